This is an optimization exercise on Yosys and OpenROAD, whose aim is small area and a short achievable clock period, not a production implementation. At most, simulation tests tie the RTL to the original design; equivalence was not proved. Runs are listed by start time; runs that overlapped did not see each other's results, and the first one shown may already differ from the original design. Not every run is shown, and edits may drop behaviour that the tests do not exercise. The RTL of runs 6, 10 to 12, 14, 15, 19 and 24 was laid out without a check of its function. No activity file was given, so power comes from the tool's default toggle rates.

==> flow/design.v <==
module rs_syn2 (
  input  wire       clk,
  input  wire       en,       
  input  wire       first,    
  input  wire [9:0] d_hi,     
  input  wire [9:0] d_lo,     
  output wire       zero      
);
  function [9:0] gf_mul(input [9:0] a, input [9:0] b);
    integer i;
    reg [9:0] r;
    begin
      r = 10'd0;
      for (i = 9; i >= 0; i = i - 1) begin
        r = {r[8:0], 1'b0} ^ (r[9] ? 10'h009 : 10'h000);
        if (b[i]) r = r ^ a;
      end
      gf_mul = r;
    end
  endfunction
  function [9:0] alpha_pow(input integer j);
    integer i;
    reg [9:0] r;
    begin
      r = 10'd1;
      for (i = 0; i < j; i = i + 1)
        r = gf_mul(r, 10'h002);
      alpha_pow = r;
    end
  endfunction
  reg [9:0] syn [0:47];
  reg [9:0] base, mid, nxt [0:47];
  reg       any;
  integer j;
  always @* begin
    for (j = 0; j < 48; j = j + 1) begin
      base   = first ? 10'd0 : syn[j];
      mid    = gf_mul(base, alpha_pow(j)) ^ d_hi;
      nxt[j] = gf_mul(mid, alpha_pow(j)) ^ d_lo;
    end
  end
  always @(posedge clk) begin
    if (en)
      for (j = 0; j < 48; j = j + 1)
        syn[j] <= nxt[j];
  end
  always @* begin
    any = 1'b0;
    for (j = 0; j < 48; j = j + 1)
      any = any | (|syn[j]);
  end
  assign zero = !any;
endmodule
module reel_block_rx (
  input  wire        clk,
  input  wire        rst,
  input  wire [39:0] in_data,
  input  wire        in_valid,
  output reg  [39:0] out_data,
  output reg         out_valid,
  output reg         stat_valid,
  output reg         stat_hdr_ok,
  output reg  [7:0]  stat_blk,
  output reg  [7:0]  stat_seq,
  output reg         stat_clean_a,
  output reg         stat_clean_b
);
  localparam [47:0] CLAPPER  = 48'hF3A6_0C59_D21E;
  localparam [57:0] SCR_INIT = 58'h2C5_9A37_E1D0_64BB;
  function [15:0] crc16_64(input [63:0] bits);
    integer i;
    reg [15:0] c;
    reg        fb;
    begin
      c = 16'hFFFF;
      for (i = 63; i >= 0; i = i - 1) begin
        fb = c[15] ^ bits[i];
        c  = {c[14:0], 1'b0} ^ (fb ? 16'h1021 : 16'h0000);
      end
      crc16_64 = c;
    end
  endfunction
  function [97:0] scramble40(input [57:0] s_in);
    integer i;
    reg [57:0] s;
    reg [39:0] ks;
    reg        f;
    begin
      s = s_in;
      for (i = 39; i >= 0; i = i - 1) begin
        f     = s[57] ^ s[38];
        ks[i] = f;
        s     = {s[56:0], f};
      end
      scramble40 = {s, ks};
    end
  endfunction
  reg [8:0]  word;      
  reg [57:0] scr;
  reg [39:0] hdr0;      
  wire is_hdr  = (word < 9'd2);
  wire is_data = (word >= 9'd2) && (word < 9'd424);
  wire last    = (word == 9'd447);
  wire [57:0] scr_base = (word == 9'd2) ? SCR_INIT : scr;
  wire [97:0] scr_out  = scramble40(scr_base);
  wire [39:0] plain    = is_hdr ? in_data : (in_data ^ scr_out[39:0]);
  wire [79:0] hdr      = {hdr0, in_data};    
  wire        hdr_good = (hdr[79:32] == CLAPPER) && (crc16_64(hdr[79:16]) == hdr[15:0]);
  reg        hdr_ok_r;
  reg [7:0]  blk_r;
  reg [7:0]  seq_r;
  wire zero_a, zero_b;
  rs_syn2 u_syn_a (
    .clk(clk), .en(in_valid), .first(word == 9'd0),
    .d_hi(plain[39:30]), .d_lo(plain[19:10]), .zero(zero_a)
  );
  rs_syn2 u_syn_b (
    .clk(clk), .en(in_valid), .first(word == 9'd0),
    .d_hi(plain[29:20]), .d_lo(plain[9:0]), .zero(zero_b)
  );
  reg end_pending;
  always @(posedge clk) begin
    if (rst) begin
      word        <= 9'd0;
      out_valid   <= 1'b0;
      stat_valid  <= 1'b0;
      end_pending <= 1'b0;
    end else begin
      out_valid   <= in_valid && is_data;
      end_pending <= in_valid && last;
      stat_valid  <= end_pending;
      if (in_valid) begin
        word <= last ? 9'd0 : word + 9'd1;
        if (!is_hdr)
          scr <= scr_out[97:40];
      end
    end
  end
  always @(posedge clk) begin
    if (in_valid) begin
      out_data <= plain;
      if (word == 9'd0)
        hdr0 <= in_data;
      if (word == 9'd1) begin
        hdr_ok_r <= hdr_good;
        blk_r    <= in_data[31:24];
        seq_r    <= in_data[23:16];
      end
    end
    if (end_pending) begin
      stat_hdr_ok  <= hdr_ok_r;
      stat_blk     <= blk_r;
      stat_seq     <= seq_r;
      stat_clean_a <= zero_a;
      stat_clean_b <= zero_b;
    end
  end
endmodule
==> flow/run.sh <==
#!/bin/bash
# synth_recipe.tcl (not shown) runs the flow's synth.tcl, then flattens the netlist and writes it again
# the make line also repeats each setting of config.mk as NAME=value (left out here)
make -C /OpenROAD-flow-scripts/flow DESIGN_CONFIG=/design/flow/config.mk WORK_HOME=/design/flow/orfs CLKGATE_MAP_FILE= SYNTH_SCRIPT=/design/flow/synth_recipe.tcl finish
==> flow/config.mk <==
export PLATFORM = sky130hd
export DESIGN_NAME = reel_block_rx
export DESIGN_NICKNAME = reel_block_rx
export VERILOG_FILES = /design/flow/design.v
export SDC_FILE = /design/flow/constraint.sdc
export NUM_CORES = 4
export LEC_CHECK = 0
export CAP_MARGIN = 20
export CORE_MARGIN = 2
export CORE_UTILIZATION = 40
export SLEW_MARGIN = 20
==> flow/constraint.sdc <==
create_clock -name core_clock -period 7.0 [get_ports {clk}]
set_input_delay 1.4000 -clock core_clock [delete_from_list [all_inputs] [get_ports {clk}]]
set_output_delay 1.4000 -clock core_clock [all_outputs]
set_load 0.01 [all_outputs]
==> results.txt, run 1 <==
Post-synth EDFFs between 1000 and 1500; Core Area ~220000 µm²; FF-to-FF End u_syn_a.syn[4][4]$_DFFE_PP_; Num CTS Buffers around 150; CTS tree done; area grow syn2layout 12.35%; Reg area 34290 µm²; max_cap viols 0; Final Critical Period about 5.5 ns; largest net degree at the start of global routing approximately 150; fin util 0.4520; synthesized flop and latch total 1146; Netlist Area Pre-Place 89430 µm²; filler cell count 20730; Setup Buffers After CTS 0; Cells after DPL 11250; HPWL after DPL about 210000 µm; final setup vio count 0; yosys warns 4; ANT nets after route 0; clk slew on worst S/H paths ~0.06 ns; highest fanout seen on the critical path 21; Syn Area/Cell between 10 and 15 µm²; crit-path cells or4_1 > nor4_2 > and2_1 > nor2_1 > nand2_1 > xor2_4 > buf_4 > clkinv_1 > xnor2_1 > xnor2_1; Worst EP required 7.50 ns; RSZ-0062 raised after global routing false; H-tree levels 4; share of cells above drive strength 1 0.06526; Post-synth ARST share 0; Residual DRC 0; Max-slew headroom 0.1760; Global Route Usage Sum 0.2568; synth unique cells 52; cell mode on critical path xnor2_1; gr ovfl total 0; io pins 104; minimum hold slack between 0.4 and 0.5 ns; initial core utilization 0.4023; FF-to-FF setup slack about 1.5 ns; first-pass GRT wire length between 400000 and 500000 µm; GPL Wtd Cong 0.9169; CTS sink count about 1100; CP max stage cell xnor2_1; Die Span Y 476.8 µm; Endpoint, Worst Hold stat_blk[0]$_DFFE_PP_; row cnt between 150 and 200; most frequent cell after synthesis xnor2_1; Worst Hold Path Cells 0; CP max stage delay approximately 1.0 ns; top cells by count, synth 3950 x xnor2_1, 1154 x xor2_1, 1134 x edfxtp_1; Reg2Reg Depth 10; Non-Filler Instances between 10000 and 15000; via count around 60000; Yosys top cell area share 0.3868; setup TNS 0 ns; Starting DRT DRC Count roughly 5600; post-synth net total 8326; vias in the first global route 59670; port bufs roughly 100; fmax ~180 MHz; fin nets between 8000 and 9000; Yosys top cell by area xnor2_1; hold buffers post-CTS 0; synth top area cells xnor2_1 39%, edfxtp_1 38%, xor2_1 11%, nor2_1 3.0%, nand2_1 1.8%; max-slew violations 0; vias per cell approximately 5.2; Worst Clk Skew 0.03884 ns; DR pass1 iterations 5; drt wl/cell approximately 26 µm; Synth Instances between 8000 and 9000; CTS max path bufs 3; fin crit share 0.7885; Hold Vio Cnt, Final 0; die area around 230000 µm²; clock latency on the worst-skew pair approximately 0.81 ns; hold crit path type flop to flop; Most used DFF post-synth edfxtp_1; wirelength, routed approximately 300000 µm; status no timing/DRC/antenna violations; CTS Root Cell clkbuf_16; Die W ~480 µm; Slew @ Worst Pin 1.227 ns; Seq/Total Area, Yosys 0.3834; Worst R2R Start word[3]$_SDFFE_PP0P_; initial antenna violation count 2; WP data arrival 6.02 ns; kind of end point of the critical path flop; hold path start blk_r[0]$_DFFE_PP_; Crit Path Category flop to flop; startpoint types flop; multi-input logic area roughly 55000 µm²; post_cts resized 0
-- critical path, delay by kind of cell, from the launching register on --
| kind | cells | cell delay (ns) |
|---|---|---|
| and+or+nand+nor | 5 | 2.32 |
| buffers and inverters | 2 | 0.89 |
| xor gates and xnor gates | 3 | 1.63 |
| DFF | 1 | 0.36 |
-- worst max-delay path by stage --
stage	startpoint	cells after the start	endpoint	slack (ns)
after global placement	in_data[39]	11	hdr_ok_r$_DFFE_PP_	1.43
after global routing	word[3]$_SDFFE_PP0P_	10	u_syn_a.syn[4][4]$_DFFE_PP_	1.26
after detailed placement	in_data[39]	11	hdr_ok_r$_DFFE_PP_	1.48
after floorplan	in_valid	3	scr[0]$_DFFE_PP_	2.32
final	word[3]$_SDFFE_PP0P_	10	u_syn_a.syn[4][4]$_DFFE_PP_	1.48
after CTS	word[3]$_SDFFE_PP0P_	10	u_syn_a.syn[4][4]$_DFFE_PP_	1.52
-- area by class of cell --
cell class              count  area share
flip-flops and latches   1146      0.3413
well taps                2975     0.03705
clock inverters            67    0.006351
repair buffers            314     0.02980
clock buffers             189     0.03913
diodes                      1  0.00002491
inverters                  47    0.001756
multi-input cells        6772      0.5446
-- flip-flops by register name, indices dropped and copies added (netlist names) --
| name | cells |
|---|---|
| u_syn_a.syn | 480 |
| word | 9 |
| hdr0 | 40 |
| blk_r | 8 |
| out_valid | 1 |
| hdr_ok_r | 1 |
| u_syn_b.syn | 480 |
| stat_seq | 8 |
| seq_r | 8 |
| stat_blk | 8 |
| end_pending | 1 |
| stat_clean_a | 1 |
| stat_hdr_ok | 1 |
| scr | 58 |
| stat_valid | 1 |
| stat_clean_b | 1 |
| out_data | 40 |
-- layer usage --
metal | GRT usage | routed length [µm]
met5 | 0 | 0
met4 | 0.09440 | 12120
met3 | 0.03456 | 19060
met2 | 0.4286 | 142900
met1 | 0.3387 | 125000
-- cell usage in the layout (no fill, tap or decap), types with 28 or more instances in the layout --
master           synthesis  routed
xnor2_1               3950    3884
clkdlybuf4s50_1          0     102
xnor3_1                 36      36
nand2_1                436     434
nand4_1                 71      71
clkbuf_16                0     151
edfxtp_1              1134    1134
clkbuf_1               154      37
nor2_1                 718     717
xnor2_2                 16      65
inv_1                   34      34
buf_4                    3     181
xor2_1                1154    1137
nor4_1                 254     253
buf_12                   0      28
-- cells by family (layout without fill, tap and decap cells) --
kind of cell               count (synthesis)  count (layout)  synth area share
muxes                                      2               2         0.0002239
xor gates and xnor gates                5191            5191            0.5206
buffers and inverters                    361             617           0.01682
DFF                                     1146            1146            0.3834
and+or+nand+nor                         1542            1542           0.07627
adders and majority gates                  4               4         0.0005596
AOI/OAI and AO/OA                         33              33          0.002085
other                                      0               1                 0
-- metrics by stage --
stage	cell area (µm²)	setup WS [ns]
global route	100500	1.261
CTS	100500	1.524
finish	100500	1.481
detailed placement	95900	1.484
floorplan	89430	2.325
global placement	95790	1.430
Power of run 1 is not shown: the default activity estimate is doubtful for this run.
==> inputs of run 2 (changes only) <==
==> flow/design.v (replaced) <==
module rs_syn2 (
  input  wire       clk,
  input  wire       en,
  input  wire       first,
  input  wire [9:0] d_hi,
  input  wire [9:0] d_lo,
  output wire       zero
);
  reg  [9:0] s0;
  wire [9:0] x0;
  reg  [9:0] s1;
  wire [9:0] x1;
  reg  [9:0] s2;
  wire [9:0] x2;
  reg  [9:0] s3;
  wire [9:0] x3;
  reg  [9:0] s4;
  wire [9:0] x4;
  reg  [9:0] s5;
  wire [9:0] x5;
  reg  [9:0] s6;
  wire [9:0] x6;
  reg  [9:0] s7;
  wire [9:0] x7;
  reg  [9:0] s8;
  wire [9:0] x8;
  reg  [9:0] s9;
  wire [9:0] x9;
  reg  [9:0] s10;
  wire [9:0] x10;
  reg  [9:0] s11;
  wire [9:0] x11;
  reg  [9:0] s12;
  wire [9:0] x12;
  reg  [9:0] s13;
  wire [9:0] x13;
  reg  [9:0] s14;
  wire [9:0] x14;
  reg  [9:0] s15;
  wire [9:0] x15;
  reg  [9:0] s16;
  wire [9:0] x16;
  reg  [9:0] s17;
  wire [9:0] x17;
  reg  [9:0] s18;
  wire [9:0] x18;
  reg  [9:0] s19;
  wire [9:0] x19;
  reg  [9:0] s20;
  wire [9:0] x20;
  reg  [9:0] s21;
  wire [9:0] x21;
  reg  [9:0] s22;
  wire [9:0] x22;
  reg  [9:0] s23;
  wire [9:0] x23;
  reg  [9:0] s24;
  wire [9:0] x24;
  reg  [9:0] s25;
  wire [9:0] x25;
  reg  [9:0] s26;
  wire [9:0] x26;
  reg  [9:0] s27;
  wire [9:0] x27;
  reg  [9:0] s28;
  wire [9:0] x28;
  reg  [9:0] s29;
  wire [9:0] x29;
  reg  [9:0] s30;
  wire [9:0] x30;
  reg  [9:0] s31;
  wire [9:0] x31;
  reg  [9:0] s32;
  wire [9:0] x32;
  reg  [9:0] s33;
  wire [9:0] x33;
  reg  [9:0] s34;
  wire [9:0] x34;
  reg  [9:0] s35;
  wire [9:0] x35;
  reg  [9:0] s36;
  wire [9:0] x36;
  reg  [9:0] s37;
  wire [9:0] x37;
  reg  [9:0] s38;
  wire [9:0] x38;
  reg  [9:0] s39;
  wire [9:0] x39;
  reg  [9:0] s40;
  wire [9:0] x40;
  reg  [9:0] s41;
  wire [9:0] x41;
  reg  [9:0] s42;
  wire [9:0] x42;
  reg  [9:0] s43;
  wire [9:0] x43;
  reg  [9:0] s44;
  wire [9:0] x44;
  reg  [9:0] s45;
  wire [9:0] x45;
  reg  [9:0] s46;
  wire [9:0] x46;
  reg  [9:0] s47;
  wire [9:0] x47;
  wire n1 = d_hi[1] ^ d_hi[6];
  wire n2 = d_hi[9] ^ n1;
  wire n3 = d_hi[3] ^ d_hi[4];
  wire n4 = d_hi[7] ^ n2;
  wire n5 = d_hi[2] ^ d_hi[5];
  wire n6 = d_hi[8] ^ n4;
  wire n7 = n5 ^ n6;
  wire n8 = d_hi[0] ^ d_hi[2];
  wire n9 = n8 ^ n2;
  wire n10 = d_hi[2] ^ d_hi[9];
  wire n11 = n3 ^ n10;
  wire n12 = n3 ^ n7;
  wire n13 = n3 ^ n4;
  wire n14 = d_hi[3] ^ n5;
  wire n15 = d_hi[1] ^ d_hi[5];
  wire n16 = d_hi[1] ^ d_hi[7];
  wire n17 = n3 ^ n16;
  wire n18 = d_lo[1] ^ d_lo[6];
  wire n19 = d_lo[9] ^ n18;
  wire n20 = d_lo[3] ^ d_lo[4];
  wire n21 = d_lo[7] ^ n19;
  wire n22 = d_lo[2] ^ d_lo[5];
  wire n23 = d_lo[8] ^ n21;
  wire n24 = n22 ^ n23;
  wire n25 = d_lo[0] ^ d_lo[2];
  wire n26 = n25 ^ n19;
  wire n27 = d_lo[2] ^ d_lo[9];
  wire n28 = n20 ^ n27;
  wire n29 = n20 ^ n24;
  wire n30 = n20 ^ n21;
  wire n31 = d_lo[3] ^ n22;
  wire n32 = d_lo[1] ^ d_lo[5];
  wire n33 = d_lo[1] ^ d_lo[7];
  wire n34 = n20 ^ n33;
  wire n35 = d_hi[1] ^ d_hi[5];
  wire n36 = d_hi[6] ^ d_hi[9];
  wire n37 = d_hi[3] ^ d_hi[4];
  wire n38 = n35 ^ n36;
  wire n39 = d_hi[2] ^ d_hi[5];
  wire n40 = d_hi[7] ^ n37;
  wire n41 = d_hi[0] ^ d_hi[3];
  wire n42 = n41 ^ n38;
  wire n43 = d_hi[2] ^ d_hi[7];
  wire n44 = d_hi[8] ^ n43;
  wire n45 = n38 ^ n44;
  wire n46 = d_hi[2] ^ d_hi[9];
  wire n47 = n35 ^ n37;
  wire n48 = n46 ^ n47;
  wire n49 = d_hi[3] ^ n39;
  wire n50 = d_hi[1] ^ n40;
  wire n51 = d_lo[1] ^ d_lo[5];
  wire n52 = d_lo[6] ^ d_lo[9];
  wire n53 = d_lo[3] ^ d_lo[4];
  wire n54 = n51 ^ n52;
  wire n55 = d_lo[2] ^ d_lo[5];
  wire n56 = d_lo[7] ^ n53;
  wire n57 = d_lo[0] ^ d_lo[3];
  wire n58 = n57 ^ n54;
  wire n59 = d_lo[2] ^ d_lo[7];
  wire n60 = d_lo[8] ^ n59;
  wire n61 = n54 ^ n60;
  wire n62 = d_lo[2] ^ d_lo[9];
  wire n63 = n51 ^ n53;
  wire n64 = n62 ^ n63;
  wire n65 = d_lo[3] ^ n55;
  wire n66 = d_lo[1] ^ n56;
  wire n67 = d_hi[2] ^ d_hi[5];
  wire n68 = d_hi[6] ^ d_hi[9];
  wire n69 = d_hi[1] ^ d_hi[7];
  wire n70 = d_hi[0] ^ d_hi[3];
  wire n71 = n68 ^ n70;
  wire n72 = d_hi[3] ^ d_hi[4];
  wire n73 = n69 ^ n72;
  wire n74 = d_hi[8] ^ n67;
  wire n75 = n69 ^ n74;
  wire n76 = d_hi[1] ^ d_hi[5];
  wire n77 = d_hi[9] ^ n67;
  wire n78 = d_lo[2] ^ d_lo[5];
  wire n79 = d_lo[6] ^ d_lo[9];
  wire n80 = d_lo[1] ^ d_lo[7];
  wire n81 = d_lo[0] ^ d_lo[3];
  wire n82 = n79 ^ n81;
  wire n83 = d_lo[3] ^ d_lo[4];
  wire n84 = n80 ^ n83;
  wire n85 = d_lo[8] ^ n78;
  wire n86 = n80 ^ n85;
  wire n87 = d_lo[1] ^ d_lo[5];
  wire n88 = d_lo[9] ^ n78;
  wire n89 = d_hi[0] ^ d_hi[3];
  wire n90 = d_hi[2] ^ d_hi[5];
  wire n91 = d_hi[1] ^ d_hi[4];
  wire n92 = d_hi[7] ^ n91;
  wire n93 = d_hi[6] ^ d_hi[9];
  wire n94 = d_hi[1] ^ d_hi[8];
  wire n95 = d_lo[0] ^ d_lo[3];
  wire n96 = d_lo[2] ^ d_lo[5];
  wire n97 = d_lo[1] ^ d_lo[4];
  wire n98 = d_lo[7] ^ n97;
  wire n99 = d_lo[6] ^ d_lo[9];
  wire n100 = d_lo[1] ^ d_lo[8];
  wire n101 = n7 ^ n12;
  wire n102 = n11 ^ n17;
  wire n103 = n11 ^ n15;
  wire n104 = n12 ^ d_hi[7];
  wire n105 = n13 ^ n17;
  wire n106 = n6 ^ n7;
  wire n107 = n9 ^ n14;
  wire n108 = n9 ^ n105;
  wire n109 = n15 ^ n106;
  wire n110 = d_hi[7] ^ n107;
  wire n111 = n17 ^ n103;
  wire n112 = n7 ^ n104;
  wire n113 = n107 ^ n108;
  wire n114 = n106 ^ n104;
  wire n115 = n45 ^ n36;
  wire n116 = n48 ^ d_hi[7];
  wire n117 = n49 ^ n39;
  wire n118 = n40 ^ n50;
  wire n119 = n42 ^ n35;
  wire n120 = n42 ^ n117;
  wire n121 = n36 ^ n118;
  wire n122 = d_hi[7] ^ n119;
  wire n123 = n39 ^ n115;
  wire n124 = n50 ^ n116;
  wire n125 = n120 ^ n119;
  wire n126 = n116 ^ n118;
  wire n127 = n117 ^ n115;
  wire n128 = n119 ^ n124;
  wire n129 = n118 ^ n123;
  wire n130 = n73 ^ d_hi[3];
  wire n131 = n75 ^ d_hi[7];
  wire n132 = n76 ^ d_hi[1];
  wire n133 = n77 ^ n67;
  wire n134 = n71 ^ n68;
  wire n135 = n71 ^ n132;
  wire n136 = d_hi[3] ^ n133;
  wire n137 = d_hi[7] ^ n134;
  wire n138 = d_hi[1] ^ n130;
  wire n139 = n67 ^ n131;
  wire n140 = n135 ^ n134;
  wire n141 = n133 ^ n131;
  wire n142 = n132 ^ n130;
  wire n143 = n134 ^ n139;
  wire n144 = n133 ^ n138;
  wire n145 = n132 ^ n137;
  wire n146 = n136 ^ n139;
  wire n147 = n138 ^ n140;
  wire n148 = n137 ^ n141;
  wire n149 = n136 ^ n142;
  wire n150 = n140 ^ n143;
  wire n151 = n90 ^ d_hi[5];
  wire n152 = n92 ^ d_hi[7];
  wire n153 = n93 ^ d_hi[9];
  wire n154 = n94 ^ d_hi[1];
  wire n155 = n89 ^ d_hi[3];
  wire n156 = n89 ^ n153;
  wire n157 = d_hi[5] ^ n154;
  wire n158 = d_hi[7] ^ n155;
  wire n159 = d_hi[9] ^ n151;
  wire n160 = d_hi[1] ^ n152;
  wire n161 = n155 ^ n156;
  wire n162 = n154 ^ n152;
  wire n163 = n151 ^ n153;
  wire n164 = n155 ^ n160;
  wire n165 = n154 ^ n159;
  wire n166 = n153 ^ n158;
  wire n167 = n157 ^ n160;
  wire n168 = n159 ^ n161;
  wire n169 = n158 ^ n162;
  wire n170 = n157 ^ n163;
  wire n171 = n161 ^ n164;
  wire n172 = n162 ^ n165;
  wire n173 = n163 ^ n166;
  wire n174 = n164 ^ n167;
  wire n175 = n165 ^ n168;
  wire n176 = n166 ^ n169;
  wire n177 = n170 ^ n167;
  wire n178 = n168 ^ n171;
  wire n179 = n169 ^ n172;
  wire n180 = n170 ^ n173;
  wire n181 = n171 ^ n174;
  wire n182 = n172 ^ n175;
  wire n183 = n173 ^ n176;
  wire n184 = d_hi[0] ^ d_lo[0];
  wire n185 = d_hi[1] ^ d_lo[1];
  wire n186 = d_hi[2] ^ d_lo[2];
  wire n187 = d_hi[3] ^ d_lo[3];
  wire n188 = d_hi[4] ^ d_lo[4];
  wire n189 = d_hi[5] ^ d_lo[5];
  wire n190 = d_hi[6] ^ d_lo[6];
  wire n191 = d_hi[7] ^ d_lo[7];
  wire n192 = d_hi[8] ^ d_lo[8];
  wire n193 = d_hi[9] ^ d_lo[9];
  wire n194 = n151 ^ n95;
  wire n195 = n152 ^ n96;
  wire n196 = n156 ^ n98;
  wire n197 = n157 ^ n99;
  wire n198 = n158 ^ n100;
  wire n199 = n159 ^ d_lo[3];
  wire n200 = n160 ^ d_lo[5];
  wire n201 = n153 ^ d_lo[7];
  wire n202 = n154 ^ d_lo[9];
  wire n203 = n155 ^ d_lo[1];
  wire n204 = s1[2] ^ s1[9];
  wire n205 = n130 ^ n82;
  wire n206 = n131 ^ n84;
  wire n207 = n135 ^ n86;
  wire n208 = n136 ^ n87;
  wire n209 = n137 ^ n88;
  wire n210 = n138 ^ n79;
  wire n211 = n139 ^ d_lo[3];
  wire n212 = n132 ^ d_lo[7];
  wire n213 = n133 ^ d_lo[1];
  wire n214 = n134 ^ n78;
  wire n215 = s2[2] ^ s2[9];
  wire n216 = n155 ^ n95;
  wire n217 = n151 ^ n96;
  wire n218 = n152 ^ n98;
  wire n219 = n161 ^ n99;
  wire n220 = n157 ^ n100;
  wire n221 = n158 ^ d_lo[3];
  wire n222 = n159 ^ d_lo[5];
  wire n223 = n160 ^ d_lo[7];
  wire n224 = n153 ^ d_lo[9];
  wire n225 = n154 ^ d_lo[1];
  wire n226 = s3[0] ^ s3[7];
  wire n227 = s3[1] ^ s3[8];
  wire n228 = s3[2] ^ s3[9];
  wire n229 = n115 ^ n58;
  wire n230 = n116 ^ n61;
  wire n231 = n120 ^ n64;
  wire n232 = n121 ^ n65;
  wire n233 = n122 ^ n56;
  wire n234 = n123 ^ n51;
  wire n235 = n124 ^ n52;
  wire n236 = n117 ^ d_lo[7];
  wire n237 = n118 ^ n55;
  wire n238 = n119 ^ n66;
  wire n239 = s4[2] ^ s4[9];
  wire n240 = n154 ^ n95;
  wire n241 = n155 ^ n96;
  wire n242 = n151 ^ n98;
  wire n243 = n162 ^ n99;
  wire n244 = n161 ^ n100;
  wire n245 = n157 ^ d_lo[3];
  wire n246 = n158 ^ d_lo[5];
  wire n247 = n159 ^ d_lo[7];
  wire n248 = n160 ^ d_lo[9];
  wire n249 = n153 ^ d_lo[1];
  wire n250 = s5[5] ^ s5[8];
  wire n251 = s5[6] ^ s5[9];
  wire n252 = s5[0] ^ s5[7];
  wire n253 = s5[1] ^ s5[8];
  wire n254 = s5[2] ^ s5[9];
  wire n255 = n134 ^ n82;
  wire n256 = n130 ^ n84;
  wire n257 = n131 ^ n86;
  wire n258 = n140 ^ n87;
  wire n259 = n136 ^ n88;
  wire n260 = n137 ^ n79;
  wire n261 = n138 ^ d_lo[3];
  wire n262 = n139 ^ d_lo[7];
  wire n263 = n132 ^ d_lo[1];
  wire n264 = n133 ^ n78;
  wire n265 = s6[0] ^ s6[7];
  wire n266 = s6[1] ^ s6[8];
  wire n267 = s6[2] ^ s6[9];
  wire n268 = n153 ^ n95;
  wire n269 = n154 ^ n96;
  wire n270 = n155 ^ n98;
  wire n271 = n163 ^ n99;
  wire n272 = n162 ^ n100;
  wire n273 = n161 ^ d_lo[3];
  wire n274 = n157 ^ d_lo[5];
  wire n275 = n158 ^ d_lo[7];
  wire n276 = n159 ^ d_lo[9];
  wire n277 = n160 ^ d_lo[1];
  wire n278 = s7[3] ^ s7[6];
  wire n279 = s7[4] ^ s7[7];
  wire n280 = s7[5] ^ s7[8];
  wire n281 = s7[6] ^ s7[9];
  wire n282 = s7[0] ^ s7[7];
  wire n283 = s7[1] ^ s7[8];
  wire n284 = s7[2] ^ s7[9];
  wire n285 = n103 ^ n26;
  wire n286 = n104 ^ n28;
  wire n287 = n108 ^ n29;
  wire n288 = n109 ^ n30;
  wire n289 = n110 ^ n23;
  wire n290 = n111 ^ n31;
  wire n291 = n112 ^ n32;
  wire n292 = n105 ^ d_lo[7];
  wire n293 = n106 ^ n34;
  wire n294 = n107 ^ n24;
  wire n295 = s8[2] ^ s8[9];
  wire n296 = n160 ^ n95;
  wire n297 = n153 ^ n96;
  wire n298 = n154 ^ n98;
  wire n299 = n164 ^ n99;
  wire n300 = n163 ^ n100;
  wire n301 = n162 ^ d_lo[3];
  wire n302 = n161 ^ d_lo[5];
  wire n303 = n157 ^ d_lo[7];
  wire n304 = n158 ^ d_lo[9];
  wire n305 = n159 ^ d_lo[1];
  wire n306 = s9[1] ^ s9[8];
  wire n307 = s9[2] ^ s9[9];
  wire n308 = s9[4] ^ n306;
  wire n309 = s9[5] ^ n307;
  wire n310 = s9[3] ^ s9[6];
  wire n311 = s9[4] ^ s9[7];
  wire n312 = s9[5] ^ s9[8];
  wire n313 = s9[6] ^ s9[9];
  wire n314 = s9[0] ^ s9[7];
  wire n315 = n133 ^ n82;
  wire n316 = n134 ^ n84;
  wire n317 = n130 ^ n86;
  wire n318 = n141 ^ n87;
  wire n319 = n140 ^ n88;
  wire n320 = n136 ^ n79;
  wire n321 = n137 ^ d_lo[3];
  wire n322 = n138 ^ d_lo[7];
  wire n323 = n139 ^ d_lo[1];
  wire n324 = n132 ^ n78;
  wire n325 = s10[5] ^ s10[8];
  wire n326 = s10[6] ^ s10[9];
  wire n327 = s10[0] ^ s10[7];
  wire n328 = s10[1] ^ s10[8];
  wire n329 = s10[2] ^ s10[9];
  wire n330 = n159 ^ n95;
  wire n331 = n160 ^ n96;
  wire n332 = n153 ^ n98;
  wire n333 = n165 ^ n99;
  wire n334 = n164 ^ n100;
  wire n335 = n163 ^ d_lo[3];
  wire n336 = n162 ^ d_lo[5];
  wire n337 = n161 ^ d_lo[7];
  wire n338 = n157 ^ d_lo[9];
  wire n339 = n158 ^ d_lo[1];
  wire n340 = s11[0] ^ s11[7];
  wire n341 = s11[1] ^ s11[8];
  wire n342 = s11[6] ^ s11[9];
  wire n343 = s11[2] ^ s11[6];
  wire n344 = s11[3] ^ n340;
  wire n345 = s11[4] ^ n341;
  wire n346 = s11[2] ^ s11[5];
  wire n347 = s11[9] ^ n346;
  wire n348 = s11[3] ^ s11[6];
  wire n349 = s11[4] ^ s11[7];
  wire n350 = s11[5] ^ s11[8];
  wire n351 = n119 ^ n58;
  wire n352 = n115 ^ n61;
  wire n353 = n116 ^ n64;
  wire n354 = n125 ^ n65;
  wire n355 = n121 ^ n56;
  wire n356 = n122 ^ n51;
  wire n357 = n123 ^ n52;
  wire n358 = n124 ^ d_lo[7];
  wire n359 = n117 ^ n55;
  wire n360 = n118 ^ n66;
  wire n361 = s12[0] ^ s12[7];
  wire n362 = s12[1] ^ s12[8];
  wire n363 = s12[2] ^ s12[9];
  wire n364 = n158 ^ n95;
  wire n365 = n159 ^ n96;
  wire n366 = n160 ^ n98;
  wire n367 = n166 ^ n99;
  wire n368 = n165 ^ n100;
  wire n369 = n164 ^ d_lo[3];
  wire n370 = n163 ^ d_lo[5];
  wire n371 = n162 ^ d_lo[7];
  wire n372 = n161 ^ d_lo[9];
  wire n373 = n157 ^ d_lo[1];
  wire n374 = s13[4] ^ s13[7];
  wire n375 = s13[5] ^ s13[8];
  wire n376 = s13[6] ^ s13[9];
  wire n377 = s13[0] ^ s13[4];
  wire n378 = s13[1] ^ s13[5];
  wire n379 = s13[2] ^ s13[6];
  wire n380 = s13[0] ^ s13[3];
  wire n381 = s13[7] ^ n380;
  wire n382 = s13[1] ^ s13[4];
  wire n383 = s13[8] ^ n382;
  wire n384 = s13[2] ^ s13[5];
  wire n385 = s13[9] ^ n384;
  wire n386 = s13[3] ^ s13[6];
  wire n387 = n132 ^ n82;
  wire n388 = n133 ^ n84;
  wire n389 = n134 ^ n86;
  wire n390 = n142 ^ n87;
  wire n391 = n141 ^ n88;
  wire n392 = n140 ^ n79;
  wire n393 = n136 ^ d_lo[3];
  wire n394 = n137 ^ d_lo[7];
  wire n395 = n138 ^ d_lo[1];
  wire n396 = n139 ^ n78;
  wire n397 = s14[3] ^ s14[6];
  wire n398 = s14[4] ^ s14[7];
  wire n399 = s14[5] ^ s14[8];
  wire n400 = s14[6] ^ s14[9];
  wire n401 = s14[0] ^ s14[7];
  wire n402 = s14[1] ^ s14[8];
  wire n403 = s14[2] ^ s14[9];
  wire n404 = n157 ^ n95;
  wire n405 = n158 ^ n96;
  wire n406 = n159 ^ n98;
  wire n407 = n167 ^ n99;
  wire n408 = n166 ^ n100;
  wire n409 = n165 ^ d_lo[3];
  wire n410 = n164 ^ d_lo[5];
  wire n411 = n163 ^ d_lo[7];
  wire n412 = n162 ^ d_lo[9];
  wire n413 = n161 ^ d_lo[1];
  wire n414 = s15[2] ^ s15[9];
  wire n415 = s15[5] ^ n414;
  wire n416 = s15[3] ^ s15[6];
  wire n417 = s15[4] ^ s15[7];
  wire n418 = s15[8] ^ n414;
  wire n419 = s15[3] ^ s15[9];
  wire n420 = s15[0] ^ s15[4];
  wire n421 = s15[1] ^ s15[5];
  wire n422 = s15[2] ^ s15[6];
  wire n423 = s15[0] ^ s15[3];
  wire n424 = s15[7] ^ n423;
  wire n425 = s15[1] ^ s15[4];
  wire n426 = s15[8] ^ n425;
  wire n427 = n7 ^ n26;
  wire n428 = n9 ^ n28;
  wire n429 = n11 ^ n29;
  wire n430 = n101 ^ n30;
  wire n431 = n13 ^ n23;
  wire n432 = n6 ^ n31;
  wire n433 = n14 ^ n32;
  wire n434 = n15 ^ d_lo[7];
  wire n435 = d_hi[7] ^ n34;
  wire n436 = n17 ^ n24;
  wire n437 = s16[1] ^ s16[8];
  wire n438 = s16[2] ^ s16[9];
  wire n439 = n161 ^ n95;
  wire n440 = n157 ^ n96;
  wire n441 = n158 ^ n98;
  wire n442 = n168 ^ n99;
  wire n443 = n167 ^ n100;
  wire n444 = n166 ^ d_lo[3];
  wire n445 = n165 ^ d_lo[5];
  wire n446 = n164 ^ d_lo[7];
  wire n447 = n163 ^ d_lo[9];
  wire n448 = n162 ^ d_lo[1];
  wire n449 = s17[0] ^ s17[7];
  wire n450 = s17[1] ^ s17[8];
  wire n451 = s17[2] ^ s17[9];
  wire n452 = s17[3] ^ n449;
  wire n453 = s17[4] ^ n450;
  wire n454 = s17[5] ^ n451;
  wire n455 = s17[6] ^ n449;
  wire n456 = s17[7] ^ n450;
  wire n457 = s17[8] ^ n451;
  wire n458 = s17[3] ^ s17[9];
  wire n459 = s17[0] ^ s17[4];
  wire n460 = s17[1] ^ s17[5];
  wire n461 = s17[2] ^ s17[6];
  wire n462 = n139 ^ n82;
  wire n463 = n132 ^ n84;
  wire n464 = n133 ^ n86;
  wire n465 = n143 ^ n87;
  wire n466 = n142 ^ n88;
  wire n467 = n141 ^ n79;
  wire n468 = n140 ^ d_lo[3];
  wire n469 = n136 ^ d_lo[7];
  wire n470 = n137 ^ d_lo[1];
  wire n471 = n138 ^ n78;
  wire n472 = s18[1] ^ s18[8];
  wire n473 = s18[2] ^ s18[9];
  wire n474 = s18[4] ^ n472;
  wire n475 = s18[5] ^ n473;
  wire n476 = s18[3] ^ s18[6];
  wire n477 = s18[4] ^ s18[7];
  wire n478 = s18[5] ^ s18[8];
  wire n479 = s18[6] ^ s18[9];
  wire n480 = s18[0] ^ s18[7];
  wire n481 = n162 ^ n95;
  wire n482 = n161 ^ n96;
  wire n483 = n157 ^ n98;
  wire n484 = n169 ^ n99;
  wire n485 = n168 ^ n100;
  wire n486 = n167 ^ d_lo[3];
  wire n487 = n166 ^ d_lo[5];
  wire n488 = n165 ^ d_lo[7];
  wire n489 = n164 ^ d_lo[9];
  wire n490 = n163 ^ d_lo[1];
  wire n491 = s19[0] ^ s19[7];
  wire n492 = s19[1] ^ s19[5];
  wire n493 = s19[2] ^ s19[6];
  wire n494 = s19[3] ^ n491;
  wire n495 = s19[4] ^ s19[5];
  wire n496 = s19[8] ^ n495;
  wire n497 = s19[5] ^ s19[6];
  wire n498 = s19[9] ^ n497;
  wire n499 = s19[6] ^ n491;
  wire n500 = s19[1] ^ s19[7];
  wire n501 = s19[8] ^ n500;
  wire n502 = s19[2] ^ s19[8];
  wire n503 = s19[9] ^ n502;
  wire n504 = s19[3] ^ s19[9];
  wire n505 = s19[0] ^ s19[4];
  wire n506 = n118 ^ n58;
  wire n507 = n119 ^ n61;
  wire n508 = n115 ^ n64;
  wire n509 = n126 ^ n65;
  wire n510 = n125 ^ n56;
  wire n511 = n121 ^ n51;
  wire n512 = n122 ^ n52;
  wire n513 = n123 ^ d_lo[7];
  wire n514 = n124 ^ n55;
  wire n515 = n117 ^ n66;
  wire n516 = s20[5] ^ s20[8];
  wire n517 = s20[6] ^ s20[9];
  wire n518 = s20[0] ^ s20[7];
  wire n519 = s20[1] ^ s20[8];
  wire n520 = s20[2] ^ s20[9];
  wire n521 = n163 ^ n95;
  wire n522 = n162 ^ n96;
  wire n523 = n161 ^ n98;
  wire n524 = n170 ^ n99;
  wire n525 = n169 ^ n100;
  wire n526 = n168 ^ d_lo[3];
  wire n527 = n167 ^ d_lo[5];
  wire n528 = n166 ^ d_lo[7];
  wire n529 = n165 ^ d_lo[9];
  wire n530 = n164 ^ d_lo[1];
  wire n531 = s21[3] ^ s21[9];
  wire n532 = s21[0] ^ s21[4];
  wire n533 = s21[1] ^ s21[5];
  wire n534 = s21[2] ^ s21[6];
  wire n535 = n531 ^ n534;
  wire n536 = s21[3] ^ s21[4];
  wire n537 = s21[7] ^ n536;
  wire n538 = s21[4] ^ s21[5];
  wire n539 = s21[8] ^ n538;
  wire n540 = s21[5] ^ s21[6];
  wire n541 = s21[9] ^ n540;
  wire n542 = s21[0] ^ s21[6];
  wire n543 = s21[7] ^ n542;
  wire n544 = s21[1] ^ s21[7];
  wire n545 = s21[8] ^ n544;
  wire n546 = s21[2] ^ s21[8];
  wire n547 = s21[9] ^ n546;
  wire n548 = n138 ^ n82;
  wire n549 = n139 ^ n84;
  wire n550 = n132 ^ n86;
  wire n551 = n144 ^ n87;
  wire n552 = n143 ^ n88;
  wire n553 = n142 ^ n79;
  wire n554 = n141 ^ d_lo[3];
  wire n555 = n140 ^ d_lo[7];
  wire n556 = n136 ^ d_lo[1];
  wire n557 = n137 ^ n78;
  wire n558 = s22[0] ^ s22[7];
  wire n559 = s22[1] ^ s22[8];
  wire n560 = s22[6] ^ s22[9];
  wire n561 = s22[2] ^ s22[6];
  wire n562 = s22[3] ^ n558;
  wire n563 = s22[4] ^ n559;
  wire n564 = s22[2] ^ s22[5];
  wire n565 = s22[9] ^ n564;
  wire n566 = s22[3] ^ s22[6];
  wire n567 = s22[4] ^ s22[7];
  wire n568 = s22[5] ^ s22[8];
  wire n569 = n164 ^ n95;
  wire n570 = n163 ^ n96;
  wire n571 = n162 ^ n98;
  wire n572 = n171 ^ n99;
  wire n573 = n170 ^ n100;
  wire n574 = n169 ^ d_lo[3];
  wire n575 = n168 ^ d_lo[5];
  wire n576 = n167 ^ d_lo[7];
  wire n577 = n166 ^ d_lo[9];
  wire n578 = n165 ^ d_lo[1];
  wire n579 = s23[1] ^ s23[8];
  wire n580 = s23[2] ^ s23[9];
  wire n581 = s23[7] ^ n579;
  wire n582 = s23[8] ^ n580;
  wire n583 = s23[3] ^ s23[9];
  wire n584 = s23[0] ^ s23[4];
  wire n585 = n584 ^ n581;
  wire n586 = s23[5] ^ n579;
  wire n587 = n580 ^ n586;
  wire n588 = s23[3] ^ s23[6];
  wire n589 = n580 ^ n588;
  wire n590 = s23[3] ^ s23[4];
  wire n591 = s23[7] ^ n590;
  wire n592 = s23[4] ^ s23[5];
  wire n593 = s23[8] ^ n592;
  wire n594 = s23[5] ^ s23[6];
  wire n595 = s23[9] ^ n594;
  wire n596 = s23[0] ^ s23[6];
  wire n597 = s23[7] ^ n596;
  wire n598 = n107 ^ n26;
  wire n599 = n103 ^ n28;
  wire n600 = n104 ^ n29;
  wire n601 = n113 ^ n30;
  wire n602 = n109 ^ n23;
  wire n603 = n110 ^ n31;
  wire n604 = n111 ^ n32;
  wire n605 = n112 ^ d_lo[7];
  wire n606 = n105 ^ n34;
  wire n607 = n106 ^ n24;
  wire n608 = s24[0] ^ s24[7];
  wire n609 = s24[1] ^ s24[8];
  wire n610 = s24[2] ^ s24[9];
  wire n611 = n165 ^ n95;
  wire n612 = n164 ^ n96;
  wire n613 = n163 ^ n98;
  wire n614 = n172 ^ n99;
  wire n615 = n171 ^ n100;
  wire n616 = n170 ^ d_lo[3];
  wire n617 = n169 ^ d_lo[5];
  wire n618 = n168 ^ d_lo[7];
  wire n619 = n167 ^ d_lo[9];
  wire n620 = n166 ^ d_lo[1];
  wire n621 = s25[6] ^ s25[9];
  wire n622 = s25[0] ^ s25[7];
  wire n623 = s25[1] ^ s25[8];
  wire n624 = s25[2] ^ s25[5];
  wire n625 = s25[3] ^ n621;
  wire n626 = s25[5] ^ n621;
  wire n627 = s25[6] ^ n622;
  wire n628 = s25[7] ^ n623;
  wire n629 = s25[6] ^ s25[8];
  wire n630 = n624 ^ n629;
  wire n631 = n622 ^ n625;
  wire n632 = s25[4] ^ n622;
  wire n633 = n623 ^ n632;
  wire n634 = s25[9] ^ n623;
  wire n635 = n624 ^ n634;
  wire n636 = s25[2] ^ n625;
  wire n637 = s25[3] ^ s25[4];
  wire n638 = s25[7] ^ n637;
  wire n639 = s25[4] ^ s25[5];
  wire n640 = s25[8] ^ n639;
  wire n641 = n137 ^ n82;
  wire n642 = n138 ^ n84;
  wire n643 = n139 ^ n86;
  wire n644 = n145 ^ n87;
  wire n645 = n144 ^ n88;
  wire n646 = n143 ^ n79;
  wire n647 = n142 ^ d_lo[3];
  wire n648 = n141 ^ d_lo[7];
  wire n649 = n140 ^ d_lo[1];
  wire n650 = n136 ^ n78;
  wire n651 = s26[4] ^ s26[7];
  wire n652 = s26[5] ^ s26[8];
  wire n653 = s26[6] ^ s26[9];
  wire n654 = s26[0] ^ s26[4];
  wire n655 = s26[1] ^ s26[5];
  wire n656 = s26[2] ^ s26[6];
  wire n657 = s26[0] ^ s26[3];
  wire n658 = s26[7] ^ n657;
  wire n659 = s26[1] ^ s26[4];
  wire n660 = s26[8] ^ n659;
  wire n661 = s26[2] ^ s26[5];
  wire n662 = s26[9] ^ n661;
  wire n663 = s26[3] ^ s26[6];
  wire n664 = n166 ^ n95;
  wire n665 = n165 ^ n96;
  wire n666 = n164 ^ n98;
  wire n667 = n173 ^ n99;
  wire n668 = n172 ^ n100;
  wire n669 = n171 ^ d_lo[3];
  wire n670 = n170 ^ d_lo[5];
  wire n671 = n169 ^ d_lo[7];
  wire n672 = n168 ^ d_lo[9];
  wire n673 = n167 ^ d_lo[1];
  wire n674 = s27[4] ^ s27[7];
  wire n675 = s27[5] ^ s27[8];
  wire n676 = s27[6] ^ s27[9];
  wire n677 = s27[0] ^ s27[3];
  wire n678 = s27[1] ^ n674;
  wire n679 = s27[2] ^ n675;
  wire n680 = s27[3] ^ n674;
  wire n681 = s27[4] ^ n675;
  wire n682 = s27[5] ^ n676;
  wire n683 = s27[4] ^ s27[6];
  wire n684 = n677 ^ n683;
  wire n685 = s27[5] ^ n678;
  wire n686 = s27[6] ^ n679;
  wire n687 = s27[7] ^ n676;
  wire n688 = n677 ^ n687;
  wire n689 = s27[0] ^ s27[8];
  wire n690 = n689 ^ n678;
  wire n691 = s27[1] ^ s27[9];
  wire n692 = n691 ^ n679;
  wire n693 = s27[2] ^ s27[3];
  wire n694 = n676 ^ n693;
  wire n695 = n117 ^ n58;
  wire n696 = n118 ^ n61;
  wire n697 = n119 ^ n64;
  wire n698 = n127 ^ n65;
  wire n699 = n126 ^ n56;
  wire n700 = n125 ^ n51;
  wire n701 = n121 ^ n52;
  wire n702 = n122 ^ d_lo[7];
  wire n703 = n123 ^ n55;
  wire n704 = n124 ^ n66;
  wire n705 = s28[3] ^ s28[6];
  wire n706 = s28[4] ^ s28[7];
  wire n707 = s28[5] ^ s28[8];
  wire n708 = s28[6] ^ s28[9];
  wire n709 = s28[0] ^ s28[7];
  wire n710 = s28[1] ^ s28[8];
  wire n711 = s28[2] ^ s28[9];
  wire n712 = n167 ^ n95;
  wire n713 = n166 ^ n96;
  wire n714 = n165 ^ n98;
  wire n715 = n174 ^ n99;
  wire n716 = n173 ^ n100;
  wire n717 = n172 ^ d_lo[3];
  wire n718 = n171 ^ d_lo[5];
  wire n719 = n170 ^ d_lo[7];
  wire n720 = n169 ^ d_lo[9];
  wire n721 = n168 ^ d_lo[1];
  wire n722 = s29[2] ^ s29[5];
  wire n723 = s29[3] ^ s29[6];
  wire n724 = s29[4] ^ s29[7];
  wire n725 = s29[1] ^ s29[8];
  wire n726 = s29[2] ^ s29[9];
  wire n727 = s29[0] ^ n723;
  wire n728 = s29[9] ^ n722;
  wire n729 = n725 ^ n728;
  wire n730 = n723 ^ n726;
  wire n731 = s29[3] ^ n724;
  wire n732 = s29[1] ^ s29[4];
  wire n733 = n726 ^ n732;
  wire n734 = s29[3] ^ n722;
  wire n735 = s29[4] ^ n727;
  wire n736 = s29[1] ^ s29[5];
  wire n737 = n724 ^ n736;
  wire n738 = s29[6] ^ s29[8];
  wire n739 = n722 ^ n738;
  wire n740 = s29[7] ^ s29[9];
  wire n741 = n740 ^ n727;
  wire n742 = s29[0] ^ n724;
  wire n743 = n725 ^ n742;
  wire n744 = n136 ^ n82;
  wire n745 = n137 ^ n84;
  wire n746 = n138 ^ n86;
  wire n747 = n146 ^ n87;
  wire n748 = n145 ^ n88;
  wire n749 = n144 ^ n79;
  wire n750 = n143 ^ d_lo[3];
  wire n751 = n142 ^ d_lo[7];
  wire n752 = n141 ^ d_lo[1];
  wire n753 = n140 ^ n78;
  wire n754 = s30[2] ^ s30[9];
  wire n755 = s30[5] ^ n754;
  wire n756 = s30[3] ^ s30[6];
  wire n757 = s30[4] ^ s30[7];
  wire n758 = s30[8] ^ n754;
  wire n759 = s30[3] ^ s30[9];
  wire n760 = s30[0] ^ s30[4];
  wire n761 = s30[1] ^ s30[5];
  wire n762 = s30[2] ^ s30[6];
  wire n763 = s30[0] ^ s30[3];
  wire n764 = s30[7] ^ n763;
  wire n765 = s30[1] ^ s30[4];
  wire n766 = s30[8] ^ n765;
  wire n767 = n168 ^ n95;
  wire n768 = n167 ^ n96;
  wire n769 = n166 ^ n98;
  wire n770 = n175 ^ n99;
  wire n771 = n174 ^ n100;
  wire n772 = n173 ^ d_lo[3];
  wire n773 = n172 ^ d_lo[5];
  wire n774 = n171 ^ d_lo[7];
  wire n775 = n170 ^ d_lo[9];
  wire n776 = n169 ^ d_lo[1];
  wire n777 = s31[0] ^ s31[3];
  wire n778 = s31[1] ^ s31[4];
  wire n779 = s31[2] ^ s31[5];
  wire n780 = s31[6] ^ n777;
  wire n781 = s31[0] ^ s31[7];
  wire n782 = s31[1] ^ s31[8];
  wire n783 = s31[7] ^ s31[9];
  wire n784 = n783 ^ n780;
  wire n785 = s31[8] ^ n778;
  wire n786 = n781 ^ n785;
  wire n787 = s31[9] ^ n779;
  wire n788 = n782 ^ n787;
  wire n789 = s31[2] ^ n781;
  wire n790 = n777 ^ n782;
  wire n791 = s31[2] ^ s31[9];
  wire n792 = n778 ^ n791;
  wire n793 = s31[3] ^ n779;
  wire n794 = s31[4] ^ n780;
  wire n795 = s31[5] ^ s31[7];
  wire n796 = n778 ^ n795;
  wire n797 = s31[6] ^ s31[8];
  wire n798 = n779 ^ n797;
  wire n799 = n17 ^ n26;
  wire n800 = n7 ^ n28;
  wire n801 = n9 ^ n29;
  wire n802 = n102 ^ n30;
  wire n803 = n101 ^ n23;
  wire n804 = n13 ^ n31;
  wire n805 = n6 ^ n32;
  wire n806 = n14 ^ d_lo[7];
  wire n807 = n15 ^ n34;
  wire n808 = d_hi[7] ^ n24;
  wire n809 = s32[6] ^ s32[9];
  wire n810 = s32[0] ^ s32[7];
  wire n811 = s32[1] ^ s32[8];
  wire n812 = s32[2] ^ s32[9];
  wire n813 = n169 ^ n95;
  wire n814 = n168 ^ n96;
  wire n815 = n167 ^ n98;
  wire n816 = n176 ^ n99;
  wire n817 = n175 ^ n100;
  wire n818 = n174 ^ d_lo[3];
  wire n819 = n173 ^ d_lo[5];
  wire n820 = n172 ^ d_lo[7];
  wire n821 = n171 ^ d_lo[9];
  wire n822 = n170 ^ d_lo[1];
  wire n823 = s33[0] ^ s33[3];
  wire n824 = s33[1] ^ s33[4];
  wire n825 = s33[2] ^ s33[5];
  wire n826 = s33[6] ^ s33[9];
  wire n827 = s33[5] ^ s33[7];
  wire n828 = n824 ^ n827;
  wire n829 = s33[6] ^ s33[8];
  wire n830 = n825 ^ n829;
  wire n831 = s33[7] ^ n823;
  wire n832 = n826 ^ n831;
  wire n833 = s33[0] ^ s33[5];
  wire n834 = s33[8] ^ n833;
  wire n835 = s33[1] ^ n826;
  wire n836 = s33[0] ^ s33[2];
  wire n837 = s33[7] ^ n836;
  wire n838 = s33[1] ^ s33[8];
  wire n839 = n823 ^ n838;
  wire n840 = s33[2] ^ s33[9];
  wire n841 = n824 ^ n840;
  wire n842 = s33[3] ^ n825;
  wire n843 = s33[4] ^ s33[6];
  wire n844 = n823 ^ n843;
  wire n845 = n140 ^ n82;
  wire n846 = n136 ^ n84;
  wire n847 = n137 ^ n86;
  wire n848 = n147 ^ n87;
  wire n849 = n146 ^ n88;
  wire n850 = n145 ^ n79;
  wire n851 = n144 ^ d_lo[3];
  wire n852 = n143 ^ d_lo[7];
  wire n853 = n142 ^ d_lo[1];
  wire n854 = n141 ^ n78;
  wire n855 = s34[0] ^ s34[7];
  wire n856 = s34[1] ^ s34[8];
  wire n857 = s34[2] ^ s34[9];
  wire n858 = s34[3] ^ n855;
  wire n859 = s34[4] ^ n856;
  wire n860 = s34[5] ^ n857;
  wire n861 = s34[6] ^ n855;
  wire n862 = s34[7] ^ n856;
  wire n863 = s34[8] ^ n857;
  wire n864 = s34[3] ^ s34[9];
  wire n865 = s34[0] ^ s34[4];
  wire n866 = s34[1] ^ s34[5];
  wire n867 = s34[2] ^ s34[6];
  wire n868 = n170 ^ n95;
  wire n869 = n169 ^ n96;
  wire n870 = n168 ^ n98;
  wire n871 = n177 ^ n99;
  wire n872 = n176 ^ n100;
  wire n873 = n175 ^ d_lo[3];
  wire n874 = n174 ^ d_lo[5];
  wire n875 = n173 ^ d_lo[7];
  wire n876 = n172 ^ d_lo[9];
  wire n877 = n171 ^ d_lo[1];
  wire n878 = s35[0] ^ s35[3];
  wire n879 = s35[1] ^ s35[4];
  wire n880 = s35[2] ^ s35[3];
  wire n881 = s35[5] ^ n880;
  wire n882 = s35[4] ^ s35[6];
  wire n883 = n878 ^ n882;
  wire n884 = s35[5] ^ s35[7];
  wire n885 = n879 ^ n884;
  wire n886 = s35[3] ^ s35[6];
  wire n887 = s35[8] ^ n886;
  wire n888 = s35[4] ^ s35[7];
  wire n889 = s35[9] ^ n888;
  wire n890 = s35[0] ^ s35[5];
  wire n891 = s35[8] ^ n890;
  wire n892 = s35[1] ^ s35[6];
  wire n893 = s35[9] ^ n892;
  wire n894 = s35[0] ^ s35[2];
  wire n895 = s35[7] ^ n894;
  wire n896 = s35[1] ^ s35[8];
  wire n897 = n878 ^ n896;
  wire n898 = s35[2] ^ s35[9];
  wire n899 = n879 ^ n898;
  wire n900 = n124 ^ n58;
  wire n901 = n117 ^ n61;
  wire n902 = n118 ^ n64;
  wire n903 = n128 ^ n65;
  wire n904 = n127 ^ n56;
  wire n905 = n126 ^ n51;
  wire n906 = n125 ^ n52;
  wire n907 = n121 ^ d_lo[7];
  wire n908 = n122 ^ n55;
  wire n909 = n123 ^ n66;
  wire n910 = s36[1] ^ s36[8];
  wire n911 = s36[2] ^ s36[9];
  wire n912 = s36[4] ^ n910;
  wire n913 = s36[5] ^ n911;
  wire n914 = s36[3] ^ s36[6];
  wire n915 = s36[4] ^ s36[7];
  wire n916 = s36[5] ^ s36[8];
  wire n917 = s36[6] ^ s36[9];
  wire n918 = s36[0] ^ s36[7];
  wire n919 = n171 ^ n95;
  wire n920 = n170 ^ n96;
  wire n921 = n169 ^ n98;
  wire n922 = n178 ^ n99;
  wire n923 = n177 ^ n100;
  wire n924 = n176 ^ d_lo[3];
  wire n925 = n175 ^ d_lo[5];
  wire n926 = n174 ^ d_lo[7];
  wire n927 = n173 ^ d_lo[9];
  wire n928 = n172 ^ d_lo[1];
  wire n929 = s37[0] ^ s37[8];
  wire n930 = s37[1] ^ s37[4];
  wire n931 = s37[2] ^ s37[9];
  wire n932 = s37[6] ^ s37[8];
  wire n933 = s37[1] ^ s37[3];
  wire n934 = n929 ^ n933;
  wire n935 = n930 ^ n931;
  wire n936 = s37[2] ^ s37[3];
  wire n937 = s37[5] ^ n936;
  wire n938 = n930 ^ n932;
  wire n939 = s37[5] ^ s37[7];
  wire n940 = n931 ^ n939;
  wire n941 = s37[3] ^ n932;
  wire n942 = s37[4] ^ s37[7];
  wire n943 = s37[9] ^ n942;
  wire n944 = s37[5] ^ n929;
  wire n945 = s37[1] ^ s37[6];
  wire n946 = s37[9] ^ n945;
  wire n947 = s37[0] ^ s37[2];
  wire n948 = s37[7] ^ n947;
  wire n949 = n141 ^ n82;
  wire n950 = n140 ^ n84;
  wire n951 = n136 ^ n86;
  wire n952 = n148 ^ n87;
  wire n953 = n147 ^ n88;
  wire n954 = n146 ^ n79;
  wire n955 = n145 ^ d_lo[3];
  wire n956 = n144 ^ d_lo[7];
  wire n957 = n143 ^ d_lo[1];
  wire n958 = n142 ^ n78;
  wire n959 = s38[0] ^ s38[7];
  wire n960 = s38[1] ^ s38[5];
  wire n961 = s38[2] ^ s38[6];
  wire n962 = s38[3] ^ n959;
  wire n963 = s38[4] ^ s38[5];
  wire n964 = s38[8] ^ n963;
  wire n965 = s38[5] ^ s38[6];
  wire n966 = s38[9] ^ n965;
  wire n967 = s38[6] ^ n959;
  wire n968 = s38[1] ^ s38[7];
  wire n969 = s38[8] ^ n968;
  wire n970 = s38[2] ^ s38[8];
  wire n971 = s38[9] ^ n970;
  wire n972 = s38[3] ^ s38[9];
  wire n973 = s38[0] ^ s38[4];
  wire n974 = n172 ^ n95;
  wire n975 = n171 ^ n96;
  wire n976 = n170 ^ n98;
  wire n977 = n179 ^ n99;
  wire n978 = n178 ^ n100;
  wire n979 = n177 ^ d_lo[3];
  wire n980 = n176 ^ d_lo[5];
  wire n981 = n175 ^ d_lo[7];
  wire n982 = n174 ^ d_lo[9];
  wire n983 = n173 ^ d_lo[1];
  wire n984 = s39[1] ^ s39[6];
  wire n985 = s39[0] ^ s39[7];
  wire n986 = s39[0] ^ s39[8];
  wire n987 = s39[7] ^ s39[9];
  wire n988 = s39[9] ^ n984;
  wire n989 = s39[2] ^ n985;
  wire n990 = s39[1] ^ s39[3];
  wire n991 = n986 ^ n990;
  wire n992 = s39[2] ^ s39[4];
  wire n993 = s39[6] ^ n992;
  wire n994 = s39[3] ^ s39[5];
  wire n995 = n985 ^ n994;
  wire n996 = s39[4] ^ s39[8];
  wire n997 = n984 ^ n996;
  wire n998 = s39[2] ^ s39[5];
  wire n999 = n987 ^ n998;
  wire n1000 = s39[3] ^ s39[6];
  wire n1001 = s39[8] ^ n1000;
  wire n1002 = s39[4] ^ n987;
  wire n1003 = s39[5] ^ n986;
  wire n1004 = n106 ^ n26;
  wire n1005 = n107 ^ n28;
  wire n1006 = n103 ^ n29;
  wire n1007 = n114 ^ n30;
  wire n1008 = n113 ^ n23;
  wire n1009 = n109 ^ n31;
  wire n1010 = n110 ^ n32;
  wire n1011 = n111 ^ d_lo[7];
  wire n1012 = n112 ^ n34;
  wire n1013 = n105 ^ n24;
  wire n1014 = s40[5] ^ s40[8];
  wire n1015 = s40[6] ^ s40[9];
  wire n1016 = s40[0] ^ s40[7];
  wire n1017 = s40[1] ^ s40[8];
  wire n1018 = s40[2] ^ s40[9];
  wire n1019 = n173 ^ n95;
  wire n1020 = n172 ^ n96;
  wire n1021 = n171 ^ n98;
  wire n1022 = n180 ^ n99;
  wire n1023 = n179 ^ n100;
  wire n1024 = n178 ^ d_lo[3];
  wire n1025 = n177 ^ d_lo[5];
  wire n1026 = n176 ^ d_lo[7];
  wire n1027 = n175 ^ d_lo[9];
  wire n1028 = n174 ^ d_lo[1];
  wire n1029 = s41[4] ^ s41[9];
  wire n1030 = s41[0] ^ s41[5];
  wire n1031 = s41[1] ^ s41[6];
  wire n1032 = s41[7] ^ n1029;
  wire n1033 = s41[8] ^ n1030;
  wire n1034 = s41[9] ^ n1031;
  wire n1035 = s41[0] ^ s41[2];
  wire n1036 = n1029 ^ n1035;
  wire n1037 = s41[1] ^ s41[3];
  wire n1038 = s41[5] ^ n1037;
  wire n1039 = s41[2] ^ s41[4];
  wire n1040 = s41[6] ^ n1039;
  wire n1041 = s41[3] ^ s41[7];
  wire n1042 = n1030 ^ n1041;
  wire n1043 = s41[4] ^ s41[8];
  wire n1044 = n1031 ^ n1043;
  wire n1045 = s41[2] ^ s41[5];
  wire n1046 = s41[7] ^ s41[9];
  wire n1047 = n1045 ^ n1046;
  wire n1048 = s41[3] ^ s41[6];
  wire n1049 = s41[8] ^ n1048;
  wire n1050 = n142 ^ n82;
  wire n1051 = n141 ^ n84;
  wire n1052 = n140 ^ n86;
  wire n1053 = n149 ^ n87;
  wire n1054 = n148 ^ n88;
  wire n1055 = n147 ^ n79;
  wire n1056 = n146 ^ d_lo[3];
  wire n1057 = n145 ^ d_lo[7];
  wire n1058 = n144 ^ d_lo[1];
  wire n1059 = n143 ^ n78;
  wire n1060 = s42[3] ^ s42[9];
  wire n1061 = s42[0] ^ s42[4];
  wire n1062 = s42[1] ^ s42[5];
  wire n1063 = s42[2] ^ s42[6];
  wire n1064 = n1060 ^ n1063;
  wire n1065 = s42[3] ^ s42[4];
  wire n1066 = s42[7] ^ n1065;
  wire n1067 = s42[4] ^ s42[5];
  wire n1068 = s42[8] ^ n1067;
  wire n1069 = s42[5] ^ s42[6];
  wire n1070 = s42[9] ^ n1069;
  wire n1071 = s42[0] ^ s42[6];
  wire n1072 = s42[7] ^ n1071;
  wire n1073 = s42[1] ^ s42[7];
  wire n1074 = s42[8] ^ n1073;
  wire n1075 = s42[2] ^ s42[8];
  wire n1076 = s42[9] ^ n1075;
  wire n1077 = n174 ^ n95;
  wire n1078 = n173 ^ n96;
  wire n1079 = n172 ^ n98;
  wire n1080 = n181 ^ n99;
  wire n1081 = n180 ^ n100;
  wire n1082 = n179 ^ d_lo[3];
  wire n1083 = n178 ^ d_lo[5];
  wire n1084 = n177 ^ d_lo[7];
  wire n1085 = n176 ^ d_lo[9];
  wire n1086 = n175 ^ d_lo[1];
  wire n1087 = s43[2] ^ s43[9];
  wire n1088 = s43[5] ^ s43[7];
  wire n1089 = s43[3] ^ s43[8];
  wire n1090 = s43[0] ^ n1087;
  wire n1091 = s43[4] ^ s43[6];
  wire n1092 = n1087 ^ n1088;
  wire n1093 = s43[6] ^ n1089;
  wire n1094 = s43[4] ^ s43[7];
  wire n1095 = s43[9] ^ n1094;
  wire n1096 = s43[7] ^ s43[8];
  wire n1097 = n1096 ^ n1090;
  wire n1098 = s43[1] ^ s43[9];
  wire n1099 = n1089 ^ n1098;
  wire n1100 = s43[4] ^ n1090;
  wire n1101 = s43[1] ^ s43[3];
  wire n1102 = s43[5] ^ n1101;
  wire n1103 = s43[2] ^ n1091;
  wire n1104 = s43[0] ^ s43[3];
  wire n1105 = n1088 ^ n1104;
  wire n1106 = s43[1] ^ s43[8];
  wire n1107 = n1091 ^ n1106;
  wire n1108 = n123 ^ n58;
  wire n1109 = n124 ^ n61;
  wire n1110 = n117 ^ n64;
  wire n1111 = n129 ^ n65;
  wire n1112 = n128 ^ n56;
  wire n1113 = n127 ^ n51;
  wire n1114 = n126 ^ n52;
  wire n1115 = n125 ^ d_lo[7];
  wire n1116 = n121 ^ n55;
  wire n1117 = n122 ^ n66;
  wire n1118 = s44[0] ^ s44[7];
  wire n1119 = s44[1] ^ s44[8];
  wire n1120 = s44[6] ^ s44[9];
  wire n1121 = s44[2] ^ s44[6];
  wire n1122 = s44[3] ^ n1118;
  wire n1123 = s44[4] ^ n1119;
  wire n1124 = s44[2] ^ s44[5];
  wire n1125 = s44[9] ^ n1124;
  wire n1126 = s44[3] ^ s44[6];
  wire n1127 = s44[4] ^ s44[7];
  wire n1128 = s44[5] ^ s44[8];
  wire n1129 = n175 ^ n95;
  wire n1130 = n174 ^ n96;
  wire n1131 = n173 ^ n98;
  wire n1132 = n182 ^ n99;
  wire n1133 = n181 ^ n100;
  wire n1134 = n180 ^ d_lo[3];
  wire n1135 = n179 ^ d_lo[5];
  wire n1136 = n178 ^ d_lo[7];
  wire n1137 = n177 ^ d_lo[9];
  wire n1138 = n176 ^ d_lo[1];
  wire n1139 = s45[0] ^ s45[7];
  wire n1140 = s45[1] ^ s45[8];
  wire n1141 = s45[2] ^ s45[9];
  wire n1142 = s45[3] ^ s45[5];
  wire n1143 = s45[4] ^ s45[6];
  wire n1144 = s45[8] ^ n1139;
  wire n1145 = s45[9] ^ n1140;
  wire n1146 = n1139 ^ n1142;
  wire n1147 = n1140 ^ n1143;
  wire n1148 = s45[5] ^ s45[7];
  wire n1149 = n1141 ^ n1148;
  wire n1150 = s45[5] ^ s45[6];
  wire n1151 = n1150 ^ n1144;
  wire n1152 = s45[6] ^ s45[7];
  wire n1153 = n1152 ^ n1145;
  wire n1154 = n1141 ^ n1144;
  wire n1155 = s45[3] ^ n1145;
  wire n1156 = s45[0] ^ s45[4];
  wire n1157 = n1141 ^ n1156;
  wire n1158 = s45[1] ^ n1142;
  wire n1159 = s45[2] ^ n1143;
  wire n1160 = n143 ^ n82;
  wire n1161 = n142 ^ n84;
  wire n1162 = n141 ^ n86;
  wire n1163 = n150 ^ n87;
  wire n1164 = n149 ^ n88;
  wire n1165 = n148 ^ n79;
  wire n1166 = n147 ^ d_lo[3];
  wire n1167 = n146 ^ d_lo[7];
  wire n1168 = n145 ^ d_lo[1];
  wire n1169 = n144 ^ n78;
  wire n1170 = s46[1] ^ s46[8];
  wire n1171 = s46[2] ^ s46[9];
  wire n1172 = s46[7] ^ n1170;
  wire n1173 = s46[8] ^ n1171;
  wire n1174 = s46[3] ^ s46[9];
  wire n1175 = s46[0] ^ s46[4];
  wire n1176 = n1175 ^ n1172;
  wire n1177 = s46[5] ^ n1170;
  wire n1178 = n1171 ^ n1177;
  wire n1179 = s46[3] ^ s46[6];
  wire n1180 = n1171 ^ n1179;
  wire n1181 = s46[3] ^ s46[4];
  wire n1182 = s46[7] ^ n1181;
  wire n1183 = s46[4] ^ s46[5];
  wire n1184 = s46[8] ^ n1183;
  wire n1185 = s46[5] ^ s46[6];
  wire n1186 = s46[9] ^ n1185;
  wire n1187 = s46[0] ^ s46[6];
  wire n1188 = s46[7] ^ n1187;
  wire n1189 = n176 ^ n95;
  wire n1190 = n175 ^ n96;
  wire n1191 = n174 ^ n98;
  wire n1192 = n183 ^ n99;
  wire n1193 = n182 ^ n100;
  wire n1194 = n181 ^ d_lo[3];
  wire n1195 = n180 ^ d_lo[5];
  wire n1196 = n179 ^ d_lo[7];
  wire n1197 = n178 ^ d_lo[9];
  wire n1198 = n177 ^ d_lo[1];
  wire n1199 = s47[3] ^ s47[5];
  wire n1200 = s47[4] ^ s47[6];
  wire n1201 = s47[0] ^ s47[7];
  wire n1202 = s47[8] ^ s47[9];
  wire n1203 = s47[1] ^ n1202;
  wire n1204 = s47[1] ^ n1199;
  wire n1205 = s47[2] ^ n1200;
  wire n1206 = n1199 ^ n1201;
  wire n1207 = s47[8] ^ n1199;
  wire n1208 = n1200 ^ n1207;
  wire n1209 = s47[5] ^ s47[7];
  wire n1210 = s47[9] ^ n1200;
  wire n1211 = n1209 ^ n1210;
  wire n1212 = s47[5] ^ s47[6];
  wire n1213 = s47[8] ^ n1201;
  wire n1214 = n1212 ^ n1213;
  wire n1215 = s47[6] ^ s47[7];
  wire n1216 = n1215 ^ n1203;
  wire n1217 = s47[2] ^ n1201;
  wire n1218 = n1202 ^ n1217;
  wire n1219 = s47[3] ^ n1203;
  wire n1220 = s47[0] ^ s47[2];
  wire n1221 = s47[4] ^ s47[9];
  wire n1222 = n1220 ^ n1221;
  assign x0[0] = (s0[0] & ~first) ^ n184;
  assign x0[1] = (s0[1] & ~first) ^ n185;
  assign x0[2] = (s0[2] & ~first) ^ n186;
  assign x0[3] = (s0[3] & ~first) ^ n187;
  assign x0[4] = (s0[4] & ~first) ^ n188;
  assign x0[5] = (s0[5] & ~first) ^ n189;
  assign x0[6] = (s0[6] & ~first) ^ n190;
  assign x0[7] = (s0[7] & ~first) ^ n191;
  assign x0[8] = (s0[8] & ~first) ^ n192;
  assign x0[9] = (s0[9] & ~first) ^ n193;
  assign x1[0] = (s1[9] & ~first) ^ n194;
  assign x1[1] = (s1[0] & ~first) ^ n195;
  assign x1[2] = (s1[1] & ~first) ^ n196;
  assign x1[3] = (n204 & ~first) ^ n197;
  assign x1[4] = (s1[3] & ~first) ^ n198;
  assign x1[5] = (s1[4] & ~first) ^ n199;
  assign x1[6] = (s1[5] & ~first) ^ n200;
  assign x1[7] = (s1[6] & ~first) ^ n201;
  assign x1[8] = (s1[7] & ~first) ^ n202;
  assign x1[9] = (s1[8] & ~first) ^ n203;
  assign x2[0] = (s2[9] & ~first) ^ n205;
  assign x2[1] = (s2[0] & ~first) ^ n206;
  assign x2[2] = (s2[1] & ~first) ^ n207;
  assign x2[3] = (n215 & ~first) ^ n208;
  assign x2[4] = (s2[3] & ~first) ^ n209;
  assign x2[5] = (s2[4] & ~first) ^ n210;
  assign x2[6] = (s2[5] & ~first) ^ n211;
  assign x2[7] = (s2[6] & ~first) ^ n212;
  assign x2[8] = (s2[7] & ~first) ^ n213;
  assign x2[9] = (s2[8] & ~first) ^ n214;
  assign x3[0] = (s3[7] & ~first) ^ n216;
  assign x3[1] = (s3[8] & ~first) ^ n217;
  assign x3[2] = (s3[9] & ~first) ^ n218;
  assign x3[3] = (n226 & ~first) ^ n219;
  assign x3[4] = (n227 & ~first) ^ n220;
  assign x3[5] = (n228 & ~first) ^ n221;
  assign x3[6] = (s3[3] & ~first) ^ n222;
  assign x3[7] = (s3[4] & ~first) ^ n223;
  assign x3[8] = (s3[5] & ~first) ^ n224;
  assign x3[9] = (s3[6] & ~first) ^ n225;
  assign x4[0] = (s4[9] & ~first) ^ n229;
  assign x4[1] = (s4[0] & ~first) ^ n230;
  assign x4[2] = (s4[1] & ~first) ^ n231;
  assign x4[3] = (n239 & ~first) ^ n232;
  assign x4[4] = (s4[3] & ~first) ^ n233;
  assign x4[5] = (s4[4] & ~first) ^ n234;
  assign x4[6] = (s4[5] & ~first) ^ n235;
  assign x4[7] = (s4[6] & ~first) ^ n236;
  assign x4[8] = (s4[7] & ~first) ^ n237;
  assign x4[9] = (s4[8] & ~first) ^ n238;
  assign x5[0] = (s5[5] & ~first) ^ n240;
  assign x5[1] = (s5[6] & ~first) ^ n241;
  assign x5[2] = (s5[7] & ~first) ^ n242;
  assign x5[3] = (n250 & ~first) ^ n243;
  assign x5[4] = (n251 & ~first) ^ n244;
  assign x5[5] = (n252 & ~first) ^ n245;
  assign x5[6] = (n253 & ~first) ^ n246;
  assign x5[7] = (n254 & ~first) ^ n247;
  assign x5[8] = (s5[3] & ~first) ^ n248;
  assign x5[9] = (s5[4] & ~first) ^ n249;
  assign x6[0] = (s6[7] & ~first) ^ n255;
  assign x6[1] = (s6[8] & ~first) ^ n256;
  assign x6[2] = (s6[9] & ~first) ^ n257;
  assign x6[3] = (n265 & ~first) ^ n258;
  assign x6[4] = (n266 & ~first) ^ n259;
  assign x6[5] = (n267 & ~first) ^ n260;
  assign x6[6] = (s6[3] & ~first) ^ n261;
  assign x6[7] = (s6[4] & ~first) ^ n262;
  assign x6[8] = (s6[5] & ~first) ^ n263;
  assign x6[9] = (s6[6] & ~first) ^ n264;
  assign x7[0] = (s7[3] & ~first) ^ n268;
  assign x7[1] = (s7[4] & ~first) ^ n269;
  assign x7[2] = (s7[5] & ~first) ^ n270;
  assign x7[3] = (n278 & ~first) ^ n271;
  assign x7[4] = (n279 & ~first) ^ n272;
  assign x7[5] = (n280 & ~first) ^ n273;
  assign x7[6] = (n281 & ~first) ^ n274;
  assign x7[7] = (n282 & ~first) ^ n275;
  assign x7[8] = (n283 & ~first) ^ n276;
  assign x7[9] = (n284 & ~first) ^ n277;
  assign x8[0] = (s8[9] & ~first) ^ n285;
  assign x8[1] = (s8[0] & ~first) ^ n286;
  assign x8[2] = (s8[1] & ~first) ^ n287;
  assign x8[3] = (n295 & ~first) ^ n288;
  assign x8[4] = (s8[3] & ~first) ^ n289;
  assign x8[5] = (s8[4] & ~first) ^ n290;
  assign x8[6] = (s8[5] & ~first) ^ n291;
  assign x8[7] = (s8[6] & ~first) ^ n292;
  assign x8[8] = (s8[7] & ~first) ^ n293;
  assign x8[9] = (s8[8] & ~first) ^ n294;
  assign x9[0] = (n306 & ~first) ^ n296;
  assign x9[1] = (n307 & ~first) ^ n297;
  assign x9[2] = (s9[3] & ~first) ^ n298;
  assign x9[3] = (n308 & ~first) ^ n299;
  assign x9[4] = (n309 & ~first) ^ n300;
  assign x9[5] = (n310 & ~first) ^ n301;
  assign x9[6] = (n311 & ~first) ^ n302;
  assign x9[7] = (n312 & ~first) ^ n303;
  assign x9[8] = (n313 & ~first) ^ n304;
  assign x9[9] = (n314 & ~first) ^ n305;
  assign x10[0] = (s10[5] & ~first) ^ n315;
  assign x10[1] = (s10[6] & ~first) ^ n316;
  assign x10[2] = (s10[7] & ~first) ^ n317;
  assign x10[3] = (n325 & ~first) ^ n318;
  assign x10[4] = (n326 & ~first) ^ n319;
  assign x10[5] = (n327 & ~first) ^ n320;
  assign x10[6] = (n328 & ~first) ^ n321;
  assign x10[7] = (n329 & ~first) ^ n322;
  assign x10[8] = (s10[3] & ~first) ^ n323;
  assign x10[9] = (s10[4] & ~first) ^ n324;
  assign x11[0] = (n342 & ~first) ^ n330;
  assign x11[1] = (n340 & ~first) ^ n331;
  assign x11[2] = (n341 & ~first) ^ n332;
  assign x11[3] = (n343 & ~first) ^ n333;
  assign x11[4] = (n344 & ~first) ^ n334;
  assign x11[5] = (n345 & ~first) ^ n335;
  assign x11[6] = (n347 & ~first) ^ n336;
  assign x11[7] = (n348 & ~first) ^ n337;
  assign x11[8] = (n349 & ~first) ^ n338;
  assign x11[9] = (n350 & ~first) ^ n339;
  assign x12[0] = (s12[7] & ~first) ^ n351;
  assign x12[1] = (s12[8] & ~first) ^ n352;
  assign x12[2] = (s12[9] & ~first) ^ n353;
  assign x12[3] = (n361 & ~first) ^ n354;
  assign x12[4] = (n362 & ~first) ^ n355;
  assign x12[5] = (n363 & ~first) ^ n356;
  assign x12[6] = (s12[3] & ~first) ^ n357;
  assign x12[7] = (s12[4] & ~first) ^ n358;
  assign x12[8] = (s12[5] & ~first) ^ n359;
  assign x12[9] = (s12[6] & ~first) ^ n360;
  assign x13[0] = (n374 & ~first) ^ n364;
  assign x13[1] = (n375 & ~first) ^ n365;
  assign x13[2] = (n376 & ~first) ^ n366;
  assign x13[3] = (n377 & ~first) ^ n367;
  assign x13[4] = (n378 & ~first) ^ n368;
  assign x13[5] = (n379 & ~first) ^ n369;
  assign x13[6] = (n381 & ~first) ^ n370;
  assign x13[7] = (n383 & ~first) ^ n371;
  assign x13[8] = (n385 & ~first) ^ n372;
  assign x13[9] = (n386 & ~first) ^ n373;
  assign x14[0] = (s14[3] & ~first) ^ n387;
  assign x14[1] = (s14[4] & ~first) ^ n388;
  assign x14[2] = (s14[5] & ~first) ^ n389;
  assign x14[3] = (n397 & ~first) ^ n390;
  assign x14[4] = (n398 & ~first) ^ n391;
  assign x14[5] = (n399 & ~first) ^ n392;
  assign x14[6] = (n400 & ~first) ^ n393;
  assign x14[7] = (n401 & ~first) ^ n394;
  assign x14[8] = (n402 & ~first) ^ n395;
  assign x14[9] = (n403 & ~first) ^ n396;
  assign x15[0] = (n415 & ~first) ^ n404;
  assign x15[1] = (n416 & ~first) ^ n405;
  assign x15[2] = (n417 & ~first) ^ n406;
  assign x15[3] = (n418 & ~first) ^ n407;
  assign x15[4] = (n419 & ~first) ^ n408;
  assign x15[5] = (n420 & ~first) ^ n409;
  assign x15[6] = (n421 & ~first) ^ n410;
  assign x15[7] = (n422 & ~first) ^ n411;
  assign x15[8] = (n424 & ~first) ^ n412;
  assign x15[9] = (n426 & ~first) ^ n413;
  assign x16[0] = (s16[8] & ~first) ^ n427;
  assign x16[1] = (s16[9] & ~first) ^ n428;
  assign x16[2] = (s16[0] & ~first) ^ n429;
  assign x16[3] = (n437 & ~first) ^ n430;
  assign x16[4] = (n438 & ~first) ^ n431;
  assign x16[5] = (s16[3] & ~first) ^ n432;
  assign x16[6] = (s16[4] & ~first) ^ n433;
  assign x16[7] = (s16[5] & ~first) ^ n434;
  assign x16[8] = (s16[6] & ~first) ^ n435;
  assign x16[9] = (s16[7] & ~first) ^ n436;
  assign x17[0] = (n452 & ~first) ^ n439;
  assign x17[1] = (n453 & ~first) ^ n440;
  assign x17[2] = (n454 & ~first) ^ n441;
  assign x17[3] = (n455 & ~first) ^ n442;
  assign x17[4] = (n456 & ~first) ^ n443;
  assign x17[5] = (n457 & ~first) ^ n444;
  assign x17[6] = (n458 & ~first) ^ n445;
  assign x17[7] = (n459 & ~first) ^ n446;
  assign x17[8] = (n460 & ~first) ^ n447;
  assign x17[9] = (n461 & ~first) ^ n448;
  assign x18[0] = (n472 & ~first) ^ n462;
  assign x18[1] = (n473 & ~first) ^ n463;
  assign x18[2] = (s18[3] & ~first) ^ n464;
  assign x18[3] = (n474 & ~first) ^ n465;
  assign x18[4] = (n475 & ~first) ^ n466;
  assign x18[5] = (n476 & ~first) ^ n467;
  assign x18[6] = (n477 & ~first) ^ n468;
  assign x18[7] = (n478 & ~first) ^ n469;
  assign x18[8] = (n479 & ~first) ^ n470;
  assign x18[9] = (n480 & ~first) ^ n471;
  assign x19[0] = (n492 & ~first) ^ n481;
  assign x19[1] = (n493 & ~first) ^ n482;
  assign x19[2] = (n494 & ~first) ^ n483;
  assign x19[3] = (n496 & ~first) ^ n484;
  assign x19[4] = (n498 & ~first) ^ n485;
  assign x19[5] = (n499 & ~first) ^ n486;
  assign x19[6] = (n501 & ~first) ^ n487;
  assign x19[7] = (n503 & ~first) ^ n488;
  assign x19[8] = (n504 & ~first) ^ n489;
  assign x19[9] = (n505 & ~first) ^ n490;
  assign x20[0] = (s20[5] & ~first) ^ n506;
  assign x20[1] = (s20[6] & ~first) ^ n507;
  assign x20[2] = (s20[7] & ~first) ^ n508;
  assign x20[3] = (n516 & ~first) ^ n509;
  assign x20[4] = (n517 & ~first) ^ n510;
  assign x20[5] = (n518 & ~first) ^ n511;
  assign x20[6] = (n519 & ~first) ^ n512;
  assign x20[7] = (n520 & ~first) ^ n513;
  assign x20[8] = (s20[3] & ~first) ^ n514;
  assign x20[9] = (s20[4] & ~first) ^ n515;
  assign x21[0] = (n531 & ~first) ^ n521;
  assign x21[1] = (n532 & ~first) ^ n522;
  assign x21[2] = (n533 & ~first) ^ n523;
  assign x21[3] = (n535 & ~first) ^ n524;
  assign x21[4] = (n537 & ~first) ^ n525;
  assign x21[5] = (n539 & ~first) ^ n526;
  assign x21[6] = (n541 & ~first) ^ n527;
  assign x21[7] = (n543 & ~first) ^ n528;
  assign x21[8] = (n545 & ~first) ^ n529;
  assign x21[9] = (n547 & ~first) ^ n530;
  assign x22[0] = (n560 & ~first) ^ n548;
  assign x22[1] = (n558 & ~first) ^ n549;
  assign x22[2] = (n559 & ~first) ^ n550;
  assign x22[3] = (n561 & ~first) ^ n551;
  assign x22[4] = (n562 & ~first) ^ n552;
  assign x22[5] = (n563 & ~first) ^ n553;
  assign x22[6] = (n565 & ~first) ^ n554;
  assign x22[7] = (n566 & ~first) ^ n555;
  assign x22[8] = (n567 & ~first) ^ n556;
  assign x22[9] = (n568 & ~first) ^ n557;
  assign x23[0] = (n581 & ~first) ^ n569;
  assign x23[1] = (n582 & ~first) ^ n570;
  assign x23[2] = (n583 & ~first) ^ n571;
  assign x23[3] = (n585 & ~first) ^ n572;
  assign x23[4] = (n587 & ~first) ^ n573;
  assign x23[5] = (n589 & ~first) ^ n574;
  assign x23[6] = (n591 & ~first) ^ n575;
  assign x23[7] = (n593 & ~first) ^ n576;
  assign x23[8] = (n595 & ~first) ^ n577;
  assign x23[9] = (n597 & ~first) ^ n578;
  assign x24[0] = (s24[7] & ~first) ^ n598;
  assign x24[1] = (s24[8] & ~first) ^ n599;
  assign x24[2] = (s24[9] & ~first) ^ n600;
  assign x24[3] = (n608 & ~first) ^ n601;
  assign x24[4] = (n609 & ~first) ^ n602;
  assign x24[5] = (n610 & ~first) ^ n603;
  assign x24[6] = (s24[3] & ~first) ^ n604;
  assign x24[7] = (s24[4] & ~first) ^ n605;
  assign x24[8] = (s24[5] & ~first) ^ n606;
  assign x24[9] = (s24[6] & ~first) ^ n607;
  assign x25[0] = (n626 & ~first) ^ n611;
  assign x25[1] = (n627 & ~first) ^ n612;
  assign x25[2] = (n628 & ~first) ^ n613;
  assign x25[3] = (n630 & ~first) ^ n614;
  assign x25[4] = (n631 & ~first) ^ n615;
  assign x25[5] = (n633 & ~first) ^ n616;
  assign x25[6] = (n635 & ~first) ^ n617;
  assign x25[7] = (n636 & ~first) ^ n618;
  assign x25[8] = (n638 & ~first) ^ n619;
  assign x25[9] = (n640 & ~first) ^ n620;
  assign x26[0] = (n651 & ~first) ^ n641;
  assign x26[1] = (n652 & ~first) ^ n642;
  assign x26[2] = (n653 & ~first) ^ n643;
  assign x26[3] = (n654 & ~first) ^ n644;
  assign x26[4] = (n655 & ~first) ^ n645;
  assign x26[5] = (n656 & ~first) ^ n646;
  assign x26[6] = (n658 & ~first) ^ n647;
  assign x26[7] = (n660 & ~first) ^ n648;
  assign x26[8] = (n662 & ~first) ^ n649;
  assign x26[9] = (n663 & ~first) ^ n650;
  assign x27[0] = (n680 & ~first) ^ n664;
  assign x27[1] = (n681 & ~first) ^ n665;
  assign x27[2] = (n682 & ~first) ^ n666;
  assign x27[3] = (n684 & ~first) ^ n667;
  assign x27[4] = (n685 & ~first) ^ n668;
  assign x27[5] = (n686 & ~first) ^ n669;
  assign x27[6] = (n688 & ~first) ^ n670;
  assign x27[7] = (n690 & ~first) ^ n671;
  assign x27[8] = (n692 & ~first) ^ n672;
  assign x27[9] = (n694 & ~first) ^ n673;
  assign x28[0] = (s28[3] & ~first) ^ n695;
  assign x28[1] = (s28[4] & ~first) ^ n696;
  assign x28[2] = (s28[5] & ~first) ^ n697;
  assign x28[3] = (n705 & ~first) ^ n698;
  assign x28[4] = (n706 & ~first) ^ n699;
  assign x28[5] = (n707 & ~first) ^ n700;
  assign x28[6] = (n708 & ~first) ^ n701;
  assign x28[7] = (n709 & ~first) ^ n702;
  assign x28[8] = (n710 & ~first) ^ n703;
  assign x28[9] = (n711 & ~first) ^ n704;
  assign x29[0] = (n729 & ~first) ^ n712;
  assign x29[1] = (n730 & ~first) ^ n713;
  assign x29[2] = (n731 & ~first) ^ n714;
  assign x29[3] = (n733 & ~first) ^ n715;
  assign x29[4] = (n734 & ~first) ^ n716;
  assign x29[5] = (n735 & ~first) ^ n717;
  assign x29[6] = (n737 & ~first) ^ n718;
  assign x29[7] = (n739 & ~first) ^ n719;
  assign x29[8] = (n741 & ~first) ^ n720;
  assign x29[9] = (n743 & ~first) ^ n721;
  assign x30[0] = (n755 & ~first) ^ n744;
  assign x30[1] = (n756 & ~first) ^ n745;
  assign x30[2] = (n757 & ~first) ^ n746;
  assign x30[3] = (n758 & ~first) ^ n747;
  assign x30[4] = (n759 & ~first) ^ n748;
  assign x30[5] = (n760 & ~first) ^ n749;
  assign x30[6] = (n761 & ~first) ^ n750;
  assign x30[7] = (n762 & ~first) ^ n751;
  assign x30[8] = (n764 & ~first) ^ n752;
  assign x30[9] = (n766 & ~first) ^ n753;
  assign x31[0] = (n784 & ~first) ^ n767;
  assign x31[1] = (n786 & ~first) ^ n768;
  assign x31[2] = (n788 & ~first) ^ n769;
  assign x31[3] = (n789 & ~first) ^ n770;
  assign x31[4] = (n790 & ~first) ^ n771;
  assign x31[5] = (n792 & ~first) ^ n772;
  assign x31[6] = (n793 & ~first) ^ n773;
  assign x31[7] = (n794 & ~first) ^ n774;
  assign x31[8] = (n796 & ~first) ^ n775;
  assign x31[9] = (n798 & ~first) ^ n776;
  assign x32[0] = (s32[6] & ~first) ^ n799;
  assign x32[1] = (s32[7] & ~first) ^ n800;
  assign x32[2] = (s32[8] & ~first) ^ n801;
  assign x32[3] = (n809 & ~first) ^ n802;
  assign x32[4] = (n810 & ~first) ^ n803;
  assign x32[5] = (n811 & ~first) ^ n804;
  assign x32[6] = (n812 & ~first) ^ n805;
  assign x32[7] = (s32[3] & ~first) ^ n806;
  assign x32[8] = (s32[4] & ~first) ^ n807;
  assign x32[9] = (s32[5] & ~first) ^ n808;
  assign x33[0] = (n828 & ~first) ^ n813;
  assign x33[1] = (n830 & ~first) ^ n814;
  assign x33[2] = (n832 & ~first) ^ n815;
  assign x33[3] = (n834 & ~first) ^ n816;
  assign x33[4] = (n835 & ~first) ^ n817;
  assign x33[5] = (n837 & ~first) ^ n818;
  assign x33[6] = (n839 & ~first) ^ n819;
  assign x33[7] = (n841 & ~first) ^ n820;
  assign x33[8] = (n842 & ~first) ^ n821;
  assign x33[9] = (n844 & ~first) ^ n822;
  assign x34[0] = (n858 & ~first) ^ n845;
  assign x34[1] = (n859 & ~first) ^ n846;
  assign x34[2] = (n860 & ~first) ^ n847;
  assign x34[3] = (n861 & ~first) ^ n848;
  assign x34[4] = (n862 & ~first) ^ n849;
  assign x34[5] = (n863 & ~first) ^ n850;
  assign x34[6] = (n864 & ~first) ^ n851;
  assign x34[7] = (n865 & ~first) ^ n852;
  assign x34[8] = (n866 & ~first) ^ n853;
  assign x34[9] = (n867 & ~first) ^ n854;
  assign x35[0] = (n881 & ~first) ^ n868;
  assign x35[1] = (n883 & ~first) ^ n869;
  assign x35[2] = (n885 & ~first) ^ n870;
  assign x35[3] = (n887 & ~first) ^ n871;
  assign x35[4] = (n889 & ~first) ^ n872;
  assign x35[5] = (n891 & ~first) ^ n873;
  assign x35[6] = (n893 & ~first) ^ n874;
  assign x35[7] = (n895 & ~first) ^ n875;
  assign x35[8] = (n897 & ~first) ^ n876;
  assign x35[9] = (n899 & ~first) ^ n877;
  assign x36[0] = (n910 & ~first) ^ n900;
  assign x36[1] = (n911 & ~first) ^ n901;
  assign x36[2] = (s36[3] & ~first) ^ n902;
  assign x36[3] = (n912 & ~first) ^ n903;
  assign x36[4] = (n913 & ~first) ^ n904;
  assign x36[5] = (n914 & ~first) ^ n905;
  assign x36[6] = (n915 & ~first) ^ n906;
  assign x36[7] = (n916 & ~first) ^ n907;
  assign x36[8] = (n917 & ~first) ^ n908;
  assign x36[9] = (n918 & ~first) ^ n909;
  assign x37[0] = (n934 & ~first) ^ n919;
  assign x37[1] = (n935 & ~first) ^ n920;
  assign x37[2] = (n937 & ~first) ^ n921;
  assign x37[3] = (n938 & ~first) ^ n922;
  assign x37[4] = (n940 & ~first) ^ n923;
  assign x37[5] = (n941 & ~first) ^ n924;
  assign x37[6] = (n943 & ~first) ^ n925;
  assign x37[7] = (n944 & ~first) ^ n926;
  assign x37[8] = (n946 & ~first) ^ n927;
  assign x37[9] = (n948 & ~first) ^ n928;
  assign x38[0] = (n960 & ~first) ^ n949;
  assign x38[1] = (n961 & ~first) ^ n950;
  assign x38[2] = (n962 & ~first) ^ n951;
  assign x38[3] = (n964 & ~first) ^ n952;
  assign x38[4] = (n966 & ~first) ^ n953;
  assign x38[5] = (n967 & ~first) ^ n954;
  assign x38[6] = (n969 & ~first) ^ n955;
  assign x38[7] = (n971 & ~first) ^ n956;
  assign x38[8] = (n972 & ~first) ^ n957;
  assign x38[9] = (n973 & ~first) ^ n958;
  assign x39[0] = (n988 & ~first) ^ n974;
  assign x39[1] = (n989 & ~first) ^ n975;
  assign x39[2] = (n991 & ~first) ^ n976;
  assign x39[3] = (n993 & ~first) ^ n977;
  assign x39[4] = (n995 & ~first) ^ n978;
  assign x39[5] = (n997 & ~first) ^ n979;
  assign x39[6] = (n999 & ~first) ^ n980;
  assign x39[7] = (n1001 & ~first) ^ n981;
  assign x39[8] = (n1002 & ~first) ^ n982;
  assign x39[9] = (n1003 & ~first) ^ n983;
  assign x40[0] = (s40[5] & ~first) ^ n1004;
  assign x40[1] = (s40[6] & ~first) ^ n1005;
  assign x40[2] = (s40[7] & ~first) ^ n1006;
  assign x40[3] = (n1014 & ~first) ^ n1007;
  assign x40[4] = (n1015 & ~first) ^ n1008;
  assign x40[5] = (n1016 & ~first) ^ n1009;
  assign x40[6] = (n1017 & ~first) ^ n1010;
  assign x40[7] = (n1018 & ~first) ^ n1011;
  assign x40[8] = (s40[3] & ~first) ^ n1012;
  assign x40[9] = (s40[4] & ~first) ^ n1013;
  assign x41[0] = (n1032 & ~first) ^ n1019;
  assign x41[1] = (n1033 & ~first) ^ n1020;
  assign x41[2] = (n1034 & ~first) ^ n1021;
  assign x41[3] = (n1036 & ~first) ^ n1022;
  assign x41[4] = (n1038 & ~first) ^ n1023;
  assign x41[5] = (n1040 & ~first) ^ n1024;
  assign x41[6] = (n1042 & ~first) ^ n1025;
  assign x41[7] = (n1044 & ~first) ^ n1026;
  assign x41[8] = (n1047 & ~first) ^ n1027;
  assign x41[9] = (n1049 & ~first) ^ n1028;
  assign x42[0] = (n1060 & ~first) ^ n1050;
  assign x42[1] = (n1061 & ~first) ^ n1051;
  assign x42[2] = (n1062 & ~first) ^ n1052;
  assign x42[3] = (n1064 & ~first) ^ n1053;
  assign x42[4] = (n1066 & ~first) ^ n1054;
  assign x42[5] = (n1068 & ~first) ^ n1055;
  assign x42[6] = (n1070 & ~first) ^ n1056;
  assign x42[7] = (n1072 & ~first) ^ n1057;
  assign x42[8] = (n1074 & ~first) ^ n1058;
  assign x42[9] = (n1076 & ~first) ^ n1059;
  assign x43[0] = (n1092 & ~first) ^ n1077;
  assign x43[1] = (n1093 & ~first) ^ n1078;
  assign x43[2] = (n1095 & ~first) ^ n1079;
  assign x43[3] = (n1097 & ~first) ^ n1080;
  assign x43[4] = (n1099 & ~first) ^ n1081;
  assign x43[5] = (n1100 & ~first) ^ n1082;
  assign x43[6] = (n1102 & ~first) ^ n1083;
  assign x43[7] = (n1103 & ~first) ^ n1084;
  assign x43[8] = (n1105 & ~first) ^ n1085;
  assign x43[9] = (n1107 & ~first) ^ n1086;
  assign x44[0] = (n1120 & ~first) ^ n1108;
  assign x44[1] = (n1118 & ~first) ^ n1109;
  assign x44[2] = (n1119 & ~first) ^ n1110;
  assign x44[3] = (n1121 & ~first) ^ n1111;
  assign x44[4] = (n1122 & ~first) ^ n1112;
  assign x44[5] = (n1123 & ~first) ^ n1113;
  assign x44[6] = (n1125 & ~first) ^ n1114;
  assign x44[7] = (n1126 & ~first) ^ n1115;
  assign x44[8] = (n1127 & ~first) ^ n1116;
  assign x44[9] = (n1128 & ~first) ^ n1117;
  assign x45[0] = (n1146 & ~first) ^ n1129;
  assign x45[1] = (n1147 & ~first) ^ n1130;
  assign x45[2] = (n1149 & ~first) ^ n1131;
  assign x45[3] = (n1151 & ~first) ^ n1132;
  assign x45[4] = (n1153 & ~first) ^ n1133;
  assign x45[5] = (n1154 & ~first) ^ n1134;
  assign x45[6] = (n1155 & ~first) ^ n1135;
  assign x45[7] = (n1157 & ~first) ^ n1136;
  assign x45[8] = (n1158 & ~first) ^ n1137;
  assign x45[9] = (n1159 & ~first) ^ n1138;
  assign x46[0] = (n1172 & ~first) ^ n1160;
  assign x46[1] = (n1173 & ~first) ^ n1161;
  assign x46[2] = (n1174 & ~first) ^ n1162;
  assign x46[3] = (n1176 & ~first) ^ n1163;
  assign x46[4] = (n1178 & ~first) ^ n1164;
  assign x46[5] = (n1180 & ~first) ^ n1165;
  assign x46[6] = (n1182 & ~first) ^ n1166;
  assign x46[7] = (n1184 & ~first) ^ n1167;
  assign x46[8] = (n1186 & ~first) ^ n1168;
  assign x46[9] = (n1188 & ~first) ^ n1169;
  assign x47[0] = (n1204 & ~first) ^ n1189;
  assign x47[1] = (n1205 & ~first) ^ n1190;
  assign x47[2] = (n1206 & ~first) ^ n1191;
  assign x47[3] = (n1208 & ~first) ^ n1192;
  assign x47[4] = (n1211 & ~first) ^ n1193;
  assign x47[5] = (n1214 & ~first) ^ n1194;
  assign x47[6] = (n1216 & ~first) ^ n1195;
  assign x47[7] = (n1218 & ~first) ^ n1196;
  assign x47[8] = (n1219 & ~first) ^ n1197;
  assign x47[9] = (n1222 & ~first) ^ n1198;
  always @(posedge clk) begin
    if (en) begin
      s0 <= x0;
      s1 <= x1;
      s2 <= x2;
      s3 <= x3;
      s4 <= x4;
      s5 <= x5;
      s6 <= x6;
      s7 <= x7;
      s8 <= x8;
      s9 <= x9;
      s10 <= x10;
      s11 <= x11;
      s12 <= x12;
      s13 <= x13;
      s14 <= x14;
      s15 <= x15;
      s16 <= x16;
      s17 <= x17;
      s18 <= x18;
      s19 <= x19;
      s20 <= x20;
      s21 <= x21;
      s22 <= x22;
      s23 <= x23;
      s24 <= x24;
      s25 <= x25;
      s26 <= x26;
      s27 <= x27;
      s28 <= x28;
      s29 <= x29;
      s30 <= x30;
      s31 <= x31;
      s32 <= x32;
      s33 <= x33;
      s34 <= x34;
      s35 <= x35;
      s36 <= x36;
      s37 <= x37;
      s38 <= x38;
      s39 <= x39;
      s40 <= x40;
      s41 <= x41;
      s42 <= x42;
      s43 <= x43;
      s44 <= x44;
      s45 <= x45;
      s46 <= x46;
      s47 <= x47;
    end
  end
  assign zero = ~|{s47, s46, s45, s44, s43, s42, s41, s40, s39, s38, s37, s36, s35, s34, s33, s32, s31, s30, s29, s28, s27, s26, s25, s24, s23, s22, s21, s20, s19, s18, s17, s16, s15, s14, s13, s12, s11, s10, s9, s8, s7, s6, s5, s4, s3, s2, s1, s0};
endmodule
module reel_block_rx (
  input  wire        clk,
  input  wire        rst,
  input  wire [39:0] in_data,
  input  wire        in_valid,
  output wire [39:0] out_data,
  output reg         out_valid,
  output reg         stat_valid,
  output reg         stat_hdr_ok,
  output reg  [7:0]  stat_blk,
  output reg  [7:0]  stat_seq,
  output reg         stat_clean_a,
  output reg         stat_clean_b
);
  localparam [47:0] CLAPPER  = 48'hF3A6_0C59_D21E;
  localparam [57:0] SCR_INIT = 58'h2C5_9A37_E1D0_64BB;
  function [15:0] crc16_40(input [15:0] c_in, input [39:0] bits);
    integer i;
    reg [15:0] c;
    reg        fb;
    begin
      c = c_in;
      for (i = 39; i >= 0; i = i - 1) begin
        fb = c[15] ^ bits[i];
        c  = {c[14:0], 1'b0} ^ (fb ? 16'h1021 : 16'h0000);
      end
      crc16_40 = c;
    end
  endfunction
  function [97:0] scramble40(input [57:0] s_in);
    integer i;
    reg [57:0] s;
    reg [39:0] ks;
    reg        f;
    begin
      s = s_in;
      for (i = 39; i >= 0; i = i - 1) begin
        f     = s[57] ^ s[38];
        ks[i] = f;
        s     = {s[56:0], f};
      end
      scramble40 = {s, ks};
    end
  endfunction
  localparam [97:0] SCR_W2 = scramble40(SCR_INIT);
  localparam [57:0] SCR2   = SCR_W2[97:40];
  wire take = in_valid && !rst;
  reg [8:0]  word;      
  reg [57:0] scr;
  wire [97:0] scr_adv = scramble40(scr);
  always @(posedge clk) begin
    if (rst) begin
      word <= 9'd0;
      scr  <= 58'd0;
    end else if (in_valid) begin
      if (word == 9'd447) begin
        word <= 9'd0;
        scr  <= 58'd0;
      end else begin
        word <= word + 9'd1;
        scr  <= (word == 9'd1) ? SCR2 : scr_adv[97:40];
      end
    end
  end
  reg [39:0] pdat;
  reg        pv, pw0, pw1, plast;
  always @(posedge clk) begin
    pdat      <= in_data ^ scr[39:0];
    pv        <= take;
    pw0       <= (word == 9'd0);
    pw1       <= (word == 9'd1);
    plast     <= (word == 9'd447);
    out_valid <= take && (word >= 9'd2) && (word < 9'd424);
  end
  assign out_data = pdat;
  reg [15:0] crc0;      
  reg        clap0;     
  wire [15:0] crc_in  = pw0 ? 16'hFFFF : crc0;
  wire [15:0] crc_out = crc16_40(crc_in, pdat);
  always @(posedge clk) begin
    if (pv && pw0) begin
      crc0  <= crc_out;
      clap0 <= (pdat == CLAPPER[47:8]);
    end
    if (pv && pw1) begin
      stat_hdr_ok <= clap0 && (pdat[39:32] == CLAPPER[7:0]) && (crc_out == 16'd0);
      stat_blk    <= pdat[31:24];
      stat_seq    <= pdat[23:16];
    end
  end
  wire zero_a, zero_b;
  rs_syn2 u_syn_a (
    .clk(clk), .en(pv), .first(pw0),
    .d_hi(pdat[39:30]), .d_lo(pdat[19:10]), .zero(zero_a)
  );
  rs_syn2 u_syn_b (
    .clk(clk), .en(pv), .first(pw0),
    .d_hi(pdat[29:20]), .d_lo(pdat[9:0]), .zero(zero_b)
  );
  reg end_pending;
  always @(posedge clk) begin
    if (rst) begin
      end_pending <= 1'b0;
      stat_valid  <= 1'b0;
    end else begin
      end_pending <= pv && plast;
      stat_valid  <= end_pending;
    end
    if (end_pending) begin
      stat_clean_a <= zero_a;
      stat_clean_b <= zero_b;
    end
  end
endmodule
==> run 2 against run 1 <==
Area after synthesis is 19% lower; final cell count is 21% lower; hold slack better by 0.033 ns; register-to-register slack improved by 1.7 ns; flip-flop and latch count fell by 36; non-clock buffer count is 49 lower; sequential share of layout area increased by 5.3 points; global-route usage increased by 0.92 points; fmax is 31% higher; clock skew up 0.026 ns.
==> results.txt, run 2 <==
status no timing/DRC/antenna violations (unchanged); fin nets 6665 (was 8473); max reg flops a little under 60; post_cts resized 0 (unchanged); CTS tree done (unchanged); Yosys top cell by area edfxtp_1 (was xnor2_1); clock latency on the worst-skew pair 0.82 ns (was 0.81 ns); post-synth net total 6546 (was 8326); Starting DRT DRC Count 5839 (was 5587); max-slew violations 0 (unchanged); yosys warns 2 (was 4); CTS max path bufs 3 (unchanged); fin crit share 0.6033 (was 0.7885); final setup vio count 0 (unchanged); Slew @ Worst Pin 1.296 ns (was 1.227 ns); vias in the first global route 47000 (was 59670); CTS Root Cell clkbuf_16 (unchanged); Seq/Total Area, Yosys 0.4444 (was 0.3834); sw frac 0.3979; first-pass GRT wire length 353000 µm (was 430800 µm); Most used DFF post-synth edfxtp_1 (unchanged); synth unique cells 48 (was 52); biggest regs scr: 58 flops, pdat: 40 flops, crc0: 16 flops (was u_syn_a.syn: 480 flops, u_syn_b.syn: 480 flops, scr: 58 flops); ANT nets after route 0 (unchanged); CTS sink count 1110 (was 1146); clk slew on worst S/H paths 0.06 ns (about the same); startpoint types flop (unchanged); Hold Vio Cnt, Final 0 (unchanged); net switching power figure roughly 16 mW; H-tree levels 4 (unchanged); minimum hold slack 0.4514 ns (was 0.4184 ns); vias per cell 5.337 (was 5.208); fmax 236.8 MHz (was 181.2 MHz); Post-synth ARST share 0 (unchanged); Residual DRC 0 (unchanged); sequential power share 0.322; filler cell count 16900 (was 20730); Synth Instances 6473 (was 8279); final worst setup slack 2.777 ns (was 1.481 ns); WP data arrival 2.82 ns (was 6.02 ns); hold buffers post-CTS 0 (unchanged); Core Area 180400 µm² (was 222300 µm²); Setup Buffers After CTS 0 (unchanged); DR pass1 iterations 6 (was 5); Worst Clk Skew 0.06488 ns (was 0.03884 ns); Clock power frac 0.180; Place WS 3.213 ns (was 1.484 ns); multi-input logic area 39510 µm² (was 54720 µm²); Syn Area/Cell 11.19 µm² (was 10.80 µm²); Max-slew headroom 0.1361 (was 0.1760); Die Span Y 429.5 µm (was 476.8 µm); row cnt 156 (was 173); port bufs 103 (unchanged); hold crit path type flop to flop (unchanged); gr ovfl total 0 (unchanged); Pleak 26.02 nW; fin util 0.4529 (was 0.4520); area grow syn2layout 12.76% (was 12.35%); most frequent cell after synthesis xnor2_1 (unchanged); Num CTS Buffers 137 (was 145); initial core utilization 0.4016 (was 0.4023); Final Critical Period 4.223 ns (was 5.519 ns); most frequent cells in the layout 2577 x xnor2_1, 996 x edfxtp_1, 779 x nor2_1, 750 x xor2_1, 234 x nor4_1 (was 3884 x xnor2_1, 1137 x xor2_1, 1134 x edfxtp_1, 717 x nor2_1, 434 x nand2_1); top cells by count, synth 2622 x xnor2_1, 996 x edfxtp_1, 779 x nor2_1 (was 3950 x xnor2_1, 1154 x xor2_1, 1134 x edfxtp_1); synth top area cells edfxtp_1 41%, xnor2_1 32%, xor2_1 9.2%, nor2_1 4.0%, dfxtp_1 3.2% (was xnor2_1 39%, edfxtp_1 38%, xor2_1 11%, nor2_1 3.0%, nand2_1 1.8%); peak supply drop ~0.76 mV; initial antenna violation count 8 (was 2); Global Route Usage Sum 0.2660 (was 0.2568); combinational share of power 0.498; share of cells above drive strength 1 0.07288 (was 0.06526); via count 48400 (was 59950); largest net degree at the start of global routing 200 (was 151); commonest non-fill, non-tap cell in the layout xnor2_1 (unchanged); Reg area 32240 µm² (was 34290 µm²); RSZ-0062 raised after global routing false (unchanged); PwrDens a little under 500 nW/µm²; Top reg by flops scr; kind of end point of the critical path output port (was flop); Post-synth EDFFs 996 (was 1134); Crit Path Category flop to output port (was flop to flop); Yosys top cell area share 0.4129 (was 0.3868); GPL Wtd Cong 0.9511 (was 0.9169); die area 184500 µm² (was 227400 µm²); internal power between 20 and 25 mW; highest fanout seen on the critical path 21 (unchanged); Die W 429.5 µm (was 476.8 µm); wirelength, routed 251200 µm (was 299100 µm); Netlist Area Pre-Place 72440 µm² (was 89430 µm²); max_cap viols 0 (unchanged); synthesized flop and latch total 1110 (was 1146); Worst EP required 5.60 ns (was 7.50 ns); HPWL after DPL 175100 µm (was 208300 µm); io pins 104 (unchanged); drt wl/cell 27.70 µm (was 25.98 µm)
==> run 2: logic make-up (layout without fill, tap and decap cells) <==
| family | after synthesis | after routing | share of synthesized area |
|---|---|---|---|
| XOR/XNOR | 3448 | 3448 | 0.4252 |
| AND/OR/NAND/NOR | 1449 | 1449 | 0.09849 |
| flip-flops | 1110 | 1110 | 0.4444 |
| buffers and inverters | 341 | 564 | 0.01895 |
| AO/OA/AOI/OAI | 93 | 93 | 0.007462 |
| adder cells (fa/ha/maj) | 30 | 30 | 0.005182 |
| multiplexers | 2 | 2 | 0.0002764 |
| other | 0 | 3 | 0 |
==> run 2: power by group through the flow <==
| stage | sequential [mW] | combinational [mW] | clock (mW) |
|---|---|---|---|
| finish | 12.7 | 19.6 | 7.12 |
| global placement | 12.8 | 19.2 | 0 |
| global route | 12.8 | 21.0 | 7.46 |
| CTS | 12.6 | 19.5 | 7.22 |
| floorplan | 11.9 | 15.1 | 0 |
| detailed placement | 12.8 | 19.4 | 0 |
==> run 2: stage by stage <==
stage	setup TNS, ns	power [mW]	cells	area, µm²
6_report	0	39.49	9069	81680
3_5_place_dp	0	32.12	8823	77260
4_1_cts	0	39.37	9066	81640
3_3_place_gp	0	31.92	8822	77130
5_1_grt	0	41.23	9067	81670
2_1_floorplan	-326.95	26.95	6473	72440
==> run 2: worst paths after layout <==
check / startpoint / end / slack (ns) / cells past startpoint
worst max-delay path: pdat[3]$_DFF_P_ / out_data[3] / 2.78 / 2
worst min-delay path: plast$_DFF_P_ / end_pending$_SDFF_PP0_ / 0.45 / 2
worst max register to register: pdat[11]$_DFF_P_ / u_syn_a.s16[2]$_DFFE_PP_ / 3.19 / 8
worst min register to register: plast$_DFF_P_ / end_pending$_SDFF_PP0_ / 0.45 / 2
==> run 2: cell type report <==
type	instances	area share
repair buffers	265	0.02889
clock inverters	57	0.007460
well taps	2370	0.03630
flip-flops and latches	1110	0.3947
inverters	56	0.002573
multi-input cells	5022	0.4838
diodes	3	0.00009191
clock buffers	186	0.04625
==> run 2: per-layer routing <==
layer	vias up	global-route usage	wire length, µm	share of wire
met2	2178	0.4143	113400	0.45
li1	21390	-	-	-
met3	376	0.04769	20490	0.082
met1	24450	0.3649	106400	0.42
met5	-	0	33	0.00013
met4	6	0.1076	10830	0.043
==> run 2: worst max-delay path, stage by stage (launching register included) <==
cell	delay [ns]
dfxtp_4	0.58
buf_4	0.66
clkdlybuf4s50_1	0.75
==> inputs of run 3 (changes only) <==
--- a/flow/config.mk
+++ b/flow/config.mk
@@ -9,3 +9,4 @@
 export CORE_MARGIN = 2
 export CORE_UTILIZATION = 40
+export SETUP_SLACK_MARGIN = 3.5
 export SLEW_MARGIN = 20
==> run 3 against run 2 <==
Non-clock buffer count increased by 29; critical path depth unchanged; sequential share of layout area decreased by 0.27 points; final cell count increased by 0.41%; first-iteration DRC count increased by 3.6%; clock power about the same; still clean; highest routed layer unchanged; total power increased by 0.29%; count of clock-buffer cells in the layout unchanged; sequential power about the same; setup slack improved by 0.76 ns; hold slack got worse by 0.0037 ns; global-route usage increased by 0.27 points.
==> results.txt, run 3 <==
die area 184500 µm² (unchanged); highest fanout seen on the critical path 16 (was 21); yosys warns 2 (unchanged); Yosys top cell area share 0.4129 (unchanged); commonest non-fill, non-tap cell in the layout xnor2_1 (unchanged); fin util 0.4563 (was 0.4529); fmax 289.0 MHz (was 236.8 MHz); hold buffers post-CTS 0 (unchanged); Hold Vio Cnt, Final 0 (unchanged); max reg flops 58 (unchanged); max_cap viols 0 (unchanged); Synth Instances 6473 (unchanged); Worst R2R Start pdat[39]$_DFF_P_ (was pdat[11]$_DFF_P_); most frequent cell after synthesis xnor2_1 (unchanged); Residual DRC 0 (unchanged); Post-synth ARST share 0 (unchanged); Final Critical Period 3.460 ns (was 4.223 ns); FF-to-FF End stat_hdr_ok$_DFFE_PP_ (was u_syn_a.s16[2]$_DFFE_PP_); Top reg by flops scr (unchanged); vias in the first global route 47280 (was 47000); top cells by count, synth 2622 x xnor2_1, 996 x edfxtp_1, 779 x nor2_1 (unchanged); fin crit share 0.4943 (was 0.6033); synth top area cells edfxtp_1 41%, xnor2_1 32%, xor2_1 9.2%, nor2_1 4.0%, dfxtp_1 3.2% (unchanged); Die W 429.5 µm (unchanged); Reg2Reg Depth 9 (was 8); Crit Path Category flop to output port (unchanged); startpoint types flop (unchanged); final setup vio count 0 (unchanged); Slew @ Worst Pin 1.267 ns (was 1.296 ns); row cnt 156 (unchanged); Starting DRT DRC Count 6052 (was 5839); Worst Clk Skew 0.06373 ns (was 0.06488 ns); Num CTS Buffers 137 (unchanged); kind of end point of the critical path output port (unchanged); hold crit path type flop to flop (unchanged); gr ovfl total 0 (unchanged); vias per cell 5.317 (was 5.337); largest net degree at the start of global routing 200 (unchanged); initial core utilization 0.4016 (unchanged); wirelength, routed 253500 µm (was 251200 µm); ANT nets after route 0 (unchanged); HPWL after DPL 175100 µm (unchanged); share of cells above drive strength 1 0.07926 (was 0.07288); H-tree levels 4 (unchanged); biggest regs scr: 58 flops, pdat: 40 flops, crc0: 16 flops (unchanged); Global Route Usage Sum 0.2687 (was 0.2660); Max-slew headroom 0.1551 (was 0.1361); first-pass GRT wire length 355900 µm (was 353000 µm); Die Span Y 429.5 µm (unchanged); CTS tree done (unchanged); Post-synth EDFFs 996 (unchanged); RSZ-0062 raised after global routing true (was false); PwrDens 481.3 nW/µm² (was 483.5 nW/µm²); WP data arrival 2.06 ns (was 2.82 ns); Worst EP required 5.60 ns (about the same); synthesized flop and latch total 1110 (unchanged); Worst Hold Path Cells 2 (unchanged); most frequent cells in the layout 2576 x xnor2_1, 996 x edfxtp_1, 779 x nor2_1, 744 x xor2_1, 234 x nor4_1 (was 2577 x xnor2_1, 996 x edfxtp_1, 779 x nor2_1, 750 x xor2_1, 234 x nor4_1); port bufs 103 (unchanged); CTS sink count 1110 (unchanged); max-slew violations 0 (unchanged); FF-to-FF setup slack 3.60 ns (was 3.19 ns); io pins 104 (unchanged); clock latency on the worst-skew pair 0.82 ns (about the same); minimum hold slack 0.4478 ns (was 0.4514 ns); via count 48420 (was 48400); Pleak 26.31 nW (was 26.02 nW); GPL Wtd Cong 0.9511 (unchanged); peak supply drop 0.7713 mV (was 0.7618 mV); initial antenna violation count 8 (unchanged); DR pass1 iterations 6 (unchanged); Seq/Total Area, Yosys 0.4444 (unchanged); fin nets 6694 (was 6665); area grow syn2layout 13.61% (was 12.76%); synth unique cells 48 (unchanged); status no timing/DRC/antenna violations (unchanged); post-synth net total 6546 (unchanged); Core Area 180400 µm² (unchanged); clk slew on worst S/H paths 0.06 ns (about the same); Netlist Area Pre-Place 72440 µm² (unchanged); Most used DFF post-synth edfxtp_1 (unchanged); hold path start plast$_DFF_P_ (unchanged); CTS Root Cell clkbuf_16 (unchanged); CTS max path bufs 3 (unchanged); Syn Area/Cell 11.19 µm² (unchanged); drt wl/cell 27.84 µm (was 27.70 µm); Endpoint, Worst Hold end_pending$_SDFF_PP0_ (unchanged); Yosys top cell by area edfxtp_1 (unchanged)
run 3: kinds of logic after synthesis:
logic type	count (synthesis)	share of synthesized area
AO/OA/AOI/OAI	93	0.007462
XOR/XNOR	3448	0.4252
adder cells (fa/ha/maj)	30	0.005182
buffers and inverters	341	0.01895
flip-flops	1110	0.4444
multiplexers	2	0.0002764
AND/OR/NAND/NOR	1449	0.09849
run 3: layout make-up:
cell class              instances  area (µm²)
repair buffers                294        2860
well taps                    2370        2965
multi-input cells            5022       39590
fillers                     16850       98060
flip-flops and latches       1110       32260
diodes                         11       27.53
clock buffers                 186        3777
inverters                      56       210.2
clock inverters                57       609.3
run 3: layer usage:
layer / vias to the layer above / GRT usage / share of wire
met1: 24440 / 0.3655 / 0.42
met5: - / 0 / 0.00020
met4: 8 / 0.1122 / 0.046
met2: 2141 / 0.4184 / 0.45
li1: 21450 / - / -
met3: 385 / 0.05093 / 0.082
run 3: repair_timing:
item | CTS | global route
endpoints found under the setup margin | 64 | 13
setup buffers | 16 | 12
gates resized for setup | 80 | 5
cloned | 1 | 0
run 3: power breakdown:
| group | total, mW | switching [mW] | internal [mW] |
|---|---|---|---|
| Clock | 7.12 | 3.12 | 4.00 |
| Sequential | 12.7 | 2.14 | 10.6 |
| Combinational | 19.8 | 10.5 | 9.29 |
run 3: critical path: stages, from the launching register on:
cell             delay, ns
dfxtp_4               0.41
buf_12                0.23
clkdlybuf4s50_1       0.58
run 3: through the flow:
stage | setup WS, ns | area, µm² | std cells | total power, mW | setup TNS (ns)
4_1_cts | 3.379 | 82110 | 9083 | 39.47 | 0
3_5_place_dp | 3.213 | 77260 | 8823 | 32.12 | 0
3_3_place_gp | 3.061 | 77130 | 8822 | 31.92 | 0
2_1_floorplan | -1.038 | 72440 | 6473 | 26.95 | -326.95
6_report | 3.540 | 82300 | 9106 | 39.61 | 0
5_1_grt | 3.441 | 82290 | 9103 | 41.35 | 0
run 3: worst max-delay path by stage:
stage | from | to | cells past startpoint
after floorplan | pv$_DFF_P_ | stat_blk[0]$_DFFE_PP_ | 1
after global placement | pdat[36]$_DFF_P_ | u_syn_a.s4[3]$_DFFE_PP_ | 5
after detailed placement | pdat[25]$_DFF_P_ | u_syn_b.s42[4]$_DFFE_PP_ | 5
after CTS | pdat[3]$_DFF_P_ | out_data[3] | 2
after global routing | pw0$_DFF_P_ | stat_hdr_ok$_DFFE_PP_ | 9
final | pdat[17]$_DFF_P_ | out_data[17] | 2
--- run 4: outline of the changes from run 3 ---
flow/design.v: 1974 -> 2024 lines; modules unchanged: 0
  rs_syn2: edited, 1860 -> 1911 lines, shown in part
  reel_block_rx: edited, 114 -> 113 lines
==> module rs_syn2, changes in run 4, first 63 of 3463 lines <==
@@ -7,4 +7,6 @@
   output wire       zero
 );
+  reg  [9:0] rh8, rl8;
+  reg  [9:0] rh9, rl9;
   reg  [9:0] s0;
   wire [9:0] x0;
@@ -103,1706 +105,1755 @@
   reg  [9:0] s47;
   wire [9:0] x47;
-  wire n1 = d_hi[1] ^ d_hi[6];
-  wire n2 = d_hi[9] ^ n1;
-  wire n3 = d_hi[3] ^ d_hi[4];
-  wire n4 = d_hi[7] ^ n2;
-  wire n5 = d_hi[2] ^ d_hi[5];
-  wire n6 = d_hi[8] ^ n4;
-  wire n7 = n5 ^ n6;
-  wire n8 = d_hi[0] ^ d_hi[2];
-  wire n9 = n8 ^ n2;
-  wire n10 = d_hi[2] ^ d_hi[9];
-  wire n11 = n3 ^ n10;
-  wire n12 = n3 ^ n7;
-  wire n13 = n3 ^ n4;
-  wire n14 = d_hi[3] ^ n5;
-  wire n15 = d_hi[1] ^ d_hi[5];
-  wire n16 = d_hi[1] ^ d_hi[7];
-  wire n17 = n3 ^ n16;
-  wire n18 = d_lo[1] ^ d_lo[6];
-  wire n19 = d_lo[9] ^ n18;
-  wire n20 = d_lo[3] ^ d_lo[4];
-  wire n21 = d_lo[7] ^ n19;
-  wire n22 = d_lo[2] ^ d_lo[5];
-  wire n23 = d_lo[8] ^ n21;
-  wire n24 = n22 ^ n23;
-  wire n25 = d_lo[0] ^ d_lo[2];
-  wire n26 = n25 ^ n19;
-  wire n27 = d_lo[2] ^ d_lo[9];
-  wire n28 = n20 ^ n27;
-  wire n29 = n20 ^ n24;
-  wire n30 = n20 ^ n21;
-  wire n31 = d_lo[3] ^ n22;
-  wire n32 = d_lo[1] ^ d_lo[5];
-  wire n33 = d_lo[1] ^ d_lo[7];
-  wire n34 = n20 ^ n33;
-  wire n35 = d_hi[1] ^ d_hi[5];
-  wire n36 = d_hi[6] ^ d_hi[9];
-  wire n37 = d_hi[3] ^ d_hi[4];
-  wire n38 = n35 ^ n36;
-  wire n39 = d_hi[2] ^ d_hi[5];
-  wire n40 = d_hi[7] ^ n37;
-  wire n41 = d_hi[0] ^ d_hi[3];
-  wire n42 = n41 ^ n38;
-  wire n43 = d_hi[2] ^ d_hi[7];
-  wire n44 = d_hi[8] ^ n43;
-  wire n45 = n38 ^ n44;
-  wire n46 = d_hi[2] ^ d_hi[9];
-  wire n47 = n35 ^ n37;
+  wire n100001 = d_hi[2] ^ d_hi[5];
+  wire n100002 = d_hi[6] ^ d_hi[9];
+  wire n100003 = d_hi[9] ^ n100001;
+  wire n100004 = d_hi[3] ^ d_hi[7];
+  wire n100005 = d_hi[7] ^ n100003;
+  wire n100006 = d_hi[1] ^ n100002;
==> module reel_block_rx, changes in run 4 <==
@@ -4,5 +4,5 @@
   input  wire [39:0] in_data,
   input  wire        in_valid,
-  output wire [39:0] out_data,
+  output reg  [39:0] out_data,
   output reg         out_valid,
   output reg         stat_valid,
@@ -63,8 +63,8 @@
     end
   end
-  reg [39:0] pdat;
+  wire [39:0] plain = in_data ^ scr[39:0];
   reg        pv, pw0, pw1, plast;
   always @(posedge clk) begin
-    pdat      <= in_data ^ scr[39:0];
+    out_data  <= plain;
     pv        <= take;
     pw0       <= (word == 9'd0);
@@ -73,18 +73,17 @@
     out_valid <= take && (word >= 9'd2) && (word < 9'd424);
   end
-  assign out_data = pdat;
   reg [15:0] crc0;      
   reg        clap0;     
   wire [15:0] crc_in  = pw0 ? 16'hFFFF : crc0;
-  wire [15:0] crc_out = crc16_40(crc_in, pdat);
+  wire [15:0] crc_out = crc16_40(crc_in, out_data);
   always @(posedge clk) begin
     if (pv && pw0) begin
       crc0  <= crc_out;
-      clap0 <= (pdat == CLAPPER[47:8]);
+      clap0 <= (out_data == CLAPPER[47:8]);
     end
     if (pv && pw1) begin
-      stat_hdr_ok <= clap0 && (pdat[39:32] == CLAPPER[7:0]) && (crc_out == 16'd0);
-      stat_blk    <= pdat[31:24];
-      stat_seq    <= pdat[23:16];
+      stat_hdr_ok <= clap0 && (out_data[39:32] == CLAPPER[7:0]) && (crc_out == 16'd0);
+      stat_blk    <= out_data[31:24];
+      stat_seq    <= out_data[23:16];
     end
   end
@@ -92,9 +91,9 @@
   rs_syn2 u_syn_a (
     .clk(clk), .en(pv), .first(pw0),
-    .d_hi(pdat[39:30]), .d_lo(pdat[19:10]), .zero(zero_a)
+    .d_hi(plain[39:30]), .d_lo(plain[19:10]), .zero(zero_a)
   );
   rs_syn2 u_syn_b (
     .clk(clk), .en(pv), .first(pw0),
-    .d_hi(pdat[29:20]), .d_lo(pdat[9:0]), .zero(zero_b)
+    .d_hi(plain[29:20]), .d_lo(plain[9:0]), .zero(zero_b)
   );
   reg end_pending;
--- a/flow/config.mk
+++ b/flow/config.mk
@@ -9,4 +9,3 @@
 export CORE_MARGIN = 2
 export CORE_UTILIZATION = 40
-export SETUP_SLACK_MARGIN = 3.5
 export SLEW_MARGIN = 20
==> run 4 against run 3 <==
Cell area barely moved; critical path depth rose by 3; final cell count rose by 1.8%; flip-flop and latch count rose by 58; global-route usage fell by 1.6 points; synthesized cell count rose by 2.7%; sequential share of layout area rose by 1.4 points; die area rose by 1.9%; area after synthesis rose by 1.9%; clock skew fell by 0.017 ns; via count fell by 0.27%; critical endpoint is now u_syn_b.s33[2]$_DFFE_PP_; highest routed layer unchanged.
==> results.txt, run 4 <==
final worst setup slack 2.689 ns (was 3.540 ns); CTS tree done (unchanged); fin crit share 0.6159 (was 0.4943); vias per cell 5.209 (was 5.317); setup TNS 0 ns (unchanged); area grow syn2layout 11.55% (was 13.61%); Slew @ Worst Pin 1.333 ns (was 1.267 ns); CTS max path bufs 3 (unchanged); row cnt 157 (was 156); vias in the first global route 47760 (was 47280); Worst EP required 7.47 ns (was 5.60 ns); Netlist Area Pre-Place 73790 µm² (was 72440 µm²); Post-synth EDFFs 996 (unchanged); Hold Vio Cnt, Final 0 (unchanged); combinational family with the most area after synthesis XOR/XNOR gates (unchanged); Starting DRT DRC Count 5505 (was 6052); ANT nets after route 0 (unchanged); wirelength, routed 240600 µm (was 253500 µm); hold crit path type flop to flop (unchanged); die area 187900 µm² (was 184500 µm²); fin util 0.4491 (was 0.4563); clk slew on worst S/H paths 0.06 ns (about the same); via count 48290 (was 48420); most frequent cell after synthesis xnor2_1 (unchanged); largest net degree at the start of global routing 217 (was 200); most frequent cells in the layout 2769 x xnor2_1, 996 x edfxtp_1, 861 x nor2_1, 706 x xor2_1, 229 x nor4_1 (was 2576 x xnor2_1, 996 x edfxtp_1, 779 x nor2_1, 744 x xor2_1, 234 x nor4_1); hold buffers post-CTS 0 (unchanged); Crit Path Category flop to flop (was flop to output port); Die W 433.5 µm (was 429.5 µm); post_cts resized 0 (was 80); Num CTS Buffers 140 (was 137); max reg flops 58 (unchanged); final setup vio count 0 (unchanged); Yosys top cell area share 0.4053 (was 0.4129); yosys warns 2 (unchanged); drt wl/cell 25.95 µm (was 27.84 µm); synth top area cells edfxtp_1 41%, xnor2_1 33%, xor2_1 8.6%, dfxtp_1 4.7%, nor2_1 4.4% (was edfxtp_1 41%, xnor2_1 32%, xor2_1 9.2%, nor2_1 4.0%, dfxtp_1 3.2%); H-tree levels 4 (unchanged); share of cells above drive strength 1 0.05672 (was 0.07926); Synth Instances 6646 (was 6473); top cells by count, synth 2778 x xnor2_1, 996 x edfxtp_1, 861 x nor2_1 (was 2622 x xnor2_1, 996 x edfxtp_1, 779 x nor2_1); GPL Wtd Cong 0.9007 (was 0.9511); Syn Area/Cell 11.10 µm² (was 11.19 µm²); adder-cell share of the synthesized area 0.005426 (was 0.005182); RSZ-0062 raised after global routing false (was true); CTS sink count 1168 (was 1110); Final Critical Period 4.311 ns (was 3.460 ns); post-synthesis xor/xnor area fraction 0.4229 (was 0.4252); Top reg by flops scr (unchanged); Die Span Y 433.5 µm (was 429.5 µm); status no timing/DRC/antenna violations (unchanged); Compound-Gate Fraction of Synth Area 0.007952 (was 0.007462); initial antenna violation count 3 (was 8); Place WS 2.742 ns (was 3.213 ns); WP data arrival 4.78 ns (was 2.06 ns); Core Area 183300 µm² (was 180400 µm²); post-synth net total 6721 (was 6546); post-synthesis mux area share 0.0001356 (was 0.0002764); Max-slew headroom 0.1047 (was 0.1551); io pins 104 (unchanged); Seq/Total Area, Yosys 0.4520 (was 0.4444); first-pass GRT wire length 345300 µm (was 355900 µm); startpoint types flop (unchanged); Setup Buffers After CTS 0 (was 16); highest fanout seen on the critical path 89 (was 16); port bufs 103 (unchanged); synthesized flop and latch total 1168 (was 1110); Most used DFF post-synth edfxtp_1 (unchanged); clock latency on the worst-skew pair 0.80 ns (was 0.82 ns); Post-synth ARST share 0 (unchanged); fin nets 6778 (was 6694); Yosys top cell by area edfxtp_1 (unchanged); commonest non-fill, non-tap cell in the layout xnor2_1 (unchanged); Residual DRC 0 (unchanged); Worst Clk Skew 0.04699 ns (was 0.06373 ns); DR pass1 iterations 6 (unchanged); Cells after DPL 9024 (was 8823); HPWL after DPL 165900 µm (was 175100 µm); Global Route Usage Sum 0.2530 (was 0.2687); biggest regs scr: 58 flops, out_data: 28 flops, crc0: 16 flops (was scr: 58 flops, pdat: 40 flops, crc0: 16 flops); Non-Filler Instances 9271 (was 9106); gr ovfl total 0 (unchanged); kind of end point of the critical path flop (was output port); fmax 232.0 MHz (was 289.0 MHz); simple-gate share of the synthesized area 0.09019 (was 0.09849); initial core utilization 0.4026 (was 0.4016); max-slew violations 0 (unchanged); synth unique cells 43 (was 48); max_cap viols 0 (unchanged); CTS Root Cell clkbuf_16 (unchanged)
-- run 4: changes by cell type in the layout (fill, tap and decap cells not counted), sizes merged, moves of 28 or more --
cell | before | now
a21oi | 62 | 32
a22oi | 0 | 30
buf | 192 | 140
dfxtp | 114 | 172
inv | 58 | 89
nand2 | 12 | 40
nand2b | 118 | 75
nor2 | 779 | 861
nor2b | 192 | 92
xnor2 | 2656 | 2782
xor2 | 778 | 723
-- run 4: critical path: stages, from the launching register on --
cell and delay (ns):
dfxtp_4 0.95, buf_4 0.85, buf_4 0.77, buf_4 0.85, nor2_1 0.14, xnor2_1 0.17
-- run 4: final cells by class --
type / instances / area, µm²
Fill cell: 17100 / 101000
Multi-Input combinational cell: 5069 / 39110
Sequential cell: 1168 / 33390
Clock buffer: 189 / 3822
Tap cell: 2464 / 3083
Timing Repair Buffer: 243 / 2165
Clock inverter: 55 / 436.7
Inverter: 81 / 304.0
Antenna cell: 2 / 5.005
-- run 4: final timing paths --
check / startpoint / to / slack [ns] / cells past startpoint
max: pw0$_DFF_P_ / u_syn_b.s33[2]$_DFFE_PP_ / 2.69 / 5
min: plast$_DFF_P_ / end_pending$_SDFF_PP0_ / 0.43 / 2
max reg2reg: pw0$_DFF_P_ / u_syn_b.s33[2]$_DFFE_PP_ / 2.69 / 5
min reg2reg: plast$_DFF_P_ / end_pending$_SDFF_PP0_ / 0.43 / 2
-- run 4: cells by family after synthesis --
family | count (synthesis)
AOI/OAI and AO/OA | 94
xor gates and xnor gates | 3525
adders and majority gates | 32
buffers and inverters | 409
DFF | 1168
muxes | 1
and+or+nand+nor | 1417
-- run 4: metal layers --
| layer | up-vias | track usage | wire [µm] |
|---|---|---|---|
| met1 | 24350 | 0.3509 | 104200 |
| met3 | 328 | 0.03427 | 16190 |
| met4 | 2 | 0.07500 | 7107 |
| li1 | 21730 | - | - |
| met5 | - | 0 | 13 |
| met2 | 1885 | 0.4102 | 113100 |
-- run 4: stage by stage --
step	hold slack [ns]	cell area (µm²)
global route	0.4460	82310
floorplan	0.4045	73800
finish	0.4276	82310
detailed placement	0.4267	78030
global placement	0.4210	77990
CTS	0.4350	82290
Power of run 4 is not shown: the default activity estimate is doubtful for this run.
==> inputs of run 5 (changes only) <==
--- a/flow/config.mk
+++ b/flow/config.mk
@@ -9,3 +9,4 @@
 export CORE_MARGIN = 2
 export CORE_UTILIZATION = 40
+export SETUP_SLACK_MARGIN = 4.5
 export SLEW_MARGIN = 20
==> run 5 against run 4 <==
Largest cell class unchanged; non-clock buffer count is 84 higher; setup slack better by 1.1 ns; critical path type unchanged; sequential share of layout area is 1.0 points lower; core utilization is 1.4 points higher; routed wire length is 3.0% higher; critical path depth is 5 higher.
==> results.txt, run 5 <==
gr ovfl total 0 (unchanged); fin crit share 0.4576 (was 0.6159); Starting DRT DRC Count 5768 (was 5505); placed inst area 78120 µm² (was 78030 µm²); Die W 433.5 µm (unchanged); Slew @ Worst Pin 1.321 ns (was 1.333 ns); synth unique cells 43 (unchanged); Yosys top cell by area edfxtp_1 (unchanged); most frequent cell after synthesis xnor2_1 (unchanged); synth top area cells edfxtp_1 41%, xnor2_1 33%, xor2_1 8.6%, dfxtp_1 4.7%, nor2_1 4.4% (unchanged); io pins 104 (unchanged); design area 84800 µm² (was 82310 µm²); kind of end point of the critical path flop (unchanged); minimum hold slack 0.4174 ns (was 0.4276 ns); initial core utilization 0.4026 (unchanged); crit-path cells buf_6 > xnor2_2 > nor2_2 > xnor2_2 > xnor3_2 > xnor2_4 > xor3_2 > xnor2_4 > nand4bb_1 > a2111oi_2 (was buf_4 > buf_4 > buf_4 > nor2_1 > xnor2_1); hold path start plast$_DFF_P_ (unchanged); Worst Hold Path Cells 2 (unchanged); max reg flops 58 (unchanged); clk slew on worst S/H paths 0.06 ns (about the same); post-synth net total 6721 (unchanged); via count 49130 (was 48290); Residual DRC 0 (unchanged); CTS tree done (unchanged); Post-synth EDFFs 996 (unchanged); Yosys top cell area share 0.4053 (unchanged); Final Critical Period 3.203 ns (was 4.311 ns); CP max stage delay 0.56 ns (was 0.95 ns); FF-to-FF End stat_hdr_ok$_DFFE_PP_ (was u_syn_b.s33[2]$_DFFE_PP_); fin nets 6861 (was 6778); port bufs 103 (unchanged); GPL Wtd Cong 0.9011 (was 0.9007); wirelength, routed 247700 µm (was 240600 µm); die area 187900 µm² (unchanged); Seq/Total Area, Yosys 0.4520 (unchanged); FF-to-FF setup slack 3.80 ns (was 2.69 ns); HPWL after DPL 167000 µm (was 165900 µm); Global Route Usage Sum 0.2603 (was 0.2530); Synth Instances 6646 (unchanged); Netlist Area Pre-Place 73790 µm² (unchanged); initial antenna violation count 0 (was 3); CTS max path bufs 3 (unchanged); Worst EP required 7.62 ns (was 7.47 ns); top cells by count, synth 2778 x xnor2_1, 996 x edfxtp_1, 861 x nor2_1 (unchanged); drt wl/cell 26.47 µm (was 25.95 µm); Endpoint, Worst Hold end_pending$_SDFF_PP0_ (unchanged); hold crit path type flop to flop (unchanged); synthesized flop and latch total 1168 (unchanged); status no timing/DRC/antenna violations (unchanged); RSZ-0062 raised after global routing true (was false); hold buffers post-CTS 0 (unchanged); max_cap viols 0 (unchanged); Hold Vio Cnt, Final 0 (unchanged); Syn Area/Cell 11.10 µm² (unchanged); Worst R2R Start crc0[14]$_DFFE_PP_ (was pw0$_DFF_P_); yosys warns 2 (unchanged); Top reg by flops scr (unchanged); clock latency on the worst-skew pair 0.81 ns (was 0.80 ns); WP data arrival 3.82 ns (was 4.78 ns); Reg2Reg Depth 10 (was 5); H-tree levels 4 (unchanged); vias in the first global route 48260 (was 47760); biggest regs scr: 58 flops, out_data: 28 flops, crc0: 16 flops (unchanged); Max-slew headroom 0.1129 (was 0.1047); ANT nets after route 0 (unchanged); Crit Path Category flop to flop (unchanged); CTS Root Cell clkbuf_16 (unchanged); Worst Clk Skew 0.03297 ns (was 0.04699 ns); DR pass1 iterations 7 (was 6); CP max stage cell xor3_2 (was dfxtp_4); Num CTS Buffers 138 (was 140); commonest non-fill, non-tap cell in the layout xnor2_1 (unchanged); first-pass GRT wire length 353400 µm (was 345300 µm); vias per cell 5.248 (was 5.209); most frequent cells in the layout 2716 x xnor2_1, 996 x edfxtp_1, 853 x nor2_1, 677 x xor2_1, 206 x nor4_1 (was 2769 x xnor2_1, 996 x edfxtp_1, 861 x nor2_1, 706 x xor2_1, 229 x nor4_1); final setup vio count 0 (unchanged); highest fanout seen on the critical path 3 (was 89); Core Area 183300 µm² (unchanged); setup TNS 0 ns (unchanged); CTS sink count 1168 (unchanged); fmax 312.2 MHz (was 232.0 MHz); max-slew violations 0 (unchanged); largest net degree at the start of global routing 151 (was 217); share of cells above drive strength 1 0.1022 (was 0.05672); startpoint types flop (unchanged); Die Span Y 433.5 µm (unchanged); row cnt 157 (unchanged); Most used DFF post-synth edfxtp_1 (unchanged); Post-synth ARST share 0 (unchanged); area grow syn2layout 14.91% (was 11.55%)
-- run 5: cell counts after synthesis --
No cell type changed its count.
-- run 5: metrics by stage --
| stage | setup slack, ns | util | std cells |
|---|---|---|---|
| after floorplan | -1.038 | - | 6646 |
| after global placement | 3.408 | 0.4261 | 9023 |
| after detailed placement | 3.382 | 0.4263 | 9023 |
| after CTS | 3.848 | 0.4584 | 9329 |
| after global routing | 3.690 | 0.4627 | 9360 |
| final | 3.797 | 0.4627 | 9361 |
-- run 5: cell type report --
class / instances / area (µm²)
clock buffer: 172 / 3707
antenna: 1 / 2.502
clock inverter: 78 / 852.1
fill: 16750 / 98480
multi-input combinational: 5070 / 40140
inverter: 81 / 304.0
sequential: 1168 / 33520
tap: 2464 / 3083
timing repair buffer: 327 / 3186
-- run 5: kinds of logic (layout without fill, tap and decap cells) --
group	Yosys count	count (layout)	share of synthesized area
simple gates	1417	1418	0.09019
other cells	0	1	0
compound gates	94	94	0.007952
flops	1168	1168	0.4520
xor+xnor	3525	3525	0.4229
mux	1	1	0.0001356
fa+ha+maj	32	32	0.005426
buf+inv	409	658	0.02147
-- run 5: critical path, delay by kind of cell (launching register included) --
kind / cells / cell delay [ns]
AO/OA/AOI/OAI: 1 / 0.29
flip-flops: 1 / 0.47
AND/OR/NAND/NOR: 2 / 0.33
XOR/XNOR: 6 / 1.75
buffers and inverters: 1 / 0.17
-- run 5: worst max-delay path by stage --
stage,start,depth (start not counted),slack [ns],end
after floorplan,pv$_DFF_P_,1,-1.04,stat_blk[0]$_DFFE_PP_
after global placement,pw0$_DFF_P_,9,3.41,stat_hdr_ok$_DFFE_PP_
after detailed placement,pw0$_DFF_P_,9,3.38,stat_hdr_ok$_DFFE_PP_
after CTS,out_data[29]$_DFF_P_,10,3.85,stat_hdr_ok$_DFFE_PP_
after global routing,crc0[14]$_DFFE_PP_,10,3.69,stat_hdr_ok$_DFFE_PP_
final,crc0[14]$_DFFE_PP_,10,3.80,stat_hdr_ok$_DFFE_PP_
-- run 5: what timing repair did --
action | 4_1_cts | 5_1_grt
setup endpoints to repair | 1102 | 472
resized for setup | 499 | 79
gates cloned | 4 | 1
hold endpoints to repair | 0 | 0
pin swaps | 22 | 20
setup buffers | 52 | 30
-- run 5: per-layer routing --
metal,routed length [µm],vias up,share of wire,GRT usage
met3,20280,356,0.082,0.04595
met2,112500,2120,0.45,0.4056
met4,7792,0,0.031,0.07523
li1,-,21900,-,-
met1,107100,24750,0.43,0.3690
met5,0,-,0,0
Power of run 5 is not shown: the default activity estimate is doubtful for this run.
==> inputs of run 6 (changes only) <==
--- a/flow/design.v
+++ b/flow/design.v
@@ -1986,16 +1986,21 @@
   reg [15:0] crc0;      
   reg        clap0;     
-  wire [15:0] crc_in  = pw0 ? 16'hFFFF : crc0;
-  wire [15:0] crc_out = crc16_40(crc_in, out_data);
+  reg [15:0] crc1;      
+  reg        clap1;     
+  reg [7:0]  blk_r, seq_r;
   always @(posedge clk) begin
     if (pv && pw0) begin
-      crc0  <= crc_out;
+      crc0  <= crc16_40(crc16_40(16'hFFFF, out_data), 40'd0);
       clap0 <= (out_data == CLAPPER[47:8]);
     end
     if (pv && pw1) begin
-      stat_hdr_ok <= clap0 && (out_data[39:32] == CLAPPER[7:0]) && (crc_out == 16'd0);
-      stat_blk    <= out_data[31:24];
-      stat_seq    <= out_data[23:16];
+      crc1  <= crc0 ^ crc16_40(16'h0000, out_data);
+      clap1 <= clap0 && (out_data[39:32] == CLAPPER[7:0]);
+      blk_r <= out_data[31:24];
+      seq_r <= out_data[23:16];
     end
+    stat_hdr_ok <= clap1 && (crc1 == 16'd0);
+    stat_blk    <= blk_r;
+    stat_seq    <= seq_r;
   end
   wire zero_a, zero_b;
@@ -2017,8 +2022,6 @@
       stat_valid  <= end_pending;
     end
-    if (end_pending) begin
-      stat_clean_a <= zero_a;
-      stat_clean_b <= zero_b;
-    end
+    stat_clean_a <= zero_a;
+    stat_clean_b <= zero_b;
   end
 endmodule
==> run 6 against run 5 <==
Still clean; final cell count up 3.0%; setup slack got worse by 0.67 ns; global-route usage fell by 0.38 points; synthesized cell count increased by 1.8%; flip-flop and latch count rose by 33; routed wire length grew 2.0%; clock skew is 0.0038 ns higher; die area increased by 2.9%; highest routed layer unchanged.
==> results.txt, run 6 <==
Max-slew headroom 0.1902 (was 0.1129); max reg flops 58 (unchanged); area grow syn2layout 16.68% (was 14.91%); CP bufs+invs 3 (was 1); hold buffers post-CTS 0 (unchanged); die area 193400 µm² (was 187900 µm²); kind of end point of the critical path flop (unchanged); synth unique cells 40 (was 43); Crit Path Category flop to flop (unchanged); vias in the first global route 48820 (was 48260); Place WS 2.859 ns (was 3.382 ns); wirelength, routed 252800 µm (was 247700 µm); max-slew violations 0 (unchanged); Most used DFF post-synth edfxtp_1 (unchanged); final setup vio count 0 (unchanged); HPWL after DPL 168500 µm (was 167000 µm); row cnt 159 (was 157); minimum hold slack 0.3423 ns (was 0.4174 ns); DR pass1 iterations 6 (was 7); hold crit path type flop to flop (unchanged); Final Critical Period 3.876 ns (was 3.203 ns); commonest non-fill, non-tap cell in the layout xnor2_1 (unchanged); WP data arrival 4.41 ns (was 3.82 ns); port bufs 103 (unchanged); Die Span Y 439.7 µm (was 433.5 µm); clk slew on worst S/H paths 0.06 ns (about the same); Starting DRT DRC Count 5168 (was 5768); share of cells above drive strength 1 0.1173 (was 0.1022); synth top area cells edfxtp_1 40%, xnor2_1 32%, xor2_1 8.3%, dfxtp_1 5.0%, nor2_1 4.2% (was edfxtp_1 41%, xnor2_1 33%, xor2_1 8.6%, dfxtp_1 4.7%, nor2_1 4.4%); Num CTS Buffers 147 (was 138); Global Route Usage Sum 0.2565 (was 0.2603); CTS Root Cell clkbuf_16 (unchanged); Netlist Area Pre-Place 75940 µm² (was 73790 µm²); Post-synth EDFFs 1010 (was 996); cell mode on critical path xnor3_2; final worst setup slack 3.124 ns (was 3.797 ns); Syn Area/Cell 11.22 µm² (was 11.10 µm²); vias per cell 5.175 (was 5.248); biggest regs scr: 58 flops, out_data: 28 flops (was scr: 58 flops, out_data: 28 flops, crc0: 16 flops); highest fanout seen on the critical path 4 (was 3); status no timing/DRC/antenna violations (unchanged); clock latency on the worst-skew pair 0.81 ns (about the same); Slew @ Worst Pin 1.211 ns (was 1.321 ns); initial antenna violation count 9 (was 0); most frequent cells in the layout 2735 x xnor2_1, 1010 x edfxtp_1, 839 x nor2_1, 658 x xor2_1, 222 x nor4_1 (was 2716 x xnor2_1, 996 x edfxtp_1, 853 x nor2_1, 677 x xor2_1, 206 x nor4_1); CTS max path bufs 3 (unchanged); fmax 258.0 MHz (was 312.2 MHz); fin crit share 0.5538 (was 0.4576); CTS sink count 1201 (was 1168); Residual DRC 0 (unchanged); startpoint types flop (unchanged); Top reg by flops scr (unchanged); yosys warns 2 (unchanged); first-pass GRT wire length 360200 µm (was 353400 µm); top cells by count, synth 2803 x xnor2_1, 1010 x edfxtp_1, 840 x nor2_1 (was 2778 x xnor2_1, 996 x edfxtp_1, 861 x nor2_1); ANT nets after route 0 (unchanged); largest net degree at the start of global routing 209 (was 151); Worst Clk Skew 0.03676 ns (was 0.03297 ns); Yosys top cell area share 0.3994 (was 0.4053); GPL Wtd Cong 0.8890 (was 0.9011); CTS tree done (unchanged); gr ovfl total 0 (unchanged); Core Area 188200 µm² (was 183300 µm²); CP delay by family, top XOR/XNOR gates (unchanged); CP max stage delay 0.50 ns (was 0.56 ns); Worst EP required 7.54 ns (was 7.62 ns); RSZ-0062 raised after global routing true (unchanged); Post-synth ARST share 0 (unchanged); fin nets 7060 (was 6861); io pins 104 (unchanged); post-synth net total 6843 (was 6721); most frequent cell after synthesis xnor2_1 (unchanged); crit-path cells xnor3_2 > buf_6 > xor2_4 > xnor3_2 > buf_6 > xor2_4 > xor3_2 > xnor3_2 > inv_2 > maj3_2 > mux2_4 > xor2_1 (was buf_6 > xnor2_2 > nor2_2 > xnor2_2 > xnor3_2 > xnor2_4 > xor3_2 > xnor2_4 > nand4bb_1 > a2111oi_2); drt wl/cell 26.20 µm (was 26.47 µm); CP max stage cell xnor3_2 (was xor3_2); Synth Instances 6768 (was 6646); Die W 439.7 µm (was 433.5 µm); Seq/Total Area, Yosys 0.4497 (was 0.4520); Yosys top cell by area edfxtp_1 (unchanged); initial core utilization 0.4035 (was 0.4026); max_cap viols 0 (unchanged); H-tree levels 4 (unchanged); via count 49920 (was 49130); synthesized flop and latch total 1201 (was 1168); Hold Vio Cnt, Final 0 (unchanged)
## run 6: cell count changes in the layout (fill, tap and decap cells not counted), moves of 26 or more
cell | before | now
nand2_1 | 40 | 12
nand2b_1 | 75 | 106
a21oi_1 | 32 | 63
nor2b_1 | 92 | 123
diode_2 | 1 | 50
a22oi_1 | 30 | 0
buf_4 | 167 | 207
xnor2_4 | 9 | 35
## run 6: path summary, 6_finish.rpt
check                    startpoint                   to  slack [ns]  cells past startpoint
max          u_syn_a.rh8[2]$_DFF_P_    crc0[2]$_DFFE_PP_        3.12                     12
min              seq_r[7]$_DFFE_PP_  stat_seq[7]$_DFF_P_        0.34                      0
max reg2reg  u_syn_a.rh8[2]$_DFF_P_    crc0[2]$_DFFE_PP_        3.12                     12
min reg2reg      seq_r[7]$_DFFE_PP_  stat_seq[7]$_DFF_P_        0.34                      0
## run 6: final cells by class
cell class                 count  area [µm²]
fill                       17270       99590
timing repair buffer         399        4131
tap                         2495        3122
clock inverter                57       491.7
multi-input combinational   5152       41920
inverter                      84       315.3
sequential                  1201       34330
clock buffer                 208        4180
antenna                       50       125.1
## run 6: metal layers
layer / share of wire / global-route usage
met1: 0.42 / 0.3489
met2: 0.47 / 0.4190
met3: 0.063 / 0.02874
met4: 0.042 / 0.09766
met5: 0 / 0
## run 6: logic make-up (layout without fill, tap and decap cells)
group	Yosys count	after routing	share of synthesized area
XOR/XNOR	3593	3593	0.4265
AND/OR/NAND/NOR	1431	1431	0.09030
flip-flops	1201	1201	0.4497
buffers and inverters	415	748	0.02130
AO/OA/AOI/OAI	93	93	0.006491
adder cells (fa/ha/maj)	34	34	0.005552
multiplexers	1	1	0.0001483
other	0	50	0
## run 6: repair_timing
action / 4_1_cts / 5_1_grt
pin swaps: 51 / 36
setup buffers: 108 / 42
gates cloned: 4 / 2
endpoints found under the setup margin: 763 / 695
resized for setup: 575 / 106
## run 6: stage by stage
stage | utilization | TNS, ns | area, µm² | std cells
2_1_floorplan | - | -356.76 | 76280 | 6768
3_3_place_gp | 0.4277 | 0 | 80490 | 9175
3_5_place_dp | 0.4279 | 0 | 80520 | 9175
4_1_cts | 0.4651 | 0 | 87520 | 9552
5_1_grt | 0.4708 | 0 | 88610 | 9646
6_report | 0.4708 | 0 | 88610 | 9646
Power of run 6 is left out: the tool's default activity adds up to more than one toggle a clock period on the data nets, which glitch-free logic cannot reach.
==> inputs of run 7 (changes only) <==
--- a/flow/design.v
+++ b/flow/design.v
@@ -1984,4 +1984,7 @@
     out_valid <= take && (word >= 9'd2) && (word < 9'd424);
   end
+  localparam [15:0] CRC_FF = crc16_40(16'hFFFF, 40'd0);
+  reg [15:0] bw;        
+  reg        qv0, qv1;  
   reg [15:0] crc0;      
   reg        clap0;     
@@ -1990,14 +1993,18 @@
   reg [7:0]  blk_r, seq_r;
   always @(posedge clk) begin
-    if (pv && pw0) begin
-      crc0  <= crc16_40(crc16_40(16'hFFFF, out_data), 40'd0);
+    bw  <= crc16_40(16'h0000, out_data);
+    qv0 <= pv && pw0;
+    qv1 <= pv && pw1;
+    if (pv && pw0)
       clap0 <= (out_data == CLAPPER[47:8]);
-    end
     if (pv && pw1) begin
-      crc1  <= crc0 ^ crc16_40(16'h0000, out_data);
       clap1 <= clap0 && (out_data[39:32] == CLAPPER[7:0]);
       blk_r <= out_data[31:24];
       seq_r <= out_data[23:16];
     end
+    if (qv0)
+      crc0 <= crc16_40(CRC_FF ^ bw, 40'd0);
+    if (qv1)
+      crc1 <= crc0 ^ bw;
     stat_hdr_ok <= clap1 && (crc1 == 16'd0);
     stat_blk    <= blk_r;
--- a/flow/config.mk
+++ b/flow/config.mk
@@ -6,7 +6,8 @@
 export NUM_CORES = 4
 export LEC_CHECK = 0
+export ABC_AREA = 1
 export CAP_MARGIN = 20
 export CORE_MARGIN = 2
 export CORE_UTILIZATION = 40
-export SETUP_SLACK_MARGIN = 4.5
+export SETUP_SLACK_MARGIN = 4.0
 export SLEW_MARGIN = 20
==> run 7 against run 6 <==
Flip-flop and latch count increased by 18; count of clock-buffer cells in the layout decreased by 12; core utilization decreased by 2.2 points; global-route usage decreased by 0.25 points; first-iteration DRC count increased by 45%; critical path depth decreased by 7.
==> results.txt, run 7 <==
drt wl/cell 23.62 µm (was 26.20 µm); cell mode on critical path nor4_1 (was xnor3_2); post-synthesis mux area share 0 (was 0.0001483); Num CTS Buffers 142 (was 147); synth unique cells 43 (was 40); placed inst area 82290 µm² (was 80520 µm²); CP max stage cell nor4_1 (was xnor3_2); kind of end point of the critical path flop (unchanged); fmax 336.6 MHz (was 258.0 MHz); Top reg by flops scr (unchanged); initial core utilization 0.4016 (was 0.4035); max-slew violations 0 (unchanged); HPWL after DPL 179300 µm (was 168500 µm); Die W 445.8 µm (was 439.7 µm); Non-Filler Instances 11010 (was 9646); Starting DRT DRC Count 7476 (was 5168); synthesized flop and latch total 1219 (was 1201); initial antenna violation count 6 (was 9); Worst EP required 7.66 ns (was 7.54 ns); Yosys top cell area share 0.3885 (was 0.3994); simple-gate share of the synthesized area 0.1639 (was 0.09030); CP delay by family, top simple AND/OR/NAND/NOR gates (was XOR/XNOR gates); status no timing/DRC/antenna violations (unchanged); Syn Area/Cell 9.456 µm² (was 11.22 µm²); most frequent cells in the layout 1559 x xor2_1, 1303 x nand2_1, 1010 x edfxtp_1, 942 x xnor2_1, 520 x inv_1 (was 2735 x xnor2_1, 1010 x edfxtp_1, 839 x nor2_1, 658 x xor2_1, 222 x nor4_1); CP bufs+invs 0 (was 3); first-pass GRT wire length 374900 µm (was 360200 µm); biggest regs scr: 58 flops, out_data: 28 flops (unchanged); via count 59480 (was 49920); hold crit path type flop to flop (unchanged); CTS Root Cell clkbuf_16 (unchanged); Final Critical Period 2.971 ns (was 3.876 ns); Post-synth EDFFs 1010 (unchanged); adder-cell share of the synthesized area 0.005129 (was 0.005552); CTS sink count 1219 (was 1201); clock latency on the worst-skew pair 0.83 ns (was 0.81 ns); Max-slew headroom 0.1152 (was 0.1902); Hold Vio Cnt, Final 0 (unchanged); Worst Clk Skew 0.04248 ns (was 0.03676 ns); post-synthesis xor/xnor area fraction 0.2861 (was 0.4265); Netlist Area Pre-Place 78070 µm² (was 75940 µm²); final setup vio count 0 (unchanged); gr ovfl total 0 (unchanged); wirelength, routed 260000 µm (was 252800 µm); RSZ-0062 raised after global routing false (was true); area grow syn2layout 11.82% (was 16.68%); Synth Instances 8256 (was 6768); Compound-Gate Fraction of Synth Area 0.06004 (was 0.006491); clk slew on worst S/H paths 0.06 ns (about the same); share of cells above drive strength 1 0.1135 (was 0.1173); port bufs 103 (unchanged); DR pass1 iterations 8 (was 6); largest net degree at the start of global routing 170 (was 209); CTS tree done (unchanged); most frequent cell after synthesis xor2_1 (was xnor2_1); Global Route Usage Sum 0.2541 (was 0.2565); multi-input logic area 40470 µm² (was 41920 µm²); post-synth net total 8331 (was 6843); crit-path cells nor4_1 > nand4_1 > nor4_1 > nand2_1 > nor3_1 (was xnor3_2 > buf_6 > xor2_4 > xnor3_2 > buf_6 > xor2_4 > xor3_2 > xnor3_2 > inv_2 > maj3_2 > mux2_4 > xor2_1); startpoint types flop (unchanged); vias in the first global route 55450 (was 48820); max reg flops 58 (unchanged); combinational family with the most area after synthesis XOR/XNOR gates (unchanged); Yosys top cell by area edfxtp_1 (unchanged); max_cap viols 0 (unchanged); Die Span Y 445.8 µm (was 439.7 µm); io pins 104 (unchanged); H-tree levels 4 (unchanged); synth top area cells edfxtp_1 39%, xor2_1 18%, xnor2_1 11%, nand2_1 6.3%, dfxtp_1 5.4% (was edfxtp_1 40%, xnor2_1 32%, xor2_1 8.3%, dfxtp_1 5.0%, nor2_1 4.2%); fin nets 8418 (was 7060); hold buffers post-CTS 0 (unchanged); GPL Wtd Cong 0.9325 (was 0.8890); Core Area 194400 µm² (was 188200 µm²); vias per cell 5.405 (was 5.175); WP data arrival 3.63 ns (was 4.41 ns); CP max stage delay 1.02 ns (was 0.50 ns); Post-synth ARST share 0 (unchanged); commonest non-fill, non-tap cell in the layout xor2_1 (was xnor2_1); design area 87300 µm² (was 88610 µm²); highest fanout seen on the critical path 3 (was 4); Cells after DPL 10730 (was 9175); filler cell count 18120 (was 17270); ANT nets after route 0 (unchanged); Crit Path Category flop to flop (unchanged); CTS max path bufs 3 (unchanged); die area 198700 µm² (was 193400 µm²); Slew @ Worst Pin 1.315 ns (was 1.211 ns); Residual DRC 0 (unchanged); row cnt 162 (was 159); Reg area 34640 µm² (was 34330 µm²); Most used DFF post-synth edfxtp_1 (unchanged); yosys warns 2 (unchanged); top cells by count, synth 1562 x xor2_1, 1303 x nand2_1, 1010 x edfxtp_1 (was 2803 x xnor2_1, 1010 x edfxtp_1, 840 x nor2_1); fin crit share 0.4244 (was 0.5538); Seq/Total Area, Yosys 0.4421 (was 0.4497)
-- run 7: layout make-up --
class                      instances  area share
antenna                            3  0.00008600
clock buffer                     196     0.04641
clock inverter                    66    0.007052
inverter                         540     0.02348
multi-input combinational       6195      0.4636
sequential                      1219      0.3968
tap                             2542     0.03643
timing repair buffer             245     0.02610
-- run 7: what timing repair did --
action                     4_1_cts  5_1_grt
gates cloned                     2        0
setup buffers                   11        1
setup endpoints to repair      111       89
resized for setup              186       10
-- run 7: cells by family (layout without fill, tap and decap cells) --
group | Yosys count | after routing
and+or+nand+nor | 2706 | 2706
xor gates and xnor gates | 2536 | 2536
DFF | 1219 | 1219
AOI/OAI and AO/OA | 921 | 921
buffers and inverters | 842 | 1047
adders and majority gates | 32 | 32
other | 0 | 3
-- run 7: worst register-to-register path, stage by stage (launching register included) --
cell	delay [ns]
edfxtp_1	0.42
nor4_1	1.03
nand4_1	0.18
nor4_1	0.71
nand2_1	0.12
nor3_1	0.38
-- run 7: metal layers --
metal,global-route usage,share of wire,vias up
li1,-,-,27450
met1,0.3586,0.43,28690
met2,0.3923,0.44,2922
met3,0.04618,0.097,410
met4,0.08222,0.033,4
met5,0,0.00010,-
-- run 7: through the flow --
stage | TNS [ns] | util | worst slack, ns | hold WS, ns
finish | 0 | 0.4491 | 4.029 | 0.3179
global route | 0 | 0.4491 | 4.000 | 0.3278
CTS | 0 | 0.4488 | 3.920 | 0.3246
detailed placement | 0 | 0.4233 | 3.296 | 0.3269
global placement | 0 | 0.4233 | 2.908 | 0.3257
floorplan | -309.69 | - | -0.7926 | 0.3233
-- run 7: final timing paths --
| path | to | from | slack (ns) | cells after the start |
|---|---|---|---|---|
| min | stat_blk[7]$_DFF_P_ | blk_r[7]$_DFFE_PP_ | 0.32 | 0 |
| max | stat_clean_a$_DFF_P_ | u_syn_a.s25[1]$_DFFE_PP_ | 4.03 | 5 |
| max reg2reg | stat_clean_a$_DFF_P_ | u_syn_a.s25[1]$_DFFE_PP_ | 4.03 | 5 |
| min reg2reg | stat_blk[7]$_DFF_P_ | blk_r[7]$_DFFE_PP_ | 0.32 | 0 |
Power of run 7 is not shown: the default activity estimate is doubtful for this run.
==> inputs of run 8 (changes only) <==
--- a/flow/config.mk
+++ b/flow/config.mk
@@ -6,5 +6,4 @@
 export NUM_CORES = 4
 export LEC_CHECK = 0
-export ABC_AREA = 1
 export CAP_MARGIN = 20
 export CORE_MARGIN = 2
==> run 8 against run 7 <==
Via count is 17% lower; hold slack better by 0.0012 ns; count of clock-buffer cells in the layout fell by 3; flip-flop and latch count stayed put; synthesized cell count is 18% lower; critical path depth decreased by 4; die area is 3.3% lower; final cell count shrank 14%; non-clock buffer count rose by 19; register-to-register slack improved by 0.07 ns.
==> results.txt, run 8 <==
status no timing/DRC/antenna violations (unchanged); DR pass1 iterations 5 (was 8); Worst EP required 5.60 ns (was 7.66 ns); area grow syn2layout 12.43% (was 11.82%); clock latency on the worst-skew pair 0.83 ns (about the same); share of cells above drive strength 1 0.07042 (was 0.1135); biggest regs scr: 58 flops, out_data: 28 flops (unchanged); Die Span Y 438.4 µm (was 445.8 µm); CTS Root Cell clkbuf_16 (unchanged); Netlist Area Pre-Place 75470 µm² (was 78070 µm²); CTS tree done (unchanged); Residual DRC 0 (unchanged); Global Route Usage Sum 0.2494 (was 0.2541); GPL Wtd Cong 0.8959 (was 0.9325); synth unique cells 39 (was 43); kind of end point of the critical path output port (was flop); synth top area cells edfxtp_1 40%, xnor2_1 32%, xor2_1 8.7%, dfxtp_1 5.5%, nor2_1 4.2% (was edfxtp_1 39%, xor2_1 18%, xnor2_1 11%, nand2_1 6.3%, dfxtp_1 5.4%); Top reg by flops scr (unchanged); met3 WL 21110 µm (was 25290 µm); ANT nets after route 0 (unchanged); Synth Instances 6748 (was 8256); fmax 339.7 MHz (was 336.6 MHz); placed inst area 79690 µm² (was 82290 µm²); hold crit path type flop to flop (unchanged); Max Used Layer met5 (unchanged); Seq/Total Area, Yosys 0.4573 (was 0.4421); clk slew on worst S/H paths 0.06 ns (about the same); Crit Path Category flop to output port (was flop to flop); WP data arrival 1.54 ns (was 3.63 ns); post-synth net total 6823 (was 8331); die area 192200 µm² (was 198700 µm²); filler cell count 17340 (was 18120); Core Area 187600 µm² (was 194400 µm²); via count 49440 (was 59480); vias in the first global route 48300 (was 55450); synthesized flop and latch total 1219 (unchanged); startpoint types flop (unchanged); most frequent cell after synthesis xnor2_1 (was xor2_1); routed wl met2 107900 µm (was 115200 µm); Cells after DPL 9150 (was 10730); Slew @ Worst Pin 1.184 ns (was 1.315 ns); CTS max path bufs 3 (unchanged); fin nets 6905 (was 8418); CP max stage delay 0.42 ns (was 1.02 ns); CTS sink count 1219 (unchanged); initial antenna violation count 7 (was 6); drt wl/cell 25.83 µm (was 23.62 µm); max_cap viols 0 (unchanged); CP bufs+invs 1 (was 0); CP delay by family, top flip-flops (was simple AND/OR/NAND/NOR gates); Max-slew headroom 0.2049 (was 0.1152); largest net degree at the start of global routing 171 (was 170); HPWL after DPL 165000 µm (was 179300 µm); Starting DRT DRC Count 6039 (was 7476); design area 84850 µm² (was 87300 µm²); wirelength, routed 243900 µm (was 260000 µm); Hold Vio Cnt, Final 0 (unchanged); io pins 104 (unchanged); vias per cell 5.236 (was 5.405); Yosys top cell area share 0.4019 (was 0.3885); Yosys top cell by area edfxtp_1 (unchanged); H-tree levels 4 (unchanged); Non-Filler Instances 9442 (was 11010); RSZ-0062 raised after global routing false (unchanged); port bufs 103 (unchanged); fin crit share 0.4206 (was 0.4244); crit-path cells dlygate4sd2_1 (was nor4_1 > nand4_1 > nor4_1 > nand2_1 > nor3_1); row cnt 159 (was 162); CP max stage cell dfxtp_2 (was nor4_1); initial core utilization 0.4023 (was 0.4016); top cells by count, synth 2788 x xnor2_1, 1010 x edfxtp_1, 837 x nor2_1 (was 1562 x xor2_1, 1303 x nand2_1, 1010 x edfxtp_1); hold buffers post-CTS 0 (unchanged); yosys warns 2 (unchanged); Post-synth ARST share 0 (unchanged); max-slew violations 0 (unchanged); Worst Clk Skew 0.04256 ns (was 0.04248 ns); Met1 Wirelength 107900 µm (was 110900 µm); minimum hold slack 0.3191 ns (was 0.3179 ns); Num CTS Buffers 146 (was 142); final setup vio count 0 (unchanged); Syn Area/Cell 11.18 µm² (was 9.456 µm²); Most used DFF post-synth edfxtp_1 (unchanged); gr ovfl total 0 (unchanged); Die W 438.4 µm (was 445.8 µm); Final Critical Period 2.944 ns (was 2.971 ns); highest fanout seen on the critical path 4 (was 3); commonest non-fill, non-tap cell in the layout xnor2_1 (was xor2_1); first-pass GRT wire length 349700 µm (was 374900 µm); Post-synth EDFFs 1010 (unchanged); most frequent cells in the layout 2779 x xnor2_1, 1010 x edfxtp_1, 837 x nor2_1, 732 x xor2_1, 226 x nor4_1 (was 1559 x xor2_1, 1303 x nand2_1, 1010 x edfxtp_1, 942 x xnor2_1, 520 x inv_1); max reg flops 58 (unchanged)
==> run 8: cell types whose count changed after synthesis, moves of 382 or more <==
cell / previous run / this run
or2_2: 382 / 0
xnor2_1: 962 / 2788
a21oi_1: 492 / 62
nand3_1: 479 / 7
nand2_1: 1303 / 10
xor2_1: 1562 / 752
nor2_1: 169 / 837
inv_1: 521 / 79
==> run 8: repair_timing <==
item	4_1_cts	5_1_grt
gates resized for setup	163	8
setup endpoints to repair	68	44
pin swaps	0	1
setup buffers	21	2
cloned	3	1
==> run 8: cells by family after synthesis <==
logic type      Yosys count  synth area share
xor+xnor               3568            0.4187
simple gates           1427           0.09093
flops                  1219            0.4573
buf+inv                 410           0.02130
compound gates           92          0.006466
fa+ha+maj                32          0.005305
==> run 8: cell type report <==
type	count	area, µm²	share of cell area
sequential	1219	34640	0.4083
clock inverter	69	570.5	0.006724
tap	2495	3122	0.03679
antenna	3	7.507	0.00008847
inverter	79	296.5	0.003495
clock buffer	193	4104	0.04837
multi-input combinational	5120	39630	0.4671
timing repair buffer	264	2475	0.02917
==> run 8: final timing paths <==
path / from / end / slack, ns / cells past startpoint
setup / recovery: out_data[12]$_DFF_P_ / out_data[12] / 4.06 / 1
hold / removal: seq_r[5]$_DFFE_PP_ / stat_seq[5]$_DFF_P_ / 0.32 / 0
hold reg to reg: seq_r[5]$_DFFE_PP_ / stat_seq[5]$_DFF_P_ / 0.32 / 0
setup reg to reg: u_syn_b.rh8[3]$_DFF_P_ / u_syn_b.s14[2]$_DFFE_PP_ / 4.10 / 6
==> run 8: per-stage QoR <==
stage,utilization,setup WS [ns],setup TNS [ns]
final,0.4523,4.056,0
after global routing,0.4523,4.006,0
after global placement,0.4246,2.863,0
after detailed placement,0.4248,3.204,0
after floorplan,-,-1.050,-311.59
after CTS,0.4518,3.968,0
==> run 8: routing by layer <==
| layer | vias up | GRT usage |
|---|---|---|
| met3 | 349 | 0.04423 |
| met1 | 24780 | 0.3613 |
| met4 | 4 | 0.07414 |
| met2 | 2212 | 0.3782 |
| li1 | 22090 | - |
| met5 | - | 0 |
Power of run 8 is not shown: the default activity estimate is doubtful for this run.
==> inputs of run 9 (changes only) <==
--- a/flow/config.mk
+++ b/flow/config.mk
@@ -8,5 +8,5 @@
 export CAP_MARGIN = 20
 export CORE_MARGIN = 2
-export CORE_UTILIZATION = 40
-export SETUP_SLACK_MARGIN = 4.0
+export CORE_UTILIZATION = 60
+export SETUP_SLACK_MARGIN = 4.2
 export SLEW_MARGIN = 20
==> run 9 against run 8 <==
Final cell count is 8.7% lower; synthesized cell count stayed put; fmax is 3.2% higher; global-route usage rose by 11 points; non-clock buffer count is 32 higher; die area is 33% lower; clock skew is 0.011 ns lower; hold slack better by 0.023 ns; critical path depth grew 6; sequential share of layout area up 0.55 points.
==> results.txt, run 9 <==
post-synth net total 6823 (unchanged); multi-input logic area 39770 µm² (was 39630 µm²); synth unique cells 39 (unchanged); first-pass GRT wire length 337500 µm (was 349700 µm); share of cells above drive strength 1 0.08082 (was 0.07042); Crit Path Category flop to flop (was flop to output port); die area 128600 µm² (was 192200 µm²); Antenna Cells 0 (was 3); startpoint types flop (unchanged); Max-slew headroom 0.1941 (was 0.2049); synthesized flop and latch total 1219 (unchanged); vias per cell 5.814 (was 5.236); kind of end point of the critical path flop (was output port); fin util 0.6690 (was 0.4523); fin nets 6930 (was 6905); Die W 358.7 µm (was 438.4 µm); CP max stage cell nor4_1 (was dfxtp_2); max reg flops 58 (unchanged); Reg area 34670 µm² (was 34640 µm²); commonest non-fill, non-tap cell in the layout xnor2_1 (unchanged); RSZ-0062 raised after global routing true (was false); Slew @ Worst Pin 1.198 ns (was 1.184 ns); largest net degree at the start of global routing 186 (was 171); cell mode on critical path nand4_1; CTS max path bufs 3 (unchanged); row cnt 130 (was 159); status no timing/DRC/antenna violations (unchanged); hold buffers post-CTS 0 (unchanged); CTS sink count 1219 (unchanged); port bufs 103 (unchanged); CTS tree done (unchanged); Worst Clk Skew 0.03144 ns (was 0.04256 ns); io pins 104 (unchanged); clock latency on the worst-skew pair 0.80 ns (was 0.83 ns); crit-path cells inv_1 > ha_1 > nor4b_1 > nand4_1 > nor4_1 > nand4_1 > nor2_1 (was dlygate4sd2_1); most frequent cell after synthesis xnor2_1 (unchanged); hold crit path type flop to flop (unchanged); Yosys top cell area share 0.4019 (unchanged); Global Route Usage Sum 0.3619 (was 0.2494); Final Critical Period 2.854 ns (was 2.944 ns); Starting DRT DRC Count 7505 (was 6039); vias in the first global route 47840 (was 48300); Post-synth ARST share 0 (unchanged); Yosys top cell by area edfxtp_1 (unchanged); DR pass1 iterations 5 (unchanged); Top reg by flops scr (unchanged); initial antenna violation count 4 (was 7); HPWL after DPL 160300 µm (was 165000 µm); CP bufs+invs 1 (unchanged); Residual DRC 0 (unchanged); top cells by count, synth 2788 x xnor2_1, 1010 x edfxtp_1, 837 x nor2_1 (unchanged); Hold Vio Cnt, Final 0 (unchanged); Post-synth EDFFs 1010 (unchanged); clk slew on worst S/H paths 0.06 ns (about the same); fmax 350.4 MHz (was 339.7 MHz); via count 50100 (was 49440); CTS Root Cell clkbuf_16 (unchanged); yosys warns 2 (unchanged); most frequent cells in the layout 2767 x xnor2_1, 1010 x edfxtp_1, 837 x nor2_1, 726 x xor2_1, 227 x nor4_1 (was 2779 x xnor2_1, 1010 x edfxtp_1, 837 x nor2_1, 732 x xor2_1, 226 x nor4_1); ANT nets after route 0 (unchanged); final setup vio count 0 (unchanged); wirelength, routed 235100 µm (was 243900 µm); Most used DFF post-synth edfxtp_1 (unchanged); Num CTS Buffers 140 (was 146); Syn Area/Cell 11.18 µm² (unchanged); Die Span Y 358.7 µm (was 438.4 µm); initial core utilization 0.6026 (was 0.4023); highest fanout seen on the critical path 3 (was 4); drt wl/cell 27.28 µm (was 25.83 µm); Core Area 125200 µm² (was 187600 µm²); Seq/Total Area, Yosys 0.4573 (unchanged); CP delay by family, top simple AND/OR/NAND/NOR gates (was flip-flops); CP max stage delay 0.93 ns (was 0.42 ns); Synth Instances 6748 (unchanged); max-slew violations 0 (unchanged); area grow syn2layout 11.02% (was 12.43%); H-tree levels 4 (unchanged); biggest regs scr: 58 flops, out_data: 28 flops (unchanged); gr ovfl total 0 (unchanged); WP data arrival 3.56 ns (was 1.54 ns); Worst EP required 7.71 ns (was 5.60 ns); FF-to-FF setup slack 4.15 ns (was 4.10 ns); filler cell count 9766 (was 17340); Netlist Area Pre-Place 75470 µm² (unchanged); synth top area cells edfxtp_1 40%, xnor2_1 32%, xor2_1 8.7%, dfxtp_1 5.5%, nor2_1 4.2% (unchanged); max_cap viols 0 (unchanged); GPL Wtd Cong 0.9580 (was 0.8959); fin crit share 0.4077 (was 0.4206)
## run 9: metrics by stage
step	cells	hold WS (ns)	setup WS, ns	setup TNS [ns]	instance area [µm²]
after floorplan	6748	0.3233	-1.050	-311.59	75470
after global placement	8312	0.3268	3.213	0	78610
after detailed placement	8312	0.3285	3.162	0	78670
after CTS	8611	0.3424	4.084	0	83600
after global routing	8616	0.3493	4.183	0	83790
final	8616	0.3422	4.146	0	83790
## run 9: metal layers
| layer | vias to the layer above | global-route usage | wire length (µm) |
|---|---|---|---|
| li1 | 22130 | - | - |
| met1 | 25070 | 0.5500 | 102900 |
| met2 | 2610 | 0.5321 | 102500 |
| met3 | 286 | 0.07269 | 24790 |
| met4 | 2 | 0.08000 | 4803 |
| met5 | - | 0 | 11 |
## run 9: path summary, 6_finish.rpt
| path | endpoint | from | cells after the start |
|---|---|---|---|
| min | stat_blk[1]$_DFF_P_ | blk_r[1]$_DFFE_PP_ | 0 |
| max | stat_clean_b$_DFF_P_ | u_syn_b.s25[5]$_DFFE_PP_ | 7 |
| max reg2reg | stat_clean_b$_DFF_P_ | u_syn_b.s25[5]$_DFFE_PP_ | 7 |
| min reg2reg | stat_blk[1]$_DFF_P_ | blk_r[1]$_DFFE_PP_ | 0 |
## run 9: area by class of cell
class,instances,area share
inverters,79,0.003539
clock inverters,67,0.005585
well taps,1650,0.02464
repair buffers,296,0.03081
multi-input cells,5119,0.4747
clock buffers,186,0.04696
flip-flops and latches,1219,0.4138
## run 9: repair_timing
item | in CTS | in global routing
gates cloned | 2 | 1
endpoints found under the hold margin | 0 | 0
setup buffers | 44 | 2
setup endpoints to repair | 102 | 79
pin swaps | 1 | 5
resized for setup | 300 | 26
## run 9: logic make-up after synthesis
group | count (synthesis) | synth area share
AOI/OAI and AO/OA | 92 | 0.006466
xor gates and xnor gates | 3568 | 0.4187
adders and majority gates | 32 | 0.005305
buffers and inverters | 410 | 0.02130
DFF | 1219 | 0.4573
and+or+nand+nor | 1427 | 0.09093
Power of run 9 is not shown: the default activity estimate is doubtful for this run.
==> inputs of run 10 (changes only) <==
--- a/flow/design.v
+++ b/flow/design.v
@@ -105,92 +105,111 @@
   reg  [9:0] s47;
   wire [9:0] x47;
-  wire n100001 = d_hi[2] ^ d_hi[5];
-  wire n100002 = d_hi[6] ^ d_hi[9];
-  wire n100003 = d_hi[9] ^ n100001;
-  wire n100004 = d_hi[3] ^ d_hi[7];
-  wire n100005 = d_hi[7] ^ n100003;
-  wire n100006 = d_hi[1] ^ n100002;
-  wire n100007 = d_hi[3] ^ n100001;
-  wire n100008 = d_hi[0] ^ n100002;
-  wire n100009 = n100004 ^ n100008;
-  wire n100010 = d_hi[4] ^ n100004;
-  wire n100011 = d_hi[1] ^ d_hi[7];
-  wire n100012 = d_hi[8] ^ n100011;
-  wire n100013 = d_hi[1] ^ d_hi[5];
-  wire n100014 = d_lo[2] ^ d_lo[5];
-  wire n100015 = d_lo[6] ^ d_lo[9];
-  wire n100016 = d_lo[1] ^ d_lo[7];
-  wire n100017 = d_lo[0] ^ d_lo[3];
-  wire n100018 = n100015 ^ n100017;
-  wire n100019 = d_lo[3] ^ d_lo[4];
-  wire n100020 = n100016 ^ n100019;
-  wire n100021 = d_lo[8] ^ n100014;
-  wire n100022 = n100016 ^ n100021;
-  wire n100023 = d_lo[1] ^ d_lo[5];
-  wire n100024 = d_lo[9] ^ n100014;
-  wire n100025 = d_hi[0] ^ d_hi[4];
-  wire n100026 = d_hi[2] ^ d_hi[6];
-  wire n100027 = d_hi[1] ^ d_hi[8];
-  wire n100028 = d_hi[5] ^ d_hi[8];
-  wire n100029 = d_hi[4] ^ n100027;
-  wire n100030 = d_hi[3] ^ d_hi[6];
-  wire n100031 = n100025 ^ n100030;
-  wire n100032 = n100026 ^ n100028;
-  wire n100033 = d_hi[7] ^ n100025;
-  wire n100034 = n100027 ^ n100033;
-  wire n100035 = d_hi[3] ^ d_hi[9];
-  wire n100036 = n100026 ^ n100035;
-  wire n100037 = d_hi[4] ^ n100028;
-  wire n100038 = d_hi[0] ^ d_hi[6];
-  wire n100039 = d_hi[7] ^ n100038;
-  wire n100040 = d_hi[2] ^ d_hi[8];
-  wire n100041 = d_hi[9] ^ n100040;
-  wire n100042 = d_lo[0] ^ d_lo[3];
-  wire n100043 = d_lo[2] ^ d_lo[5];
-  wire n100044 = d_lo[1] ^ d_lo[4];
-  wire n100045 = d_lo[7] ^ n100044;
-  wire n100046 = d_lo[6] ^ d_lo[9];
-  wire n100047 = d_lo[1] ^ d_lo[8];
+  wire n100001 = d_hi[4] ^ d_hi[6];
+  wire n100002 = d_hi[0] ^ d_hi[2];
+  wire n100003 = d_hi[7] ^ n100002;
+  wire n100004 = d_hi[3] ^ n100001;
+  wire n100005 = d_hi[8] ^ n100003;
+  wire n100006 = d_hi[0] ^ n100004;
+  wire n100007 = d_hi[8] ^ n100004;
+  wire n100008 = d_hi[3] ^ d_hi[6];
+  wire n100009 = d_hi[8] ^ n100008;
+  wire n100010 = d_hi[1] ^ d_hi[7];
+  wire n100011 = n100010 ^ n100006;
+  wire n100012 = d_hi[4] ^ d_hi[5];
+  wire n100013 = n100012 ^ n100005;
+  wire n100014 = d_hi[9] ^ n100002;
+  wire n100015 = n100014 ^ n100007;
+  wire n100016 = d_hi[1] ^ n100001;
+  wire n100017 = n100016 ^ n100005;
+  wire n100018 = d_hi[5] ^ n100007;
+  wire n100019 = d_hi[9] ^ n100005;
+  wire n100020 = d_hi[2] ^ n100001;
+  wire n100021 = d_lo[3] ^ d_lo[6];
+  wire n100022 = d_lo[0] ^ d_lo[7];
+  wire n100023 = d_lo[2] ^ d_lo[6];
+  wire n100024 = d_lo[4] ^ d_lo[8];
+  wire n100025 = d_lo[4] ^ n100023;
+  wire n100026 = d_lo[8] ^ n100021;
+  wire n100027 = d_lo[2] ^ n100022;
+  wire n100028 = d_lo[0] ^ d_lo[4];
+  wire n100029 = n100021 ^ n100028;
+  wire n100030 = d_lo[1] ^ n100022;
+  wire n100031 = n100024 ^ n100030;
+  wire n100032 = d_lo[5] ^ n100024;
+  wire n100033 = d_lo[2] ^ d_lo[8];
+  wire n100034 = d_lo[9] ^ n100033;
+  wire n100035 = d_hi[3] ^ d_hi[5];
+  wire n100036 = d_hi[7] ^ d_hi[9];
+  wire n100037 = d_hi[0] ^ d_hi[3];
+  wire n100038 = d_hi[1] ^ d_hi[8];
+  wire n100039 = d_hi[2] ^ n100035;
+  wire n100040 = d_hi[1] ^ d_hi[4];
+  wire n100041 = d_hi[5] ^ d_hi[7];
+  wire n100042 = n100040 ^ n100041;
+  wire n100043 = d_hi[6] ^ n100036;
+  wire n100044 = n100037 ^ n100043;
+  wire n100045 = d_hi[3] ^ d_hi[9];
+  wire n100046 = n100038 ^ n100045;
+  wire n100047 = d_hi[1] ^ n100035;
+  wire n100048 = d_hi[0] ^ d_hi[7];
+  wire n100049 = n100035 ^ n100048;
+  wire n100050 = d_hi[2] ^ d_hi[5];
+  wire n100051 = n100036 ^ n100050;
+  wire n100052 = d_hi[4] ^ n100036;
+  wire n100053 = d_hi[1] ^ d_hi[6];
+  wire n100054 = d_hi[9] ^ n100053;
+  wire n100055 = n100037 ^ n100038;
+  wire n100056 = d_lo[5] ^ d_lo[8];
+  wire n100057 = d_lo[0] ^ d_lo[7];
+  wire n100058 = d_lo[2] ^ d_lo[9];
+  wire n100059 = d_lo[4] ^ n100056;
+  wire n100060 = d_lo[6] ^ n100057;
+  wire n100061 = d_lo[8] ^ n100058;
+  wire n100062 = d_lo[0] ^ d_lo[4];
+  wire n100063 = d_lo[2] ^ d_lo[6];
+  wire n100064 = d_lo[1] ^ d_lo[4];
+  wire n100065 = d_lo[8] ^ n100064;
+  wire n100066 = d_lo[3] ^ d_lo[6];
   always @(posedge clk) begin
-    rh8[0] <= n100003;
-    rl8[0] <= n100018;
-    rh8[1] <= n100002;
-    rl8[1] <= n100020;
-    rh8[2] <= d_hi[3];
+    rh8[0] <= n100009;
+    rl8[0] <= n100023;
+    rh8[1] <= n100003;
+    rl8[1] <= n100021;
+    rh8[2] <= n100006;
     rl8[2] <= n100022;
-    rh8[3] <= n100005;
-    rl8[3] <= n100023;
-    rh8[4] <= n100006;
-    rl8[4] <= n100024;
-    rh8[5] <= n100007;
-    rl8[5] <= n100015;
-    rh8[6] <= n100009;
-    rl8[6] <= d_lo[3];
-    rh8[7] <= n100010;
-    rl8[7] <= d_lo[7];
-    rh8[8] <= n100012;
-    rl8[8] <= d_lo[1];
-    rh8[9] <= n100013;
-    rl8[9] <= n100014;
-    rh9[0] <= n100025;
-    rl9[0] <= n100042;
-    rh9[1] <= n100026;
-    rl9[1] <= n100043;
-    rh9[2] <= n100029;
-    rl9[2] <= n100045;
-    rh9[3] <= n100031;
-    rl9[3] <= n100046;
-    rh9[4] <= n100032;
-    rl9[4] <= n100047;
-    rh9[5] <= n100034;
-    rl9[5] <= d_lo[3];
-    rh9[6] <= n100036;
-    rl9[6] <= d_lo[5];
-    rh9[7] <= n100037;
-    rl9[7] <= d_lo[7];
-    rh9[8] <= n100039;
-    rl9[8] <= d_lo[9];
-    rh9[9] <= n100041;
-    rl9[9] <= d_lo[1];
+    rh8[3] <= n100011;
+    rl8[3] <= n100025;
+    rh8[4] <= n100013;
+    rl8[4] <= n100026;
+    rh8[5] <= n100015;
+    rl8[5] <= n100027;
+    rh8[6] <= n100017;
+    rl8[6] <= n100029;
+    rh8[7] <= n100018;
+    rl8[7] <= n100031;
+    rh8[8] <= n100019;
+    rl8[8] <= n100032;
+    rh8[9] <= n100020;
+    rl8[9] <= n100034;
+    rh9[0] <= n100039;
+    rl9[0] <= n100056;
+    rh9[1] <= n100042;
+    rl9[1] <= n100057;
+    rh9[2] <= n100044;
+    rl9[2] <= n100058;
+    rh9[3] <= n100046;
+    rl9[3] <= n100059;
+    rh9[4] <= n100047;
+    rl9[4] <= n100060;
+    rh9[5] <= n100049;
+    rl9[5] <= n100061;
+    rh9[6] <= n100051;
+    rl9[6] <= n100062;
+    rh9[7] <= n100052;
+    rl9[7] <= n100063;
+    rh9[8] <= n100054;
+    rl9[8] <= n100065;
+    rh9[9] <= n100055;
+    rl9[9] <= n100066;
   end
   wire n1 = rh8[2] ^ rh8[9];
@@ -1986,5 +2005,6 @@
   localparam [15:0] CRC_FF = crc16_40(16'hFFFF, 40'd0);
   reg [15:0] bw;        
-  reg        qv0, qv1;  
+  reg        cl_hi;     
+  reg        cl_lo;     
   reg [15:0] crc0;      
   reg        clap0;     
@@ -1993,18 +2013,17 @@
   reg [7:0]  blk_r, seq_r;
   always @(posedge clk) begin
-    bw  <= crc16_40(16'h0000, out_data);
-    qv0 <= pv && pw0;
-    qv1 <= pv && pw1;
-    if (pv && pw0)
-      clap0 <= (out_data == CLAPPER[47:8]);
+    bw    <= crc16_40(16'h0000, plain);
+    cl_hi <= (plain == CLAPPER[47:8]);
+    cl_lo <= (plain[39:32] == CLAPPER[7:0]);
+    if (pv && pw0) begin
+      crc0  <= crc16_40(CRC_FF ^ bw, 40'd0);
+      clap0 <= cl_hi;
+    end
     if (pv && pw1) begin
-      clap1 <= clap0 && (out_data[39:32] == CLAPPER[7:0]);
+      crc1  <= crc0 ^ bw;
+      clap1 <= clap0 && cl_lo;
       blk_r <= out_data[31:24];
       seq_r <= out_data[23:16];
     end
-    if (qv0)
-      crc0 <= crc16_40(CRC_FF ^ bw, 40'd0);
-    if (qv1)
-      crc1 <= crc0 ^ bw;
     stat_hdr_ok <= clap1 && (crc1 == 16'd0);
     stat_blk    <= blk_r;
--- a/flow/config.mk
+++ b/flow/config.mk
@@ -8,5 +8,7 @@
 export CAP_MARGIN = 20
 export CORE_MARGIN = 2
-export CORE_UTILIZATION = 60
-export SETUP_SLACK_MARGIN = 4.2
+export CORE_UTILIZATION = 40
+export CTS_CLUSTER_DIAMETER = 100
+export CTS_CLUSTER_SIZE = 20
+export SETUP_SLACK_MARGIN = 4.5
 export SLEW_MARGIN = 20
==> run 10 against run 9 <==
Core utilization decreased by 22 points; routed wire length rose by 4.4%; hold slack got worse by 0.0034 ns; cell area grew 2.7%; clock skew grew 0.0033 ns; register-to-register slack worse by 0.27 ns; setup slack worse by 0.46 ns; area after synthesis is 1.0% higher; critical path depth increased by 3; still clean; fmax down 14%; critical path type is now primary input to flop.
==> results.txt, run 10 <==
multi-input logic area 41740 µm² (was 39770 µm²); CP bufs+invs 3 (was 1); Non-Filler Instances 9478 (was 8616); Worst EP required 7.58 ns (was 7.71 ns); max_cap viols 0 (unchanged); GPL Wtd Cong 0.8858 (was 0.9580); Max-slew headroom 0.1936 (was 0.1941); Syn Area/Cell 11.26 µm² (was 11.18 µm²); vias per cell 5.286 (was 5.814); status no timing/DRC/antenna violations (unchanged); Yosys top cell area share 0.3977 (was 0.4019); Post-synth EDFFs 1010 (unchanged); via count 50100 (about the same); HPWL after DPL 165600 µm (was 160300 µm); CP max stage delay 0.49 ns (was 0.93 ns); clk slew on worst S/H paths 0.08 ns (was 0.06 ns); CP delay by family, top XOR/XNOR gates (was simple AND/OR/NAND/NOR gates); die area 194100 µm² (was 128600 µm²); fin crit share 0.4731 (was 0.4077); clock latency on the worst-skew pair 0.73 ns (was 0.80 ns); Seq/Total Area, Yosys 0.4568 (was 0.4573); Hold Vio Cnt, Final 0 (unchanged); vias in the first global route 48570 (was 47840); initial core utilization 0.4018 (was 0.6026); WP data arrival 3.89 ns (was 3.56 ns); synthesized flop and latch total 1235 (was 1219); Reg area 34970 µm² (was 34670 µm²); largest net degree at the start of global routing 216 (was 186); H-tree levels 3 (was 4); biggest regs scr: 58 flops, out_data: 40 flops (was scr: 58 flops, out_data: 28 flops); Num CTS Buffers 72 (was 140); DR pass1 iterations 5 (unchanged); synth top area cells edfxtp_1 40%, xnor2_1 33%, xor2_1 8.0%, dfxtp_1 5.9%, nor2_1 4.1% (was edfxtp_1 40%, xnor2_1 32%, xor2_1 8.7%, dfxtp_1 5.5%, nor2_1 4.2%); FF-to-FF setup slack 3.88 ns (was 4.15 ns); Most used DFF post-synth edfxtp_1 (unchanged); Slew @ Worst Pin 1.201 ns (was 1.198 ns); share of cells above drive strength 1 0.1057 (was 0.08082); CTS sink count 1235 (was 1219); Post-synth ARST share 0 (unchanged); crit-path cells buf_8 > xnor2_4 > buf_6 > xnor2_4 > xnor3_1 > xnor2_2 > xor2_2 > xor3_2 > buf_6 > xnor3_1 (was inv_1 > ha_1 > nor4b_1 > nand4_1 > nor4_1 > nand4_1 > nor2_1); design area 86020 µm² (was 83790 µm²); RSZ-0062 raised after global routing true (unchanged); area grow syn2layout 12.81% (was 11.02%); post-synth net total 6850 (was 6823); Worst Clk Skew 0.03475 ns (was 0.03144 ns); Starting DRT DRC Count 6514 (was 7505); initial antenna violation count 2 (was 4); row cnt 160 (was 130); filler cell count 17610 (was 9766); first-pass GRT wire length 350600 µm (was 337500 µm); fmax 302.0 MHz (was 350.4 MHz); Crit Path Category primary input to flop (was flop to flop); max-slew violations 0 (unchanged); CTS max path bufs 3 (unchanged); Synth Instances 6772 (was 6748); top cells by count, synth 2864 x xnor2_1, 1010 x edfxtp_1, 841 x nor2_1 (was 2788 x xnor2_1, 1010 x edfxtp_1, 837 x nor2_1); Residual DRC 0 (unchanged); Yosys top cell by area edfxtp_1 (unchanged); highest fanout seen on the critical path 3 (unchanged); startpoint types primary input (was flop); kind of end point of the critical path flop (unchanged); io pins 104 (unchanged); hold crit path type flop to flop (unchanged); wirelength, routed 245500 µm (was 235100 µm); drt wl/cell 25.90 µm (was 27.28 µm); ANT nets after route 0 (unchanged); fin util 0.4533 (was 0.6690); Die Span Y 440.6 µm (was 358.7 µm); Global Route Usage Sum 0.2462 (was 0.3619); synth unique cells 38 (was 39); most frequent cells in the layout 2784 x xnor2_1, 1010 x edfxtp_1, 838 x nor2_1, 640 x xor2_1, 215 x buf_4 (was 2767 x xnor2_1, 1010 x edfxtp_1, 837 x nor2_1, 726 x xor2_1, 227 x nor4_1); fin nets 6998 (was 6930); Final Critical Period 3.312 ns (was 2.854 ns); CTS tree done (unchanged); Core Area 189800 µm² (was 125200 µm²); port bufs 103 (unchanged); hold buffers post-CTS 0 (unchanged); gr ovfl total 0 (unchanged); Netlist Area Pre-Place 76250 µm² (was 75470 µm²); CP max stage cell xor3_2 (was nor4_1); Top reg by flops scr (unchanged); CTS Root Cell clkbuf_16 (unchanged); Die W 440.6 µm (was 358.7 µm); placed inst area 81030 µm² (was 78670 µm²); max reg flops 58 (unchanged); Cells after DPL 9221 (was 8312); final setup vio count 0 (unchanged); most frequent cell after synthesis xnor2_1 (unchanged); commonest non-fill, non-tap cell in the layout xnor2_1 (unchanged); yosys warns 2 (unchanged)
run 10: metrics by stage:
stage | hold slack, ns | TNS (ns) | setup WS, ns
floorplan | 0.3233 | -356.76 | -1.338
global placement | 0.3238 | 0 | 2.099
detailed placement | 0.3269 | 0 | 2.087
CTS | 0.3437 | 0 | 3.641
global route | 0.3483 | 0 | 3.612
finish | 0.3389 | 0 | 3.688
run 10: area by class of cell:
type	count	area share
clock buffer	115	0.02406
sequential	1235	0.4065
inverter	89	0.003971
timing repair buffer	384	0.04313
antenna	1	0.00002909
clock inverter	5	0.0005818
tap	2511	0.03652
multi-input combinational	5138	0.4852
run 10: worst paths after layout:
path                                           start             endpoint  cells after the start
worst min-delay path              blk_r[6]$_DFFE_PP_  stat_blk[6]$_DFF_P_                      0
worst max-delay path                     in_data[35]       bw[13]$_DFF_P_                     10
worst min register to register    blk_r[6]$_DFFE_PP_  stat_blk[6]$_DFF_P_                      0
worst max register to register  scr[30]$_SDFFE_PP0P_        bw[5]$_DFF_P_                     10
run 10: timing repair:
item,CTS,global route
pin swaps,58,44
endpoints found under the setup margin,780,467
resized for setup,576,131
gates cloned,2,2
setup buffers,104,28
run 10: layer usage:
layer | global-route usage | share of wire | up-vias
met1 | 0.3670 | 0.45 | 25430
met2 | 0.3804 | 0.45 | 2158
met4 | 0.05890 | 0.024 | 0
met3 | 0.02716 | 0.076 | 274
li1 | - | - | 22240
met5 | 0 | 0 | -
run 10: logic make-up (layout without fill, tap and decap cells):
logic type               count (synthesis)  in the layout  share of synthesized area
XOR/XNOR                              3615           3615                     0.4242
flip-flops                            1235           1235                     0.4568
adder cells (fa/ha/maj)                 35             35                   0.005743
buffers and inverters                  399            593                    0.01969
AND/OR/NAND/NOR                       1396           1396                    0.08609
AO/OA/AOI/OAI                           92             92                   0.007466
other                                    0              1                          0
run 10: worst reg2reg max path, cell delays in order (launching register included):
cell	delay (ns)
dfxtp_1	0.64
xnor2_4	0.19
xnor3_2	0.48
buf_6	0.14
buf_6	0.11
buf_6	0.10
xnor3_1	0.26
buf_4	0.13
xnor3_2	0.30
xnor2_2	0.23
xnor3_1	0.43
Power of run 10 is not shown: the default activity estimate is doubtful for this run.
==> inputs of run 11 (changes only) <==
--- a/flow/config.mk
+++ b/flow/config.mk
@@ -9,6 +9,4 @@
 export CORE_MARGIN = 2
 export CORE_UTILIZATION = 40
-export CTS_CLUSTER_DIAMETER = 100
-export CTS_CLUSTER_SIZE = 20
 export SETUP_SLACK_MARGIN = 4.5
 export SLEW_MARGIN = 20
==> run 11 against run 10 <==
Still clean on timing, DRC and antenna; core utilization grew 1.4 points; routed wire length grew 1.4%; first-iteration DRC count shrank 4.7%; final cell count grew 1.5%; fmax shrank 2.8%; highest routed layer is now met5.
==> results.txt, run 11 <==
port bufs 103 (unchanged); share of cells above drive strength 1 0.1219 (was 0.1057); wirelength, routed 248900 µm (was 245500 µm); Netlist Area Pre-Place 76250 µm² (unchanged); vias in the first global route 49140 (was 48570); fin nets 7078 (was 6998); CTS tree done (unchanged); max-slew violations 0 (unchanged); WP data arrival 4.06 ns (was 3.89 ns); design area 88610 µm² (was 86020 µm²); Residual DRC 0 (unchanged); via count 50530 (was 50100); max_cap viols 0 (unchanged); Syn Area/Cell 11.26 µm² (unchanged); fmax 293.6 MHz (was 302.0 MHz); Starting DRT DRC Count 6205 (was 6514); CTS sink count 1235 (unchanged); row cnt 160 (unchanged); initial core utilization 0.4018 (unchanged); Seq/Total Area, Yosys 0.4568 (unchanged); top cells by count, synth 2864 x xnor2_1, 1010 x edfxtp_1, 841 x nor2_1 (unchanged); Max-slew headroom 0.2138 (was 0.1936); Core Area 189800 µm² (unchanged); Die W 440.6 µm (unchanged); ANT nets after route 0 (unchanged); Reg area 34980 µm² (was 34970 µm²); minimum hold slack 0.3405 ns (was 0.3389 ns); max reg flops 58 (unchanged); startpoint types primary input (unchanged); Top reg by flops scr (unchanged); gr ovfl total 0 (unchanged); area grow syn2layout 16.20% (was 12.81%); clk slew on worst S/H paths 0.06 ns (was 0.08 ns); initial antenna violation count 2 (unchanged); Post-synth EDFFs 1010 (unchanged); die area 194100 µm² (unchanged); Most used DFF post-synth edfxtp_1 (unchanged); CTS max path bufs 3 (unchanged); kind of end point of the critical path flop (unchanged); Die Span Y 440.6 µm (unchanged); DR pass1 iterations 5 (unchanged); RSZ-0062 raised after global routing true (unchanged); hold crit path type flop to flop (unchanged); CP delay by family, top XOR/XNOR gates (unchanged); synth unique cells 38 (unchanged); GPL Wtd Cong 0.8858 (unchanged); Yosys top cell by area edfxtp_1 (unchanged); HPWL after DPL 165600 µm (unchanged); CP max stage cell xnor3_2 (was xor3_2); Post-synth ARST share 0 (unchanged); H-tree levels 4 (was 3); Worst Clk Skew 0.02915 ns (was 0.03475 ns); most frequent cell after synthesis xnor2_1 (unchanged); CTS Root Cell clkbuf_16 (unchanged); CP max stage delay 0.46 ns (was 0.49 ns); final setup vio count 0 (unchanged); Synth Instances 6772 (unchanged); commonest non-fill, non-tap cell in the layout xnor2_1 (unchanged); filler cell count 17340 (was 17610); status no timing/DRC/antenna violations (unchanged); vias per cell 5.254 (was 5.286); Crit Path Category primary input to flop (unchanged); Final Critical Period 3.406 ns (was 3.312 ns); io pins 104 (unchanged); CP bufs+invs 4 (was 3); first-pass GRT wire length 351800 µm (was 350600 µm); clock latency on the worst-skew pair 0.80 ns (was 0.73 ns); fin crit share 0.4866 (was 0.4731); Worst EP required 7.65 ns (was 7.58 ns); post-synth net total 6850 (unchanged); Yosys top cell area share 0.3977 (unchanged); synthesized flop and latch total 1235 (unchanged); Global Route Usage Sum 0.2496 (was 0.2462); largest net degree at the start of global routing 216 (unchanged); crit-path cells buf_2 > xnor2_4 > buf_6 > buf_4 > xor2_2 > xnor3_2 > xnor2_2 > xnor3_2 > buf_12 > xnor2_4 > xnor3_1 (was buf_8 > xnor2_4 > buf_6 > xnor2_4 > xnor3_1 > xnor2_2 > xor2_2 > xor3_2 > buf_6 > xnor3_1); Num CTS Buffers 141 (was 72); Slew @ Worst Pin 1.171 ns (was 1.201 ns); biggest regs scr: 58 flops, out_data: 40 flops (unchanged); highest fanout seen on the critical path 4 (was 3); drt wl/cell 25.89 µm (was 25.90 µm); synth top area cells edfxtp_1 40%, xnor2_1 33%, xor2_1 8.0%, dfxtp_1 5.9%, nor2_1 4.1% (unchanged); multi-input logic area 41870 µm² (was 41740 µm²); yosys warns 2 (unchanged); placed inst area 81030 µm² (unchanged); Hold Vio Cnt, Final 0 (unchanged); most frequent cells in the layout 2777 x xnor2_1, 1010 x edfxtp_1, 838 x nor2_1, 641 x xor2_1, 219 x buf_4 (was 2784 x xnor2_1, 1010 x edfxtp_1, 838 x nor2_1, 640 x xor2_1, 215 x buf_4)
-- run 11: repair_timing --
| action | in CTS | in global routing |
|---|---|---|
| pin swaps | 67 | 48 |
| resized for setup | 584 | 140 |
| setup endpoints to repair | 793 | 308 |
| cloned | 2 | 2 |
| setup buffers | 104 | 39 |
| hold buffers | 0 | 0 |
-- run 11: worst paths after layout --
kind	startpoint	to	slack, ns	cells past startpoint
worst min-delay path	blk_r[0]$_DFFE_PP_	stat_blk[0]$_DFF_P_	0.34	0
worst max register to register	scr[30]$_SDFFE_PP0P_	bw[14]$_DFF_P_	3.77	9
worst max-delay path	in_data[35]	bw[5]$_DFF_P_	3.59	11
worst min register to register	blk_r[0]$_DFFE_PP_	stat_blk[0]$_DFF_P_	0.34	0
-- run 11: final cells by class --
class                   instances  area share
multi-input cells            5138      0.4726
flip-flops and latches       1235      0.3947
clock buffers                 192     0.04514
repair buffers                395     0.04246
well taps                    2511     0.03546
clock inverters                56    0.005818
inverters                      89    0.003798
diodes                          1  0.00002824
-- run 11: per-stage QoR --
step	utilization	TNS [ns]	cells	setup WS, ns
after CTS	0.4613	0	9575	3.705
after global routing	0.4669	0	9617	3.581
final	0.4669	0	9617	3.594
after floorplan	-	-356.76	6772	-1.338
after detailed placement	0.4270	0	9221	2.087
after global placement	0.4268	0	9220	2.099
-- run 11: per-layer routing --
layer / track usage / wire (µm)
met3: 0.05245 / 22060
met4: 0.07674 / 7849
met2: 0.3773 / 110800
met1: 0.3565 / 108300
met5: 0 / 11
-- run 11: cell families (layout without fill, tap and decap cells) --
group | count (synthesis) | count (layout) | synth area share
AND/OR/NAND/NOR | 1396 | 1396 | 0.08609
other | 0 | 1 | 0
XOR/XNOR | 3615 | 3615 | 0.4242
flip-flops | 1235 | 1235 | 0.4568
AO/OA/AOI/OAI | 92 | 92 | 0.007466
adder cells (fa/ha/maj) | 35 | 35 | 0.005743
buffers and inverters | 399 | 732 | 0.01969
Power of run 11 is not shown: the default activity estimate is doubtful for this run.
==> inputs of run 12 (changes only) <==
--- a/flow/design.v
+++ b/flow/design.v
@@ -1927,5 +1927,16 @@
     end
   end
-  assign zero = ~|{s47, s46, s45, s44, s43, s42, s41, s40, s39, s38, s37, s36, s35, s34, s33, s32, s31, s30, s29, s28, s27, s26, s25, s24, s23, s22, s21, s20, s19, s18, s17, s16, s15, s14, s13, s12, s11, s10, s9, s8, s7, s6, s5, s4, s3, s2, s1, s0};
+  reg  [7:0] nz;    
+  always @(posedge clk) begin
+    nz[0] <= |{s5, s4, s3, s2, s1, s0};
+    nz[1] <= |{s11, s10, s9, s8, s7, s6};
+    nz[2] <= |{s17, s16, s15, s14, s13, s12};
+    nz[3] <= |{s23, s22, s21, s20, s19, s18};
+    nz[4] <= |{s29, s28, s27, s26, s25, s24};
+    nz[5] <= |{s35, s34, s33, s32, s31, s30};
+    nz[6] <= |{s41, s40, s39, s38, s37, s36};
+    nz[7] <= |{s47, s46, s45, s44, s43, s42};
+  end
+  assign zero = ~|nz;
 endmodule
 module reel_block_rx (
@@ -2004,7 +2015,7 @@
   end
   localparam [15:0] CRC_FF = crc16_40(16'hFFFF, 40'd0);
+  reg [39:0] hq;        
   reg [15:0] bw;        
-  reg        cl_hi;     
-  reg        cl_lo;     
+  reg        qv0, qv1;  
   reg [15:0] crc0;      
   reg        clap0;     
@@ -2013,17 +2024,19 @@
   reg [7:0]  blk_r, seq_r;
   always @(posedge clk) begin
-    bw    <= crc16_40(16'h0000, plain);
-    cl_hi <= (plain == CLAPPER[47:8]);
-    cl_lo <= (plain[39:32] == CLAPPER[7:0]);
-    if (pv && pw0) begin
-      crc0  <= crc16_40(CRC_FF ^ bw, 40'd0);
-      clap0 <= cl_hi;
-    end
+    hq  <= in_data;
+    bw  <= crc16_40(16'h0000, hq);
+    qv0 <= pv && pw0;
+    qv1 <= pv && pw1;
+    if (pv && pw0)
+      clap0 <= (hq == CLAPPER[47:8]);
     if (pv && pw1) begin
-      crc1  <= crc0 ^ bw;
-      clap1 <= clap0 && cl_lo;
-      blk_r <= out_data[31:24];
-      seq_r <= out_data[23:16];
-    end
+      clap1 <= clap0 && (hq[39:32] == CLAPPER[7:0]);
+      blk_r <= hq[31:24];
+      seq_r <= hq[23:16];
+    end
+    if (qv0)
+      crc0 <= crc16_40(CRC_FF ^ bw, 40'd0);
+    if (qv1)
+      crc1 <= crc0 ^ bw;
     stat_hdr_ok <= clap1 && (crc1 == 16'd0);
     stat_blk    <= blk_r;
@@ -2039,12 +2052,14 @@
     .d_hi(plain[29:20]), .d_lo(plain[9:0]), .zero(zero_b)
   );
-  reg end_pending;
+  reg end_pending, end_2;
   always @(posedge clk) begin
     if (rst) begin
       end_pending <= 1'b0;
+      end_2       <= 1'b0;
       stat_valid  <= 1'b0;
     end else begin
       end_pending <= pv && plast;
-      stat_valid  <= end_pending;
+      end_2       <= end_pending;
+      stat_valid  <= end_2;
     end
     stat_clean_a <= zero_a;
--- a/flow/config.mk
+++ b/flow/config.mk
@@ -9,4 +9,6 @@
 export CORE_MARGIN = 2
 export CORE_UTILIZATION = 40
-export SETUP_SLACK_MARGIN = 4.5
+export CTS_CLUSTER_DIAMETER = 100
+export CTS_CLUSTER_SIZE = 20
+export SETUP_SLACK_MARGIN = 4.45
 export SLEW_MARGIN = 20
==> run 12 against run 11 <==
Still clean; first-iteration DRC count fell by 21%; routed wire length decreased by 5.0%; count of clock-buffer cells in the layout fell by 67; final cell count down 1.5%; global-route usage decreased by 1.5 points; via count is 4.1% lower; flip-flop and latch count rose by 57; core utilization fell by 2.5 points; sequential share of layout area grew 2.9 points; clock skew grew 0.012 ns; cell area down 3.9%; area after synthesis grew 1.8%; largest cell class unchanged.
==> results.txt, run 12 <==
final setup vio count 0 (unchanged); vias in the first global route 48270 (was 49140); Residual DRC 0 (unchanged); WP data arrival 1.33 ns (was 4.06 ns); Worst R2R Start u_syn_b.rl8[3]$_DFF_P_ (was scr[30]$_SDFFE_PP0P_); area grow syn2layout 9.759% (was 16.20%); share of cells above drive strength 1 0.07024 (was 0.1219); Num CTS Buffers 77 (was 141); final worst setup slack 4.270 ns (was 3.594 ns); fin util 0.4423 (was 0.4669); highest fanout seen on the critical path 1 (was 4); Worst Clk Skew 0.04127 ns (was 0.02915 ns); Post-synth EDFFs 1010 (unchanged); first-pass GRT wire length 341900 µm (was 351800 µm); setup TNS 0 ns (unchanged); Yosys top cell area share 0.3908 (was 0.3977); startpoint types flop (was primary input); wirelength, routed 236400 µm (was 248900 µm); hold buffers post-CTS 0 (unchanged); Most used DFF post-synth edfxtp_1 (unchanged); Slew @ Worst Pin 1.199 ns (was 1.171 ns); Post-synth ARST share 0 (unchanged); kind of end point of the critical path output port (was flop); Reg2Reg Depth 6 (was 9); placed inst area 82030 µm² (was 81030 µm²); fin nets 6963 (was 7078); synth top area cells edfxtp_1 39%, xnor2_1 31%, xor2_1 8.5%, dfxtp_1 7.3%, nor2_1 4.1% (was edfxtp_1 40%, xnor2_1 33%, xor2_1 8.0%, dfxtp_1 5.9%, nor2_1 4.1%); H-tree levels 3 (was 4); commonest non-fill, non-tap cell in the layout xnor2_1 (unchanged); Endpoint, Worst Hold stat_blk[1]$_DFF_P_ (was stat_blk[0]$_DFF_P_); Seq/Total Area, Yosys 0.4635 (was 0.4568); hold path start blk_r[1]$_DFFE_PP_ (was blk_r[0]$_DFFE_PP_); Final Critical Period 2.730 ns (was 3.406 ns); crit-path cells buf_6 (was buf_2 > xnor2_4 > buf_6 > buf_4 > xor2_2 > xnor3_2 > xnor2_2 > xnor3_2 > buf_12 > xnor2_4 > xnor3_1); CTS Root Cell clkbuf_16 (unchanged); HPWL after DPL 158500 µm (was 165600 µm); DR pass1 iterations 6 (was 5); CTS tree done (unchanged); Worst EP required 5.60 ns (was 7.65 ns); Hold Vio Cnt, Final 0 (unchanged); Worst Hold Path Cells 0 (unchanged); biggest regs scr: 58 flops, hq: 40 flops, out_data: 40 flops (was scr: 58 flops, out_data: 40 flops); Netlist Area Pre-Place 77610 µm² (was 76250 µm²); row cnt 161 (was 160); max_cap viols 0 (unchanged); Core Area 192600 µm² (was 189800 µm²); ANT nets after route 0 (unchanged); hold crit path type flop to flop (unchanged); initial antenna violation count 1 (was 2); FF-to-FF setup slack 4.42 ns (was 3.77 ns); design area 85180 µm² (was 88610 µm²); CTS max path bufs 3 (unchanged); Top reg by flops scr (unchanged); Starting DRT DRC Count 4928 (was 6205); synthesized flop and latch total 1292 (was 1235); filler cell count 18070 (was 17340); most frequent cell after synthesis xnor2_1 (unchanged); die area 197600 µm² (was 194100 µm²); CP max stage cell dfxtp_4 (was xnor3_2); clk slew on worst S/H paths 0.09 ns (was 0.06 ns); Place WS 3.444 ns (was 2.087 ns); RSZ-0062 raised after global routing true (unchanged); port bufs 103 (unchanged); fin crit share 0.3900 (was 0.4866); clock latency on the worst-skew pair 0.73 ns (was 0.80 ns); Syn Area/Cell 11.30 µm² (was 11.26 µm²); top cells by count, synth 2788 x xnor2_1, 1010 x edfxtp_1, 840 x nor2_1 (was 2864 x xnor2_1, 1010 x edfxtp_1, 841 x nor2_1); yosys warns 2 (unchanged); Max-slew headroom 0.1979 (was 0.2138); fmax 366.3 MHz (was 293.6 MHz); CP delay by family, top flip-flops (was XOR/XNOR gates); largest net degree at the start of global routing 211 (was 216); CP max stage delay 0.46 ns (about the same); synth unique cells 43 (was 38); post-synth net total 6942 (was 6850); status no timing/DRC/antenna violations (unchanged); FF-to-FF End u_syn_b.s35[3]$_DFFE_PP_ (was bw[14]$_DFF_P_); CP bufs+invs 1 (was 4); GPL Wtd Cong 0.8683 (was 0.8858); Die Span Y 444.5 µm (was 440.6 µm); Global Route Usage Sum 0.2343 (was 0.2496); vias per cell 5.114 (was 5.254); most frequent cells in the layout 2759 x xnor2_1, 1010 x edfxtp_1, 840 x nor2_1, 714 x xor2_1, 202 x dfxtp_1 (was 2777 x xnor2_1, 1010 x edfxtp_1, 838 x nor2_1, 641 x xor2_1, 219 x buf_4); CTS sink count 1292 (was 1235); initial core utilization 0.4030 (was 0.4018); Synth Instances 6867 (was 6772); io pins 104 (unchanged); gr ovfl total 0 (unchanged); Yosys top cell by area edfxtp_1 (unchanged); drt wl/cell 24.94 µm (was 25.89 µm); Die W 444.5 µm (was 440.6 µm); max-slew violations 0 (unchanged); max reg flops 58 (unchanged); via count 48460 (was 50530); Crit Path Category flop to output port (was primary input to flop)
-- run 12: cell types whose count changed after synthesis, moves of 21 or more --
cell	delta
nand4_1	-25
xnor2_1	-76
nor3_1	+25
nor4_1	-40
or4_1	+25
xor2_1	+53
dfxtp_1	+57
buf_2	+21
-- run 12: area by class of cell --
cell class	count	area [µm²]	share of cell area
multi-input combinational	5176	40730	0.4782
sequential	1292	36130	0.4241
tap	2526	3161	0.03710
timing repair buffer	260	2425	0.02847
clock buffer	125	2201	0.02584
inverter	81	311.5	0.003657
clock inverter	14	221.5	0.002600
antenna	2	5.005	0.00005875
-- run 12: logic make-up (layout without fill, tap and decap cells) --
logic type	Yosys count	in the layout	synth area share
other cells	0	2	0
xor+xnor	3590	3590	0.4145
buf+inv	399	480	0.01964
mux	1	1	0.0001290
fa+ha+maj	32	32	0.005159
simple gates	1456	1456	0.08978
flops	1292	1292	0.4635
compound gates	97	97	0.007271
-- run 12: worst max path at each step --
| stage | cells past startpoint | slack [ns] | from | to |
|---|---|---|---|---|
| 2_1_floorplan | 1 | -1.05 | pv$_DFF_P_ | blk_r[0]$_DFFE_PP_ |
| 3_3_place_gp | 6 | 3.49 | in_valid | scr[57]$_SDFFE_PP0P_ |
| 3_5_place_dp | 6 | 3.44 | in_valid | scr[13]$_SDFFE_PP0P_ |
| 4_1_cts | 1 | 4.21 | out_data[37]$_DFF_P_ | out_data[37] |
| 5_1_grt | 1 | 4.23 | out_data[37]$_DFF_P_ | out_data[37] |
| 6_report | 1 | 4.27 | out_data[37]$_DFF_P_ | out_data[37] |
-- run 12: metrics by stage --
step                      cells  hold slack [ns]
after floorplan            6867           0.3233
after global placement     9322           0.3296
after detailed placement   9323           0.3269
after CTS                  9469           0.3475
after global routing       9475           0.3543
final                      9476           0.3470
-- run 12: layer usage --
metal / up-vias / part of all wire / track usage
met4: 0 / 0.034 / 0.07019
met3: 275 / 0.054 / 0.02703
met2: 1443 / 0.47 / 0.3820
met5: - / 0 / 0
met1: 24440 / 0.44 / 0.3264
li1: 22310 / - / -
-- run 12: repair_timing --
item | in CTS | in global routing
gates resized for setup | 391 | 61
pin swaps | 5 | 6
setup endpoints to repair | 308 | 169
setup buffers | 7 | 5
Power of run 12 is not shown: the default activity estimate is doubtful for this run.
==> inputs of run 13 (changes only) <==
==> flow/design.v: back to that of run 7 <==
--- a/flow/config.mk
+++ b/flow/config.mk
@@ -9,6 +9,4 @@
 export CORE_MARGIN = 2
 export CORE_UTILIZATION = 40
-export CTS_CLUSTER_DIAMETER = 100
-export CTS_CLUSTER_SIZE = 20
-export SETUP_SLACK_MARGIN = 4.45
+export SETUP_SLACK_MARGIN = 4.4
 export SLEW_MARGIN = 20
==> run 13 against run 12 <==
Still clean; global-route usage rose by 1.4 points; first-iteration DRC count increased by 20%; hold slack lost 0.0087 ns; count of clock-buffer cells in the layout rose by 72; fmax shrank 3.1%; critical endpoint is now out_data[15]; register-to-register slack got worse by 0.18 ns.
==> results.txt, run 13 <==
Global Route Usage Sum 0.2487 (was 0.2343); Yosys top cell area share 0.4019 (was 0.3908); HPWL after DPL 166600 µm (was 158500 µm); Slew @ Worst Pin 1.187 ns (was 1.199 ns); fin util 0.4574 (was 0.4423); gr ovfl total 0 (unchanged); DR pass1 iterations 6 (unchanged); row cnt 159 (was 161); CTS max path bufs 3 (unchanged); via count 49410 (was 48460); RSZ-0062 raised after global routing true (unchanged); vias per cell 5.205 (was 5.114); Starting DRT DRC Count 5891 (was 4928); Residual DRC 0 (unchanged); CTS sink count 1219 (was 1292); synthesized flop and latch total 1219 (was 1292); final setup vio count 0 (unchanged); Worst EP required 5.60 ns (about the same); Netlist Area Pre-Place 75470 µm² (was 77610 µm²); initial core utilization 0.4023 (was 0.4030); vias in the first global route 48500 (was 48270); commonest non-fill, non-tap cell in the layout xnor2_1 (unchanged); max-slew violations 0 (unchanged); Top reg by flops scr (unchanged); most frequent cells in the layout 2752 x xnor2_1, 1010 x edfxtp_1, 837 x nor2_1, 713 x xor2_1, 225 x nor4_1 (was 2759 x xnor2_1, 1010 x edfxtp_1, 840 x nor2_1, 714 x xor2_1, 202 x dfxtp_1); largest net degree at the start of global routing 199 (was 211); wirelength, routed 244400 µm (was 236400 µm); port bufs 103 (unchanged); Core Area 187600 µm² (was 192600 µm²); clock latency on the worst-skew pair 0.82 ns (was 0.73 ns); H-tree levels 4 (was 3); top cells by count, synth 2788 x xnor2_1, 1010 x edfxtp_1, 837 x nor2_1 (was 2788 x xnor2_1, 1010 x edfxtp_1, 840 x nor2_1); Post-synth ARST share 0 (unchanged); GRT met2 Usage 0.3816 (was 0.3820); Num CTS Buffers 144 (was 77); Die Span Y 438.4 µm (was 444.5 µm); Syn Area/Cell 11.18 µm² (was 11.30 µm²); most frequent cell after synthesis xnor2_1 (unchanged); share of cells above drive strength 1 0.09377 (was 0.07024); grt met3 use 0.04272 (was 0.02703); hold buffers post-CTS 0 (unchanged); GRT Max-Usage Layer met2 (unchanged); startpoint types flop (unchanged); yosys warns 2 (unchanged); CTS tree done (unchanged); Crit Path Category flop to output port (unchanged); post-synth net total 6823 (was 6942); met1 Track Usage GR 0.3582 (was 0.3264); Most used DFF post-synth edfxtp_1 (unchanged); fmax 354.8 MHz (was 366.3 MHz); Yosys top cell by area edfxtp_1 (unchanged); status no timing/DRC/antenna violations (unchanged); io pins 104 (unchanged); CTS Root Cell clkbuf_16 (unchanged); Seq/Total Area, Yosys 0.4573 (was 0.4635); synth unique cells 39 (was 43); Die W 438.4 µm (was 444.5 µm); Max-slew headroom 0.2015 (was 0.1979); Post-synth EDFFs 1010 (unchanged); fin nets 6950 (was 6963); drt wl/cell 25.75 µm (was 24.94 µm); highest fanout seen on the critical path 2 (was 1); max reg flops 58 (unchanged); ANT nets after route 0 (unchanged); WP data arrival 1.42 ns (was 1.33 ns); Worst Clk Skew 0.04637 ns (was 0.04127 ns); GPL Wtd Cong 0.9212 (was 0.8683); initial antenna violation count 7 (was 1); Synth Instances 6748 (was 6867); max_cap viols 0 (unchanged); area grow syn2layout 13.70% (was 9.759%); die area 192200 µm² (was 197600 µm²); Final Critical Period 2.818 ns (was 2.730 ns); kind of end point of the critical path output port (unchanged); biggest regs scr: 58 flops, out_data: 28 flops (was scr: 58 flops, hq: 40 flops, out_data: 40 flops); clk slew on worst S/H paths 0.06 ns (was 0.09 ns); Hold Vio Cnt, Final 0 (unchanged); fin crit share 0.4026 (was 0.3900); hold crit path type flop to flop (unchanged); synth top area cells edfxtp_1 40%, xnor2_1 32%, xor2_1 8.7%, dfxtp_1 5.5%, nor2_1 4.2% (was edfxtp_1 39%, xnor2_1 31%, xor2_1 8.5%, dfxtp_1 7.3%, nor2_1 4.1%); first-pass GRT wire length 350000 µm (was 341900 µm)
-- run 13: cell count changes after synthesis, moves of 28 or more --
cell     before  now
nor4_1      196  231
dfxtp_1     282  209
or4_1        37    9
a22oi_1      30    0
nor2b_1      93  121
nand2_1      43   10
-- run 13: kinds of logic after synthesis --
kind of cell,count (synthesis),synth area share
AO/OA/AOI/OAI,92,0.006466
AND/OR/NAND/NOR,1427,0.09093
flip-flops,1219,0.4573
adder cells (fa/ha/maj),32,0.005305
buffers and inverters,410,0.02130
XOR/XNOR,3568,0.4187
-- run 13: area by class of cell --
cell class | instances | area, µm²
fill | 17230 | 101800
multi-input combinational | 5119 | 40090
sequential | 1219 | 34710
clock buffer | 197 | 4040
tap | 2495 | 3122
timing repair buffer | 312 | 2943
clock inverter | 70 | 604.3
inverter | 79 | 296.5
antenna | 1 | 2.502
-- run 13: stage by stage --
step	area, µm²	setup slack (ns)	setup TNS, ns	hold slack, ns	cells
after global routing	85810	4.150	0	0.3415	9492
after floorplan	75500	-1.050	-311.59	0.3233	6748
after global placement	79680	3.506	0	0.3249	9153
after CTS	85220	4.128	0	0.3361	9468
final	85810	4.182	0	0.3383	9492
after detailed placement	79720	3.503	0	0.3269	9153
-- run 13: critical path, cell delays in order, from the launching register on --
cell and delay [ns]:
dfxtp_4 0.35, buf_12 0.13, buf_6 0.11
-- run 13: layer usage --
layer  vias up  routed length (µm)
met1     24820              108000
li1      22180                   -
met2      2093              109200
met3       314               20600
met5         -                  23
met4         4                6492
-- run 13: repair_timing --
action / in CTS / in global routing
gates cloned: 1 / 1
setup buffers: 47 / 22
endpoints found under the setup margin: 210 / 213
gates resized for setup: 452 / 61
pin swaps: 9 / 21
-- run 13: worst paths after layout --
check	startpoint	to	slack [ns]	cells after the start
min	blk_r[0]$_DFFE_PP_	stat_blk[0]$_DFF_P_	0.34	0
max	u_syn_a.rl9[6]$_DFF_P_	out_data[15]	4.18	2
min reg2reg	blk_r[0]$_DFFE_PP_	stat_blk[0]$_DFF_P_	0.34	0
max reg2reg	out_data[32]$_DFF_P_	bw[12]$_DFF_P_	4.24	8
Power of run 13 is not shown: the default activity estimate is doubtful for this run.
==> inputs of run 14 (changes only) <==
==> flow/design.v: back to that of run 12 <==
--- a/flow/config.mk
+++ b/flow/config.mk
@@ -8,5 +8,7 @@
 export CAP_MARGIN = 20
 export CORE_MARGIN = 2
-export CORE_UTILIZATION = 40
-export SETUP_SLACK_MARGIN = 4.4
+export CORE_UTILIZATION = 60
+export CTS_CLUSTER_DIAMETER = 100
+export CTS_CLUSTER_SIZE = 20
+export SETUP_SLACK_MARGIN = 4.5
 export SLEW_MARGIN = 20
==> run 14 against run 13 <==
Final cell count decreased by 8.8%; routed wire length fell by 9.6%; register-to-register slack better by 0.26 ns; count of clock-buffer cells in the layout is 74 lower; non-clock buffer count decreased by 66; flip-flop and latch count increased by 73; synthesized cell count rose by 1.8%; core utilization rose by 20 points; critical path depth is 1 lower.
==> results.txt, run 14 <==
Post-synth ARST share 0 (unchanged); Hold Vio Cnt, Final 0 (unchanged); Yosys top cell area share 0.3908 (was 0.4019); WP data arrival 1.23 ns (was 1.42 ns); fin util 0.6568 (was 0.4574); hold crit path type flop to flop (unchanged); crit-path cells buf_6 (was buf_12 > buf_6); design area 84070 µm² (was 85810 µm²); Seq/Total Area, Yosys 0.4635 (was 0.4573); fmax 380.9 MHz (was 354.8 MHz); max reg flops 58 (unchanged); H-tree levels 3 (was 4); via count 49220 (was 49410); Starting DRT DRC Count 6219 (was 5891); DR pass1 iterations 6 (unchanged); Die Span Y 363.7 µm (was 438.4 µm); kind of end point of the critical path output port (unchanged); fin crit share 0.3751 (was 0.4026); area grow syn2layout 8.332% (was 13.70%); first-pass GRT wire length 325200 µm (was 350000 µm); io pins 104 (unchanged); CP delay by family, top flip-flops (unchanged); top cells by count, synth 2788 x xnor2_1, 1010 x edfxtp_1, 840 x nor2_1 (was 2788 x xnor2_1, 1010 x edfxtp_1, 837 x nor2_1); Residual DRC 0 (unchanged); Reg area 36100 µm² (was 34710 µm²); Num CTS Buffers 74 (was 144); synth top area cells edfxtp_1 39%, xnor2_1 31%, xor2_1 8.5%, dfxtp_1 7.3%, nor2_1 4.1% (was edfxtp_1 40%, xnor2_1 32%, xor2_1 8.7%, dfxtp_1 5.5%, nor2_1 4.2%); largest net degree at the start of global routing 203 (was 199); GPL Wtd Cong 0.8899 (was 0.9212); drt wl/cell 25.52 µm (was 25.75 µm); final worst setup slack 4.374 ns (was 4.182 ns); Yosys top cell by area edfxtp_1 (unchanged); port bufs 103 (unchanged); synth unique cells 43 (was 39); CP bufs+invs 1 (was 2); Crit Path Category flop to output port (unchanged); biggest regs scr: 58 flops, hq: 40 flops, out_data: 40 flops (was scr: 58 flops, out_data: 28 flops); die area 132200 µm² (was 192200 µm²); filler cell count 10120 (was 17230); Place WS 3.405 ns (was 3.503 ns); placed inst area 81000 µm² (was 79720 µm²); ANT nets after route 0 (unchanged); Cells after DPL 8512 (was 9153); yosys warns 2 (unchanged); post-synth net total 6942 (was 6823); Worst Clk Skew 0.02881 ns (was 0.04637 ns); final setup vio count 0 (unchanged); share of cells above drive strength 1 0.06974 (was 0.09377); Netlist Area Pre-Place 77610 µm² (was 75470 µm²); CTS max path bufs 3 (unchanged); Post-synth EDFFs 1010 (unchanged); CP max stage delay 0.39 ns (was 0.35 ns); CTS tree done (unchanged); Syn Area/Cell 11.30 µm² (was 11.18 µm²); row cnt 131 (was 159); multi-input logic area 40980 µm² (was 40090 µm²); max-slew violations 0 (unchanged); CTS Root Cell clkbuf_16 (unchanged); most frequent cells in the layout 2744 x xnor2_1, 1010 x edfxtp_1, 839 x nor2_1, 704 x xor2_1, 204 x dfxtp_1 (was 2752 x xnor2_1, 1010 x edfxtp_1, 837 x nor2_1, 713 x xor2_1, 225 x nor4_1); Synth Instances 6867 (was 6748); Antenna Cells 0 (was 1); vias in the first global route 48440 (was 48500); gr ovfl total 0 (unchanged); HPWL after DPL 147600 µm (was 166600 µm); Slew @ Worst Pin 1.186 ns (was 1.187 ns); startpoint types flop (unchanged); fin nets 6946 (was 6950); highest fanout seen on the critical path 1 (was 2); wirelength, routed 220900 µm (was 244400 µm); most frequent cell after synthesis xnor2_1 (unchanged); CTS sink count 1292 (was 1219); initial antenna violation count 1 (was 7); commonest non-fill, non-tap cell in the layout xnor2_1 (unchanged); clk slew on worst S/H paths 0.08 ns (was 0.06 ns); Final Critical Period 2.626 ns (was 2.818 ns); Global Route Usage Sum 0.3318 (was 0.2487); status no timing/DRC/antenna violations (unchanged); Non-Filler Instances 8655 (was 9492); vias per cell 5.687 (was 5.205); Die W 363.7 µm (was 438.4 µm); max_cap viols 0 (unchanged); synthesized flop and latch total 1292 (was 1219); clock latency on the worst-skew pair 0.73 ns (was 0.82 ns); initial core utilization 0.6063 (was 0.4023); Most used DFF post-synth edfxtp_1 (unchanged); Core Area 128000 µm² (was 187600 µm²); Worst EP required 5.60 ns (about the same); RSZ-0062 raised after global routing true (unchanged); Max-slew headroom 0.2092 (was 0.2015); Top reg by flops scr (unchanged); CP max stage cell dfxtp_4 (unchanged)
-- run 14: changes by cell type after synthesis, moves of 26 or more --
cell     change
a21oi_1     -26
or4_1       +28
a22oi_1     +30
dfxtp_1     +73
nor4_1      -35
nand2_1     +33
nor2b_1     -28
-- run 14: path summary, 6_finish.rpt --
kind	from	endpoint	cells past startpoint	slack, ns
hold reg to reg	blk_r[2]$_DFFE_PP_	stat_blk[2]$_DFF_P_	0	0.35
setup reg to reg	u_syn_a.rh8[6]$_DFF_P_	u_syn_a.s35[4]$_DFFE_PP_	6	4.50
hold / removal	blk_r[2]$_DFFE_PP_	stat_blk[2]$_DFF_P_	0	0.35
setup / recovery	out_data[21]$_DFF_P_	out_data[21]	1	4.37
-- run 14: what timing repair did --
action,CTS,global route
cloned,0,1
endpoints found under the setup margin,476,388
pin swaps,8,5
setup buffers,8,3
gates resized for setup,393,76
hold buffers,0,0
-- run 14: cells by family after synthesis --
logic type	Yosys count	synth area share
AO/OA/AOI/OAI	97	0.007271
XOR/XNOR	3590	0.4145
adder cells (fa/ha/maj)	32	0.005159
buffers and inverters	399	0.01964
flip-flops	1292	0.4635
multiplexers	1	0.0001290
AND/OR/NAND/NOR	1456	0.08978
-- run 14: cell type report --
class                           instances  share of cell area
Clock buffer                          123             0.02433
Clock inverter                          8            0.001518
Inverter                               81            0.003780
Multi-Input combinational cell       5176              0.4874
Sequential cell                      1292              0.4293
Tap cell                             1729             0.02573
Timing Repair Buffer                  246             0.02787
-- run 14: per-stage QoR --
stage          hold WS (ns)  setup TNS (ns)
4_1_cts              0.3454               0
2_1_floorplan        0.3233         -311.59
6_report             0.3507               0
3_5_place_dp         0.3269               0
5_1_grt              0.3573               0
3_3_place_gp         0.3274               0
-- run 14: layer usage --
layer | track usage | vias to the layer above | wire length [µm]
met5 | 0 | - | 0
met4 | 0.07217 | 0 | 4940
met3 | 0.04368 | 264 | 18450
met2 | 0.5114 | 2107 | 99310
met1 | 0.5000 | 24580 | 98150
li1 | - | 22270 | -
Power of run 14 is not shown: the default activity estimate is doubtful for this run.
==> inputs of run 15 (changes only) <==
--- a/flow/config.mk
+++ b/flow/config.mk
@@ -8,7 +8,8 @@
 export CAP_MARGIN = 20
 export CORE_MARGIN = 2
-export CORE_UTILIZATION = 60
+export CORE_UTILIZATION = 40
 export CTS_CLUSTER_DIAMETER = 100
 export CTS_CLUSTER_SIZE = 20
+export PLACE_DENSITY = 0.8
 export SETUP_SLACK_MARGIN = 4.5
 export SLEW_MARGIN = 20
==> run 15 against run 14 <==
Synthesized cell count is the same; fmax shrank 4.4%; hold slack lost 0.010 ns; clock skew grew 0.015 ns; non-clock buffer count grew 2; global-route usage shrank 12 points; cell area grew 1.1%; setup slack lost 0.12 ns; via count grew 1.9%; first-iteration DRC count grew 2.7%; register-to-register slack is essentially flat; final cell count grew 9.3%.
==> results.txt, run 15 <==
GRT Max-Usage Layer met2 (unchanged); Global Route Usage Sum 0.2157 (was 0.3318); Residual DRC 0 (unchanged); H-tree levels 3 (unchanged); status no timing/DRC/antenna violations (unchanged); most frequent cell after synthesis xnor2_1 (unchanged); Worst Clk Skew 0.04387 ns (was 0.02881 ns); drt wl/cell 23.25 µm (was 25.52 µm); WP data arrival 1.35 ns (was 1.23 ns); share of cells above drive strength 1 0.06826 (was 0.06974); Crit Path Category flop to output port (unchanged); post-synth net total 6942 (unchanged); Core Area 192600 µm² (was 128000 µm²); CP bufs+invs 1 (unchanged); CP Launch Point out_data[16]$_DFF_P_ (was out_data[21]$_DFF_P_); die area 197600 µm² (was 132200 µm²); HPWL after DPL 144000 µm (was 147600 µm); port bufs 103 (unchanged); highest fanout seen on the critical path 1 (unchanged); Seq/Total Area, Yosys 0.4635 (unchanged); Hold Vio Cnt, Final 0 (unchanged); initial core utilization 0.4030 (was 0.6063); Yosys top cell area share 0.3908 (unchanged); final setup vio count 0 (unchanged); hold path start blk_r[3]$_DFFE_PP_ (was blk_r[2]$_DFFE_PP_); CTS tree done (unchanged); Netlist Area Pre-Place 77610 µm² (unchanged); kind of end point of the critical path output port (unchanged); commonest non-fill, non-tap cell in the layout xnor2_1 (unchanged); max reg flops 58 (unchanged); Final Critical Period 2.747 ns (was 2.626 ns); via count 50150 (was 49220); area grow syn2layout 9.557% (was 8.332%); vias in the first global route 49700 (was 48440); Post-synth EDFFs 1010 (unchanged); GRT met2 Usage 0.3399 (was 0.5114); CP max stage delay 0.48 ns (was 0.39 ns); biggest regs scr: 58 flops, hq: 40 flops, out_data: 40 flops (unchanged); hold crit path type flop to flop (unchanged); synth top area cells edfxtp_1 39%, xnor2_1 31%, xor2_1 8.5%, dfxtp_1 7.3%, nor2_1 4.1% (unchanged); clk slew on worst S/H paths 0.09 ns (was 0.08 ns); placed inst area 81980 µm² (was 81000 µm²); Worst R2R Start u_syn_a.rl8[1]$_DFF_P_ (was u_syn_a.rh8[6]$_DFF_P_); startpoint types flop (unchanged); gr ovfl total 0 (unchanged); max-slew violations 0 (unchanged); met1 Track Usage GR 0.2796 (was 0.5000); top cells by count, synth 2788 x xnor2_1, 1010 x edfxtp_1, 840 x nor2_1 (unchanged); CP delay by family, top flip-flops (unchanged); fmax 364.0 MHz (was 380.9 MHz); hold buffers post-CTS 0 (unchanged); fin crit share 0.3925 (was 0.3751); GPL Wtd Cong 0.9239 (was 0.8899); Synth Instances 6867 (unchanged); design area 85030 µm² (was 84070 µm²); max_cap viols 0 (unchanged); first-pass GRT wire length 323600 µm (was 325200 µm); DR pass1 iterations 5 (was 6); clock latency on the worst-skew pair 0.75 ns (was 0.73 ns); crit-path cells buf_6 (unchanged); Worst EP required 5.60 ns (about the same); grt met3 use 0.03848 (was 0.04368); most frequent cells in the layout 2757 x xnor2_1, 1010 x edfxtp_1, 839 x nor2_1, 704 x xor2_1, 211 x dfxtp_1 (was 2744 x xnor2_1, 1010 x edfxtp_1, 839 x nor2_1, 704 x xor2_1, 204 x dfxtp_1); Die W 444.5 µm (was 363.7 µm); Top reg by flops scr (unchanged); Syn Area/Cell 11.30 µm² (unchanged); io pins 104 (unchanged); vias per cell 5.303 (was 5.687); Post-synth ARST share 0 (unchanged); initial antenna violation count 3 (was 1); Most used DFF post-synth edfxtp_1 (unchanged); synthesized flop and latch total 1292 (unchanged); largest net degree at the start of global routing 214 (was 203); CP max stage cell dfxtp_4 (unchanged); CTS max path bufs 3 (unchanged); Die Span Y 444.5 µm (was 363.7 µm); Max-slew headroom 0.2486 (was 0.2092); Yosys top cell by area edfxtp_1 (unchanged); CTS sink count 1292 (unchanged); synth unique cells 43 (unchanged); fin nets 6949 (was 6946); row cnt 161 (was 131); yosys warns 2 (unchanged); Starting DRT DRC Count 6384 (was 6219); wirelength, routed 219900 µm (was 220900 µm); CTS Root Cell clkbuf_16 (unchanged); ANT nets after route 0 (unchanged); RSZ-0062 raised after global routing true (unchanged); Slew @ Worst Pin 1.123 ns (was 1.186 ns); Num CTS Buffers 75 (was 74)
[run 15: final cells by class]
| type | count | area [µm²] |
|---|---|---|
| sequential | 1292 | 36110 |
| fill | 17440 | 107600 |
| clock inverter | 12 | 158.9 |
| multi-input combinational | 5176 | 40910 |
| clock buffer | 120 | 2046 |
| timing repair buffer | 248 | 2330 |
| inverter | 81 | 309.0 |
| tap | 2526 | 3161 |
| antenna | 1 | 2.502 |
[run 15: path summary, 6_finish.rpt]
check | endpoint | slack [ns] | cells after the start
worst min register to register | stat_blk[3]$_DFF_P_ | 0.34 | 0
worst min-delay path | stat_blk[3]$_DFF_P_ | 0.34 | 0
worst max register to register | u_syn_a.s46[1]$_DFFE_PP_ | 4.51 | 4
worst max-delay path | out_data[16] | 4.25 | 1
[run 15: logic make-up (layout without fill, tap and decap cells)]
group / after synthesis / count (layout) / share of synthesized area
fa+ha+maj: 32 / 32 / 0.005159
flops: 1292 / 1292 / 0.4635
buf+inv: 399 / 461 / 0.01964
mux: 1 / 1 / 0.0001290
compound gates: 97 / 97 / 0.007271
simple gates: 1456 / 1456 / 0.08978
other cells: 0 / 1 / 0
xor+xnor: 3590 / 3590 / 0.4145
[run 15: repair_timing]
action | CTS | global route
pin swaps | 8 | 11
setup buffers | 4 | 9
gates resized for setup | 403 | 55
setup endpoints to repair | 663 | 422
cloned | 1 | 0
[run 15: layer usage]
layer  share of wire  routed length, µm
met1            0.39              86110
met2            0.45              99950
met3           0.089              19580
met4           0.065              14210
met5         0.00011                 25
[run 15: metrics by stage]
| step | hold slack (ns) | cells | TNS (ns) | utilization | setup WS [ns] |
|---|---|---|---|---|---|
| floorplan | 0.3233 | 6867 | -311.59 | - | -1.050 |
| global placement | 0.3242 | 9309 | 0 | 0.4256 | 3.234 |
| detailed placement | 0.3303 | 9309 | 0 | 0.4257 | 3.150 |
| CTS | 0.3460 | 9446 | 0 | 0.4394 | 4.224 |
| global route | 0.3517 | 9456 | 0 | 0.4415 | 4.224 |
| finish | 0.3403 | 9456 | 0 | 0.4415 | 4.253 |
Power of run 15 is not shown: the default activity estimate is doubtful for this run.
==> inputs of run 16 (changes only) <==
--- a/flow/design.v
+++ b/flow/design.v
@@ -2020,6 +2020,6 @@
   reg [15:0] crc0;      
   reg        clap0;     
-  reg [15:0] crc1;      
   reg        clap1;     
+  reg        hdr_r;     
   reg [7:0]  blk_r, seq_r;
   always @(posedge clk) begin
@@ -2038,6 +2038,6 @@
       crc0 <= crc16_40(CRC_FF ^ bw, 40'd0);
     if (qv1)
-      crc1 <= crc0 ^ bw;
-    stat_hdr_ok <= clap1 && (crc1 == 16'd0);
+      hdr_r <= clap1 && ((crc0 ^ bw) == 16'd0);
+    stat_hdr_ok <= hdr_r;
     stat_blk    <= blk_r;
     stat_seq    <= seq_r;
--- a/flow/config.mk
+++ b/flow/config.mk
@@ -8,8 +8,7 @@
 export CAP_MARGIN = 20
 export CORE_MARGIN = 2
-export CORE_UTILIZATION = 40
+export CORE_UTILIZATION = 60
 export CTS_CLUSTER_DIAMETER = 100
 export CTS_CLUSTER_SIZE = 20
-export PLACE_DENSITY = 0.8
-export SETUP_SLACK_MARGIN = 4.5
+export SETUP_SLACK_MARGIN = 4.6
 export SLEW_MARGIN = 20
==> run 16 against run 15 <==
Still clean on timing, DRC and antenna; final cell count fell by 8.8%; critical path depth did not move; via count down 2.9%; core utilization increased by 22 points; critical path type unchanged; highest routed layer is now met4.
==> results.txt, run 16 <==
Global Route Usage Sum 0.3425 (was 0.2157); row cnt 131 (was 161); CP max stage delay 0.38 ns (was 0.48 ns); synth top area cells edfxtp_1 39%, xnor2_1 32%, xor2_1 8.5%, dfxtp_1 7.3%, nor2_1 4.1% (was edfxtp_1 39%, xnor2_1 31%, xor2_1 8.5%, dfxtp_1 7.3%, nor2_1 4.1%); H-tree levels 3 (unchanged); max_cap viols 0 (unchanged); Die W 362.4 µm (was 444.5 µm); commonest non-fill, non-tap cell in the layout xnor2_1 (unchanged); fin nets 6982 (was 6949); initial core utilization 0.6044 (was 0.4030); Most used DFF post-synth edfxtp_1 (unchanged); post-synth net total 6943 (was 6942); Worst EP required 5.60 ns (about the same); share of cells above drive strength 1 0.07845 (was 0.06826); largest net degree at the start of global routing 185 (was 214); GPL Wtd Cong 0.9064 (was 0.9239); Seq/Total Area, Yosys 0.4609 (was 0.4635); vias per cell 5.648 (was 5.303); Netlist Area Pre-Place 77070 µm² (was 77610 µm²); kind of end point of the critical path output port (unchanged); startpoint types flop (unchanged); DR pass1 iterations 5 (unchanged); RSZ-0062 raised after global routing true (unchanged); gr ovfl total 0 (unchanged); clk slew on worst S/H paths 0.09 ns (about the same); synthesized flop and latch total 1277 (was 1292); first-pass GRT wire length 330400 µm (was 323600 µm); final setup vio count 0 (unchanged); CTS sink count 1277 (was 1292); hold buffers post-CTS 0 (unchanged); die area 131300 µm² (was 197600 µm²); CP max stage cell dfxtp_2 (was dfxtp_4); fmax 383.9 MHz (was 364.0 MHz); via count 48690 (was 50150); most frequent cells in the layout 2777 x xnor2_1, 995 x edfxtp_1, 851 x nor2_1, 696 x xor2_1, 211 x dfxtp_1 (was 2757 x xnor2_1, 1010 x edfxtp_1, 839 x nor2_1, 704 x xor2_1, 211 x dfxtp_1); CTS tree done (unchanged); Hold Vio Cnt, Final 0 (unchanged); crit-path cells buf_6 (unchanged); Num CTS Buffers 73 (was 75); max reg flops 58 (unchanged); CTS Root Cell clkbuf_16 (unchanged); design area 84210 µm² (was 85030 µm²); yosys warns 2 (unchanged); Yosys top cell by area edfxtp_1 (unchanged); Synth Instances 6868 (was 6867); status no timing/DRC/antenna violations (unchanged); Antenna Cells 0 (was 1); Final Critical Period 2.605 ns (was 2.747 ns); Post-synth ARST share 0 (unchanged); top cells by count, synth 2846 x xnor2_1, 995 x edfxtp_1, 852 x nor2_1 (was 2788 x xnor2_1, 1010 x edfxtp_1, 840 x nor2_1); Residual DRC 0 (unchanged); setup TNS 0 ns (unchanged); initial antenna violation count 3 (unchanged); most frequent cell after synthesis xnor2_1 (unchanged); clock latency on the worst-skew pair 0.73 ns (was 0.75 ns); io pins 104 (unchanged); biggest regs scr: 58 flops, hq: 40 flops, out_data: 40 flops (unchanged); placed inst area 80600 µm² (was 81980 µm²); synth unique cells 44 (was 43); CTS max path bufs 3 (unchanged); CP bufs+invs 1 (unchanged); Post-synth EDFFs 995 (was 1010); CP delay by family, top flip-flops (unchanged); HPWL after DPL 149400 µm (was 144000 µm); Starting DRT DRC Count 5428 (was 6384); max-slew violations 0 (unchanged); port bufs 103 (unchanged); Syn Area/Cell 11.22 µm² (was 11.30 µm²); Crit Path Category flop to output port (unchanged); WP data arrival 1.20 ns (was 1.35 ns); wirelength, routed 227600 µm (was 219900 µm); Die Span Y 362.4 µm (was 444.5 µm); highest fanout seen on the critical path 1 (unchanged); Slew @ Worst Pin 1.132 ns (was 1.123 ns); Core Area 127500 µm² (was 192600 µm²); fin crit share 0.3721 (was 0.3925); Yosys top cell area share 0.3877 (was 0.3908); area grow syn2layout 9.268% (was 9.557%); hold crit path type flop to flop (unchanged); Worst Clk Skew 0.03842 ns (was 0.04387 ns); ANT nets after route 0 (unchanged); drt wl/cell 26.40 µm (was 23.25 µm); Top reg by flops scr (unchanged); Max-slew headroom 0.2400 (was 0.2486); vias in the first global route 48100 (was 49700)
[run 16: changes by cell type after synthesis, sizes merged, moves of 15 or more]
cell / change
a21oi: +24
a22oi: -30
and2: -18
edfxtp: -15
nand2: -32
nand2b: +23
nor2b: +25
nor3: -23
xnor2: +62
xnor3: -21
[run 16: worst paths after layout]
kind                   startpoint             endpoint  slack [ns]  cells after the start
min            seq_r[0]$_DFFE_PP_  stat_seq[0]$_DFF_P_        0.33                      0
max reg2reg        hq[38]$_DFF_P_        bw[6]$_DFF_P_        4.52                      6
max          out_data[31]$_DFF_P_         out_data[31]        4.40                      1
min reg2reg    seq_r[0]$_DFFE_PP_  stat_seq[0]$_DFF_P_        0.33                      0
[run 16: repair_timing]
item,CTS,global route
gates cloned,1,2
pin swaps,18,16
setup buffers,19,17
setup endpoints to repair,655,253
resized for setup,422,86
endpoints found under the hold margin,0,0
[run 16: cell families (layout without fill, tap and decap cells)]
kind of cell             count (synthesis)  in the layout  synth area share
AO/OA/AOI/OAI                           91             91          0.006007
XOR/XNOR                              3631           3631            0.4180
adder cells (fa/ha/maj)                 32             32          0.005195
buffers and inverters                  393            484           0.01940
flip-flops                            1277           1277            0.4609
multiplexers                             1              1         0.0001461
AND/OR/NAND/NOR                       1443           1444           0.09036
[run 16: per-stage QoR]
| stage | hold slack, ns | setup slack (ns) | std cells | utilization |
|---|---|---|---|---|
| after CTS | 0.3383 | 4.283 | 8603 | 0.6545 |
| after global placement | 0.3235 | 3.523 | 8455 | 0.6320 |
| after detailed placement | 0.3269 | 3.700 | 8455 | 0.6321 |
| after global routing | 0.3482 | 4.348 | 8622 | 0.6604 |
| final | 0.3324 | 4.395 | 8622 | 0.6604 |
| after floorplan | 0.3233 | -1.050 | 6868 | - |
[run 16: layer usage]
metal	track usage	up-vias	routed length (µm)
met1	0.4581	24180	92890
met2	0.5653	1888	108500
met5	0	-	0
li1	-	22230	-
met3	0.03770	396	14730
met4	0.1494	0	11480
[run 16: layout make-up]
class	count	area [µm²]
Clock inverter	7	125.1
Clock buffer	121	2007
Sequential cell	1277	35640
Multi-Input combinational cell	5199	41430
Timing Repair Buffer	279	2643
Inverter	77	289.0
Fill cell	10020	43310
Tap cell	1662	2079
Power of run 16 is not shown: the default activity estimate is doubtful for this run.
==> inputs of run 17 (changes only) <==
--- a/flow/config.mk
+++ b/flow/config.mk
@@ -8,7 +8,7 @@
 export CAP_MARGIN = 20
 export CORE_MARGIN = 2
-export CORE_UTILIZATION = 60
-export CTS_CLUSTER_DIAMETER = 100
-export CTS_CLUSTER_SIZE = 20
+export CORE_UTILIZATION = 75
+export CTS_CLUSTER_DIAMETER = 60
+export CTS_CLUSTER_SIZE = 30
 export SETUP_SLACK_MARGIN = 4.6
 export SLEW_MARGIN = 20
==> run 17 against run 16 <==
Hold slack got worse by 0.030 ns; critical path depth did not move; cell area up 1.9%; setup slack worse by 0.044 ns; non-clock buffer count shrank 1; first-iteration DRC count grew 33%; clock skew increased by 0.0080 ns; register-to-register slack lost 0.04 ns; via count is 5.8% higher; synthesized cell count unchanged; core utilization up 18 points.
==> results.txt, run 17 <==
CP max stage delay 0.38 ns (about the same); fin crit share 0.3784 (was 0.3721); Yosys top cell by area edfxtp_1 (unchanged); die area 105300 µm² (was 131300 µm²); Starting DRT DRC Count 7197 (was 5428); Worst Hold Path Cells 0 (unchanged); port bufs 103 (unchanged); initial core utilization 0.7564 (was 0.6044); Post-synth EDFFs 995 (unchanged); met3 WL 21070 µm (was 14730 µm); Syn Area/Cell 11.22 µm² (unchanged); Non-Filler Instances 8406 (was 8622); Final Critical Period 2.649 ns (was 2.605 ns); first-pass GRT wire length 325400 µm (was 330400 µm); Num CTS Buffers 109 (was 73); vias in the first global route 51190 (was 48100); placed inst area 80190 µm² (was 80600 µm²); setup TNS 0 ns (unchanged); Slew @ Worst Pin 1.255 ns (was 1.132 ns); CP bufs+invs 1 (unchanged); Worst Clk Skew 0.04638 ns (was 0.03842 ns); Post-synth ARST share 0 (unchanged); wirelength, routed 221700 µm (was 227600 µm); GPL Wtd Cong 0.9308 (was 0.9064); crit-path cells buf_6 (unchanged); CTS sink count 1277 (unchanged); post-synth net total 6943 (unchanged); post-synthesis mux area share 0.0001461 (unchanged); most frequent cells in the layout 2769 x xnor2_1, 995 x edfxtp_1, 851 x nor2_1, 696 x xor2_1, 209 x dfxtp_1 (was 2777 x xnor2_1, 995 x edfxtp_1, 851 x nor2_1, 696 x xor2_1, 211 x dfxtp_1); DR pass1 iterations 6 (was 5); Core Area 101900 µm² (was 127500 µm²); synthesized flop and latch total 1277 (unchanged); post-synthesis xor/xnor area fraction 0.4180 (unchanged); FF-to-FF End bw[11]$_DFF_P_ (was bw[6]$_DFF_P_); ANT nets after route 0 (unchanged); startpoint types flop (unchanged); via count 51510 (was 48690); design area 85790 µm² (was 84210 µm²); CTS tree done (unchanged); most frequent cell after synthesis xnor2_1 (unchanged); Netlist Area Pre-Place 77070 µm² (unchanged); H-tree levels 3 (unchanged); final setup vio count 0 (unchanged); Cells after DPL 8160 (was 8455); Crit Path Category flop to output port (unchanged); Reg2Reg Depth 7 (was 6); vias per cell 6.127 (was 5.648); row cnt 117 (was 131); area grow syn2layout 11.31% (was 9.268%); max reg flops 58 (unchanged); top cells by count, synth 2846 x xnor2_1, 995 x edfxtp_1, 852 x nor2_1 (unchanged); highest fanout seen on the critical path 1 (unchanged); Die Span Y 324.6 µm (was 362.4 µm); fin nets 7017 (was 6982); HPWL after DPL 143500 µm (was 149400 µm); clk slew on worst S/H paths 0.10 ns (was 0.09 ns); fmax 377.5 MHz (was 383.9 MHz); drt wl/cell 26.37 µm (was 26.40 µm); CTS Root Cell clkbuf_16 (unchanged); CP delay by family, top flip-flops (unchanged); CTS max path bufs 3 (unchanged); Yosys top cell area share 0.3877 (unchanged); combinational family with the most area after synthesis XOR/XNOR gates (unchanged); gr ovfl total 0 (unchanged); max_cap viols 0 (unchanged); Most used DFF post-synth edfxtp_1 (unchanged); io pins 104 (unchanged); synth top area cells edfxtp_1 39%, xnor2_1 32%, xor2_1 8.5%, dfxtp_1 7.3%, nor2_1 4.1% (unchanged); max-slew violations 0 (unchanged); Global Route Usage Sum 0.4104 (was 0.3425); hold path start blk_r[7]$_DFFE_PP_ (was seq_r[0]$_DFFE_PP_); RSZ-0062 raised after global routing true (unchanged); Seq/Total Area, Yosys 0.4609 (unchanged); Hold Vio Cnt, Final 0 (unchanged); WP data arrival 1.25 ns (was 1.20 ns); synth unique cells 44 (unchanged); simple-gate share of the synthesized area 0.09036 (unchanged); status no timing/DRC/antenna violations (unchanged); Residual DRC 0 (unchanged); Top reg by flops scr (unchanged); kind of end point of the critical path output port (unchanged); largest net degree at the start of global routing 192 (was 185); biggest regs scr: 58 flops, hq: 40 flops, out_data: 40 flops (unchanged); CP max stage cell dfxtp_4 (was dfxtp_2); hold crit path type flop to flop (unchanged); commonest non-fill, non-tap cell in the layout xnor2_1 (unchanged); Met1 Wirelength 81690 µm (was 92890 µm); Worst R2R Start hq[33]$_DFF_P_ (was hq[38]$_DFF_P_); Max-slew headroom 0.1576 (was 0.2400); Die W 324.6 µm (was 362.4 µm); routed wl met2 103300 µm (was 108500 µm); Antenna Cells 0 (unchanged); Max Used Layer met4 (unchanged); Endpoint, Worst Hold stat_blk[7]$_DFF_P_ (was stat_seq[0]$_DFF_P_); adder-cell share of the synthesized area 0.005195 (unchanged); hold buffers post-CTS 0 (unchanged); Synth Instances 6868 (unchanged); initial antenna violation count 0 (was 3); share of cells above drive strength 1 0.09591 (was 0.07845); yosys warns 2 (unchanged); Compound-Gate Fraction of Synth Area 0.006007 (unchanged); FF-to-FF setup slack 4.48 ns (was 4.52 ns); Worst EP required 5.60 ns (about the same); clock latency on the worst-skew pair 0.75 ns (was 0.73 ns)
[run 17: cell counts after synthesis]
Identical to the previous run, type by type.
[run 17: layout make-up]
| class | instances | area (µm²) |
|---|---|---|
| inverter | 77 | 289.0 |
| fill | 5725 | 16100 |
| timing repair buffer | 278 | 2624 |
| tap | 1368 | 1712 |
| clock inverter | 89 | 1069 |
| multi-input combinational | 5199 | 41610 |
| sequential | 1277 | 35650 |
| clock buffer | 118 | 2835 |
[run 17: cells by family after synthesis]
logic type | Yosys count
XOR/XNOR | 3631
AND/OR/NAND/NOR | 1443
flip-flops | 1277
buffers and inverters | 393
AO/OA/AOI/OAI | 91
adder cells (fa/ha/maj) | 32
multiplexers | 1
[run 17: worst max path at each step]
stage | startpoint | endpoint | depth (start not counted)
floorplan | pv$_DFF_P_ | blk_r[0]$_DFFE_PP_ | 1
global placement | in_valid | scr[48]$_SDFFE_PP0P_ | 6
detailed placement | in_valid | scr[48]$_SDFFE_PP0P_ | 6
CTS | out_data[12]$_DFF_P_ | out_data[12] | 1
global route | out_data[16]$_DFF_P_ | out_data[16] | 1
finish | out_data[12]$_DFF_P_ | out_data[12] | 1
[run 17: layer usage]
metal,GRT usage,vias up
met2,0.6534,3117
li1,-,22410
met4,0.2461,0
met3,0.06729,770
met5,0,-
met1,0.5317,25210
[run 17: repair_timing]
item | in CTS | in global routing
resized for setup | 442 | 100
cloned | 1 | 1
pin swaps | 20 | 25
setup endpoints to repair | 659 | 183
setup buffers | 22 | 15
[run 17: stage by stage]
step / hold WS (ns) / utilization / setup slack, ns
2_1_floorplan: 0.3233 / - / -1.050
3_3_place_gp: 0.3246 / 0.7869 / 3.585
3_5_place_dp: 0.3269 / 0.7871 / 3.479
4_1_cts: 0.3191 / 0.8343 / 4.319
5_1_grt: 0.3176 / 0.8420 / 4.339
6_report: 0.3026 / 0.8420 / 4.351
Power of run 17 is not shown: the default activity estimate is doubtful for this run.
==> inputs of run 18 (changes only) <==
--- a/flow/config.mk
+++ b/flow/config.mk
@@ -9,6 +9,6 @@
 export CORE_MARGIN = 2
 export CORE_UTILIZATION = 75
-export CTS_CLUSTER_DIAMETER = 60
-export CTS_CLUSTER_SIZE = 30
-export SETUP_SLACK_MARGIN = 4.6
+export CTS_CLUSTER_DIAMETER = 100
+export CTS_CLUSTER_SIZE = 20
+export SETUP_SLACK_MARGIN = 4.55
 export SLEW_MARGIN = 20
==> run 18 against run 17 <==
Register-to-register slack lost 0.04 ns; global-route usage shrank 0.82 points; hold slack gained 0.041 ns; still clean; critical path type unchanged; count of clock-buffer cells in the layout grew 6; sequential share of layout area grew 1.2 points; setup slack gained 0.068 ns; critical endpoint is now out_data[14]; flip-flop and latch count is the same; final cell count shrank 1.1%; first-iteration DRC count shrank 13%; fmax grew 2.6%; non-clock buffer count shrank 20; highest routed layer unchanged.
==> results.txt, run 18 <==
max reg flops 58 (unchanged); Syn Area/Cell 11.22 µm² (unchanged); initial antenna violation count 1 (was 0); row cnt 117 (unchanged); CTS max path bufs 3 (unchanged); Post-synth EDFFs 995 (unchanged); CTS Root Cell clkbuf_16 (unchanged); share of cells above drive strength 1 0.07188 (was 0.09591); Top reg by flops scr (unchanged); Antenna Cells 0 (unchanged); synthesized flop and latch total 1277 (unchanged); highest fanout seen on the critical path 1 (unchanged); CP Launch Point out_data[14]$_DFF_P_ (was out_data[12]$_DFF_P_); max-slew violations 0 (unchanged); fmax 387.4 MHz (was 377.5 MHz); Max-slew headroom 0.1844 (was 0.1576); commonest non-fill, non-tap cell in the layout xnor2_1 (unchanged); crit-path cells buf_6 (unchanged); port bufs 103 (unchanged); hold crit path type flop to flop (unchanged); GPL Wtd Cong 0.9371 (was 0.9308); Hold Vio Cnt, Final 0 (unchanged); final worst setup slack 4.419 ns (was 4.351 ns); Slew @ Worst Pin 1.215 ns (was 1.255 ns); Crit Path Category flop to output port (unchanged); FF-to-FF End u_syn_a.s43[2]$_DFFE_PP_ (was bw[11]$_DFF_P_); synth top area cells edfxtp_1 39%, xnor2_1 32%, xor2_1 8.5%, dfxtp_1 7.3%, nor2_1 4.1% (unchanged); biggest regs scr: 58 flops, hq: 40 flops, out_data: 40 flops (unchanged); status no timing/DRC/antenna violations (unchanged); Yosys top cell area share 0.3877 (unchanged); CP max stage cell dfxtp_4 (unchanged); io pins 104 (unchanged); fin nets 6962 (was 7017); Place WS 3.460 ns (was 3.479 ns); clk slew on worst S/H paths 0.08 ns (was 0.10 ns); Final Critical Period 2.581 ns (was 2.649 ns); WP data arrival 1.18 ns (was 1.25 ns); area grow syn2layout 8.148% (was 11.31%); die area 105300 µm² (unchanged); post-synth net total 6943 (unchanged); gr ovfl total 0 (unchanged); Worst Clk Skew 0.01694 ns (was 0.04638 ns); CP max stage delay 0.37 ns (was 0.38 ns); clock latency on the worst-skew pair 0.70 ns (was 0.75 ns); Synth Instances 6868 (unchanged); vias per cell 6.066 (was 6.127); CTS tree done (unchanged); FF-to-FF setup slack 4.44 ns (was 4.48 ns); Num CTS Buffers 73 (was 109); first-pass GRT wire length 318100 µm (was 325400 µm); most frequent cell after synthesis xnor2_1 (unchanged); Most used DFF post-synth edfxtp_1 (unchanged); HPWL after DPL 142300 µm (was 143500 µm); Seq/Total Area, Yosys 0.4609 (unchanged); startpoint types flop (unchanged); Post-synth ARST share 0 (unchanged); H-tree levels 3 (unchanged); fin crit share 0.3687 (was 0.3784); wirelength, routed 216500 µm (was 221700 µm); synth unique cells 44 (unchanged); CTS sink count 1277 (unchanged); top cells by count, synth 2846 x xnor2_1, 995 x edfxtp_1, 852 x nor2_1 (unchanged); CP bufs+invs 1 (unchanged); ANT nets after route 0 (unchanged); initial core utilization 0.7564 (unchanged); RSZ-0062 raised after global routing true (unchanged); via count 50410 (was 51510); most frequent cells in the layout 2794 x xnor2_1, 995 x edfxtp_1, 851 x nor2_1, 701 x xor2_1, 215 x dfxtp_1 (was 2769 x xnor2_1, 995 x edfxtp_1, 851 x nor2_1, 696 x xor2_1, 209 x dfxtp_1); Reg2Reg Depth 4 (was 7); final setup vio count 0 (unchanged); Yosys top cell by area edfxtp_1 (unchanged); kind of end point of the critical path output port (unchanged); hold buffers post-CTS 0 (unchanged); yosys warns 2 (unchanged); Die Span Y 324.6 µm (unchanged); design area 83350 µm² (was 85790 µm²); Worst R2R Start u_syn_a.rl9[2]$_DFF_P_ (was hq[33]$_DFF_P_); Residual DRC 0 (unchanged); placed inst area 80060 µm² (was 80190 µm²); CP delay by family, top flip-flops (unchanged); DR pass1 iterations 6 (unchanged); CP Capture Point out_data[14] (was out_data[12]); Global Route Usage Sum 0.4022 (was 0.4104); Starting DRT DRC Count 6267 (was 7197); Worst EP required 5.60 ns (about the same); Core Area 101900 µm² (unchanged); Die W 324.6 µm (unchanged); drt wl/cell 26.05 µm (was 26.37 µm); Worst path depth 1 (unchanged); max_cap viols 0 (unchanged); Netlist Area Pre-Place 77070 µm² (unchanged); vias in the first global route 50140 (was 51190); largest net degree at the start of global routing 202 (was 192)
[run 18: repair_timing]
| action | 4_1_cts | 5_1_grt |
|---|---|---|
| pin swaps | 24 | 15 |
| cloned | 0 | 3 |
| endpoints found under the setup margin | 802 | 400 |
| hold endpoints to repair | 0 | 0 |
| gates resized for setup | 399 | 80 |
| setup buffers | 19 | 2 |
[run 18: metrics by stage]
stage | instances | utilization | hold WS, ns | TNS, ns
after floorplan | 6868 | - | 0.3233 | -311.59
after global placement | 8156 | 0.7856 | 0.3244 | 0
after detailed placement | 8156 | 0.7858 | 0.3296 | 0
after CTS | 8305 | 0.8129 | 0.3444 | 0
after global routing | 8310 | 0.8181 | 0.3438 | 0
final | 8310 | 0.8181 | 0.3436 | 0
[run 18: how the worst min path moves through the flow]
stage                             startpoint                   to  slack, ns  cells after the start
after floorplan           blk_r[0]$_DFFE_PP_  stat_blk[0]$_DFF_P_       0.32                      0
after global placement       hdr_r$_DFFE_PP_  stat_hdr_ok$_DFF_P_       0.32                      0
after detailed placement  seq_r[7]$_DFFE_PP_  stat_seq[7]$_DFF_P_       0.33                      0
after CTS                 seq_r[7]$_DFFE_PP_  stat_seq[7]$_DFF_P_       0.34                      0
after global routing      seq_r[7]$_DFFE_PP_  stat_seq[7]$_DFF_P_       0.34                      0
final                     seq_r[7]$_DFFE_PP_  stat_seq[7]$_DFF_P_       0.34                      0
[run 18: cells by family after synthesis]
family | count (synthesis) | share of synthesized area
xor+xnor | 3631 | 0.4180
simple gates | 1443 | 0.09036
flops | 1277 | 0.4609
buf+inv | 393 | 0.01940
compound gates | 91 | 0.006007
fa+ha+maj | 32 | 0.005195
mux | 1 | 0.0001461
[run 18: cell type report]
cell class              instances  area [µm²]
clock inverters                 6       78.83
multi-input cells            5200       41170
well taps                    1368        1712
inverters                      77       289.0
clock buffers                 124        2061
flip-flops and latches       1277       35630
repair buffers                258        2406
fillers                      6245       18540
[run 18: routing by layer]
layer  up-vias  routed length (µm)  global-route usage
li1      22180                   -                   -
met1     24610               79850              0.5210
met2      2897              100100              0.6399
met3       726               20340             0.06082
met4         0               16180              0.2510
met5         -                   0                   0
Power of run 18 is not shown: the default activity estimate is doubtful for this run.
==> inputs of run 19 (changes only) <==
--- a/flow/design.v
+++ b/flow/design.v
@@ -2015,5 +2015,4 @@
   end
   localparam [15:0] CRC_FF = crc16_40(16'hFFFF, 40'd0);
-  reg [39:0] hq;        
   reg [15:0] bw;        
   reg        qv0, qv1;  
@@ -2024,14 +2023,13 @@
   reg [7:0]  blk_r, seq_r;
   always @(posedge clk) begin
-    hq  <= in_data;
-    bw  <= crc16_40(16'h0000, hq);
+    bw  <= crc16_40(16'h0000, out_data);
     qv0 <= pv && pw0;
     qv1 <= pv && pw1;
     if (pv && pw0)
-      clap0 <= (hq == CLAPPER[47:8]);
+      clap0 <= (out_data == CLAPPER[47:8]);
     if (pv && pw1) begin
-      clap1 <= clap0 && (hq[39:32] == CLAPPER[7:0]);
-      blk_r <= hq[31:24];
-      seq_r <= hq[23:16];
+      clap1 <= clap0 && (out_data[39:32] == CLAPPER[7:0]);
+      blk_r <= out_data[31:24];
+      seq_r <= out_data[23:16];
     end
     if (qv0)
==> run 19 against run 18 <==
Still clean on timing, DRC and antenna; fmax down 2.2%; non-clock buffer count up 47; count of clock-buffer cells in the layout down 10; routed wire length up 1.6%; critical path depth up 6; die area down 1.0%; final cell count down 0.14%; via count up 1.1%.
==> results.txt, run 19 <==
status no timing/DRC/antenna violations (unchanged); port bufs 103 (unchanged); Post-synth ARST share 0 (unchanged); crit-path cells buf_4 > xor2_1 > xnor2_2 > xnor3_1 > xnor3_2 > xnor2_4 > xor3_1 (was buf_6); CP max stage cell xnor3_2 (was dfxtp_4); Starting DRT DRC Count 7022 (was 6267); most frequent cell after synthesis xnor2_1 (unchanged); Worst EP required 7.56 ns (was 5.60 ns); yosys warns 2 (unchanged); H-tree levels 3 (unchanged); met3 WL 21110 µm (was 20340 µm); Met1 Wirelength 80340 µm (was 79850 µm); Global Route Usage Sum 0.4136 (was 0.4022); synth unique cells 44 (unchanged); CP delay by family, top XOR/XNOR gates (was flip-flops); largest net degree at the start of global routing 197 (was 202); max_cap viols 0 (unchanged); Seq/Total Area, Yosys 0.4553 (was 0.4609); share of cells above drive strength 1 0.07811 (was 0.07188); Crit Path Category flop to flop (was flop to output port); top cells by count, synth 2846 x xnor2_1, 995 x edfxtp_1, 852 x nor2_1 (unchanged); CP max stage delay 0.47 ns (was 0.37 ns); Core Area 100400 µm² (was 101900 µm²); kind of end point of the critical path flop (was output port); multi-input logic area 41170 µm² (about the same); Syn Area/Cell 11.17 µm² (was 11.22 µm²); synthesized flop and latch total 1237 (was 1277); Hold Vio Cnt, Final 0 (unchanged); CTS max path bufs 3 (unchanged); drt wl/cell 26.50 µm (was 26.05 µm); Die Span Y 322.9 µm (was 324.6 µm); vias per cell 6.144 (was 6.066); Slew @ Worst Pin 1.201 ns (was 1.215 ns); biggest regs scr: 58 flops, out_data: 40 flops (was scr: 58 flops, hq: 40 flops, out_data: 40 flops); synth top area cells edfxtp_1 39%, xnor2_1 33%, xor2_1 8.6%, dfxtp_1 6.4%, nor2_1 4.2% (was edfxtp_1 39%, xnor2_1 32%, xor2_1 8.5%, dfxtp_1 7.3%, nor2_1 4.1%); Num CTS Buffers 71 (was 73); Residual DRC 0 (unchanged); Max Used Layer met5 (was met4); Yosys top cell area share 0.3918 (was 0.3877); Worst Clk Skew 0.02484 ns (was 0.01694 ns); fin crit share 0.3771 (was 0.3687); WP data arrival 3.20 ns (was 1.18 ns); max reg flops 58 (unchanged); max-slew violations 0 (unchanged); filler cell count 5940 (was 6245); fin nets 6966 (was 6962); Synth Instances 6828 (was 6868); startpoint types flop (unchanged); CTS tree done (unchanged); io pins 104 (unchanged); clock latency on the worst-skew pair 0.69 ns (was 0.70 ns); clk slew on worst S/H paths 0.10 ns (was 0.08 ns); CTS Root Cell clkbuf_16 (unchanged); initial antenna violation count 2 (was 1); Final Critical Period 2.640 ns (was 2.581 ns); CTS sink count 1237 (was 1277); HPWL after DPL 141500 µm (was 142300 µm); Max-slew headroom 0.1934 (was 0.1844); Most used DFF post-synth edfxtp_1 (unchanged); CP bufs+invs 1 (unchanged); highest fanout seen on the critical path 5 (was 1); most frequent cells in the layout 2791 x xnor2_1, 995 x edfxtp_1, 851 x nor2_1, 706 x xor2_1, 193 x nor4_1 (was 2794 x xnor2_1, 995 x edfxtp_1, 851 x nor2_1, 701 x xor2_1, 215 x dfxtp_1); die area 104300 µm² (was 105300 µm²); area grow syn2layout 8.842% (was 8.148%); Reg area 34910 µm² (was 35630 µm²); first-pass GRT wire length 319800 µm (was 318100 µm); placed inst area 79220 µm² (was 80060 µm²); design area 83010 µm² (was 83350 µm²); Top reg by flops scr (unchanged); vias in the first global route 50190 (was 50140); via count 50980 (was 50410); row cnt 116 (was 117); DR pass1 iterations 7 (was 6); final setup vio count 0 (unchanged); post-synth net total 6903 (was 6943); hold crit path type flop to flop (unchanged); gr ovfl total 0 (unchanged); initial core utilization 0.7594 (was 0.7564); hold buffers post-CTS 0 (unchanged); ANT nets after route 0 (unchanged); Yosys top cell by area edfxtp_1 (unchanged); routed wl met2 102300 µm (was 100100 µm); commonest non-fill, non-tap cell in the layout xnor2_1 (unchanged); Netlist Area Pre-Place 76270 µm² (was 77070 µm²); RSZ-0062 raised after global routing true (unchanged); Die W 322.9 µm (was 324.6 µm); fmax 378.8 MHz (was 387.4 MHz); GPL Wtd Cong 0.9436 (was 0.9371); Post-synth EDFFs 995 (unchanged); wirelength, routed 219900 µm (was 216500 µm)
## run 19: worst register-to-register path, delay by kind of cell, from the launching register on
kind / cells / cell delay (ns)
xor+xnor: 6 / 1.97
flops: 1 / 0.38
buf+inv: 1 / 0.16
## run 19: metrics by stage
stage	setup slack, ns	TNS, ns	cells	util	hold WS, ns
floorplan	-1.050	-311.59	6828	-	0.3233
global route	4.329	0	8296	0.8265	0.3469
finish	4.360	0	8298	0.8265	0.3412
CTS	4.377	0	8280	0.8199	0.3460
detailed placement	3.693	0	8099	0.7888	0.3269
global placement	3.701	0	8098	0.7886	0.3239
## run 19: logic make-up after synthesis
family,count (synthesis),share of synthesized area
buffers and inverters,393,0.01960
multiplexers,1,0.0001476
adder cells (fa/ha/maj),32,0.005250
XOR/XNOR,3631,0.4223
AND/OR/NAND/NOR,1443,0.09131
flip-flops,1237,0.4553
AO/OA/AOI/OAI,91,0.006070
## run 19: final timing paths
| check | start | end | slack, ns | depth (start not counted) |
|---|---|---|---|---|
| worst max-delay path | out_data[37]$_DFF_P_ | bw[6]$_DFF_P_ | 4.36 | 7 |
| worst min-delay path | seq_r[2]$_DFFE_PP_ | stat_seq[2]$_DFF_P_ | 0.34 | 0 |
| worst max register to register | out_data[37]$_DFF_P_ | bw[6]$_DFF_P_ | 4.36 | 7 |
| worst min register to register | seq_r[2]$_DFFE_PP_ | stat_seq[2]$_DFF_P_ | 0.34 | 0 |
## run 19: layout make-up
| class | instances | area share |
|---|---|---|
| Inverter | 77 | 0.003482 |
| Clock buffer | 114 | 0.02360 |
| Tap cell | 1357 | 0.02045 |
| Timing Repair Buffer | 305 | 0.03485 |
| Sequential cell | 1237 | 0.4205 |
| Multi-Input combinational cell | 5199 | 0.4959 |
| Clock inverter | 7 | 0.001145 |
| Antenna cell | 2 | 0.00006029 |
## run 19: per-layer routing
metal,vias up,track usage
li1,22170,-
met1,24870,0.5298
met2,3163,0.6655
met3,782,0.06480
met4,2,0.2522
met5,-,0
## run 19: timing repair
item,in CTS,in global routing
setup buffers,57,15
endpoints found under the setup margin,473,239
gates resized for setup,438,75
hold endpoints to repair,0,0
pin swaps,20,13
gates cloned,3,1
Power of run 19 is not shown: the default activity estimate is doubtful for this run.
==> inputs of run 20 (changes only) <==
--- a/flow/design.v
+++ b/flow/design.v
@@ -2015,4 +2015,5 @@
   end
   localparam [15:0] CRC_FF = crc16_40(16'hFFFF, 40'd0);
+  reg [39:0] hq;        
   reg [15:0] bw;        
   reg        qv0, qv1;  
@@ -2023,13 +2024,14 @@
   reg [7:0]  blk_r, seq_r;
   always @(posedge clk) begin
-    bw  <= crc16_40(16'h0000, out_data);
+    hq  <= in_data;
+    bw  <= crc16_40(16'h0000, hq);
     qv0 <= pv && pw0;
     qv1 <= pv && pw1;
     if (pv && pw0)
-      clap0 <= (out_data == CLAPPER[47:8]);
+      clap0 <= (hq == CLAPPER[47:8]);
     if (pv && pw1) begin
-      clap1 <= clap0 && (out_data[39:32] == CLAPPER[7:0]);
-      blk_r <= out_data[31:24];
-      seq_r <= out_data[23:16];
+      clap1 <= clap0 && (hq[39:32] == CLAPPER[7:0]);
+      blk_r <= hq[31:24];
+      seq_r <= hq[23:16];
     end
     if (qv0)
--- a/flow/config.mk
+++ b/flow/config.mk
@@ -11,4 +11,5 @@
 export CTS_CLUSTER_DIAMETER = 100
 export CTS_CLUSTER_SIZE = 20
+export PLACE_DENSITY = 0.85
 export SETUP_SLACK_MARGIN = 4.55
 export SLEW_MARGIN = 20
==> run 20 against run 19 <==
Synthesized cell count grew 0.59%; count of clock-buffer cells in the layout grew 6; first-iteration DRC count shrank 3.1%; critical path depth shrank 6; non-clock buffer count shrank 45; global-route usage shrank 0.53 points; largest cell class unchanged.
==> results.txt, run 20 <==
status no timing/DRC/antenna violations (unchanged); gr ovfl total 0 (unchanged); die area 105300 µm² (was 104300 µm²); highest fanout seen on the critical path 1 (was 5); Syn Area/Cell 11.22 µm² (was 11.17 µm²); vias per cell 6.130 (was 6.144); Top reg by flops scr (unchanged); largest net degree at the start of global routing 216 (was 197); Worst EP required 5.60 ns (was 7.56 ns); share of cells above drive strength 1 0.07118 (was 0.07811); Antenna Cells 0 (was 2); crit-path cells buf_6 (was buf_4 > xor2_1 > xnor2_2 > xnor3_1 > xnor3_2 > xnor2_4 > xor3_1); CTS sink count 1277 (was 1237); HPWL after DPL 144300 µm (was 141500 µm); Synth Instances 6868 (was 6828); Post-synth EDFFs 995 (unchanged); initial antenna violation count 0 (was 2); CP max stage delay 0.37 ns (was 0.47 ns); ANT nets after route 0 (unchanged); final setup vio count 0 (unchanged); row cnt 117 (was 116); Die W 324.6 µm (was 322.9 µm); fin crit share 0.3673 (was 0.3771); Max-slew headroom 0.1563 (was 0.1934); GPL Wtd Cong 0.9516 (was 0.9436); vias in the first global route 50640 (was 50190); CP delay by family, top flip-flops (was XOR/XNOR gates); Starting DRT DRC Count 6802 (was 7022); first-pass GRT wire length 322700 µm (was 319800 µm); most frequent cell after synthesis xnor2_1 (unchanged); max reg flops 58 (unchanged); synthesized flop and latch total 1277 (was 1237); fin util 0.8183 (was 0.8265); post-synth net total 6943 (was 6903); clk slew on worst S/H paths 0.09 ns (was 0.10 ns); commonest non-fill, non-tap cell in the layout xnor2_1 (unchanged); area grow syn2layout 8.177% (was 8.842%); Global Route Usage Sum 0.4083 (was 0.4136); most frequent cells in the layout 2790 x xnor2_1, 995 x edfxtp_1, 851 x nor2_1, 705 x xor2_1, 220 x dfxtp_1 (was 2791 x xnor2_1, 995 x edfxtp_1, 851 x nor2_1, 706 x xor2_1, 193 x nor4_1); Non-Filler Instances 8308 (was 8298); port bufs 103 (unchanged); Slew @ Worst Pin 1.257 ns (was 1.201 ns); startpoint types flop (unchanged); wirelength, routed 219200 µm (was 219900 µm); Final Critical Period 2.571 ns (was 2.640 ns); Die Span Y 324.6 µm (was 322.9 µm); filler cell count 6185 (was 5940); max_cap viols 0 (unchanged); Cells after DPL 8155 (was 8099); Worst Clk Skew 0.03627 ns (was 0.02484 ns); Hold Vio Cnt, Final 0 (unchanged); synth top area cells edfxtp_1 39%, xnor2_1 32%, xor2_1 8.5%, dfxtp_1 7.3%, nor2_1 4.1% (was edfxtp_1 39%, xnor2_1 33%, xor2_1 8.6%, dfxtp_1 6.4%, nor2_1 4.2%); CTS Root Cell clkbuf_16 (unchanged); CP bufs+invs 1 (unchanged); Seq/Total Area, Yosys 0.4609 (was 0.4553); H-tree levels 3 (unchanged); max-slew violations 0 (unchanged); Yosys top cell by area edfxtp_1 (unchanged); CTS max path bufs 3 (unchanged); drt wl/cell 26.38 µm (was 26.50 µm); Netlist Area Pre-Place 77070 µm² (was 76270 µm²); Post-synth ARST share 0 (unchanged); io pins 104 (unchanged); setup TNS 0 ns (unchanged); via count 50930 (was 50980); top cells by count, synth 2846 x xnor2_1, 995 x edfxtp_1, 852 x nor2_1 (unchanged); CTS tree done (unchanged); hold crit path type flop to flop (unchanged); CP max stage cell dfxtp_4 (was xnor3_2); Num CTS Buffers 73 (was 71); RSZ-0062 raised after global routing true (unchanged); kind of end point of the critical path output port (was flop); fin nets 6963 (was 6966); WP data arrival 1.17 ns (was 3.20 ns); Yosys top cell area share 0.3877 (was 0.3918); Most used DFF post-synth edfxtp_1 (unchanged); Core Area 101900 µm² (was 100400 µm²); clock latency on the worst-skew pair 0.71 ns (was 0.69 ns); initial core utilization 0.7564 (was 0.7594); Crit Path Category flop to output port (was flop to flop); biggest regs scr: 58 flops, hq: 40 flops, out_data: 40 flops (was scr: 58 flops, out_data: 40 flops); synth unique cells 44 (unchanged); hold buffers post-CTS 0 (unchanged); Residual DRC 0 (unchanged); DR pass1 iterations 6 (was 7); fmax 388.9 MHz (was 378.8 MHz); yosys warns 2 (unchanged)
-- run 20: cell count changes after synthesis, sizes merged --
| cell | delta |
|---|---|
| dfxtp | +40 |
-- run 20: cells by family after synthesis --
kind of cell | Yosys count | synth area share
compound gates | 91 | 0.006007
mux | 1 | 0.0001461
xor+xnor | 3631 | 0.4180
flops | 1277 | 0.4609
fa+ha+maj | 32 | 0.005195
buf+inv | 393 | 0.01940
simple gates | 1443 | 0.09036
-- run 20: repair_timing --
action,4_1_cts,5_1_grt
resized for setup,387,93
pin swaps,13,17
setup buffers,14,9
setup endpoints to repair,645,209
endpoints found under the hold margin,0,0
cloned,2,1
-- run 20: layout make-up --
type                    instances  area (µm²)  share of cell area
inverters                      77       289.0            0.003467
clock inverters                 7       80.08           0.0009605
well taps                    1368        1712             0.02053
multi-input cells            5199       41190              0.4941
repair buffers                260        2450             0.02938
flip-flops and latches       1277       35630              0.4273
clock buffers                 120        2024             0.02428
-- run 20: path summary, 6_finish.rpt --
path	from	to	slack, ns	cells past startpoint
worst min-delay path	blk_r[7]$_DFFE_PP_	stat_blk[7]$_DFF_P_	0.34	0
worst max register to register	hq[38]$_DFF_P_	bw[6]$_DFF_P_	4.45	9
worst min register to register	blk_r[7]$_DFFE_PP_	stat_blk[7]$_DFF_P_	0.34	0
worst max-delay path	out_data[16]$_DFF_P_	out_data[16]	4.43	1
-- run 20: stage by stage --
step                setup slack, ns  instance area [µm²]  hold slack (ns)
floorplan                    -1.050                77270           0.3233
global placement              3.611                80060           0.3240
detailed placement            3.553                80060           0.3269
CTS                           4.395                82710           0.3386
global route                  4.372                83370           0.3496
finish                        4.429                83370           0.3378
-- run 20: layer usage --
metal	GRT usage	up-vias	routed length, µm
li1	-	22210	-
met1	0.5212	24870	80180
met2	0.6534	3070	101300
met3	0.06510	781	20800
met4	0.2595	0	16850
met5	0	-	0
Power of run 20 is not shown: the default activity estimate is doubtful for this run.
==> inputs of run 21 (changes only) <==
--- a/flow/config.mk
+++ b/flow/config.mk
@@ -11,5 +11,4 @@
 export CTS_CLUSTER_DIAMETER = 100
 export CTS_CLUSTER_SIZE = 20
-export PLACE_DENSITY = 0.85
-export SETUP_SLACK_MARGIN = 4.55
+export SETUP_SLACK_MARGIN = 4.7
 export SLEW_MARGIN = 20
==> run 21 against run 20 <==
Global-route usage fell by 0.089 points; hold slack improved by 0.0082 ns; final cell count rose by 0.65%; critical path depth did not move; count of clock-buffer cells in the layout rose by 5; sequential share of layout area fell by 0.69 points; cell area rose by 1.7%; register-to-register slack improved by 0.03 ns.
==> results.txt, run 21 <==
status no timing/DRC/antenna violations (unchanged); synth top area cells edfxtp_1 39%, xnor2_1 32%, xor2_1 8.5%, dfxtp_1 7.3%, nor2_1 4.1% (unchanged); max-slew violations 0 (unchanged); CP delay by family, top flip-flops (unchanged); hold path start blk_r[0]$_DFFE_PP_ (was blk_r[7]$_DFFE_PP_); CP bufs+invs 1 (unchanged); area grow syn2layout 10.01% (was 8.177%); clock latency on the worst-skew pair 0.69 ns (was 0.71 ns); Hold Vio Cnt, Final 0 (unchanged); Antenna Cells 0 (unchanged); setup TNS 0 ns (unchanged); DR pass1 iterations 6 (unchanged); port bufs 103 (unchanged); Residual DRC 0 (unchanged); Num CTS Buffers 73 (unchanged); commonest non-fill, non-tap cell in the layout xnor2_1 (unchanged); fin crit share 0.3635 (was 0.3673); vias per cell 6.104 (was 6.130); most frequent cell after synthesis xnor2_1 (unchanged); kind of end point of the critical path output port (unchanged); CP max stage delay 0.36 ns (was 0.37 ns); synth unique cells 44 (unchanged); Max-slew headroom 0.1196 (was 0.1563); fin util 0.8322 (was 0.8183); initial antenna violation count 0 (unchanged); multi-input logic area 41890 µm² (was 41190 µm²); Top reg by flops scr (unchanged); Non-Filler Instances 8362 (was 8308); largest net degree at the start of global routing 189 (was 216); RSZ-0062 raised after global routing true (unchanged); filler cell count 5903 (was 6185); biggest regs scr: 58 flops, hq: 40 flops, out_data: 40 flops (unchanged); CTS tree done (unchanged); Yosys top cell by area edfxtp_1 (unchanged); Crit Path Category flop to output port (unchanged); fmax 393.0 MHz (was 388.9 MHz); Core Area 101900 µm² (unchanged); WP data arrival 1.14 ns (was 1.17 ns); Post-synth EDFFs 995 (unchanged); most frequent cells in the layout 2759 x xnor2_1, 995 x edfxtp_1, 851 x nor2_1, 684 x xor2_1, 207 x dfxtp_1 (was 2790 x xnor2_1, 995 x edfxtp_1, 851 x nor2_1, 705 x xor2_1, 220 x dfxtp_1); crit-path cells buf_6 (unchanged); via count 51040 (was 50930); Die W 324.6 µm (unchanged); synthesized flop and latch total 1277 (unchanged); Final Critical Period 2.544 ns (was 2.571 ns); vias in the first global route 50790 (was 50640); HPWL after DPL 142400 µm (was 144300 µm); Die Span Y 324.6 µm (unchanged); ANT nets after route 0 (unchanged); Worst EP required 5.60 ns (about the same); Worst R2R Start hq[30]$_DFF_P_ (was hq[38]$_DFF_P_); Global Route Usage Sum 0.4074 (was 0.4083); simple-gate share of the synthesized area 0.09036 (unchanged); initial core utilization 0.7564 (unchanged); Syn Area/Cell 11.22 µm² (unchanged); yosys warns 2 (unchanged); CP Launch Point out_data[12]$_DFF_P_ (was out_data[16]$_DFF_P_); row cnt 117 (unchanged); post-synthesis xor/xnor area fraction 0.4180 (unchanged); post-synth net total 6943 (unchanged); Compound-Gate Fraction of Synth Area 0.006007 (unchanged); fin nets 7013 (was 6963); CTS sink count 1277 (unchanged); drt wl/cell 26.32 µm (was 26.38 µm); combinational family with the most area after synthesis XOR/XNOR gates (unchanged); Worst Clk Skew 0.02137 ns (was 0.03627 ns); Synth Instances 6868 (unchanged); die area 105300 µm² (unchanged); Slew @ Worst Pin 1.311 ns (was 1.257 ns); max reg flops 58 (unchanged); final setup vio count 0 (unchanged); CTS max path bufs 3 (unchanged); Netlist Area Pre-Place 77070 µm² (unchanged); CTS Root Cell clkbuf_16 (unchanged); first-pass GRT wire length 322600 µm (was 322700 µm); H-tree levels 3 (unchanged); Cells after DPL 8152 (was 8155); max_cap viols 0 (unchanged); startpoint types flop (unchanged); post-synthesis mux area share 0.0001461 (unchanged); top cells by count, synth 2846 x xnor2_1, 995 x edfxtp_1, 852 x nor2_1 (unchanged); GPL Wtd Cong 0.9410 (was 0.9516); Most used DFF post-synth edfxtp_1 (unchanged); Post-synth ARST share 0 (unchanged); adder-cell share of the synthesized area 0.005195 (unchanged); io pins 104 (unchanged); hold crit path type flop to flop (unchanged); highest fanout seen on the critical path 1 (unchanged); CP max stage cell dfxtp_2 (was dfxtp_4); wirelength, routed 220100 µm (was 219200 µm); Yosys top cell area share 0.3877 (unchanged); Reg area 35640 µm² (was 35630 µm²); Seq/Total Area, Yosys 0.4609 (unchanged); clk slew on worst S/H paths 0.08 ns (was 0.09 ns); gr ovfl total 0 (unchanged); Starting DRT DRC Count 6697 (was 6802); share of cells above drive strength 1 0.08750 (was 0.07118)
## run 21: changes by cell type in the layout (fill, tap and decap cells not counted), sizes merged
| cell | change |
|---|---|
| bufbuf | +1 |
| clkbuf | +6 |
| buf | +47 |
| dlygate4sd2 | +1 |
| clkinv | -1 |
| dlymetal6s2s | +8 |
| and2 | +1 |
| clkdlybuf4s50 | -9 |
## run 21: worst paths after layout
check	cells after the start	slack [ns]	endpoint
setup / recovery	1	4.46	out_data[12]
hold reg to reg	0	0.35	stat_blk[0]$_DFF_P_
hold / removal	0	0.35	stat_blk[0]$_DFF_P_
setup reg to reg	7	4.48	bw[15]$_DFF_P_
## run 21: cells by family (layout without fill, tap and decap cells)
logic type / Yosys count / after routing
flip-flops: 1277 / 1277
buffers and inverters: 393 / 517
AND/OR/NAND/NOR: 1443 / 1445
adder cells (fa/ha/maj): 32 / 32
XOR/XNOR: 3631 / 3631
multiplexers: 1 / 1
AO/OA/AOI/OAI: 91 / 91
## run 21: layout make-up
| cell class | instances | area share |
|---|---|---|
| multi-input cells | 5200 | 0.4941 |
| flip-flops and latches | 1277 | 0.4204 |
| repair buffers | 309 | 0.03683 |
| clock buffers | 125 | 0.02422 |
| well taps | 1368 | 0.02019 |
| inverters | 77 | 0.003409 |
| clock inverters | 6 | 0.0008854 |
## run 21: metrics by stage
step	setup slack, ns	instance area (µm²)	hold slack, ns
finish	4.456	84790	0.3460
floorplan	-1.050	77580	0.3233
global route	4.409	84790	0.3505
CTS	4.419	83800	0.3441
global placement	3.314	80350	0.3239
detailed placement	3.537	80400	0.3278
## run 21: per-layer routing
layer / vias to the layer above / part of all wire / GRT usage
met5: - / 0 / 0
met4: 0 / 0.072 / 0.2598
met3: 671 / 0.093 / 0.06528
met2: 3015 / 0.47 / 0.6496
met1: 25050 / 0.37 / 0.5215
li1: 22300 / - / -
## run 21: what timing repair did
item                        CTS  global route
setup endpoints to repair  1321           412
gates resized for setup     487           111
setup buffers                34            39
pin swaps                    34            25
cloned                        4             2
hold buffers                  0             0
Power of run 21 is not shown: the default activity estimate is doubtful for this run.
==> inputs of run 22 (changes only) <==
--- a/flow/config.mk
+++ b/flow/config.mk
@@ -11,4 +11,4 @@
 export CTS_CLUSTER_DIAMETER = 100
 export CTS_CLUSTER_SIZE = 20
-export SETUP_SLACK_MARGIN = 4.7
+export SETUP_SLACK_MARGIN = 4.5
 export SLEW_MARGIN = 20
==> run 22 against run 21 <==
Register-to-register slack worse by 0.03 ns; count of clock-buffer cells in the layout up 2; first-iteration DRC count is 7.0% lower; clock skew up 0.013 ns; critical endpoint is now out_data[24].
==> results.txt, run 22 <==
status no timing/DRC/antenna violations (unchanged); CP bufs+invs 1 (unchanged); Yosys top cell area share 0.3877 (unchanged); max-slew violations 0 (unchanged); Post-synth ARST share 0 (unchanged); Starting DRT DRC Count 6226 (was 6697); fin crit share 0.3747 (was 0.3635); via count 50200 (was 51040); Die Span Y 324.6 µm (unchanged); fin nets 6962 (was 7013); io pins 104 (unchanged); commonest non-fill, non-tap cell in the layout xnor2_1 (unchanged); initial antenna violation count 3 (was 0); fin util 0.8165 (was 0.8322); Worst Clk Skew 0.03423 ns (was 0.02137 ns); largest net degree at the start of global routing 207 (was 189); synth unique cells 44 (unchanged); Num CTS Buffers 73 (unchanged); synth top area cells edfxtp_1 39%, xnor2_1 32%, xor2_1 8.5%, dfxtp_1 7.3%, nor2_1 4.1% (unchanged); vias in the first global route 50180 (was 50790); final worst setup slack 4.377 ns (was 4.456 ns); max_cap viols 0 (unchanged); WP data arrival 1.22 ns (was 1.14 ns); clk slew on worst S/H paths 0.08 ns (about the same); share of cells above drive strength 1 0.06972 (was 0.08750); Worst EP required 5.60 ns (about the same); Synth Instances 6868 (unchanged); Slew @ Worst Pin 1.074 ns (was 1.311 ns); fmax 381.2 MHz (was 393.0 MHz); ANT nets after route 0 (unchanged); initial core utilization 0.7564 (unchanged); Die W 324.6 µm (unchanged); crit-path cells buf_2 (was buf_6); Crit Path Category flop to output port (unchanged); CP max stage delay 0.39 ns (was 0.36 ns); Max-slew headroom 0.2787 (was 0.1196); CTS max path bufs 3 (unchanged); startpoint types flop (unchanged); filler cell count 6265 (was 5903); Residual DRC 0 (unchanged); H-tree levels 3 (unchanged); HPWL after DPL 143000 µm (was 142400 µm); Top reg by flops scr (unchanged); clock latency on the worst-skew pair 0.70 ns (was 0.69 ns); yosys warns 2 (unchanged); GPL Wtd Cong 0.9611 (was 0.9410); Global Route Usage Sum 0.4041 (was 0.4074); gr ovfl total 0 (unchanged); Most used DFF post-synth edfxtp_1 (unchanged); highest fanout seen on the critical path 1 (unchanged); biggest regs scr: 58 flops, hq: 40 flops, out_data: 40 flops (unchanged); CP max stage cell dfxtp_4 (was dfxtp_2); port bufs 103 (unchanged); Netlist Area Pre-Place 77070 µm² (unchanged); top cells by count, synth 2846 x xnor2_1, 995 x edfxtp_1, 852 x nor2_1 (unchanged); post-synth net total 6943 (unchanged); Final Critical Period 2.623 ns (was 2.544 ns); CTS sink count 1277 (unchanged); Seq/Total Area, Yosys 0.4609 (unchanged); CTS tree done (unchanged); row cnt 117 (unchanged); synthesized flop and latch total 1277 (unchanged); drt wl/cell 26.01 µm (was 26.32 µm); RSZ-0062 raised after global routing true (unchanged); vias per cell 6.040 (was 6.104); kind of end point of the critical path output port (unchanged); first-pass GRT wire length 319700 µm (was 322600 µm); Place WS 3.515 ns (was 3.537 ns); Post-synth EDFFs 995 (unchanged); Yosys top cell by area edfxtp_1 (unchanged); hold crit path type flop to flop (unchanged); most frequent cells in the layout 2802 x xnor2_1, 995 x edfxtp_1, 851 x nor2_1, 706 x xor2_1, 215 x dfxtp_1 (was 2759 x xnor2_1, 995 x edfxtp_1, 851 x nor2_1, 684 x xor2_1, 207 x dfxtp_1); area grow syn2layout 7.939% (was 10.01%); max reg flops 58 (unchanged); most frequent cell after synthesis xnor2_1 (unchanged); Syn Area/Cell 11.22 µm² (unchanged); CP delay by family, top flip-flops (unchanged); DR pass1 iterations 7 (was 6); wirelength, routed 216200 µm (was 220100 µm); Hold Vio Cnt, Final 0 (unchanged); Core Area 101900 µm² (unchanged); CTS Root Cell clkbuf_16 (unchanged); final setup vio count 0 (unchanged); hold buffers post-CTS 0 (unchanged); die area 105300 µm² (unchanged)
[run 22: cells by family after synthesis]
group                    synth area share
flip-flops                         0.4609
AND/OR/NAND/NOR                   0.09036
multiplexers                    0.0001461
adder cells (fa/ha/maj)          0.005195
AO/OA/AOI/OAI                    0.006007
buffers and inverters             0.01940
XOR/XNOR                           0.4180
[run 22: repair_timing]
item	CTS	global route
pin swaps	12	12
endpoints found under the setup margin	768	459
gates cloned	0	2
setup buffers	11	4
gates resized for setup	384	79
[run 22: stage by stage]
step	cells	hold WS (ns)	area (µm²)	setup TNS, ns
detailed placement	8163	0.3269	80100	0
global placement	8163	0.3237	80080	0
floorplan	6868	0.3233	77240	-311.59
CTS	8304	0.3393	82640	0
finish	8312	0.3470	83190	0
global route	8310	0.3491	83180	0
[run 22: layout make-up]
type                    count  area (µm²)  area share
multi-input cells        5199       41020      0.4931
flip-flops and latches   1277       35630      0.4283
repair buffers            259        2426     0.02916
clock buffers             127        2082     0.02503
well taps                1368        1712     0.02058
inverters                  77       289.0    0.003474
clock inverters             3       26.28   0.0003159
diodes                      2       5.005  0.00006016
[run 22: final timing paths]
kind / endpoint / slack [ns] / cells past startpoint / from
max reg2reg: u_syn_b.s35[5]$_DFFE_PP_ / 4.45 / 5 / u_syn_b.rh8[9]$_DFF_P_
min: stat_seq[6]$_DFF_P_ / 0.35 / 0 / seq_r[6]$_DFFE_PP_
min reg2reg: stat_seq[6]$_DFF_P_ / 0.35 / 0 / seq_r[6]$_DFFE_PP_
max: out_data[24] / 4.38 / 1 / out_data[24]$_DFF_P_
[run 22: routing by layer]
metal | routed length [µm] | GRT usage | share of wire
met1 | 80080 | 0.5117 | 0.37
met2 | 100500 | 0.6485 | 0.46
met4 | 16290 | 0.2536 | 0.075
met3 | 19310 | 0.07029 | 0.089
met5 | 11 | 0 | 0.000051
Power of run 22 is not shown: the default activity estimate is doubtful for this run.
==> inputs of run 23 (changes only) <==
--- a/flow/config.mk
+++ b/flow/config.mk
@@ -9,6 +9,7 @@
 export CORE_MARGIN = 2
 export CORE_UTILIZATION = 75
+export CTS_BUF_LIST = sky130_fd_sc_hd__clkbuf_16 sky130_fd_sc_hd__clkbuf_8
 export CTS_CLUSTER_DIAMETER = 100
 export CTS_CLUSTER_SIZE = 20
-export SETUP_SLACK_MARGIN = 4.5
+export SETUP_SLACK_MARGIN = 4.55
 export SLEW_MARGIN = 20
==> run 23 against run 22 <==
Largest cell class unchanged; core utilization grew 0.16 points; critical path type unchanged; global-route usage down 0.19 points; cell area grew 0.19%; fmax up 1.6%; sequential share of layout area down 0.077 points; critical path depth stayed put; flip-flop and latch count did not move; routed wire length hardly changed; setup slack better by 0.041 ns; register-to-register slack barely moved; non-clock buffer count down 1; die area did not move.
==> results.txt, run 23 <==
Global Route Usage Sum 0.4022 (was 0.4041); Top reg by flops scr (unchanged); Worst EP required 5.60 ns (about the same); Final Critical Period 2.582 ns (was 2.623 ns); CP Capture Point out_data[14] (was out_data[24]); yosys warns 2 (unchanged); most frequent cell after synthesis xnor2_1 (unchanged); Seq/Total Area, Yosys 0.4609 (unchanged); FF-to-FF setup slack 4.46 ns (was 4.45 ns); port bufs 103 (unchanged); RSZ-0062 raised after global routing true (unchanged); kind of end point of the critical path output port (unchanged); clk slew on worst S/H paths 0.08 ns (about the same); fin crit share 0.3688 (was 0.3747); Reg2Reg Depth 6 (was 5); multi-input logic area 41170 µm² (was 41020 µm²); top cells by count, synth 2846 x xnor2_1, 995 x edfxtp_1, 852 x nor2_1 (unchanged); Place WS 3.460 ns (was 3.515 ns); Crit Path Category flop to output port (unchanged); final setup vio count 0 (unchanged); CTS sink count 1277 (unchanged); Post-synth EDFFs 995 (unchanged); status no timing/DRC/antenna violations (unchanged); commonest non-fill, non-tap cell in the layout xnor2_1 (unchanged); Die Span Y 324.6 µm (unchanged); Residual DRC 0 (unchanged); crit-path cells buf_6 (was buf_2); CTS Root Cell clkbuf_16 (unchanged); placed inst area 80060 µm² (was 80100 µm²); design area 83350 µm² (was 83190 µm²); HPWL after DPL 142300 µm (was 143000 µm); biggest regs scr: 58 flops, hq: 40 flops, out_data: 40 flops (unchanged); via count 50470 (was 50200); share of cells above drive strength 1 0.07188 (was 0.06972); Antenna Cells 0 (was 2); CP max stage delay 0.37 ns (was 0.39 ns); Max-slew headroom 0.2040 (was 0.2787); CP delay by family, top flip-flops (unchanged); initial antenna violation count 1 (was 3); Post-synth ARST share 0 (unchanged); Netlist Area Pre-Place 77070 µm² (unchanged); Synth Instances 6868 (unchanged); Worst R2R Start hq[25]$_DFF_P_ (was u_syn_b.rh8[9]$_DFF_P_); Worst path depth 1 (unchanged); max reg flops 58 (unchanged); gr ovfl total 0 (unchanged); Core Area 101900 µm² (unchanged); WP data arrival 1.18 ns (was 1.22 ns); Hold Vio Cnt, Final 0 (unchanged); hold buffers post-CTS 0 (unchanged); Die W 324.6 µm (unchanged); Most used DFF post-synth edfxtp_1 (unchanged); Reg area 35630 µm² (about the same); synthesized flop and latch total 1277 (unchanged); area grow syn2layout 8.148% (was 7.939%); CP Launch Point out_data[14]$_DFF_P_ (was out_data[24]$_DFF_P_); fin nets 6962 (unchanged); vias in the first global route 50140 (was 50180); Slew @ Worst Pin 1.185 ns (was 1.074 ns); max_cap viols 0 (unchanged); io pins 104 (unchanged); FF-to-FF End bw[6]$_DFF_P_ (was u_syn_b.s35[5]$_DFFE_PP_); largest net degree at the start of global routing 202 (was 207); DR pass1 iterations 6 (was 7); final worst setup slack 4.418 ns (was 4.377 ns); Yosys top cell area share 0.3877 (unchanged); Yosys top cell by area edfxtp_1 (unchanged); vias per cell 6.073 (was 6.040); synth top area cells edfxtp_1 39%, xnor2_1 32%, xor2_1 8.5%, dfxtp_1 7.3%, nor2_1 4.1% (unchanged); H-tree levels 3 (unchanged); Non-Filler Instances 8310 (was 8312); drt wl/cell 26.04 µm (was 26.01 µm); ANT nets after route 0 (unchanged); CTS tree done (unchanged); post-synth net total 6943 (unchanged); max-slew violations 0 (unchanged); CP max stage cell dfxtp_4 (unchanged); Starting DRT DRC Count 6223 (was 6226); clock latency on the worst-skew pair 0.70 ns (about the same); CP bufs+invs 1 (unchanged); Num CTS Buffers 73 (unchanged); filler cell count 6245 (was 6265); setup TNS 0 ns (unchanged); Worst Clk Skew 0.02387 ns (was 0.03423 ns); most frequent cells in the layout 2794 x xnor2_1, 995 x edfxtp_1, 851 x nor2_1, 701 x xor2_1, 215 x dfxtp_1 (was 2802 x xnor2_1, 995 x edfxtp_1, 851 x nor2_1, 706 x xor2_1, 215 x dfxtp_1); first-pass GRT wire length 318200 µm (was 319700 µm); wirelength, routed 216400 µm (was 216200 µm); die area 105300 µm² (unchanged); GPL Wtd Cong 0.9371 (was 0.9611); initial core utilization 0.7564 (unchanged); highest fanout seen on the critical path 1 (unchanged); Cells after DPL 8156 (was 8163); fmax 387.3 MHz (was 381.2 MHz); startpoint types flop (unchanged); row cnt 117 (unchanged); Syn Area/Cell 11.22 µm² (unchanged); hold crit path type flop to flop (unchanged); synth unique cells 44 (unchanged); CTS max path bufs 3 (unchanged)
[run 23: repair_timing]
item | 4_1_cts | 5_1_grt
pin swaps | 24 | 15
setup buffers | 19 | 2
endpoints found under the setup margin | 802 | 401
gates cloned | 0 | 3
resized for setup | 399 | 80
[run 23: how the worst min path moves through the flow]
stage / slack (ns) / depth (start not counted) / to / startpoint
finish: 0.35 / 0 / stat_seq[1]$_DFF_P_ / seq_r[1]$_DFFE_PP_
detailed placement: 0.33 / 0 / stat_seq[7]$_DFF_P_ / seq_r[7]$_DFFE_PP_
floorplan: 0.32 / 0 / stat_blk[0]$_DFF_P_ / blk_r[0]$_DFFE_PP_
CTS: 0.34 / 0 / stat_seq[7]$_DFF_P_ / seq_r[7]$_DFFE_PP_
global route: 0.34 / 0 / stat_seq[7]$_DFF_P_ / seq_r[7]$_DFFE_PP_
global placement: 0.32 / 0 / stat_hdr_ok$_DFF_P_ / hdr_r$_DFFE_PP_
[run 23: layout make-up]
cell class	instances	share of cell area
clock buffers	75	0.02252
well taps	1368	0.02054
clock inverters	55	0.003152
repair buffers	258	0.02887
flip-flops and latches	1277	0.4275
inverters	77	0.003468
multi-input cells	5200	0.4940
[run 23: per-layer routing]
| metal | track usage | share of wire | up-vias |
|---|---|---|---|
| met5 | 0 | 0 | - |
| met4 | 0.2509 | 0.076 | 0 |
| met3 | 0.06076 | 0.091 | 736 |
| met2 | 0.6399 | 0.46 | 2886 |
| met1 | 0.5212 | 0.37 | 24660 |
| li1 | - | - | 22190 |
[run 23: cells by family after synthesis]
logic type,after synthesis,share of synthesized area
XOR/XNOR,3631,0.4180
flip-flops,1277,0.4609
multiplexers,1,0.0001461
AND/OR/NAND/NOR,1443,0.09036
adder cells (fa/ha/maj),32,0.005195
buffers and inverters,393,0.01940
AO/OA/AOI/OAI,91,0.006007
[run 23: per-stage QoR]
stage	util	hold slack [ns]
after floorplan	-	0.3233
after global routing	0.8181	0.3437
after global placement	0.7856	0.3244
after CTS	0.8129	0.3444
after detailed placement	0.7858	0.3296
final	0.8181	0.3484
Power of run 23 is not shown: the default activity estimate is doubtful for this run.
==> inputs of run 24 (changes only) <==
--- a/flow/design.v
+++ b/flow/design.v
@@ -139,36 +139,34 @@
   wire n100033 = d_lo[2] ^ d_lo[8];
   wire n100034 = d_lo[9] ^ n100033;
-  wire n100035 = d_hi[3] ^ d_hi[5];
-  wire n100036 = d_hi[7] ^ d_hi[9];
-  wire n100037 = d_hi[0] ^ d_hi[3];
-  wire n100038 = d_hi[1] ^ d_hi[8];
-  wire n100039 = d_hi[2] ^ n100035;
-  wire n100040 = d_hi[1] ^ d_hi[4];
-  wire n100041 = d_hi[5] ^ d_hi[7];
-  wire n100042 = n100040 ^ n100041;
-  wire n100043 = d_hi[6] ^ n100036;
-  wire n100044 = n100037 ^ n100043;
-  wire n100045 = d_hi[3] ^ d_hi[9];
-  wire n100046 = n100038 ^ n100045;
-  wire n100047 = d_hi[1] ^ n100035;
-  wire n100048 = d_hi[0] ^ d_hi[7];
-  wire n100049 = n100035 ^ n100048;
-  wire n100050 = d_hi[2] ^ d_hi[5];
-  wire n100051 = n100036 ^ n100050;
-  wire n100052 = d_hi[4] ^ n100036;
-  wire n100053 = d_hi[1] ^ d_hi[6];
-  wire n100054 = d_hi[9] ^ n100053;
-  wire n100055 = n100037 ^ n100038;
-  wire n100056 = d_lo[5] ^ d_lo[8];
-  wire n100057 = d_lo[0] ^ d_lo[7];
-  wire n100058 = d_lo[2] ^ d_lo[9];
-  wire n100059 = d_lo[4] ^ n100056;
-  wire n100060 = d_lo[6] ^ n100057;
-  wire n100061 = d_lo[8] ^ n100058;
-  wire n100062 = d_lo[0] ^ d_lo[4];
-  wire n100063 = d_lo[2] ^ d_lo[6];
-  wire n100064 = d_lo[1] ^ d_lo[4];
-  wire n100065 = d_lo[8] ^ n100064;
-  wire n100066 = d_lo[3] ^ d_lo[6];
+  wire n100035 = d_hi[7] ^ d_hi[9];
+  wire n100036 = d_hi[1] ^ d_hi[3];
+  wire n100037 = d_hi[2] ^ d_hi[5];
+  wire n100038 = d_hi[0] ^ d_hi[3];
+  wire n100039 = d_hi[5] ^ d_hi[7];
+  wire n100040 = d_hi[8] ^ n100036;
+  wire n100041 = d_hi[3] ^ n100037;
+  wire n100042 = d_hi[1] ^ d_hi[4];
+  wire n100043 = n100039 ^ n100042;
+  wire n100044 = d_hi[6] ^ n100035;
+  wire n100045 = n100038 ^ n100044;
+  wire n100046 = d_hi[9] ^ n100040;
+  wire n100047 = d_hi[5] ^ n100036;
+  wire n100048 = n100038 ^ n100039;
+  wire n100049 = n100035 ^ n100037;
+  wire n100050 = d_hi[4] ^ n100035;
+  wire n100051 = d_hi[1] ^ d_hi[6];
+  wire n100052 = d_hi[9] ^ n100051;
+  wire n100053 = d_hi[0] ^ n100040;
+  wire n100054 = d_lo[5] ^ d_lo[8];
+  wire n100055 = d_lo[0] ^ d_lo[7];
+  wire n100056 = d_lo[2] ^ d_lo[9];
+  wire n100057 = d_lo[4] ^ n100054;
+  wire n100058 = d_lo[6] ^ n100055;
+  wire n100059 = d_lo[8] ^ n100056;
+  wire n100060 = d_lo[0] ^ d_lo[4];
+  wire n100061 = d_lo[2] ^ d_lo[6];
+  wire n100062 = d_lo[1] ^ d_lo[4];
+  wire n100063 = d_lo[8] ^ n100062;
+  wire n100064 = d_lo[3] ^ d_lo[6];
   always @(posedge clk) begin
     rh8[0] <= n100009;
@@ -192,24 +190,24 @@
     rh8[9] <= n100020;
     rl8[9] <= n100034;
-    rh9[0] <= n100039;
-    rl9[0] <= n100056;
-    rh9[1] <= n100042;
-    rl9[1] <= n100057;
-    rh9[2] <= n100044;
-    rl9[2] <= n100058;
+    rh9[0] <= n100041;
+    rl9[0] <= n100054;
+    rh9[1] <= n100043;
+    rl9[1] <= n100055;
+    rh9[2] <= n100045;
+    rl9[2] <= n100056;
     rh9[3] <= n100046;
-    rl9[3] <= n100059;
+    rl9[3] <= n100057;
     rh9[4] <= n100047;
-    rl9[4] <= n100060;
-    rh9[5] <= n100049;
-    rl9[5] <= n100061;
-    rh9[6] <= n100051;
-    rl9[6] <= n100062;
-    rh9[7] <= n100052;
-    rl9[7] <= n100063;
-    rh9[8] <= n100054;
-    rl9[8] <= n100065;
-    rh9[9] <= n100055;
-    rl9[9] <= n100066;
+    rl9[4] <= n100058;
+    rh9[5] <= n100048;
+    rl9[5] <= n100059;
+    rh9[6] <= n100049;
+    rl9[6] <= n100060;
+    rh9[7] <= n100050;
+    rl9[7] <= n100061;
+    rh9[8] <= n100052;
+    rl9[8] <= n100063;
+    rh9[9] <= n100053;
+    rl9[9] <= n100064;
   end
   wire n1 = rh8[2] ^ rh8[9];
@@ -756,643 +754,637 @@
   wire n542 = rh9[8] ^ rl9[9];
   wire n543 = s25[6] ^ s25[9];
-  wire n544 = s25[0] ^ s25[7];
-  wire n545 = s25[1] ^ s25[8];
-  wire n546 = s25[2] ^ s25[5];
-  wire n547 = s25[3] ^ n543;
-  wire n548 = s25[5] ^ n543;
-  wire n549 = s25[6] ^ n544;
-  wire n550 = s25[7] ^ n545;
-  wire n551 = s25[6] ^ s25[8];
-  wire n552 = n546 ^ n551;
-  wire n553 = n544 ^ n547;
-  wire n554 = s25[4] ^ n544;
-  wire n555 = n545 ^ n554;
-  wire n556 = s25[9] ^ n545;
-  wire n557 = n546 ^ n556;
-  wire n558 = s25[2] ^ n547;
+  wire n544 = s25[5] ^ s25[8];
+  wire n545 = s25[0] ^ s25[7];
+  wire n546 = s25[3] ^ n543;
+  wire n547 = s25[1] ^ s25[8];
+  wire n548 = s25[2] ^ n544;
+  wire n549 = s25[5] ^ n543;
+  wire n550 = s25[6] ^ n545;
+  wire n551 = s25[7] ^ n547;
+  wire n552 = s25[6] ^ n548;
+  wire n553 = n545 ^ n546;
+  wire n554 = s25[4] ^ n545;
+  wire n555 = n547 ^ n554;
+  wire n556 = s25[1] ^ s25[9];
+  wire n557 = n556 ^ n548;
+  wire n558 = s25[2] ^ n546;
   wire n559 = s25[3] ^ s25[4];
   wire n560 = s25[7] ^ n559;
-  wire n561 = s25[4] ^ s25[5];
-  wire n562 = s25[8] ^ n561;
-  wire n563 = n12 ^ rl8[0];
-  wire n564 = n13 ^ rl8[1];
-  wire n565 = n17 ^ rl8[2];
-  wire n566 = n18 ^ rl8[3];
-  wire n567 = n19 ^ rl8[4];
-  wire n568 = n20 ^ rl8[5];
-  wire n569 = n21 ^ rl8[6];
-  wire n570 = n14 ^ rl8[7];
-  wire n571 = n15 ^ rl8[8];
-  wire n572 = n16 ^ rl8[9];
-  wire n573 = s26[4] ^ s26[7];
-  wire n574 = s26[5] ^ s26[8];
-  wire n575 = s26[6] ^ s26[9];
-  wire n576 = s26[0] ^ s26[4];
-  wire n577 = s26[1] ^ s26[5];
-  wire n578 = s26[2] ^ s26[6];
-  wire n579 = s26[0] ^ s26[3];
-  wire n580 = s26[7] ^ n579;
-  wire n581 = s26[1] ^ s26[4];
-  wire n582 = s26[8] ^ n581;
-  wire n583 = s26[2] ^ s26[5];
-  wire n584 = s26[9] ^ n583;
-  wire n585 = s26[3] ^ s26[6];
-  wire n586 = rh9[8] ^ rl9[0];
-  wire n587 = rh9[9] ^ rl9[1];
-  wire n588 = rh9[0] ^ rl9[2];
-  wire n589 = n57 ^ rl9[3];
-  wire n590 = n56 ^ rl9[4];
-  wire n591 = rh9[3] ^ rl9[5];
-  wire n592 = rh9[4] ^ rl9[6];
-  wire n593 = rh9[5] ^ rl9[7];
-  wire n594 = rh9[6] ^ rl9[8];
-  wire n595 = rh9[7] ^ rl9[9];
-  wire n596 = s27[4] ^ s27[7];
-  wire n597 = s27[5] ^ s27[8];
-  wire n598 = s27[6] ^ s27[9];
-  wire n599 = s27[0] ^ s27[3];
-  wire n600 = s27[1] ^ n596;
-  wire n601 = s27[2] ^ n597;
-  wire n602 = s27[3] ^ n596;
-  wire n603 = s27[4] ^ n597;
-  wire n604 = s27[5] ^ n598;
-  wire n605 = s27[4] ^ s27[6];
-  wire n606 = n599 ^ n605;
-  wire n607 = s27[5] ^ n600;
-  wire n608 = s27[6] ^ n601;
-  wire n609 = s27[7] ^ n598;
-  wire n610 = n599 ^ n609;
-  wire n611 = s27[0] ^ s27[8];
-  wire n612 = n611 ^ n600;
-  wire n613 = s27[1] ^ s27[9];
-  wire n614 = n613 ^ n601;
-  wire n615 = s27[2] ^ s27[3];
-  wire n616 = n598 ^ n615;
-  wire n617 = rh8[9] ^ rl8[0];
-  wire n618 = rh8[0] ^ rl8[1];
-  wire n619 = rh8[1] ^ rl8[2];
-  wire n620 = n1 ^ rl8[3];
-  wire n621 = rh8[3] ^ rl8[4];
-  wire n622 = rh8[4] ^ rl8[5];
-  wire n623 = rh8[5] ^ rl8[6];
-  wire n624 = rh8[6] ^ rl8[7];
-  wire n625 = rh8[7] ^ rl8[8];
-  wire n626 = rh8[8] ^ rl8[9];
-  wire n627 = s28[3] ^ s28[6];
-  wire n628 = s28[4] ^ s28[7];
-  wire n629 = s28[5] ^ s28[8];
-  wire n630 = s28[3] ^ s28[9];
-  wire n631 = s28[0] ^ s28[4];
-  wire n632 = s28[1] ^ s28[5];
-  wire n633 = s28[2] ^ s28[6];
-  wire n634 = s28[0] ^ s28[3];
-  wire n635 = s28[7] ^ n634;
-  wire n636 = s28[1] ^ s28[4];
-  wire n637 = s28[8] ^ n636;
-  wire n638 = s28[2] ^ s28[5];
-  wire n639 = s28[9] ^ n638;
-  wire n640 = rh9[7] ^ rl9[0];
-  wire n641 = rh9[8] ^ rl9[1];
-  wire n642 = rh9[9] ^ rl9[2];
-  wire n643 = n58 ^ rl9[3];
-  wire n644 = n57 ^ rl9[4];
-  wire n645 = n56 ^ rl9[5];
-  wire n646 = rh9[3] ^ rl9[6];
-  wire n647 = rh9[4] ^ rl9[7];
-  wire n648 = rh9[5] ^ rl9[8];
-  wire n649 = rh9[6] ^ rl9[9];
+  wire n561 = s25[4] ^ n544;
+  wire n562 = n12 ^ rl8[0];
+  wire n563 = n13 ^ rl8[1];
+  wire n564 = n17 ^ rl8[2];
+  wire n565 = n18 ^ rl8[3];
+  wire n566 = n19 ^ rl8[4];
+  wire n567 = n20 ^ rl8[5];
+  wire n568 = n21 ^ rl8[6];
+  wire n569 = n14 ^ rl8[7];
+  wire n570 = n15 ^ rl8[8];
+  wire n571 = n16 ^ rl8[9];
+  wire n572 = s26[4] ^ s26[7];
+  wire n573 = s26[5] ^ s26[8];
+  wire n574 = s26[6] ^ s26[9];
+  wire n575 = s26[0] ^ s26[4];
+  wire n576 = s26[1] ^ s26[5];
+  wire n577 = s26[2] ^ s26[6];
+  wire n578 = s26[0] ^ s26[3];
+  wire n579 = s26[7] ^ n578;
+  wire n580 = s26[1] ^ s26[4];
+  wire n581 = s26[8] ^ n580;
+  wire n582 = s26[2] ^ s26[5];
+  wire n583 = s26[9] ^ n582;
+  wire n584 = s26[3] ^ s26[6];
+  wire n585 = rh9[8] ^ rl9[0];
+  wire n586 = rh9[9] ^ rl9[1];
+  wire n587 = rh9[0] ^ rl9[2];
+  wire n588 = n57 ^ rl9[3];
+  wire n589 = n56 ^ rl9[4];
+  wire n590 = rh9[3] ^ rl9[5];
+  wire n591 = rh9[4] ^ rl9[6];
+  wire n592 = rh9[5] ^ rl9[7];
+  wire n593 = rh9[6] ^ rl9[8];
+  wire n594 = rh9[7] ^ rl9[9];
+  wire n595 = s27[4] ^ s27[7];
+  wire n596 = s27[5] ^ s27[8];
+  wire n597 = s27[6] ^ s27[9];
+  wire n598 = s27[0] ^ s27[3];
+  wire n599 = s27[1] ^ n595;
+  wire n600 = s27[2] ^ n596;
+  wire n601 = s27[3] ^ n595;
+  wire n602 = s27[4] ^ n596;
+  wire n603 = s27[5] ^ n597;
+  wire n604 = s27[4] ^ s27[6];
+  wire n605 = n598 ^ n604;
+  wire n606 = s27[5] ^ n599;
+  wire n607 = s27[6] ^ n600;
+  wire n608 = s27[7] ^ n597;
+  wire n609 = n598 ^ n608;
+  wire n610 = s27[0] ^ s27[8];
+  wire n611 = n610 ^ n599;
+  wire n612 = s27[1] ^ s27[9];
+  wire n613 = n612 ^ n600;
+  wire n614 = s27[2] ^ s27[3];
+  wire n615 = n597 ^ n614;
+  wire n616 = rh8[9] ^ rl8[0];
+  wire n617 = rh8[0] ^ rl8[1];
+  wire n618 = rh8[1] ^ rl8[2];
+  wire n619 = n1 ^ rl8[3];
+  wire n620 = rh8[3] ^ rl8[4];
+  wire n621 = rh8[4] ^ rl8[5];
+  wire n622 = rh8[5] ^ rl8[6];
+  wire n623 = rh8[6] ^ rl8[7];
+  wire n624 = rh8[7] ^ rl8[8];
+  wire n625 = rh8[8] ^ rl8[9];
+  wire n626 = s28[3] ^ s28[6];
+  wire n627 = s28[4] ^ s28[7];
+  wire n628 = s28[5] ^ s28[8];
+  wire n629 = s28[3] ^ s28[9];
+  wire n630 = s28[0] ^ s28[4];
+  wire n631 = s28[1] ^ s28[5];
+  wire n632 = s28[2] ^ s28[6];
+  wire n633 = s28[0] ^ s28[3];
+  wire n634 = s28[7] ^ n633;
+  wire n635 = s28[1] ^ s28[4];
+  wire n636 = s28[8] ^ n635;
+  wire n637 = s28[2] ^ s28[5];
+  wire n638 = s28[9] ^ n637;
+  wire n639 = rh9[7] ^ rl9[0];
+  wire n640 = rh9[8] ^ rl9[1];
+  wire n641 = rh9[9] ^ rl9[2];
+  wire n642 = n58 ^ rl9[3];
+  wire n643 = n57 ^ rl9[4];
+  wire n644 = n56 ^ rl9[5];
+  wire n645 = rh9[3] ^ rl9[6];
+  wire n646 = rh9[4] ^ rl9[7];
+  wire n647 = rh9[5] ^ rl9[8];
+  wire n648 = rh9[6] ^ rl9[9];
+  wire n649 = s29[1] ^ s29[4];
   wire n650 = s29[2] ^ s29[5];
   wire n651 = s29[3] ^ s29[6];
-  wire n652 = s29[4] ^ s29[7];
-  wire n653 = s29[1] ^ s29[8];
-  wire n654 = s29[2] ^ s29[9];
-  wire n655 = s29[0] ^ n651;
-  wire n656 = s29[9] ^ n650;
-  wire n657 = n653 ^ n656;
-  wire n658 = n651 ^ n654;
-  wire n659 = s29[3] ^ n652;
-  wire n660 = s29[1] ^ s29[4];
-  wire n661 = n654 ^ n660;
+  wire n652 = s29[2] ^ s29[9];
+  wire n653 = s29[7] ^ n649;
+  wire n654 = s29[0] ^ n651;
+  wire n655 = s29[8] ^ n650;
+  wire n656 = s29[1] ^ s29[9];
+  wire n657 = n656 ^ n655;
+  wire n658 = n651 ^ n652;
+  wire n659 = s29[3] ^ s29[4];
+  wire n660 = s29[7] ^ n659;
+  wire n661 = n649 ^ n652;
   wire n662 = s29[3] ^ n650;
-  wire n663 = s29[4] ^ n655;
-  wire n664 = s29[1] ^ s29[5];
-  wire n665 = n652 ^ n664;
-  wire n666 = s29[6] ^ s29[8];
-  wire n667 = n650 ^ n666;
-  wire n668 = s29[7] ^ s29[9];
-  wire n669 = n668 ^ n655;
-  wire n670 = s29[0] ^ n652;
-  wire n671 = n653 ^ n670;
-  wire n672 = n16 ^ rl8[0];
-  wire n673 = n12 ^ rl8[1];
-  wire n674 = n13 ^ rl8[2];
-  wire n675 = n22 ^ rl8[3];
-  wire n676 = n18 ^ rl8[4];
-  wire n677 = n19 ^ rl8[5];
-  wire n678 = n20 ^ rl8[6];
-  wire n679 = n21 ^ rl8[7];
-  wire n680 = n14 ^ rl8[8];
-  wire n681 = n15 ^ rl8[9];
-  wire n682 = s30[2] ^ s30[9];
-  wire n683 = s30[5] ^ n682;
-  wire n684 = s30[3] ^ s30[6];
-  wire n685 = s30[4] ^ s30[7];
-  wire n686 = s30[8] ^ n682;
-  wire n687 = s30[3] ^ s30[9];
-  wire n688 = s30[0] ^ s30[4];
-  wire n689 = s30[1] ^ s30[5];
-  wire n690 = s30[2] ^ s30[6];
-  wire n691 = s30[0] ^ s30[3];
-  wire n692 = s30[7] ^ n691;
-  wire n693 = s30[1] ^ s30[4];
-  wire n694 = s30[8] ^ n693;
-  wire n695 = rh9[6] ^ rl9[0];
-  wire n696 = rh9[7] ^ rl9[1];
-  wire n697 = rh9[8] ^ rl9[2];
-  wire n698 = n59 ^ rl9[3];
-  wire n699 = n58 ^ rl9[4];
-  wire n700 = n57 ^ rl9[5];
-  wire n701 = n56 ^ rl9[6];
-  wire n702 = rh9[3] ^ rl9[7];
-  wire n703 = rh9[4] ^ rl9[8];
-  wire n704 = rh9[5] ^ rl9[9];
-  wire n705 = s31[0] ^ s31[3];
-  wire n706 = s31[1] ^ s31[4];
-  wire n707 = s31[2] ^ s31[5];
-  wire n708 = s31[6] ^ n705;
-  wire n709 = s31[0] ^ s31[7];
-  wire n710 = s31[1] ^ s31[8];
-  wire n711 = s31[7] ^ s31[9];
-  wire n712 = n711 ^ n708;
-  wire n713 = s31[8] ^ n706;
-  wire n714 = n709 ^ n713;
-  wire n715 = s31[9] ^ n707;
-  wire n716 = n710 ^ n715;
-  wire n717 = s31[2] ^ n709;
-  wire n718 = n705 ^ n710;
-  wire n719 = s31[2] ^ s31[9];
-  wire n720 = n706 ^ n719;
-  wire n721 = s31[3] ^ n707;
-  wire n722 = s31[4] ^ n708;
-  wire n723 = s31[5] ^ s31[7];
-  wire n724 = n706 ^ n723;
-  wire n725 = s31[6] ^ s31[8];
-  wire n726 = n707 ^ n725;
-  wire n727 = rh8[8] ^ rl8[0];
-  wire n728 = rh8[9] ^ rl8[1];
-  wire n729 = rh8[0] ^ rl8[2];
-  wire n730 = n2 ^ rl8[3];
-  wire n731 = n1 ^ rl8[4];
-  wire n732 = rh8[3] ^ rl8[5];
-  wire n733 = rh8[4] ^ rl8[6];
-  wire n734 = rh8[5] ^ rl8[7];
-  wire n735 = rh8[6] ^ rl8[8];
-  wire n736 = rh8[7] ^ rl8[9];
-  wire n737 = s32[1] ^ s32[8];
-  wire n738 = s32[2] ^ s32[9];
-  wire n739 = s32[4] ^ n737;
-  wire n740 = s32[5] ^ n738;
-  wire n741 = s32[3] ^ s32[6];
-  wire n742 = s32[7] ^ n737;
-  wire n743 = s32[8] ^ n738;
-  wire n744 = s32[3] ^ s32[9];
-  wire n745 = s32[0] ^ s32[4];
-  wire n746 = s32[1] ^ s32[5];
-  wire n747 = s32[2] ^ s32[6];
-  wire n748 = s32[0] ^ s32[3];
-  wire n749 = s32[7] ^ n748;
-  wire n750 = rh9[5] ^ rl9[0];
-  wire n751 = rh9[6] ^ rl9[1];
-  wire n752 = rh9[7] ^ rl9[2];
-  wire n753 = n60 ^ rl9[3];
-  wire n754 = n59 ^ rl9[4];
-  wire n755 = n58 ^ rl9[5];
-  wire n756 = n57 ^ rl9[6];
-  wire n757 = n56 ^ rl9[7];
-  wire n758 = rh9[3] ^ rl9[8];
-  wire n759 = rh9[4] ^ rl9[9];
-  wire n760 = s33[0] ^ s33[3];
-  wire n761 = s33[1] ^ s33[4];
-  wire n762 = s33[2] ^ s33[5];
-  wire n763 = s33[6] ^ s33[9];
-  wire n764 = s33[5] ^ s33[7];
-  wire n765 = n761 ^ n764;
-  wire n766 = s33[6] ^ s33[8];
-  wire n767 = n762 ^ n766;
-  wire n768 = s33[7] ^ n760;
-  wire n769 = n763 ^ n768;
-  wire n770 = s33[0] ^ s33[5];
-  wire n771 = s33[8] ^ n770;
-  wire n772 = s33[1] ^ n763;
-  wire n773 = s33[0] ^ s33[2];
-  wire n774 = s33[7] ^ n773;
-  wire n775 = s33[1] ^ s33[8];
-  wire n776 = n760 ^ n775;
-  wire n777 = s33[2] ^ s33[9];
-  wire n778 = n761 ^ n777;
-  wire n779 = s33[3] ^ n762;
-  wire n780 = s33[4] ^ s33[6];
-  wire n781 = n760 ^ n780;
-  wire n782 = n15 ^ rl8[0];
-  wire n783 = n16 ^ rl8[1];
-  wire n784 = n12 ^ rl8[2];
-  wire n785 = n23 ^ rl8[3];
-  wire n786 = n22 ^ rl8[4];
-  wire n787 = n18 ^ rl8[5];
-  wire n788 = n19 ^ rl8[6];
-  wire n789 = n20 ^ rl8[7];
-  wire n790 = n21 ^ rl8[8];
-  wire n791 = n14 ^ rl8[9];
-  wire n792 = s34[0] ^ s34[7];
-  wire n793 = s34[1] ^ s34[8];
-  wire n794 = s34[2] ^ s34[9];
-  wire n795 = s34[3] ^ n792;
-  wire n796 = s34[4] ^ n793;
-  wire n797 = s34[5] ^ n794;
-  wire n798 = s34[6] ^ n792;
-  wire n799 = s34[7] ^ n793;
-  wire n800 = s34[8] ^ n794;
-  wire n801 = s34[3] ^ s34[9];
-  wire n802 = s34[0] ^ s34[4];
-  wire n803 = s34[1] ^ s34[5];
-  wire n804 = s34[2] ^ s34[6];
-  wire n805 = n36 ^ rl8[0];
-  wire n806 = n40 ^ rl8[1];
-  wire n807 = n41 ^ rl8[2];
-  wire n808 = n43 ^ rl8[3];
-  wire n809 = n45 ^ rl8[4];
-  wire n810 = n48 ^ rl8[5];
-  wire n811 = n50 ^ rl8[6];
-  wire n812 = n52 ^ rl8[7];
-  wire n813 = n54 ^ rl8[8];
-  wire n814 = n55 ^ rl8[9];
-  wire n815 = s35[3] ^ s35[8];
-  wire n816 = s35[4] ^ s35[9];
-  wire n817 = s35[1] ^ s35[6];
-  wire n818 = s35[2] ^ s35[7];
-  wire n819 = n815 ^ n816;
-  wire n820 = s35[0] ^ s35[5];
-  wire n821 = n816 ^ n820;
-  wire n822 = s35[9] ^ n815;
-  wire n823 = n817 ^ n818;
-  wire n824 = s35[1] ^ n819;
-  wire n825 = s35[2] ^ n821;
-  wire n826 = s35[3] ^ s35[5];
-  wire n827 = n817 ^ n826;
-  wire n828 = n822 ^ n823;
-  wire n829 = n818 ^ n819;
-  wire n830 = s35[5] ^ n819;
-  wire n831 = s35[6] ^ n821;
-  wire n832 = s35[7] ^ n817;
-  wire n833 = n820 ^ n832;
-  wire n834 = s35[8] ^ n823;
-  wire n835 = s35[0] ^ n818;
-  wire n836 = n822 ^ n835;
-  wire n837 = rh8[7] ^ rl8[0];
-  wire n838 = rh8[8] ^ rl8[1];
-  wire n839 = rh8[9] ^ rl8[2];
-  wire n840 = n3 ^ rl8[3];
-  wire n841 = n2 ^ rl8[4];
-  wire n842 = n1 ^ rl8[5];
-  wire n843 = rh8[3] ^ rl8[6];
-  wire n844 = rh8[4] ^ rl8[7];
-  wire n845 = rh8[5] ^ rl8[8];
-  wire n846 = rh8[6] ^ rl8[9];
-  wire n847 = s36[0] ^ s36[7];
-  wire n848 = s36[1] ^ s36[8];
-  wire n849 = s36[2] ^ s36[6];
-  wire n850 = s36[3] ^ n847;
-  wire n851 = s36[4] ^ n848;
-  wire n852 = s36[5] ^ s36[6];
-  wire n853 = s36[9] ^ n852;
-  wire n854 = s36[6] ^ n847;
-  wire n855 = s36[7] ^ n848;
-  wire n856 = s36[2] ^ s36[8];
-  wire n857 = s36[9] ^ n856;
-  wire n858 = s36[3] ^ s36[9];
-  wire n859 = s36[0] ^ s36[4];
-  wire n860 = s36[1] ^ s36[5];
-  wire n861 = rh9[3] ^ rl9[0];
-  wire n862 = rh9[4] ^ rl9[1];
-  wire n863 = rh9[5] ^ rl9[2];
-  wire n864 = n61 ^ rl9[3];
-  wire n865 = n62 ^ rl9[4];
-  wire n866 = n60 ^ rl9[5];
-  wire n867 = n59 ^ rl9[6];
-  wire n868 = n58 ^ rl9[7];
-  wire n869 = n57 ^ rl9[8];
-  wire n870 = n56 ^ rl9[9];
-  wire n871 = s37[0] ^ s37[8];
-  wire n872 = s37[1] ^ s37[4];
-  wire n873 = s37[2] ^ s37[9];
-  wire n874 = s37[6] ^ s37[8];
-  wire n875 = s37[1] ^ s37[3];
-  wire n876 = n871 ^ n875;
-  wire n877 = n872 ^ n873;
-  wire n878 = s37[2] ^ s37[3];
-  wire n879 = s37[5] ^ n878;
-  wire n880 = n872 ^ n874;
-  wire n881 = s37[5] ^ s37[7];
-  wire n882 = n873 ^ n881;
-  wire n883 = s37[3] ^ n874;
-  wire n884 = s37[4] ^ s37[7];
+  wire n663 = s29[4] ^ n654;
+  wire n664 = s29[5] ^ n653;
+  wire n665 = s29[6] ^ n655;
+  wire n666 = s29[7] ^ s29[9];
+  wire n667 = n666 ^ n654;
+  wire n668 = s29[0] ^ s29[8];
+  wire n669 = n668 ^ n653;
+  wire n670 = n16 ^ rl8[0];
+  wire n671 = n12 ^ rl8[1];
+  wire n672 = n13 ^ rl8[2];
+  wire n673 = n22 ^ rl8[3];
+  wire n674 = n18 ^ rl8[4];
+  wire n675 = n19 ^ rl8[5];
+  wire n676 = n20 ^ rl8[6];
+  wire n677 = n21 ^ rl8[7];
+  wire n678 = n14 ^ rl8[8];
+  wire n679 = n15 ^ rl8[9];
+  wire n680 = s30[2] ^ s30[9];
+  wire n681 = s30[5] ^ n680;
+  wire n682 = s30[3] ^ s30[6];
+  wire n683 = s30[4] ^ s30[7];
+  wire n684 = s30[8] ^ n680;
+  wire n685 = s30[3] ^ s30[9];
+  wire n686 = s30[0] ^ s30[4];
+  wire n687 = s30[1] ^ s30[5];
+  wire n688 = s30[2] ^ s30[6];
+  wire n689 = s30[0] ^ s30[3];
+  wire n690 = s30[7] ^ n689;
+  wire n691 = s30[1] ^ s30[4];
+  wire n692 = s30[8] ^ n691;
+  wire n693 = rh9[6] ^ rl9[0];
+  wire n694 = rh9[7] ^ rl9[1];
+  wire n695 = rh9[8] ^ rl9[2];
+  wire n696 = n59 ^ rl9[3];
+  wire n697 = n58 ^ rl9[4];
+  wire n698 = n57 ^ rl9[5];
+  wire n699 = n56 ^ rl9[6];
+  wire n700 = rh9[3] ^ rl9[7];
+  wire n701 = rh9[4] ^ rl9[8];
+  wire n702 = rh9[5] ^ rl9[9];
+  wire n703 = s31[0] ^ s31[3];
+  wire n704 = s31[1] ^ s31[4];
+  wire n705 = s31[2] ^ s31[5];
+  wire n706 = s31[6] ^ n703;
+  wire n707 = s31[0] ^ s31[7];
+  wire n708 = s31[1] ^ s31[8];
+  wire n709 = s31[7] ^ s31[9];
+  wire n710 = n709 ^ n706;
+  wire n711 = s31[8] ^ n704;
+  wire n712 = n707 ^ n711;
+  wire n713 = s31[9] ^ n705;
+  wire n714 = n708 ^ n713;
+  wire n715 = s31[2] ^ n707;
+  wire n716 = n703 ^ n708;
+  wire n717 = s31[2] ^ s31[9];
+  wire n718 = n704 ^ n717;
+  wire n719 = s31[3] ^ n705;
+  wire n720 = s31[4] ^ n706;
+  wire n721 = s31[5] ^ s31[7];
+  wire n722 = n704 ^ n721;
+  wire n723 = s31[6] ^ s31[8];
+  wire n724 = n705 ^ n723;
+  wire n725 = rh8[8] ^ rl8[0];
+  wire n726 = rh8[9] ^ rl8[1];
+  wire n727 = rh8[0] ^ rl8[2];
+  wire n728 = n2 ^ rl8[3];
+  wire n729 = n1 ^ rl8[4];
+  wire n730 = rh8[3] ^ rl8[5];
+  wire n731 = rh8[4] ^ rl8[6];
+  wire n732 = rh8[5] ^ rl8[7];
+  wire n733 = rh8[6] ^ rl8[8];
+  wire n734 = rh8[7] ^ rl8[9];
+  wire n735 = s32[1] ^ s32[8];
+  wire n736 = s32[2] ^ s32[9];
+  wire n737 = s32[4] ^ n735;
+  wire n738 = s32[5] ^ n736;
+  wire n739 = s32[3] ^ s32[6];
+  wire n740 = s32[7] ^ n735;
+  wire n741 = s32[8] ^ n736;
+  wire n742 = s32[3] ^ s32[9];
+  wire n743 = s32[0] ^ s32[4];
+  wire n744 = s32[1] ^ s32[5];
+  wire n745 = s32[2] ^ s32[6];
+  wire n746 = s32[0] ^ s32[3];
+  wire n747 = s32[7] ^ n746;
+  wire n748 = rh9[5] ^ rl9[0];
+  wire n749 = rh9[6] ^ rl9[1];
+  wire n750 = rh9[7] ^ rl9[2];
+  wire n751 = n60 ^ rl9[3];
+  wire n752 = n59 ^ rl9[4];
+  wire n753 = n58 ^ rl9[5];
+  wire n754 = n57 ^ rl9[6];
+  wire n755 = n56 ^ rl9[7];
+  wire n756 = rh9[3] ^ rl9[8];
+  wire n757 = rh9[4] ^ rl9[9];
+  wire n758 = s33[0] ^ s33[3];
+  wire n759 = s33[1] ^ s33[4];
+  wire n760 = s33[2] ^ s33[5];
+  wire n761 = s33[6] ^ s33[9];
+  wire n762 = s33[5] ^ s33[7];
+  wire n763 = n759 ^ n762;
+  wire n764 = s33[6] ^ s33[8];
+  wire n765 = n760 ^ n764;
+  wire n766 = s33[7] ^ n758;
+  wire n767 = n761 ^ n766;
+  wire n768 = s33[0] ^ s33[5];
+  wire n769 = s33[8] ^ n768;
+  wire n770 = s33[1] ^ n761;
+  wire n771 = s33[0] ^ s33[2];
+  wire n772 = s33[7] ^ n771;
+  wire n773 = s33[1] ^ s33[8];
+  wire n774 = n758 ^ n773;
+  wire n775 = s33[2] ^ s33[9];
+  wire n776 = n759 ^ n775;
+  wire n777 = s33[3] ^ n760;
+  wire n778 = s33[4] ^ s33[6];
+  wire n779 = n758 ^ n778;
+  wire n780 = n15 ^ rl8[0];
+  wire n781 = n16 ^ rl8[1];
+  wire n782 = n12 ^ rl8[2];
+  wire n783 = n23 ^ rl8[3];
+  wire n784 = n22 ^ rl8[4];
+  wire n785 = n18 ^ rl8[5];
+  wire n786 = n19 ^ rl8[6];
+  wire n787 = n20 ^ rl8[7];
+  wire n788 = n21 ^ rl8[8];
+  wire n789 = n14 ^ rl8[9];
+  wire n790 = s34[0] ^ s34[7];
+  wire n791 = s34[1] ^ s34[8];
+  wire n792 = s34[2] ^ s34[9];
+  wire n793 = s34[3] ^ n790;
+  wire n794 = s34[4] ^ n791;
+  wire n795 = s34[5] ^ n792;
+  wire n796 = s34[6] ^ n790;
+  wire n797 = s34[7] ^ n791;
+  wire n798 = s34[8] ^ n792;
+  wire n799 = s34[3] ^ s34[9];
+  wire n800 = s34[0] ^ s34[4];
+  wire n801 = s34[1] ^ s34[5];
+  wire n802 = s34[2] ^ s34[6];
+  wire n803 = n36 ^ rl8[0];
+  wire n804 = n40 ^ rl8[1];
+  wire n805 = n41 ^ rl8[2];
+  wire n806 = n43 ^ rl8[3];
+  wire n807 = n45 ^ rl8[4];
+  wire n808 = n48 ^ rl8[5];
+  wire n809 = n50 ^ rl8[6];
+  wire n810 = n52 ^ rl8[7];
+  wire n811 = n54 ^ rl8[8];
+  wire n812 = n55 ^ rl8[9];
+  wire n813 = s35[3] ^ s35[8];
+  wire n814 = s35[4] ^ s35[9];
+  wire n815 = s35[1] ^ s35[6];
+  wire n816 = s35[2] ^ s35[7];
+  wire n817 = n813 ^ n814;
+  wire n818 = s35[0] ^ s35[5];
+  wire n819 = n814 ^ n818;
+  wire n820 = s35[9] ^ n813;
+  wire n821 = n815 ^ n816;
+  wire n822 = s35[1] ^ n817;
+  wire n823 = s35[2] ^ n819;
+  wire n824 = s35[3] ^ s35[5];
+  wire n825 = n815 ^ n824;
+  wire n826 = n820 ^ n821;
+  wire n827 = n816 ^ n817;
+  wire n828 = s35[5] ^ n817;
+  wire n829 = s35[6] ^ n819;
+  wire n830 = s35[7] ^ n815;
+  wire n831 = n818 ^ n830;
+  wire n832 = s35[8] ^ n821;
+  wire n833 = s35[0] ^ n816;
+  wire n834 = n820 ^ n833;
+  wire n835 = rh8[7] ^ rl8[0];
+  wire n836 = rh8[8] ^ rl8[1];
+  wire n837 = rh8[9] ^ rl8[2];
+  wire n838 = n3 ^ rl8[3];
+  wire n839 = n2 ^ rl8[4];
+  wire n840 = n1 ^ rl8[5];
+  wire n841 = rh8[3] ^ rl8[6];
+  wire n842 = rh8[4] ^ rl8[7];
+  wire n843 = rh8[5] ^ rl8[8];
+  wire n844 = rh8[6] ^ rl8[9];
+  wire n845 = s36[0] ^ s36[7];
+  wire n846 = s36[1] ^ s36[8];
+  wire n847 = s36[2] ^ s36[6];
+  wire n848 = s36[3] ^ n845;
+  wire n849 = s36[4] ^ n846;
+  wire n850 = s36[5] ^ s36[6];
+  wire n851 = s36[9] ^ n850;
+  wire n852 = s36[6] ^ n845;
+  wire n853 = s36[7] ^ n846;
+  wire n854 = s36[2] ^ s36[8];
+  wire n855 = s36[9] ^ n854;
+  wire n856 = s36[3] ^ s36[9];
+  wire n857 = s36[0] ^ s36[4];
+  wire n858 = s36[1] ^ s36[5];
+  wire n859 = rh9[3] ^ rl9[0];
+  wire n860 = rh9[4] ^ rl9[1];
+  wire n861 = rh9[5] ^ rl9[2];
+  wire n862 = n61 ^ rl9[3];
+  wire n863 = n62 ^ rl9[4];
+  wire n864 = n60 ^ rl9[5];
+  wire n865 = n59 ^ rl9[6];
+  wire n866 = n58 ^ rl9[7];
+  wire n867 = n57 ^ rl9[8];
+  wire n868 = n56 ^ rl9[9];
+  wire n869 = s37[1] ^ s37[4];
+  wire n870 = s37[0] ^ s37[8];
+  wire n871 = s37[7] ^ s37[9];
+  wire n872 = s37[6] ^ s37[8];
+  wire n873 = s37[2] ^ s37[5];
+  wire n874 = s37[1] ^ s37[3];
+  wire n875 = n870 ^ n874;
+  wire n876 = s37[2] ^ s37[9];
+  wire n877 = n869 ^ n876;
+  wire n878 = s37[3] ^ n873;
+  wire n879 = n869 ^ n872;
+  wire n880 = n871 ^ n873;
+  wire n881 = s37[3] ^ n872;
+  wire n882 = s37[4] ^ n871;
+  wire n883 = s37[5] ^ n870;
+  wire n884 = s37[1] ^ s37[6];
   wire n885 = s37[9] ^ n884;
-  wire n886 = s37[5] ^ n871;
-  wire n887 = s37[1] ^ s37[6];
-  wire n888 = s37[9] ^ n887;
-  wire n889 = s37[0] ^ s37[2];
-  wire n890 = s37[7] ^ n889;
-  wire n891 = n14 ^ rl8[0];
-  wire n892 = n15 ^ rl8[1];
-  wire n893 = n16 ^ rl8[2];
-  wire n894 = n24 ^ rl8[3];
-  wire n895 = n23 ^ rl8[4];
-  wire n896 = n22 ^ rl8[5];
-  wire n897 = n18 ^ rl8[6];
-  wire n898 = n19 ^ rl8[7];
-  wire n899 = n20 ^ rl8[8];
-  wire n900 = n21 ^ rl8[9];
-  wire n901 = s38[0] ^ s38[7];
-  wire n902 = s38[1] ^ s38[5];
-  wire n903 = s38[2] ^ s38[6];
-  wire n904 = s38[3] ^ n901;
-  wire n905 = s38[4] ^ s38[5];
-  wire n906 = s38[8] ^ n905;
-  wire n907 = s38[5] ^ s38[6];
-  wire n908 = s38[9] ^ n907;
-  wire n909 = s38[6] ^ n901;
-  wire n910 = s38[1] ^ s38[7];
-  wire n911 = s38[8] ^ n910;
-  wire n912 = s38[2] ^ s38[8];
-  wire n913 = s38[9] ^ n912;
-  wire n914 = s38[3] ^ s38[9];
-  wire n915 = s38[0] ^ s38[4];
-  wire n916 = n56 ^ rl9[0];
-  wire n917 = rh9[3] ^ rl9[1];
-  wire n918 = rh9[4] ^ rl9[2];
-  wire n919 = n63 ^ rl9[3];
-  wire n920 = n61 ^ rl9[4];
-  wire n921 = n62 ^ rl9[5];
-  wire n922 = n60 ^ rl9[6];
-  wire n923 = n59 ^ rl9[7];
-  wire n924 = n58 ^ rl9[8];
-  wire n925 = n57 ^ rl9[9];
-  wire n926 = s39[1] ^ s39[6];
-  wire n927 = s39[0] ^ s39[7];
-  wire n928 = s39[0] ^ s39[8];
-  wire n929 = s39[7] ^ s39[9];
-  wire n930 = s39[9] ^ n926;
-  wire n931 = s39[2] ^ n927;
-  wire n932 = s39[1] ^ s39[3];
-  wire n933 = n928 ^ n932;
-  wire n934 = s39[2] ^ s39[4];
-  wire n935 = s39[6] ^ n934;
-  wire n936 = s39[3] ^ s39[5];
-  wire n937 = n927 ^ n936;
-  wire n938 = s39[4] ^ s39[8];
-  wire n939 = n926 ^ n938;
-  wire n940 = s39[2] ^ s39[5];
-  wire n941 = n929 ^ n940;
-  wire n942 = s39[3] ^ s39[6];
-  wire n943 = s39[8] ^ n942;
-  wire n944 = s39[4] ^ n929;
-  wire n945 = s39[5] ^ n928;
-  wire n946 = rh8[6] ^ rl8[0];
-  wire n947 = rh8[7] ^ rl8[1];
-  wire n948 = rh8[8] ^ rl8[2];
-  wire n949 = n4 ^ rl8[3];
-  wire n950 = n3 ^ rl8[4];
-  wire n951 = n2 ^ rl8[5];
-  wire n952 = n1 ^ rl8[6];
-  wire n953 = rh8[3] ^ rl8[7];
-  wire n954 = rh8[4] ^ rl8[8];
-  wire n955 = rh8[5] ^ rl8[9];
-  wire n956 = s40[0] ^ s40[4];
-  wire n957 = s40[1] ^ s40[5];
-  wire n958 = s40[2] ^ s40[6];
-  wire n959 = s40[3] ^ s40[4];
-  wire n960 = s40[7] ^ n959;
-  wire n961 = s40[4] ^ s40[5];
-  wire n962 = s40[8] ^ n961;
-  wire n963 = s40[5] ^ s40[6];
-  wire n964 = s40[9] ^ n963;
-  wire n965 = s40[0] ^ s40[6];
-  wire n966 = s40[7] ^ n965;
-  wire n967 = s40[1] ^ s40[7];
-  wire n968 = s40[8] ^ n967;
-  wire n969 = s40[2] ^ s40[8];
-  wire n970 = s40[9] ^ n969;
-  wire n971 = s40[3] ^ s40[9];
-  wire n972 = n57 ^ rl9[0];
-  wire n973 = n56 ^ rl9[1];
-  wire n974 = rh9[3] ^ rl9[2];
-  wire n975 = n64 ^ rl9[3];
-  wire n976 = n63 ^ rl9[4];
-  wire n977 = n61 ^ rl9[5];
-  wire n978 = n62 ^ rl9[6];
-  wire n979 = n60 ^ rl9[7];
-  wire n980 = n59 ^ rl9[8];
-  wire n981 = n58 ^ rl9[9];
-  wire n982 = s41[4] ^ s41[9];
-  wire n983 = s41[0] ^ s41[5];
-  wire n984 = s41[1] ^ s41[6];
-  wire n985 = s41[7] ^ n982;
-  wire n986 = s41[8] ^ n983;
-  wire n987 = s41[9] ^ n984;
-  wire n988 = s41[0] ^ s41[2];
-  wire n989 = n982 ^ n988;
-  wire n990 = s41[1] ^ s41[3];
-  wire n991 = s41[5] ^ n990;
-  wire n992 = s41[2] ^ s41[4];
-  wire n993 = s41[6] ^ n992;
-  wire n994 = s41[3] ^ s41[7];
-  wire n995 = n983 ^ n994;
-  wire n996 = s41[4] ^ s41[8];
-  wire n997 = n984 ^ n996;
-  wire n998 = s41[2] ^ s41[5];
-  wire n999 = s41[7] ^ s41[9];
-  wire n1000 = n998 ^ n999;
-  wire n1001 = s41[3] ^ s41[6];
-  wire n1002 = s41[8] ^ n1001;
-  wire n1003 = n21 ^ rl8[0];
-  wire n1004 = n14 ^ rl8[1];
-  wire n1005 = n15 ^ rl8[2];
-  wire n1006 = n25 ^ rl8[3];
-  wire n1007 = n24 ^ rl8[4];
-  wire n1008 = n23 ^ rl8[5];
-  wire n1009 = n22 ^ rl8[6];
-  wire n1010 = n18 ^ rl8[7];
-  wire n1011 = n19 ^ rl8[8];
-  wire n1012 = n20 ^ rl8[9];
-  wire n1013 = s42[3] ^ s42[9];
-  wire n1014 = s42[0] ^ s42[4];
-  wire n1015 = s42[1] ^ s42[5];
-  wire n1016 = s42[2] ^ s42[6];
-  wire n1017 = n1013 ^ n1016;
-  wire n1018 = s42[3] ^ s42[4];
-  wire n1019 = s42[7] ^ n1018;
-  wire n1020 = s42[4] ^ s42[5];
-  wire n1021 = s42[8] ^ n1020;
-  wire n1022 = s42[5] ^ s42[6];
-  wire n1023 = s42[9] ^ n1022;
-  wire n1024 = s42[0] ^ s42[6];
-  wire n1025 = s42[7] ^ n1024;
-  wire n1026 = s42[1] ^ s42[7];
-  wire n1027 = s42[8] ^ n1026;
-  wire n1028 = s42[2] ^ s42[8];
-  wire n1029 = s42[9] ^ n1028;
-  wire n1030 = n58 ^ rl9[0];
-  wire n1031 = n57 ^ rl9[1];
-  wire n1032 = n56 ^ rl9[2];
-  wire n1033 = n65 ^ rl9[3];
-  wire n1034 = n64 ^ rl9[4];
-  wire n1035 = n63 ^ rl9[5];
-  wire n1036 = n61 ^ rl9[6];
-  wire n1037 = n62 ^ rl9[7];
-  wire n1038 = n60 ^ rl9[8];
-  wire n1039 = n59 ^ rl9[9];
-  wire n1040 = s43[2] ^ s43[9];
-  wire n1041 = s43[5] ^ s43[7];
-  wire n1042 = s43[3] ^ s43[8];
-  wire n1043 = s43[0] ^ n1040;
-  wire n1044 = s43[4] ^ s43[6];
-  wire n1045 = n1040 ^ n1041;
-  wire n1046 = s43[6] ^ n1042;
-  wire n1047 = s43[4] ^ s43[7];
-  wire n1048 = s43[9] ^ n1047;
-  wire n1049 = s43[7] ^ s43[8];
-  wire n1050 = n1049 ^ n1043;
-  wire n1051 = s43[1] ^ s43[9];
-  wire n1052 = n1042 ^ n1051;
-  wire n1053 = s43[4] ^ n1043;
-  wire n1054 = s43[1] ^ s43[3];
-  wire n1055 = s43[5] ^ n1054;
-  wire n1056 = s43[2] ^ n1044;
-  wire n1057 = s43[0] ^ s43[3];
-  wire n1058 = n1041 ^ n1057;
-  wire n1059 = s43[1] ^ s43[8];
-  wire n1060 = n1044 ^ n1059;
-  wire n1061 = rh8[5] ^ rl8[0];
-  wire n1062 = rh8[6] ^ rl8[1];
-  wire n1063 = rh8[7] ^ rl8[2];
-  wire n1064 = n5 ^ rl8[3];
-  wire n1065 = n4 ^ rl8[4];
-  wire n1066 = n3 ^ rl8[5];
-  wire n1067 = n2 ^ rl8[6];
-  wire n1068 = n1 ^ rl8[7];
-  wire n1069 = rh8[3] ^ rl8[8];
-  wire n1070 = rh8[4] ^ rl8[9];
-  wire n1071 = s44[2] ^ s44[9];
-  wire n1072 = s44[8] ^ n1071;
-  wire n1073 = s44[3] ^ s44[9];
-  wire n1074 = s44[0] ^ s44[4];
-  wire n1075 = s44[1] ^ s44[5];
-  wire n1076 = n1075 ^ n1072;
-  wire n1077 = s44[3] ^ s44[6];
-  wire n1078 = n1071 ^ n1077;
-  wire n1079 = s44[3] ^ s44[4];
-  wire n1080 = s44[7] ^ n1079;
-  wire n1081 = s44[4] ^ s44[5];
-  wire n1082 = s44[8] ^ n1081;
-  wire n1083 = s44[5] ^ s44[6];
-  wire n1084 = s44[9] ^ n1083;
-  wire n1085 = s44[0] ^ s44[6];
-  wire n1086 = s44[7] ^ n1085;
-  wire n1087 = s44[1] ^ s44[7];
-  wire n1088 = s44[8] ^ n1087;
-  wire n1089 = n59 ^ rl9[0];
-  wire n1090 = n58 ^ rl9[1];
-  wire n1091 = n57 ^ rl9[2];
-  wire n1092 = n66 ^ rl9[3];
-  wire n1093 = n65 ^ rl9[4];
-  wire n1094 = n64 ^ rl9[5];
-  wire n1095 = n63 ^ rl9[6];
-  wire n1096 = n61 ^ rl9[7];
-  wire n1097 = n62 ^ rl9[8];
-  wire n1098 = n60 ^ rl9[9];
-  wire n1099 = s45[0] ^ s45[7];
-  wire n1100 = s45[1] ^ s45[8];
-  wire n1101 = s45[2] ^ s45[9];
-  wire n1102 = s45[3] ^ s45[5];
-  wire n1103 = s45[4] ^ s45[6];
-  wire n1104 = s45[8] ^ n1099;
-  wire n1105 = s45[9] ^ n1100;
-  wire n1106 = n1099 ^ n1102;
-  wire n1107 = n1100 ^ n1103;
-  wire n1108 = s45[5] ^ s45[7];
-  wire n1109 = n1101 ^ n1108;
-  wire n1110 = s45[5] ^ s45[6];
-  wire n1111 = n1110 ^ n1104;
-  wire n1112 = s45[6] ^ s45[7];
-  wire n1113 = n1112 ^ n1105;
-  wire n1114 = n1101 ^ n1104;
-  wire n1115 = s45[3] ^ n1105;
-  wire n1116 = s45[0] ^ s45[4];
-  wire n1117 = n1101 ^ n1116;
-  wire n1118 = s45[1] ^ n1102;
-  wire n1119 = s45[2] ^ n1103;
-  wire n1120 = n20 ^ rl8[0];
-  wire n1121 = n21 ^ rl8[1];
-  wire n1122 = n14 ^ rl8[2];
-  wire n1123 = n26 ^ rl8[3];
-  wire n1124 = n25 ^ rl8[4];
-  wire n1125 = n24 ^ rl8[5];
-  wire n1126 = n23 ^ rl8[6];
-  wire n1127 = n22 ^ rl8[7];
-  wire n1128 = n18 ^ rl8[8];
-  wire n1129 = n19 ^ rl8[9];
-  wire n1130 = s46[1] ^ s46[8];
-  wire n1131 = s46[2] ^ s46[9];
-  wire n1132 = s46[7] ^ n1130;
-  wire n1133 = s46[8] ^ n1131;
-  wire n1134 = s46[3] ^ s46[9];
-  wire n1135 = s46[0] ^ s46[4];
-  wire n1136 = n1135 ^ n1132;
-  wire n1137 = s46[5] ^ n1130;
-  wire n1138 = n1131 ^ n1137;
-  wire n1139 = s46[3] ^ s46[6];
-  wire n1140 = n1131 ^ n1139;
-  wire n1141 = s46[3] ^ s46[4];
-  wire n1142 = s46[7] ^ n1141;
-  wire n1143 = s46[4] ^ s46[5];
-  wire n1144 = s46[8] ^ n1143;
-  wire n1145 = s46[5] ^ s46[6];
-  wire n1146 = s46[9] ^ n1145;
-  wire n1147 = s46[0] ^ s46[6];
-  wire n1148 = s46[7] ^ n1147;
-  wire n1149 = n60 ^ rl9[0];
-  wire n1150 = n59 ^ rl9[1];
-  wire n1151 = n58 ^ rl9[2];
-  wire n1152 = n67 ^ rl9[3];
-  wire n1153 = n66 ^ rl9[4];
-  wire n1154 = n65 ^ rl9[5];
-  wire n1155 = n64 ^ rl9[6];
-  wire n1156 = n63 ^ rl9[7];
-  wire n1157 = n61 ^ rl9[8];
-  wire n1158 = n62 ^ rl9[9];
-  wire n1159 = s47[3] ^ s47[5];
-  wire n1160 = s47[4] ^ s47[6];
-  wire n1161 = s47[0] ^ s47[7];
-  wire n1162 = s47[8] ^ s47[9];
-  wire n1163 = s47[1] ^ n1162;
-  wire n1164 = s47[1] ^ n1159;
-  wire n1165 = s47[2] ^ n1160;
-  wire n1166 = n1159 ^ n1161;
-  wire n1167 = s47[8] ^ n1159;
-  wire n1168 = n1160 ^ n1167;
-  wire n1169 = s47[5] ^ s47[7];
-  wire n1170 = s47[9] ^ n1160;
-  wire n1171 = n1169 ^ n1170;
-  wire n1172 = s47[5] ^ s47[6];
-  wire n1173 = s47[8] ^ n1161;
-  wire n1174 = n1172 ^ n1173;
-  wire n1175 = s47[6] ^ s47[7];
-  wire n1176 = n1175 ^ n1163;
-  wire n1177 = s47[2] ^ n1161;
-  wire n1178 = n1162 ^ n1177;
-  wire n1179 = s47[3] ^ n1163;
-  wire n1180 = s47[0] ^ s47[2];
-  wire n1181 = s47[4] ^ s47[9];
-  wire n1182 = n1180 ^ n1181;
+  wire n886 = s37[0] ^ s37[2];
+  wire n887 = s37[7] ^ n886;
+  wire n888 = n14 ^ rl8[0];
+  wire n889 = n15 ^ rl8[1];
+  wire n890 = n16 ^ rl8[2];
+  wire n891 = n24 ^ rl8[3];
+  wire n892 = n23 ^ rl8[4];
+  wire n893 = n22 ^ rl8[5];
+  wire n894 = n18 ^ rl8[6];
+  wire n895 = n19 ^ rl8[7];
+  wire n896 = n20 ^ rl8[8];
+  wire n897 = n21 ^ rl8[9];
+  wire n898 = s38[0] ^ s38[7];
+  wire n899 = s38[1] ^ s38[5];
+  wire n900 = s38[2] ^ s38[6];
+  wire n901 = s38[3] ^ n898;
+  wire n902 = s38[4] ^ s38[5];
+  wire n903 = s38[8] ^ n902;
+  wire n904 = s38[5] ^ s38[6];
+  wire n905 = s38[9] ^ n904;
+  wire n906 = s38[6] ^ n898;
+  wire n907 = s38[1] ^ s38[7];
+  wire n908 = s38[8] ^ n907;
+  wire n909 = s38[2] ^ s38[8];
+  wire n910 = s38[9] ^ n909;
+  wire n911 = s38[3] ^ s38[9];
+  wire n912 = s38[0] ^ s38[4];
+  wire n913 = n56 ^ rl9[0];
+  wire n914 = rh9[3] ^ rl9[1];
+  wire n915 = rh9[4] ^ rl9[2];
+  wire n916 = n63 ^ rl9[3];
+  wire n917 = n61 ^ rl9[4];
+  wire n918 = n62 ^ rl9[5];
+  wire n919 = n60 ^ rl9[6];
+  wire n920 = n59 ^ rl9[7];
+  wire n921 = n58 ^ rl9[8];
+  wire n922 = n57 ^ rl9[9];
+  wire n923 = s39[1] ^ s39[6];
+  wire n924 = s39[0] ^ s39[7];
+  wire n925 = s39[0] ^ s39[8];
+  wire n926 = s39[7] ^ s39[9];
+  wire n927 = s39[9] ^ n923;
+  wire n928 = s39[2] ^ n924;
+  wire n929 = s39[1] ^ s39[3];
+  wire n930 = n925 ^ n929;
+  wire n931 = s39[2] ^ s39[4];
+  wire n932 = s39[6] ^ n931;
+  wire n933 = s39[3] ^ s39[5];
+  wire n934 = n924 ^ n933;
+  wire n935 = s39[4] ^ s39[8];
+  wire n936 = n923 ^ n935;
+  wire n937 = s39[2] ^ s39[5];
+  wire n938 = n926 ^ n937;
+  wire n939 = s39[3] ^ s39[6];
+  wire n940 = s39[8] ^ n939;
+  wire n941 = s39[4] ^ n926;
+  wire n942 = s39[5] ^ n925;
+  wire n943 = rh8[6] ^ rl8[0];
+  wire n944 = rh8[7] ^ rl8[1];
+  wire n945 = rh8[8] ^ rl8[2];
+  wire n946 = n4 ^ rl8[3];
+  wire n947 = n3 ^ rl8[4];
+  wire n948 = n2 ^ rl8[5];
+  wire n949 = n1 ^ rl8[6];
+  wire n950 = rh8[3] ^ rl8[7];
+  wire n951 = rh8[4] ^ rl8[8];
+  wire n952 = rh8[5] ^ rl8[9];
+  wire n953 = s40[0] ^ s40[4];
+  wire n954 = s40[1] ^ s40[5];
+  wire n955 = s40[2] ^ s40[6];
+  wire n956 = s40[3] ^ s40[4];
+  wire n957 = s40[7] ^ n956;
+  wire n958 = s40[4] ^ s40[5];
+  wire n959 = s40[8] ^ n958;
+  wire n960 = s40[5] ^ s40[6];
+  wire n961 = s40[9] ^ n960;
+  wire n962 = s40[0] ^ s40[6];
+  wire n963 = s40[7] ^ n962;
+  wire n964 = s40[1] ^ s40[7];
+  wire n965 = s40[8] ^ n964;
+  wire n966 = s40[2] ^ s40[8];
+  wire n967 = s40[9] ^ n966;
+  wire n968 = s40[3] ^ s40[9];
+  wire n969 = n57 ^ rl9[0];
+  wire n970 = n56 ^ rl9[1];
+  wire n971 = rh9[3] ^ rl9[2];
+  wire n972 = n64 ^ rl9[3];
+  wire n973 = n63 ^ rl9[4];
+  wire n974 = n61 ^ rl9[5];
+  wire n975 = n62 ^ rl9[6];
+  wire n976 = n60 ^ rl9[7];
+  wire n977 = n59 ^ rl9[8];
+  wire n978 = n58 ^ rl9[9];
+  wire n979 = s41[0] ^ s41[5];
+  wire n980 = s41[1] ^ s41[6];
+  wire n981 = s41[2] ^ s41[4];
+  wire n982 = s41[7] ^ s41[9];
+  wire n983 = s41[4] ^ n982;
+  wire n984 = s41[8] ^ n979;
+  wire n985 = s41[9] ^ n980;
+  wire n986 = s41[0] ^ s41[9];
+  wire n987 = n981 ^ n986;
+  wire n988 = s41[1] ^ s41[3];
+  wire n989 = s41[5] ^ n988;
+  wire n990 = s41[6] ^ n981;
+  wire n991 = s41[3] ^ s41[7];
+  wire n992 = n979 ^ n991;
+  wire n993 = s41[4] ^ s41[8];
+  wire n994 = n980 ^ n993;
+  wire n995 = s41[2] ^ s41[5];
+  wire n996 = n982 ^ n995;
+  wire n997 = s41[3] ^ s41[6];
+  wire n998 = s41[8] ^ n997;
+  wire n999 = n21 ^ rl8[0];
+  wire n1000 = n14 ^ rl8[1];
+  wire n1001 = n15 ^ rl8[2];
+  wire n1002 = n25 ^ rl8[3];
+  wire n1003 = n24 ^ rl8[4];
+  wire n1004 = n23 ^ rl8[5];
+  wire n1005 = n22 ^ rl8[6];
+  wire n1006 = n18 ^ rl8[7];
+  wire n1007 = n19 ^ rl8[8];
+  wire n1008 = n20 ^ rl8[9];
+  wire n1009 = s42[3] ^ s42[9];
+  wire n1010 = s42[0] ^ s42[4];
+  wire n1011 = s42[1] ^ s42[5];
+  wire n1012 = s42[2] ^ s42[6];
+  wire n1013 = n1009 ^ n1012;
+  wire n1014 = s42[3] ^ s42[4];
+  wire n1015 = s42[7] ^ n1014;
+  wire n1016 = s42[4] ^ s42[5];
+  wire n1017 = s42[8] ^ n1016;
+  wire n1018 = s42[5] ^ s42[6];
+  wire n1019 = s42[9] ^ n1018;
+  wire n1020 = s42[0] ^ s42[6];
+  wire n1021 = s42[7] ^ n1020;
+  wire n1022 = s42[1] ^ s42[7];
+  wire n1023 = s42[8] ^ n1022;
+  wire n1024 = s42[2] ^ s42[8];
+  wire n1025 = s42[9] ^ n1024;
+  wire n1026 = n58 ^ rl9[0];
+  wire n1027 = n57 ^ rl9[1];
+  wire n1028 = n56 ^ rl9[2];
+  wire n1029 = n65 ^ rl9[3];
+  wire n1030 = n64 ^ rl9[4];
+  wire n1031 = n63 ^ rl9[5];
+  wire n1032 = n61 ^ rl9[6];
+  wire n1033 = n62 ^ rl9[7];
+  wire n1034 = n60 ^ rl9[8];
+  wire n1035 = n59 ^ rl9[9];
+  wire n1036 = s43[2] ^ s43[9];
+  wire n1037 = s43[5] ^ s43[7];
+  wire n1038 = s43[3] ^ s43[8];
+  wire n1039 = s43[0] ^ n1036;
+  wire n1040 = s43[4] ^ s43[6];
+  wire n1041 = n1036 ^ n1037;
+  wire n1042 = s43[6] ^ n1038;
+  wire n1043 = s43[4] ^ s43[7];
+  wire n1044 = s43[9] ^ n1043;
+  wire n1045 = s43[7] ^ s43[8];
+  wire n1046 = n1045 ^ n1039;
+  wire n1047 = s43[1] ^ s43[9];
+  wire n1048 = n1038 ^ n1047;
+  wire n1049 = s43[4] ^ n1039;
+  wire n1050 = s43[1] ^ s43[3];
+  wire n1051 = s43[5] ^ n1050;
+  wire n1052 = s43[2] ^ n1040;
+  wire n1053 = s43[0] ^ s43[3];
+  wire n1054 = n1037 ^ n1053;
+  wire n1055 = s43[1] ^ s43[8];
+  wire n1056 = n1040 ^ n1055;
+  wire n1057 = rh8[5] ^ rl8[0];
+  wire n1058 = rh8[6] ^ rl8[1];
+  wire n1059 = rh8[7] ^ rl8[2];
+  wire n1060 = n5 ^ rl8[3];
+  wire n1061 = n4 ^ rl8[4];
+  wire n1062 = n3 ^ rl8[5];
+  wire n1063 = n2 ^ rl8[6];
+  wire n1064 = n1 ^ rl8[7];
+  wire n1065 = rh8[3] ^ rl8[8];
+  wire n1066 = rh8[4] ^ rl8[9];
+  wire n1067 = s44[2] ^ s44[9];
+  wire n1068 = s44[8] ^ n1067;
+  wire n1069 = s44[3] ^ s44[9];
+  wire n1070 = s44[0] ^ s44[4];
+  wire n1071 = s44[1] ^ s44[5];
+  wire n1072 = n1071 ^ n1068;
+  wire n1073 = s44[3] ^ s44[6];
+  wire n1074 = n1067 ^ n1073;
+  wire n1075 = s44[3] ^ s44[4];
+  wire n1076 = s44[7] ^ n1075;
+  wire n1077 = s44[4] ^ s44[5];
+  wire n1078 = s44[8] ^ n1077;
+  wire n1079 = s44[5] ^ s44[6];
+  wire n1080 = s44[9] ^ n1079;
+  wire n1081 = s44[0] ^ s44[6];
+  wire n1082 = s44[7] ^ n1081;
+  wire n1083 = s44[1] ^ s44[7];
+  wire n1084 = s44[8] ^ n1083;
+  wire n1085 = n59 ^ rl9[0];
+  wire n1086 = n58 ^ rl9[1];
+  wire n1087 = n57 ^ rl9[2];
+  wire n1088 = n66 ^ rl9[3];
+  wire n1089 = n65 ^ rl9[4];
+  wire n1090 = n64 ^ rl9[5];
+  wire n1091 = n63 ^ rl9[6];
+  wire n1092 = n61 ^ rl9[7];
+  wire n1093 = n62 ^ rl9[8];
+  wire n1094 = n60 ^ rl9[9];
+  wire n1095 = s45[0] ^ s45[7];
+  wire n1096 = s45[1] ^ s45[8];
+  wire n1097 = s45[2] ^ s45[9];
+  wire n1098 = s45[3] ^ s45[5];
+  wire n1099 = s45[4] ^ s45[6];
+  wire n1100 = s45[8] ^ n1095;
+  wire n1101 = s45[9] ^ n1096;
+  wire n1102 = n1095 ^ n1098;
+  wire n1103 = n1096 ^ n1099;
+  wire n1104 = s45[5] ^ s45[7];
+  wire n1105 = n1097 ^ n1104;
+  wire n1106 = s45[5] ^ s45[6];
+  wire n1107 = n1106 ^ n1100;
+  wire n1108 = s45[6] ^ s45[7];
+  wire n1109 = n1108 ^ n1101;
+  wire n1110 = n1097 ^ n1100;
+  wire n1111 = s45[3] ^ n1101;
+  wire n1112 = s45[0] ^ s45[4];
+  wire n1113 = n1097 ^ n1112;
+  wire n1114 = s45[1] ^ n1098;
+  wire n1115 = s45[2] ^ n1099;
+  wire n1116 = n20 ^ rl8[0];
+  wire n1117 = n21 ^ rl8[1];
+  wire n1118 = n14 ^ rl8[2];
+  wire n1119 = n26 ^ rl8[3];
+  wire n1120 = n25 ^ rl8[4];
+  wire n1121 = n24 ^ rl8[5];
+  wire n1122 = n23 ^ rl8[6];
+  wire n1123 = n22 ^ rl8[7];
+  wire n1124 = n18 ^ rl8[8];
+  wire n1125 = n19 ^ rl8[9];
+  wire n1126 = s46[1] ^ s46[8];
+  wire n1127 = s46[2] ^ s46[9];
+  wire n1128 = s46[7] ^ n1126;
+  wire n1129 = s46[8] ^ n1127;
+  wire n1130 = s46[3] ^ s46[9];
+  wire n1131 = s46[0] ^ s46[4];
+  wire n1132 = n1131 ^ n1128;
+  wire n1133 = s46[5] ^ n1126;
+  wire n1134 = n1127 ^ n1133;
+  wire n1135 = s46[3] ^ s46[6];
+  wire n1136 = n1127 ^ n1135;
+  wire n1137 = s46[3] ^ s46[4];
+  wire n1138 = s46[7] ^ n1137;
+  wire n1139 = s46[4] ^ s46[5];
+  wire n1140 = s46[8] ^ n1139;
+  wire n1141 = s46[5] ^ s46[6];
+  wire n1142 = s46[9] ^ n1141;
+  wire n1143 = s46[0] ^ s46[6];
+  wire n1144 = s46[7] ^ n1143;
+  wire n1145 = n60 ^ rl9[0];
+  wire n1146 = n59 ^ rl9[1];
+  wire n1147 = n58 ^ rl9[2];
+  wire n1148 = n67 ^ rl9[3];
+  wire n1149 = n66 ^ rl9[4];
+  wire n1150 = n65 ^ rl9[5];
+  wire n1151 = n64 ^ rl9[6];
+  wire n1152 = n63 ^ rl9[7];
+  wire n1153 = n61 ^ rl9[8];
+  wire n1154 = n62 ^ rl9[9];
+  wire n1155 = s47[6] ^ s47[7];
+  wire n1156 = s47[8] ^ s47[9];
+  wire n1157 = s47[3] ^ s47[5];
+  wire n1158 = s47[4] ^ s47[6];
+  wire n1159 = s47[4] ^ s47[9];
+  wire n1160 = s47[5] ^ n1155;
+  wire n1161 = s47[0] ^ s47[2];
+  wire n1162 = s47[1] ^ n1156;
+  wire n1163 = s47[1] ^ n1157;
+  wire n1164 = s47[2] ^ n1158;
+  wire n1165 = s47[0] ^ s47[7];
+  wire n1166 = n1157 ^ n1165;
+  wire n1167 = s47[8] ^ n1157;
+  wire n1168 = n1158 ^ n1167;
+  wire n1169 = n1159 ^ n1160;
+  wire n1170 = s47[0] ^ s47[8];
+  wire n1171 = n1170 ^ n1160;
+  wire n1172 = n1155 ^ n1162;
+  wire n1173 = s47[7] ^ n1156;
+  wire n1174 = n1161 ^ n1173;
+  wire n1175 = s47[3] ^ n1162;
+  wire n1176 = n1159 ^ n1161;
   assign x0[0] = (s0[0] & ~first) ^ n79;
   assign x0[1] = (s0[1] & ~first) ^ n80;
@@ -1645,7 +1637,7 @@
   assign x24[8] = (n531 & ~first) ^ n519;
   assign x24[9] = (n532 & ~first) ^ n520;
-  assign x25[0] = (n548 & ~first) ^ n533;
-  assign x25[1] = (n549 & ~first) ^ n534;
-  assign x25[2] = (n550 & ~first) ^ n535;
+  assign x25[0] = (n549 & ~first) ^ n533;
+  assign x25[1] = (n550 & ~first) ^ n534;
+  assign x25[2] = (n551 & ~first) ^ n535;
   assign x25[3] = (n552 & ~first) ^ n536;
   assign x25[4] = (n553 & ~first) ^ n537;
@@ -1654,225 +1646,225 @@
   assign x25[7] = (n558 & ~first) ^ n540;
   assign x25[8] = (n560 & ~first) ^ n541;
-  assign x25[9] = (n562 & ~first) ^ n542;
-  assign x26[0] = (n573 & ~first) ^ n563;
-  assign x26[1] = (n574 & ~first) ^ n564;
-  assign x26[2] = (n575 & ~first) ^ n565;
-  assign x26[3] = (n576 & ~first) ^ n566;
-  assign x26[4] = (n577 & ~first) ^ n567;
-  assign x26[5] = (n578 & ~first) ^ n568;
-  assign x26[6] = (n580 & ~first) ^ n569;
-  assign x26[7] = (n582 & ~first) ^ n570;
-  assign x26[8] = (n584 & ~first) ^ n571;
-  assign x26[9] = (n585 & ~first) ^ n572;
-  assign x27[0] = (n602 & ~first) ^ n586;
-  assign x27[1] = (n603 & ~first) ^ n587;
-  assign x27[2] = (n604 & ~first) ^ n588;
-  assign x27[3] = (n606 & ~first) ^ n589;
-  assign x27[4] = (n607 & ~first) ^ n590;
-  assign x27[5] = (n608 & ~first) ^ n591;
-  assign x27[6] = (n610 & ~first) ^ n592;
-  assign x27[7] = (n612 & ~first) ^ n593;
-  assign x27[8] = (n614 & ~first) ^ n594;
-  assign x27[9] = (n616 & ~first) ^ n595;
-  assign x28[0] = (n627 & ~first) ^ n617;
-  assign x28[1] = (n628 & ~first) ^ n618;
-  assign x28[2] = (n629 & ~first) ^ n619;
-  assign x28[3] = (n630 & ~first) ^ n620;
-  assign x28[4] = (n631 & ~first) ^ n621;
-  assign x28[5] = (n632 & ~first) ^ n622;
-  assign x28[6] = (n633 & ~first) ^ n623;
-  assign x28[7] = (n635 & ~first) ^ n624;
-  assign x28[8] = (n637 & ~first) ^ n625;
-  assign x28[9] = (n639 & ~first) ^ n626;
-  assign x29[0] = (n657 & ~first) ^ n640;
-  assign x29[1] = (n658 & ~first) ^ n641;
-  assign x29[2] = (n659 & ~first) ^ n642;
-  assign x29[3] = (n661 & ~first) ^ n643;
-  assign x29[4] = (n662 & ~first) ^ n644;
-  assign x29[5] = (n663 & ~first) ^ n645;
-  assign x29[6] = (n665 & ~first) ^ n646;
-  assign x29[7] = (n667 & ~first) ^ n647;
-  assign x29[8] = (n669 & ~first) ^ n648;
-  assign x29[9] = (n671 & ~first) ^ n649;
-  assign x30[0] = (n683 & ~first) ^ n672;
-  assign x30[1] = (n684 & ~first) ^ n673;
-  assign x30[2] = (n685 & ~first) ^ n674;
-  assign x30[3] = (n686 & ~first) ^ n675;
-  assign x30[4] = (n687 & ~first) ^ n676;
-  assign x30[5] = (n688 & ~first) ^ n677;
-  assign x30[6] = (n689 & ~first) ^ n678;
-  assign x30[7] = (n690 & ~first) ^ n679;
-  assign x30[8] = (n692 & ~first) ^ n680;
-  assign x30[9] = (n694 & ~first) ^ n681;
-  assign x31[0] = (n712 & ~first) ^ n695;
-  assign x31[1] = (n714 & ~first) ^ n696;
-  assign x31[2] = (n716 & ~first) ^ n697;
-  assign x31[3] = (n717 & ~first) ^ n698;
-  assign x31[4] = (n718 & ~first) ^ n699;
-  assign x31[5] = (n720 & ~first) ^ n700;
-  assign x31[6] = (n721 & ~first) ^ n701;
-  assign x31[7] = (n722 & ~first) ^ n702;
-  assign x31[8] = (n724 & ~first) ^ n703;
-  assign x31[9] = (n726 & ~first) ^ n704;
-  assign x32[0] = (n739 & ~first) ^ n727;
-  assign x32[1] = (n740 & ~first) ^ n728;
-  assign x32[2] = (n741 & ~first) ^ n729;
-  assign x32[3] = (n742 & ~first) ^ n730;
-  assign x32[4] = (n743 & ~first) ^ n731;
-  assign x32[5] = (n744 & ~first) ^ n732;
-  assign x32[6] = (n745 & ~first) ^ n733;
-  assign x32[7] = (n746 & ~first) ^ n734;
-  assign x32[8] = (n747 & ~first) ^ n735;
-  assign x32[9] = (n749 & ~first) ^ n736;
-  assign x33[0] = (n765 & ~first) ^ n750;
-  assign x33[1] = (n767 & ~first) ^ n751;
-  assign x33[2] = (n769 & ~first) ^ n752;
-  assign x33[3] = (n771 & ~first) ^ n753;
-  assign x33[4] = (n772 & ~first) ^ n754;
-  assign x33[5] = (n774 & ~first) ^ n755;
-  assign x33[6] = (n776 & ~first) ^ n756;
-  assign x33[7] = (n778 & ~first) ^ n757;
-  assign x33[8] = (n779 & ~first) ^ n758;
-  assign x33[9] = (n781 & ~first) ^ n759;
-  assign x34[0] = (n795 & ~first) ^ n782;
-  assign x34[1] = (n796 & ~first) ^ n783;
-  assign x34[2] = (n797 & ~first) ^ n784;
-  assign x34[3] = (n798 & ~first) ^ n785;
-  assign x34[4] = (n799 & ~first) ^ n786;
-  assign x34[5] = (n800 & ~first) ^ n787;
-  assign x34[6] = (n801 & ~first) ^ n788;
-  assign x34[7] = (n802 & ~first) ^ n789;
-  assign x34[8] = (n803 & ~first) ^ n790;
-  assign x34[9] = (n804 & ~first) ^ n791;
-  assign x35[0] = (n824 & ~first) ^ n805;
-  assign x35[1] = (n825 & ~first) ^ n806;
-  assign x35[2] = (n827 & ~first) ^ n807;
-  assign x35[3] = (n828 & ~first) ^ n808;
-  assign x35[4] = (n829 & ~first) ^ n809;
-  assign x35[5] = (n830 & ~first) ^ n810;
-  assign x35[6] = (n831 & ~first) ^ n811;
-  assign x35[7] = (n833 & ~first) ^ n812;
-  assign x35[8] = (n834 & ~first) ^ n813;
-  assign x35[9] = (n836 & ~first) ^ n814;
-  assign x36[0] = (n849 & ~first) ^ n837;
-  assign x36[1] = (n850 & ~first) ^ n838;
-  assign x36[2] = (n851 & ~first) ^ n839;
-  assign x36[3] = (n853 & ~first) ^ n840;
-  assign x36[4] = (n854 & ~first) ^ n841;
-  assign x36[5] = (n855 & ~first) ^ n842;
-  assign x36[6] = (n857 & ~first) ^ n843;
-  assign x36[7] = (n858 & ~first) ^ n844;
-  assign x36[8] = (n859 & ~first) ^ n845;
-  assign x36[9] = (n860 & ~first) ^ n846;
-  assign x37[0] = (n876 & ~first) ^ n861;
-  assign x37[1] = (n877 & ~first) ^ n862;
-  assign x37[2] = (n879 & ~first) ^ n863;
-  assign x37[3] = (n880 & ~first) ^ n864;
-  assign x37[4] = (n882 & ~first) ^ n865;
-  assign x37[5] = (n883 & ~first) ^ n866;
-  assign x37[6] = (n885 & ~first) ^ n867;
-  assign x37[7] = (n886 & ~first) ^ n868;
-  assign x37[8] = (n888 & ~first) ^ n869;
-  assign x37[9] = (n890 & ~first) ^ n870;
-  assign x38[0] = (n902 & ~first) ^ n891;
-  assign x38[1] = (n903 & ~first) ^ n892;
-  assign x38[2] = (n904 & ~first) ^ n893;
-  assign x38[3] = (n906 & ~first) ^ n894;
-  assign x38[4] = (n908 & ~first) ^ n895;
-  assign x38[5] = (n909 & ~first) ^ n896;
-  assign x38[6] = (n911 & ~first) ^ n897;
-  assign x38[7] = (n913 & ~first) ^ n898;
-  assign x38[8] = (n914 & ~first) ^ n899;
-  assign x38[9] = (n915 & ~first) ^ n900;
-  assign x39[0] = (n930 & ~first) ^ n916;
-  assign x39[1] = (n931 & ~first) ^ n917;
-  assign x39[2] = (n933 & ~first) ^ n918;
-  assign x39[3] = (n935 & ~first) ^ n919;
-  assign x39[4] = (n937 & ~first) ^ n920;
-  assign x39[5] = (n939 & ~first) ^ n921;
-  assign x39[6] = (n941 & ~first) ^ n922;
-  assign x39[7] = (n943 & ~first) ^ n923;
-  assign x39[8] = (n944 & ~first) ^ n924;
-  assign x39[9] = (n945 & ~first) ^ n925;
-  assign x40[0] = (n956 & ~first) ^ n946;
-  assign x40[1] = (n957 & ~first) ^ n947;
-  assign x40[2] = (n958 & ~first) ^ n948;
-  assign x40[3] = (n960 & ~first) ^ n949;
-  assign x40[4] = (n962 & ~first) ^ n950;
-  assign x40[5] = (n964 & ~first) ^ n951;
-  assign x40[6] = (n966 & ~first) ^ n952;
-  assign x40[7] = (n968 & ~first) ^ n953;
-  assign x40[8] = (n970 & ~first) ^ n954;
-  assign x40[9] = (n971 & ~first) ^ n955;
-  assign x41[0] = (n985 & ~first) ^ n972;
-  assign x41[1] = (n986 & ~first) ^ n973;
-  assign x41[2] = (n987 & ~first) ^ n974;
-  assign x41[3] = (n989 & ~first) ^ n975;
-  assign x41[4] = (n991 & ~first) ^ n976;
-  assign x41[5] = (n993 & ~first) ^ n977;
-  assign x41[6] = (n995 & ~first) ^ n978;
-  assign x41[7] = (n997 & ~first) ^ n979;
-  assign x41[8] = (n1000 & ~first) ^ n980;
-  assign x41[9] = (n1002 & ~first) ^ n981;
-  assign x42[0] = (n1013 & ~first) ^ n1003;
-  assign x42[1] = (n1014 & ~first) ^ n1004;
-  assign x42[2] = (n1015 & ~first) ^ n1005;
-  assign x42[3] = (n1017 & ~first) ^ n1006;
-  assign x42[4] = (n1019 & ~first) ^ n1007;
-  assign x42[5] = (n1021 & ~first) ^ n1008;
-  assign x42[6] = (n1023 & ~first) ^ n1009;
-  assign x42[7] = (n1025 & ~first) ^ n1010;
-  assign x42[8] = (n1027 & ~first) ^ n1011;
-  assign x42[9] = (n1029 & ~first) ^ n1012;
-  assign x43[0] = (n1045 & ~first) ^ n1030;
-  assign x43[1] = (n1046 & ~first) ^ n1031;
-  assign x43[2] = (n1048 & ~first) ^ n1032;
-  assign x43[3] = (n1050 & ~first) ^ n1033;
-  assign x43[4] = (n1052 & ~first) ^ n1034;
-  assign x43[5] = (n1053 & ~first) ^ n1035;
-  assign x43[6] = (n1055 & ~first) ^ n1036;
-  assign x43[7] = (n1056 & ~first) ^ n1037;
-  assign x43[8] = (n1058 & ~first) ^ n1038;
-  assign x43[9] = (n1060 & ~first) ^ n1039;
-  assign x44[0] = (n1072 & ~first) ^ n1061;
-  assign x44[1] = (n1073 & ~first) ^ n1062;
-  assign x44[2] = (n1074 & ~first) ^ n1063;
-  assign x44[3] = (n1076 & ~first) ^ n1064;
-  assign x44[4] = (n1078 & ~first) ^ n1065;
-  assign x44[5] = (n1080 & ~first) ^ n1066;
-  assign x44[6] = (n1082 & ~first) ^ n1067;
-  assign x44[7] = (n1084 & ~first) ^ n1068;
-  assign x44[8] = (n1086 & ~first) ^ n1069;
-  assign x44[9] = (n1088 & ~first) ^ n1070;
-  assign x45[0] = (n1106 & ~first) ^ n1089;
-  assign x45[1] = (n1107 & ~first) ^ n1090;
-  assign x45[2] = (n1109 & ~first) ^ n1091;
-  assign x45[3] = (n1111 & ~first) ^ n1092;
-  assign x45[4] = (n1113 & ~first) ^ n1093;
-  assign x45[5] = (n1114 & ~first) ^ n1094;
-  assign x45[6] = (n1115 & ~first) ^ n1095;
-  assign x45[7] = (n1117 & ~first) ^ n1096;
-  assign x45[8] = (n1118 & ~first) ^ n1097;
-  assign x45[9] = (n1119 & ~first) ^ n1098;
-  assign x46[0] = (n1132 & ~first) ^ n1120;
-  assign x46[1] = (n1133 & ~first) ^ n1121;
-  assign x46[2] = (n1134 & ~first) ^ n1122;
-  assign x46[3] = (n1136 & ~first) ^ n1123;
-  assign x46[4] = (n1138 & ~first) ^ n1124;
-  assign x46[5] = (n1140 & ~first) ^ n1125;
-  assign x46[6] = (n1142 & ~first) ^ n1126;
-  assign x46[7] = (n1144 & ~first) ^ n1127;
-  assign x46[8] = (n1146 & ~first) ^ n1128;
-  assign x46[9] = (n1148 & ~first) ^ n1129;
-  assign x47[0] = (n1164 & ~first) ^ n1149;
-  assign x47[1] = (n1165 & ~first) ^ n1150;
-  assign x47[2] = (n1166 & ~first) ^ n1151;
-  assign x47[3] = (n1168 & ~first) ^ n1152;
-  assign x47[4] = (n1171 & ~first) ^ n1153;
-  assign x47[5] = (n1174 & ~first) ^ n1154;
-  assign x47[6] = (n1176 & ~first) ^ n1155;
-  assign x47[7] = (n1178 & ~first) ^ n1156;
-  assign x47[8] = (n1179 & ~first) ^ n1157;
-  assign x47[9] = (n1182 & ~first) ^ n1158;
+  assign x25[9] = (n561 & ~first) ^ n542;
+  assign x26[0] = (n572 & ~first) ^ n562;
+  assign x26[1] = (n573 & ~first) ^ n563;
+  assign x26[2] = (n574 & ~first) ^ n564;
+  assign x26[3] = (n575 & ~first) ^ n565;
+  assign x26[4] = (n576 & ~first) ^ n566;
+  assign x26[5] = (n577 & ~first) ^ n567;
+  assign x26[6] = (n579 & ~first) ^ n568;
+  assign x26[7] = (n581 & ~first) ^ n569;
+  assign x26[8] = (n583 & ~first) ^ n570;
+  assign x26[9] = (n584 & ~first) ^ n571;
+  assign x27[0] = (n601 & ~first) ^ n585;
+  assign x27[1] = (n602 & ~first) ^ n586;
+  assign x27[2] = (n603 & ~first) ^ n587;
+  assign x27[3] = (n605 & ~first) ^ n588;
+  assign x27[4] = (n606 & ~first) ^ n589;
+  assign x27[5] = (n607 & ~first) ^ n590;
+  assign x27[6] = (n609 & ~first) ^ n591;
+  assign x27[7] = (n611 & ~first) ^ n592;
+  assign x27[8] = (n613 & ~first) ^ n593;
+  assign x27[9] = (n615 & ~first) ^ n594;
+  assign x28[0] = (n626 & ~first) ^ n616;
+  assign x28[1] = (n627 & ~first) ^ n617;
+  assign x28[2] = (n628 & ~first) ^ n618;
+  assign x28[3] = (n629 & ~first) ^ n619;
+  assign x28[4] = (n630 & ~first) ^ n620;
+  assign x28[5] = (n631 & ~first) ^ n621;
+  assign x28[6] = (n632 & ~first) ^ n622;
+  assign x28[7] = (n634 & ~first) ^ n623;
+  assign x28[8] = (n636 & ~first) ^ n624;
+  assign x28[9] = (n638 & ~first) ^ n625;
+  assign x29[0] = (n657 & ~first) ^ n639;
+  assign x29[1] = (n658 & ~first) ^ n640;
+  assign x29[2] = (n660 & ~first) ^ n641;
+  assign x29[3] = (n661 & ~first) ^ n642;
+  assign x29[4] = (n662 & ~first) ^ n643;
+  assign x29[5] = (n663 & ~first) ^ n644;
+  assign x29[6] = (n664 & ~first) ^ n645;
+  assign x29[7] = (n665 & ~first) ^ n646;
+  assign x29[8] = (n667 & ~first) ^ n647;
+  assign x29[9] = (n669 & ~first) ^ n648;
+  assign x30[0] = (n681 & ~first) ^ n670;
+  assign x30[1] = (n682 & ~first) ^ n671;
+  assign x30[2] = (n683 & ~first) ^ n672;
+  assign x30[3] = (n684 & ~first) ^ n673;
+  assign x30[4] = (n685 & ~first) ^ n674;
+  assign x30[5] = (n686 & ~first) ^ n675;
+  assign x30[6] = (n687 & ~first) ^ n676;
+  assign x30[7] = (n688 & ~first) ^ n677;
+  assign x30[8] = (n690 & ~first) ^ n678;
+  assign x30[9] = (n692 & ~first) ^ n679;
+  assign x31[0] = (n710 & ~first) ^ n693;
+  assign x31[1] = (n712 & ~first) ^ n694;
+  assign x31[2] = (n714 & ~first) ^ n695;
+  assign x31[3] = (n715 & ~first) ^ n696;
+  assign x31[4] = (n716 & ~first) ^ n697;
+  assign x31[5] = (n718 & ~first) ^ n698;
+  assign x31[6] = (n719 & ~first) ^ n699;
+  assign x31[7] = (n720 & ~first) ^ n700;
+  assign x31[8] = (n722 & ~first) ^ n701;
+  assign x31[9] = (n724 & ~first) ^ n702;
+  assign x32[0] = (n737 & ~first) ^ n725;
+  assign x32[1] = (n738 & ~first) ^ n726;
+  assign x32[2] = (n739 & ~first) ^ n727;
+  assign x32[3] = (n740 & ~first) ^ n728;
+  assign x32[4] = (n741 & ~first) ^ n729;
+  assign x32[5] = (n742 & ~first) ^ n730;
+  assign x32[6] = (n743 & ~first) ^ n731;
+  assign x32[7] = (n744 & ~first) ^ n732;
+  assign x32[8] = (n745 & ~first) ^ n733;
+  assign x32[9] = (n747 & ~first) ^ n734;
+  assign x33[0] = (n763 & ~first) ^ n748;
+  assign x33[1] = (n765 & ~first) ^ n749;
+  assign x33[2] = (n767 & ~first) ^ n750;
+  assign x33[3] = (n769 & ~first) ^ n751;
+  assign x33[4] = (n770 & ~first) ^ n752;
+  assign x33[5] = (n772 & ~first) ^ n753;
+  assign x33[6] = (n774 & ~first) ^ n754;
+  assign x33[7] = (n776 & ~first) ^ n755;
+  assign x33[8] = (n777 & ~first) ^ n756;
+  assign x33[9] = (n779 & ~first) ^ n757;
+  assign x34[0] = (n793 & ~first) ^ n780;
+  assign x34[1] = (n794 & ~first) ^ n781;
+  assign x34[2] = (n795 & ~first) ^ n782;
+  assign x34[3] = (n796 & ~first) ^ n783;
+  assign x34[4] = (n797 & ~first) ^ n784;
+  assign x34[5] = (n798 & ~first) ^ n785;
+  assign x34[6] = (n799 & ~first) ^ n786;
+  assign x34[7] = (n800 & ~first) ^ n787;
+  assign x34[8] = (n801 & ~first) ^ n788;
+  assign x34[9] = (n802 & ~first) ^ n789;
+  assign x35[0] = (n822 & ~first) ^ n803;
+  assign x35[1] = (n823 & ~first) ^ n804;
+  assign x35[2] = (n825 & ~first) ^ n805;
+  assign x35[3] = (n826 & ~first) ^ n806;
+  assign x35[4] = (n827 & ~first) ^ n807;
+  assign x35[5] = (n828 & ~first) ^ n808;
+  assign x35[6] = (n829 & ~first) ^ n809;
+  assign x35[7] = (n831 & ~first) ^ n810;
+  assign x35[8] = (n832 & ~first) ^ n811;
+  assign x35[9] = (n834 & ~first) ^ n812;
+  assign x36[0] = (n847 & ~first) ^ n835;
+  assign x36[1] = (n848 & ~first) ^ n836;
+  assign x36[2] = (n849 & ~first) ^ n837;
+  assign x36[3] = (n851 & ~first) ^ n838;
+  assign x36[4] = (n852 & ~first) ^ n839;
+  assign x36[5] = (n853 & ~first) ^ n840;
+  assign x36[6] = (n855 & ~first) ^ n841;
+  assign x36[7] = (n856 & ~first) ^ n842;
+  assign x36[8] = (n857 & ~first) ^ n843;
+  assign x36[9] = (n858 & ~first) ^ n844;
+  assign x37[0] = (n875 & ~first) ^ n859;
+  assign x37[1] = (n877 & ~first) ^ n860;
+  assign x37[2] = (n878 & ~first) ^ n861;
+  assign x37[3] = (n879 & ~first) ^ n862;
+  assign x37[4] = (n880 & ~first) ^ n863;
+  assign x37[5] = (n881 & ~first) ^ n864;
+  assign x37[6] = (n882 & ~first) ^ n865;
+  assign x37[7] = (n883 & ~first) ^ n866;
+  assign x37[8] = (n885 & ~first) ^ n867;
+  assign x37[9] = (n887 & ~first) ^ n868;
+  assign x38[0] = (n899 & ~first) ^ n888;
+  assign x38[1] = (n900 & ~first) ^ n889;
+  assign x38[2] = (n901 & ~first) ^ n890;
+  assign x38[3] = (n903 & ~first) ^ n891;
+  assign x38[4] = (n905 & ~first) ^ n892;
+  assign x38[5] = (n906 & ~first) ^ n893;
+  assign x38[6] = (n908 & ~first) ^ n894;
+  assign x38[7] = (n910 & ~first) ^ n895;
+  assign x38[8] = (n911 & ~first) ^ n896;
+  assign x38[9] = (n912 & ~first) ^ n897;
+  assign x39[0] = (n927 & ~first) ^ n913;
+  assign x39[1] = (n928 & ~first) ^ n914;
+  assign x39[2] = (n930 & ~first) ^ n915;
+  assign x39[3] = (n932 & ~first) ^ n916;
+  assign x39[4] = (n934 & ~first) ^ n917;
+  assign x39[5] = (n936 & ~first) ^ n918;
+  assign x39[6] = (n938 & ~first) ^ n919;
+  assign x39[7] = (n940 & ~first) ^ n920;
+  assign x39[8] = (n941 & ~first) ^ n921;
+  assign x39[9] = (n942 & ~first) ^ n922;
+  assign x40[0] = (n953 & ~first) ^ n943;
+  assign x40[1] = (n954 & ~first) ^ n944;
+  assign x40[2] = (n955 & ~first) ^ n945;
+  assign x40[3] = (n957 & ~first) ^ n946;
+  assign x40[4] = (n959 & ~first) ^ n947;
+  assign x40[5] = (n961 & ~first) ^ n948;
+  assign x40[6] = (n963 & ~first) ^ n949;
+  assign x40[7] = (n965 & ~first) ^ n950;
+  assign x40[8] = (n967 & ~first) ^ n951;
+  assign x40[9] = (n968 & ~first) ^ n952;
+  assign x41[0] = (n983 & ~first) ^ n969;
+  assign x41[1] = (n984 & ~first) ^ n970;
+  assign x41[2] = (n985 & ~first) ^ n971;
+  assign x41[3] = (n987 & ~first) ^ n972;
+  assign x41[4] = (n989 & ~first) ^ n973;
+  assign x41[5] = (n990 & ~first) ^ n974;
+  assign x41[6] = (n992 & ~first) ^ n975;
+  assign x41[7] = (n994 & ~first) ^ n976;
+  assign x41[8] = (n996 & ~first) ^ n977;
+  assign x41[9] = (n998 & ~first) ^ n978;
+  assign x42[0] = (n1009 & ~first) ^ n999;
+  assign x42[1] = (n1010 & ~first) ^ n1000;
+  assign x42[2] = (n1011 & ~first) ^ n1001;
+  assign x42[3] = (n1013 & ~first) ^ n1002;
+  assign x42[4] = (n1015 & ~first) ^ n1003;
+  assign x42[5] = (n1017 & ~first) ^ n1004;
+  assign x42[6] = (n1019 & ~first) ^ n1005;
+  assign x42[7] = (n1021 & ~first) ^ n1006;
+  assign x42[8] = (n1023 & ~first) ^ n1007;
+  assign x42[9] = (n1025 & ~first) ^ n1008;
+  assign x43[0] = (n1041 & ~first) ^ n1026;
+  assign x43[1] = (n1042 & ~first) ^ n1027;
+  assign x43[2] = (n1044 & ~first) ^ n1028;
+  assign x43[3] = (n1046 & ~first) ^ n1029;
+  assign x43[4] = (n1048 & ~first) ^ n1030;
+  assign x43[5] = (n1049 & ~first) ^ n1031;
+  assign x43[6] = (n1051 & ~first) ^ n1032;
+  assign x43[7] = (n1052 & ~first) ^ n1033;
+  assign x43[8] = (n1054 & ~first) ^ n1034;
+  assign x43[9] = (n1056 & ~first) ^ n1035;
+  assign x44[0] = (n1068 & ~first) ^ n1057;
+  assign x44[1] = (n1069 & ~first) ^ n1058;
+  assign x44[2] = (n1070 & ~first) ^ n1059;
+  assign x44[3] = (n1072 & ~first) ^ n1060;
+  assign x44[4] = (n1074 & ~first) ^ n1061;
+  assign x44[5] = (n1076 & ~first) ^ n1062;
+  assign x44[6] = (n1078 & ~first) ^ n1063;
+  assign x44[7] = (n1080 & ~first) ^ n1064;
+  assign x44[8] = (n1082 & ~first) ^ n1065;
+  assign x44[9] = (n1084 & ~first) ^ n1066;
+  assign x45[0] = (n1102 & ~first) ^ n1085;
+  assign x45[1] = (n1103 & ~first) ^ n1086;
+  assign x45[2] = (n1105 & ~first) ^ n1087;
+  assign x45[3] = (n1107 & ~first) ^ n1088;
+  assign x45[4] = (n1109 & ~first) ^ n1089;
+  assign x45[5] = (n1110 & ~first) ^ n1090;
+  assign x45[6] = (n1111 & ~first) ^ n1091;
+  assign x45[7] = (n1113 & ~first) ^ n1092;
+  assign x45[8] = (n1114 & ~first) ^ n1093;
+  assign x45[9] = (n1115 & ~first) ^ n1094;
+  assign x46[0] = (n1128 & ~first) ^ n1116;
+  assign x46[1] = (n1129 & ~first) ^ n1117;
+  assign x46[2] = (n1130 & ~first) ^ n1118;
+  assign x46[3] = (n1132 & ~first) ^ n1119;
+  assign x46[4] = (n1134 & ~first) ^ n1120;
+  assign x46[5] = (n1136 & ~first) ^ n1121;
+  assign x46[6] = (n1138 & ~first) ^ n1122;
+  assign x46[7] = (n1140 & ~first) ^ n1123;
+  assign x46[8] = (n1142 & ~first) ^ n1124;
+  assign x46[9] = (n1144 & ~first) ^ n1125;
+  assign x47[0] = (n1163 & ~first) ^ n1145;
+  assign x47[1] = (n1164 & ~first) ^ n1146;
+  assign x47[2] = (n1166 & ~first) ^ n1147;
+  assign x47[3] = (n1168 & ~first) ^ n1148;
+  assign x47[4] = (n1169 & ~first) ^ n1149;
+  assign x47[5] = (n1171 & ~first) ^ n1150;
+  assign x47[6] = (n1172 & ~first) ^ n1151;
+  assign x47[7] = (n1174 & ~first) ^ n1152;
+  assign x47[8] = (n1175 & ~first) ^ n1153;
+  assign x47[9] = (n1176 & ~first) ^ n1154;
   always @(posedge clk) begin
     if (en) begin
--- a/flow/config.mk
+++ b/flow/config.mk
@@ -9,5 +9,4 @@
 export CORE_MARGIN = 2
 export CORE_UTILIZATION = 75
-export CTS_BUF_LIST = sky130_fd_sc_hd__clkbuf_16 sky130_fd_sc_hd__clkbuf_8
 export CTS_CLUSTER_DIAMETER = 100
 export CTS_CLUSTER_SIZE = 20
==> run 24 against run 23 <==
Die area fell by 0.22%; synthesized cell count is 0.13% lower; clock skew increased by 0.0048 ns; via count increased by 0.56%; critical path depth up 6; highest routed layer is now met5.
==> results.txt, run 24 <==
share of cells above drive strength 1 0.07271 (was 0.07188); fmax 386.2 MHz (was 387.3 MHz); Global Route Usage Sum 0.4013 (was 0.4022); Num CTS Buffers 73 (unchanged); wirelength, routed 214200 µm (was 216400 µm); hold crit path type flop to flop (unchanged); max_cap viols 0 (unchanged); minimum hold slack 0.3438 ns (was 0.3484 ns); Die W 324.2 µm (was 324.6 µm); CP max stage cell buf_4 (was dfxtp_4); Slew @ Worst Pin 1.250 ns (was 1.185 ns); post-synthesis mux area share 0.0001302 (was 0.0001461); Starting DRT DRC Count 8062 (was 6223); startpoint types flop (unchanged); top cells by count, synth 2880 x xnor2_1, 995 x edfxtp_1, 848 x nor2_1 (was 2846 x xnor2_1, 995 x edfxtp_1, 852 x nor2_1); most frequent cell after synthesis xnor2_1 (unchanged); final worst setup slack 4.410 ns (was 4.418 ns); first-pass GRT wire length 312400 µm (was 318200 µm); ANT nets after route 0 (unchanged); via count 50750 (was 50470); Final Critical Period 2.590 ns (was 2.582 ns); CTS tree done (unchanged); commonest non-fill, non-tap cell in the layout xnor2_1 (unchanged); Post-synth ARST share 0 (unchanged); GPL Wtd Cong 0.9643 (was 0.9371); post-synth net total 6930 (was 6943); final setup vio count 0 (unchanged); Most used DFF post-synth edfxtp_1 (unchanged); Residual DRC 0 (unchanged); met3 WL 26700 µm (was 19600 µm); Max-slew headroom 0.1608 (was 0.2040); fin nets 6948 (was 6962); Yosys top cell area share 0.3885 (was 0.3877); HPWL after DPL 141100 µm (was 142300 µm); synthesized flop and latch total 1277 (unchanged); Netlist Area Pre-Place 76900 µm² (was 77070 µm²); Syn Area/Cell 11.21 µm² (was 11.22 µm²); Core Area 101700 µm² (was 101900 µm²); yosys warns 2 (unchanged); Die Span Y 324.2 µm (was 324.6 µm); Met1 Wirelength 83990 µm (was 80450 µm); max reg flops 58 (unchanged); area grow syn2layout 8.306% (was 8.148%); synth top area cells edfxtp_1 39%, xnor2_1 33%, xor2_1 8.5%, dfxtp_1 7.3%, nor2_1 4.1% (was edfxtp_1 39%, xnor2_1 32%, xor2_1 8.5%, dfxtp_1 7.3%, nor2_1 4.1%); simple-gate share of the synthesized area 0.08706 (was 0.09036); CTS Root Cell clkbuf_16 (unchanged); Antenna Cells 0 (unchanged); initial antenna violation count 1 (unchanged); RSZ-0062 raised after global routing true (unchanged); status no timing/DRC/antenna violations (unchanged); Post-synth EDFFs 995 (unchanged); post-synthesis xor/xnor area fraction 0.4196 (was 0.4180); Top reg by flops scr (unchanged); port bufs 103 (unchanged); CTS sink count 1277 (unchanged); Yosys top cell by area edfxtp_1 (unchanged); routed wl met2 94880 µm (was 99960 µm); adder-cell share of the synthesized area 0.004556 (was 0.005195); vias per cell 6.114 (was 6.073); Synth Instances 6859 (was 6868); WP data arrival 3.01 ns (was 1.18 ns); max-slew violations 0 (unchanged); initial core utilization 0.7558 (was 0.7564); biggest regs scr: 58 flops, hq: 40 flops, out_data: 40 flops (unchanged); combinational family with the most area after synthesis XOR/XNOR gates (unchanged); crit-path cells buf_4 > xor2_4 > buf_4 > xnor2_4 > xor2_1 > xor2_1 > xnor2_1 (was buf_6); synth unique cells 41 (was 44); CP max stage delay 0.39 ns (was 0.37 ns); Compound-Gate Fraction of Synth Area 0.006996 (was 0.006007); Crit Path Category flop to flop (was flop to output port); kind of end point of the critical path flop (was output port); gr ovfl total 0 (unchanged); Worst Clk Skew 0.02866 ns (was 0.02387 ns); hold buffers post-CTS 0 (unchanged); Seq/Total Area, Yosys 0.4620 (was 0.4609); most frequent cells in the layout 2824 x xnor2_1, 995 x edfxtp_1, 848 x nor2_1, 702 x xor2_1, 203 x dfxtp_1 (was 2794 x xnor2_1, 995 x edfxtp_1, 851 x nor2_1, 701 x xor2_1, 215 x dfxtp_1); Place WS 3.370 ns (was 3.460 ns); DR pass1 iterations 8 (was 6); largest net degree at the start of global routing 151 (was 202); fin crit share 0.3699 (was 0.3688); highest fanout seen on the critical path 13 (was 1); clk slew on worst S/H paths 0.09 ns (was 0.08 ns); clock latency on the worst-skew pair 0.69 ns (was 0.70 ns); CTS max path bufs 3 (unchanged); Max Used Layer met5 (was met4); Worst EP required 7.42 ns (was 5.60 ns); fin util 0.8186 (was 0.8181); vias in the first global route 49440 (was 50140); io pins 104 (unchanged); drt wl/cell 25.81 µm (was 26.04 µm); row cnt 117 (unchanged); die area 105100 µm² (was 105300 µm²); Hold Vio Cnt, Final 0 (unchanged); H-tree levels 3 (unchanged)
-- run 24: changes by cell type after synthesis, moves of 4 or more --
cell | previous run | this run
xnor2_1 | 2846 | 2880
a21oi_1 | 60 | 29
a22oi_1 | 0 | 30
nand2_1 | 11 | 41
nand2b_1 | 111 | 82
nor2b_1 | 118 | 94
xnor2_2 | 7 | 2
buf_1 | 80 | 84
ha_1 | 32 | 28
nor2_1 | 852 | 848
or4_1 | 38 | 42
-- run 24: worst paths after layout --
check	endpoint	cells after the start	from	slack [ns]
max reg2reg	u_syn_a.s46[3]$_DFFE_PP_	7	u_syn_a.rh8[1]$_DFF_P_	4.41
max	u_syn_a.s46[3]$_DFFE_PP_	7	u_syn_a.rh8[1]$_DFF_P_	4.41
min reg2reg	stat_blk[7]$_DFF_P_	0	blk_r[7]$_DFFE_PP_	0.34
min	stat_blk[7]$_DFF_P_	0	blk_r[7]$_DFFE_PP_	0.34
-- run 24: metal layers --
layer / up-vias / track usage
met5: - / 0
li1: 22190 / -
met3: 484 / 0.09501
met2: 3178 / 0.6047
met4: 2 / 0.1486
met1: 24900 / 0.5676
-- run 24: layout make-up --
type	instances	area (µm²)
inverter	76	290.3
fill	6150	18460
timing repair buffer	264	2562
multi-input combinational	5185	40960
clock buffer	126	2068
tap	1368	1712
sequential	1277	35660
clock inverter	4	31.28
-- run 24: cells by family after synthesis --
kind of cell	Yosys count
AO/OA/AOI/OAI	91
XOR/XNOR	3651
adder cells (fa/ha/maj)	28
buffers and inverters	398
flip-flops	1277
multiplexers	1
AND/OR/NAND/NOR	1413
-- run 24: repair_timing --
item / 4_1_cts / 5_1_grt
endpoints found under the setup margin: 894 / 742
gates resized for setup: 435 / 86
gates cloned: 0 / 1
pin swaps: 10 / 14
setup buffers: 17 / 7
endpoints found under the hold margin: 0 / 0
-- run 24: stage by stage --
stage / instances / area (µm²) / TNS, ns
floorplan: 6859 / 77060 / -311.59
global placement: 8145 / 79830 / 0
detailed placement: 8145 / 79840 / 0
CTS: 8292 / 82690 / 0
global route: 8300 / 83290 / 0
finish: 8300 / 83290 / 0
-- run 24: worst max-delay path, delay by kind of cell, from the launching register on --
family / cells / cell delay (ns)
flip-flops: 1 / 0.31
buffers and inverters: 2 / 0.75
XOR/XNOR: 5 / 1.24
Power of run 24 is not shown: the default activity estimate is doubtful for this run.
==> inputs of run 25 (changes only) <==
==> flow/design.v: back to that of run 16 <==
--- a/flow/config.mk
+++ b/flow/config.mk
@@ -8,5 +8,5 @@
 export CAP_MARGIN = 20
 export CORE_MARGIN = 2
-export CORE_UTILIZATION = 75
+export CORE_UTILIZATION = 70
 export CTS_CLUSTER_DIAMETER = 100
 export CTS_CLUSTER_SIZE = 20
==> run 25 against run 24 <==
Still clean; register-to-register slack gained 0.02 ns; final cell count grew 0.81%; first-iteration DRC count shrank 27%; sequential share of layout area shrank 0.19 points.
==> results.txt, run 25 <==
CTS sink count 1277 (unchanged); synth unique cells 44 (was 41); CTS max path bufs 3 (unchanged); CTS tree done (unchanged); Cells after DPL 8203 (was 8145); commonest non-fill, non-tap cell in the layout xnor2_1 (unchanged); clk slew on worst S/H paths 0.08 ns (was 0.09 ns); Post-synth ARST share 0 (unchanged); GPL Wtd Cong 0.9503 (was 0.9643); max_cap viols 0 (unchanged); HPWL after DPL 145200 µm (was 141100 µm); Netlist Area Pre-Place 77070 µm² (was 76900 µm²); Residual DRC 0 (unchanged); synthesized flop and latch total 1277 (unchanged); Syn Area/Cell 11.22 µm² (was 11.21 µm²); Yosys top cell by area edfxtp_1 (unchanged); fin nets 6975 (was 6948); share of cells above drive strength 1 0.07349 (was 0.07271); Max-slew headroom 0.1961 (was 0.1608); Post-synth EDFFs 995 (unchanged); RSZ-0062 raised after global routing true (unchanged); first-pass GRT wire length 320000 µm (was 312400 µm); most frequent cell after synthesis xnor2_1 (unchanged); Core Area 109000 µm² (was 101700 µm²); Non-Filler Instances 8367 (was 8300); most frequent cells in the layout 2793 x xnor2_1, 995 x edfxtp_1, 851 x nor2_1, 707 x xor2_1, 211 x dfxtp_1 (was 2824 x xnor2_1, 995 x edfxtp_1, 848 x nor2_1, 702 x xor2_1, 203 x dfxtp_1); Hold Vio Cnt, Final 0 (unchanged); Compound-Gate Fraction of Synth Area 0.006007 (was 0.006996); Top reg by flops scr (unchanged); row cnt 121 (was 117); FF-to-FF setup slack 4.43 ns (was 4.41 ns); DR pass1 iterations 5 (was 8); initial core utilization 0.7070 (was 0.7558); CP Launch Point hq[33]$_DFF_P_ (was u_syn_a.rh8[1]$_DFF_P_); multi-input logic area 41200 µm² (was 40960 µm²); initial antenna violation count 1 (unchanged); gr ovfl total 0 (unchanged); CP Capture Point bw[6]$_DFF_P_ (was u_syn_a.s46[3]$_DFFE_PP_); Starting DRT DRC Count 5917 (was 8062); Final Critical Period 2.567 ns (was 2.590 ns); status no timing/DRC/antenna violations (unchanged); hold crit path type flop to flop (unchanged); ANT nets after route 0 (unchanged); wirelength, routed 218300 µm (was 214200 µm); Seq/Total Area, Yosys 0.4609 (was 0.4620); Worst EP required 7.56 ns (was 7.42 ns); Crit Path Category flop to flop (unchanged); Reg area 35630 µm² (was 35660 µm²); via count 49770 (was 50750); adder-cell share of the synthesized area 0.005195 (was 0.004556); Yosys top cell area share 0.3877 (was 0.3885); synth top area cells edfxtp_1 39%, xnor2_1 32%, xor2_1 8.5%, dfxtp_1 7.3%, nor2_1 4.1% (was edfxtp_1 39%, xnor2_1 33%, xor2_1 8.5%, dfxtp_1 7.3%, nor2_1 4.1%); max-slew violations 0 (unchanged); filler cell count 7342 (was 6150); clock latency on the worst-skew pair 0.70 ns (was 0.69 ns); H-tree levels 3 (unchanged); combinational family with the most area after synthesis XOR/XNOR gates (unchanged); Reg2Reg Depth 6 (was 7); area grow syn2layout 8.452% (was 8.306%); FF-to-FF End bw[6]$_DFF_P_ (was u_syn_a.s46[3]$_DFFE_PP_); top cells by count, synth 2846 x xnor2_1, 995 x edfxtp_1, 852 x nor2_1 (was 2880 x xnor2_1, 995 x edfxtp_1, 848 x nor2_1); drt wl/cell 26.09 µm (was 25.81 µm); CTS Root Cell clkbuf_16 (unchanged); Global Route Usage Sum 0.3836 (was 0.4013); Antenna Cells 0 (unchanged); max reg flops 58 (unchanged); post-synthesis xor/xnor area fraction 0.4180 (was 0.4196); simple-gate share of the synthesized area 0.09036 (was 0.08706); Slew @ Worst Pin 1.202 ns (was 1.250 ns); fmax 389.5 MHz (was 386.2 MHz); port bufs 103 (unchanged); Die W 335.8 µm (was 324.2 µm); minimum hold slack 0.3473 ns (was 0.3438 ns); hold buffers post-CTS 0 (unchanged); kind of end point of the critical path flop (unchanged); Most used DFF post-synth edfxtp_1 (unchanged); Worst Clk Skew 0.02620 ns (was 0.02866 ns); yosys warns 2 (unchanged); biggest regs scr: 58 flops, hq: 40 flops, out_data: 40 flops (unchanged); largest net degree at the start of global routing 194 (was 151); post-synth net total 6943 (was 6930); Synth Instances 6868 (was 6859); final setup vio count 0 (unchanged); Die Span Y 335.8 µm (was 324.2 µm); die area 112800 µm² (was 105100 µm²); vias per cell 5.948 (was 6.114); Num CTS Buffers 73 (unchanged); startpoint types flop (unchanged); post-synthesis mux area share 0.0001461 (was 0.0001302); highest fanout seen on the critical path 4 (was 13); fin crit share 0.3667 (was 0.3699); io pins 104 (unchanged); WP data arrival 3.13 ns (was 3.01 ns); vias in the first global route 49320 (was 49440); Worst R2R Start hq[33]$_DFF_P_ (was u_syn_a.rh8[1]$_DFF_P_)
-- run 25: logic make-up after synthesis --
group,count (synthesis)
multiplexers,1
AND/OR/NAND/NOR,1443
XOR/XNOR,3631
adder cells (fa/ha/maj),32
AO/OA/AOI/OAI,91
flip-flops,1277
buffers and inverters,393
-- run 25: stage by stage --
step           setup WS [ns]  utilization  cell area (µm²)  TNS (ns)
3_3_place_gp           3.589       0.7352            80140         0
3_5_place_dp           3.745       0.7355            80180         0
5_1_grt                4.393       0.7668            83580         0
4_1_cts                4.397       0.7607            82920         0
6_report               4.433       0.7668            83580         0
2_1_floorplan         -1.050            -            77270   -311.59
-- run 25: final cells by class --
| cell class | instances | area share |
|---|---|---|
| sequential | 1277 | 0.4263 |
| timing repair buffer | 272 | 0.03097 |
| tap | 1414 | 0.02117 |
| clock buffer | 121 | 0.02427 |
| multi-input combinational | 5199 | 0.4929 |
| clock inverter | 7 | 0.0009580 |
| inverter | 77 | 0.003458 |
-- run 25: how the worst min path moves through the flow --
stage	start	to	slack [ns]	cells past startpoint
after floorplan	blk_r[0]$_DFFE_PP_	stat_blk[0]$_DFF_P_	0.32	0
after global placement	seq_r[7]$_DFFE_PP_	stat_seq[7]$_DFF_P_	0.32	0
after detailed placement	blk_r[0]$_DFFE_PP_	stat_blk[0]$_DFF_P_	0.33	0
after CTS	blk_r[0]$_DFFE_PP_	stat_blk[0]$_DFF_P_	0.35	0
after global routing	blk_r[0]$_DFFE_PP_	stat_blk[0]$_DFF_P_	0.35	0
final	blk_r[0]$_DFFE_PP_	stat_blk[0]$_DFF_P_	0.35	0
-- run 25: worst max-delay path: stages (launching register included) --
cell and delay [ns]:
dfxtp_4 0.39, xor3_2 0.51, xnor2_2 0.18, xnor2_1 0.28, xnor3_2 0.55, xnor2_4 0.20, xor3_1 0.32
-- run 25: routing by layer --
metal,share of wire,wire [µm],track usage,vias up
li1,-,-,-,22220
met2,0.47,102600,0.6205,2506
met1,0.38,83660,0.4994,24480
met3,0.082,17850,0.05311,566
met4,0.065,14190,0.2170,0
met5,0,0,0,-
-- run 25: repair_timing --
item / 4_1_cts / 5_1_grt
setup buffers: 22 / 10
pin swaps: 20 / 15
hold endpoints to repair: 0 / 0
gates cloned: 2 / 1
resized for setup: 397 / 84
endpoints found under the setup margin: 410 / 161
Power of run 25 is not shown: the default activity estimate is doubtful for this run.
==> inputs of run 26 (changes only) <==
--- a/flow/config.mk
+++ b/flow/config.mk
@@ -8,7 +8,7 @@
 export CAP_MARGIN = 20
 export CORE_MARGIN = 2
-export CORE_UTILIZATION = 70
+export CORE_UTILIZATION = 75
 export CTS_CLUSTER_DIAMETER = 100
 export CTS_CLUSTER_SIZE = 20
-export SETUP_SLACK_MARGIN = 4.55
+export SETUP_SLACK_MARGIN = 4.6
 export SLEW_MARGIN = 20
==> run 26 against run 25 <==
Still clean on timing, DRC and antenna; via count grew 2.1%; sequential share of layout area shrank 0.17 points; non-clock buffer count increased by 9; cell area increased by 0.42%; register-to-register slack got worse by 0.06 ns; core utilization increased by 5.7 points; count of clock-buffer cells in the layout increased by 2; die area down 6.6%; final cell count decreased by 0.41%; largest cell class unchanged; highest routed layer unchanged.
==> results.txt, run 26 <==
highest fanout seen on the critical path 5 (was 4); Reg2Reg Depth 6 (unchanged); drt wl/cell 26.23 µm (was 26.09 µm); post-synth net total 6943 (unchanged); initial antenna violation count 0 (was 1); fin crit share 0.3754 (was 0.3667); Starting DRT DRC Count 6940 (was 5917); Crit Path Category flop to flop (unchanged); status no timing/DRC/antenna violations (unchanged); Worst Clk Skew 0.02424 ns (was 0.02620 ns); Die W 324.6 µm (was 335.8 µm); initial core utilization 0.7564 (was 0.7070); Hold Vio Cnt, Final 0 (unchanged); Core Area 101900 µm² (was 109000 µm²); final setup vio count 0 (unchanged); wirelength, routed 218500 µm (was 218300 µm); CTS sink count 1277 (unchanged); Endpoint, Worst Hold stat_seq[3]$_DFF_P_ (was stat_blk[0]$_DFF_P_); kind of end point of the critical path flop (unchanged); io pins 104 (unchanged); top cells by count, synth 2846 x xnor2_1, 995 x edfxtp_1, 852 x nor2_1 (unchanged); first-pass GRT wire length 319700 µm (was 320000 µm); GPL Wtd Cong 0.9308 (was 0.9503); minimum hold slack 0.3476 ns (was 0.3473 ns); vias in the first global route 50200 (was 49320); Worst R2R Start hq[33]$_DFF_P_ (unchanged); CTS max path bufs 3 (unchanged); Num CTS Buffers 73 (unchanged); synth top area cells edfxtp_1 39%, xnor2_1 32%, xor2_1 8.5%, dfxtp_1 7.3%, nor2_1 4.1% (unchanged); RSZ-0062 raised after global routing true (unchanged); area grow syn2layout 8.908% (was 8.452%); Worst EP required 7.56 ns (about the same); H-tree levels 3 (unchanged); Most used DFF post-synth edfxtp_1 (unchanged); largest net degree at the start of global routing 192 (was 194); most frequent cell after synthesis xnor2_1 (unchanged); Syn Area/Cell 11.22 µm² (unchanged); WP data arrival 3.18 ns (was 3.13 ns); setup TNS 0 ns (unchanged); Synth Instances 6868 (unchanged); CTS Root Cell clkbuf_16 (unchanged); Netlist Area Pre-Place 77070 µm² (unchanged); FF-to-FF setup slack 4.37 ns (was 4.43 ns); synth unique cells 44 (unchanged); most frequent cells in the layout 2776 x xnor2_1, 995 x edfxtp_1, 851 x nor2_1, 696 x xor2_1, 215 x dfxtp_1 (was 2793 x xnor2_1, 995 x edfxtp_1, 851 x nor2_1, 707 x xor2_1, 211 x dfxtp_1); FF-to-FF End bw[6]$_DFF_P_ (unchanged); CTS tree done (unchanged); via count 50840 (was 49770); Die Span Y 324.6 µm (was 335.8 µm); port bufs 103 (unchanged); max-slew violations 0 (unchanged); Worst Hold Path Cells 0 (unchanged); Residual DRC 0 (unchanged); ANT nets after route 0 (unchanged); fin util 0.8238 (was 0.7668); Slew @ Worst Pin 1.259 ns (was 1.202 ns); Post-synth ARST share 0 (unchanged); hold crit path type flop to flop (unchanged); die area 105300 µm² (was 112800 µm²); Global Route Usage Sum 0.4029 (was 0.3836); fmax 380.6 MHz (was 389.5 MHz); clock latency on the worst-skew pair 0.69 ns (was 0.70 ns); synthesized flop and latch total 1277 (unchanged); Yosys top cell area share 0.3877 (unchanged); gr ovfl total 0 (unchanged); Final Critical Period 2.628 ns (was 2.567 ns); biggest regs scr: 58 flops, hq: 40 flops, out_data: 40 flops (unchanged); fin nets 6984 (was 6975); commonest non-fill, non-tap cell in the layout xnor2_1 (unchanged); HPWL after DPL 143500 µm (was 145200 µm); share of cells above drive strength 1 0.07812 (was 0.07349); Max-slew headroom 0.1548 (was 0.1961); row cnt 117 (was 121); vias per cell 6.100 (was 5.948); max reg flops 58 (unchanged); yosys warns 2 (unchanged); Top reg by flops scr (unchanged); Seq/Total Area, Yosys 0.4609 (unchanged); max_cap viols 0 (unchanged); final worst setup slack 4.372 ns (was 4.433 ns); DR pass1 iterations 6 (was 5); hold path start seq_r[3]$_DFFE_PP_ (was blk_r[0]$_DFFE_PP_); Yosys top cell by area edfxtp_1 (unchanged); startpoint types flop (unchanged); clk slew on worst S/H paths 0.08 ns (about the same); Post-synth EDFFs 995 (unchanged); Place WS 3.479 ns (was 3.745 ns)
run 26: cells by family (layout without fill, tap and decap cells):
logic type	Yosys count	count (layout)	synth area share
compound gates	91	91	0.006007
xor+xnor	3631	3631	0.4180
fa+ha+maj	32	32	0.005195
buf+inv	393	488	0.01940
flops	1277	1277	0.4609
mux	1	1	0.0001461
other cells	0	1	0
simple gates	1443	1444	0.09036
run 26: worst max-delay path by stage:
stage | from | cells past startpoint | to | slack [ns]
finish | hq[33]$_DFF_P_ | 6 | bw[6]$_DFF_P_ | 4.37
global route | hq[33]$_DFF_P_ | 6 | bw[6]$_DFF_P_ | 4.33
CTS | out_data[12]$_DFF_P_ | 1 | out_data[12] | 4.25
detailed placement | in_valid | 6 | scr[48]$_SDFFE_PP0P_ | 3.48
global placement | in_valid | 6 | scr[48]$_SDFFE_PP0P_ | 3.58
floorplan | pv$_DFF_P_ | 1 | blk_r[0]$_DFFE_PP_ | -1.05
run 26: worst max-delay path, cell delays in order (launching register included):
cell and delay (ns):
dfxtp_4 0.39, xor3_2 0.55, xnor2_4 0.18, xnor2_2 0.25, xnor3_2 0.56, xnor2_4 0.23, xor3_1 0.35
run 26: repair_timing:
action	4_1_cts	5_1_grt
resized for setup	425	97
pin swaps	17	22
endpoints found under the setup margin	643	147
hold buffers	0	0
setup buffers	21	19
gates cloned	0	2
run 26: final cells by class:
type	count	area, µm²
Timing Repair Buffer	281	2626
Clock inverter	7	80.08
Multi-Input combinational cell	5199	41550
Fill cell	6134	17950
Clock buffer	123	2036
Antenna cell	1	2.502
Tap cell	1368	1712
Inverter	77	289.0
Sequential cell	1277	35640
run 26: per-layer routing:
layer  global-route usage  routed length (µm)
met5                    0                   0
met4               0.2397               15930
met3              0.05514               20210
met2               0.6425              101200
met1               0.5294               81230
run 26: through the flow:
step,instances,cell area (µm²)
floorplan,6868,77340
global placement,8160,80180
detailed placement,8160,80190
CTS,8311,83140
global route,8332,83930
finish,8333,83940
Power of run 26 is not shown: the default activity estimate is doubtful for this run.
==> inputs of run 27 (changes only) <==
--- a/flow/config.mk
+++ b/flow/config.mk
@@ -6,9 +6,9 @@
 export NUM_CORES = 4
 export LEC_CHECK = 0
-export CAP_MARGIN = 20
+export CAP_MARGIN = 5
 export CORE_MARGIN = 2
 export CORE_UTILIZATION = 75
 export CTS_CLUSTER_DIAMETER = 100
 export CTS_CLUSTER_SIZE = 20
-export SETUP_SLACK_MARGIN = 4.6
-export SLEW_MARGIN = 20
+export SETUP_SLACK_MARGIN = 4.55
+export SLEW_MARGIN = 5
==> run 27 against run 26 <==
Non-clock buffer count fell by 24; hold slack better by 0.0024 ns; area after synthesis unchanged; synthesized cell count unchanged.
==> results.txt, run 27 <==
Yosys top cell by area edfxtp_1 (unchanged); yosys warns 2 (unchanged); combinational family with the most area after synthesis XOR/XNOR gates (unchanged); via count 50380 (was 50840); Most used DFF post-synth edfxtp_1 (unchanged); first-pass GRT wire length 318800 µm (was 319700 µm); post-synthesis xor/xnor area fraction 0.4180 (unchanged); fmax 388.8 MHz (was 380.6 MHz); Syn Area/Cell 11.22 µm² (unchanged); Worst path depth 1 (was 6); vias per cell 6.063 (was 6.100); Die Span Y 324.6 µm (unchanged); Worst EP required 5.60 ns (was 7.56 ns); post-synth net total 6943 (unchanged); minimum hold slack 0.3500 ns (was 0.3476 ns); max-slew violations 0 (unchanged); Final Critical Period 2.572 ns (was 2.628 ns); kind of end point of the critical path output port (was flop); wirelength, routed 216300 µm (was 218500 µm); Slew @ Worst Pin 1.261 ns (was 1.259 ns); CTS sink count 1277 (unchanged); Die W 324.6 µm (unchanged); Post-synth EDFFs 995 (unchanged); fin crit share 0.3674 (was 0.3754); Worst Clk Skew 0.02307 ns (was 0.02424 ns); highest fanout seen on the critical path 1 (was 5); Num CTS Buffers 73 (unchanged); die area 105300 µm² (unchanged); CTS Root Cell clkbuf_16 (unchanged); top cells by count, synth 2846 x xnor2_1, 995 x edfxtp_1, 852 x nor2_1 (unchanged); Post-synth ARST share 0 (unchanged); max_cap viols 0 (unchanged); most frequent cells in the layout 2797 x xnor2_1, 995 x edfxtp_1, 851 x nor2_1, 700 x xor2_1, 213 x dfxtp_1 (was 2776 x xnor2_1, 995 x edfxtp_1, 851 x nor2_1, 696 x xor2_1, 215 x dfxtp_1); Reg2Reg Depth 4 (was 6); initial antenna violation count 0 (unchanged); biggest regs scr: 58 flops, hq: 40 flops, out_data: 40 flops (unchanged); initial core utilization 0.7564 (unchanged); Endpoint, Worst Hold stat_seq[4]$_DFF_P_ (was stat_seq[3]$_DFF_P_); CP max stage cell dfxtp_4 (was xnor3_2); WP data arrival 1.17 ns (was 3.18 ns); drt wl/cell 26.03 µm (was 26.23 µm); Worst R2R Start u_syn_b.rl8[1]$_DFF_P_ (was hq[33]$_DFF_P_); Netlist Area Pre-Place 77070 µm² (unchanged); ANT nets after route 0 (unchanged); Synth Instances 6868 (unchanged); crit-path cells buf_6 (was xor3_2 > xnor2_4 > xnor2_2 > xnor3_2 > xnor2_4 > xor3_1); status no timing/DRC/antenna violations (unchanged); synth unique cells 44 (unchanged); CP delay by family, top flip-flops (was XOR/XNOR gates); Yosys top cell area share 0.3877 (unchanged); FF-to-FF setup slack 4.47 ns (was 4.37 ns); FF-to-FF End u_syn_b.s22[1]$_DFFE_PP_ (was bw[6]$_DFF_P_); area grow syn2layout 8.088% (was 8.908%); clock latency on the worst-skew pair 0.69 ns (about the same); filler cell count 6193 (was 6134); commonest non-fill, non-tap cell in the layout xnor2_1 (unchanged); Worst Hold Path Cells 0 (unchanged); fin nets 6960 (was 6984); Cells after DPL 8156 (was 8160); Antenna Cells 0 (was 1); clk slew on worst S/H paths 0.09 ns (was 0.08 ns); HPWL after DPL 142200 µm (was 143500 µm); max reg flops 58 (unchanged); RSZ-0062 raised after global routing true (unchanged); CP max stage delay 0.37 ns (was 0.56 ns); share of cells above drive strength 1 0.07132 (was 0.07812); adder-cell share of the synthesized area 0.005195 (unchanged); CTS tree done (unchanged); synthesized flop and latch total 1277 (unchanged); largest net degree at the start of global routing 202 (was 192); GPL Wtd Cong 0.9371 (was 0.9308); vias in the first global route 50080 (was 50200); hold crit path type flop to flop (unchanged); Max-slew headroom 0.1533 (was 0.1548); Compound-Gate Fraction of Synth Area 0.006007 (unchanged); row cnt 117 (unchanged); DR pass1 iterations 8 (was 6); most frequent cell after synthesis xnor2_1 (unchanged); H-tree levels 3 (unchanged); post-synthesis mux area share 0.0001461 (unchanged); simple-gate share of the synthesized area 0.09036 (unchanged); hold path start seq_r[4]$_DFFE_PP_ (was seq_r[3]$_DFFE_PP_); Starting DRT DRC Count 6632 (was 6940); Seq/Total Area, Yosys 0.4609 (unchanged); Global Route Usage Sum 0.4027 (was 0.4029); synth top area cells edfxtp_1 39%, xnor2_1 32%, xor2_1 8.5%, dfxtp_1 7.3%, nor2_1 4.1% (unchanged); setup TNS 0 ns (unchanged); gr ovfl total 0 (unchanged); Non-Filler Instances 8309 (was 8333); port bufs 103 (unchanged); Top reg by flops scr (unchanged); CP bufs+invs 1 (was 0); fin util 0.8176 (was 0.8238); CTS max path bufs 3 (unchanged); CP Launch Point out_data[14]$_DFF_P_ (was hq[33]$_DFF_P_); io pins 104 (unchanged); startpoint types flop (unchanged); Residual DRC 0 (unchanged); final setup vio count 0 (unchanged); Hold Vio Cnt, Final 0 (unchanged); Core Area 101900 µm² (unchanged); Crit Path Category flop to output port (was flop to flop)
[run 27: cells by family after synthesis]
kind of cell             Yosys count
XOR/XNOR                        3631
AO/OA/AOI/OAI                     91
adder cells (fa/ha/maj)           32
multiplexers                       1
flip-flops                      1277
buffers and inverters            393
AND/OR/NAND/NOR                 1443
[run 27: worst max path at each step]
stage / endpoint
2_1_floorplan: blk_r[0]$_DFFE_PP_
3_3_place_gp: scr[57]$_SDFFE_PP0P_
3_5_place_dp: scr[48]$_SDFFE_PP0P_
4_1_cts: out_data[14]
5_1_grt: out_data[14]
6_report: out_data[14]
[run 27: final cells by class]
| cell class | count | area (µm²) | share of cell area |
|---|---|---|---|
| multi-input cells | 5199 | 41160 | 0.4941 |
| flip-flops and latches | 1277 | 35630 | 0.4277 |
| repair buffers | 257 | 2384 | 0.02861 |
| clock buffers | 128 | 2097 | 0.02517 |
| well taps | 1368 | 1712 | 0.02055 |
| inverters | 77 | 289.0 | 0.003470 |
| clock inverters | 3 | 30.03 | 0.0003605 |
[run 27: what timing repair did]
action	4_1_cts	5_1_grt
gates resized for setup	406	71
cloned	0	2
endpoints found under the setup margin	791	319
pin swaps	19	6
hold endpoints to repair	0	0
hold buffers	0	0
setup buffers	14	6
[run 27: layer usage]
layer / track usage / vias to the layer above / share of wire
li1: - / 22210 / -
met1: 0.5194 / 24500 / 0.37
met2: 0.6466 / 2955 / 0.47
met3: 0.05984 / 713 / 0.092
met4: 0.2459 / 0 / 0.072
met5: 0 / - / 0
[run 27: metrics by stage]
step | area (µm²) | setup WS, ns
2_1_floorplan | 77270 | -1.050
3_3_place_gp | 80040 | 3.324
3_5_place_dp | 80040 | 3.286
4_1_cts | 82790 | 4.409
5_1_grt | 83300 | 4.410
6_report | 83300 | 4.428
Power of run 27 is not shown: the default activity estimate is doubtful for this run.
==> inputs of run 28 (changes only) <==
--- a/flow/config.mk
+++ b/flow/config.mk
@@ -6,5 +6,5 @@
 export NUM_CORES = 4
 export LEC_CHECK = 0
-export CAP_MARGIN = 5
+export CAP_MARGIN = 0
 export CORE_MARGIN = 2
 export CORE_UTILIZATION = 75
@@ -12,3 +12,3 @@
 export CTS_CLUSTER_SIZE = 20
 export SETUP_SLACK_MARGIN = 4.55
-export SLEW_MARGIN = 5
+export SLEW_MARGIN = 0
==> run 28 against run 27 <==
Still clean on timing, DRC and antenna; sequential share of layout area unchanged; area after synthesis unchanged; non-clock buffer count unchanged; hold slack unchanged; first-iteration DRC count unchanged; via count unchanged; highest routed layer unchanged.
==> results.txt, run 28 <==
status no timing/DRC/antenna violations (unchanged); Synth Instances 6868 (unchanged); Num CTS Buffers 73 (unchanged); vias per cell 6.063 (unchanged); synthesized flop and latch total 1277 (unchanged); Yosys top cell by area edfxtp_1 (unchanged); post-synth net total 6943 (unchanged); Reg area 35630 µm² (unchanged); startpoint types flop (unchanged); vias in the first global route 50080 (unchanged); Die W 324.6 µm (unchanged); wirelength, routed 216300 µm (unchanged); Top reg by flops scr (unchanged); WP data arrival 1.17 ns (about the same); HPWL after DPL 142200 µm (unchanged); Slew @ Worst Pin 1.261 ns (unchanged); synth top area cells edfxtp_1 39%, xnor2_1 32%, xor2_1 8.5%, dfxtp_1 7.3%, nor2_1 4.1% (unchanged); share of cells above drive strength 1 0.07132 (unchanged); Worst path depth 1 (unchanged); CTS Root Cell clkbuf_16 (unchanged); Core Area 101900 µm² (unchanged); RSZ-0062 raised after global routing true (unchanged); DR pass1 iterations 8 (unchanged); Max-slew headroom 0.1533 (unchanged); most frequent cells in the layout 2797 x xnor2_1, 995 x edfxtp_1, 851 x nor2_1, 700 x xor2_1, 213 x dfxtp_1 (unchanged); Antenna Cells 0 (unchanged); CTS sink count 1277 (unchanged); GPL Wtd Cong 0.9371 (unchanged); Crit Path Category flop to output port (unchanged); CTS tree done (unchanged); Post-synth EDFFs 995 (unchanged); Residual DRC 0 (unchanged); post-synthesis mux area share 0.0001461 (unchanged); minimum hold slack 0.3500 ns (unchanged); gr ovfl total 0 (unchanged); io pins 104 (unchanged); via count 50380 (unchanged); most frequent cell after synthesis xnor2_1 (unchanged); Syn Area/Cell 11.22 µm² (unchanged); max-slew violations 0 (unchanged); CP bufs+invs 1 (unchanged); Worst Clk Skew 0.02307 ns (unchanged); biggest regs scr: 58 flops, hq: 40 flops, out_data: 40 flops (unchanged); initial antenna violation count 0 (unchanged); Hold Vio Cnt, Final 0 (unchanged); FF-to-FF End u_syn_b.s22[1]$_DFFE_PP_ (unchanged); simple-gate share of the synthesized area 0.09036 (unchanged); kind of end point of the critical path output port (unchanged); FF-to-FF setup slack 4.47 ns (about the same); Worst EP required 5.60 ns (about the same); clk slew on worst S/H paths 0.09 ns (about the same); multi-input logic area 41160 µm² (unchanged); Worst Hold Path Cells 0 (unchanged); Reg2Reg Depth 4 (unchanged); commonest non-fill, non-tap cell in the layout xnor2_1 (unchanged); CTS max path bufs 3 (unchanged); final setup vio count 0 (unchanged); hold buffers post-CTS 0 (unchanged); final worst setup slack 4.428 ns (unchanged); hold crit path type flop to flop (unchanged); clock latency on the worst-skew pair 0.69 ns (about the same); highest fanout seen on the critical path 1 (unchanged); largest net degree at the start of global routing 202 (unchanged); ANT nets after route 0 (unchanged); H-tree levels 3 (unchanged); yosys warns 2 (unchanged); area grow syn2layout 8.088% (unchanged); synth unique cells 44 (unchanged); Starting DRT DRC Count 6632 (unchanged); Netlist Area Pre-Place 77070 µm² (unchanged); Worst R2R Start u_syn_b.rl8[1]$_DFF_P_ (unchanged); CP max stage delay 0.37 ns (about the same); Die Span Y 324.6 µm (unchanged); Compound-Gate Fraction of Synth Area 0.006007 (unchanged); CP max stage cell dfxtp_4 (unchanged); die area 105300 µm² (unchanged); Seq/Total Area, Yosys 0.4609 (unchanged); fin util 0.8176 (unchanged); port bufs 103 (unchanged); fin crit share 0.3674 (unchanged); first-pass GRT wire length 318800 µm (unchanged); Yosys top cell area share 0.3877 (unchanged); drt wl/cell 26.03 µm (unchanged); Global Route Usage Sum 0.4027 (unchanged); Endpoint, Worst Hold stat_seq[4]$_DFF_P_ (unchanged); Final Critical Period 2.572 ns (unchanged); fin nets 6960 (unchanged); fmax 388.8 MHz (unchanged); combinational family with the most area after synthesis XOR/XNOR gates (unchanged); max_cap viols 0 (unchanged); crit-path cells buf_6 (unchanged); post-synthesis xor/xnor area fraction 0.4180 (unchanged); CP delay by family, top flip-flops (unchanged); initial core utilization 0.7564 (unchanged); Post-synth ARST share 0 (unchanged); max reg flops 58 (unchanged); setup TNS 0 ns (unchanged); adder-cell share of the synthesized area 0.005195 (unchanged); Place WS 3.286 ns (unchanged); hold path start seq_r[4]$_DFFE_PP_ (unchanged); filler cell count 6193 (unchanged); top cells by count, synth 2846 x xnor2_1, 995 x edfxtp_1, 852 x nor2_1 (unchanged); row cnt 117 (unchanged); Most used DFF post-synth edfxtp_1 (unchanged)
## run 28: cell counts after synthesis
No cell type changed its count.
## run 28: layer usage
layer / track usage / vias to the layer above / wire length [µm]
met4: 0.2459 / 0 / 15600
met2: 0.6466 / 2955 / 100900
met1: 0.5194 / 24500 / 79930
met3: 0.05984 / 713 / 19840
met5: 0 / - / 0
li1: - / 22210 / -
## run 28: worst max path at each step
stage | start | to
finish | out_data[14]$_DFF_P_ | out_data[14]
global route | out_data[14]$_DFF_P_ | out_data[14]
CTS | out_data[14]$_DFF_P_ | out_data[14]
detailed placement | in_valid | scr[48]$_SDFFE_PP0P_
global placement | in_valid | scr[57]$_SDFFE_PP0P_
floorplan | pv$_DFF_P_ | blk_r[0]$_DFFE_PP_
## run 28: cell type report
class                      count  share of cell area
clock inverter                 3           0.0003605
clock buffer                 128             0.02517
sequential                  1277              0.4277
multi-input combinational   5199              0.4941
tap                         1368             0.02055
inverter                      77            0.003470
timing repair buffer         257             0.02861
## run 28: what timing repair did
action | 4_1_cts | 5_1_grt
gates resized for setup | 406 | 71
cloned | 0 | 2
setup buffers | 14 | 6
pin swaps | 19 | 6
setup endpoints to repair | 791 | 319
## run 28: logic make-up (layout without fill, tap and decap cells)
logic type,Yosys count,count (layout)
AOI/OAI and AO/OA,91,91
xor gates and xnor gates,3631,3631
adders and majority gates,32,32
buffers and inverters,393,465
DFF,1277,1277
muxes,1,1
and+or+nand+nor,1443,1444
## run 28: per-stage QoR
step                      instances  area (µm²)
after floorplan                6868       77270
after global placement         8156       80040
after detailed placement       8156       80040
after CTS                      8301       82790
after global routing           8309       83300
final                          8309       83300
Power of run 28 is not shown: the default activity estimate is doubtful for this run.
==> inputs of run 29 (changes only) <==
--- a/flow/config.mk
+++ b/flow/config.mk
@@ -6,9 +6,9 @@
 export NUM_CORES = 4
 export LEC_CHECK = 0
-export CAP_MARGIN = 0
+export CAP_MARGIN = 5
 export CORE_MARGIN = 2
-export CORE_UTILIZATION = 75
+export CORE_UTILIZATION = 80
 export CTS_CLUSTER_DIAMETER = 100
 export CTS_CLUSTER_SIZE = 20
 export SETUP_SLACK_MARGIN = 4.55
-export SLEW_MARGIN = 0
+export SLEW_MARGIN = 5
==> run 29 against run 28 <==
Critical endpoint is now out_data[17]; clock skew grew 0.0064 ns; critical path depth did not move; still clean; hold slack worse by 0.0016 ns; non-clock buffer count grew 6; sequential share of layout area about the same; final cell count is 1.2% lower; register-to-register slack got worse by 0.04 ns; first-iteration DRC count is 20% higher; flip-flop and latch count unchanged; die area decreased by 6.2%; highest routed layer is now met5; cell area is essentially flat.
==> results.txt, run 29 <==
status no timing/DRC/antenna violations (unchanged); CP bufs+invs 1 (unchanged); Syn Area/Cell 11.22 µm² (unchanged); Antenna Cells 0 (unchanged); Worst path depth 1 (unchanged); WP data arrival 1.18 ns (was 1.17 ns); hold buffers post-CTS 0 (unchanged); commonest non-fill, non-tap cell in the layout xnor2_1 (unchanged); CP Launch Point out_data[17]$_DFF_P_ (was out_data[14]$_DFF_P_); wirelength, routed 225900 µm (was 216300 µm); fmax 387.6 MHz (was 388.8 MHz); Residual DRC 0 (unchanged); clock latency on the worst-skew pair 0.69 ns (about the same); Top reg by flops scr (unchanged); multi-input logic area 41250 µm² (was 41160 µm²); fin util 0.8750 (was 0.8176); first-pass GRT wire length 327100 µm (was 318800 µm); simple-gate share of the synthesized area 0.09036 (unchanged); CP Capture Point out_data[17] (was out_data[14]); area grow syn2layout 8.192% (was 8.088%); ANT nets after route 0 (unchanged); Final Critical Period 2.580 ns (was 2.572 ns); fin nets 6966 (was 6960); Hold Vio Cnt, Final 0 (unchanged); startpoint types flop (unchanged); Post-synth ARST share 0 (unchanged); Post-synth EDFFs 995 (unchanged); clk slew on worst S/H paths 0.09 ns (about the same); vias per cell 6.414 (was 6.063); Worst Clk Skew 0.02943 ns (was 0.02307 ns); GPL Wtd Cong 0.9616 (was 0.9371); CTS sink count 1277 (unchanged); final setup vio count 0 (unchanged); Slew @ Worst Pin 1.288 ns (was 1.261 ns); most frequent cells in the layout 2796 x xnor2_1, 995 x edfxtp_1, 851 x nor2_1, 699 x xor2_1, 209 x dfxtp_1 (was 2797 x xnor2_1, 995 x edfxtp_1, 851 x nor2_1, 700 x xor2_1, 213 x dfxtp_1); Reg2Reg Depth 7 (was 4); filler cell count 4709 (was 6193); drt wl/cell 27.52 µm (was 26.03 µm); io pins 104 (unchanged); Starting DRT DRC Count 7942 (was 6632); hold crit path type flop to flop (unchanged); die area 98840 µm² (was 105300 µm²); CP delay by family, top flip-flops (unchanged); combinational family with the most area after synthesis XOR/XNOR gates (unchanged); biggest regs scr: 58 flops, hq: 40 flops, out_data: 40 flops (unchanged); Max-slew headroom 0.1351 (was 0.1533); Compound-Gate Fraction of Synth Area 0.006007 (unchanged); most frequent cell after synthesis xnor2_1 (unchanged); initial core utilization 0.8088 (was 0.7564); largest net degree at the start of global routing 194 (was 202); post-synthesis xor/xnor area fraction 0.4180 (unchanged); crit-path cells buf_6 (unchanged); row cnt 113 (was 117); synth top area cells edfxtp_1 39%, xnor2_1 32%, xor2_1 8.5%, dfxtp_1 7.3%, nor2_1 4.1% (unchanged); Global Route Usage Sum 0.4437 (was 0.4027); Worst EP required 5.60 ns (about the same); CTS max path bufs 3 (unchanged); Num CTS Buffers 73 (unchanged); minimum hold slack 0.3484 ns (was 0.3500 ns); kind of end point of the critical path output port (unchanged); Yosys top cell by area edfxtp_1 (unchanged); share of cells above drive strength 1 0.07333 (was 0.07132); post-synthesis mux area share 0.0001461 (unchanged); via count 52640 (was 50380); CTS Root Cell clkbuf_16 (unchanged); HPWL after DPL 145200 µm (was 142200 µm); FF-to-FF End bw[6]$_DFF_P_ (was u_syn_b.s22[1]$_DFFE_PP_); Core Area 95290 µm² (was 101900 µm²); post-synth net total 6943 (unchanged); Synth Instances 6868 (unchanged); fin crit share 0.3686 (was 0.3674); yosys warns 2 (unchanged); Netlist Area Pre-Place 77070 µm² (unchanged); port bufs 103 (unchanged); CP max stage delay 0.38 ns (was 0.37 ns); Yosys top cell area share 0.3877 (unchanged); adder-cell share of the synthesized area 0.005195 (unchanged); gr ovfl total 0 (unchanged); Worst Hold Path Cells 0 (unchanged); FF-to-FF setup slack 4.43 ns (was 4.47 ns); max reg flops 58 (unchanged); Cells after DPL 8052 (was 8156); DR pass1 iterations 6 (was 8); Non-Filler Instances 8206 (was 8309); RSZ-0062 raised after global routing true (unchanged); initial antenna violation count 4 (was 0); Reg area 35640 µm² (was 35630 µm²); Most used DFF post-synth edfxtp_1 (unchanged); Crit Path Category flop to output port (unchanged); Worst R2R Start hq[33]$_DFF_P_ (was u_syn_b.rl8[1]$_DFF_P_); max-slew violations 0 (unchanged); top cells by count, synth 2846 x xnor2_1, 995 x edfxtp_1, 852 x nor2_1 (unchanged); synthesized flop and latch total 1277 (unchanged); Seq/Total Area, Yosys 0.4609 (unchanged); CP max stage cell dfxtp_4 (unchanged); CTS tree done (unchanged); highest fanout seen on the critical path 1 (unchanged); vias in the first global route 52530 (was 50080); max_cap viols 0 (unchanged); Die W 314.4 µm (was 324.6 µm); H-tree levels 3 (unchanged); synth unique cells 44 (unchanged); Die Span Y 314.4 µm (was 324.6 µm)
run 29: worst min-delay path by stage:
stage / startpoint / slack, ns / to
floorplan: blk_r[0]$_DFFE_PP_ / 0.32 / stat_blk[0]$_DFF_P_
global placement: seq_r[7]$_DFFE_PP_ / 0.32 / stat_seq[7]$_DFF_P_
detailed placement: seq_r[5]$_DFFE_PP_ / 0.33 / stat_seq[5]$_DFF_P_
CTS: seq_r[5]$_DFFE_PP_ / 0.35 / stat_seq[5]$_DFF_P_
global route: blk_r[6]$_DFFE_PP_ / 0.36 / stat_blk[6]$_DFF_P_
finish: blk_r[0]$_DFFE_PP_ / 0.35 / stat_blk[0]$_DFF_P_
run 29: logic make-up (layout without fill, tap and decap cells):
logic type | count (synthesis) | in the layout
fa+ha+maj | 32 | 32
compound gates | 91 | 91
flops | 1277 | 1277
buf+inv | 393 | 465
xor+xnor | 3631 | 3631
mux | 1 | 1
simple gates | 1443 | 1444
run 29: final cells by class:
class | count | share of cell area
clock inverters | 6 | 0.0009003
inverters | 77 | 0.003466
clock buffers | 119 | 0.02435
well taps | 1265 | 0.01898
repair buffers | 263 | 0.03019
multi-input cells | 5199 | 0.4947
flip-flops and latches | 1277 | 0.4274
run 29: repair_timing:
action                                  in CTS  in global routing
endpoints found under the setup margin     579                266
pin swaps                                   21                  8
setup buffers                               23                  4
hold endpoints to repair                     0                  0
gates resized for setup                    428                 81
cloned                                       1                  1
run 29: through the flow:
step                      worst slack, ns  instance area, µm²  setup TNS [ns]
final                               4.420               83380               0
after global routing                4.389               83380               0
after CTS                           4.403               82800               0
after detailed placement            3.444               79890               0
after global placement              3.615               79880               0
after floorplan                    -1.050               77270         -311.59
run 29: metal layers:
metal / part of all wire / routed length [µm] / track usage / up-vias
li1: - / - / - / 22210
met1: 0.35 / 78630 / 0.5521 / 25540
met2: 0.45 / 102700 / 0.7002 / 3841
met3: 0.11 / 24750 / 0.08458 / 1046
met4: 0.087 / 19730 / 0.3182 / 4
met5: 0.00012 / 27 / 0 / -
Power of run 29 is not shown: the default activity estimate is doubtful for this run.
==> inputs of run 30 (changes only) <==
--- a/flow/config.mk
+++ b/flow/config.mk
@@ -8,7 +8,8 @@
 export CAP_MARGIN = 5
 export CORE_MARGIN = 2
-export CORE_UTILIZATION = 80
+export CORE_UTILIZATION = 75
 export CTS_CLUSTER_DIAMETER = 100
 export CTS_CLUSTER_SIZE = 20
+export GPL_ROUTABILITY_DRIVEN = 0
 export SETUP_SLACK_MARGIN = 4.55
 export SLEW_MARGIN = 5
==> run 30 against run 29 <==
Fmax shrank 0.62%; cell area grew 0.36%; count of clock-buffer cells in the layout grew 5; die area grew 6.6%; hold slack gained 0.0032 ns; global-route usage shrank 3.7 points; first-iteration DRC count shrank 14%; flip-flop and latch count is the same; via count shrank 2.7%; final cell count grew 1.5%; register-to-register slack lost 0.03 ns; core utilization shrank 5.4 points; critical path type is now flop to flop; largest cell class unchanged.
==> results.txt, run 30 <==
CTS max path bufs 3 (unchanged); ANT nets after route 0 (unchanged); port bufs 103 (unchanged); Netlist Area Pre-Place 77070 µm² (unchanged); vias in the first global route 50590 (was 52530); Post-synth EDFFs 995 (unchanged); vias per cell 6.146 (was 6.414); most frequent cell after synthesis xnor2_1 (unchanged); WP data arrival 3.16 ns (was 1.18 ns); Global Route Usage Sum 0.4065 (was 0.4437); drt wl/cell 26.65 µm (was 27.52 µm); io pins 104 (unchanged); Max-slew headroom 0.2251 (was 0.1351); Die W 324.6 µm (was 314.4 µm); clock latency on the worst-skew pair 0.69 ns (about the same); Met1 Wirelength 80740 µm (was 78630 µm); status no timing/DRC/antenna violations (unchanged); DR pass1 iterations 5 (was 6); kind of end point of the critical path flop (was output port); met3 WL 21080 µm (was 24750 µm); Post-synth ARST share 0 (unchanged); Seq/Total Area, Yosys 0.4609 (unchanged); Non-Filler Instances 8332 (was 8206); row cnt 117 (was 113); Slew @ Worst Pin 1.154 ns (was 1.288 ns); Core Area 101900 µm² (was 95290 µm²); FF-to-FF setup slack 4.40 ns (was 4.43 ns); Syn Area/Cell 11.22 µm² (unchanged); max-slew violations 0 (unchanged); H-tree levels 3 (unchanged); Hold Vio Cnt, Final 0 (unchanged); most frequent cells in the layout 2785 x xnor2_1, 995 x edfxtp_1, 851 x nor2_1, 703 x xor2_1, 216 x dfxtp_1 (was 2796 x xnor2_1, 995 x edfxtp_1, 851 x nor2_1, 699 x xor2_1, 209 x dfxtp_1); Yosys top cell by area edfxtp_1 (unchanged); CTS sink count 1277 (unchanged); CP max stage cell xor3_2 (was dfxtp_4); Die Span Y 324.6 µm (was 314.4 µm); synthesized flop and latch total 1277 (unchanged); synth unique cells 44 (unchanged); Final Critical Period 2.596 ns (was 2.580 ns); routed wl met2 103800 µm (was 102700 µm); Residual DRC 0 (unchanged); fin crit share 0.3709 (was 0.3686); CP max stage delay 0.51 ns (was 0.38 ns); initial core utilization 0.7564 (was 0.8088); Yosys top cell area share 0.3877 (unchanged); fin nets 6982 (was 6966); synth top area cells edfxtp_1 39%, xnor2_1 32%, xor2_1 8.5%, dfxtp_1 7.3%, nor2_1 4.1% (unchanged); CTS tree done (unchanged); first-pass GRT wire length 322000 µm (was 327100 µm); Cells after DPL 8159 (was 8052); placed inst area 80060 µm² (was 79890 µm²); Worst Clk Skew 0.02058 ns (was 0.02943 ns); crit-path cells xor3_2 > buf_4 > xnor2_4 > xnor3_2 > xnor3_2 > xnor2_4 > xor3_1 (was buf_6); max reg flops 58 (unchanged); Worst EP required 7.57 ns (was 5.60 ns); startpoint types flop (unchanged); biggest regs scr: 58 flops, hq: 40 flops, out_data: 40 flops (unchanged); wirelength, routed 222100 µm (was 225900 µm); Synth Instances 6868 (unchanged); post-synth net total 6943 (unchanged); largest net degree at the start of global routing 183 (was 194); max_cap viols 0 (unchanged); top cells by count, synth 2846 x xnor2_1, 995 x edfxtp_1, 852 x nor2_1 (unchanged); design area 83690 µm² (was 83380 µm²); hold buffers post-CTS 0 (unchanged); Antenna Cells 0 (unchanged); RSZ-0062 raised after global routing true (unchanged); Max Used Layer met4 (was met5); hold crit path type flop to flop (unchanged); HPWL after DPL 142400 µm (was 145200 µm); yosys warns 2 (unchanged); gr ovfl total 0 (unchanged); die area 105300 µm² (was 98840 µm²); via count 51210 (was 52640); initial antenna violation count 1 (was 4); clk slew on worst S/H paths 0.09 ns (about the same); Most used DFF post-synth edfxtp_1 (unchanged); Num CTS Buffers 73 (unchanged); Crit Path Category flop to flop (was flop to output port); Worst Hold Path Cells 0 (unchanged); highest fanout seen on the critical path 4 (was 1); CTS Root Cell clkbuf_16 (unchanged); share of cells above drive strength 1 0.07567 (was 0.07333); Top reg by flops scr (unchanged); final setup vio count 0 (unchanged); Reg2Reg Depth 7 (unchanged); fmax 385.2 MHz (was 387.6 MHz); area grow syn2layout 8.587% (was 8.192%); Starting DRT DRC Count 6851 (was 7942); commonest non-fill, non-tap cell in the layout xnor2_1 (unchanged)
-- run 30: cell types whose count changed in the layout (fill, tap and decap cells not counted), sizes merged --
cell,delta
and2,+1
dlymetal6s2s,+1
buf,+13
bufbuf,+1
inv,+2
clkdlybuf4s50,-1
clkbuf,+6
-- run 30: area by class of cell --
class | count | area, µm²
clock buffers | 124 | 2018
clock inverters | 8 | 81.33
fillers | 6083 | 18200
inverters | 77 | 289.0
multi-input cells | 5200 | 41320
flip-flops and latches | 1277 | 35640
well taps | 1368 | 1712
repair buffers | 278 | 2635
-- run 30: timing repair --
action	in CTS	in global routing
cloned	2	3
hold endpoints to repair	0	0
setup endpoints to repair	796	253
pin swaps	17	16
resized for setup	410	96
setup buffers	21	15
-- run 30: through the flow --
step | util | hold slack [ns] | TNS, ns | setup WS, ns
after floorplan | - | 0.3233 | -311.59 | -1.050
after global placement | 0.7857 | 0.3247 | 0 | 3.583
after detailed placement | 0.7857 | 0.3293 | 0 | 3.539
after CTS | 0.8137 | 0.3473 | 0 | 4.304
after global routing | 0.8214 | 0.3623 | 0 | 4.397
final | 0.8214 | 0.3516 | 0 | 4.404
-- run 30: logic make-up after synthesis --
family,after synthesis,synth area share
fa+ha+maj,32,0.005195
simple gates,1443,0.09036
mux,1,0.0001461
buf+inv,393,0.01940
flops,1277,0.4609
xor+xnor,3631,0.4180
compound gates,91,0.006007
-- run 30: final timing paths --
check,start,to
max,hq[33]$_DFF_P_,bw[6]$_DFF_P_
min,blk_r[0]$_DFFE_PP_,stat_blk[0]$_DFF_P_
max reg2reg,hq[33]$_DFF_P_,bw[6]$_DFF_P_
min reg2reg,blk_r[0]$_DFFE_PP_,stat_blk[0]$_DFF_P_
-- run 30: worst max-delay path, delay by kind of cell, from the launching register on --
family    cells  cell delay (ns)
buf+inv       1             0.20
xor+xnor      6             1.87
flops         1             0.39
-- run 30: layer usage --
layer / vias up / GRT usage
li1: 22240 / -
met1: 25070 / 0.5191
met2: 3143 / 0.6529
met3: 758 / 0.06412
met4: 0 / 0.2537
met5: - / 0
Power of run 30 is not shown: the default activity estimate is doubtful for this run.

==> static timing again, ports no longer ideal <==
In the flow no input, the clock included, has a driving cell. The finished layouts below were timed again as built, in two steps. Step 1, drivers: a clkbuf_16 drives clk and a buf_2 each remaining input, both assumed. Step 2 also shifts input and output timing later by t, the mid clock arrival at the registers, as if the neighbouring blocks saw the same clock. Slacks: ideal / step 1 / step 2; pairs: ideal / step 1.
| run | t (ns) | setup WS [ns] | worst hold slack (ns) | worst setup path after step 2 | latest minus earliest clock arrival (ns) |
|---|---|---|---|---|---|
| run 1 | 0.881 | 1.481 / 1.481 / 1.462 | 0.418 / 0.418 / 0.418 | input to register | 0.041 / 0.041 |
| run 2 | 0.881 | 2.777 / 2.690 / 3.192 | 0.451 / 0.451 / 0.451 | register to register | 0.075 / 0.075 |
| run 3 | 0.882 | 3.540 / 3.452 / 3.332 | 0.448 / 0.448 / 0.448 | input to register | 0.073 / 0.074 |
| run 4 | 0.865 | 2.689 / 2.689 / 2.689 | 0.428 / 0.428 / 0.428 | register to register | 0.049 / 0.049 |
| run 5 | 0.871 | 3.797 / 3.797 / 3.786 | 0.417 / 0.417 / 0.417 | input to register | 0.037 / 0.037 |
| run 6 | 0.883 | 3.124 / 3.124 / 3.124 | 0.342 / 0.342 / 0.342 | register to register | 0.042 / 0.042 |
| run 7 | 0.891 | 4.029 / 3.971 / 3.371 | 0.318 / 0.318 / 0.318 | input to register | 0.045 / 0.045 |
| run 8 | 0.901 | 4.056 / 3.964 / 3.410 | 0.319 / 0.319 / 0.319 | input to register | 0.045 / 0.045 |
| run 9 | 0.858 | 4.146 / 4.146 / 3.610 | 0.342 / 0.342 / 0.342 | input to register | 0.034 / 0.034 |
| run 10 | 0.791 | 3.688 / 3.733 / 2.942 | 0.339 / 0.339 / 0.339 | input to register | 0.036 / 0.036 |
| run 11 | 0.875 | 3.594 / 3.661 / 2.787 | 0.341 / 0.341 / 0.341 | input to register | 0.034 / 0.035 |
| run 12 | 0.814 | 4.270 / 4.181 / 3.723 | 0.347 / 0.347 / 0.347 | input to register | 0.061 / 0.061 |
| run 13 | 0.882 | 4.182 / 4.098 / 3.677 | 0.338 / 0.338 / 0.338 | input to register | 0.047 / 0.046 |
| run 14 | 0.790 | 4.374 / 4.299 / 3.794 | 0.351 / 0.351 / 0.351 | input to register | 0.030 / 0.031 |
| run 15 | 0.809 | 4.252 / 4.165 / 3.777 | 0.340 / 0.340 / 0.340 | input to register | 0.051 / 0.051 |
| run 16 | 0.790 | 4.395 / 4.319 / 3.854 | 0.332 / 0.332 / 0.332 | input to register | 0.039 / 0.039 |
| run 17 | 0.812 | 4.351 / 4.270 / 3.849 | 0.303 / 0.303 / 0.303 | input to register | 0.047 / 0.047 |
| run 18 | 0.772 | 4.419 / 4.336 / 3.892 | 0.344 / 0.344 / 0.344 | input to register | 0.021 / 0.021 |
| run 19 | 0.760 | 4.360 / 4.304 / 3.731 | 0.341 / 0.341 / 0.341 | input to register | 0.031 / 0.031 |
| run 20 | 0.764 | 4.429 / 4.351 / 3.789 | 0.338 / 0.338 / 0.338 | input to register | 0.038 / 0.038 |
| run 21 | 0.759 | 4.456 / 4.374 / 3.951 | 0.346 / 0.346 / 0.346 | input to register | 0.021 / 0.022 |
| run 22 | 0.767 | 4.377 / 4.292 / 3.781 | 0.347 / 0.347 / 0.347 | input to register | 0.036 / 0.036 |
| run 23 | 0.774 | 4.418 / 4.336 / 3.895 | 0.348 / 0.348 / 0.348 | input to register | 0.027 / 0.027 |
| run 24 | 0.752 | 4.410 / 4.358 / 3.864 | 0.344 / 0.344 / 0.344 | input to register | 0.031 / 0.030 |
| run 25 | 0.769 | 4.433 / 4.354 / 3.795 | 0.347 / 0.347 / 0.347 | input to register | 0.034 / 0.034 |
| run 26 | 0.756 | 4.372 / 4.352 / 3.841 | 0.348 / 0.348 / 0.348 | input to register | 0.029 / 0.030 |
| run 27 | 0.758 | 4.428 / 4.346 / 3.854 | 0.350 / 0.350 / 0.350 | input to register | 0.033 / 0.033 |
| run 28 | 0.758 | 4.428 / 4.346 / 3.854 | 0.350 / 0.350 / 0.350 | input to register | 0.033 / 0.033 |
| run 29 | 0.758 | 4.420 / 4.341 / 3.812 | 0.348 / 0.348 / 0.348 | input to register | 0.032 / 0.032 |
| run 30 | 0.759 | 4.404 / 4.342 / 3.749 | 0.352 / 0.352 / 0.352 | input to register | 0.026 / 0.026 |
After both steps setup and hold are still met in every run listed. The setup slack of run 11, which loses most, moves by +0.067 ns with the drivers and by -0.807 ns with both steps.
